What follows belongs to an exercise in optimizing a design on an open flow for small area, a short achievable clock period and few clock cycles per item; a production flow would make more cautious choices. Where RTL was checked, it was by simulation tests only, not by an equivalence proof against the original. The runs stand in the order in which they began. Some may have run side by side, so a run need not build on the results above it, and the first need not be the original design. Some runs may be left out. An edit can pass the tests and still lose a function that they never use. Only the layout flow was run in runs 2 to 10, 14 to 18, 20, 21, 27 and 30; the RTL was not checked for function there. No activity file was given, so power comes from the tool's default toggle rates.

$ cat flow/config.mk
export PLATFORM = sky130hd
export DESIGN_NAME = flow_hash
export DESIGN_NICKNAME = flow_hash
export VERILOG_FILES = /design/flow/design.v
export SDC_FILE = /design/flow/constraint.sdc
export NUM_CORES = 4
export LEC_CHECK = 0
export CAP_MARGIN = 20
export CORE_MARGIN = 2
export CORE_UTILIZATION = 40
export SLEW_MARGIN = 20
$ cat flow/constraint.sdc
create_clock -name core_clock -period 8.0 [get_ports {clk}]
set_input_delay 1.6000 -clock core_clock [delete_from_list [all_inputs] [get_ports {clk}]]
set_output_delay 1.6000 -clock core_clock [all_outputs]
set_load 0.01 [all_outputs]
$ cat flow/design.v
module flow_hash (
    input  wire         clk,
    input  wire         rst,         
    input  wire         in_valid,
    output wire         in_ready,
    input  wire [1:0]   in_op,       
    input  wire [3:0]   in_len,      
    input  wire         in_frag,     
    input  wire [31:0]  in_seed,
    input  wire [511:0] in_words,    
    output wire         out_valid,
    input  wire         out_ready,
    output wire [31:0]  out_hash
);
    localparam [1:0] OP_HASH = 2'd0;
    localparam [1:0] OP_HSY4 = 2'd1;
    localparam [1:0] OP_HSY6 = 2'd2;
    localparam [1:0] S_IDLE = 2'd0;
    localparam [1:0] S_MIX  = 2'd1;
    localparam [1:0] S_MUL  = 2'd2;
    localparam [1:0] S_OUT  = 2'd3;
    localparam [31:0] GOLDEN = 32'h9e3779b1;
    wire [31:0] w [0:15];
    genvar gi;
    generate
        for (gi = 0; gi < 16; gi = gi + 1) begin : g_words
            assign w[gi] = in_words[32*gi +: 32];
        end
    endgenerate
    wire [15:0] sp4 = in_frag ? 16'd0 : w[2][31:16];
    wire [15:0] dp4 = in_frag ? 16'd0 : w[2][15:0];
    wire        keep4 = (w[0] < w[1]) || ((w[0] == w[1]) && (sp4 <= dp4));
    wire [31:0] pr4 = {w[3][7:0], 24'd0};
    wire [127:0] sa6 = {w[0], w[1], w[2], w[3]};
    wire [127:0] da6 = {w[4], w[5], w[6], w[7]};
    wire [15:0]  sp6 = in_frag ? 16'd0 : w[8][31:16];
    wire [15:0]  dp6 = in_frag ? 16'd0 : w[8][15:0];
    wire         keep6 = (sa6 < da6) || ((sa6 == da6) && (sp6 <= dp6));
    wire [31:0]  pr6 = {w[9][7:0], 24'd0};
    reg [1:0]  state;
    reg [31:0] key [0:15];
    reg [3:0]  last;      
    reg [3:0]  idx;       
    reg [31:0] h;
    reg [31:0] result;
    assign in_ready  = (state == S_IDLE);
    assign out_valid = (state == S_OUT);
    assign out_hash  = result;
    wire        accept  = in_valid && in_ready;
    wire [63:0] product = h * GOLDEN;
    wire [31:0] prod32  = product[31:0];
    integer i;
    always @(posedge clk) begin
        if (rst) begin
            state <= S_IDLE;
            idx   <= 4'd0;
        end else begin
            case (state)
                S_IDLE: begin
                    if (accept) begin
                        h     <= in_seed;
                        idx   <= 4'd0;
                        state <= S_MIX;
                        case (in_op)
                            OP_HSY4: begin
                                last   <= 4'd3;
                                key[0] <= keep4 ? w[0] : w[1];
                                key[1] <= keep4 ? w[1] : w[0];
                                key[2] <= keep4 ? {sp4, dp4} : {dp4, sp4};
                                key[3] <= pr4;
                            end
                            OP_HSY6: begin
                                last <= 4'd9;
                                for (i = 0; i < 4; i = i + 1) begin
                                    key[i]     <= keep6 ? w[i]     : w[i + 4];
                                    key[i + 4] <= keep6 ? w[i + 4] : w[i];
                                end
                                key[8] <= keep6 ? {sp6, dp6} : {dp6, sp6};
                                key[9] <= pr6;
                            end
                            default: begin
                                last <= in_len;
                                for (i = 0; i < 16; i = i + 1)
                                    key[i] <= w[i];
                            end
                        endcase
                    end
                end
                S_MIX: begin
                    h   <= {h[26:0], h[31:27]} ^ key[idx];
                    idx <= idx + 4'd1;
                    if (idx == last)
                        state <= S_MUL;
                end
                S_MUL: begin
                    result <= prod32 ^ (prod32 >> 15);
                    state  <= S_OUT;
                end
                S_OUT: begin
                    if (out_ready)
                        state <= S_IDLE;
                end
            endcase
        end
    end
endmodule
$ cat flow/run.sh
#!/bin/bash
# synth_recipe.tcl (not shown) runs the flow's synth.tcl, then flattens the netlist and writes it again
# the make line also repeats each setting of config.mk as NAME=value (left out here)
make -C /OpenROAD-flow-scripts/flow DESIGN_CONFIG=/design/flow/config.mk WORK_HOME=/design/flow/orfs CLKGATE_MAP_FILE= SYNTH_SCRIPT=/design/flow/synth_recipe.tcl finish
==> results.txt, run 1 <==
crit path DAT 7.71 ns; Num CTS Buffers 71; Area Overhead vs Synth 23.6%; die width 328 um; setup bufs post-CTS 0; number of filler cells placed in the layout 9484; Critical Path Sink Type flip-flop; max cap viols 0; CTS tree done; fraction of layout cells with a size suffix above 1 6.44%; CTS Root Cell clkbuf_16; max-slew violation count 0; synthesized area per cell 11.0 um^2; Floorplan Core Area 0.104 mm^2; cts repair resizes 0; Synth Flop Type edfxtp_1; Post-CTS Hold Buffers 0; Worst Tran Pin Value 1.16 ns; worst-case reg-to-reg path depth 24; CP Class reg2reg; die area 0.108 mm^2; DR vias/cell 5.98; synthesized area 0.0421 mm^2; Final WS setup 0.646 ns; wirelength, routed 189 mm; global route overflow 0; Final period util 91.9%; largest cells by area after synthesis edfxtp_1, ha_1, fa_1, inv_1, a22oi_1; Worst slew margin 22.8%; post-synth top area share 41.4%; htree depth 3; HP Class reg2reg; DRT Pass-1 Iters 6; final setup violating endpoints 0; unrepaired setup endpoints after global routing false; fin cells 5788; number of top-level pins 589; drt drc 0; Synth Instances 3809; Clk Latency, worst-skew pair 0.66 ns; Final Hold Viols 0; Final min period 7.35 ns; Unique masters post-synth 70; initial DRC count 4322; register area share after synthesis 41.7%; Initial Utilization 40.5%; Req. time, crit path 8.36 ns; crit start category flip-flop; crit-path max FO 9; Die H 328 um; TNS Setup 0 ns; global-route wire length before repair 260 mm; DRT antenna net count 0; clock slew at reported path FFs 0.06 ns; ys async rst share 0%; PortBufs 588; number of synthesized register bits 586; Post-synth EDFFs 580; via count 34600; setup slack at placement 0.685 ns; Highest Clock Rate 0.136 GHz; Sink Count 586; CTS max path bufs 3; Synth area leader edfxtp_1; synth warn 2; Worst Hold Path Cells 2; largest net degree at the start of global routing 138; row cnt 118; clk_skew 0.0366 ns; routed len/inst 32.7 um; post-DP HPWL 148 mm; Inst Count DP 5643; initial antenna violation count 28; vias in the first global route 34000; routability cong. 0.975; gr usage total 34.6%; Final #Nets 5484; status complete, no violations
==> cell usage after synthesis, types with 9 or more instances <==
cell type and instances:
ha_1 389, clkbuf_1 159, and3_1 9, o221ai_1 65, mux2_2 68, a22o_1 56
a22oi_1 171, nor3_1 18, nor2b_1 65, o21a_1 14, edfxtp_1 580, nand3_1 60
nor2_1 119, a221o_1 36, mux2i_1 66, nand2_1 121, o21ai_0 143, buf_1 16
a211oi_1 11, inv_1 601, buf_2 29, xor2_1 40, o31a_1 31, fa_1 204
nand2b_1 90, a21oi_1 173, o211ai_1 12, a221oi_1 36, xnor2_1 74, nand4_1 65
o22ai_1 58, and2_1 17, a32oi_1 64, nor4b_1 33, a21o_1 34
==> logic make-up after synthesis <==
group | count (synthesis) | synth area share, %
multiplexers | 138 | 3.50
AND/OR/NAND/NOR | 619 | 7.78
flip-flops | 586 | 41.7
XOR/XNOR | 114 | 2.37
AO/OA/AOI/OAI | 945 | 15.9
buffers and inverters | 814 | 7.46
adder cells (fa/ha/maj) | 593 | 21.3
==> state kept, by name (all words and copies together), names as in the netlist <==
name    flops
key       512
idx         4
state       2
h          32
result     32
last        4
==> critical path, cell delays in order (launching register included) <==
cell,delay (ns)
edfxtp_1,0.66
inv_1,0.26
fa_1,0.55
inv_1,0.07
fa_1,0.44
fa_1,0.54
inv_1,0.05
fa_1,0.53
inv_1,0.05
fa_1,0.45
ha_1,0.33
fa_1,0.54
inv_1,0.05
fa_1,0.52
inv_1,0.04
ha_1,0.36
a21oi_1,0.14
o21ai_0,0.09
a21oi_1,0.12
nand2_1,0.18
a31oi_1,0.40
o21ai_0,0.19
a21oi_1,0.20
xnor2_1,0.18
xnor2_1,0.10
==> final timing paths <==
| path | slack, ns | end | from |
|---|---|---|---|
| worst max register to register | 0.65 | result[10] | h[3] |
| worst min register to register | 0.57 | state[1] | state[1] |
| worst min-delay path | 0.57 | state[1] | state[1] |
| worst max-delay path | 0.65 | result[10] | h[3] |
==> stage by stage <==
step / utilization (%) / hold WS [ns] / instance area, um^2
floorplan: - / 0.510 / 42100
global placement: 47.7 / 0.538 / 49600
detailed placement: 47.7 / 0.552 / 49600
CTS: 50.0 / 0.565 / 51900
global route: 50.0 / 0.599 / 52000
finish: 50.0 / 0.566 / 52000
==> layer usage <==
metal | part of all wire (%) | vias to the layer above | global-route usage, %
li1 | - | 15000 | -
met1 | 39 | 17200 | 44.2
met2 | 46 | 2079 | 55.5
met3 | 9.0 | 379 | 6.49
met4 | 6.4 | 8 | 18.9
met5 | 0.030 | - | 0
==> final cells by class <==
| class | instances | area [um^2] | area share [%] |
|---|---|---|---|
| Clock inverter | 38 | 429 | 0.826 |
| Tap cell | 1380 | 1730 | 3.32 |
| Multi-Input combinational cell | 2409 | 21500 | 41.4 |
| Clock buffer | 91 | 1920 | 3.69 |
| Timing Repair Buffer | 667 | 6560 | 12.6 |
| Antenna cell | 16 | 40.0 | 0.0770 |
| Sequential cell | 586 | 17500 | 33.7 |
| Inverter | 601 | 2260 | 4.34 |
==> cell usage in the layout, fill, tap and decap left out, drive strengths merged, types with 12 or more instances in the layout <==
cell type        n
a32oi           64
a221o           36
mux2i           66
clkinv          23
a211oi          12
xnor2           74
edfxtp         580
clkbuf          91
fa             204
nor4b           33
nor2           119
nand3           60
a22o            56
a221oi          37
mux2            72
xor2            40
o21a            14
a21oi          174
buf             80
nor2b           65
a21o            34
clkdlybuf4s50  587
o211ai          12
diode           16
o31a            31
inv            603
a22oi          171
ha             389
nor3            18
o21ai          144
nand2b          90
and2            18
o22ai           58
nand4           65
o221ai          65
nand2          122
Testbench counts, summed over its fixed seeds: cycles 76,675, items 9,600.
Power of run 1 is left out: the tool's default activity adds up to more than one toggle a clock period on the data nets, which glitch-free logic cannot reach.
==> run 2, diff against run 1 <==
==> flow/design.v (replaced) <==
module flow_hash (
    input  wire         clk,
    input  wire         rst,         
    input  wire         in_valid,
    output wire         in_ready,
    input  wire [1:0]   in_op,       
    input  wire [3:0]   in_len,      
    input  wire         in_frag,     
    input  wire [31:0]  in_seed,
    input  wire [511:0] in_words,    
    output wire         out_valid,
    input  wire         out_ready,
    output wire [31:0]  out_hash
);
    wire [31:0] w0 = in_words[31:0];
    wire [31:0] w1 = in_words[63:32];
    wire [31:0] w2 = in_words[95:64];
    wire [31:0] w3 = in_words[127:96];
    wire [31:0] w4 = in_words[159:128];
    wire [31:0] w5 = in_words[191:160];
    wire [31:0] w6 = in_words[223:192];
    wire [31:0] w7 = in_words[255:224];
    wire [31:0] w8 = in_words[287:256];
    wire [31:0] w9 = in_words[319:288];
    wire [31:0] w10 = in_words[351:320];
    wire [31:0] w11 = in_words[383:352];
    wire [31:0] w12 = in_words[415:384];
    wire [31:0] w13 = in_words[447:416];
    wire [31:0] w14 = in_words[479:448];
    wire [31:0] w15 = in_words[511:480];
    wire op_hash = (in_op == 2'd0);
    wire op_hsy4 = (in_op == 2'd1);
    wire op_hsy6 = in_op[1];
    wire [15:0] sp4 = in_frag ? 16'd0 : w2[31:16];
    wire [15:0] dp4 = in_frag ? 16'd0 : w2[15:0];
    wire [15:0] sp6 = in_frag ? 16'd0 : w8[31:16];
    wire [15:0] dp6 = in_frag ? 16'd0 : w8[15:0];
    wire keep4 = ({w0, sp4} <= {w1, dp4});
    wire keep6 = ({w0, w1, w2, w3, sp6} <= {w4, w5, w6, w7, dp6});
    wire swap4 = op_hsy4 & ~keep4;
    wire swap6 = op_hsy6 & ~keep6;
    wire [3:0] nm1 = op_hash ? in_len : (op_hsy4 ? 4'd3 : 4'd9);
    wire [31:0] e0 = w0;
    wire en1 = (op_hash & (in_len >= 4'd1)) | op_hsy4 | op_hsy6;
    wire [31:0] e1 = en1 ? w1 : 32'd0;
    wire en2 = (op_hash & (in_len >= 4'd2)) | ((op_hsy4 | op_hsy6) & ~in_frag) | (op_hsy6 & in_frag);
    wire [31:0] e2 = en2 ? w2 : 32'd0;
    wire en3 = (op_hash & (in_len >= 4'd3)) | op_hsy6;
    wire [31:0] e3 = en3 ? w3 : 32'd0;
    wire en4 = (op_hash & (in_len >= 4'd4)) | op_hsy6;
    wire [31:0] e4 = en4 ? w4 : 32'd0;
    wire en5 = (op_hash & (in_len >= 4'd5)) | op_hsy6;
    wire [31:0] e5 = en5 ? w5 : 32'd0;
    wire en6 = (op_hash & (in_len >= 4'd6)) | op_hsy6;
    wire [31:0] e6 = en6 ? w6 : 32'd0;
    wire en7 = (op_hash & (in_len >= 4'd7)) | op_hsy6;
    wire [31:0] e7 = en7 ? w7 : 32'd0;
    wire en8 = (op_hash & (in_len >= 4'd8)) | (op_hsy6 & ~in_frag);
    wire [31:0] e8 = en8 ? w8 : 32'd0;
    wire en9 = (op_hash & (in_len >= 4'd9));
    wire [31:0] e9 = en9 ? w9 : 32'd0;
    wire en10 = (op_hash & (in_len >= 4'd10));
    wire [31:0] e10 = en10 ? w10 : 32'd0;
    wire en11 = (op_hash & (in_len >= 4'd11));
    wire [31:0] e11 = en11 ? w11 : 32'd0;
    wire en12 = (op_hash & (in_len >= 4'd12));
    wire [31:0] e12 = en12 ? w12 : 32'd0;
    wire en13 = (op_hash & (in_len >= 4'd13));
    wire [31:0] e13 = en13 ? w13 : 32'd0;
    wire en14 = (op_hash & (in_len >= 4'd14));
    wire [31:0] e14 = en14 ? w14 : 32'd0;
    wire en15 = (op_hash & (in_len >= 4'd15));
    wire [31:0] e15 = en15 ? w15 : 32'd0;
    wire [31:0] pr4 = {op_hsy4 ? w3[7:0] : 8'd0, 24'd0};
    wire [31:0] pr6 = {op_hsy6 ? w9[7:0] : 8'd0, 24'd0};
    wire [31:0] r0 = {e0[4:0], e0[31:5]};
    wire [31:0] r1 = {e1[9:0], e1[31:10]};
    wire [31:0] r2 = {e2[14:0], e2[31:15]};
    wire [31:0] r3 = {e3[19:0], e3[31:20]};
    wire [31:0] r4 = {e4[24:0], e4[31:25]};
    wire [31:0] r5 = {e5[29:0], e5[31:30]};
    wire [31:0] r6 = {e6[2:0], e6[31:3]};
    wire [31:0] r7 = {e7[7:0], e7[31:8]};
    wire [31:0] r8 = {e8[12:0], e8[31:13]};
    wire [31:0] r9 = {e9[17:0], e9[31:18]};
    wire [31:0] r10 = {e10[22:0], e10[31:23]};
    wire [31:0] r11 = {e11[27:0], e11[31:28]};
    wire [31:0] r12 = {e12[0:0], e12[31:1]};
    wire [31:0] r13 = {e13[5:0], e13[31:6]};
    wire [31:0] r14 = {e14[10:0], e14[31:11]};
    wire [31:0] r15 = {e15[15:0], e15[31:16]};
    wire [31:0] q3 = {pr4[19:0], pr4[31:20]};
    wire [31:0] q9 = {pr6[17:0], pr6[31:18]};
    wire [31:0] fa = r0 ^ r1 ^ r2 ^ r3;      
    wire [31:0] fb = r4 ^ r5 ^ r6 ^ r7;      
    wire [31:0] fc = r8 ^ r9 ^ r10 ^ r11 ^ q3 ^ q9;
    wire [31:0] fd = r12 ^ r13 ^ r14 ^ r15 ^ in_seed;
    wire [31:0] fold = (fa ^ fb) ^ (fc ^ fd);
    wire [31:0] d01 = w0 ^ w1;
    wire [15:0] x4  = sp4 ^ dp4;
    wire [31:0] x4w = {x4, x4};
    wire [31:0] cor4 = {d01[4:0], d01[31:5]} ^ {d01[9:0], d01[31:10]} ^ {x4w[14:0], x4w[31:15]};
    wire [31:0] fb20 = {fb[11:0], fb[31:12]};
    wire [31:0] pq  = fa ^ fb20;
    wire [15:0] x6  = sp6 ^ dp6;
    wire [31:0] x6w = {x6, x6};
    wire [31:0] cor6 = pq ^ {pq[19:0], pq[31:20]} ^ {x6w[12:0], x6w[31:13]};
    wire [31:0] g = fold ^ ((swap4 ? cor4 : 32'd0) | (swap6 ? cor6 : 32'd0));
    reg         v1;
    reg  [31:0] g1;
    reg  [3:0]  n1;
    reg         ov;
    reg  [31:0] res;
    reg         v2;
    reg  [31:0] s2, c2;
    wire stall = ov & ~out_ready;
    assign in_ready  = ~stall;
    assign out_valid = ov;
    assign out_hash  = res;
    wire [31:0] t0 = {g1[26:0], g1[31:27]};
    wire [31:0] t1 = n1[0] ? {t0[26:0], t0[31:27]} : t0;
    wire [31:0] t2 = n1[1] ? {t1[21:0], t1[31:22]} : t1;
    wire [31:0] t3 = n1[2] ? {t2[11:0], t2[31:12]} : t2;
    wire [31:0] hr = n1[3] ? {t3[23:0], t3[31:24]} : t3;
    wire m1;
    wire m2;
    wire m3;
    wire m4;
    wire m5;
    wire m6;
    wire m7;
    wire m8;
    wire m9;
    wire m10;
    wire m11;
    wire m12;
    wire m13;
    wire m14;
    wire m15;
    wire m16;
    wire m17;
    wire m18;
    wire m19;
    wire m20;
    wire m21;
    wire m22;
    wire m23;
    wire m24;
    wire m25;
    wire m26;
    wire m27;
    wire m28;
    wire m29;
    wire m30;
    wire m31;
    wire m32;
    wire m33;
    wire m34;
    wire m35;
    wire m36;
    wire m37;
    wire m38;
    wire m39;
    wire m40;
    wire m41;
    wire m42;
    wire m43;
    wire m44;
    wire m45;
    wire m46;
    wire m47;
    wire m48;
    wire m49;
    wire m50;
    wire m51;
    wire m52;
    wire m53;
    wire m54;
    wire m55;
    wire m56;
    wire m57;
    wire m58;
    wire m59;
    wire m60;
    wire m61;
    wire m62;
    wire m63;
    wire m64;
    wire m65;
    wire m66;
    wire m67;
    wire m68;
    wire m69;
    wire m70;
    wire m71;
    wire m72;
    wire m73;
    wire m74;
    wire m75;
    wire m76;
    wire m77;
    wire m78;
    wire m79;
    wire m80;
    wire m81;
    wire m82;
    wire m83;
    wire m84;
    wire m85;
    wire m86;
    wire m87;
    wire m88;
    wire m89;
    wire m90;
    wire m91;
    wire m92;
    wire m93;
    wire m94;
    wire m95;
    wire m96;
    wire m97;
    wire m98;
    wire m99;
    wire m100;
    wire m101;
    wire m102;
    wire m103;
    wire m104;
    wire m105;
    wire m106;
    wire m107;
    wire m108;
    wire m109;
    wire m110;
    wire m111;
    wire m112;
    wire m113;
    wire m114;
    wire m115;
    wire m116;
    wire m117;
    wire m118;
    wire m119;
    wire m120;
    wire m121;
    wire m122;
    wire m123;
    wire m124;
    wire m125;
    wire m126;
    wire m127;
    wire m128;
    wire m129;
    wire m130;
    wire m131;
    wire m132;
    wire m133;
    wire m134;
    wire m135;
    wire m136;
    wire m137;
    wire m138;
    wire m139;
    wire m140;
    wire m141;
    wire m142;
    wire m143;
    wire m144;
    wire m145;
    wire m146;
    wire m147;
    wire m148;
    wire m149;
    wire m150;
    wire m151;
    wire m152;
    wire m153;
    wire m154;
    wire m155;
    wire m156;
    wire m157;
    wire m158;
    wire m159;
    wire m160;
    wire m161;
    wire m162;
    wire m163;
    wire m164;
    wire m165;
    wire m166;
    wire m167;
    wire m168;
    wire m169;
    wire m170;
    wire m171;
    wire m172;
    wire m173;
    wire m174;
    wire m175;
    wire m176;
    wire m177;
    wire m178;
    wire m179;
    wire m180;
    wire m181;
    wire m182;
    wire m183;
    wire m184;
    wire m185;
    wire m186;
    wire m187;
    wire m188;
    wire m189;
    wire m190;
    wire m191;
    wire m192;
    wire m193;
    wire m194;
    wire m195;
    wire m196;
    wire m197;
    wire m198;
    wire m199;
    wire m200;
    wire m201;
    wire m202;
    wire m203;
    wire m204;
    wire m205;
    wire m206;
    wire m207;
    wire m208;
    wire m209;
    wire m210;
    wire m211;
    wire m212;
    wire m213;
    wire m214;
    wire m215;
    wire m216;
    wire m217;
    wire m218;
    wire m219;
    wire m220;
    wire m221;
    wire m222;
    wire m223;
    wire m224;
    wire m225;
    wire m226;
    wire m227;
    wire m228;
    wire m229;
    wire m230;
    wire m231;
    wire m232;
    wire m233;
    wire m234;
    wire m235;
    wire m236;
    wire m237;
    wire m238;
    wire m239;
    wire m240;
    wire m241;
    wire m242;
    wire m243;
    wire m244;
    wire m245;
    wire m246;
    wire m247;
    wire m248;
    wire m249;
    wire m250;
    wire m251;
    wire m252;
    assign m1 = hr[4] ^ ~hr[0] ^ 1'b1;
    assign m2 = (hr[4] & ~hr[0]) | (hr[4] & 1'b1) | (~hr[0] & 1'b1);
    assign m3 = hr[6] ^ ~hr[2] ^ ~hr[0];
    assign m4 = (hr[6] & ~hr[2]) | (hr[6] & ~hr[0]) | (~hr[2] & ~hr[0]);
    assign m5 = hr[7] ^ ~hr[3] ^ ~hr[1];
    assign m6 = (hr[7] & ~hr[3]) | (hr[7] & ~hr[1]) | (~hr[3] & ~hr[1]);
    assign m7 = hr[8] ^ ~hr[4] ^ ~hr[2];
    assign m8 = (hr[8] & ~hr[4]) | (hr[8] & ~hr[2]) | (~hr[4] & ~hr[2]);
    assign m9 = hr[9] ^ ~hr[5] ^ ~hr[3];
    assign m10 = (hr[9] & ~hr[5]) | (hr[9] & ~hr[3]) | (~hr[5] & ~hr[3]);
    assign m11 = hr[10] ^ ~hr[6] ^ ~hr[4];
    assign m12 = (hr[10] & ~hr[6]) | (hr[10] & ~hr[4]) | (~hr[6] & ~hr[4]);
    assign m13 = hr[11] ^ ~hr[7] ^ ~hr[5];
    assign m14 = (hr[11] & ~hr[7]) | (hr[11] & ~hr[5]) | (~hr[7] & ~hr[5]);
    assign m15 = hr[2] ^ ~hr[0] ^ 1'b1;
    assign m16 = (hr[2] & ~hr[0]) | (hr[2] & 1'b1) | (~hr[0] & 1'b1);
    assign m17 = hr[12] ^ ~hr[8] ^ ~hr[6];
    assign m18 = (hr[12] & ~hr[8]) | (hr[12] & ~hr[6]) | (~hr[8] & ~hr[6]);
    assign m19 = hr[13] ^ ~hr[9] ^ ~hr[7];
    assign m20 = (hr[13] & ~hr[9]) | (hr[13] & ~hr[7]) | (~hr[9] & ~hr[7]);
    assign m21 = hr[14] ^ ~hr[10] ^ ~hr[8];
    assign m22 = (hr[14] & ~hr[10]) | (hr[14] & ~hr[8]) | (~hr[10] & ~hr[8]);
    assign m23 = hr[15] ^ ~hr[11] ^ ~hr[9];
    assign m24 = (hr[15] & ~hr[11]) | (hr[15] & ~hr[9]) | (~hr[11] & ~hr[9]);
    assign m25 = hr[6] ^ ~hr[4] ^ ~hr[0];
    assign m26 = (hr[6] & ~hr[4]) | (hr[6] & ~hr[0]) | (~hr[4] & ~hr[0]);
    assign m27 = hr[16] ^ ~hr[12] ^ ~hr[10];
    assign m28 = (hr[16] & ~hr[12]) | (hr[16] & ~hr[10]) | (~hr[12] & ~hr[10]);
    assign m29 = hr[7] ^ ~hr[5] ^ ~hr[1];
    assign m30 = (hr[7] & ~hr[5]) | (hr[7] & ~hr[1]) | (~hr[5] & ~hr[1]);
    assign m31 = hr[17] ^ ~hr[13] ^ ~hr[11];
    assign m32 = (hr[17] & ~hr[13]) | (hr[17] & ~hr[11]) | (~hr[13] & ~hr[11]);
    assign m33 = hr[8] ^ ~hr[6] ^ ~hr[2];
    assign m34 = (hr[8] & ~hr[6]) | (hr[8] & ~hr[2]) | (~hr[6] & ~hr[2]);
    assign m35 = hr[18] ^ ~hr[14] ^ ~hr[12];
    assign m36 = (hr[18] & ~hr[14]) | (hr[18] & ~hr[12]) | (~hr[14] & ~hr[12]);
    assign m37 = hr[9] ^ ~hr[7] ^ ~hr[3];
    assign m38 = (hr[9] & ~hr[7]) | (hr[9] & ~hr[3]) | (~hr[7] & ~hr[3]);
    assign m39 = hr[19] ^ ~hr[15] ^ ~hr[13];
    assign m40 = (hr[19] & ~hr[15]) | (hr[19] & ~hr[13]) | (~hr[15] & ~hr[13]);
    assign m41 = hr[10] ^ ~hr[8] ^ ~hr[4];
    assign m42 = (hr[10] & ~hr[8]) | (hr[10] & ~hr[4]) | (~hr[8] & ~hr[4]);
    assign m43 = hr[20] ^ ~hr[16] ^ ~hr[14];
    assign m44 = (hr[20] & ~hr[16]) | (hr[20] & ~hr[14]) | (~hr[16] & ~hr[14]);
    assign m45 = hr[11] ^ ~hr[9] ^ ~hr[5];
    assign m46 = (hr[11] & ~hr[9]) | (hr[11] & ~hr[5]) | (~hr[9] & ~hr[5]);
    assign m47 = hr[21] ^ ~hr[17] ^ ~hr[15];
    assign m48 = (hr[21] & ~hr[17]) | (hr[21] & ~hr[15]) | (~hr[17] & ~hr[15]);
    assign m49 = hr[12] ^ ~hr[10] ^ ~hr[6];
    assign m50 = (hr[12] & ~hr[10]) | (hr[12] & ~hr[6]) | (~hr[10] & ~hr[6]);
    assign m51 = hr[22] ^ ~hr[18] ^ ~hr[16];
    assign m52 = (hr[22] & ~hr[18]) | (hr[22] & ~hr[16]) | (~hr[18] & ~hr[16]);
    assign m53 = hr[13] ^ ~hr[11] ^ ~hr[7];
    assign m54 = (hr[13] & ~hr[11]) | (hr[13] & ~hr[7]) | (~hr[11] & ~hr[7]);
    assign m55 = hr[23] ^ ~hr[19] ^ ~hr[17];
    assign m56 = (hr[23] & ~hr[19]) | (hr[23] & ~hr[17]) | (~hr[19] & ~hr[17]);
    assign m57 = hr[14] ^ ~hr[12] ^ ~hr[8];
    assign m58 = (hr[14] & ~hr[12]) | (hr[14] & ~hr[8]) | (~hr[12] & ~hr[8]);
    assign m59 = hr[24] ^ ~hr[20] ^ ~hr[18];
    assign m60 = (hr[24] & ~hr[20]) | (hr[24] & ~hr[18]) | (~hr[20] & ~hr[18]);
    assign m61 = hr[15] ^ ~hr[13] ^ ~hr[9];
    assign m62 = (hr[15] & ~hr[13]) | (hr[15] & ~hr[9]) | (~hr[13] & ~hr[9]);
    assign m63 = hr[25] ^ ~hr[21] ^ ~hr[19];
    assign m64 = (hr[25] & ~hr[21]) | (hr[25] & ~hr[19]) | (~hr[21] & ~hr[19]);
    assign m65 = hr[16] ^ ~hr[14] ^ ~hr[10];
    assign m66 = (hr[16] & ~hr[14]) | (hr[16] & ~hr[10]) | (~hr[14] & ~hr[10]);
    assign m67 = ~hr[6] ^ hr[3] ^ ~hr[0];
    assign m68 = (~hr[6] & hr[3]) | (~hr[6] & ~hr[0]) | (hr[3] & ~hr[0]);
    assign m69 = hr[26] ^ ~hr[22] ^ ~hr[20];
    assign m70 = (hr[26] & ~hr[22]) | (hr[26] & ~hr[20]) | (~hr[22] & ~hr[20]);
    assign m71 = hr[17] ^ ~hr[15] ^ ~hr[11];
    assign m72 = (hr[17] & ~hr[15]) | (hr[17] & ~hr[11]) | (~hr[15] & ~hr[11]);
    assign m73 = ~hr[7] ^ hr[4] ^ ~hr[1];
    assign m74 = (~hr[7] & hr[4]) | (~hr[7] & ~hr[1]) | (hr[4] & ~hr[1]);
    assign m75 = hr[27] ^ ~hr[23] ^ ~hr[21];
    assign m76 = (hr[27] & ~hr[23]) | (hr[27] & ~hr[21]) | (~hr[23] & ~hr[21]);
    assign m77 = hr[18] ^ ~hr[16] ^ ~hr[12];
    assign m78 = (hr[18] & ~hr[16]) | (hr[18] & ~hr[12]) | (~hr[16] & ~hr[12]);
    assign m79 = ~hr[8] ^ hr[5] ^ ~hr[2];
    assign m80 = (~hr[8] & hr[5]) | (~hr[8] & ~hr[2]) | (hr[5] & ~hr[2]);
    assign m81 = hr[28] ^ ~hr[24] ^ ~hr[22];
    assign m82 = (hr[28] & ~hr[24]) | (hr[28] & ~hr[22]) | (~hr[24] & ~hr[22]);
    assign m83 = hr[19] ^ ~hr[17] ^ ~hr[13];
    assign m84 = (hr[19] & ~hr[17]) | (hr[19] & ~hr[13]) | (~hr[17] & ~hr[13]);
    assign m85 = ~hr[9] ^ hr[6] ^ ~hr[3];
    assign m86 = (~hr[9] & hr[6]) | (~hr[9] & ~hr[3]) | (hr[6] & ~hr[3]);
    assign m87 = hr[29] ^ ~hr[25] ^ ~hr[23];
    assign m88 = (hr[29] & ~hr[25]) | (hr[29] & ~hr[23]) | (~hr[25] & ~hr[23]);
    assign m89 = hr[20] ^ ~hr[18] ^ ~hr[14];
    assign m90 = (hr[20] & ~hr[18]) | (hr[20] & ~hr[14]) | (~hr[18] & ~hr[14]);
    assign m91 = ~hr[10] ^ hr[7] ^ ~hr[4];
    assign m92 = (~hr[10] & hr[7]) | (~hr[10] & ~hr[4]) | (hr[7] & ~hr[4]);
    assign m93 = hr[30] ^ ~hr[26] ^ ~hr[24];
    assign m94 = (hr[30] & ~hr[26]) | (hr[30] & ~hr[24]) | (~hr[26] & ~hr[24]);
    assign m95 = hr[21] ^ ~hr[19] ^ ~hr[15];
    assign m96 = (hr[21] & ~hr[19]) | (hr[21] & ~hr[15]) | (~hr[19] & ~hr[15]);
    assign m97 = ~hr[11] ^ hr[8] ^ ~hr[5];
    assign m98 = (~hr[11] & hr[8]) | (~hr[11] & ~hr[5]) | (hr[8] & ~hr[5]);
    assign m99 = hr[31] ^ ~hr[27] ^ ~hr[25];
    assign m100 = (hr[31] & ~hr[27]) | (hr[31] & ~hr[25]) | (~hr[27] & ~hr[25]);
    assign m101 = hr[22] ^ ~hr[20] ^ ~hr[16];
    assign m102 = (hr[22] & ~hr[20]) | (hr[22] & ~hr[16]) | (~hr[20] & ~hr[16]);
    assign m103 = ~hr[12] ^ hr[9] ^ ~hr[6];
    assign m104 = (~hr[12] & hr[9]) | (~hr[12] & ~hr[6]) | (hr[9] & ~hr[6]);
    assign m105 = m2 ^ hr[5] ^ ~hr[1];
    assign m106 = (m2 & hr[5]) | (m2 & ~hr[1]) | (hr[5] & ~hr[1]);
    assign m107 = m8 ^ m9 ^ hr[0];
    assign m108 = (m8 & m9) | (m8 & hr[0]) | (m9 & hr[0]);
    assign m109 = m10 ^ m11 ^ hr[1];
    assign m110 = (m10 & m11) | (m10 & hr[1]) | (m11 & hr[1]);
    assign m111 = m12 ^ m13 ^ m15;
    assign m112 = (m12 & m13) | (m12 & m15) | (m13 & m15);
    assign m113 = m14 ^ m16 ^ m17;
    assign m114 = (m14 & m16) | (m14 & m17) | (m16 & m17);
    assign m115 = m18 ^ m19 ^ hr[4];
    assign m116 = (m18 & m19) | (m18 & hr[4]) | (m19 & hr[4]);
    assign m117 = m20 ^ m21 ^ hr[5];
    assign m118 = (m20 & m21) | (m20 & hr[5]) | (m21 & hr[5]);
    assign m119 = m22 ^ m23 ^ m25;
    assign m120 = (m22 & m23) | (m22 & m25) | (m23 & m25);
    assign m121 = m24 ^ m26 ^ m27;
    assign m122 = (m24 & m26) | (m24 & m27) | (m26 & m27);
    assign m123 = m28 ^ m30 ^ m31;
    assign m124 = (m28 & m30) | (m28 & m31) | (m30 & m31);
    assign m125 = m32 ^ m34 ^ m35;
    assign m126 = (m32 & m34) | (m32 & m35) | (m34 & m35);
    assign m127 = m36 ^ m38 ^ m39;
    assign m128 = (m36 & m38) | (m36 & m39) | (m38 & m39);
    assign m129 = m41 ^ ~hr[0] ^ 1'b1;
    assign m130 = (m41 & ~hr[0]) | (m41 & 1'b1) | (~hr[0] & 1'b1);
    assign m131 = m40 ^ m42 ^ m43;
    assign m132 = (m40 & m42) | (m40 & m43) | (m42 & m43);
    assign m133 = m44 ^ m46 ^ m47;
    assign m134 = (m44 & m46) | (m44 & m47) | (m46 & m47);
    assign m135 = m48 ^ m50 ^ m51;
    assign m136 = (m48 & m50) | (m48 & m51) | (m50 & m51);
    assign m137 = m53 ^ ~hr[3] ^ hr[0];
    assign m138 = (m53 & ~hr[3]) | (m53 & hr[0]) | (~hr[3] & hr[0]);
    assign m139 = m52 ^ m54 ^ m55;
    assign m140 = (m52 & m54) | (m52 & m55) | (m54 & m55);
    assign m141 = m57 ^ ~hr[4] ^ hr[1];
    assign m142 = (m57 & ~hr[4]) | (m57 & hr[1]) | (~hr[4] & hr[1]);
    assign m143 = m56 ^ m58 ^ m59;
    assign m144 = (m56 & m58) | (m56 & m59) | (m58 & m59);
    assign m145 = m61 ^ ~hr[5] ^ hr[2];
    assign m146 = (m61 & ~hr[5]) | (m61 & hr[2]) | (~hr[5] & hr[2]);
    assign m147 = m60 ^ m62 ^ m63;
    assign m148 = (m60 & m62) | (m60 & m63) | (m62 & m63);
    assign m149 = m65 ^ m67 ^ 1'b1;
    assign m150 = (m65 & m67) | (m65 & 1'b1) | (m67 & 1'b1);
    assign m151 = m64 ^ m66 ^ m68;
    assign m152 = (m64 & m66) | (m64 & m68) | (m66 & m68);
    assign m153 = m69 ^ m71 ^ m73;
    assign m154 = (m69 & m71) | (m69 & m73) | (m71 & m73);
    assign m155 = m70 ^ m72 ^ m74;
    assign m156 = (m70 & m72) | (m70 & m74) | (m72 & m74);
    assign m157 = m75 ^ m77 ^ m79;
    assign m158 = (m75 & m77) | (m75 & m79) | (m77 & m79);
    assign m159 = m76 ^ m78 ^ m80;
    assign m160 = (m76 & m78) | (m76 & m80) | (m78 & m80);
    assign m161 = m81 ^ m83 ^ m85;
    assign m162 = (m81 & m83) | (m81 & m85) | (m83 & m85);
    assign m163 = m82 ^ m84 ^ m86;
    assign m164 = (m82 & m84) | (m82 & m86) | (m84 & m86);
    assign m165 = m87 ^ m89 ^ m91;
    assign m166 = (m87 & m89) | (m87 & m91) | (m89 & m91);
    assign m167 = m88 ^ m90 ^ m92;
    assign m168 = (m88 & m90) | (m88 & m92) | (m90 & m92);
    assign m169 = m93 ^ m95 ^ m97;
    assign m170 = (m93 & m95) | (m93 & m97) | (m95 & m97);
    assign m171 = m94 ^ m96 ^ m98;
    assign m172 = (m94 & m96) | (m94 & m98) | (m96 & m98);
    assign m173 = m99 ^ m101 ^ m103;
    assign m174 = (m99 & m101) | (m99 & m103) | (m101 & m103);
    assign m175 = m106 ^ m3 ^ 1'b1;
    assign m176 = (m106 & m3) | (m106 & 1'b1) | (m3 & 1'b1);
    assign m177 = m112 ^ m113 ^ hr[3];
    assign m178 = (m112 & m113) | (m112 & hr[3]) | (m113 & hr[3]);
    assign m179 = m114 ^ m115 ^ ~hr[2];
    assign m180 = (m114 & m115) | (m114 & ~hr[2]) | (m115 & ~hr[2]);
    assign m181 = m116 ^ m117 ^ ~hr[3];
    assign m182 = (m116 & m117) | (m116 & ~hr[3]) | (m117 & ~hr[3]);
    assign m183 = m118 ^ m119 ^ 1'b1;
    assign m184 = (m118 & m119) | (m118 & 1'b1) | (m119 & 1'b1);
    assign m185 = m120 ^ m121 ^ m29;
    assign m186 = (m120 & m121) | (m120 & m29) | (m121 & m29);
    assign m187 = m122 ^ m123 ^ m33;
    assign m188 = (m122 & m123) | (m122 & m33) | (m123 & m33);
    assign m189 = m124 ^ m125 ^ m37;
    assign m190 = (m124 & m125) | (m124 & m37) | (m125 & m37);
    assign m191 = m126 ^ m127 ^ m129;
    assign m192 = (m126 & m127) | (m126 & m129) | (m127 & m129);
    assign m193 = m128 ^ m130 ^ m131;
    assign m194 = (m128 & m130) | (m128 & m131) | (m130 & m131);
    assign m195 = m132 ^ m133 ^ m49;
    assign m196 = (m132 & m133) | (m132 & m49) | (m133 & m49);
    assign m197 = m134 ^ m135 ^ m137;
    assign m198 = (m134 & m135) | (m134 & m137) | (m135 & m137);
    assign m199 = m136 ^ m138 ^ m139;
    assign m200 = (m136 & m138) | (m136 & m139) | (m138 & m139);
    assign m201 = m140 ^ m142 ^ m143;
    assign m202 = (m140 & m142) | (m140 & m143) | (m142 & m143);
    assign m203 = m144 ^ m146 ^ m147;
    assign m204 = (m144 & m146) | (m144 & m147) | (m146 & m147);
    assign m205 = m148 ^ m150 ^ m151;
    assign m206 = (m148 & m150) | (m148 & m151) | (m150 & m151);
    assign m207 = m152 ^ m154 ^ m155;
    assign m208 = (m152 & m154) | (m152 & m155) | (m154 & m155);
    assign m209 = m156 ^ m158 ^ m159;
    assign m210 = (m156 & m158) | (m156 & m159) | (m158 & m159);
    assign m211 = m160 ^ m162 ^ m163;
    assign m212 = (m160 & m162) | (m160 & m163) | (m162 & m163);
    assign m213 = m164 ^ m166 ^ m167;
    assign m214 = (m164 & m166) | (m164 & m167) | (m166 & m167);
    assign m215 = m168 ^ m170 ^ m171;
    assign m216 = (m168 & m170) | (m168 & m171) | (m170 & m171);
    assign m217 = m173 ^ hr[2] ^ hr[0];
    assign m218 = (m173 & hr[2]) | (m173 & hr[0]) | (hr[2] & hr[0]);
    assign m219 = m176 ^ m4 ^ m5;
    assign m220 = (m176 & m4) | (m176 & m5) | (m4 & m5);
    assign m221 = m192 ^ m193 ^ m45;
    assign m222 = (m192 & m193) | (m192 & m45) | (m193 & m45);
    assign m223 = m194 ^ m195 ^ ~hr[2];
    assign m224 = (m194 & m195) | (m194 & ~hr[2]) | (m195 & ~hr[2]);
    assign m225 = m198 ^ m199 ^ m141;
    assign m226 = (m198 & m199) | (m198 & m141) | (m199 & m141);
    assign m227 = m200 ^ m201 ^ m145;
    assign m228 = (m200 & m201) | (m200 & m145) | (m201 & m145);
    assign m229 = m202 ^ m203 ^ m149;
    assign m230 = (m202 & m203) | (m202 & m149) | (m203 & m149);
    assign m231 = m204 ^ m205 ^ m153;
    assign m232 = (m204 & m205) | (m204 & m153) | (m205 & m153);
    assign m233 = m206 ^ m207 ^ m157;
    assign m234 = (m206 & m207) | (m206 & m157) | (m207 & m157);
    assign m235 = m208 ^ m209 ^ m161;
    assign m236 = (m208 & m209) | (m208 & m161) | (m209 & m161);
    assign m237 = m210 ^ m211 ^ m165;
    assign m238 = (m210 & m211) | (m210 & m165) | (m211 & m165);
    assign m239 = m212 ^ m213 ^ m169;
    assign m240 = (m212 & m213) | (m212 & m169) | (m213 & m169);
    assign m241 = m214 ^ m215 ^ m217;
    assign m242 = (m214 & m215) | (m214 & m217) | (m215 & m217);
    assign m243 = m220 ^ m6 ^ m7;
    assign m244 = (m220 & m6) | (m220 & m7) | (m6 & m7);
    assign m245 = m224 ^ m196 ^ m197;
    assign m246 = (m224 & m196) | (m224 & m197) | (m196 & m197);
    assign m247 = m236 ^ m237 ^ hr[0];
    assign m248 = (m236 & m237) | (m236 & hr[0]) | (m237 & hr[0]);
    assign m249 = m238 ^ m239 ^ hr[1];
    assign m250 = (m238 & m239) | (m238 & hr[1]) | (m239 & hr[1]);
    assign m251 = m250 ^ m240 ^ m241;
    assign m252 = (m250 & m240) | (m250 & m241) | (m240 & m241);
    wire [31:0] ms = {m251, m248, m247, m234, m232, m230, m228, m226, m246, m245, m222, m221, m190, m188, m186, m184, m182, m180, m178, m177, m110, m108, m244, m243, m219, m175, m105, m1, hr[3], hr[2], hr[1], hr[0]};
    wire [31:0] mc = {1'b0, m249, 1'b0, m235, m233, m231, m229, m227, m225, 1'b0, m223, ~hr[1], m191, m189, m187, m185, m183, m181, m179, ~hr[1], m111, m109, m107, 1'b0, 1'b0, 1'b0, 1'b0, 1'b0, 1'b0, 1'b0, 1'b0, 1'b0};
    wire [31:0] prod = s2 + c2;
    wire [31:0] fin  = prod ^ {15'd0, prod[31:15]};
    always @(posedge clk) begin
        if (rst) begin
            v1 <= 1'b0;
            v2 <= 1'b0;
            ov <= 1'b0;
        end else if (~stall) begin
            v1 <= in_valid;
            v2 <= v1;
            ov <= v2;
        end
        if (~stall) begin
            g1  <= g;
            n1  <= nm1;
            s2  <= ms;
            c2  <= mc;
            res <= fin;
        end
    end
endmodule
==> run 2 against run 1 <==
Compared with the run above: still clean; sequential share of layout area down 23 points; area after synthesis down 38%; global-route usage down 0.68 points; first-iteration DRC count down 39%; routed wire length down 39%; critical path type is now in2reg; critical path depth down 13; non-clock buffer count down 27; maximum frequency up 15%; core utilization up 2.0 points; final cell count down 22%; register-to-register slack better by 0.93 ns; synthesized cell count down 17%; critical endpoint is now g1[20].
==> results.txt, run 2 <==
worst hold margin 0.482 ns (-0.0838 ns); die area 0.0676 mm^2 (-37%); post-synth top area share 13.6% (-28 points); via count 25500 (-26%); routability cong. 1.03 (+5.5%); Synth Flop Type edfxtp_1; CTS tree done; htree depth 4 (+1); Unique masters post-synth 86 (+23%); TNS Setup 0 ns (unchanged); Final Util 52.0% (+2.0 points); row cnt 93 (-21%); number of synthesized register bits 122 (-79%); max-slew violation count 0 (unchanged); post-synthesis adder-cell area fraction 19.1% (-2.2 points); pwr dens 352 mW/mm^2; Num CTS Buffers 17 (-76%); R2R setup slack 1.58 ns (+0.93 ns); XOR/XNOR Fraction of Synth Area 21.7% (+19 points); Synth area leader edfxtp_1; Req. time, crit path 8.15 ns (-0.21 ns); global route overflow 0 (unchanged); drt drc 0 (unchanged); Leakage 14.1 nW; Die H 260 um (-21%); max cap viols 0 (unchanged); mux contribution to synthesized area 6.83% (+3.3 points); final setup violating endpoints 0 (unchanged); Final min period 6.42 ns (-0.934 ns); Final Hold Viols 0 (unchanged); VDD IR max 0.707 mV; cts repair resizes 0 (unchanged); DRT Pass-1 Iters 6 (unchanged); Gate power share 77.5%; Synth top cells by count nand2_1, xnor2_1, inv_1, ha_1, xor2_1; initial antenna violation count 8 (-71%); DR vias/cell 5.61 (-6.2%); crit path DAT 6.57 ns (-1.14 ns); Highest Clock Rate 0.156 GHz (+15%); setup slack at placement 1.36 ns (+0.676 ns); clock power share 6.3%; CP Class in2reg; initial DRC count 2635 (-39%); post-synthesis compound-gate area fraction 13.2% (-2.7 points); Sw Pwr 5.55 mW; Switching Fraction 46.9%; Clk Latency, worst-skew pair 0.43 ns (-0.23 ns); post-DP HPWL 100 mm (-32%); global-route wire length before repair 167 mm (-36%); gr usage total 33.9% (-0.68 points); number of top-level pins 589 (unchanged); Post-synth EDFFs 119 (-79%); wirelength, routed 116 mm (-39%); Tot Pwr 11.8 mW; Final period util 80.2% (-12 points); Area Overhead vs Synth 28.1%; biggest regs g1 x32, res x32, s2 x32; synthesized area 0.0262 mm^2 (-38%); main combinational cell family by area after synthesis XOR/XNOR gates; met2 Use GR 55.1% (-0.41 points); PortBufs 588 (unchanged); ys async rst share 0% (unchanged); top-count cell post-synth nand2_1; Final #Nets 4555 (-17%); largest cells by area after synthesis edfxtp_1, xnor2_1, ha_1, fa_1, nand2_1; CTS Root Cell clkbuf_16; synth warn 1 (-1); GR peak layer met2; setup bufs post-CTS 0 (unchanged); unrepaired setup endpoints after global routing false; Finished Cell Area 0.0336 mm^2 (-35%); synthesized area per cell 8.34 um^2 (-24%); clock slew at reported path FFs 0.06 ns (about the same); vias in the first global route 25000 (-27%); Pint 6.28 mW; routed len/inst 25.6 um (-22%); Inst Count DP 4502 (-20%); CTS max path bufs 2 (-1); register area share after synthesis 13.9% (-28 points); Initial Utilization 40.6% (+0.13 points); Worst Tran Pin Value 1.12 ns (-0.0418 ns); clk_skew 0.00683 ns (-0.0298 ns); largest net degree at the start of global routing 67 (-51%); fraction of layout cells with a size suffix above 1 5.54% (-0.90 points); Sequential Power Share 16.2%; Worst slew margin 25.6% (+2.8 points); Critical Path Sink Type flip-flop; most frequent cells in the layout clkdlybuf4s50_1, nand2_1, xnor2_1; HP Class reg2reg; most common cell after layout, fill and taps aside clkdlybuf4s50_1; Simple-Gate Fraction of Synth Area 18.5% (+11 points); Final WS setup 1.58 ns (+0.934 ns); Post-DP Area 0.0330 mm^2 (-34%); status complete, no violations; die width 260 um (-21%); crit-path max FO 22 (+13); Sink Count 122 (-79%); met1 usage 43.2% (-0.98 points); Floorplan Core Area 0.0646 mm^2 (-38%); GR Util met3 5.61% (-0.87 points); Synth Instances 3143 (-17%); Post-CTS Hold Buffers 0 (unchanged); DRT antenna net count 0 (unchanged); fin cells 4542 (-22%); crit start category input port
[run 2: cell count changes after synthesis, moves of 162 or more]
cell / change
ha_1: -168
a22oi_1: -162
xnor2_1: +269
inv_1: -283
nand2_1: +344
edfxtp_1: -461
[run 2: final timing paths]
path | startpoint | end | depth (start not counted)
worst min-delay path | v2 | ov | 2
worst max register to register | n1[0] | s2[31] | 18
worst min register to register | v2 | ov | 2
worst max-delay path | in_words[5] | g1[20] | 11
[run 2: area by class of cell]
cell class / count / area, um^2
fill: 6231 / 31000
multi-input combinational: 2568 / 20800
timing repair buffer: 640 / 6280
sequential: 122 / 3630
inverter: 318 / 1200
tap: 855 / 1070
clock buffer: 19 / 433
clock inverter: 12 / 125
antenna: 8 / 20.0
[run 2: critical path, stage by stage]
cell and delay (ns):
clkdlybuf4s50_1 0.51, ha_1 0.39, nand4_1 0.15, nor4_1 0.63, nand4_1 0.36, nor4_1 0.65
a221o_1 0.26, or3_1 0.63, o21a_1 0.75, o211ai_1 0.41, xnor2_1 0.22
[run 2: power groups by stage]
stage / Combinational [mW] / Clock (mW) / Sequential (mW)
after floorplan: 6.18 / 0 / 1.90
after detailed placement: 9.21 / 0 / 1.92
final: 9.17 / 0.746 / 1.92
after global routing: 10.3 / 0.793 / 1.94
after global placement: 9.14 / 0 / 1.92
after CTS: 9.29 / 0.764 / 1.91
[run 2: per-layer routing]
| layer | part of all wire, % | vias to the layer above |
|---|---|---|
| met5 | 0 | - |
| met4 | 5.7 | 0 |
| met3 | 7.7 | 252 |
| met2 | 46 | 1265 |
| met1 | 40 | 12000 |
| li1 | - | 11900 |
[run 2: cells by family after synthesis]
group	after synthesis
mux	136
simple gates	998
xor+xnor	585
fa+ha+maj	333
buf+inv	453
flops	122
compound gates	516
==> run 3, diff against run 2 <==
--- a/flow/design.v
+++ b/flow/design.v
@@ -36,6 +36,419 @@
     wire [15:0] sp6 = in_frag ? 16'd0 : w8[31:16];
     wire [15:0] dp6 = in_frag ? 16'd0 : w8[15:0];
-    wire keep4 = ({w0, sp4} <= {w1, dp4});
-    wire keep6 = ({w0, w1, w2, w3, sp6} <= {w4, w5, w6, w7, dp6});
+    wire [47:0]  ca4 = {w0, sp4};
+    wire [47:0]  cb4 = {w1, dp4};
+    wire [143:0] ca6 = {w0, w1, w2, w3, sp6};
+    wire [143:0] cb6 = {w4, w5, w6, w7, dp6};
+    wire gt4, gt6;
+    wire [47:0] c4_g0 = ca4 & ~cb4;
+    wire [47:0] c4_e0 = ~(ca4 ^ cb4);
+    wire [23:0] c4_g1, c4_e1;
+    assign c4_g1[0] = c4_g0[1] | (c4_e0[1] & c4_g0[0]);
+    assign c4_e1[0] = c4_e0[1] & c4_e0[0];
+    assign c4_g1[1] = c4_g0[3] | (c4_e0[3] & c4_g0[2]);
+    assign c4_e1[1] = c4_e0[3] & c4_e0[2];
+    assign c4_g1[2] = c4_g0[5] | (c4_e0[5] & c4_g0[4]);
+    assign c4_e1[2] = c4_e0[5] & c4_e0[4];
+    assign c4_g1[3] = c4_g0[7] | (c4_e0[7] & c4_g0[6]);
+    assign c4_e1[3] = c4_e0[7] & c4_e0[6];
+    assign c4_g1[4] = c4_g0[9] | (c4_e0[9] & c4_g0[8]);
+    assign c4_e1[4] = c4_e0[9] & c4_e0[8];
+    assign c4_g1[5] = c4_g0[11] | (c4_e0[11] & c4_g0[10]);
+    assign c4_e1[5] = c4_e0[11] & c4_e0[10];
+    assign c4_g1[6] = c4_g0[13] | (c4_e0[13] & c4_g0[12]);
+    assign c4_e1[6] = c4_e0[13] & c4_e0[12];
+    assign c4_g1[7] = c4_g0[15] | (c4_e0[15] & c4_g0[14]);
+    assign c4_e1[7] = c4_e0[15] & c4_e0[14];
+    assign c4_g1[8] = c4_g0[17] | (c4_e0[17] & c4_g0[16]);
+    assign c4_e1[8] = c4_e0[17] & c4_e0[16];
+    assign c4_g1[9] = c4_g0[19] | (c4_e0[19] & c4_g0[18]);
+    assign c4_e1[9] = c4_e0[19] & c4_e0[18];
+    assign c4_g1[10] = c4_g0[21] | (c4_e0[21] & c4_g0[20]);
+    assign c4_e1[10] = c4_e0[21] & c4_e0[20];
+    assign c4_g1[11] = c4_g0[23] | (c4_e0[23] & c4_g0[22]);
+    assign c4_e1[11] = c4_e0[23] & c4_e0[22];
+    assign c4_g1[12] = c4_g0[25] | (c4_e0[25] & c4_g0[24]);
+    assign c4_e1[12] = c4_e0[25] & c4_e0[24];
+    assign c4_g1[13] = c4_g0[27] | (c4_e0[27] & c4_g0[26]);
+    assign c4_e1[13] = c4_e0[27] & c4_e0[26];
+    assign c4_g1[14] = c4_g0[29] | (c4_e0[29] & c4_g0[28]);
+    assign c4_e1[14] = c4_e0[29] & c4_e0[28];
+    assign c4_g1[15] = c4_g0[31] | (c4_e0[31] & c4_g0[30]);
+    assign c4_e1[15] = c4_e0[31] & c4_e0[30];
+    assign c4_g1[16] = c4_g0[33] | (c4_e0[33] & c4_g0[32]);
+    assign c4_e1[16] = c4_e0[33] & c4_e0[32];
+    assign c4_g1[17] = c4_g0[35] | (c4_e0[35] & c4_g0[34]);
+    assign c4_e1[17] = c4_e0[35] & c4_e0[34];
+    assign c4_g1[18] = c4_g0[37] | (c4_e0[37] & c4_g0[36]);
+    assign c4_e1[18] = c4_e0[37] & c4_e0[36];
+    assign c4_g1[19] = c4_g0[39] | (c4_e0[39] & c4_g0[38]);
+    assign c4_e1[19] = c4_e0[39] & c4_e0[38];
+    assign c4_g1[20] = c4_g0[41] | (c4_e0[41] & c4_g0[40]);
+    assign c4_e1[20] = c4_e0[41] & c4_e0[40];
+    assign c4_g1[21] = c4_g0[43] | (c4_e0[43] & c4_g0[42]);
+    assign c4_e1[21] = c4_e0[43] & c4_e0[42];
+    assign c4_g1[22] = c4_g0[45] | (c4_e0[45] & c4_g0[44]);
+    assign c4_e1[22] = c4_e0[45] & c4_e0[44];
+    assign c4_g1[23] = c4_g0[47] | (c4_e0[47] & c4_g0[46]);
+    assign c4_e1[23] = c4_e0[47] & c4_e0[46];
+    wire [11:0] c4_g2, c4_e2;
+    assign c4_g2[0] = c4_g1[1] | (c4_e1[1] & c4_g1[0]);
+    assign c4_e2[0] = c4_e1[1] & c4_e1[0];
+    assign c4_g2[1] = c4_g1[3] | (c4_e1[3] & c4_g1[2]);
+    assign c4_e2[1] = c4_e1[3] & c4_e1[2];
+    assign c4_g2[2] = c4_g1[5] | (c4_e1[5] & c4_g1[4]);
+    assign c4_e2[2] = c4_e1[5] & c4_e1[4];
+    assign c4_g2[3] = c4_g1[7] | (c4_e1[7] & c4_g1[6]);
+    assign c4_e2[3] = c4_e1[7] & c4_e1[6];
+    assign c4_g2[4] = c4_g1[9] | (c4_e1[9] & c4_g1[8]);
+    assign c4_e2[4] = c4_e1[9] & c4_e1[8];
+    assign c4_g2[5] = c4_g1[11] | (c4_e1[11] & c4_g1[10]);
+    assign c4_e2[5] = c4_e1[11] & c4_e1[10];
+    assign c4_g2[6] = c4_g1[13] | (c4_e1[13] & c4_g1[12]);
+    assign c4_e2[6] = c4_e1[13] & c4_e1[12];
+    assign c4_g2[7] = c4_g1[15] | (c4_e1[15] & c4_g1[14]);
+    assign c4_e2[7] = c4_e1[15] & c4_e1[14];
+    assign c4_g2[8] = c4_g1[17] | (c4_e1[17] & c4_g1[16]);
+    assign c4_e2[8] = c4_e1[17] & c4_e1[16];
+    assign c4_g2[9] = c4_g1[19] | (c4_e1[19] & c4_g1[18]);
+    assign c4_e2[9] = c4_e1[19] & c4_e1[18];
+    assign c4_g2[10] = c4_g1[21] | (c4_e1[21] & c4_g1[20]);
+    assign c4_e2[10] = c4_e1[21] & c4_e1[20];
+    assign c4_g2[11] = c4_g1[23] | (c4_e1[23] & c4_g1[22]);
+    assign c4_e2[11] = c4_e1[23] & c4_e1[22];
+    wire [5:0] c4_g3, c4_e3;
+    assign c4_g3[0] = c4_g2[1] | (c4_e2[1] & c4_g2[0]);
+    assign c4_e3[0] = c4_e2[1] & c4_e2[0];
+    assign c4_g3[1] = c4_g2[3] | (c4_e2[3] & c4_g2[2]);
+    assign c4_e3[1] = c4_e2[3] & c4_e2[2];
+    assign c4_g3[2] = c4_g2[5] | (c4_e2[5] & c4_g2[4]);
+    assign c4_e3[2] = c4_e2[5] & c4_e2[4];
+    assign c4_g3[3] = c4_g2[7] | (c4_e2[7] & c4_g2[6]);
+    assign c4_e3[3] = c4_e2[7] & c4_e2[6];
+    assign c4_g3[4] = c4_g2[9] | (c4_e2[9] & c4_g2[8]);
+    assign c4_e3[4] = c4_e2[9] & c4_e2[8];
+    assign c4_g3[5] = c4_g2[11] | (c4_e2[11] & c4_g2[10]);
+    assign c4_e3[5] = c4_e2[11] & c4_e2[10];
+    wire [2:0] c4_g4, c4_e4;
+    assign c4_g4[0] = c4_g3[1] | (c4_e3[1] & c4_g3[0]);
+    assign c4_e4[0] = c4_e3[1] & c4_e3[0];
+    assign c4_g4[1] = c4_g3[3] | (c4_e3[3] & c4_g3[2]);
+    assign c4_e4[1] = c4_e3[3] & c4_e3[2];
+    assign c4_g4[2] = c4_g3[5] | (c4_e3[5] & c4_g3[4]);
+    assign c4_e4[2] = c4_e3[5] & c4_e3[4];
+    wire [1:0] c4_g5, c4_e5;
+    assign c4_g5[0] = c4_g4[1] | (c4_e4[1] & c4_g4[0]);
+    assign c4_e5[0] = c4_e4[1] & c4_e4[0];
+    assign c4_g5[1] = c4_g4[2];
+    assign c4_e5[1] = c4_e4[2];
+    wire [0:0] c4_g6, c4_e6;
+    assign c4_g6[0] = c4_g5[1] | (c4_e5[1] & c4_g5[0]);
+    assign c4_e6[0] = c4_e5[1] & c4_e5[0];
+    assign gt4 = c4_g6[0];
+    wire [143:0] c6_g0 = ca6 & ~cb6;
+    wire [143:0] c6_e0 = ~(ca6 ^ cb6);
+    wire [71:0] c6_g1, c6_e1;
+    assign c6_g1[0] = c6_g0[1] | (c6_e0[1] & c6_g0[0]);
+    assign c6_e1[0] = c6_e0[1] & c6_e0[0];
+    assign c6_g1[1] = c6_g0[3] | (c6_e0[3] & c6_g0[2]);
+    assign c6_e1[1] = c6_e0[3] & c6_e0[2];
+    assign c6_g1[2] = c6_g0[5] | (c6_e0[5] & c6_g0[4]);
+    assign c6_e1[2] = c6_e0[5] & c6_e0[4];
+    assign c6_g1[3] = c6_g0[7] | (c6_e0[7] & c6_g0[6]);
+    assign c6_e1[3] = c6_e0[7] & c6_e0[6];
+    assign c6_g1[4] = c6_g0[9] | (c6_e0[9] & c6_g0[8]);
+    assign c6_e1[4] = c6_e0[9] & c6_e0[8];
+    assign c6_g1[5] = c6_g0[11] | (c6_e0[11] & c6_g0[10]);
+    assign c6_e1[5] = c6_e0[11] & c6_e0[10];
+    assign c6_g1[6] = c6_g0[13] | (c6_e0[13] & c6_g0[12]);
+    assign c6_e1[6] = c6_e0[13] & c6_e0[12];
+    assign c6_g1[7] = c6_g0[15] | (c6_e0[15] & c6_g0[14]);
+    assign c6_e1[7] = c6_e0[15] & c6_e0[14];
+    assign c6_g1[8] = c6_g0[17] | (c6_e0[17] & c6_g0[16]);
+    assign c6_e1[8] = c6_e0[17] & c6_e0[16];
+    assign c6_g1[9] = c6_g0[19] | (c6_e0[19] & c6_g0[18]);
+    assign c6_e1[9] = c6_e0[19] & c6_e0[18];
+    assign c6_g1[10] = c6_g0[21] | (c6_e0[21] & c6_g0[20]);
+    assign c6_e1[10] = c6_e0[21] & c6_e0[20];
+    assign c6_g1[11] = c6_g0[23] | (c6_e0[23] & c6_g0[22]);
+    assign c6_e1[11] = c6_e0[23] & c6_e0[22];
+    assign c6_g1[12] = c6_g0[25] | (c6_e0[25] & c6_g0[24]);
+    assign c6_e1[12] = c6_e0[25] & c6_e0[24];
+    assign c6_g1[13] = c6_g0[27] | (c6_e0[27] & c6_g0[26]);
+    assign c6_e1[13] = c6_e0[27] & c6_e0[26];
+    assign c6_g1[14] = c6_g0[29] | (c6_e0[29] & c6_g0[28]);
+    assign c6_e1[14] = c6_e0[29] & c6_e0[28];
+    assign c6_g1[15] = c6_g0[31] | (c6_e0[31] & c6_g0[30]);
+    assign c6_e1[15] = c6_e0[31] & c6_e0[30];
+    assign c6_g1[16] = c6_g0[33] | (c6_e0[33] & c6_g0[32]);
+    assign c6_e1[16] = c6_e0[33] & c6_e0[32];
+    assign c6_g1[17] = c6_g0[35] | (c6_e0[35] & c6_g0[34]);
+    assign c6_e1[17] = c6_e0[35] & c6_e0[34];
+    assign c6_g1[18] = c6_g0[37] | (c6_e0[37] & c6_g0[36]);
+    assign c6_e1[18] = c6_e0[37] & c6_e0[36];
+    assign c6_g1[19] = c6_g0[39] | (c6_e0[39] & c6_g0[38]);
+    assign c6_e1[19] = c6_e0[39] & c6_e0[38];
+    assign c6_g1[20] = c6_g0[41] | (c6_e0[41] & c6_g0[40]);
+    assign c6_e1[20] = c6_e0[41] & c6_e0[40];
+    assign c6_g1[21] = c6_g0[43] | (c6_e0[43] & c6_g0[42]);
+    assign c6_e1[21] = c6_e0[43] & c6_e0[42];
+    assign c6_g1[22] = c6_g0[45] | (c6_e0[45] & c6_g0[44]);
+    assign c6_e1[22] = c6_e0[45] & c6_e0[44];
+    assign c6_g1[23] = c6_g0[47] | (c6_e0[47] & c6_g0[46]);
+    assign c6_e1[23] = c6_e0[47] & c6_e0[46];
+    assign c6_g1[24] = c6_g0[49] | (c6_e0[49] & c6_g0[48]);
+    assign c6_e1[24] = c6_e0[49] & c6_e0[48];
+    assign c6_g1[25] = c6_g0[51] | (c6_e0[51] & c6_g0[50]);
+    assign c6_e1[25] = c6_e0[51] & c6_e0[50];
+    assign c6_g1[26] = c6_g0[53] | (c6_e0[53] & c6_g0[52]);
+    assign c6_e1[26] = c6_e0[53] & c6_e0[52];
+    assign c6_g1[27] = c6_g0[55] | (c6_e0[55] & c6_g0[54]);
+    assign c6_e1[27] = c6_e0[55] & c6_e0[54];
+    assign c6_g1[28] = c6_g0[57] | (c6_e0[57] & c6_g0[56]);
+    assign c6_e1[28] = c6_e0[57] & c6_e0[56];
+    assign c6_g1[29] = c6_g0[59] | (c6_e0[59] & c6_g0[58]);
+    assign c6_e1[29] = c6_e0[59] & c6_e0[58];
+    assign c6_g1[30] = c6_g0[61] | (c6_e0[61] & c6_g0[60]);
+    assign c6_e1[30] = c6_e0[61] & c6_e0[60];
+    assign c6_g1[31] = c6_g0[63] | (c6_e0[63] & c6_g0[62]);
+    assign c6_e1[31] = c6_e0[63] & c6_e0[62];
+    assign c6_g1[32] = c6_g0[65] | (c6_e0[65] & c6_g0[64]);
+    assign c6_e1[32] = c6_e0[65] & c6_e0[64];
+    assign c6_g1[33] = c6_g0[67] | (c6_e0[67] & c6_g0[66]);
+    assign c6_e1[33] = c6_e0[67] & c6_e0[66];
+    assign c6_g1[34] = c6_g0[69] | (c6_e0[69] & c6_g0[68]);
+    assign c6_e1[34] = c6_e0[69] & c6_e0[68];
+    assign c6_g1[35] = c6_g0[71] | (c6_e0[71] & c6_g0[70]);
+    assign c6_e1[35] = c6_e0[71] & c6_e0[70];
+    assign c6_g1[36] = c6_g0[73] | (c6_e0[73] & c6_g0[72]);
+    assign c6_e1[36] = c6_e0[73] & c6_e0[72];
+    assign c6_g1[37] = c6_g0[75] | (c6_e0[75] & c6_g0[74]);
+    assign c6_e1[37] = c6_e0[75] & c6_e0[74];
+    assign c6_g1[38] = c6_g0[77] | (c6_e0[77] & c6_g0[76]);
+    assign c6_e1[38] = c6_e0[77] & c6_e0[76];
+    assign c6_g1[39] = c6_g0[79] | (c6_e0[79] & c6_g0[78]);
+    assign c6_e1[39] = c6_e0[79] & c6_e0[78];
+    assign c6_g1[40] = c6_g0[81] | (c6_e0[81] & c6_g0[80]);
+    assign c6_e1[40] = c6_e0[81] & c6_e0[80];
+    assign c6_g1[41] = c6_g0[83] | (c6_e0[83] & c6_g0[82]);
+    assign c6_e1[41] = c6_e0[83] & c6_e0[82];
+    assign c6_g1[42] = c6_g0[85] | (c6_e0[85] & c6_g0[84]);
+    assign c6_e1[42] = c6_e0[85] & c6_e0[84];
+    assign c6_g1[43] = c6_g0[87] | (c6_e0[87] & c6_g0[86]);
+    assign c6_e1[43] = c6_e0[87] & c6_e0[86];
+    assign c6_g1[44] = c6_g0[89] | (c6_e0[89] & c6_g0[88]);
+    assign c6_e1[44] = c6_e0[89] & c6_e0[88];
+    assign c6_g1[45] = c6_g0[91] | (c6_e0[91] & c6_g0[90]);
+    assign c6_e1[45] = c6_e0[91] & c6_e0[90];
+    assign c6_g1[46] = c6_g0[93] | (c6_e0[93] & c6_g0[92]);
+    assign c6_e1[46] = c6_e0[93] & c6_e0[92];
+    assign c6_g1[47] = c6_g0[95] | (c6_e0[95] & c6_g0[94]);
+    assign c6_e1[47] = c6_e0[95] & c6_e0[94];
+    assign c6_g1[48] = c6_g0[97] | (c6_e0[97] & c6_g0[96]);
+    assign c6_e1[48] = c6_e0[97] & c6_e0[96];
+    assign c6_g1[49] = c6_g0[99] | (c6_e0[99] & c6_g0[98]);
+    assign c6_e1[49] = c6_e0[99] & c6_e0[98];
+    assign c6_g1[50] = c6_g0[101] | (c6_e0[101] & c6_g0[100]);
+    assign c6_e1[50] = c6_e0[101] & c6_e0[100];
+    assign c6_g1[51] = c6_g0[103] | (c6_e0[103] & c6_g0[102]);
+    assign c6_e1[51] = c6_e0[103] & c6_e0[102];
+    assign c6_g1[52] = c6_g0[105] | (c6_e0[105] & c6_g0[104]);
+    assign c6_e1[52] = c6_e0[105] & c6_e0[104];
+    assign c6_g1[53] = c6_g0[107] | (c6_e0[107] & c6_g0[106]);
+    assign c6_e1[53] = c6_e0[107] & c6_e0[106];
+    assign c6_g1[54] = c6_g0[109] | (c6_e0[109] & c6_g0[108]);
+    assign c6_e1[54] = c6_e0[109] & c6_e0[108];
+    assign c6_g1[55] = c6_g0[111] | (c6_e0[111] & c6_g0[110]);
+    assign c6_e1[55] = c6_e0[111] & c6_e0[110];
+    assign c6_g1[56] = c6_g0[113] | (c6_e0[113] & c6_g0[112]);
+    assign c6_e1[56] = c6_e0[113] & c6_e0[112];
+    assign c6_g1[57] = c6_g0[115] | (c6_e0[115] & c6_g0[114]);
+    assign c6_e1[57] = c6_e0[115] & c6_e0[114];
+    assign c6_g1[58] = c6_g0[117] | (c6_e0[117] & c6_g0[116]);
+    assign c6_e1[58] = c6_e0[117] & c6_e0[116];
+    assign c6_g1[59] = c6_g0[119] | (c6_e0[119] & c6_g0[118]);
+    assign c6_e1[59] = c6_e0[119] & c6_e0[118];
+    assign c6_g1[60] = c6_g0[121] | (c6_e0[121] & c6_g0[120]);
+    assign c6_e1[60] = c6_e0[121] & c6_e0[120];
+    assign c6_g1[61] = c6_g0[123] | (c6_e0[123] & c6_g0[122]);
+    assign c6_e1[61] = c6_e0[123] & c6_e0[122];
+    assign c6_g1[62] = c6_g0[125] | (c6_e0[125] & c6_g0[124]);
+    assign c6_e1[62] = c6_e0[125] & c6_e0[124];
+    assign c6_g1[63] = c6_g0[127] | (c6_e0[127] & c6_g0[126]);
+    assign c6_e1[63] = c6_e0[127] & c6_e0[126];
+    assign c6_g1[64] = c6_g0[129] | (c6_e0[129] & c6_g0[128]);
+    assign c6_e1[64] = c6_e0[129] & c6_e0[128];
+    assign c6_g1[65] = c6_g0[131] | (c6_e0[131] & c6_g0[130]);
+    assign c6_e1[65] = c6_e0[131] & c6_e0[130];
+    assign c6_g1[66] = c6_g0[133] | (c6_e0[133] & c6_g0[132]);
+    assign c6_e1[66] = c6_e0[133] & c6_e0[132];
+    assign c6_g1[67] = c6_g0[135] | (c6_e0[135] & c6_g0[134]);
+    assign c6_e1[67] = c6_e0[135] & c6_e0[134];
+    assign c6_g1[68] = c6_g0[137] | (c6_e0[137] & c6_g0[136]);
+    assign c6_e1[68] = c6_e0[137] & c6_e0[136];
+    assign c6_g1[69] = c6_g0[139] | (c6_e0[139] & c6_g0[138]);
+    assign c6_e1[69] = c6_e0[139] & c6_e0[138];
+    assign c6_g1[70] = c6_g0[141] | (c6_e0[141] & c6_g0[140]);
+    assign c6_e1[70] = c6_e0[141] & c6_e0[140];
+    assign c6_g1[71] = c6_g0[143] | (c6_e0[143] & c6_g0[142]);
+    assign c6_e1[71] = c6_e0[143] & c6_e0[142];
+    wire [35:0] c6_g2, c6_e2;
+    assign c6_g2[0] = c6_g1[1] | (c6_e1[1] & c6_g1[0]);
+    assign c6_e2[0] = c6_e1[1] & c6_e1[0];
+    assign c6_g2[1] = c6_g1[3] | (c6_e1[3] & c6_g1[2]);
+    assign c6_e2[1] = c6_e1[3] & c6_e1[2];
+    assign c6_g2[2] = c6_g1[5] | (c6_e1[5] & c6_g1[4]);
+    assign c6_e2[2] = c6_e1[5] & c6_e1[4];
+    assign c6_g2[3] = c6_g1[7] | (c6_e1[7] & c6_g1[6]);
+    assign c6_e2[3] = c6_e1[7] & c6_e1[6];
+    assign c6_g2[4] = c6_g1[9] | (c6_e1[9] & c6_g1[8]);
+    assign c6_e2[4] = c6_e1[9] & c6_e1[8];
+    assign c6_g2[5] = c6_g1[11] | (c6_e1[11] & c6_g1[10]);
+    assign c6_e2[5] = c6_e1[11] & c6_e1[10];
+    assign c6_g2[6] = c6_g1[13] | (c6_e1[13] & c6_g1[12]);
+    assign c6_e2[6] = c6_e1[13] & c6_e1[12];
+    assign c6_g2[7] = c6_g1[15] | (c6_e1[15] & c6_g1[14]);
+    assign c6_e2[7] = c6_e1[15] & c6_e1[14];
+    assign c6_g2[8] = c6_g1[17] | (c6_e1[17] & c6_g1[16]);
+    assign c6_e2[8] = c6_e1[17] & c6_e1[16];
+    assign c6_g2[9] = c6_g1[19] | (c6_e1[19] & c6_g1[18]);
+    assign c6_e2[9] = c6_e1[19] & c6_e1[18];
+    assign c6_g2[10] = c6_g1[21] | (c6_e1[21] & c6_g1[20]);
+    assign c6_e2[10] = c6_e1[21] & c6_e1[20];
+    assign c6_g2[11] = c6_g1[23] | (c6_e1[23] & c6_g1[22]);
+    assign c6_e2[11] = c6_e1[23] & c6_e1[22];
+    assign c6_g2[12] = c6_g1[25] | (c6_e1[25] & c6_g1[24]);
+    assign c6_e2[12] = c6_e1[25] & c6_e1[24];
+    assign c6_g2[13] = c6_g1[27] | (c6_e1[27] & c6_g1[26]);
+    assign c6_e2[13] = c6_e1[27] & c6_e1[26];
+    assign c6_g2[14] = c6_g1[29] | (c6_e1[29] & c6_g1[28]);
+    assign c6_e2[14] = c6_e1[29] & c6_e1[28];
+    assign c6_g2[15] = c6_g1[31] | (c6_e1[31] & c6_g1[30]);
+    assign c6_e2[15] = c6_e1[31] & c6_e1[30];
+    assign c6_g2[16] = c6_g1[33] | (c6_e1[33] & c6_g1[32]);
+    assign c6_e2[16] = c6_e1[33] & c6_e1[32];
+    assign c6_g2[17] = c6_g1[35] | (c6_e1[35] & c6_g1[34]);
+    assign c6_e2[17] = c6_e1[35] & c6_e1[34];
+    assign c6_g2[18] = c6_g1[37] | (c6_e1[37] & c6_g1[36]);
+    assign c6_e2[18] = c6_e1[37] & c6_e1[36];
+    assign c6_g2[19] = c6_g1[39] | (c6_e1[39] & c6_g1[38]);
+    assign c6_e2[19] = c6_e1[39] & c6_e1[38];
+    assign c6_g2[20] = c6_g1[41] | (c6_e1[41] & c6_g1[40]);
+    assign c6_e2[20] = c6_e1[41] & c6_e1[40];
+    assign c6_g2[21] = c6_g1[43] | (c6_e1[43] & c6_g1[42]);
+    assign c6_e2[21] = c6_e1[43] & c6_e1[42];
+    assign c6_g2[22] = c6_g1[45] | (c6_e1[45] & c6_g1[44]);
+    assign c6_e2[22] = c6_e1[45] & c6_e1[44];
+    assign c6_g2[23] = c6_g1[47] | (c6_e1[47] & c6_g1[46]);
+    assign c6_e2[23] = c6_e1[47] & c6_e1[46];
+    assign c6_g2[24] = c6_g1[49] | (c6_e1[49] & c6_g1[48]);
+    assign c6_e2[24] = c6_e1[49] & c6_e1[48];
+    assign c6_g2[25] = c6_g1[51] | (c6_e1[51] & c6_g1[50]);
+    assign c6_e2[25] = c6_e1[51] & c6_e1[50];
+    assign c6_g2[26] = c6_g1[53] | (c6_e1[53] & c6_g1[52]);
+    assign c6_e2[26] = c6_e1[53] & c6_e1[52];
+    assign c6_g2[27] = c6_g1[55] | (c6_e1[55] & c6_g1[54]);
+    assign c6_e2[27] = c6_e1[55] & c6_e1[54];
+    assign c6_g2[28] = c6_g1[57] | (c6_e1[57] & c6_g1[56]);
+    assign c6_e2[28] = c6_e1[57] & c6_e1[56];
+    assign c6_g2[29] = c6_g1[59] | (c6_e1[59] & c6_g1[58]);
+    assign c6_e2[29] = c6_e1[59] & c6_e1[58];
+    assign c6_g2[30] = c6_g1[61] | (c6_e1[61] & c6_g1[60]);
+    assign c6_e2[30] = c6_e1[61] & c6_e1[60];
+    assign c6_g2[31] = c6_g1[63] | (c6_e1[63] & c6_g1[62]);
+    assign c6_e2[31] = c6_e1[63] & c6_e1[62];
+    assign c6_g2[32] = c6_g1[65] | (c6_e1[65] & c6_g1[64]);
+    assign c6_e2[32] = c6_e1[65] & c6_e1[64];
+    assign c6_g2[33] = c6_g1[67] | (c6_e1[67] & c6_g1[66]);
+    assign c6_e2[33] = c6_e1[67] & c6_e1[66];
+    assign c6_g2[34] = c6_g1[69] | (c6_e1[69] & c6_g1[68]);
+    assign c6_e2[34] = c6_e1[69] & c6_e1[68];
+    assign c6_g2[35] = c6_g1[71] | (c6_e1[71] & c6_g1[70]);
+    assign c6_e2[35] = c6_e1[71] & c6_e1[70];
+    wire [17:0] c6_g3, c6_e3;
+    assign c6_g3[0] = c6_g2[1] | (c6_e2[1] & c6_g2[0]);
+    assign c6_e3[0] = c6_e2[1] & c6_e2[0];
+    assign c6_g3[1] = c6_g2[3] | (c6_e2[3] & c6_g2[2]);
+    assign c6_e3[1] = c6_e2[3] & c6_e2[2];
+    assign c6_g3[2] = c6_g2[5] | (c6_e2[5] & c6_g2[4]);
+    assign c6_e3[2] = c6_e2[5] & c6_e2[4];
+    assign c6_g3[3] = c6_g2[7] | (c6_e2[7] & c6_g2[6]);
+    assign c6_e3[3] = c6_e2[7] & c6_e2[6];
+    assign c6_g3[4] = c6_g2[9] | (c6_e2[9] & c6_g2[8]);
+    assign c6_e3[4] = c6_e2[9] & c6_e2[8];
+    assign c6_g3[5] = c6_g2[11] | (c6_e2[11] & c6_g2[10]);
+    assign c6_e3[5] = c6_e2[11] & c6_e2[10];
+    assign c6_g3[6] = c6_g2[13] | (c6_e2[13] & c6_g2[12]);
+    assign c6_e3[6] = c6_e2[13] & c6_e2[12];
+    assign c6_g3[7] = c6_g2[15] | (c6_e2[15] & c6_g2[14]);
+    assign c6_e3[7] = c6_e2[15] & c6_e2[14];
+    assign c6_g3[8] = c6_g2[17] | (c6_e2[17] & c6_g2[16]);
+    assign c6_e3[8] = c6_e2[17] & c6_e2[16];
+    assign c6_g3[9] = c6_g2[19] | (c6_e2[19] & c6_g2[18]);
+    assign c6_e3[9] = c6_e2[19] & c6_e2[18];
+    assign c6_g3[10] = c6_g2[21] | (c6_e2[21] & c6_g2[20]);
+    assign c6_e3[10] = c6_e2[21] & c6_e2[20];
+    assign c6_g3[11] = c6_g2[23] | (c6_e2[23] & c6_g2[22]);
+    assign c6_e3[11] = c6_e2[23] & c6_e2[22];
+    assign c6_g3[12] = c6_g2[25] | (c6_e2[25] & c6_g2[24]);
+    assign c6_e3[12] = c6_e2[25] & c6_e2[24];
+    assign c6_g3[13] = c6_g2[27] | (c6_e2[27] & c6_g2[26]);
+    assign c6_e3[13] = c6_e2[27] & c6_e2[26];
+    assign c6_g3[14] = c6_g2[29] | (c6_e2[29] & c6_g2[28]);
+    assign c6_e3[14] = c6_e2[29] & c6_e2[28];
+    assign c6_g3[15] = c6_g2[31] | (c6_e2[31] & c6_g2[30]);
+    assign c6_e3[15] = c6_e2[31] & c6_e2[30];
+    assign c6_g3[16] = c6_g2[33] | (c6_e2[33] & c6_g2[32]);
+    assign c6_e3[16] = c6_e2[33] & c6_e2[32];
+    assign c6_g3[17] = c6_g2[35] | (c6_e2[35] & c6_g2[34]);
+    assign c6_e3[17] = c6_e2[35] & c6_e2[34];
+    wire [8:0] c6_g4, c6_e4;
+    assign c6_g4[0] = c6_g3[1] | (c6_e3[1] & c6_g3[0]);
+    assign c6_e4[0] = c6_e3[1] & c6_e3[0];
+    assign c6_g4[1] = c6_g3[3] | (c6_e3[3] & c6_g3[2]);
+    assign c6_e4[1] = c6_e3[3] & c6_e3[2];
+    assign c6_g4[2] = c6_g3[5] | (c6_e3[5] & c6_g3[4]);
+    assign c6_e4[2] = c6_e3[5] & c6_e3[4];
+    assign c6_g4[3] = c6_g3[7] | (c6_e3[7] & c6_g3[6]);
+    assign c6_e4[3] = c6_e3[7] & c6_e3[6];
+    assign c6_g4[4] = c6_g3[9] | (c6_e3[9] & c6_g3[8]);
+    assign c6_e4[4] = c6_e3[9] & c6_e3[8];
+    assign c6_g4[5] = c6_g3[11] | (c6_e3[11] & c6_g3[10]);
+    assign c6_e4[5] = c6_e3[11] & c6_e3[10];
+    assign c6_g4[6] = c6_g3[13] | (c6_e3[13] & c6_g3[12]);
+    assign c6_e4[6] = c6_e3[13] & c6_e3[12];
+    assign c6_g4[7] = c6_g3[15] | (c6_e3[15] & c6_g3[14]);
+    assign c6_e4[7] = c6_e3[15] & c6_e3[14];
+    assign c6_g4[8] = c6_g3[17] | (c6_e3[17] & c6_g3[16]);
+    assign c6_e4[8] = c6_e3[17] & c6_e3[16];
+    wire [4:0] c6_g5, c6_e5;
+    assign c6_g5[0] = c6_g4[1] | (c6_e4[1] & c6_g4[0]);
+    assign c6_e5[0] = c6_e4[1] & c6_e4[0];
+    assign c6_g5[1] = c6_g4[3] | (c6_e4[3] & c6_g4[2]);
+    assign c6_e5[1] = c6_e4[3] & c6_e4[2];
+    assign c6_g5[2] = c6_g4[5] | (c6_e4[5] & c6_g4[4]);
+    assign c6_e5[2] = c6_e4[5] & c6_e4[4];
+    assign c6_g5[3] = c6_g4[7] | (c6_e4[7] & c6_g4[6]);
+    assign c6_e5[3] = c6_e4[7] & c6_e4[6];
+    assign c6_g5[4] = c6_g4[8];
+    assign c6_e5[4] = c6_e4[8];
+    wire [2:0] c6_g6, c6_e6;
+    assign c6_g6[0] = c6_g5[1] | (c6_e5[1] & c6_g5[0]);
+    assign c6_e6[0] = c6_e5[1] & c6_e5[0];
+    assign c6_g6[1] = c6_g5[3] | (c6_e5[3] & c6_g5[2]);
+    assign c6_e6[1] = c6_e5[3] & c6_e5[2];
+    assign c6_g6[2] = c6_g5[4];
+    assign c6_e6[2] = c6_e5[4];
+    wire [1:0] c6_g7, c6_e7;
+    assign c6_g7[0] = c6_g6[1] | (c6_e6[1] & c6_g6[0]);
+    assign c6_e7[0] = c6_e6[1] & c6_e6[0];
+    assign c6_g7[1] = c6_g6[2];
+    assign c6_e7[1] = c6_e6[2];
+    wire [0:0] c6_g8, c6_e8;
+    assign c6_g8[0] = c6_g7[1] | (c6_e7[1] & c6_g7[0]);
+    assign c6_e8[0] = c6_e7[1] & c6_e7[0];
+    assign gt6 = c6_g8[0];
+    wire keep4 = ~gt4;
+    wire keep6 = ~gt6;
     wire swap4 = op_hsy4 & ~keep4;
     wire swap6 = op_hsy6 & ~keep6;
--- a/flow/config.mk
+++ b/flow/config.mk
@@ -6,6 +6,9 @@
 export NUM_CORES = 4
 export LEC_CHECK = 0
+export ABC_CLOCK_PERIOD_IN_PS = 3500
 export CAP_MARGIN = 20
 export CORE_MARGIN = 2
 export CORE_UTILIZATION = 40
+export SETUP_SLACK_MARGIN = 4.4
 export SLEW_MARGIN = 20
+export TNS_END_PERCENT = 100
==> run 3 against run 2 <==
Compared with the run above: still clean; final cell count fell by 5.4%; maximum frequency rose by 21%; first-iteration DRC count rose by 0.95%; register-to-register slack improved by 1.1 ns; non-clock buffer count rose by 191; critical path type is now reg2reg.
==> results.txt, run 3 <==
status complete, no violations; CTS Root Cell clkbuf_16; Final Hold Viols 0 (unchanged); register area share after synthesis 15.2% (+1.3 points); synthesized area 0.0239 mm^2 (-8.7%); max cap viols 0 (unchanged); clk_skew 0.0121 ns (+0.00527 ns); CP max stage delay 0.56 ns (-0.19 ns); crit path DAT 5.49 ns (-1.08 ns); VDD IR max 0.746 mV (+5.5%); max-slew violation count 0 (unchanged); Post-synth EDFFs 119 (unchanged); global route overflow 0 (unchanged); Final min period 5.30 ns (-1.12 ns); HP Class reg2reg; Critical Path Sink Type flip-flop; Sink Count 122 (unchanged); Die H 249 um (-4.4%); reg2reg end s2[31]; worst-case reg-to-reg path depth 19 (+1); row cnt 89 (-4.3%); PortBufs 588 (unchanged); Synth area leader xnor2_1; gr usage total 38.8% (+4.9 points); most common cell after layout, fill and taps aside nand2_1; DRT Pass-1 Iters 23 (+17); Hold Path Origin v2; biggest regs g1 x32, res x32, s2 x32; Area Overhead vs Synth 51.2%; number of top-level pins 589 (unchanged); synthesized area per cell 8.69 um^2 (+4.2%); Final period util 66.2% (-14 points); largest net degree at the start of global routing 74 (+10%); routability cong. 1.07 (+4.1%); fraction of layout cells with a size suffix above 1 27.4% (+22 points); synth warn 1 (unchanged); Synth Instances 2755 (-12%); DR vias/cell 5.74 (+2.3%); via count 24700 (-3.2%); Clk Latency, worst-skew pair 0.45 ns (+0.02 ns); Worst slew margin 36.9% (+11 points); Final #Nets 4396 (-3.5%); Critical-path top delay cell fa_2; unrepaired setup endpoints after global routing true; routed len/inst 28.5 um (+11%); number of synthesized register bits 122 (unchanged); CTS max path bufs 2 (unchanged); crit start category flip-flop; Final Util 61.3% (+9.3 points); Worst Hold Path Cells 2 (unchanged); htree depth 4 (unchanged); wirelength, routed 123 mm (+5.5%); Initial Utilization 40.5% (-0.097 points); worst hold margin 0.503 ns (+0.0201 ns); die width 249 um (-4.4%); Req. time, crit path 8.19 ns (+0.04 ns); Worst Tran Pin Value 0.945 ns (-0.172 ns); Hold EP ov; ys async rst share 0% (unchanged); most frequent CP cell xnor2_1; crit-path max FO 5 (-77%); Synth Flop Type edfxtp_1; Leakage 14.9 nW (+6.2%); drt drc 0 (unchanged); largest cells by area after synthesis xnor2_1, edfxtp_1, ha_1, fa_1, xor2_1; final setup violating endpoints 0 (unchanged); clock slew at reported path FFs 0.06 ns (about the same); global-route wire length before repair 174 mm (+4.7%); Floorplan Core Area 0.0591 mm^2 (-8.4%); Unique masters post-synth 72 (-16%); Synth top cells by count xnor2_1, nand2_1, inv_1, ha_1, xor2_1; CP Class reg2reg; post-DP HPWL 98.4 mm (-2.0%); Num CTS Buffers 17 (unchanged); CTS tree done; top-count cell post-synth xnor2_1; initial DRC count 2660 (+0.95%); DRT antenna net count 0 (unchanged); vias in the first global route 25400 (+2.0%); pwr dens 379 mW/mm^2 (+7.6%); R2R Path Start n1[1]; most frequent cells in the layout nand2_1, xnor2_1, clkdlybuf4s50_1; R2R setup slack 2.70 ns (+1.12 ns); Highest Clock Rate 0.189 GHz (+21%); post-synth top area share 15.4% (+1.8 points); Tot Pwr 13.7 mW (+16%); initial antenna violation count 9 (+1); die area 0.0618 mm^2 (-8.5%); CP cell instances buf_12 -> buf_6 -> mux4_2 -> mux2_4 -> o21ai_4 -> inv_2 -> fa_1 -> inv_1 -> fa_2 -> fa_2 -> fa_1 -> fa_2 -> xnor2_2 -> xnor2_1 -> xnor2_1 -> xnor2_1 -> xnor2_1 -> xnor2_1 -> xnor2_1; TNS Setup 0 ns (unchanged)
-- run 3: changes by cell type after synthesis, sizes merged, moves of 41 or more --
cell and delta:
buf -42, nand3 -59, mux2i -62, nand2 -52, nor2b -41, xnor2 +80, a211oi +80
-- run 3: critical path: cells and delay by family, from the launching register on --
kind / cells / cell delay (ns)
fa+ha+maj: 5 / 2.24
mux: 2 / 0.80
buf+inv: 4 / 0.37
xor+xnor: 7 / 1.05
compound gates: 1 / 0.17
flops: 1 / 0.40
-- run 3: per-layer routing --
layer	wire length [um]	share of wire, %	GRT usage (%)	vias to the layer above
met5	49	0.040	0	-
met4	7630	6.2	20.7	4
met3	11300	9.3	7.16	376
met2	55100	45	62.0	1569
met1	48500	40	49.8	11900
li1	-	-	-	10800
-- run 3: timing repair --
item / in CTS / in global routing
hold buffers: 0 / 0
gates cloned: 23 / 0
pin swaps: 176 / 78
setup buffers: 152 / 46
endpoints found under the setup margin: 111 / 74
gates resized for setup: 1016 / 101
-- run 3: report_power, final --
part | internal [mW] | switching (mW) | leakage, nW
Combinational | 5.10 | 5.87 | 13.4
Sequential | 1.75 | 0.241 | 1.27
Clock | 0.457 | 0.308 | 0.268
Total | 7.31 | 6.42 | 14.9
-- run 3: kinds of logic after synthesis --
group,count (synthesis),synth area share [%]
AOI/OAI and AO/OA,446,13.0
buffers and inverters,412,6.73
DFF,122,15.2
and+or+nand+nor,723,13.6
xor gates and xnor gates,651,26.0
muxes,68,4.61
adders and majority gates,333,20.9
-- run 3: layout make-up --
cell class,instances,area [um^2]
Clock buffer,18,429
Inverter,308,1240
Sequential cell,122,3630
Clock inverter,14,146
Timing Repair Buffer,831,8180
Timing Repair inverter,1,7.51
Tap cell,773,967
Fill cell,5121,22900
Antenna cell,5,12.5
Multi-Input combinational cell,2227,21600
-- run 3: per-stage QoR --
| stage | area, um^2 | instances | setup slack [ns] |
|---|---|---|---|
| after global routing | 36200 | 4296 | 2.52 |
| after global placement | 31300 | 4041 | 1.73 |
| after CTS | 35500 | 4248 | 2.64 |
| after detailed placement | 31300 | 4041 | 1.65 |
| after floorplan | 24800 | 2755 | 2.78 |
| final | 36200 | 4299 | 2.70 |
-- run 3: worst max-delay path by stage --
stage	start	to	slack, ns
5_1_grt	n1[1]	s2[31]	2.52
3_3_place_gp	n1[1]	s2[31]	1.73
3_5_place_dp	n1[1]	s2[31]	1.65
2_1_floorplan	n1[0]	s2[31]	2.78
6_report	n1[1]	s2[31]	2.70
4_1_cts	n1[1]	s2[31]	2.64
==> run 4, diff against run 3 <==
--- a/flow/design.v
+++ b/flow/design.v
@@ -513,27 +513,25 @@
     wire [15:0] x4  = sp4 ^ dp4;
     wire [31:0] x4w = {x4, x4};
-    wire [31:0] cor4 = {d01[4:0], d01[31:5]} ^ {d01[9:0], d01[31:10]} ^ {x4w[14:0], x4w[31:15]};
+    wire [31:0] cor4 = {d01[16:0], d01[31:17]} ^ {d01[21:0], d01[31:22]} ^ {x4w[26:0], x4w[31:27]};    
     wire [31:0] fb20 = {fb[11:0], fb[31:12]};
     wire [31:0] pq  = fa ^ fb20;
     wire [15:0] x6  = sp6 ^ dp6;
     wire [31:0] x6w = {x6, x6};
-    wire [31:0] cor6 = pq ^ {pq[19:0], pq[31:20]} ^ {x6w[12:0], x6w[31:13]};
-    wire [31:0] g = fold ^ ((swap4 ? cor4 : 32'd0) | (swap6 ? cor6 : 32'd0));
+    wire [31:0] cor6 = {pq[13:0], pq[31:14]} ^ {pq[1:0], pq[31:2]} ^ {x6w[26:0], x6w[31:27]};   
+    wire [31:0] t0 = {fold[26:0], fold[31:27]};
+    wire [31:0] t1 = nm1[0] ? {t0[26:0], t0[31:27]} : t0;
+    wire [31:0] t2 = nm1[1] ? {t1[21:0], t1[31:22]} : t1;
+    wire [31:0] t3 = nm1[2] ? {t2[11:0], t2[31:12]} : t2;
+    wire [31:0] t4 = nm1[3] ? {t3[23:0], t3[31:24]} : t3;
+    wire [31:0] hrot = t4 ^ ((swap4 ? cor4 : 32'd0) | (swap6 ? cor6 : 32'd0));
     reg         v1;
     reg  [31:0] g1;
-    reg  [3:0]  n1;
     reg         ov;
     reg  [31:0] res;
-    reg         v2;
-    reg  [31:0] s2, c2;
     wire stall = ov & ~out_ready;
     assign in_ready  = ~stall;
     assign out_valid = ov;
     assign out_hash  = res;
-    wire [31:0] t0 = {g1[26:0], g1[31:27]};
-    wire [31:0] t1 = n1[0] ? {t0[26:0], t0[31:27]} : t0;
-    wire [31:0] t2 = n1[1] ? {t1[21:0], t1[31:22]} : t1;
-    wire [31:0] t3 = n1[2] ? {t2[11:0], t2[31:12]} : t2;
-    wire [31:0] hr = n1[3] ? {t3[23:0], t3[31:24]} : t3;
+    wire [31:0] hr = g1;
     wire m1;
     wire m2;
@@ -1042,21 +1040,16 @@
     wire [31:0] ms = {m251, m248, m247, m234, m232, m230, m228, m226, m246, m245, m222, m221, m190, m188, m186, m184, m182, m180, m178, m177, m110, m108, m244, m243, m219, m175, m105, m1, hr[3], hr[2], hr[1], hr[0]};
     wire [31:0] mc = {1'b0, m249, 1'b0, m235, m233, m231, m229, m227, m225, 1'b0, m223, ~hr[1], m191, m189, m187, m185, m183, m181, m179, ~hr[1], m111, m109, m107, 1'b0, 1'b0, 1'b0, 1'b0, 1'b0, 1'b0, 1'b0, 1'b0, 1'b0};
-    wire [31:0] prod = s2 + c2;
+    wire [31:0] prod = ms + mc;
     wire [31:0] fin  = prod ^ {15'd0, prod[31:15]};
     always @(posedge clk) begin
         if (rst) begin
             v1 <= 1'b0;
-            v2 <= 1'b0;
             ov <= 1'b0;
         end else if (~stall) begin
             v1 <= in_valid;
-            v2 <= v1;
-            ov <= v2;
+            ov <= v1;
         end
         if (~stall) begin
-            g1  <= g;
-            n1  <= nm1;
-            s2  <= ms;
-            c2  <= mc;
+            g1  <= hrot;
             res <= fin;
         end
--- a/flow/config.mk
+++ b/flow/config.mk
@@ -6,5 +6,4 @@
 export NUM_CORES = 4
 export LEC_CHECK = 0
-export ABC_CLOCK_PERIOD_IN_PS = 3500
 export CAP_MARGIN = 20
 export CORE_MARGIN = 2
==> run 4 against run 3 <==
Compared with the run above: maximum frequency increased by 7.3%; die area is 4.9% lower; sequential share of layout area decreased by 4.5 points; core utilization increased by 1.9 points; count of clock-buffer cells in the layout down 9; synthesized cell count fell by 4.2%; largest cell class unchanged.
==> results.txt, run 4 <==
status complete, no violations; clock slew at reported path FFs 0.06 ns (about the same); largest net degree at the start of global routing 65 (-12%); Clk Latency, worst-skew pair 0.35 ns (-0.10 ns); Req. time, crit path 8.10 ns (-0.09 ns); post-DP HPWL 102 mm (+3.8%); register area share after synthesis 8.62% (-6.6 points); post-synth top area share 18.3% (+2.8 points); Critical-path top delay cell or4_4; CTS Root Cell clkbuf_16; Final Hold Viols 0 (unchanged); Post-DP Area 0.0297 mm^2 (-5.3%); GR Util met3 9.04% (+1.9 points); Area Overhead vs Synth 56.1%; max-slew violation count 0 (unchanged); htree depth 3 (-1); synthesized area per cell 8.63 um^2 (-0.75%); CP max stage delay 0.61 ns (+0.05 ns); mux contribution to synthesized area 5.01% (+0.41 points); Inst Count DP 3887 (-3.8%); die width 243 um (-2.5%); crit path DAT 5.03 ns (-0.46 ns); Critical Path Sink Type flip-flop; synth warn 1 (unchanged); TNS Setup 0 ns (unchanged); Final min period 4.93 ns (-0.362 ns); via count 24600 (-0.073%); synthesized area 0.0228 mm^2 (-5.0%); met2 Use GR 69.2% (+7.2 points); most frequent CP cell buf_12; register area 0.00196 mm^2 (-46%); Final period util 61.7% (-4.5 points); biggest regs g1 x32, res x32; Multi-input gate area 0.0226 mm^2 (+4.7%); Post-synth EDFFs 64 (-46%); vias in the first global route 25500 (+0.047%); post-synthesis compound-gate area fraction 12.9% (-0.14 points); most frequent cells in the layout clkdlybuf4s50_1, xnor2_1, inv_1; largest cells by area after synthesis xnor2_1, ha_1, fa_1, edfxtp_1, xnor3_1; Worst Tran Pin Value 1.19 ns (+0.244 ns); clk_skew 0.00517 ns (-0.00693 ns); met1 usage 50.7% (+0.92 points); CP Class in2reg; Sink Count 66 (-46%); GR peak layer met2; Num CTS Buffers 9 (-8); Finished Cell Area 0.0355 mm^2 (-1.9%); Worst slew margin 20.6% (-16 points); Highest Clock Rate 0.203 GHz (+7.3%); Die H 243 um (-2.5%); XOR/XNOR Fraction of Synth Area 31.5% (+5.5 points); Final #Nets 4254 (-3.2%); routed len/inst 31.0 um (+8.5%); most common cell after layout, fill and taps aside clkdlybuf4s50_1; DR vias/cell 5.95 (+3.8%); Synth area leader xnor2_1; fin cells 4140 (-3.7%); gr usage total 42.2% (+3.4 points); row cnt 87 (-2.2%); drt drc 0 (unchanged); crit-path max FO 8 (+3); PortBufs 588 (unchanged); number of synthesized register bits 66 (-46%); number of filler cells placed in the layout 4653 (-9.1%); ys async rst share 0% (unchanged); global-route wire length before repair 178 mm (+2.3%); CTS max path bufs 2 (unchanged); initial DRC count 2424 (-8.9%); Floorplan Core Area 0.0563 mm^2 (-4.8%); Simple-Gate Fraction of Synth Area 12.2% (-1.4 points); crit start category input port; DRT antenna net count 0 (unchanged); main combinational cell family by area after synthesis XOR/XNOR gates; CP cell instances buf_12 -> buf_12 -> buf_12 -> or4_4 -> o21ai_4 -> xnor2_2 -> xnor3_1 -> xor2_1 -> xnor3_2 -> mux4_2 -> mux2_2 -> mux2i_1 -> xnor2_1; global route overflow 0 (unchanged); unrepaired setup endpoints after global routing true; Initial Utilization 40.4% (-0.061 points); Final Util 63.1% (+1.9 points); die area 0.0588 mm^2 (-4.9%); wirelength, routed 128 mm (+4.5%); post-synthesis adder-cell area fraction 22.0% (+1.1 points); number of top-level pins 589 (unchanged); fraction of layout cells with a size suffix above 1 26.1% (-1.2 points); Synth Flop Type edfxtp_1; Synth Instances 2638 (-4.2%); max cap viols 0 (unchanged); CTS tree done; DRT Pass-1 Iters 5 (-78%); final setup violating endpoints 0 (unchanged); routability cong. 1.07 (about the same); Synth top cells by count xnor2_1, inv_1, ha_1, nand3_1, xor2_1; Unique masters post-synth 73 (+1.4%); top-count cell post-synth xnor2_1; HP Class reg2reg; initial antenna violation count 17 (+8)
[run 4: cell types whose count changed in the layout (fill, tap and decap cells not counted), moves of 48 or more]
cell and delta:
nand2_1 -282, xor2_1 -48, inv_2 -52, a21oi_1 -58
clkdlybuf4s50_1 +108, inv_1 +66, nand3_1 +140, dlygate4sd2_1 -55
edfxtp_1 -55, ha_1 +55
[run 4: timing repair]
item / CTS / global route
setup endpoints to repair: 65 / 64
hold buffers: 0 / 0
resized for setup: 893 / 110
pin swaps: 187 / 94
setup buffers: 176 / 26
cloned: 21 / 1
[run 4: path summary, 6_finish.rpt]
| check | startpoint | to | slack, ns | cells after the start |
|---|---|---|---|---|
| max | in_len[0] | g1[0] | 3.07 | 13 |
| min | v1 | ov | 0.48 | 2 |
| max reg2reg | g1[10] | res[16] | 3.13 | 19 |
| min reg2reg | v1 | ov | 0.48 | 2 |
[run 4: critical path, delay by kind of cell]
family / cells / cell delay [ns]
buf+inv: 3 / 0.35
xor+xnor: 5 / 1.12
simple gates: 1 / 0.61
mux: 3 / 1.14
compound gates: 1 / 0.19
[run 4: logic make-up after synthesis]
family | Yosys count
AO/OA/AOI/OAI | 441
multiplexers | 95
AND/OR/NAND/NOR | 556
buffers and inverters | 439
adder cells (fa/ha/maj) | 333
flip-flops | 66
XOR/XNOR | 708
[run 4: layout make-up]
class                   instances  share of cell area [%]
diodes                         13                  0.0916
clock buffers                   9                   0.634
clock inverters                 7                   0.218
inverters                     309                    3.35
multi-input cells            2140                    63.7
flip-flops and latches         66                    5.52
well taps                     756                    2.66
repair buffers                840                    23.8
[run 4: through the flow]
stage               worst slack (ns)  hold WS, ns
global route                    2.95        0.511
CTS                             3.14        0.485
detailed placement              1.12        0.474
finish                          3.07        0.479
global placement                1.23        0.447
floorplan                       3.45        0.440
[run 4: per-layer routing]
layer	part of all wire, %	vias up
met4	7.2	4
li1	-	10500
met1	37	12000
met3	9.8	459
met2	46	1667
met5	0.015	-
Power of run 4 is left out: the tool's default activity adds up to more than one toggle a clock period on the data nets, which glitch-free logic cannot reach.
==> run 5, diff against run 4 <==
==> flow/flow/run.sh (new file) <==
#!/bin/bash
# Own layout flow: the standard layout (standard.sh: ORFS synthesis to
# final layout, unchanged), except that the port buffers that global
# placement inserts on every input and output are the platform's smallest
# plain buffer (buf_1) instead of the clkdlybuf4s50_1 delay cell that
# buffer_ports picks by default.  Repair may still resize them.
set -euo pipefail
export BUFFER_PORTS_ARGS="-buffer_cell sky130_fd_sc_hd__buf_1"
bash standard.sh finish > standard_flow.log 2>&1
==> flow/standard.sh (new file) <==
#!/bin/bash
# synth_recipe.tcl (not shown) runs the flow's synth.tcl, then flattens the netlist and writes it again
# the make line also repeats each setting of config.mk as NAME=value (left out here)
make -C /OpenROAD-flow-scripts/flow DESIGN_CONFIG=/design/flow/config.mk WORK_HOME=/design/flow/orfs CLKGATE_MAP_FILE= SYNTH_SCRIPT=/design/flow/synth_recipe.tcl "${@:-finish}"
removed: flow/run.sh
==> run 5 against run 4 <==
Compared with the run above: count of clock-buffer cells in the layout unchanged; sequential cell count unchanged; core utilization down 7.8 points; highest routed layer is now met4; worst hold slack worse by 0.0058 ns; via count down 3.0%; register-to-register slack better by 0.04 ns; maximum frequency down 0.37%; area after synthesis unchanged; routed wire length down 12%.
==> results.txt, run 5 <==
most frequent cells in the layout buf_1, xnor2_1, inv_1; TNS Setup 0 ns (unchanged); Post-synth EDFFs 64 (unchanged); Crit. path cell count 13 (unchanged); Critical-path top delay cell or4_4; biggest regs g1 x32, res x32; Highest Clock Rate 0.202 GHz (-0.37%); crit path DAT 5.04 ns (about the same); Initial Utilization 40.4% (unchanged); most frequent CP cell xnor3_2; ys async rst share 0% (unchanged); Synth area leader xnor2_1; GR peak layer met2; routed len/inst 27.5 um (-11%); met2 Use GR 58.0% (-11 points); Final #Nets 4227 (-0.63%); number of synthesized register bits 66 (unchanged); synth warn 1 (unchanged); max cap viols 0 (unchanged); Synth top cells by count xnor2_1, inv_1, ha_1, nand3_1, xor2_1; global route overflow 0 (unchanged); Synth Instances 2638 (unchanged); DRT antenna net count 0 (unchanged); CTS max path bufs 2 (unchanged); setup slack at placement 1.54 ns (+0.418 ns); PortBufs 588 (unchanged); post-DP HPWL 90.6 mm (-11%); CTS tree done; fraction of layout cells with a size suffix above 1 21.7% (-4.4 points); worst-case reg-to-reg path depth 20 (+1); synthesized area per cell 8.63 um^2 (unchanged); Critical Path Sink Type flip-flop; DRT Pass-1 Iters 6 (+1); Area Overhead vs Synth 36.7%; met1 usage 47.4% (-3.2 points); die area 0.0588 mm^2 (unchanged); crit-path max FO 8 (unchanged); Sink Count 66 (unchanged); Worst slew margin 41.3% (+21 points); largest net degree at the start of global routing 52 (-20%); row cnt 87 (unchanged); Unique masters post-synth 73 (unchanged); most common cell after layout, fill and taps aside buf_1; initial antenna violation count 8 (-9); Final min period 4.95 ns (+0.0181 ns); crit start category input port; Req. time, crit path 8.09 ns (about the same); drt drc 0 (unchanged); status complete, no violations; routability cong. 1.05 (-2.2%); Die H 243 um (unchanged); Worst Tran Pin Value 0.878 ns (-0.310 ns); Worst Hold Path Cells 2 (unchanged); largest cells by area after synthesis xnor2_1, ha_1, fa_1, edfxtp_1, xnor3_1; Final WS setup 3.05 ns (-0.0181 ns); gr usage total 36.8% (-5.4 points); Clk Latency, worst-skew pair 0.35 ns (about the same); vias in the first global route 23600 (-7.2%); post-synth top area share 18.3% (unchanged); GR Util met3 6.95% (-2.1 points); Synth Flop Type edfxtp_1; Final period util 61.9% (+0.23 points); htree depth 3 (unchanged); DR vias/cell 5.82 (-2.2%); CTS Root Cell clkbuf_16; Post-CTS Hold Buffers 0 (unchanged); CP max stage delay 0.68 ns (+0.07 ns); CP cell instances clkbuf_16 -> buf_12 -> or4_4 -> o21ai_4 -> xnor2_4 -> xnor3_2 -> xnor2_2 -> xnor3_2 -> mux4_2 -> mux2_4 -> nand2_2 -> o21ai_2 -> xor2_1; HP Class reg2reg; number of top-level pins 589 (unchanged); top-count cell post-synth xnor2_1; clk_skew 0.0132 ns (+0.00807 ns); wirelength, routed 113 mm (-12%); initial DRC count 2688 (+11%); clock slew at reported path FFs 0.06 ns (about the same); die width 243 um (unchanged); CP Class in2reg; Final Hold Viols 0 (unchanged); max-slew violation count 0 (unchanged); final setup violating endpoints 0 (unchanged); CP top delay family XOR/XNOR gates; Floorplan Core Area 0.0563 mm^2 (unchanged); register area share after synthesis 8.62% (unchanged); global-route wire length before repair 158 mm (-11%); synthesized area 0.0228 mm^2 (unchanged); unrepaired setup endpoints after global routing true; Num CTS Buffers 9 (unchanged); Buf/Inv on CP 2 (-1); via count 23900 (-3.0%)
==> run 5: cell types whose count changed in the layout (fill, tap and decap cells not counted), moves of 11 or more <==
cell,before,now
dlygate4sd2_1,92,0
o22ai_2,10,23
clkdlybuf4s50_1,439,0
ha_1,174,206
buf_2,21,2
buf_1,0,574
buf_6,42,30
inv_1,259,285
a21oi_1,44,55
o22ai_4,15,0
ha_4,44,13
buf_4,182,160
inv_2,40,19
==> run 5: worst reg2reg max path: stages (launching register included) <==
cell and delay (ns):
edfxtp_1 0.44, buf_4 0.16, clkinvlp_4 0.18, fa_2 0.39, inv_1 0.08, fa_2 0.44, fa_2 0.36, fa_2 0.37
inv_2 0.06, fa_2 0.18, inv_2 0.04, ha_4 0.23, nor2b_4 0.13, a21o_1 0.17, a21o_1 0.20, buf_4 0.16
a21o_1 0.20, a311oi_4 0.36, buf_4 0.19, xnor2_2 0.15, xnor2_1 0.09
==> run 5: cells by family (layout without fill, tap and decap cells) <==
| kind of cell | count (synthesis) | after routing | synth area share (%) |
|---|---|---|---|
| other | 0 | 9 | 0 |
| multiplexers | 95 | 95 | 5.01 |
| AND/OR/NAND/NOR | 556 | 567 | 12.2 |
| flip-flops | 66 | 66 | 8.62 |
| AO/OA/AOI/OAI | 441 | 447 | 12.9 |
| buffers and inverters | 439 | 1127 | 7.82 |
| XOR/XNOR | 708 | 708 | 31.5 |
| adder cells (fa/ha/maj) | 333 | 333 | 22.0 |
==> run 5: per-stage QoR <==
step                      util (%)  hold WS [ns]  std cells  area [um^2]
after floorplan                  -         0.440       2638        23300
after global placement        46.2         0.459       3884        26000
after detailed placement      46.2         0.462       3884        26000
after CTS                     53.2         0.471       4063        30000
after global routing          55.2         0.514       4101        31100
final                         55.3         0.473       4108        31100
==> run 5: worst paths after layout <==
kind	start	endpoint	slack [ns]
setup / recovery	in_len[3]	g1[26]	3.05
hold / removal	v1	ov	0.47
setup reg to reg	g1[10]	res[13]	3.17
hold reg to reg	v1	ov	0.47
==> run 5: routing by layer <==
layer | vias up | share of wire (%)
li1 | 10400 | -
met1 | 11500 | 38
met2 | 1688 | 45
met3 | 338 | 11
met4 | 0 | 6.4
met5 | - | 0
==> run 5: cell type report <==
class | count | area (um^2)
inverters | 309 | 1180
flip-flops and latches | 66 | 1960
well taps | 756 | 946
clock inverters | 6 | 58.8
multi-input cells | 2150 | 22200
clock buffers | 9 | 225
diodes | 9 | 22.5
repair buffers | 803 | 4500
fillers | 5255 | 25200
==> run 5: timing repair <==
item / CTS / global route
pin swaps: 132 / 72
gates cloned: 24 / 1
setup buffers: 140 / 34
endpoints found under the setup margin: 65 / 65
gates resized for setup: 395 / 140
Power of run 5 is left out for the same reason.
==> run 6: too many edits to list; what changed since run 5 <==
flow/design.v: 1057 -> 914 lines; modules unchanged: 0
  flow_hash: edited, 1057 -> 914 lines, shown in part
==> module flow_hash, changes in run 6, first 37 of 984 lines <==
@@ -449,39 +449,37 @@
     assign c6_e8[0] = c6_e7[1] & c6_e7[0];
     assign gt6 = c6_g8[0];
-    wire keep4 = ~gt4;
-    wire keep6 = ~gt6;
-    wire swap4 = op_hsy4 & ~keep4;
-    wire swap6 = op_hsy6 & ~keep6;
+    wire swap4 = op_hsy4 & gt4;
+    wire swap6 = op_hsy6 & gt6;
     wire [3:0] nm1 = op_hash ? in_len : (op_hsy4 ? 4'd3 : 4'd9);
     wire [31:0] e0 = w0;
-    wire en1 = (op_hash & (in_len >= 4'd1)) | op_hsy4 | op_hsy6;
+    wire en1 = ~(op_hash & (in_len == 4'd0));
+    wire en2 = (op_hash & (in_len >= 4'd2)) | (op_hsy4 & ~in_frag) | op_hsy6;
+    wire en3 = (op_hash & (in_len >= 4'd3)) | op_hsy6;
+    wire en4 = (op_hash & (in_len >= 4'd4)) | op_hsy6;
+    wire en5 = (op_hash & (in_len >= 4'd5)) | op_hsy6;
+    wire en6 = (op_hash & (in_len >= 4'd6)) | op_hsy6;
+    wire en7 = (op_hash & (in_len >= 4'd7)) | op_hsy6;
+    wire en8 = (op_hash & (in_len >= 4'd8)) | (op_hsy6 & ~in_frag);
+    wire en9 = op_hash & (in_len >= 4'd9);
+    wire en10 = op_hash & (in_len >= 4'd10);
+    wire en11 = op_hash & (in_len >= 4'd11);
+    wire en12 = op_hash & (in_len >= 4'd12);
+    wire en13 = op_hash & (in_len >= 4'd13);
+    wire en14 = op_hash & (in_len >= 4'd14);
+    wire en15 = op_hash & (in_len >= 4'd15);
     wire [31:0] e1 = en1 ? w1 : 32'd0;
-    wire en2 = (op_hash & (in_len >= 4'd2)) | ((op_hsy4 | op_hsy6) & ~in_frag) | (op_hsy6 & in_frag);
     wire [31:0] e2 = en2 ? w2 : 32'd0;
-    wire en3 = (op_hash & (in_len >= 4'd3)) | op_hsy6;
     wire [31:0] e3 = en3 ? w3 : 32'd0;
-    wire en4 = (op_hash & (in_len >= 4'd4)) | op_hsy6;
     wire [31:0] e4 = en4 ? w4 : 32'd0;
-    wire en5 = (op_hash & (in_len >= 4'd5)) | op_hsy6;
     wire [31:0] e5 = en5 ? w5 : 32'd0;
-    wire en6 = (op_hash & (in_len >= 4'd6)) | op_hsy6;
--- a/flow/config.mk
+++ b/flow/config.mk
@@ -9,5 +9,5 @@
 export CORE_MARGIN = 2
 export CORE_UTILIZATION = 40
-export SETUP_SLACK_MARGIN = 4.4
+export SETUP_SLACK_MARGIN = 4.0
 export SLEW_MARGIN = 20
-export TNS_END_PERCENT = 100
+export TNS_END_PERCENT = 0
==> run 6 against run 5 <==
Compared with the run above: sequential share of layout area up 3.9 points; core utilization down 7.8 points; register-to-register slack better by 0.17 ns; sequential cell count grew 37; maximum frequency is 4.7% higher; critical path type unchanged; count of clock-buffer cells in the layout stayed put; clock skew grew 0.0060 ns; critical endpoint is now g1[12]; cell area decreased by 4.0%; highest routed layer is now met5; still clean; via count increased by 6.0%; first-iteration DRC count shrank 16%.
==> results.txt, run 6 <==
status complete, no violations; crit path DAT 4.97 ns (-0.07 ns); Worst slew margin 27.9% (-13 points); Req. time, crit path 8.24 ns (+0.15 ns); met3 WL post-DR 7.53 mm (-37%); uppermost layer routed met5; synthesized area 0.0254 mm^2 (+11%); top-count cell post-synth xnor2_1; routability cong. 1.05 (+0.54%); post-DP HPWL 95.3 mm (+5.2%); number of synthesized register bits 103 (+56%); worst-case reg-to-reg path depth 19 (-5.0%); drt drc 0 (unchanged); biggest regs g1 x32, res x32, y2 x32; die width 256 um (+5.5%); post-synth top area share 16.8% (-1.4 points); vias in the first global route 24900 (+5.3%); PortBufs 588 (unchanged); synthesized area per cell 8.00 um^2 (-7.3%); crit start category input port; row cnt 92 (+5.7%); Synth Flop Type edfxtp_1; Inst Count DP 4502 (+16%); Final Hold Viols 0 (unchanged); fin cells 4567 (+11%); largest cells by area after synthesis xnor2_1, ha_1, edfxtp_1, xor2_1, nand2_1; Area Overhead vs Synth 17.7%; Unique masters post-synth 81 (+11%); Post-CTS Hold Buffers 0 (unchanged); largest net degree at the start of global routing 77 (+48%); metal2 WL 51.0 mm (+1.6%); Finished Cell Area 0.0299 mm^2 (-4.0%); initial antenna violation count 4 (-4); HP Class reg2reg; unrepaired setup endpoints after global routing true; Final period util 59.1% (-2.8 points); TNS Setup 0 ns (unchanged); max-slew violation count 0 (unchanged); Multi-input gate area 0.0213 mm^2 (-4.3%); wirelength, routed 111 mm (-1.9%); most common cell after layout, fill and taps aside buf_1; Hold Path Origin v2; Floorplan Core Area 0.0629 mm^2 (+12%); register area share after synthesis 12.1% (+3.5 points); gr usage total 32.8% (-4.0 points); number of top-level pins 589 (unchanged); Sink Count 103 (+56%); routed len/inst 24.2 um (-12%); Num CTS Buffers 9 (unchanged); Synth area leader xnor2_1; Highest Clock Rate 0.211 GHz (+4.7%); global route overflow 0 (unchanged); DRT antenna net count 0 (unchanged); Final #Nets 4598 (+8.8%); Worst Hold Path Cells 2 (unchanged); R2R Path Start n1[1]; Synth top cells by count xnor2_1, nand2_1, inv_1, ha_1, xor2_1; register area 0.00306 mm^2 (+56%); number of filler cells placed in the layout 6403 (+22%); Post-DP Area 0.0285 mm^2 (+9.5%); Setup crit start in_op[1]; fraction of layout cells with a size suffix above 1 7.02% (-15 points); Synth Instances 3172 (+20%); initial DRC count 2269 (-16%); via count 25300 (+6.0%); clock slew at reported path FFs 0.09 ns (+0.03 ns); synth warn 1 (unchanged); crit-path max FO 25 (+17); htree depth 3 (unchanged); Worst Tran Pin Value 1.08 ns (+0.204 ns); worst hold margin 0.478 ns (+0.00505 ns); Critical Path Sink Type flip-flop; die area 0.0654 mm^2 (+11%); Final min period 4.73 ns (-0.223 ns); Clk Latency, worst-skew pair 0.39 ns (+0.04 ns); global-route wire length before repair 161 mm (+1.6%); ys async rst share 0% (unchanged); DRT Pass-1 Iters 9 (+3); Die H 256 um (+5.5%); max cap viols 0 (unchanged); clk_skew 0.0192 ns (+0.00600 ns); final setup violating endpoints 0 (unchanged); CTS Root Cell clkbuf_16; CP Class in2reg; CTS tree done; most frequent cells in the layout buf_1, xnor2_1, nand2_1; DR vias/cell 5.55 (-4.7%); M1 wire length 44.1 mm (+1.8%); Post-synth EDFFs 100 (+56%); Initial Utilization 40.4% (-0.076 points); CTS max path bufs 2 (unchanged)
[run 6: path summary, 6_finish.rpt]
path / end / slack (ns)
worst min register to register: ov / 0.48
worst max register to register: y2[30] / 3.34
worst min-delay path: ov / 0.48
worst max-delay path: g1[12] / 3.27
[run 6: cell type report]
cell class | count | area share [%]
inverters | 292 | 3.74
clock buffers | 9 | 0.754
repair buffers | 665 | 10.2
diodes | 2 | 0.0168
well taps | 846 | 3.54
flip-flops and latches | 103 | 10.3
clock inverters | 7 | 0.264
multi-input cells | 2642 | 71.2
repair inverters | 1 | 0.0168
[run 6: layer usage]
| metal | track usage [%] | vias up |
|---|---|---|
| met5 | 0 | - |
| met1 | 40.6 | 11900 |
| met4 | 20.6 | 4 |
| met3 | 3.90 | 274 |
| met2 | 54.2 | 1171 |
| li1 | - | 12000 |
[run 6: critical path, stage by stage]
cell,delay (ns)
buf_4,0.21
buf_4,0.28
nor2_1,0.17
nand3_2,0.47
buf_4,0.39
nand2_1,0.11
xor2_1,0.44
xnor2_1,0.27
xor2_1,0.34
xnor2_1,0.13
or2_2,0.28
o32a_1,0.17
o211ai_1,0.08
[run 6: cells by family (layout without fill, tap and decap cells)]
group | Yosys count | in the layout | synth area share (%)
AOI/OAI and AO/OA | 599 | 599 | 17.0
xor gates and xnor gates | 698 | 698 | 24.1
adders and majority gates | 329 | 329 | 17.9
buffers and inverters | 427 | 974 | 6.48
DFF | 103 | 103 | 12.1
muxes | 116 | 116 | 5.68
other | 0 | 2 | 0
and+or+nand+nor | 900 | 900 | 16.8
[run 6: what timing repair did]
action                     CTS  global route
gates resized for setup    112            18
hold endpoints to repair     0             0
setup endpoints to repair   63            65
gates cloned                 7             0
setup buffers               35             4
pin swaps                   24             9
[run 6: metrics by stage]
stage               setup slack (ns)  utilization, %
global placement                2.25            45.3
global route                    3.17            47.5
detailed placement              2.16            45.3
floorplan                       3.43               -
CTS                             3.39            47.3
finish                          3.27            47.5
Power of run 6 is not shown: the default activity estimate is doubtful for this run.
==> run 7, diff against run 6 <==
--- a/flow/config.mk
+++ b/flow/config.mk
@@ -9,5 +9,3 @@
 export CORE_MARGIN = 2
 export CORE_UTILIZATION = 40
-export SETUP_SLACK_MARGIN = 4.0
 export SLEW_MARGIN = 20
-export TNS_END_PERCENT = 0
==> run 7 against run 6 <==
Compared with the run above: sequential share of layout area increased by 0.41 points; maximum frequency is 20% lower; routed wire length shrank 1.1%; synthesized cell count is the same.
==> results.txt, run 7 <==
status complete, no violations; gr usage total 32.3% (-0.46 points); PortBufs 588 (unchanged); Req. time, crit path 8.13 ns (-0.11 ns); top-count cell post-synth xnor2_1; clock slew at reported path FFs 0.10 ns (about the same); Final min period 5.89 ns (+1.16 ns); synth warn 1 (unchanged); Initial Utilization 40.4% (unchanged); CTS tree done; cts repair resizes 0 (-100%); biggest regs g1 x32, res x32, y2 x32; number of filler cells placed in the layout 6633 (+3.6%); CTS max path bufs 2 (unchanged); global-route wire length before repair 158 mm (-1.9%); Die H 256 um (unchanged); setup bufs post-CTS 0 (-100%); Final Util 45.7% (-1.8 points); CTS Root Cell clkbuf_16; Synth top cells by count xnor2_1, nand2_1, inv_1, ha_1, xor2_1; routability cong. 1.06 (+1.1%); global route overflow 0 (unchanged); register area share after synthesis 12.1% (unchanged); DR vias/cell 5.53 (-0.43%); Final period util 73.6% (+14 points); Area Overhead vs Synth 13.2%; Highest Clock Rate 0.170 GHz (-20%); fraction of layout cells with a size suffix above 1 3.59% (-3.4 points); initial DRC count 2154 (-5.1%); Synth Flop Type edfxtp_1; row cnt 92 (unchanged); crit path DAT 6.02 ns (+1.05 ns); register area 0.00306 mm^2 (unchanged); Floorplan Core Area 0.0629 mm^2 (unchanged); post-synth top area share 16.8% (unchanged); initial antenna violation count 3 (-1); max-slew violation count 0 (unchanged); die width 256 um (unchanged); ys async rst share 0% (unchanged); post-DP HPWL 95.7 mm (+0.39%); Final #Nets 4553 (-0.98%); crit start category flip-flop; CP Class reg2reg; Final Hold Viols 0 (unchanged); unrepaired setup endpoints after global routing false; htree depth 3 (unchanged); routed len/inst 24.2 um (-0.17%); Synth area leader xnor2_1; wirelength, routed 109 mm (-1.1%); via count 25000 (-1.3%); number of synthesized register bits 103 (unchanged); Worst slew margin 27.4% (-0.48 points); die area 0.0654 mm^2 (unchanged); Synth Instances 3172 (unchanged); Unique masters post-synth 81 (unchanged); largest net degree at the start of global routing 76 (-1.3%); vias in the first global route 24100 (-3.2%); Post-CTS Hold Buffers 0 (unchanged); Num CTS Buffers 9 (unchanged); HP Class reg2reg; max cap viols 0 (unchanged); final setup violating endpoints 0 (unchanged); most common cell after layout, fill and taps aside buf_1; clk_skew 0.0214 ns (+0.00219 ns); synthesized area 0.0254 mm^2 (unchanged); Multi-input gate area 0.0207 mm^2 (-2.7%); Sink Count 103 (unchanged); Worst Tran Pin Value 1.09 ns (+0.00724 ns); synthesized area per cell 8.00 um^2 (unchanged); DRT Pass-1 Iters 5 (-4); crit-path max FO 35 (+40%); Clk Latency, worst-skew pair 0.40 ns (about the same); number of top-level pins 589 (unchanged); drt drc 0 (unchanged); most frequent cells in the layout buf_1, xnor2_1, nand2_1; Critical Path Sink Type flip-flop; largest cells by area after synthesis xnor2_1, ha_1, edfxtp_1, xor2_1, nand2_1; DRT antenna net count 0 (unchanged); Post-synth EDFFs 100 (unchanged); TNS Setup 0 ns (unchanged)
==> run 7: changes by cell type in the layout (fill, tap and decap cells not counted), sizes merged <==
cell | before | now
clkinvlp | 4 | 0
diode | 2 | 6
clkinv | 3 | 6
buf | 662 | 618
==> run 7: logic make-up (layout without fill, tap and decap cells) <==
logic type / Yosys count / after routing / synth area share (%)
simple gates: 900 / 900 / 16.8
xor+xnor: 698 / 698 / 24.1
compound gates: 599 / 599 / 17.0
buf+inv: 427 / 929 / 6.48
fa+ha+maj: 329 / 329 / 17.9
mux: 116 / 116 / 5.68
flops: 103 / 103 / 12.1
other cells: 0 / 6 / 0
==> run 7: routing by layer <==
layer | wire, um | GRT usage [%]
met4 | 7400 | 19.6
met1 | 44500 | 40.4
met3 | 7190 | 4.20
met5 | 13 | 0
met2 | 50400 | 53.1
==> run 7: final cells by class <==
cell class	instances	area share, %
Multi-Input combinational cell	2642	72.1
Tap cell	846	3.69
Antenna cell	6	0.0523
Clock buffer	9	0.784
Sequential cell	103	10.7
Timing Repair Buffer	621	8.61
Inverter	292	3.82
Clock inverter	7	0.327
==> run 7: final timing paths <==
check	from	to	slack, ns	depth (start not counted)
min	v1	v2	0.50	2
max	n1[1]	y2[29]	2.11	16
max reg2reg	n1[1]	y2[29]	2.11	16
min reg2reg	v1	v2	0.50	2
==> run 7: critical path, cell delays in order (launching register included) <==
cell      delay, ns
edfxtp_1       0.88
buf_4          0.50
mux4_2         0.59
a22oi_1        0.18
nand3_1        0.29
fa_1           0.55
ha_1           0.36
o21ai_1        0.15
nand2b_1       0.12
a221oi_1       0.28
o21ai_0        0.16
a221o_1        0.34
a41o_1         0.25
a221oi_2       0.39
o21a_1         0.29
o21ai_1        0.12
xor2_1         0.15
==> run 7: per-stage QoR <==
stage | std cells | hold slack [ns] | setup WS (ns) | area [um^2]
4_1_cts | 4520 | 0.489 | 2.14 | 28700
5_1_grt | 4521 | 0.516 | 1.65 | 28700
2_1_floorplan | 3172 | 0.440 | 2.65 | 25400
3_5_place_dp | 4504 | 0.468 | 1.95 | 28400
6_report | 4526 | 0.501 | 2.11 | 28700
3_3_place_gp | 4504 | 0.463 | 2.03 | 28400
Power of run 7 is not shown: the default activity estimate is doubtful for this run.
==> run 8, diff against run 7 <==
--- a/flow/config.mk
+++ b/flow/config.mk
@@ -9,3 +9,5 @@
 export CORE_MARGIN = 2
 export CORE_UTILIZATION = 40
+export SETUP_SLACK_MARGIN = 4.0
 export SLEW_MARGIN = 20
+export TNS_END_PERCENT = 100
==> run 8 against run 7 <==
Compared with the run above: maximum frequency grew 26%; first-iteration DRC count grew 20%; cell area grew 14%; worst hold slack lost 0.028 ns; worst setup slack gained 1.2 ns; synthesized cell count is the same; via count grew 6.1%; largest cell class unchanged; critical path type unchanged; critical endpoint is now y2[23]; global-route usage grew 2.4 points.
==> results.txt, run 8 <==
status complete, no violations; crit-path max FO 18 (-49%); reg2reg end y2[23]; biggest regs g1 x32, res x32, y2 x32; CTS tree done; top-count cell post-synth xnor2_1; via count 26500 (+6.1%); Final #Nets 4711 (+3.5%); DRT antenna net count 0 (unchanged); die width 256 um (unchanged); routability cong. 1.06 (-0.13%); metal2 WL 55.5 mm (+10%); Final Hold Viols 0 (unchanged); Worst Hold Path Cells 2 (unchanged); Die H 256 um (unchanged); clk_skew 0.0200 ns (-0.00145 ns); largest cells by area after synthesis xnor2_1, ha_1, edfxtp_1, xor2_1, nand2_1; unrepaired setup endpoints after global routing true; routed len/inst 25.5 um (+5.3%); number of top-level pins 589 (unchanged); clock slew at reported path FFs 0.09 ns (about the same); gr usage total 34.7% (+2.4 points); Initial Utilization 40.4% (unchanged); Sink Count 103 (unchanged); wirelength, routed 119 mm (+9.0%); Floorplan Core Area 0.0629 mm^2 (unchanged); largest net degree at the start of global routing 69 (-9.2%); number of filler cells placed in the layout 6129 (-7.6%); max-slew violation count 0 (unchanged); global-route wire length before repair 169 mm (+7.1%); HP Class reg2reg; initial DRC count 2588 (+20%); register area share after synthesis 12.1% (unchanged); DR vias/cell 5.66 (+2.5%); Final min period 4.68 ns (-1.21 ns); Synth Instances 3172 (unchanged); ys async rst share 0% (unchanged); Synth area leader xnor2_1; Highest Clock Rate 0.214 GHz (+26%); vias in the first global route 25700 (+6.6%); CTS Root Cell clkbuf_16; final setup violating endpoints 0 (unchanged); Synth top cells by count xnor2_1, nand2_1, inv_1, ha_1, xor2_1; Hold EP ov; synthesized area 0.0254 mm^2 (unchanged); Unique masters post-synth 81 (unchanged); post-synth top area share 16.8% (unchanged); Hold Path Origin v2; synthesized area per cell 8.00 um^2 (unchanged); TNS Setup 0 ns (unchanged); met3 WL post-DR 9.13 mm (+27%); Critical Path Sink Type flip-flop; drt drc 0 (unchanged); htree depth 3 (unchanged); max cap viols 0 (unchanged); post-DP HPWL 97.1 mm (+1.5%); Post-synth EDFFs 100 (unchanged); M1 wire length 45.6 mm (+2.4%); Post-CTS Hold Buffers 0 (unchanged); initial antenna violation count 6 (+3); R2R Path Start n1[0]; Area Overhead vs Synth 29.4%; Clk Latency, worst-skew pair 0.39 ns (about the same); Multi-input gate area 0.0228 mm^2 (+10%); most frequent cells in the layout buf_1, xnor2_1, nand2_1; CP Class reg2reg; CTS max path bufs 2 (unchanged); uppermost layer routed met4; PortBufs 588 (unchanged); crit start category flip-flop; die area 0.0654 mm^2 (unchanged); register area 0.00306 mm^2 (unchanged); R2R setup slack 3.32 ns (+1.21 ns); Worst slew margin 33.1% (+5.8 points); most common cell after layout, fill and taps aside buf_1; Num CTS Buffers 9 (unchanged); synth warn 1 (unchanged); Worst Tran Pin Value 1.00 ns (-0.0864 ns); fraction of layout cells with a size suffix above 1 15.2% (+12 points); crit path DAT 4.81 ns (-1.21 ns); row cnt 92 (unchanged); global route overflow 0 (unchanged); Synth Flop Type edfxtp_1; Req. time, crit path 8.13 ns (about the same); worst-case reg-to-reg path depth 21 (+5); Final period util 58.5% (-15 points); DRT Pass-1 Iters 7 (+2); number of synthesized register bits 103 (unchanged)
[run 8: routing by layer]
| metal | vias up | track usage (%) |
|---|---|---|
| met5 | - | 0 |
| met4 | 0 | 20.7 |
| met3 | 344 | 3.95 |
| met2 | 1354 | 58.5 |
| met1 | 12600 | 42.7 |
| li1 | 12300 | - |
[run 8: kinds of logic after synthesis]
group,count (synthesis),share of synthesized area (%)
simple gates,900,16.8
xor+xnor,698,24.1
compound gates,599,17.0
buf+inv,427,6.48
fa+ha+maj,329,17.9
mux,116,5.68
flops,103,12.1
[run 8: repair_timing]
action | in CTS | in global routing
gates resized for setup | 314 | 102
pin swaps | 139 | 105
setup buffers | 108 | 26
setup endpoints to repair | 63 | 63
cloned | 21 | 6
[run 8: final cells by class]
type                            instances  share of cell area, %
Clock inverter                          7                  0.263
Clock buffer                            9                  0.686
Antenna cell                            7                 0.0533
Inverter                              292                   3.40
Multi-Input combinational cell       2643                   69.4
Sequential cell                       103                   9.33
Timing Repair Buffer                  777                   13.6
Tap cell                              846                   3.22
Timing Repair inverter                  1                 0.0152
[run 8: worst max-delay path by stage]
stage / to / cells past startpoint / from / slack [ns]
after floorplan: y2[25] / 21 / n1[1] / 3.43
after global placement: g1[17] / 16 / in_frag / 1.74
after detailed placement: g1[19] / 16 / in_frag / 1.65
after CTS: y2[30] / 19 / n1[0] / 3.43
after global routing: y2[23] / 21 / n1[1] / 3.11
final: y2[23] / 21 / n1[0] / 3.32
[run 8: worst max-delay path, stage by stage, from the launching register on]
cell,delay [ns]
edfxtp_1,0.43
buf_6,0.16
buf_4,0.16
bufbuf_16,0.29
o21ai_4,0.17
nor2_1,0.07
nor2_1,0.16
nand2_1,0.08
a21bo_4,0.24
fa_1,0.42
ha_2,0.23
a21oi_1,0.18
o21ai_1,0.10
a21oi_2,0.19
o21ai_2,0.10
a221o_1,0.30
a41o_1,0.27
a221oi_4,0.28
buf_4,0.17
o211ai_1,0.09
a21o_1,0.19
xor2_1,0.14
[run 8: metrics by stage]
stage,hold WS (ns),cells,instance area (um^2),util (%),worst slack (ns)
after floorplan,0.440,3172,26000,-,3.43
after CTS,0.480,4646,32000,50.9,3.43
after detailed placement,0.460,4501,28700,45.7,1.65
after global routing,0.528,4679,32800,52.2,3.11
final,0.473,4685,32800,52.2,3.32
after global placement,0.454,4501,28700,45.7,1.74
Power of run 8 is not shown: the default activity estimate is doubtful for this run.
==> run 9, diff against run 8 <==
--- a/flow/config.mk
+++ b/flow/config.mk
@@ -8,6 +8,6 @@
 export CAP_MARGIN = 20
 export CORE_MARGIN = 2
-export CORE_UTILIZATION = 40
-export SETUP_SLACK_MARGIN = 4.0
+export CORE_UTILIZATION = 55
+export SETUP_SLACK_MARGIN = 3.6
 export SLEW_MARGIN = 20
 export TNS_END_PERCENT = 100
==> run 9 against run 8 <==
Compared with the run above: still clean; clock skew is 0.0035 ns higher; area after synthesis unchanged; die area shrank 27%; sequential share of layout area up 0.18 points; non-clock buffer count is 25 lower; via count rose by 12%; critical path depth is 3 lower; maximum frequency fell by 7.7%; first-iteration DRC count up 83%; count of clock-buffer cells in the layout rose by 1; highest routed layer is now met5.
==> results.txt, run 9 <==
Critical Path Sink Type flip-flop; Floorplan Core Area 0.0455 mm^2 (-28%); Final #Nets 4693 (-0.38%); number of filler cells placed in the layout 3554 (-42%); number of top-level pins 589 (unchanged); Finished Cell Area 0.0322 mm^2 (-1.9%); CP Class reg2reg; Initial Utilization 55.8% (+15 points); synth warn 1 (unchanged); die area 0.0479 mm^2 (-27%); most frequent cells in the layout buf_1, xnor2_1, nand2_1; worst hold margin 0.503 ns (+0.0296 ns); crit-path max FO 5 (-13); Inst Count DP 4252 (-5.5%); Final Hold Viols 0 (unchanged); routed len/inst 30.2 um (+19%); Final min period 5.07 ns (+0.389 ns); PortBufs 588 (unchanged); max-slew violation count 0 (unchanged); die width 219 um (-14%); gr usage total 51.1% (+16 points); Synth Flop Type edfxtp_1; DRT antenna net count 0 (unchanged); final setup violating endpoints 0 (unchanged); clock slew at reported path FFs 0.09 ns (about the same); Post-DP Area 0.0283 mm^2 (-1.6%); DR vias/cell 6.71 (+18%); most common cell after layout, fill and taps aside buf_1; wirelength, routed 134 mm (+12%); biggest regs g1 x32, res x32, y2 x32; routability cong. 1.13 (+6.7%); Synth area leader xnor2_1; via count 29700 (+12%); Worst Tran Pin Value 1.40 ns (+0.398 ns); largest cells by area after synthesis xnor2_1, ha_1, edfxtp_1, xor2_1, nand2_1; clk_skew 0.0235 ns (+0.00352 ns); TNS Setup 0 ns (unchanged); crit path DAT 5.21 ns (+0.40 ns); register area share after synthesis 12.1% (unchanged); unrepaired setup endpoints after global routing true; Synth top cells by count xnor2_1, nand2_1, inv_1, ha_1, xor2_1; Area Overhead vs Synth 27.0%; max cap viols 0 (unchanged); Die H 219 um (-14%); global route overflow 0 (unchanged); row cnt 78 (-15%); HP Class reg2reg; post-DP HPWL 101 mm (+4.3%); Clk Latency, worst-skew pair 0.38 ns (about the same); Highest Clock Rate 0.197 GHz (-7.7%); Unique masters post-synth 81 (unchanged); Sink Count 103 (unchanged); Post-synth EDFFs 100 (unchanged); drt drc 0 (unchanged); crit start category flip-flop; CTS tree done; vias in the first global route 27500 (+7.0%); fraction of layout cells with a size suffix above 1 14.8% (-0.37 points); Worst slew margin 5.94% (-27 points); number of synthesized register bits 103 (unchanged); initial DRC count 4741 (+83%); Final period util 63.4% (+4.9 points); post-synth top area share 16.8% (unchanged); Num CTS Buffers 9 (unchanged); largest net degree at the start of global routing 58 (-16%); Req. time, crit path 8.14 ns (about the same); top-count cell post-synth xnor2_1; fin cells 4431 (-5.4%); DRT Pass-1 Iters 22 (+15); synthesized area 0.0254 mm^2 (unchanged); status complete, no violations; global-route wire length before repair 177 mm (+4.7%); htree depth 3 (unchanged); Synth Instances 3172 (unchanged); CTS Root Cell clkbuf_16; ys async rst share 0% (unchanged); initial antenna violation count 27 (+21); synthesized area per cell 8.00 um^2 (unchanged); CTS max path bufs 2 (unchanged)
run 9: cell counts after synthesis:
Identical to the previous run, type by type.
run 9: area by class of cell:
cell class / instances / area (um^2) / area share [%]
inverter: 292 / 1120 / 3.47
clock buffer: 10 / 229 / 0.711
multi-input combinational: 2651 / 22700 / 70.5
clock inverter: 6 / 43.8 / 0.136
tap: 600 / 751 / 2.33
sequential: 103 / 3060 / 9.51
antenna: 17 / 42.5 / 0.132
timing repair buffer: 752 / 4260 / 13.2
run 9: path summary, 6_finish.rpt:
check | from | endpoint | slack, ns | cells after the start
max | g1[7] | y2[21] | 2.93 | 18
min | v2 | ov | 0.50 | 2
max reg2reg | g1[7] | y2[21] | 2.93 | 18
min reg2reg | v2 | ov | 0.50 | 2
run 9: cell families (layout without fill, tap and decap cells):
logic type	Yosys count	in the layout	synth area share [%]
other	0	17	0
AO/OA/AOI/OAI	599	604	17.0
adder cells (fa/ha/maj)	329	329	17.9
AND/OR/NAND/NOR	900	904	16.8
multiplexers	116	116	5.68
buffers and inverters	427	1060	6.48
XOR/XNOR	698	698	24.1
flip-flops	103	103	12.1
run 9: repair_timing:
item                                    4_1_cts  5_1_grt
endpoints found under the hold margin         0        0
setup buffers                                72       42
cloned                                       17       15
hold buffers                                  0        0
gates resized for setup                     246      224
endpoints found under the setup margin       55       49
pin swaps                                    55      120
run 9: routing by layer:
layer,global-route usage [%],wire (um)
met2,77.7,55400
met1,57.6,43700
met5,0,195
met4,44.5,15200
met3,16.5,19600
run 9: worst max-delay path: stages (launching register included):
cell,delay (ns)
edfxtp_1,0.67
mux4_2,0.59
mux2i_2,0.26
nand2_1,0.14
nand2_2,0.12
inv_2,0.05
fa_1,0.58
ha_4,0.23
o21ai_2,0.07
nand2b_1,0.13
a221oi_2,0.40
o21ai_2,0.12
a221o_1,0.32
a41o_2,0.29
a221oi_4,0.34
buf_4,0.18
o21bai_1,0.10
a21oi_2,0.16
xnor2_1,0.08
run 9: metrics by stage:
step / utilization (%) / setup slack, ns
after CTS: 67.1 / 3.39
after detailed placement: 62.1 / 1.90
after global placement: 62.1 / 2.11
after global routing: 70.8 / 2.88
after floorplan: - / 3.43
final: 70.8 / 2.93
Power of run 9 is not shown: the default activity estimate is doubtful for this run.
--- run 10: outline of the changes from run 9 ---
flow/design.v: 914 -> 1576 lines; modules unchanged: 0
  flow_hash: edited, 914 -> 1576 lines, shown in part
==> module flow_hash, changes in run 10, first 40 of 969 lines <==
@@ -32,16 +32,12 @@
     wire op_hsy4 = (in_op == 2'd1);
     wire op_hsy6 = in_op[1];
-    wire [15:0] sp4 = in_frag ? 16'd0 : w2[31:16];
-    wire [15:0] dp4 = in_frag ? 16'd0 : w2[15:0];
-    wire [15:0] sp6 = in_frag ? 16'd0 : w8[31:16];
-    wire [15:0] dp6 = in_frag ? 16'd0 : w8[15:0];
-    wire [47:0]  ca4 = {w0, sp4};
-    wire [47:0]  cb4 = {w1, dp4};
-    wire [143:0] ca6 = {w0, w1, w2, w3, sp6};
-    wire [143:0] cb6 = {w4, w5, w6, w7, dp6};
-    wire gt4, gt6;
-    wire [47:0] c4_g0 = ca4 & ~cb4;
-    wire [47:0] c4_e0 = ~(ca4 ^ cb4);
-    wire [23:0] c4_g1, c4_e1;
+    wire [31:0]  ca4 = w0;
+    wire [31:0]  cb4 = w1;
+    wire [127:0] ca6 = {w0, w1, w2, w3};
+    wire [127:0] cb6 = {w4, w5, w6, w7};
+    wire agt4, aeq4, agt6, aeq6, pgt4, pgt6;
+    wire [31:0] c4_g0 = ca4 & ~cb4;
+    wire [31:0] c4_e0 = ~(ca4 ^ cb4);
+    wire [15:0] c4_g1, c4_e1;
     assign c4_g1[0] = c4_g0[1] | (c4_e0[1] & c4_g0[0]);
     assign c4_e1[0] = c4_e0[1] & c4_e0[0];
@@ -76,21 +72,5 @@
     assign c4_g1[15] = c4_g0[31] | (c4_e0[31] & c4_g0[30]);
     assign c4_e1[15] = c4_e0[31] & c4_e0[30];
-    assign c4_g1[16] = c4_g0[33] | (c4_e0[33] & c4_g0[32]);
-    assign c4_e1[16] = c4_e0[33] & c4_e0[32];
-    assign c4_g1[17] = c4_g0[35] | (c4_e0[35] & c4_g0[34]);
-    assign c4_e1[17] = c4_e0[35] & c4_e0[34];
-    assign c4_g1[18] = c4_g0[37] | (c4_e0[37] & c4_g0[36]);
-    assign c4_e1[18] = c4_e0[37] & c4_e0[36];
-    assign c4_g1[19] = c4_g0[39] | (c4_e0[39] & c4_g0[38]);
-    assign c4_e1[19] = c4_e0[39] & c4_e0[38];
-    assign c4_g1[20] = c4_g0[41] | (c4_e0[41] & c4_g0[40]);
-    assign c4_e1[20] = c4_e0[41] & c4_e0[40];
-    assign c4_g1[21] = c4_g0[43] | (c4_e0[43] & c4_g0[42]);
-    assign c4_e1[21] = c4_e0[43] & c4_e0[42];
--- a/flow/config.mk
+++ b/flow/config.mk
@@ -8,6 +8,6 @@
 export CAP_MARGIN = 20
 export CORE_MARGIN = 2
-export CORE_UTILIZATION = 55
-export SETUP_SLACK_MARGIN = 3.6
+export CORE_UTILIZATION = 40
+export SETUP_SLACK_MARGIN = 4.0
 export SLEW_MARGIN = 20
-export TNS_END_PERCENT = 100
+export TNS_END_PERCENT = 0
==> run 10 against run 9 <==
Compared with the run above: critical path type unchanged; cell area fell by 3.2%; critical path depth rose by 2; die area rose by 39%; largest cell class unchanged; still clean.
==> results.txt, run 10 <==
status complete, no violations; post-synth top area share 19.7% (+2.9 points); synthesized area 0.0259 mm^2 (+1.9%); DRT Pass-1 Iters 6 (-73%); Synth Flop Type edfxtp_1; Area Overhead vs Synth 20.6%; htree depth 4 (+1); Finished Cell Area 0.0312 mm^2 (-3.2%); CTS max path bufs 2 (unchanged); initial antenna violation count 8 (-70%); number of top-level pins 589 (unchanged); Final #Nets 4697 (+0.085%); Worst slew margin 35.6% (+30 points); Floorplan Core Area 0.0642 mm^2 (+41%); Synth area leader xnor2_1; Die H 258 um (+18%); Post-DP Area 0.0290 mm^2 (+2.6%); via count 25700 (-14%); max-slew violation count 0 (unchanged); crit-path max FO 14 (+9); gr usage total 31.5% (-20 points); register area share after synthesis 15.7% (+3.6 points); CTS Root Cell clkbuf_16; largest cells by area after synthesis xnor2_1, edfxtp_1, ha_1, nand2_1, xor2_1; CTS tree done; fraction of layout cells with a size suffix above 1 8.22% (-6.6 points); clk_skew 0.0148 ns (-0.00868 ns); post-DP HPWL 93.0 mm (-8.2%); Post-CTS Hold Buffers 0 (unchanged); CP Class reg2reg; most common cell after layout, fill and taps aside buf_1; synthesized area per cell 7.98 um^2 (-0.20%); HP Class reg2reg; wirelength, routed 109 mm (-18%); PortBufs 588 (unchanged); Unique masters post-synth 86 (+6.2%); DRT antenna net count 0 (unchanged); number of synthesized register bits 136 (+32%); top-count cell post-synth xnor2_1; Num CTS Buffers 17 (+8); Synth top cells by count xnor2_1, nand2_1, inv_1, ha_1, xor2_1; drt drc 0 (unchanged); crit start category flip-flop; Post-synth EDFFs 133 (+33%); ys async rst share 0% (unchanged); global route overflow 0 (unchanged); Final period util 60.4% (-3.1 points); routed len/inst 23.3 um (-23%); die area 0.0667 mm^2 (+39%); Req. time, crit path 8.26 ns (+0.12 ns); Critical Path Sink Type flip-flop; Final Hold Viols 0 (unchanged); synth warn 1 (unchanged); R2R setup slack 3.17 ns (+0.24 ns); initial DRC count 2316 (-51%); Worst Tran Pin Value 0.959 ns (-0.441 ns); most frequent cells in the layout buf_1, xnor2_1, nand2_1; Highest Clock Rate 0.207 GHz (+5.1%); vias in the first global route 24800 (-9.7%); routability cong. 1.05 (-7.6%); crit path DAT 5.09 ns (-0.12 ns); die width 258 um (+18%); final setup violating endpoints 0 (unchanged); largest net degree at the start of global routing 89 (+53%); global-route wire length before repair 156 mm (-12%); DR vias/cell 5.46 (-19%); Initial Utilization 40.3% (-16 points); Worst Hold Path Cells 2 (unchanged); worst-case reg-to-reg path depth 20 (+2); unrepaired setup endpoints after global routing true; TNS Setup 0 ns (unchanged); Clk Latency, worst-skew pair 0.45 ns (+0.07 ns); Synth Instances 3240 (+2.1%); clock slew at reported path FFs 0.07 ns (-0.02 ns); Sink Count 136 (+32%); max cap viols 0 (unchanged); row cnt 93 (+19%); Final min period 4.83 ns (-0.244 ns)
[run 10: changes by cell type after synthesis, moves of 36 or more]
cell | before | now
o31ai_1 | 83 | 29
nand2_1 | 409 | 521
o21ai_0 | 47 | 120
xnor2_1 | 488 | 583
nand2b_1 | 57 | 21
nor2_1 | 130 | 167
or3_1 | 58 | 20
[run 10: critical path, stage by stage (launching register included)]
cell	delay, ns
edfxtp_1	0.44
buf_6	0.19
buf_6	0.13
buf_16	0.14
nor2b_1	0.11
a211oi_1	0.06
a211o_1	0.34
mux4_2	0.56
mux2i_4	0.24
buf_4	0.19
xnor2_1	0.17
xnor2_1	0.12
ha_1	0.42
nand3b_1	0.25
nor2_4	0.18
and4_1	0.23
o311a_1	0.21
nand3_1	0.14
a21oi_2	0.20
nor2_1	0.08
o311ai_1	0.25
[run 10: routing by layer]
metal	wire length, um	vias to the layer above	GRT usage [%]
met5	51	-	0
met4	8210	8	21.4
met3	7260	273	4.09
met2	52300	1109	53.5
met1	41500	12100	37.0
li1	-	12200	-
[run 10: cell type report]
cell class	count	area [um^2]
antenna	4	10.0
clock buffer	18	429
clock inverter	14	163
fill	6510	33100
inverter	316	1200
multi-input combinational	2670	21100
sequential	136	4050
tap	855	1070
timing repair buffer	688	3180
[run 10: logic make-up after synthesis]
kind of cell	share of synthesized area, %
flops	15.7
compound gates	14.0
mux	4.73
simple gates	16.0
fa+ha+maj	16.9
buf+inv	6.48
xor+xnor	26.2
[run 10: stage by stage]
stage          util (%)  setup WS, ns  hold slack, ns  cells
2_1_floorplan         -          3.09           0.440   3240
5_1_grt            48.5          2.97           0.518   4699
4_1_cts            48.1          3.33           0.485   4686
6_report           48.5          3.17           0.483   4701
3_5_place_dp       45.1          1.93           0.472   4595
3_3_place_gp       45.1          2.14           0.461   4595
[run 10: path summary, 6_finish.rpt]
path / start / endpoint
worst max register to register: n1[0] / y2[26]
worst min-delay path: v2 / ov
worst max-delay path: n1[0] / y2[26]
worst min register to register: v2 / ov
[run 10: repair_timing]
action                                  4_1_cts  5_1_grt
pin swaps                                    40       22
gates resized for setup                     166       35
endpoints found under the setup margin       95      101
gates cloned                                  3        1
setup buffers                                56       10
Power of run 10 is not shown: the default activity estimate is doubtful for this run.
==> run 11, diff against run 10 <==
--- a/flow/design.v
+++ b/flow/design.v
@@ -517,12 +517,8 @@
     wire [31:0] x6w  = {x6, x6};
     wire [31:0] cor6 = pq ^ {pq[19:0], pq[31:20]} ^ {x6w[12:0], x6w[31:13]};
-    wire [31:0] cor  = op_hsy6 ? cor6 : cor4;
-    wire        swap = swap4 | swap6;
+    wire [31:0] g = fold ^ ((swap4 ? cor4 : 32'd0) | (swap6 ? cor6 : 32'd0));
     reg         v1, v2, ov;
     reg  [31:0] g1;
     reg  [3:0]  n1;
-    reg  [31:0] k1;
-    reg         sw1;
-    wire [31:0] gs = g1 ^ (sw1 ? k1 : 32'd0);
     reg  [31:0] y2;
     reg  [31:0] res;
@@ -531,5 +527,5 @@
     assign out_valid = ov;
     assign out_hash  = res;
-    wire [31:0] t0 = {gs[26:0], gs[31:27]};
+    wire [31:0] t0 = {g1[26:0], g1[31:27]};
     wire [31:0] t1 = n1[0] ? {t0[26:0], t0[31:27]} : t0;
     wire [31:0] t2 = n1[1] ? {t1[21:0], t1[31:22]} : t1;
@@ -1566,7 +1562,5 @@
         end
         if (~stall) begin
-            g1  <= fold;
-            k1  <= cor;
-            sw1 <= swap;
+            g1  <= g;
             n1  <= nm1;
             y2  <= ya;
==> run 11 against run 10 <==
Compared with the run above: area after synthesis decreased by 12%; count of clock-buffer cells in the layout decreased by 6; die area decreased by 12%; register-to-register slack got worse by 0.03 ns; final cell count decreased by 11%; still clean on timing, DRC and antenna; highest routed layer unchanged; global-route usage increased by 3.0 points; via count decreased by 9.6%; clock skew decreased by 0.0015 ns; sequential cell count decreased by 33; sequential share of layout area decreased by 1.7 points.
==> results.txt, run 11 <==
via count 23200 (-9.6%); Sink Count 103 (-24%); PortBufs 588 (unchanged); clock power share 3.6%; biggest regs g1 x32, res x32, y2 x32; die width 243 um (-6.0%); Pint 6.87 mW; HP Class reg2reg; number of filler cells placed in the layout 5894 (-9.5%); Post-CTS Hold Buffers 0 (unchanged); CTS Root Cell clkbuf_16; Sw Pwr 6.17 mW; Synth Instances 2807 (-13%); Floorplan Core Area 0.0564 mm^2 (-12%); number of synthesized register bits 103 (-24%); routed len/inst 25.2 um (+8.4%); Final min period 4.94 ns (+0.108 ns); Synth Flop Type edfxtp_1; Final Hold Viols 0 (unchanged); crit path DAT 5.05 ns (-0.04 ns); unrepaired setup endpoints after global routing true; Switching Fraction 47.3%; Synth top cells by count xnor2_1, nand2_1, inv_1, ha_1, xor2_1; Initial Utilization 40.5% (+0.22 points); most frequent cells in the layout buf_1, xnor2_1, nand2_1; htree depth 3 (-1); wirelength, routed 105 mm (-4.0%); CTS max path bufs 2 (unchanged); routability cong. 1.10 (+5.4%); row cnt 87 (-6.5%); number of top-level pins 589 (unchanged); final setup violating endpoints 0 (unchanged); status complete, no violations; global route overflow 0 (unchanged); Highest Clock Rate 0.203 GHz (-2.2%); CP Class in2reg; post-DP HPWL 90.6 mm (-2.6%); top-count cell post-synth xnor2_1; pwr dens 482 mW/mm^2; Num CTS Buffers 9 (-8); ys async rst share 0% (unchanged); register area share after synthesis 13.4% (-2.3 points); Final #Nets 4286 (-8.8%); fraction of layout cells with a size suffix above 1 6.50% (-1.7 points); crit-path max FO 32 (+18); synth warn 1 (unchanged); Worst slew margin 39.2% (+3.6 points); clock slew at reported path FFs 0.08 ns (about the same); TNS Setup 0 ns (unchanged); synthesized area per cell 8.13 um^2 (+1.9%); clk_skew 0.0133 ns (-0.00154 ns); Leakage 11.2 nW; post-synth top area share 20.1% (+0.40 points); global-route wire length before repair 149 mm (-4.5%); die area 0.0590 mm^2 (-12%); Clk Latency, worst-skew pair 0.38 ns (-0.07 ns); Final Util 48.0% (-0.55 points); largest cells by area after synthesis xnor2_1, ha_1, edfxtp_1, xor2_1, nand2_1; VDD IR max 0.696 mV; max cap viols 0 (unchanged); Critical Path Sink Type flip-flop; synthesized area 0.0228 mm^2 (-12%); Gate power share 81.3%; Final period util 61.7% (+1.4 points); most common cell after layout, fill and taps aside buf_1; Unique masters post-synth 73 (-15%); initial antenna violation count 6 (-2); Post-synth EDFFs 100 (-25%); Sequential Power Share 15.1%; Worst Tran Pin Value 0.912 ns (-0.0477 ns); Area Overhead vs Synth 18.6%; Die H 243 um (-6.0%); worst hold margin 0.491 ns (+0.00831 ns); initial DRC count 2509 (+8.3%); Synth area leader xnor2_1; vias in the first global route 22700 (-8.7%); largest net degree at the start of global routing 84 (-5.6%); DRT Pass-1 Iters 6 (unchanged); DRT antenna net count 0 (unchanged); drt drc 0 (unchanged); CTS tree done; gr usage total 34.4% (+3.0 points); max-slew violation count 0 (unchanged); Req. time, crit path 8.12 ns (-0.14 ns); crit start category input port; DR vias/cell 5.58 (+2.1%)
-- run 11: cell types whose count changed in the layout (fill, tap and decap cells not counted), sizes merged, moves of 17 or more --
| cell | delta |
|---|---|
| nand2 | -133 |
| xnor2 | -58 |
| a21o | -46 |
| nand3 | -41 |
| edfxtp | -33 |
| nor4 | +33 |
| o21ai | -32 |
| inv | -30 |
| a22oi | +29 |
| fa | +23 |
| a221oi | +22 |
| mux2i | -22 |
| a31oi | -18 |
| maj3 | -17 |
-- run 11: per-stage QoR --
stage               setup WS, ns  instances  cell area [um^2]  total power, mW
floorplan                   3.25       2807             23000             9.70
finish                      3.06       4161             27100             13.0
detailed placement          2.17       4074             25900             12.1
global route                2.99       4160             27100             14.3
global placement            2.18       4074             25900             12.0
CTS                         3.16       4143             26900             13.0
-- run 11: final timing paths --
kind / depth (start not counted) / end / startpoint / slack, ns
worst min register to register: 2 / ov / v2 / 0.49
worst max-delay path: 10 / g1[19] / in_len[3] / 3.06
worst min-delay path: 2 / ov / v2 / 0.49
worst max register to register: 19 / y2[31] / n1[0] / 3.14
-- run 11: repair_timing --
action | in CTS | in global routing
gates resized for setup | 60 | 15
endpoints found under the setup margin | 62 | 69
gates cloned | 3 | 0
setup buffers | 50 | 11
pin swaps | 15 | 8
-- run 11: cell families after synthesis --
family	count (synthesis)	synth area share, %
AND/OR/NAND/NOR	742	14.2
flip-flops	103	13.4
XOR/XNOR	714	27.5
multiplexers	73	4.92
buffers and inverters	391	6.51
adder cells (fa/ha/maj)	337	20.4
AO/OA/AOI/OAI	447	12.9
-- run 11: power groups by stage --
stage	logic (mW)	clock network [mW]	registers, mW
floorplan	7.77	0	1.93
finish	10.6	0.473	1.97
global placement	10.0	0	1.97
CTS	10.5	0.480	1.97
detailed placement	10.1	0	1.98
global route	11.8	0.495	2.00
-- run 11: cell type report --
class	count	area [um^2]	area share, %
Antenna cell	6	15.0	0.0555
Clock inverter	4	52.6	0.194
Timing Repair Buffer	676	3010	11.1
Multi-Input combinational cell	2314	18600	68.9
Inverter	290	1100	4.06
Sequential cell	103	3060	11.3
Tap cell	756	946	3.50
Clock buffer	12	246	0.911
-- run 11: routing by layer --
layer | global-route usage (%) | part of all wire, %
met1 | 43.7 | 40
met4 | 16.9 | 5.7
met3 | 4.41 | 8.2
met5 | 0 | 0.012
met2 | 57.6 | 46
-- run 11: critical path, cell delays in order --
cell	delay, ns
buf_1	0.36
or4_4	0.83
o21ai_0	0.51
xor2_1	0.43
xnor2_1	0.16
xnor2_1	0.38
xnor2_1	0.18
xnor2_1	0.15
a221oi_1	0.31
xnor2_1	0.12
Testbench counts for the RTL of run 11, summed over its fixed seeds: cycles 9,624, items 9,600.
==> run 12, diff against run 11 <==
--- a/flow/config.mk
+++ b/flow/config.mk
@@ -9,5 +9,5 @@
 export CORE_MARGIN = 2
 export CORE_UTILIZATION = 40
-export SETUP_SLACK_MARGIN = 4.0
+export SETUP_SLACK_MARGIN = 3.6
 export SLEW_MARGIN = 20
-export TNS_END_PERCENT = 0
+export TNS_END_PERCENT = 20
==> run 12 against run 11 <==
Compared with the run above: clock power rose by 3%; sequential power barely moved; area after synthesis unchanged; still clean on timing, DRC and antenna; critical path type is now reg2reg.
==> results.txt, run 12 <==
status complete, no violations; Synth area leader xnor2_1; die width 243 um (unchanged); Final #Nets 4289 (+0.070%); HP Class reg2reg; vias in the first global route 22600 (-0.24%); synthesized area per cell 8.13 um^2 (unchanged); largest net degree at the start of global routing 56 (-33%); DR vias/cell 5.58 (about the same); biggest regs g1 x32, res x32, y2 x32; CTS tree done; top-count cell post-synth xnor2_1; number of top-level pins 589 (unchanged); routability cong. 1.10 (-0.75%); Worst Tran Pin Value 0.832 ns (-0.0799 ns); worst-case reg-to-reg path depth 17 (-2); crit path DAT 4.98 ns (-0.07 ns); Critical-path top delay cell mux4_2; Synth top cells by count xnor2_1, nand2_1, inv_1, ha_1, xor2_1; most frequent cells in the layout buf_1, xnor2_1, nand2_1; synthesized area 0.0228 mm^2 (unchanged); post-synth top area share 20.1% (unchanged); drt drc 0 (unchanged); initial antenna violation count 12 (+6); global route overflow 0 (unchanged); pwr dens 484 mW/mm^2 (+0.54%); largest cells by area after synthesis xnor2_1, ha_1, edfxtp_1, xor2_1, nand2_1; Crit. path cell count 17 (+7); wirelength, routed 106 mm (+0.67%); DRT Pass-1 Iters 8 (+2); crit-path max FO 8 (-75%); Buf/Inv on CP 3 (+2); Clk Latency, worst-skew pair 0.38 ns (about the same); DRT antenna net count 0 (unchanged); Initial Utilization 40.5% (unchanged); final setup violating endpoints 0 (unchanged); Floorplan Core Area 0.0564 mm^2 (unchanged); global-route wire length before repair 148 mm (-0.31%); initial DRC count 2333 (-7.0%); Synth Flop Type edfxtp_1; TNS Setup 0 ns (unchanged); fraction of layout cells with a size suffix above 1 8.55% (+2.1 points); Finished Cell Area 0.0275 mm^2 (+1.6%); ys async rst share 0% (unchanged); synth warn 1 (unchanged); CP top delay family simple AND/OR/NAND/NOR gates; Worst Hold Path Cells 2 (unchanged); crit start category flip-flop; Synth Instances 2807 (unchanged); Final Hold Viols 0 (unchanged); max cap viols 0 (unchanged); register area share after synthesis 13.4% (unchanged); Post-DP Area 0.0259 mm^2 (about the same); Final period util 60.7% (-1.0 points); Post-synth EDFFs 100 (unchanged); Highest Clock Rate 0.206 GHz (+1.7%); Num CTS Buffers 9 (unchanged); max-slew violation count 0 (unchanged); worst hold margin 0.498 ns (+0.00738 ns); Final min period 4.85 ns (-0.0829 ns); via count 23200 (+0.21%); die area 0.0590 mm^2 (unchanged); clock slew at reported path FFs 0.08 ns (about the same); Critical Path Sink Type flip-flop; Die H 243 um (unchanged); routed len/inst 25.4 um (+0.52%); VDD IR max 0.771 mV (+11%); CTS max path bufs 2 (unchanged); Area Overhead vs Synth 20.4%; number of synthesized register bits 103 (unchanged); post-DP HPWL 90.6 mm (about the same); PortBufs 588 (unchanged); Worst slew margin 43.8% (+4.6 points); most common cell after layout, fill and taps aside buf_1; Leakage 11.4 nW (+1.3%); Unique masters post-synth 73 (unchanged); CP max stage delay 0.54 ns (-0.29 ns); CTS Root Cell clkbuf_16; htree depth 3 (unchanged); Sink Count 103 (unchanged); CP Class reg2reg; clk_skew 0.00986 ns (-0.00342 ns); CP cell instances buf_6 -> buf_12 -> mux4_2 -> mux2_4 -> o21ai_4 -> inv_1 -> fa_1 -> ha_4 -> and4_4 -> nand2_1 -> or4_1 -> or3_4 -> and2_4 -> or4b_4 -> nand3_2 -> a31oi_2 -> xnor2_1; row cnt 87 (unchanged); Req. time, crit path 8.13 ns (about the same); R2R setup slack 3.15 ns (about the same); gr usage total 34.2% (-0.18 points); unrepaired setup endpoints after global routing true
run 12: cell counts after synthesis:
Identical to the previous run, type by type.
run 12: layout make-up:
class / instances / area [um^2]
fillers: 5847 / 28900
repair buffers: 677 / 3010
flip-flops and latches: 103 / 3060
inverters: 290 / 1090
clock inverters: 7 / 92.6
multi-input cells: 2316 / 19000
well taps: 756 / 946
diodes: 9 / 22.5
clock buffers: 9 / 225
run 12: metrics by stage:
step,std cells,utilization [%],setup WS (ns),total power [mW]
global route,4165,48.7,3.04,14.5
CTS,4138,47.6,3.13,13.1
detailed placement,4076,45.9,2.43,12.1
global placement,4076,45.9,2.38,12.0
finish,4167,48.8,3.15,13.3
floorplan,2807,-,3.25,9.70
run 12: worst paths after layout:
kind	startpoint	end
worst max-delay path	n1[0]	y2[31]
worst min-delay path	v2	ov
worst max register to register	n1[0]	y2[31]
worst min register to register	v2	ov
run 12: timing repair:
action	in CTS	in global routing
setup endpoints to repair	56	55
hold buffers	0	0
pin swaps	27	20
resized for setup	74	97
gates cloned	2	5
setup buffers	44	15
run 12: worst min-delay path, cell delays in order (launching register included):
cell and delay, ns:
dfxtp_1 0.32, nor2_1 0.10, nor2_1 0.04
run 12: layer usage:
layer  track usage [%]  wire (um)  part of all wire [%]  vias to the layer above
li1                  -          -                     -                    10700
met1              43.2      41500                    39                    11000
met2              56.8      48700                    46                     1247
met3              5.17       8700                   8.2                      300
met4              17.3       6650                   6.3                        4
met5                 0         30                 0.028                        -
run 12: logic make-up (layout without fill, tap and decap cells):
logic type | after synthesis | in the layout | synth area share (%)
compound gates | 447 | 447 | 12.9
xor+xnor | 714 | 714 | 27.5
fa+ha+maj | 337 | 337 | 20.4
buf+inv | 391 | 983 | 6.51
flops | 103 | 103 | 13.4
mux | 73 | 73 | 4.92
other cells | 0 | 9 | 0
simple gates | 742 | 745 | 14.2
run 12: power breakdown:
part / switching (mW) / total (mW) / internal (mW)
Clock: 0.235 / 0.486 / 0.251
Sequential: 0.210 / 1.97 / 1.76
Combinational: 5.88 / 10.9 / 4.99
==> run 13, diff against run 12 <==
==> flow/flow/run.sh (replaced) <==
#!/bin/bash
# Own layout flow: the standard layout (standard.sh: ORFS synthesis to
# final layout), with two changes in how the layout is made:
#  - the port buffers that global placement inserts on every input and
#    output are the platform's smallest plain buffer (buf_1) instead of the
#    clkdlybuf4s50_1 delay cell that buffer_ports picks by default (repair
#    may still resize them);
#  - slow wide OR/NOR and deep and-or cells are added to the platform's
#    don't-use list (repeated here, since a make command-line setting
#    replaces it), so that technology mapping builds the logic from faster
#    cells.
set -euo pipefail
export BUFFER_PORTS_ARGS="-buffer_cell sky130_fd_sc_hd__buf_1"
plat="probe_p_8 probec_p_8 lpflow_bleeder_1 lpflow_clkbufkapwr_1 lpflow_clkbufkapwr_16
  lpflow_clkbufkapwr_2 lpflow_clkbufkapwr_4 lpflow_clkbufkapwr_8 lpflow_clkinvkapwr_1
  lpflow_clkinvkapwr_16 lpflow_clkinvkapwr_2 lpflow_clkinvkapwr_4 lpflow_clkinvkapwr_8
  lpflow_decapkapwr_12 lpflow_decapkapwr_3 lpflow_decapkapwr_4 lpflow_decapkapwr_6
  lpflow_decapkapwr_8 lpflow_inputiso0n_1 lpflow_inputiso0p_1 lpflow_inputiso1n_1
  lpflow_inputiso1p_1 lpflow_inputisolatch_1 lpflow_isobufsrc_1 lpflow_isobufsrc_16
  lpflow_isobufsrc_2 lpflow_isobufsrc_4 lpflow_isobufsrc_8 lpflow_isobufsrckapwr_16
  lpflow_lsbuf_lh_hl_isowell_tap_1 lpflow_lsbuf_lh_hl_isowell_tap_2
  lpflow_lsbuf_lh_hl_isowell_tap_4 lpflow_lsbuf_lh_isowell_4 lpflow_lsbuf_lh_isowell_tap_1
  lpflow_lsbuf_lh_isowell_tap_2 lpflow_lsbuf_lh_isowell_tap_4"
slow="a2111o_1 a2111o_2 a2111o_4 a2111oi_0 a2111oi_1 a2111oi_2 
  a2111oi_4 a311o_1 a311o_2 a311o_4 a311oi_1 a311oi_2 a311oi_4 a41o_1 
  a41o_2 a41o_4 a41oi_1 a41oi_2 a41oi_4 nor3_1 nor3_2 nor3_4 nor3b_1 
  nor3b_2 nor3b_4 nor4_1 nor4_2 nor4_4 nor4b_1 nor4b_2 nor4b_4 
  nor4bb_1 nor4bb_2 nor4bb_4 o2111a_1 o2111a_2 o2111a_4 o2111ai_1 
  o2111ai_2 o2111ai_4 o311a_1 o311a_2 o311a_4 o311ai_0 o311ai_1 
  o311ai_2 o311ai_4 o41a_1 o41a_2 o41a_4 o41ai_1 o41ai_2 o41ai_4 or3_1 
  or3_2 or3_4 or3b_1 or3b_2 or3b_4 or4_1 or4_2 or4_4 or4b_1 or4b_2 
  or4b_4 or4bb_1 or4bb_2 or4bb_4"
dont=$(for c in $plat $slow; do printf "sky130_fd_sc_hd__%s " "$c"; done)
bash standard.sh "DONT_USE_CELLS=$dont" finish > standard_flow.log 2>&1
--- a/flow/config.mk
+++ b/flow/config.mk
@@ -9,5 +9,5 @@
 export CORE_MARGIN = 2
 export CORE_UTILIZATION = 40
-export SETUP_SLACK_MARGIN = 3.6
+export SETUP_SLACK_MARGIN = 4.0
 export SLEW_MARGIN = 20
-export TNS_END_PERCENT = 20
+export TNS_END_PERCENT = 0
==> run 13 against run 12 <==
Compared with the run above: routed wire length rose by 10%; power increased by 2.9%; critical path depth fell by 7; non-clock buffer count up 10; synthesized cell count increased by 8.0%; via count grew 10%; sequential share of layout area down 0.94 points; final cell count rose by 7.0%; clock skew up 0.0076 ns; die area rose by 11%; worst setup slack gained 0.17 ns; critical endpoint is now g1[12]; largest power group unchanged.
==> results.txt, run 13 <==
status complete, no violations; die area 0.0655 mm^2 (+11%); Synth Instances 3031 (+8.0%); via count 25600 (+10%); Gate power share 82.3% (+0.7 points); most common cell after layout, fill and taps aside buf_1; Sink Count 103 (unchanged); number of synthesized register bits 103 (unchanged); biggest regs g1 x32, res x32, y2 x32; Final #Nets 4489 (+4.7%); Final Hold Viols 0 (unchanged); HP Class reg2reg; final setup violating endpoints 0 (unchanged); post-synth top area share 14.8% (-5.3 points); synth warn 1 (unchanged); Final Util 47.7% (-1.1 points); Highest Clock Rate 0.213 GHz (+3.6%); initial antenna violation count 11 (-1); register area share after synthesis 12.1% (-1.4 points); Switching Fraction 47.3% (-0.12 points); CTS Root Cell clkbuf_16; Inst Count DP 4364 (+7.1%); Sequential Power Share 14.3% (-0.5 points); Final min period 4.69 ns (-0.169 ns); Area Overhead vs Synth 18.1%; fraction of layout cells with a size suffix above 1 10.4% (+1.9 points); pwr dens 457 mW/mm^2 (-5.7%); Post-CTS Hold Buffers 0 (unchanged); Leakage 12.6 nW (+10%); htree depth 3 (unchanged); synthesized area per cell 8.38 um^2 (+3.1%); row cnt 92 (+5.7%); Initial Utilization 40.3% (-0.13 points); largest net degree at the start of global routing 70 (+25%); DRT Pass-1 Iters 7 (-1); Synth top cells by count xnor2_1, nand2_1, inv_1, ha_1, xor2_1; Pint 7.22 mW (+3.2%); TNS Setup 0 ns (unchanged); number of top-level pins 589 (unchanged); drt drc 0 (unchanged); Final period util 58.6% (-2.1 points); Sw Pwr 6.49 mW (+2.7%); VDD IR max 0.525 mV (-32%); DR vias/cell 5.74 (+2.9%); PortBufs 588 (unchanged); Clk Latency, worst-skew pair 0.39 ns (about the same); Floorplan Core Area 0.0630 mm^2 (+12%); routability cong. 1.09 (-0.91%); setup slack at placement 2.16 ns (-0.276 ns); crit-path max FO 34 (+26); initial DRC count 2575 (+10%); crit start category input port; routed len/inst 26.2 um (+3.2%); CP Class in2reg; Critical Path Sink Type flip-flop; clk_skew 0.0174 ns (+0.00758 ns); crit path DAT 4.84 ns (-0.14 ns); Synth area leader xnor2_1; Num CTS Buffers 9 (unchanged); worst-case reg-to-reg path depth 25 (+8); most frequent cells in the layout buf_1, xnor2_1, nand2_1; ys async rst share 0% (unchanged); wirelength, routed 117 mm (+10%); Worst slew margin 26.4% (-17 points); top-count cell post-synth xnor2_1; global-route wire length before repair 166 mm (+12%); clock slew at reported path FFs 0.09 ns (about the same); Synth Flop Type edfxtp_1; max cap viols 0 (unchanged); CTS tree done; Worst Tran Pin Value 1.10 ns (+0.271 ns); die width 256 um (+5.4%); fin cells 4458 (+7.0%); gr usage total 34.4% (+0.16 points); unrepaired setup endpoints after global routing true; synthesized area 0.0254 mm^2 (+11%); vias in the first global route 24600 (+8.8%); CTS max path bufs 2 (unchanged); DRT antenna net count 0 (unchanged); max-slew violation count 0 (unchanged); Post-synth EDFFs 100 (unchanged); Die H 256 um (+5.4%); clock power share 3.4% (-0.2 points); Req. time, crit path 8.16 ns (+0.03 ns); Final WS setup 3.31 ns (+0.169 ns); largest cells by area after synthesis xnor2_1, ha_1, edfxtp_1, xor2_1, nand2_1; post-DP HPWL 98.9 mm (+9.2%); Worst Hold Path Cells 2 (unchanged); Unique masters post-synth 66 (-9.6%); global route overflow 0 (unchanged)
-- run 13: metal layers --
layer / vias to the layer above / part of all wire, % / track usage (%)
li1: 11800 / - / -
met1: 12000 / 38 / 42.0
met2: 1489 / 45 / 55.5
met3: 313 / 9.1 / 6.63
met4: 2 / 7.7 / 22.1
met5: - / 0.011 / 0
-- run 13: what timing repair did --
action	in CTS	in global routing
gates resized for setup	127	33
endpoints found under the setup margin	63	73
gates cloned	6	0
pin swaps	35	17
setup buffers	46	16
-- run 13: area by class of cell --
class                   instances  area, um^2
clock inverters                 7        81.3
diodes                         10        25.0
repair buffers                687        3150
fillers                      6306       33000
inverters                     300        1140
multi-input cells            2496       21300
well taps                     846        1060
clock buffers                   9         225
flip-flops and latches        103        3060
-- run 13: kinds of logic after synthesis --
group / after synthesis / synth area share [%]
and+or+nand+nor: 750 / 13.6
xor gates and xnor gates: 666 / 25.0
AOI/OAI and AO/OA: 639 / 17.4
buffers and inverters: 436 / 7.05
adders and majority gates: 337 / 18.4
DFF: 103 / 12.1
muxes: 100 / 6.56
-- run 13: final timing paths --
path | start | end | slack, ns
worst max register to register | n1[0] | y2[31] | 3.32
worst min register to register | v2 | ov | 0.48
worst max-delay path | in_len[0] | g1[12] | 3.31
worst min-delay path | v2 | ov | 0.48
-- run 13: worst max-delay path, cell delays in order --
cell	delay (ns)
clkbuf_4	0.27
or2_2	0.36
buf_8	0.24
o31ai_2	0.40
xnor2_1	0.37
xnor3_2	0.56
xor2_1	0.25
o21ai_0	0.11
mux4_2	0.47
and3_1	0.16
-- run 13: power groups by stage --
stage          clock (mW)  sequential [mW]  combinational (mW)
2_1_floorplan           0             1.92                8.03
3_3_place_gp            0             1.97                10.4
3_5_place_dp            0             1.97                10.4
4_1_cts             0.479             1.96                10.9
5_1_grt             0.493             2.00                12.5
6_report            0.469             1.96                11.3
-- run 13: per-stage QoR --
stage               hold slack [ns]  power [mW]  area [um^2]
finish                        0.481        13.7        30000
global route                  0.529        15.0        30000
CTS                           0.486        13.4        29700
detailed placement            0.470        12.4        28400
global placement              0.456        12.3        28400
floorplan                     0.440        9.95        25500
==> run 14, diff against run 13 <==
--- a/flow/design.v
+++ b/flow/design.v
@@ -468,43 +468,50 @@
     wire en14 = op_hash & (in_len >= 4'd14);
     wire en15 = op_hash & (in_len >= 4'd15);
-    wire [31:0] e1 = en1 ? w1 : 32'd0;
-    wire [31:0] e2 = en2 ? w2 : 32'd0;
-    wire [31:0] e3 = en3 ? w3 : 32'd0;
-    wire [31:0] e4 = en4 ? w4 : 32'd0;
-    wire [31:0] e5 = en5 ? w5 : 32'd0;
-    wire [31:0] e6 = en6 ? w6 : 32'd0;
-    wire [31:0] e7 = en7 ? w7 : 32'd0;
-    wire [31:0] e8 = en8 ? w8 : 32'd0;
-    wire [31:0] e9 = en9 ? w9 : 32'd0;
-    wire [31:0] e10 = en10 ? w10 : 32'd0;
-    wire [31:0] e11 = en11 ? w11 : 32'd0;
-    wire [31:0] e12 = en12 ? w12 : 32'd0;
-    wire [31:0] e13 = en13 ? w13 : 32'd0;
-    wire [31:0] e14 = en14 ? w14 : 32'd0;
-    wire [31:0] e15 = en15 ? w15 : 32'd0;
+    wire [31:0] r0 = {w0[4:0], w0[31:5]};
+    wire [31:0] r1 = {w1[9:0], w1[31:10]};
+    wire [31:0] r2 = {w2[14:0], w2[31:15]};
+    wire [31:0] r3 = {w3[19:0], w3[31:20]};
+    wire [31:0] r4 = {w4[24:0], w4[31:25]};
+    wire [31:0] r5 = {w5[29:0], w5[31:30]};
+    wire [31:0] r6 = {w6[2:0], w6[31:3]};
+    wire [31:0] r7 = {w7[7:0], w7[31:8]};
+    wire [31:0] r8 = {w8[12:0], w8[31:13]};
+    wire [31:0] r9 = {w9[17:0], w9[31:18]};
+    wire [31:0] r10 = {w10[22:0], w10[31:23]};
+    wire [31:0] r11 = {w11[27:0], w11[31:28]};
+    wire [31:0] r12 = {w12[0:0], w12[31:1]};
+    wire [31:0] r13 = {w13[5:0], w13[31:6]};
+    wire [31:0] r14 = {w14[10:0], w14[31:11]};
+    wire [31:0] r15 = {w15[15:0], w15[31:16]};
+    wire [31:0] g3 = en3 ? r3 : 32'd0;
+    wire [31:0] x1_2 = r1 ^ r2;
+    wire sa1 = en1 & ~en2;
+    wire [31:0] p1 = ({32{sa1}} & r1) | ({32{en2}} & x1_2);
+    wire [31:0] x4_5 = r4 ^ r5;
+    wire sa4 = en4 & ~en5;
+    wire [31:0] p4 = ({32{sa4}} & r4) | ({32{en5}} & x4_5);
+    wire [31:0] x6_7 = r6 ^ r7;
+    wire sa6 = en6 & ~en7;
+    wire [31:0] p6 = ({32{sa6}} & r6) | ({32{en7}} & x6_7);
+    wire [31:0] x8_9 = r8 ^ r9;
+    wire sa8 = en8 & ~en9;
+    wire [31:0] p8 = ({32{sa8}} & r8) | ({32{en9}} & x8_9);
+    wire [31:0] x10_11 = r10 ^ r11;
+    wire sa10 = en10 & ~en11;
+    wire [31:0] p10 = ({32{sa10}} & r10) | ({32{en11}} & x10_11);
+    wire [31:0] x12_13 = r12 ^ r13;
+    wire sa12 = en12 & ~en13;
+    wire [31:0] p12 = ({32{sa12}} & r12) | ({32{en13}} & x12_13);
+    wire [31:0] x14_15 = r14 ^ r15;
+    wire sa14 = en14 & ~en15;
+    wire [31:0] p14 = ({32{sa14}} & r14) | ({32{en15}} & x14_15);
     wire [31:0] pr4 = {op_hsy4 ? w3[7:0] : 8'd0, 24'd0};
     wire [31:0] pr6 = {op_hsy6 ? w9[7:0] : 8'd0, 24'd0};
-    wire [31:0] r0 = {e0[4:0], e0[31:5]};
-    wire [31:0] r1 = {e1[9:0], e1[31:10]};
-    wire [31:0] r2 = {e2[14:0], e2[31:15]};
-    wire [31:0] r3 = {e3[19:0], e3[31:20]};
-    wire [31:0] r4 = {e4[24:0], e4[31:25]};
-    wire [31:0] r5 = {e5[29:0], e5[31:30]};
-    wire [31:0] r6 = {e6[2:0], e6[31:3]};
-    wire [31:0] r7 = {e7[7:0], e7[31:8]};
-    wire [31:0] r8 = {e8[12:0], e8[31:13]};
-    wire [31:0] r9 = {e9[17:0], e9[31:18]};
-    wire [31:0] r10 = {e10[22:0], e10[31:23]};
-    wire [31:0] r11 = {e11[27:0], e11[31:28]};
-    wire [31:0] r12 = {e12[0:0], e12[31:1]};
-    wire [31:0] r13 = {e13[5:0], e13[31:6]};
-    wire [31:0] r14 = {e14[10:0], e14[31:11]};
-    wire [31:0] r15 = {e15[15:0], e15[31:16]};
     wire [31:0] q3 = {pr4[19:0], pr4[31:20]};
     wire [31:0] q9 = {pr6[17:0], pr6[31:18]};
-    wire [31:0] fa = r0 ^ r1 ^ r2 ^ r3;      
-    wire [31:0] fb = r4 ^ r5 ^ r6 ^ r7;      
-    wire [31:0] fc = r8 ^ r9 ^ r10 ^ r11 ^ q3 ^ q9;
-    wire [31:0] fd = r12 ^ r13 ^ r14 ^ r15 ^ in_seed;
+    wire [31:0] fa = r0 ^ p1 ^ g3;           
+    wire [31:0] fb = p4 ^ p6;                
+    wire [31:0] fc = p8 ^ p10 ^ q3 ^ q9;     
+    wire [31:0] fd = p12 ^ p14 ^ in_seed;    
     wire [31:0] fold = (fa ^ fb) ^ (fc ^ fd);
     wire [31:0] d01 = w0 ^ w1;
@@ -521,4 +528,6 @@
     reg  [31:0] g1;
     reg  [3:0]  n1;
+    reg  [3:0]  n1b;
+    wire [31:0] gs = g1;
     reg  [31:0] y2;
     reg  [31:0] res;
@@ -527,9 +536,13 @@
     assign out_valid = ov;
     assign out_hash  = res;
-    wire [31:0] t0 = {g1[26:0], g1[31:27]};
-    wire [31:0] t1 = n1[0] ? {t0[26:0], t0[31:27]} : t0;
-    wire [31:0] t2 = n1[1] ? {t1[21:0], t1[31:22]} : t1;
-    wire [31:0] t3 = n1[2] ? {t2[11:0], t2[31:12]} : t2;
-    wire [31:0] hr = n1[3] ? {t3[23:0], t3[31:24]} : t3;
+    wire [31:0] t0 = {gs[26:0], gs[31:27]};
+    wire [31:0] u1 = {t0[26:0], t0[31:27]};
+    wire [31:0] t1 = {n1b[0] ? t0[31:16] : u1[31:16], n1[0] ? u1[15:0] : t0[15:0]};
+    wire [31:0] u2 = {t1[21:0], t1[31:22]};
+    wire [31:0] t2 = {n1b[1] ? t1[31:16] : u2[31:16], n1[1] ? u2[15:0] : t1[15:0]};
+    wire [31:0] u3 = {t2[11:0], t2[31:12]};
+    wire [31:0] t3 = {n1b[2] ? t2[31:16] : u3[31:16], n1[2] ? u3[15:0] : t2[15:0]};
+    wire [31:0] u4 = {t3[23:0], t3[31:24]};
+    wire [31:0] hr = {n1b[3] ? t3[31:16] : u4[31:16], n1[3] ? u4[15:0] : t3[15:0]};
     wire ma_1;
     wire ma_2;
@@ -1564,4 +1577,5 @@
             g1  <= g;
             n1  <= nm1;
+            n1b <= ~nm1;
             y2  <= ya;
             res <= fin;
==> flow/flow/run.sh (replaced) <==
#!/bin/bash
# Own layout flow: the standard layout (standard.sh: ORFS synthesis to
# final layout, unchanged), except that the port buffers that global
# placement inserts on every input and output are the platform's smallest
# plain buffer (buf_1) instead of the clkdlybuf4s50_1 delay cell that
# buffer_ports picks by default.  Repair may still resize them.
set -euo pipefail
export BUFFER_PORTS_ARGS="-buffer_cell sky130_fd_sc_hd__buf_1"
bash standard.sh finish > standard_flow.log 2>&1
--- a/flow/config.mk
+++ b/flow/config.mk
@@ -9,5 +9,5 @@
 export CORE_MARGIN = 2
 export CORE_UTILIZATION = 40
-export SETUP_SLACK_MARGIN = 4.0
+export SETUP_SLACK_MARGIN = 3.6
 export SLEW_MARGIN = 20
-export TNS_END_PERCENT = 0
+export TNS_END_PERCENT = 20
==> run 14 against run 13 <==
Compared with the run above: still clean; clock power down 4.3%; final cell count down 0.49%; worst hold slack better by 0.015 ns; critical endpoint is now y2[22]; largest cell class unchanged.
==> results.txt, run 14 <==
CTS tree done; Die H 248 um (-3.2%); status complete, no violations; post-DP HPWL 98.0 mm (-0.94%); top-count cell post-synth xnor2_1; post-synth top area share 14.6% (-0.24 points); Leakage 12.6 nW (-0.13%); ys async rst share 0% (unchanged); CP cell instances buf_6 -> buf_16 -> mux2_2 -> mux2i_1 -> nor2_1 -> a21oi_2 -> nand2_1 -> nand2_2 -> inv_2 -> fa_1 -> ha_4 -> a21o_1 -> a21o_1 -> a21o_1 -> buf_6 -> o31ai_4 -> a211oi_2 -> o31a_1 -> a21o_1 -> a21oi_2 -> xnor2_1; global-route wire length before repair 165 mm (-0.36%); Crit. path cell count 21 (+11); DR vias/cell 5.75 (about the same); Synth Flop Type edfxtp_1; row cnt 89 (-3.3%); Finished Cell Area 0.0298 mm^2 (-0.65%); Synth Instances 3018 (-0.43%); Setup crit start n1b[0]; Synth top cells by count xnor2_1, inv_1, nand2_1, ha_1, o21ai_0; largest net degree at the start of global routing 76 (+8.6%); Switching Fraction 47.8% (+0.41 points); most frequent cells in the layout buf_1, xnor2_1, inv_1; Sw Pwr 6.30 mW (-3.0%); DRT Pass-1 Iters 6 (-1); fraction of layout cells with a size suffix above 1 13.5% (+3.0 points); Initial Utilization 40.3% (about the same); worst setup path endpoint y2[22]; routed len/inst 27.1 um (+3.4%); CTS max path bufs 2 (unchanged); R2R setup slack 3.45 ns (+0.13 ns); CP max stage delay 0.55 ns (about the same); Sequential Power Share 15.1% (+0.8 points); die width 248 um (-3.2%); vias in the first global route 24000 (-2.5%); wirelength, routed 120 mm (+2.9%); max cap viols 0 (unchanged); clock power share 3.4% (about the same); Req. time, crit path 8.15 ns (about the same); largest cells by area after synthesis ha_1, edfxtp_1, xnor2_1, xor2_1, o21ai_0; worst-case reg-to-reg path depth 21 (-16%); setup slack at placement 1.88 ns (-0.281 ns); drt drc 0 (unchanged); VDD IR max 0.958 mV (+82%); pwr dens 442 mW/mm^2 (-3.2%); CTS Root Cell clkbuf_16; Critical Path Sink Type flip-flop; clock slew at reported path FFs 0.08 ns (about the same); crit-path max FO 5 (-85%); Post-CTS Hold Buffers 0 (unchanged); gr usage total 37.6% (+3.2 points); biggest regs g1 x32, res x32, y2 x32; Floorplan Core Area 0.0589 mm^2 (-6.4%); Synth area leader ha_1; Worst slew margin 25.2% (-1.2 points); Gate power share 81.5% (-0.8 points); Critical-path top delay cell fa_1; Final Hold Viols 0 (unchanged); crit start category flip-flop; htree depth 3 (unchanged); most common cell after layout, fill and taps aside buf_1; Buf/Inv on CP 4 (+2); clk_skew 0.0221 ns (+0.00462 ns); Unique masters post-synth 74 (+12%); max-slew violation count 0 (unchanged); most frequent CP cell a21o_1; Worst Tran Pin Value 1.12 ns (+0.0188 ns); Sink Count 107 (+3.9%); PortBufs 588 (unchanged); CP Class reg2reg; CP top delay family compound AO/OA/AOI/OAI gates; synthesized area 0.0238 mm^2 (-6.5%); Clk Latency, worst-skew pair 0.40 ns (about the same); Highest Clock Rate 0.220 GHz (+3.0%); reg2reg end y2[22]; Final WS setup 3.45 ns (+0.137 ns); Final min period 4.55 ns (-0.137 ns); final setup violating endpoints 0 (unchanged); unrepaired setup endpoints after global routing true; register area share after synthesis 13.4% (+1.3 points); Pint 6.89 mW (-4.6%); global route overflow 0 (unchanged); synth warn 1 (unchanged); Post-DP Area 0.0267 mm^2 (-5.8%); HP Class reg2reg; synthesized area per cell 7.87 um^2 (-6.0%); routability cong. 1.07 (-1.4%); number of top-level pins 589 (unchanged); Post-synth EDFFs 104 (+4.0%); Final #Nets 4532 (+0.96%); crit path DAT 4.70 ns (-0.14 ns); Num CTS Buffers 9 (unchanged); number of synthesized register bits 107 (+3.9%); initial DRC count 2515 (-2.3%); initial antenna violation count 21 (+10); R2R Path Start n1b[0]; Final period util 56.9% (-1.7 points); TNS Setup 0 ns (unchanged); via count 25500 (-0.41%); die area 0.0614 mm^2 (-6.4%); DRT antenna net count 0 (unchanged); Area Overhead vs Synth 25.5%
run 14: power groups by stage:
stage	registers [mW]	logic, mW	clock network [mW]
global placement	2.00	9.66	0
floorplan	1.93	7.51	0
global route	2.03	11.8	0.478
finish	2.00	10.7	0.449
detailed placement	2.00	9.76	0
CTS	1.98	10.3	0.460
run 14: how the worst min path moves through the flow:
| stage | startpoint | end | slack, ns | cells after the start |
|---|---|---|---|---|
| after floorplan | v2 | ov | 0.44 | 2 |
| after global placement | v2 | ov | 0.47 | 2 |
| after detailed placement | v2 | ov | 0.47 | 2 |
| after CTS | v2 | ov | 0.50 | 2 |
| after global routing | v1 | v2 | 0.52 | 2 |
| final | v2 | ov | 0.50 | 2 |
run 14: kinds of logic after synthesis:
group                    count (synthesis)  share of synthesized area, %
AND/OR/NAND/NOR                        780                          14.3
AO/OA/AOI/OAI                          747                          19.8
XOR/XNOR                               538                          21.8
buffers and inverters                  421                          6.98
adder cells (fa/ha/maj)                337                          19.6
flip-flops                             107                          13.4
multiplexers                            88                          4.08
run 14: layout make-up:
cell class                      instances  area [um^2]
Antenna cell                           19         47.5
Clock buffer                           10          229
Clock inverter                          5         36.3
Fill cell                            5793        29100
Inverter                              301         1150
Multi-Input combinational cell       2496        20400
Sequential cell                       107         3180
Tap cell                              773          967
Timing Repair Buffer                  725         3770
run 14: what timing repair did:
item / 4_1_cts / 5_1_grt
gates resized for setup: 214 / 177
cloned: 8 / 3
pin swaps: 55 / 78
setup buffers: 64 / 39
endpoints found under the setup margin: 56 / 48
run 14: layer usage:
layer / global-route usage (%) / share of wire (%)
met2: 60.7 / 45
met4: 23.5 / 7.8
met1: 44.7 / 38
met3: 9.70 / 9.8
met5: 0 / 0.052
run 14: tightest hold or removal path, cell delays in order, from the launching register on:
cell and delay (ns):
dfxtp_1 0.34, nor2_1 0.05, nor2_1 0.08
run 14: through the flow:
step / util (%) / power, mW / hold WS (ns) / instances
2_1_floorplan: - / 9.44 / 0.440 / 3018
3_3_place_gp: 45.4 / 11.7 / 0.466 / 4288
3_5_place_dp: 45.4 / 11.8 / 0.466 / 4288
4_1_cts: 48.8 / 12.8 / 0.497 / 4375
5_1_grt: 50.6 / 14.3 / 0.524 / 4429
6_report: 50.6 / 13.2 / 0.497 / 4436
--- run 15: outline of the changes from run 14 ---
flow/design.v: 1584 -> 1259 lines; modules unchanged: 0
  flow_hash: edited, 1584 -> 924 lines, shown in part
  flow_hash_add32: new, 335 lines, not shown
==> module flow_hash, changes in run 15, first 32 of 701 lines <==
@@ -528,5 +528,4 @@
     reg  [31:0] g1;
     reg  [3:0]  n1;
-    reg  [3:0]  n1b;
     wire [31:0] gs = g1;
     reg  [31:0] y2;
@@ -537,12 +536,8 @@
     assign out_hash  = res;
     wire [31:0] t0 = {gs[26:0], gs[31:27]};
-    wire [31:0] u1 = {t0[26:0], t0[31:27]};
-    wire [31:0] t1 = {n1b[0] ? t0[31:16] : u1[31:16], n1[0] ? u1[15:0] : t0[15:0]};
-    wire [31:0] u2 = {t1[21:0], t1[31:22]};
-    wire [31:0] t2 = {n1b[1] ? t1[31:16] : u2[31:16], n1[1] ? u2[15:0] : t1[15:0]};
-    wire [31:0] u3 = {t2[11:0], t2[31:12]};
-    wire [31:0] t3 = {n1b[2] ? t2[31:16] : u3[31:16], n1[2] ? u3[15:0] : t2[15:0]};
-    wire [31:0] u4 = {t3[23:0], t3[31:24]};
-    wire [31:0] hr = {n1b[3] ? t3[31:16] : u4[31:16], n1[3] ? u4[15:0] : t3[15:0]};
+    wire [31:0] t1 = n1[0] ? {t0[26:0], t0[31:27]} : t0;
+    wire [31:0] t2 = n1[1] ? {t1[21:0], t1[31:22]} : t1;
+    wire [31:0] t3 = n1[2] ? {t2[11:0], t2[31:12]} : t2;
+    wire [31:0] hr = n1[3] ? {t3[23:0], t3[31:24]} : t3;
     wire ma_1;
     wire ma_2;
@@ -655,333 +650,6 @@
     wire [31:0] ma_r0 = {ma_52, ma_50, ma_48, ma_46, ma_44, ma_42, ma_40, ma_38, ma_36, ma_34, ma_32, ma_30, ma_28, ma_26, ma_24, ma_22, ma_20, ma_18, ma_16, ma_14, ma_12, ma_10, ma_8, ma_6, ma_4, ma_2, 1'b1, ~hr[4], ~hr[3], ~hr[2], ~hr[1], ~hr[0]};
     wire [31:0] ma_r1 = {ma_53, ma_51, ma_49, ma_47, ma_45, ma_43, ma_41, ma_39, ma_37, ma_35, ma_33, ma_31, ma_29, ma_27, ma_25, ma_23, ma_21, ma_19, ma_17, ma_15, ma_13, ma_11, ma_9, ma_7, ma_5, ma_3, ma_1, 1'b0, 1'b0, 1'b0, 1'b0, 1'b1};
-    wire [31:0] ma_add_p = ma_r0 ^ ma_r1;
-    wire [31:0] ma_add_g0 = ma_r0 & ma_r1;
-    wire [31:0] ma_add_t0 = ma_add_p;
-    wire [31:0] ma_add_g1, ma_add_t1;
-    assign ma_add_g1[0] = ma_add_g0[0];
-    assign ma_add_t1[0] = ma_add_t0[0];
--- a/flow/config.mk
+++ b/flow/config.mk
@@ -11,3 +11,5 @@
 export SETUP_SLACK_MARGIN = 3.6
 export SLEW_MARGIN = 20
+export SYNTH_HIERARCHICAL = 1
+export SYNTH_MINIMUM_KEEP_SIZE = 0
 export TNS_END_PERCENT = 20
==> run 15 against run 14 <==
Compared with the run above: still clean; first-iteration DRC count increased by 27%; final cell count rose by 6.8%; sequential power decreased by 3%; clock power increased by 18%; clock skew fell by 0.0029 ns; maximum frequency down 1.8%; area after synthesis up 8.4%; core utilization is 1.1 points lower; power grew 8.4%; via count grew 10%; highest routed layer unchanged.
==> results.txt, run 15 <==
CTS Root Cell clkbuf_16; max-slew violation count 0 (unchanged); pwr dens 450 mW/mm^2 (+1.7%); Synth Instances 3247 (+7.6%); Post-DP Area 0.0289 mm^2 (+8.0%); unrepaired setup endpoints after global routing true; register area 0.00306 mm^2 (-3.8%); CTS max path bufs 2 (unchanged); worst-case reg-to-reg path depth 16 (-24%); Worst slew margin 33.4% (+8.2 points); CP Class in2reg; R2R Path Start n1[0]; gr usage total 36.1% (-1.5 points); die width 258 um (+4.1%); Area Overhead vs Synth 23.2%; Final min period 4.63 ns (+0.0844 ns); DR vias/cell 5.92 (+3.1%); htree depth 3 (unchanged); Synth Flop Type edfxtp_1; initial DRC count 3197 (+27%); vias in the first global route 26300 (+9.7%); clk_skew 0.0192 ns (-0.00289 ns); clock slew at reported path FFs 0.08 ns (about the same); setup slack at placement 2.17 ns (+0.297 ns); Unique masters post-synth 100 (+35%); Inst Count DP 4607 (+7.4%); Initial Utilization 40.2% (-0.15 points); Num CTS Buffers 9 (unchanged); crit start category input port; Final WS setup 3.37 ns (-0.0844 ns); drt drc 0 (unchanged); Final period util 57.9% (+1.1 points); synthesized area 0.0258 mm^2 (+8.4%); Worst Hold Path Cells 2 (unchanged); R2R setup slack 3.61 ns (+0.16 ns); worst hold margin 0.484 ns (-0.0127 ns); Critical Path Sink Type flip-flop; Final Hold Viols 0 (unchanged); Worst Tran Pin Value 0.992 ns (-0.129 ns); routability cong. 1.07 (+0.33%); Clk Latency, worst-skew pair 0.39 ns (about the same); Synth top cells by count inv_1, xnor2_1, o21ai_0, ha_1, nand2_1; DRT Pass-1 Iters 7 (+1); post-DP HPWL 101 mm (+3.3%); ys async rst share 0% (unchanged); number of synthesized register bits 103 (-3.7%); number of top-level pins 589 (unchanged); Final Util 49.5% (-1.1 points); initial antenna violation count 15 (-29%); biggest regs g1 x32, res x32, y2 x32; Final #Nets 4760 (+5.0%); DRT antenna net count 0 (unchanged); crit path DAT 4.88 ns (+0.18 ns); wirelength, routed 125 mm (+4.2%); fraction of layout cells with a size suffix above 1 13.2% (-0.30 points); most frequent cells in the layout buf_1, inv_1, xnor2_1; crit-path max FO 37 (+32); post-synth top area share 13.6% (-0.99 points); Critical-path top delay cell or4_4; final setup violating endpoints 0 (unchanged); Highest Clock Rate 0.216 GHz (-1.8%); Synth area leader ha_1; Multi-input gate area 0.0221 mm^2 (+8.4%); Post-CTS Hold Buffers 0 (unchanged); synth warn 7 (+6); Tot Pwr 14.3 mW (+8.4%); fin cells 4736 (+6.8%); row cnt 93 (+4.5%); Finished Cell Area 0.0318 mm^2 (+6.5%); register area share after synthesis 11.9% (-1.5 points); die area 0.0665 mm^2 (+8.3%); via count 28000 (+10%); largest cells by area after synthesis ha_1, edfxtp_1, xnor2_1, xor2_1, o21ai_0; global-route wire length before repair 176 mm (+6.7%); Die H 258 um (+4.1%); max cap viols 0 (unchanged); reg2reg end y2[23]; global route overflow 0 (unchanged); Leakage 13.3 nW (+5.8%); Hold Path Origin v2; top-count cell post-synth inv_1; TNS Setup 0 ns (unchanged); CP max stage delay 0.68 ns (+0.13 ns); most common cell after layout, fill and taps aside buf_1; routed len/inst 26.4 um (-2.4%); number of filler cells placed in the layout 6392 (+10%); Hold EP ov; Floorplan Core Area 0.0641 mm^2 (+8.8%); CTS tree done; synthesized area per cell 7.94 um^2 (+0.78%); Post-synth EDFFs 100 (-3.8%); status complete, no violations; largest net degree at the start of global routing 65 (-14%); CP cell instances clkbuf_2 -> buf_4 -> or4_4 -> a21oi_4 -> buf_12 -> buf_6 -> o21ai_0 -> a21oi_1 -> xnor2_2 -> xnor3_1 -> a31o_2 -> o22a_1 -> nand3_1; HP Class reg2reg; PortBufs 588 (unchanged); Req. time, crit path 8.25 ns (+0.10 ns); VDD IR max 0.553 mV (-42%); Sink Count 103 (-3.7%)
## run 15: final cells by class
class,count,area share [%]
diodes,18,0.142
clock buffers,9,0.709
clock inverters,6,0.339
inverters,361,4.29
multi-input cells,2667,69.7
flip-flops and latches,103,9.64
well taps,855,3.37
repair buffers,717,11.8
## run 15: layer usage
layer	global-route usage [%]	vias up	part of all wire, %
met1	43.2	13100	37
met5	0	-	0.022
li1	-	12700	-
met4	25.1	4	8.5
met3	7.71	467	10
met2	58.0	1819	45
## run 15: worst max-delay path by stage
stage                        from       end  slack (ns)
finish                  in_len[1]     g1[7]        3.37
global route                n1[0]    y2[23]        3.33
CTS                 in_words[143]    g1[30]        3.57
detailed placement       in_op[1]    g1[23]        2.17
global placement         in_op[1]    g1[23]        2.22
floorplan               out_ready  in_ready        3.44
## run 15: critical path, delay by kind of cell
kind	cells	cell delay, ns
buffers and inverters	4	0.64
AND/OR/NAND/NOR	2	0.76
AO/OA/AOI/OAI	5	1.05
XOR/XNOR	2	0.80
## run 15: what timing repair did
item | 4_1_cts | 5_1_grt
endpoints found under the setup margin | 56 | 45
resized for setup | 255 | 79
setup buffers | 64 | 15
pin swaps | 71 | 47
cloned | 15 | 2
## run 15: cell families after synthesis
kind of cell | count (synthesis) | synth area share, %
flops | 103 | 11.9
mux | 86 | 5.03
other cells | 2 | 0.0291
simple gates | 805 | 14.8
xor+xnor | 546 | 20.4
compound gates | 860 | 21.5
fa+ha+maj | 346 | 18.7
buf+inv | 499 | 7.61
## run 15: per-module statistics from Yosys, one instance, submodules excluded
module	copies in the design	area [um^2]	flops+latches	cells inside
flow_hash	1	22800	103	2887
flow_hash_add32	2	1460	0	180
## run 15: power by group
group          total (mW)  internal [mW]  switching [mW]
Combinational        11.8           5.06            6.75
Clock               0.528          0.304           0.224
Sequential           1.95           1.74           0.209
==> run 16, diff against run 15 <==
==> flow/design.v: back to that of run 14 <==
--- a/flow/config.mk
+++ b/flow/config.mk
@@ -9,7 +9,5 @@
 export CORE_MARGIN = 2
 export CORE_UTILIZATION = 40
-export SETUP_SLACK_MARGIN = 3.6
+export SETUP_SLACK_MARGIN = 4.0
 export SLEW_MARGIN = 20
-export SYNTH_HIERARCHICAL = 1
-export SYNTH_MINIMUM_KEEP_SIZE = 0
-export TNS_END_PERCENT = 20
+export TNS_END_PERCENT = 0
==> run 16 against run 15 <==
Compared with the run above: cell area fell by 8.6%; routed wire length fell by 7.8%; largest cell class unchanged; core utilization fell by 0.26 points; highest routed layer unchanged; critical path depth fell by 2; sequential power rose by 2%; largest power group unchanged; worst hold slack got worse by 0.0043 ns; combinational power fell by 11%; sequential cell count rose by 4; sequential share of layout area rose by 1.3 points.
==> results.txt, run 16 <==
post-synth top area share 14.6% (+0.99 points); reg2reg end y2[17]; Critical-path top delay cell or4_4; Worst Tran Pin Value 1.02 ns (+0.0307 ns); Leakage 12.2 nW (-8.4%); mux contribution to synthesized area 4.08% (-0.95 points); HP Class reg2reg; TNS Setup 0 ns (unchanged); register area share after synthesis 13.4% (+1.5 points); DRT Pass-1 Iters 6 (-1); clk_skew 0.0300 ns (+0.0108 ns); global-route wire length before repair 163 mm (-7.5%); post-synthesis adder-cell area fraction 19.6% (+0.91 points); global route overflow 0 (unchanged); Post-synth EDFFs 104 (+4.0%); DRT antenna net count 0 (unchanged); Final #Nets 4500 (-5.5%); max-slew violation count 0 (unchanged); crit path DAT 4.74 ns (-0.14 ns); crit-path max FO 13 (-65%); Synth Flop Type edfxtp_1; CP Class in2reg; via count 25200 (-10%); crit start category input port; Synth Instances 3018 (-7.1%); max cap viols 0 (unchanged); R2R setup slack 3.50 ns (-0.11 ns); Simple-Gate Fraction of Synth Area 14.3% (-0.57 points); main combinational cell family by area after synthesis XOR/XNOR gates; synth warn 1 (-6); XOR/XNOR Fraction of Synth Area 21.8% (+1.4 points); fin cells 4405 (-7.0%); Inst Count DP 4287 (-6.9%); Final Util 49.3% (-0.26 points); worst hold margin 0.479 ns (-0.00434 ns); Unique masters post-synth 74 (-26%); Sink Count 107 (+3.9%); biggest regs g1 x32, res x32, y2 x32; Setup crit start in_len[1]; CTS Root Cell clkbuf_16; Final Hold Viols 0 (unchanged); vias in the first global route 24200 (-8.0%); post-synthesis compound-gate area fraction 19.8% (-1.7 points); largest net degree at the start of global routing 73 (+12%); worst setup path endpoint g1[11]; routed len/inst 26.2 um (-0.86%); initial antenna violation count 18 (+3); Floorplan Core Area 0.0589 mm^2 (-8.1%); Final min period 4.59 ns (-0.0397 ns); Final WS setup 3.41 ns (+0.0397 ns); ys async rst share 0% (unchanged); Num CTS Buffers 9 (unchanged); die width 248 um (-3.9%); row cnt 89 (-4.3%); DR vias/cell 5.73 (-3.3%); Area Overhead vs Synth 22.1%; gr usage total 36.9% (+0.81 points); unrepaired setup endpoints after global routing true; Die H 248 um (-3.9%); Synth area leader ha_1; pwr dens 447 mW/mm^2 (-0.66%); Critical Path Sink Type flip-flop; fraction of layout cells with a size suffix above 1 10.5% (-2.7 points); synthesized area 0.0238 mm^2 (-7.8%); wirelength, routed 115 mm (-7.8%); Synth top cells by count xnor2_1, inv_1, nand2_1, ha_1, o21ai_0; clock slew at reported path FFs 0.08 ns (about the same); status complete, no violations; PortBufs 588 (unchanged); top-count cell post-synth xnor2_1; final setup violating endpoints 0 (unchanged); CTS tree done; largest cells by area after synthesis ha_1, edfxtp_1, xnor2_1, xor2_1, o21ai_0; R2R Path Start n1[0]; Req. time, crit path 8.15 ns (-0.10 ns); Tot Pwr 13.0 mW (-9.2%); Post-CTS Hold Buffers 0 (unchanged); Clk Latency, worst-skew pair 0.41 ns (+0.02 ns); post-DP HPWL 94.6 mm (-6.6%); CP cell instances buf_1 -> or4_4 -> a21oi_4 -> buf_4 -> buf_4 -> o31ai_1 -> xnor2_1 -> xnor3_1 -> a311oi_1 -> a211oi_1 -> xnor2_1; Post-DP Area 0.0267 mm^2 (-7.5%); CP max stage delay 0.69 ns (about the same); routability cong. 1.05 (-1.9%); most common cell after layout, fill and taps aside buf_1; Worst slew margin 31.8% (-1.6 points); Final period util 57.4% (-0.50 points); number of synthesized register bits 107 (+3.9%); VDD IR max 1.01 mV (+83%); drt drc 0 (unchanged); htree depth 3 (unchanged); Initial Utilization 40.3% (+0.15 points); initial DRC count 2704 (-15%); die area 0.0614 mm^2 (-7.7%); setup slack at placement 1.85 ns (-0.319 ns); most frequent cells in the layout buf_1, xnor2_1, inv_1; Highest Clock Rate 0.218 GHz (+0.86%); Finished Cell Area 0.0290 mm^2 (-8.6%); synthesized area per cell 7.87 um^2 (-0.78%); number of top-level pins 589 (unchanged); worst-case reg-to-reg path depth 18 (+2); CTS max path bufs 2 (unchanged)
[run 16: layout make-up]
cell class	count	area, um^2
antenna	19	47.5
fill	5928	29900
tap	773	967
sequential	107	3180
inverter	301	1130
multi-input combinational	2498	20200
clock buffer	9	225
timing repair buffer	691	3250
clock inverter	7	50.0
[run 16: power breakdown]
part           internal, mW  total, mW  switching (mW)  leakage (nW)
Clock                 0.214      0.454           0.240         0.136
Combinational          4.79       10.5            5.74          10.9
Sequential             1.77       1.99           0.220          1.12
Total                  6.77       13.0            6.20          12.2
[run 16: worst min path at each step]
stage	startpoint	endpoint	cells after the start
detailed placement	v2	ov	2
finish	v2	ov	2
global route	v2	ov	2
floorplan	v2	ov	2
CTS	v2	ov	2
global placement	v2	ov	2
[run 16: worst max-delay path, delay by kind of cell]
family	cells	cell delay [ns]
simple gates	1	0.69
xor+xnor	3	1.00
compound gates	4	0.77
buf+inv	3	0.64
[run 16: logic make-up (layout without fill, tap and decap cells)]
group	count (synthesis)	after routing
muxes	88	88
buffers and inverters	421	1008
xor gates and xnor gates	538	538
adders and majority gates	337	337
AOI/OAI and AO/OA	747	753
other	0	19
DFF	107	107
and+or+nand+nor	780	782
[run 16: repair_timing]
action	CTS	global route
endpoints found under the setup margin	64	68
pin swaps	49	27
gates resized for setup	181	71
setup buffers	58	13
cloned	12	0
[run 16: metal layers]
| layer | track usage [%] | part of all wire (%) | vias up |
|---|---|---|---|
| li1 | - | - | 11700 |
| met1 | 45.3 | 38 | 11700 |
| met2 | 58.3 | 44 | 1456 |
| met3 | 8.95 | 10 | 394 |
| met4 | 22.8 | 7.4 | 2 |
| met5 | 0 | 0.011 | - |
==> run 17, diff against run 16 <==
--- a/flow/config.mk
+++ b/flow/config.mk
@@ -6,8 +6,8 @@
 export NUM_CORES = 4
 export LEC_CHECK = 0
-export CAP_MARGIN = 20
+export CAP_MARGIN = 0
 export CORE_MARGIN = 2
 export CORE_UTILIZATION = 40
-export SETUP_SLACK_MARGIN = 4.0
-export SLEW_MARGIN = 20
-export TNS_END_PERCENT = 0
+export SETUP_SLACK_MARGIN = 3.6
+export SLEW_MARGIN = 0
+export TNS_END_PERCENT = 20
==> run 17 against run 16 <==
Compared with the run above: still clean on timing, DRC and antenna; register-to-register slack hardly changed; area after synthesis unchanged; sequential share of layout area shrank 0.16 points; critical path depth increased by 1; non-clock buffer count up 24; combinational power hardly changed; clock power is 2% lower; critical endpoint is now g1[17]; highest routed layer unchanged.
==> results.txt, run 17 <==
status complete, no violations; R2R setup slack 3.50 ns (about the same); Worst Tran Pin Value 1.10 ns (+0.0728 ns); post-synth top area share 14.6% (unchanged); Final Hold Viols 0 (unchanged); Switching Fraction 47.7% (-0.098 points); Gate power share 81.2% (about the same); register area share after synthesis 13.4% (unchanged); Hold Path Origin v2; synth warn 1 (unchanged); Leakage 12.5 nW (+2.5%); drt drc 0 (unchanged); DRT Pass-1 Iters 9 (+3); Post-CTS Hold Buffers 0 (unchanged); fraction of layout cells with a size suffix above 1 12.5% (+2.1 points); most frequent cells in the layout buf_1, xnor2_1, inv_1; Sequential Power Share 15.4% (about the same); Num CTS Buffers 9 (unchanged); Post-synth EDFFs 104 (unchanged); Floorplan Core Area 0.0589 mm^2 (unchanged); initial antenna violation count 21 (+3); VDD IR max 0.908 mV (-11%); Post-DP Area 0.0267 mm^2 (about the same); Inst Count DP 4288 (+0.023%); Clk Latency, worst-skew pair 0.41 ns (about the same); reg2reg end y2[22]; Synth Instances 3018 (unchanged); routability cong. 1.07 (+1.6%); row cnt 89 (unchanged); Final period util 56.6% (-0.79 points); Worst slew margin 26.9% (-4.9 points); Synth top cells by count xnor2_1, inv_1, nand2_1, ha_1, o21ai_0; DR vias/cell 5.75 (+0.42%); post-DP HPWL 98.0 mm (+3.7%); Req. time, crit path 8.15 ns (about the same); die area 0.0614 mm^2 (unchanged); clk_skew 0.0194 ns (-0.0105 ns); most common cell after layout, fill and taps aside buf_1; R2R Path Start n1b[0]; PortBufs 588 (unchanged); crit-path max FO 16 (+3); initial DRC count 2623 (-3.0%); CTS max path bufs 2 (unchanged); synthesized area 0.0238 mm^2 (unchanged); final setup violating endpoints 0 (unchanged); Die H 248 um (unchanged); DRT antenna net count 0 (unchanged); Final WS setup 3.47 ns (+0.0630 ns); Hold EP ov; largest net degree at the start of global routing 76 (+4.1%); Highest Clock Rate 0.221 GHz (+1.4%); Final #Nets 4523 (+0.51%); Initial Utilization 40.3% (unchanged); global-route wire length before repair 164 mm (+0.82%); CTS tree done; synthesized area per cell 7.87 um^2 (unchanged); Sink Count 107 (unchanged); worst-case reg-to-reg path depth 19 (+1); routed len/inst 26.9 um (+2.8%); pwr dens 440 mW/mm^2 (-1.4%); crit path DAT 4.68 ns (-0.06 ns); Synth area leader ha_1; fin cells 4425 (+0.45%); Sw Pwr 6.18 mW (-0.18%); max cap viols 0 (unchanged); HP Class reg2reg; Area Overhead vs Synth 24.0%; Worst Hold Path Cells 2 (unchanged); Final min period 4.53 ns (-0.0630 ns); gr usage total 37.5% (+0.56 points); die width 248 um (unchanged); setup slack at placement 1.76 ns (-0.0911 ns); largest cells by area after synthesis ha_1, edfxtp_1, xnor2_1, xor2_1, o21ai_0; clock slew at reported path FFs 0.08 ns (about the same); CTS Root Cell clkbuf_16; CP Class in2reg; Pint 6.79 mW (+0.21%); clock power share 3.4% (about the same); max-slew violation count 0 (unchanged); Finished Cell Area 0.0295 mm^2 (+1.5%); global route overflow 0 (unchanged); biggest regs g1 x32, res x32, y2 x32; via count 25400 (+0.87%); unrepaired setup endpoints after global routing true; ys async rst share 0% (unchanged); number of top-level pins 589 (unchanged); Unique masters post-synth 74 (unchanged); number of synthesized register bits 107 (unchanged); vias in the first global route 23900 (-1.2%); wirelength, routed 119 mm (+3.2%); htree depth 3 (unchanged); crit start category input port; top-count cell post-synth xnor2_1; worst hold margin 0.495 ns (+0.0151 ns); TNS Setup 0 ns (unchanged); Critical Path Sink Type flip-flop; Synth Flop Type edfxtp_1
==> run 17: changes by cell type in the layout (fill, tap and decap cells not counted), sizes merged <==
| cell | before | now |
|---|---|---|
| buf | 680 | 690 |
| clkbuf | 18 | 33 |
| a21oi | 176 | 175 |
| inv | 302 | 303 |
| clkinv | 4 | 2 |
| clkinvlp | 2 | 1 |
| diode | 19 | 17 |
==> run 17: cell type report <==
cell class	instances	area, um^2
fill	5849	29400
multi-input combinational	2497	20200
timing repair buffer	715	3630
sequential	107	3180
inverter	301	1150
tap	773	967
clock buffer	10	229
antenna	17	42.5
clock inverter	5	35.0
==> run 17: cells by family after synthesis <==
family	after synthesis	synth area share [%]
adders and majority gates	337	19.6
buffers and inverters	421	6.98
muxes	88	4.08
and+or+nand+nor	780	14.3
xor gates and xnor gates	538	21.8
DFF	107	13.4
AOI/OAI and AO/OA	747	19.8
==> run 17: what timing repair did <==
item | CTS | global route
setup endpoints to repair | 56 | 48
hold endpoints to repair | 0 | 0
setup buffers | 70 | 23
pin swaps | 52 | 45
gates cloned | 8 | 4
resized for setup | 216 | 134
==> run 17: routing by layer <==
layer	track usage [%]	part of all wire, %	vias to the layer above
met2	59.9	45	1491
met4	24.2	8.0	10
met1	44.8	37	11800
li1	-	-	11700
met5	0	0.059	-
met3	9.50	10	422
==> run 17: worst max path at each step <==
stage                             start  endpoint  slack, ns  cells after the start
after floorplan               out_ready  in_ready       3.40                      2
after global placement    in_words[266]    g1[30]       1.77                     13
after detailed placement       in_op[1]    g1[27]       1.76                     11
after CTS                        n1b[0]    y2[22]       3.53                     17
after global routing             n1b[0]    y2[22]       3.34                     19
final                         in_len[0]    g1[17]       3.47                     12
==> run 17: metrics by stage <==
step / power [mW] / util [%]
finish: 13.0 / 50.0
global route: 14.1 / 50.0
CTS: 12.8 / 48.8
detailed placement: 11.8 / 45.4
global placement: 11.7 / 45.4
floorplan: 9.44 / -
==> run 17: worst max-delay path: stages <==
cell      delay (ns)
clkbuf_2        0.19
or2_4           0.37
a221oi_4        0.30
buf_12          0.17
buf_4           0.23
o21ai_0         0.14
a21oi_2         0.33
xor2_2          0.27
xnor3_1         0.44
a311oi_1        0.36
a211oi_2        0.10
xnor2_1         0.14
==> run 17: power by group through the flow <==
stage	clock (mW)	sequential [mW]	combinational, mW
finish	0.445	1.99	10.5
global route	0.472	2.02	11.7
CTS	0.458	1.98	10.3
detailed placement	0	2.00	9.76
global placement	0	2.00	9.66
floorplan	0	1.93	7.51
==> run 18, diff against run 17 <==
--- a/flow/config.mk
+++ b/flow/config.mk
@@ -6,8 +6,8 @@
 export NUM_CORES = 4
 export LEC_CHECK = 0
-export CAP_MARGIN = 0
+export CAP_MARGIN = 20
 export CORE_MARGIN = 2
-export CORE_UTILIZATION = 40
+export CORE_UTILIZATION = 55
 export SETUP_SLACK_MARGIN = 3.6
-export SLEW_MARGIN = 0
+export SLEW_MARGIN = 20
 export TNS_END_PERCENT = 20
==> run 18 against run 17 <==
Compared with the run above: clock skew is 0.0045 ns lower; count of clock-buffer cells in the layout is 1 lower; worst setup slack worse by 0.30 ns; worst hold slack lost 0.0077 ns; register-to-register slack got worse by 0.33 ns; sequential power rose by 2%; critical endpoint is now y2[22]; largest cell class unchanged.
==> results.txt, run 18 <==
Final min period 4.83 ns (+0.301 ns); largest net degree at the start of global routing 73 (-3.9%); final setup violating endpoints 0 (unchanged); Final Hold Viols 0 (unchanged); row cnt 76 (-15%); CTS Root Cell clkbuf_16; Req. time, crit path 8.15 ns (about the same); most common cell after layout, fill and taps aside buf_1; CP Class reg2reg; drt drc 0 (unchanged); CP cell instances buf_4 -> buf_12 -> mux4_2 -> mux2i_2 -> nand2_1 -> nand2_2 -> inv_1 -> fa_1 -> ha_4 -> a21o_1 -> a21o_1 -> a21o_4 -> a311oi_4 -> a211oi_2 -> o31a_1 -> a21o_1 -> a21oi_2 -> xnor2_1; biggest regs g1 x32, res x32, y2 x32; routability cong. 1.13 (+5.9%); die area 0.0449 mm^2 (-27%); status complete, no violations; post-synth top area share 14.6% (unchanged); Final period util 60.4% (+3.8 points); htree depth 3 (unchanged); initial DRC count 4027 (+54%); HP Class reg2reg; most frequent CP cell a21o_1; fraction of layout cells with a size suffix above 1 14.3% (+1.7 points); Num CTS Buffers 9 (unchanged); Leakage 12.6 nW (+1.1%); most frequent cells in the layout buf_1, xnor2_1, inv_1; number of synthesized register bits 107 (unchanged); register area share after synthesis 13.4% (unchanged); Sink Count 107 (unchanged); DRT antenna net count 0 (unchanged); Die H 212 um (-14%); crit path DAT 4.98 ns (+0.30 ns); wirelength, routed 120 mm (+0.90%); Synth Instances 3018 (unchanged); PortBufs 588 (unchanged); largest cells by area after synthesis ha_1, edfxtp_1, xnor2_1, xor2_1, o21ai_0; routed len/inst 28.3 um (+5.1%); unrepaired setup endpoints after global routing true; pwr dens 490 mW/mm^2 (+11%); number of top-level pins 589 (unchanged); initial antenna violation count 16 (-24%); Critical Path Sink Type flip-flop; clk_skew 0.0150 ns (-0.00446 ns); die width 212 um (-14%); via count 27800 (+9.3%); Post-CTS Hold Buffers 0 (unchanged); setup slack at placement 2.14 ns (+0.378 ns); global route overflow 0 (unchanged); Post-DP Area 0.0265 mm^2 (-0.91%); TNS Setup 0 ns (unchanged); crit start category flip-flop; Highest Clock Rate 0.207 GHz (-6.2%); max-slew violation count 0 (unchanged); max cap viols 0 (unchanged); CP max stage delay 0.61 ns (+0.17 ns); Post-synth EDFFs 104 (unchanged); gr usage total 50.4% (+13 points); Worst Tran Pin Value 1.08 ns (-0.0191 ns); worst-case reg-to-reg path depth 18 (-1); Crit. path cell count 18 (+6); CP top delay family compound AO/OA/AOI/OAI gates; Clk Latency, worst-skew pair 0.40 ns (about the same); Worst Hold Path Cells 2 (unchanged); Synth area leader ha_1; synthesized area per cell 7.87 um^2 (unchanged); number of filler cells placed in the layout 3461 (-41%); crit-path max FO 5 (-11); Area Overhead vs Synth 24.8%; fin cells 4249 (-4.0%); ys async rst share 0% (unchanged); synthesized area 0.0238 mm^2 (unchanged); Final #Nets 4537 (+0.31%); DR vias/cell 6.55 (+14%); Inst Count DP 4099 (-4.4%); Final WS setup 3.17 ns (-0.301 ns); CTS tree done; Finished Cell Area 0.0297 mm^2 (+0.71%); VDD IR max 1.31 mV (+44%); Critical-path top delay cell fa_1; Synth top cells by count xnor2_1, inv_1, nand2_1, ha_1, o21ai_0; DRT Pass-1 Iters 8 (-1); Synth Flop Type edfxtp_1; vias in the first global route 25900 (+8.2%); Initial Utilization 55.4% (+15 points); Final Util 69.2% (+19 points); Worst slew margin 28.2% (+1.3 points); synth warn 1 (unchanged); Floorplan Core Area 0.0429 mm^2 (-27%); CTS max path bufs 2 (unchanged); clock slew at reported path FFs 0.08 ns (about the same); Unique masters post-synth 74 (unchanged); global-route wire length before repair 164 mm (-0.42%); post-DP HPWL 93.4 mm (-4.7%); top-count cell post-synth xnor2_1; Buf/Inv on CP 3 (unchanged)
==> run 18: cell type report <==
cell class	count	area [um^2]	share of cell area, %
antenna	16	40.0	0.135
clock buffer	9	225	0.759
clock inverter	5	80.1	0.270
inverter	301	1130	3.82
multi-input combinational	2495	20600	69.3
sequential	107	3180	10.7
tap	585	732	2.47
timing repair buffer	730	3700	12.5
timing repair inverter	1	5.00	0.0169
==> run 18: final timing paths <==
kind,startpoint,end,slack (ns)
min,v2,ov,0.49
min reg2reg,v2,ov,0.49
max reg2reg,n1[0],y2[22],3.17
max,n1[0],y2[22],3.17
==> run 18: worst min-delay path, delay by kind of cell (launching register included) <==
| family | cells | cell delay [ns] |
|---|---|---|
| simple gates | 2 | 0.12 |
| flops | 1 | 0.33 |
==> run 18: metrics by stage <==
| stage | hold slack [ns] | total power, mW |
|---|---|---|
| finish | 0.487 | 14.5 |
| CTS | 0.485 | 13.4 |
| global route | 0.563 | 15.3 |
| floorplan | 0.440 | 9.44 |
| global placement | 0.450 | 11.8 |
| detailed placement | 0.468 | 12.3 |
==> run 18: logic make-up after synthesis <==
logic type	share of synthesized area, %
simple gates	14.3
compound gates	19.8
xor+xnor	21.8
buf+inv	6.98
fa+ha+maj	19.6
flops	13.4
mux	4.08
==> run 18: report_power, final <==
group          leakage, nW  switching (mW)  internal (mW)
Combinational         11.3            6.90           5.12
Sequential            1.12           0.263           1.76
Clock                0.145           0.228          0.270
==> run 18: repair_timing <==
| action | CTS | global route |
|---|---|---|
| pin swaps | 67 | 56 |
| gates cloned | 11 | 2 |
| setup buffers | 68 | 39 |
| setup endpoints to repair | 57 | 60 |
| resized for setup | 243 | 126 |
==> run 18: layer usage <==
layer  track usage, %  up-vias  part of all wire, %
li1                 -    11700                    -
met4             37.5        4                  9.5
met2             76.3     2391                   42
met3             17.4      681                   14
met1             59.1    13000                   34
met5                0        -                 0.15
==> run 19, diff against run 18 <==
==> flow/design.v: back to that of run 11 <==
--- a/flow/config.mk
+++ b/flow/config.mk
@@ -6,8 +6,8 @@
 export NUM_CORES = 4
 export LEC_CHECK = 0
-export CAP_MARGIN = 20
+export CAP_MARGIN = 0
 export CORE_MARGIN = 2
-export CORE_UTILIZATION = 55
+export CORE_UTILIZATION = 40
 export SETUP_SLACK_MARGIN = 3.6
-export SLEW_MARGIN = 20
+export SLEW_MARGIN = 0
 export TNS_END_PERCENT = 20
==> run 19 against run 18 <==
Compared with the run above: global-route usage down 16 points; critical path depth is 1 lower; count of clock-buffer cells in the layout stayed put; power shrank 8.4%; die area grew 31%; area after synthesis fell by 4.0%; sequential power down 3%; sequential cell count fell by 4; maximum frequency shrank 0.48%; critical endpoint is now y2[31]; clock power fell by 2%.
==> results.txt, run 19 <==
Initial Utilization 40.5% (-15 points); CTS max path bufs 2 (unchanged); CP cell instances buf_6 -> buf_12 -> mux4_2 -> mux2_4 -> o21ai_4 -> inv_1 -> fa_1 -> ha_4 -> and4_4 -> nand2_1 -> or4_1 -> or3_4 -> and2_4 -> or4b_4 -> nand3_2 -> a31oi_2 -> xnor2_1; max-slew violation count 0 (unchanged); DRT Pass-1 Iters 8 (unchanged); Leakage 11.4 nW (-9.7%); Req. time, crit path 8.13 ns (-0.02 ns); max cap viols 0 (unchanged); clk_skew 0.00986 ns (-0.00513 ns); unrepaired setup endpoints after global routing true; VDD IR max 0.771 mV (-41%); die width 243 um (+15%); Die H 243 um (+15%); Final #Nets 4289 (-5.5%); die area 0.0590 mm^2 (+31%); HP Class reg2reg; initial antenna violation count 12 (-4); Num CTS Buffers 9 (unchanged); Highest Clock Rate 0.206 GHz (-0.48%); synthesized area 0.0228 mm^2 (-4.0%); Critical-path top delay cell mux4_2; TNS Setup 0 ns (unchanged); CP Class reg2reg; synthesized area per cell 8.13 um^2 (+3.3%); Synth top cells by count xnor2_1, nand2_1, inv_1, ha_1, xor2_1; gr usage total 34.2% (-16 points); largest net degree at the start of global routing 56 (-23%); worst hold margin 0.498 ns (+0.0117 ns); biggest regs g1 x32, res x32, y2 x32; global route overflow 0 (unchanged); number of synthesized register bits 103 (-3.7%); clock slew at reported path FFs 0.08 ns (about the same); Synth Flop Type edfxtp_1; pwr dens 484 mW/mm^2 (-1.1%); most common cell after layout, fill and taps aside buf_1; DR vias/cell 5.58 (-15%); Area Overhead vs Synth 20.4%; Critical Path Sink Type flip-flop; routability cong. 1.10 (-3.3%); R2R setup slack 3.15 ns (-0.02 ns); Final period util 60.7% (+0.29 points); drt drc 0 (unchanged); most frequent cells in the layout buf_1, xnor2_1, nand2_1; top-count cell post-synth xnor2_1; initial DRC count 2333 (-42%); Final min period 4.85 ns (+0.0235 ns); Post-synth EDFFs 100 (-3.8%); crit path DAT 4.98 ns (about the same); ys async rst share 0% (unchanged); crit start category flip-flop; Floorplan Core Area 0.0564 mm^2 (+31%); crit-path max FO 8 (+3); Synth Instances 2807 (-7.0%); synth warn 1 (unchanged); number of top-level pins 589 (unchanged); global-route wire length before repair 148 mm (-9.5%); final setup violating endpoints 0 (unchanged); post-synth top area share 20.1% (+5.6 points); Clk Latency, worst-skew pair 0.38 ns (-0.02 ns); vias in the first global route 22600 (-13%); htree depth 3 (unchanged); Sink Count 103 (-3.7%); Inst Count DP 4076 (-0.56%); Final Hold Viols 0 (unchanged); Unique masters post-synth 73 (-1.4%); largest cells by area after synthesis xnor2_1, ha_1, edfxtp_1, xor2_1, nand2_1; wirelength, routed 106 mm (-12%); Worst slew margin 43.8% (+16 points); CTS tree done; Worst Tran Pin Value 0.832 ns (-0.245 ns); via count 23200 (-16%); status complete, no violations; Tot Pwr 13.3 mW (-8.4%); number of filler cells placed in the layout 5847 (+69%); post-DP HPWL 90.6 mm (-3.0%); fraction of layout cells with a size suffix above 1 8.55% (-5.7 points); row cnt 87 (+14%); fin cells 4167 (-1.9%); DRT antenna net count 0 (unchanged); CTS Root Cell clkbuf_16; CP max stage delay 0.54 ns (-0.07 ns); Final Util 48.8% (-20 points); routed len/inst 25.4 um (-10%); Synth area leader xnor2_1; register area share after synthesis 13.4% (+0.027 points); Buf/Inv on CP 3 (unchanged); CP top delay family simple AND/OR/NAND/NOR gates; PortBufs 588 (unchanged)
run 19: changes by cell type after synthesis, sizes merged, moves of 27 or more:
cell	previous run	this run
a21oi	175	105
xnor2	320	525
a211oi	83	18
a22oi	10	37
a311oi	32	5
nor4	8	38
nand2	284	388
nor3	113	23
o21ai	278	97
nor2	255	175
run 19: power breakdown:
part / internal, mW / leakage [nW] / switching (mW)
combinational: 4.99 / 10.2 / 5.88
sequential: 1.76 / 1.08 / 0.210
clock: 0.251 / 0.155 / 0.235
run 19: final cells by class:
class / count / area (um^2) / area share [%]
inverter: 290 / 1090 / 3.98
sequential: 103 / 3060 / 11.1
antenna: 9 / 22.5 / 0.0819
tap: 756 / 946 / 3.44
clock inverter: 7 / 92.6 / 0.337
clock buffer: 9 / 225 / 0.819
timing repair buffer: 677 / 3010 / 11.0
multi-input combinational: 2316 / 19000 / 69.2
run 19: repair_timing:
| action | 4_1_cts | 5_1_grt |
|---|---|---|
| pin swaps | 27 | 20 |
| hold buffers | 0 | 0 |
| gates resized for setup | 74 | 97 |
| setup buffers | 44 | 15 |
| endpoints found under the setup margin | 56 | 55 |
| cloned | 2 | 5 |
run 19: cell families after synthesis:
family                     synth area share, %
muxes                                     4.92
AOI/OAI and AO/OA                         12.9
buffers and inverters                     6.51
DFF                                       13.4
and+or+nand+nor                           14.2
xor gates and xnor gates                  27.5
adders and majority gates                 20.4
run 19: per-layer routing:
metal,vias to the layer above,global-route usage (%),part of all wire [%],routed length [um]
met1,11000,43.2,39,41500
met2,1247,56.8,46,48700
li1,10700,-,-,-
met5,-,0,0.028,30
met4,4,17.3,6.3,6650
met3,300,5.17,8.2,8700
run 19: path summary, 6_finish.rpt:
path | startpoint | end | cells past startpoint
setup / recovery | n1[0] | y2[31] | 17
hold / removal | v2 | ov | 2
setup reg to reg | n1[0] | y2[31] | 17
hold reg to reg | v2 | ov | 2
run 19: stage by stage:
step	setup slack, ns	area [um^2]
after floorplan	3.25	23000
after global placement	2.38	25900
after detailed placement	2.43	25900
after CTS	3.13	26800
after global routing	3.04	27500
final	3.15	27500
run 19: tightest hold or removal path, stage by stage, from the launching register on:
cell and delay [ns]:
dfxtp_1 0.32, nor2_1 0.10, nor2_1 0.04
Testbench counts for the RTL of run 19, summed over its fixed seeds: cycles 9,624, items 9,600.
--- run 20: outline of the changes from run 19 ---
flow/design.v: 1570 -> 1491 lines; modules unchanged: 0
  flow_hash: edited, 1570 -> 1491 lines, shown in part
==> module flow_hash, changes in run 20, first 37 of 877 lines <==
@@ -32,421 +32,322 @@
     wire op_hsy4 = (in_op == 2'd1);
     wire op_hsy6 = in_op[1];
-    wire [31:0]  ca4 = w0;
-    wire [31:0]  cb4 = w1;
-    wire [127:0] ca6 = {w0, w1, w2, w3};
-    wire [127:0] cb6 = {w4, w5, w6, w7};
-    wire agt4, aeq4, agt6, aeq6, pgt4, pgt6;
-    wire [31:0] c4_g0 = ca4 & ~cb4;
-    wire [31:0] c4_e0 = ~(ca4 ^ cb4);
-    wire [15:0] c4_g1, c4_e1;
-    assign c4_g1[0] = c4_g0[1] | (c4_e0[1] & c4_g0[0]);
-    assign c4_e1[0] = c4_e0[1] & c4_e0[0];
-    assign c4_g1[1] = c4_g0[3] | (c4_e0[3] & c4_g0[2]);
-    assign c4_e1[1] = c4_e0[3] & c4_e0[2];
-    assign c4_g1[2] = c4_g0[5] | (c4_e0[5] & c4_g0[4]);
-    assign c4_e1[2] = c4_e0[5] & c4_e0[4];
-    assign c4_g1[3] = c4_g0[7] | (c4_e0[7] & c4_g0[6]);
-    assign c4_e1[3] = c4_e0[7] & c4_e0[6];
-    assign c4_g1[4] = c4_g0[9] | (c4_e0[9] & c4_g0[8]);
-    assign c4_e1[4] = c4_e0[9] & c4_e0[8];
-    assign c4_g1[5] = c4_g0[11] | (c4_e0[11] & c4_g0[10]);
-    assign c4_e1[5] = c4_e0[11] & c4_e0[10];
-    assign c4_g1[6] = c4_g0[13] | (c4_e0[13] & c4_g0[12]);
-    assign c4_e1[6] = c4_e0[13] & c4_e0[12];
-    assign c4_g1[7] = c4_g0[15] | (c4_e0[15] & c4_g0[14]);
-    assign c4_e1[7] = c4_e0[15] & c4_e0[14];
-    assign c4_g1[8] = c4_g0[17] | (c4_e0[17] & c4_g0[16]);
-    assign c4_e1[8] = c4_e0[17] & c4_e0[16];
-    assign c4_g1[9] = c4_g0[19] | (c4_e0[19] & c4_g0[18]);
-    assign c4_e1[9] = c4_e0[19] & c4_e0[18];
-    assign c4_g1[10] = c4_g0[21] | (c4_e0[21] & c4_g0[20]);
-    assign c4_e1[10] = c4_e0[21] & c4_e0[20];
-    assign c4_g1[11] = c4_g0[23] | (c4_e0[23] & c4_g0[22]);
-    assign c4_e1[11] = c4_e0[23] & c4_e0[22];
-    assign c4_g1[12] = c4_g0[25] | (c4_e0[25] & c4_g0[24]);
-    assign c4_e1[12] = c4_e0[25] & c4_e0[24];
==> run 20 against run 19 <==
Compared with the run above: still clean; largest power group unchanged; global-route usage rose by 3.2 points; sequential power barely moved; worst hold slack improved by 0.0043 ns; non-clock buffer count rose by 42; maximum frequency rose by 2.2%; critical path type unchanged; combinational power barely moved; final cell count rose by 2.8%; worst setup slack improved by 0.10 ns.
==> results.txt, run 20 <==
pwr dens 469 mW/mm^2 (-3.2%); crit path DAT 4.89 ns (-0.09 ns); Req. time, crit path 8.14 ns (about the same); Leakage 11.3 nW (-0.69%); Multi-input gate area 0.0195 mm^2 (+2.7%); Highest Clock Rate 0.211 GHz (+2.2%); Synth top cells by count xnor2_1, nand2_1, nor2_1, ha_1, inv_1; HP Class reg2reg; Area Overhead vs Synth 23.2%; Final Util 50.1% (+1.3 points); unrepaired setup endpoints after global routing true; CTS Root Cell clkbuf_16; max-slew violation count 0 (unchanged); post-synthesis adder-cell area fraction 17.6% (-2.8 points); Die H 244 um (+0.50%); Clk Latency, worst-skew pair 0.38 ns (about the same); GR Util met3 7.28% (+2.1 points); Setup crit start n1[0]; ys async rst share 0% (unchanged); final setup violating endpoints 0 (unchanged); top-count cell post-synth xnor2_1; Post-DP Area 0.0259 mm^2 (about the same); via count 24600 (+5.8%); register area 0.00318 mm^2 (+3.9%); number of top-level pins 589 (unchanged); most frequent CP cell a21o_1; number of filler cells placed in the layout 5662 (-3.2%); Synth area leader xnor2_1; Simple-Gate Fraction of Synth Area 14.8% (+0.53 points); post-synthesis compound-gate area fraction 17.9% (+5.0 points); status complete, no violations; largest cells by area after synthesis xnor2_1, edfxtp_1, ha_1, xor2_1, fa_1; Sink Count 107 (+3.9%); PortBufs 588 (unchanged); met1 usage 44.1% (+0.91 points); CP cell instances buf_4 -> buf_6 -> buf_16 -> mux2i_1 -> mux2i_1 -> mux2i_2 -> mux2_4 -> fa_1 -> ha_4 -> a21o_1 -> a21o_1 -> a21o_1 -> nand2_2 -> inv_2 -> o2111a_2 -> o31a_1 -> or3_4 -> a31oi_4 -> xnor2_1; CP top delay family compound AO/OA/AOI/OAI gates; biggest regs g1 x32, res x32, y2 x32; mux contribution to synthesized area 6.77% (+1.9 points); initial antenna violation count 9 (-3); die width 244 um (+0.50%); routability cong. 1.05 (-4.1%); synthesized area 0.0231 mm^2 (+1.0%); vias in the first global route 23600 (+4.1%); XOR/XNOR Fraction of Synth Area 23.3% (-4.2 points); GR peak layer met2; main combinational cell family by area after synthesis XOR/XNOR gates; post-DP HPWL 92.6 mm (+2.2%); drt drc 0 (unchanged); post-synth top area share 15.4% (-4.8 points); die area 0.0596 mm^2 (+0.99%); Post-synth EDFFs 104 (+4.0%); DR vias/cell 5.74 (+3.0%); R2R Path Start n1[0]; Tot Pwr 13.3 mW (about the same); DRT Pass-1 Iters 6 (-2); Unique masters post-synth 76 (+4.1%); Post-CTS Hold Buffers 0 (unchanged); CTS max path bufs 2 (unchanged); TNS Setup 0 ns (unchanged); Hold Path Origin v1; crit-path max FO 11 (+3); row cnt 87 (unchanged); global route overflow 0 (unchanged); Final #Nets 4359 (+1.6%); gr usage total 37.5% (+3.2 points); Final period util 59.4% (-1.3 points); met2 Use GR 61.1% (+4.3 points); DRT antenna net count 0 (unchanged); register area share after synthesis 13.8% (+0.39 points); VDD IR max 0.590 mV (-23%); global-route wire length before repair 162 mm (+9.1%); wirelength, routed 115 mm (+9.2%); Floorplan Core Area 0.0567 mm^2 (+0.58%); crit start category flip-flop; most frequent cells in the layout buf_1, xnor2_1, nand2_1; CP max stage delay 0.58 ns (+0.04 ns); Synth Flop Type edfxtp_1; synthesized area per cell 7.93 um^2 (-2.4%); max cap viols 0 (unchanged); Synth Instances 2906 (+3.5%); Num CTS Buffers 9 (unchanged); Final Hold Viols 0 (unchanged); Initial Utilization 40.6% (+0.17 points); routed len/inst 26.9 um (+6.2%); largest net degree at the start of global routing 73 (+30%); Worst slew margin 31.0% (-13 points); Worst Tran Pin Value 1.02 ns (+0.192 ns); CP Class reg2reg; fraction of layout cells with a size suffix above 1 13.3% (+4.7 points); Critical-path top delay cell fa_1; number of synthesized register bits 107 (+3.9%); synth warn 1 (unchanged); htree depth 3 (unchanged); Finished Cell Area 0.0284 mm^2 (+3.3%); most common cell after layout, fill and taps aside buf_1; Buf/Inv on CP 4 (+1); clock slew at reported path FFs 0.09 ns (about the same); CTS tree done; initial DRC count 2241 (-3.9%); Critical Path Sink Type flip-flop; Final min period 4.75 ns (-0.105 ns); clk_skew 0.0178 ns (+0.00790 ns)
[run 20: changes by cell type in the layout (fill, tap and decap cells not counted), sizes merged, moves of 61 or more]
cell / before / now
mux2i: 32 / 93
xnor2: 525 / 410
inv: 290 / 204
o21ai: 97 / 282
nor2: 175 / 244
nand2: 388 / 290
[run 20: metrics by stage]
step,setup WS [ns],hold slack [ns],std cells
after global routing,3.13,0.536,4278
final,3.25,0.503,4283
after CTS,3.37,0.498,4237
after detailed placement,1.50,0.478,4138
after floorplan,3.11,0.440,2906
after global placement,1.61,0.485,4138
[run 20: per-layer routing]
metal  vias up  part of all wire (%)
met5         -                 0.036
met4         6                   9.2
met3       426                   9.1
met1     11400                    37
li1      11300                     -
met2      1509                    44
[run 20: worst paths after layout]
check	slack (ns)	to	cells after the start
max reg2reg	3.25	y2[22]	19
max	3.25	y2[22]	19
min reg2reg	0.50	v2	2
min	0.50	v2	2
[run 20: area by class of cell]
class | instances | share of cell area, %
tap | 756 | 3.33
inverter | 199 | 2.64
sequential | 107 | 11.2
multi-input combinational | 2478 | 68.8
timing repair buffer | 719 | 12.9
timing repair inverter | 1 | 0.0176
clock inverter | 6 | 0.220
clock buffer | 10 | 0.841
antenna | 7 | 0.0617
[run 20: power by group]
group          switching [mW]  internal, mW
registers               0.212          1.74
clock network           0.250         0.232
logic                    6.10          4.79
[run 20: timing repair]
item	CTS	global route
resized for setup	203	78
pin swaps	56	46
setup endpoints to repair	57	57
setup buffers	57	39
cloned	26	0
[run 20: tightest hold or removal path, stage by stage, from the launching register on]
cell	delay, ns
dfxtp_1	0.34
mux2i_1	0.07
nor2_1	0.07
[run 20: cells by family (layout without fill, tap and decap cells)]
kind of cell,Yosys count,in the layout
mux,145,145
compound gates,680,688
fa+ha+maj,289,289
xor+xnor,587,587
other cells,0,7
flops,107,107
buf+inv,332,935
simple gates,766,769
==> run 21, diff against run 20 <==
--- a/flow/design.v
+++ b/flow/design.v
@@ -442,5 +442,5 @@
     assign in_ready  = ~stall;
     assign out_valid = ov;
-    assign out_hash  = res;
+    assign out_hash  = res ^ {15'd0, res[31:15]};
     wire [31:0] t0 = {gs[26:0], gs[31:27]};
     wire [31:0] u1 = {t0[26:0], t0[31:27]};
@@ -1470,5 +1470,5 @@
     assign mb_add_t5[31] = mb_add_t4[31] & mb_add_t4[15];
     wire [31:0] prod = mb_add_p ^ {mb_add_g5[30:0], 1'b0};
-    wire [31:0] fin = prod ^ {15'd0, prod[31:15]};
+    wire [31:0] fin = prod;
     always @(posedge clk) begin
         if (rst) begin
==> run 21 against run 20 <==
Compared with the run above: still clean on timing, DRC and antenna; non-clock buffer count fell by 25; power fell by 17%; sequential cell count did not move; die area fell by 2.7%; via count fell by 4.6%; count of clock-buffer cells in the layout fell by 1; cell area fell by 4.7%; maximum frequency fell by 3.5%; combinational power fell by 19%; routed wire length fell by 3.0%; area after synthesis fell by 2.7%; sequential share of layout area rose by 0.56 points; critical path type unchanged.
==> results.txt, run 21 <==
initial antenna violation count 27 (+18); register area share after synthesis 14.2% (+0.39 points); Leakage 11.4 nW (+0.88%); TNS Setup 0 ns (unchanged); clk_skew 0.0191 ns (+0.00140 ns); Synth Flop Type edfxtp_1; Final Hold Viols 0 (unchanged); htree depth 3 (unchanged); routability cong. 1.06 (+0.66%); synthesized area per cell 8.05 um^2 (+1.5%); crit start category flip-flop; post-DP HPWL 94.5 mm (+2.1%); Synth top cells by count xnor2_1, nand2_1, ha_1, o21ai_0, nor2_1; synthesized area 0.0224 mm^2 (-2.7%); drt drc 0 (unchanged); DR vias/cell 5.68 (-1.0%); CTS Root Cell clkbuf_16; clock power share 4.2% (+0.6 points); global route overflow 0 (unchanged); number of synthesized register bits 107 (unchanged); vias in the first global route 22100 (-6.3%); DRT Pass-1 Iters 5 (-1); initial DRC count 2616 (+17%); CP Class reg2reg; DRT antenna net count 0 (unchanged); gr usage total 37.6% (+0.10 points); routed len/inst 27.1 um (+0.59%); CP cell instances buf_6 -> buf_12 -> mux2i_1 -> mux2_4 -> mux2_4 -> mux2_4 -> inv_2 -> fa_2 -> ha_4 -> a21o_1 -> a21o_1 -> a2111o_1 -> a41oi_2 -> a21oi_2 -> o21ai_2 -> a21oi_2 -> or3_4 -> o31a_1 -> a21oi_2 -> xnor2_1; setup slack at placement 1.81 ns (+0.309 ns); Highest Clock Rate 0.203 GHz (-3.5%); Req. time, crit path 8.12 ns (-0.02 ns); max cap viols 0 (unchanged); number of top-level pins 589 (unchanged); Worst Tran Pin Value 1.15 ns (+0.124 ns); Final #Nets 4206 (-3.5%); CTS tree done; crit-path max FO 6 (-5); Unique masters post-synth 74 (-2.6%); wirelength, routed 112 mm (-3.0%); PortBufs 588 (unchanged); die area 0.0580 mm^2 (-2.7%); Critical-path top delay cell a2111o_1; Synth area leader xnor2_1; largest cells by area after synthesis xnor2_1, edfxtp_1, ha_1, xor2_1, fa_1; Switching Fraction 48.7% (-0.56 points); Final period util 61.5% (+2.1 points); Die H 241 um (-1.3%); post-synth top area share 14.8% (-0.55 points); row cnt 86 (-1.1%); Final min period 4.92 ns (+0.171 ns); Sw Pwr 5.35 mW (-18%); Num CTS Buffers 9 (unchanged); pwr dens 406 mW/mm^2 (-13%); die width 241 um (-1.3%); unrepaired setup endpoints after global routing true; Critical Path Sink Type flip-flop; final setup violating endpoints 0 (unchanged); largest net degree at the start of global routing 65 (-11%); worst hold margin 0.483 ns (-0.0197 ns); synth warn 1 (unchanged); fraction of layout cells with a size suffix above 1 10.4% (-2.9 points); ys async rst share 0% (unchanged); Post-synth EDFFs 104 (unchanged); crit path DAT 5.04 ns (+0.15 ns); Post-CTS Hold Buffers 0 (unchanged); HP Class reg2reg; via count 23500 (-4.6%); status complete, no violations; Pint 5.64 mW (-17%); Sink Count 107 (unchanged); global-route wire length before repair 154 mm (-4.6%); Synth Instances 2785 (-4.2%); Initial Utilization 40.5% (-0.098 points); biggest regs g1 x32, res x32, y2 x32; CP max stage delay 0.46 ns (-0.12 ns); Area Overhead vs Synth 20.7%; max-slew violation count 0 (unchanged); Clk Latency, worst-skew pair 0.38 ns (about the same); clock slew at reported path FFs 0.08 ns (about the same); VDD IR max 0.446 mV (-24%); most frequent cells in the layout buf_1, xnor2_1, nand2_1; most common cell after layout, fill and taps aside buf_1; Gate power share 80.4% (-1.3 points); Worst slew margin 22.8% (-8.2 points); Floorplan Core Area 0.0553 mm^2 (-2.5%); Final WS setup 3.08 ns (-0.171 ns); Sequential Power Share 15.4% (+0.8 points); top-count cell post-synth xnor2_1; CTS max path bufs 2 (unchanged)
run 21: cell types whose count changed in the layout (fill, tap and decap cells not counted), moves of 27 or more:
cell      before  now
a21o_1        33   73
a21oi_1      115   76
a21oi_2       36    9
a22oi_1       34    1
a31oi_1       37    2
nand2_1      282  317
nor3_1        47   10
o211ai_1      39    8
o21ai_0      155  205
o21ai_1      107   63
o31ai_1        1   57
xnor2_1      400  371
run 21: final timing paths:
path	startpoint	end	slack (ns)	cells past startpoint
setup / recovery	n1[0]	y2[31]	3.08	20
setup reg to reg	n1[0]	y2[31]	3.08	20
hold / removal	v2	ov	0.48	2
hold reg to reg	v2	ov	0.48	2
run 21: cell families after synthesis:
| kind of cell | count (synthesis) | share of synthesized area (%) |
|---|---|---|
| xor gates and xnor gates | 583 | 23.5 |
| DFF | 107 | 14.2 |
| AOI/OAI and AO/OA | 605 | 17.2 |
| muxes | 145 | 6.99 |
| and+or+nand+nor | 717 | 13.8 |
| adders and majority gates | 289 | 18.1 |
| buffers and inverters | 339 | 6.23 |
run 21: power by group through the flow:
| stage | clock network (mW) | logic, mW | registers (mW) |
|---|---|---|---|
| after CTS | 0.463 | 8.71 | 1.69 |
| after detailed placement | 0 | 8.43 | 1.71 |
| after global placement | 0 | 8.37 | 1.71 |
| final | 0.459 | 8.84 | 1.69 |
| after floorplan | 0 | 6.49 | 1.58 |
| after global routing | 0.481 | 9.83 | 1.72 |
run 21: critical path, delay by kind of cell, from the launching register on:
family	cells	cell delay, ns
DFF	1	0.38
adders and majority gates	2	0.68
and+or+nand+nor	1	0.33
xor gates and xnor gates	1	0.07
buffers and inverters	3	0.35
AOI/OAI and AO/OA	9	1.84
muxes	4	1.02
run 21: routing by layer:
metal	wire length, um	GRT usage (%)	share of wire (%)
met5	83	0	0.074
met4	7140	21.2	6.4
met3	11600	7.05	10
met2	48100	57.3	43
met1	45000	49.9	40
run 21: layout make-up:
class | count | area [um^2]
tap | 748 | 936
clock inverter | 7 | 71.3
sequential | 107 | 3180
fill | 5631 | 28200
antenna | 13 | 32.5
multi-input combinational | 2340 | 18500
clock buffer | 9 | 225
timing repair buffer | 694 | 3370
inverter | 210 | 792
run 21: what timing repair did:
item | in CTS | in global routing
gates resized for setup | 124 | 45
endpoints found under the hold margin | 0 | 0
pin swaps | 34 | 32
gates cloned | 9 | 1
setup buffers | 46 | 23
endpoints found under the setup margin | 57 | 50
run 21: per-stage QoR:
step / cells / cell area [um^2] / total power [mW] / util (%)
finish: 4128 / 27100 / 11.0 / 48.9
CTS: 4091 / 26700 / 10.9 / 48.2
floorplan: 2785 / 22500 / 8.07 / -
global placement: 4020 / 25200 / 10.1 / 45.6
global route: 4115 / 27000 / 12.0 / 48.9
detailed placement: 4020 / 25200 / 10.1 / 45.6
==> run 22, diff against run 21 <==
--- a/flow/design.v
+++ b/flow/design.v
@@ -425,11 +425,5 @@
     wire [31:0] x6w  = {x6, x6};
     wire [31:0] cor6 = pq ^ {pq[19:0], pq[31:20]} ^ {x6w[12:0], x6w[31:13]};
-    wire [31:0] fab  = fa ^ fb;
-    wire [31:0] fcd  = fc ^ fd;
-    wire [31:0] gk   = fab ^ fcd;
-    wire [31:0] gs4  = (fab ^ cor4) ^ fcd;
-    wire [31:0] sw6  = {fb[11:0], fb[31:12]} ^ {fa[19:0], fa[31:20]};
-    wire [31:0] gs6  = (sw6 ^ {x6w[12:0], x6w[31:13]}) ^ fcd;
-    wire [31:0] g = swap4 ? gs4 : (swap6 ? gs6 : gk);
+    wire [31:0] g = fold ^ ((swap4 ? cor4 : 32'd0) | (swap6 ? cor6 : 32'd0));
     reg         v1, v2, ov;
     reg  [31:0] g1;
@@ -442,5 +436,5 @@
     assign in_ready  = ~stall;
     assign out_valid = ov;
-    assign out_hash  = res ^ {15'd0, res[31:15]};
+    assign out_hash  = res;
     wire [31:0] t0 = {gs[26:0], gs[31:27]};
     wire [31:0] u1 = {t0[26:0], t0[31:27]};
@@ -1470,5 +1464,5 @@
     assign mb_add_t5[31] = mb_add_t4[31] & mb_add_t4[15];
     wire [31:0] prod = mb_add_p ^ {mb_add_g5[30:0], 1'b0};
-    wire [31:0] fin = prod;
+    wire [31:0] fin = prod ^ {15'd0, prod[31:15]};
     always @(posedge clk) begin
         if (rst) begin
==> run 22 against run 21 <==
Compared with the run above: power increased by 17%; first-iteration DRC count down 7.3%; largest cell class unchanged; largest power group unchanged; synthesized cell count rose by 0.32%; worst setup slack improved by 0.11 ns; cell area rose by 0.56%; count of clock-buffer cells in the layout grew 2; clock power is 0.9% lower; via count grew 1.5%; critical path type is now in2reg; core utilization rose by 0.56 points; clock skew fell by 0.0018 ns.
==> results.txt, run 22 <==
wirelength, routed 110 mm (-1.8%); Synth Instances 2794 (+0.32%); routed len/inst 26.4 um (-2.6%); Clk Latency, worst-skew pair 0.37 ns (about the same); Worst slew margin 31.2% (+8.4 points); CTS max path bufs 2 (unchanged); CP max stage delay 0.45 ns (about the same); CTS tree done; CTS Root Cell clkbuf_16; CP Class in2reg; Die H 239 um (-0.56%); most frequent cells in the layout buf_1, xnor2_1, nand2_1; Pint 6.58 mW (+17%); PortBufs 588 (unchanged); Unique masters post-synth 69 (-6.8%); Crit. path cell count 14 (-30%); Final period util 60.1% (-1.4 points); Final min period 4.81 ns (-0.109 ns); Floorplan Core Area 0.0550 mm^2 (-0.58%); Synth area leader xnor2_1; crit-path max FO 7 (+1); Setup crit start in_words[50]; pwr dens 473 mW/mm^2 (+16%); Req. time, crit path 8.12 ns (about the same); post-synth top area share 14.8% (-0.028 points); ys async rst share 0% (unchanged); Worst Tran Pin Value 1.02 ns (-0.127 ns); Switching Fraction 48.9% (+0.18 points); Highest Clock Rate 0.208 GHz (+2.3%); initial antenna violation count 14 (-48%); final setup violating endpoints 0 (unchanged); Sw Pwr 6.29 mW (+18%); Post-CTS Hold Buffers 0 (unchanged); largest cells by area after synthesis xnor2_1, edfxtp_1, ha_1, xor2_1, o21ai_0; reg2reg end res[15]; Initial Utilization 40.3% (-0.22 points); post-DP HPWL 91.5 mm (-3.2%); htree depth 3 (unchanged); crit start category input port; Sequential Power Share 15.2% (-0.2 points); Buf/Inv on CP 3 (unchanged); register area share after synthesis 14.4% (+0.16 points); initial DRC count 2424 (-7.3%); Tot Pwr 12.9 mW (+17%); Post-synth EDFFs 104 (unchanged); clock slew at reported path FFs 0.08 ns (about the same); DRT Pass-1 Iters 8 (+3); Num CTS Buffers 9 (unchanged); clk_skew 0.0174 ns (-0.00177 ns); via count 23800 (+1.5%); global-route wire length before repair 151 mm (-2.2%); die area 0.0573 mm^2 (-1.1%); fraction of layout cells with a size suffix above 1 10.4% (+0.022 points); unrepaired setup endpoints after global routing true; crit path DAT 4.93 ns (-0.11 ns); HP Class reg2reg; Area Overhead vs Synth 22.7%; gr usage total 36.7% (-0.85 points); row cnt 86 (unchanged); top-count cell post-synth xnor2_1; largest net degree at the start of global routing 65 (unchanged); R2R Path Start y2[21]; VDD IR max 0.459 mV (+2.9%); TNS Setup 0 ns (unchanged); worst setup path endpoint g1[18]; global route overflow 0 (unchanged); routability cong. 1.11 (+4.9%); worst-case reg-to-reg path depth 14 (-30%); max cap viols 0 (unchanged); status complete, no violations; die width 239 um (-0.56%); Critical Path Sink Type flip-flop; Leakage 11.3 nW (-0.59%); Gate power share 81.3% (+0.9 points); vias in the first global route 22100 (+0.15%); synthesized area per cell 7.94 um^2 (-1.4%); Final Hold Viols 0 (unchanged); drt drc 0 (unchanged); CP cell instances buf_1 -> mux2i_1 -> ha_1 -> and3_1 -> nand4_1 -> or2_1 -> or3_4 -> a311o_2 -> a31oi_4 -> buf_12 -> buf_6 -> nand2_4 -> a221oi_2 -> xnor2_1; number of synthesized register bits 107 (unchanged); synth warn 1 (unchanged); max-slew violation count 0 (unchanged); number of top-level pins 589 (unchanged); Synth Flop Type edfxtp_1; CP top delay family simple AND/OR/NAND/NOR gates; DRT antenna net count 0 (unchanged); Critical-path top delay cell ha_1; R2R setup slack 3.37 ns (+0.29 ns); Synth top cells by count xnor2_1, nand2_1, o21ai_0, ha_1, inv_1; Sink Count 107 (unchanged); clock power share 3.5% (-0.7 points); Final #Nets 4247 (+0.97%); most common cell after layout, fill and taps aside buf_1; biggest regs g1 x32, res x32, y2 x32; DR vias/cell 5.72 (+0.63%); synthesized area 0.0222 mm^2 (-1.1%)
run 22: worst min path at each step:
stage / startpoint / to / slack [ns] / depth (start not counted)
after floorplan: v2 / ov / 0.44 / 2
after global placement: v2 / ov / 0.46 / 2
after detailed placement: v2 / ov / 0.47 / 2
after CTS: v2 / ov / 0.49 / 2
after global routing: v2 / ov / 0.51 / 2
final: v2 / ov / 0.48 / 2
run 22: cells by family after synthesis:
group                      count (synthesis)  synth area share (%)
xor gates and xnor gates                 568                  22.5
DFF                                      107                  14.4
and+or+nand+nor                          738                  15.3
muxes                                    167                  8.03
adders and majority gates                289                  18.3
buffers and inverters                    314                  5.43
AOI/OAI and AO/OA                        611                  16.1
run 22: routing by layer:
metal | share of wire, % | GRT usage (%) | routed length [um]
met5 | 0.072 | 0 | 79
met1 | 38 | 44.5 | 41800
met3 | 9.1 | 6.12 | 10000
met2 | 45 | 60.4 | 49300
met4 | 7.8 | 23.8 | 8580
run 22: stage by stage:
stage | utilization, % | instances | hold slack, ns | instance area [um^2] | setup WS, ns
after floorplan | - | 2794 | 0.440 | 22300 | 2.94
after global placement | 45.7 | 4043 | 0.457 | 25200 | 1.64
after detailed placement | 45.7 | 4043 | 0.475 | 25200 | 1.54
after CTS | 47.6 | 4105 | 0.492 | 26200 | 3.29
after global routing | 49.5 | 4161 | 0.509 | 27200 | 3.13
final | 49.5 | 4163 | 0.481 | 27200 | 3.19
run 22: power groups by stage:
| stage | sequential, mW | clock (mW) | combinational [mW] |
|---|---|---|---|
| 4_1_cts | 1.94 | 0.460 | 9.85 |
| 2_1_floorplan | 1.90 | 0 | 7.28 |
| 6_report | 1.95 | 0.455 | 10.5 |
| 3_5_place_dp | 1.96 | 0 | 9.66 |
| 3_3_place_gp | 1.96 | 0 | 9.61 |
| 5_1_grt | 1.98 | 0.482 | 11.5 |
run 22: area by class of cell:
cell class | instances | area, um^2
antenna | 7 | 17.5
fill | 5437 | 27800
clock buffer | 11 | 233
tap | 748 | 936
sequential | 107 | 3180
timing repair buffer | 704 | 3390
multi-input combinational | 2380 | 18600
clock inverter | 5 | 55.1
inverter | 201 | 759
run 22: what timing repair did:
item / CTS / global route
endpoints found under the setup margin: 61 / 63
setup buffers: 40 / 42
gates cloned: 6 / 9
gates resized for setup: 95 / 120
pin swaps: 28 / 43
run 22: worst register-to-register path, cell delays in order, from the launching register on:
cell	delay, ns
edfxtp_1	0.35
inv_1	0.20
fa_1	0.51
fa_1	0.55
inv_1	0.06
fa_1	0.55
inv_1	0.04
ha_1	0.33
and4_1	0.23
nand2_1	0.06
o211ai_1	0.36
nor4_1	0.15
o41ai_2	0.60
xor2_1	0.19
xor2_1	0.20
Testbench counts for the RTL of run 22, summed over its fixed seeds: cycles 9,624, items 9,600.
==> run 23, diff against run 22 <==
--- a/flow/config.mk
+++ b/flow/config.mk
@@ -9,5 +9,5 @@
 export CORE_MARGIN = 2
 export CORE_UTILIZATION = 40
-export SETUP_SLACK_MARGIN = 3.6
+export SETUP_SLACK_MARGIN = 3.8
 export SLEW_MARGIN = 0
-export TNS_END_PERCENT = 20
+export TNS_END_PERCENT = 10
==> run 23 against run 22 <==
Compared with the run above: largest power group unchanged; critical path depth up 1; maximum frequency down 0.60%; highest routed layer unchanged; clock power about the same; sequential cell count unchanged; largest cell class unchanged.
==> results.txt, run 23 <==
TNS Setup 0 ns (unchanged); Worst Tran Pin Value 1.07 ns (+0.0538 ns); crit start category input port; Final #Nets 4241 (-0.14%); HP Class reg2reg; Area Overhead vs Synth 22.3%; Critical Path Sink Type flip-flop; Die H 239 um (unchanged); Initial Utilization 40.3% (unchanged); Hold EP ov; unrepaired setup endpoints after global routing true; CP Class in2reg; global-route wire length before repair 151 mm (+0.12%); CTS Root Cell clkbuf_16; vias in the first global route 22100 (+0.059%); Hold Path Origin v2; Unique masters post-synth 69 (unchanged); Leakage 11.3 nW (-0.51%); Worst Hold Path Cells 2 (unchanged); most frequent cells in the layout buf_1, xnor2_1, nand2_1; Highest Clock Rate 0.207 GHz (-0.60%); global route overflow 0 (unchanged); Critical-path top delay cell or4_1; number of filler cells placed in the layout 5455 (+0.33%); Num CTS Buffers 9 (unchanged); crit-path max FO 13 (+6); Synth area leader xnor2_1; DRT Pass-1 Iters 6 (-2); largest net degree at the start of global routing 65 (unchanged); routed len/inst 26.3 um (-0.14%); CTS tree done; biggest regs g1 x32, res x32, y2 x32; synthesized area per cell 7.94 um^2 (unchanged); PortBufs 588 (unchanged); die area 0.0573 mm^2 (unchanged); max cap viols 0 (unchanged); largest cells by area after synthesis xnor2_1, edfxtp_1, ha_1, xor2_1, o21ai_0; synth warn 1 (unchanged); ys async rst share 0% (unchanged); Synth top cells by count xnor2_1, nand2_1, o21ai_0, ha_1, inv_1; htree depth 3 (unchanged); crit path DAT 4.96 ns (+0.03 ns); fin cells 4157 (-0.14%); number of synthesized register bits 107 (unchanged); register area share after synthesis 14.4% (unchanged); CP cell instances clkbuf_16 -> mux2i_1 -> ha_2 -> nand4_1 -> or4_1 -> or2_1 -> or3_4 -> a311o_2 -> a31oi_4 -> buf_12 -> buf_6 -> nand2_4 -> nor2_1 -> a221oi_2 -> xnor2_1; worst hold margin 0.481 ns (+0.000287 ns); status complete, no violations; post-DP HPWL 91.5 mm (unchanged); clk_skew 0.0179 ns (+0.000517 ns); gr usage total 36.8% (+0.054 points); Synth Flop Type edfxtp_1; CTS max path bufs 2 (unchanged); Post-synth EDFFs 104 (unchanged); R2R Path Start y2[21]; Synth Instances 2794 (unchanged); R2R setup slack 3.36 ns (about the same); CP max stage delay 0.55 ns (+0.10 ns); Clk Latency, worst-skew pair 0.37 ns (about the same); die width 239 um (unchanged); synthesized area 0.0222 mm^2 (unchanged); number of top-level pins 589 (unchanged); Req. time, crit path 8.12 ns (about the same); Final min period 4.84 ns (+0.0293 ns); pwr dens 475 mW/mm^2 (+0.45%); Floorplan Core Area 0.0550 mm^2 (unchanged); clock slew at reported path FFs 0.08 ns (about the same); DRT antenna net count 0 (unchanged); most common cell after layout, fill and taps aside buf_1; Inst Count DP 4043 (unchanged); max-slew violation count 0 (unchanged); post-synth top area share 14.8% (unchanged); VDD IR max 0.462 mV (+0.66%); wirelength, routed 110 mm (-0.28%); reg2reg end res[15]; initial DRC count 2403 (-0.87%); Final period util 60.5% (+0.37 points); Tot Pwr 12.9 mW (about the same); DR vias/cell 5.70 (-0.39%); final setup violating endpoints 0 (unchanged); Final Hold Viols 0 (unchanged); fraction of layout cells with a size suffix above 1 9.73% (-0.69 points); via count 23700 (-0.53%); drt drc 0 (unchanged); Sink Count 107 (unchanged); row cnt 86 (unchanged); Worst slew margin 27.6% (-3.6 points); routability cong. 1.11 (unchanged); initial antenna violation count 12 (-2); worst-case reg-to-reg path depth 14 (unchanged); top-count cell post-synth xnor2_1
==> run 23: stage by stage <==
stage / utilization (%) / instance area, um^2 / setup slack (ns)
3_5_place_dp: 45.7 / 25200 / 1.54
6_report: 49.3 / 27100 / 3.16
2_1_floorplan: - / 22300 / 2.94
5_1_grt: 49.3 / 27100 / 3.08
4_1_cts: 47.6 / 26200 / 3.29
3_3_place_gp: 45.7 / 25200 / 1.64
==> run 23: what timing repair did <==
item                                    4_1_cts  5_1_grt
endpoints found under the setup margin       63       66
cloned                                        6        5
pin swaps                                    28       34
resized for setup                            95      101
setup buffers                                40       40
hold buffers                                  0        0
==> run 23: power breakdown <==
| part | internal (mW) | total [mW] | switching, mW |
|---|---|---|---|
| logic | 4.61 | 10.5 | 5.87 |
| registers | 1.74 | 1.95 | 0.204 |
| clock network | 0.243 | 0.456 | 0.213 |
==> run 23: worst max path at each step <==
stage / depth (start not counted) / slack [ns] / from / end
final: 15 / 3.16 / in_op[0] / g1[18]
after global placement: 13 / 1.64 / in_op[0] / g1[27]
after floorplan: 15 / 2.94 / in_op[0] / g1[18]
after detailed placement: 13 / 1.54 / in_op[0] / g1[27]
after global routing: 15 / 3.08 / in_op[0] / g1[22]
after CTS: 15 / 3.29 / in_op[0] / g1[22]
==> run 23: cell families after synthesis <==
| group | after synthesis | share of synthesized area (%) |
|---|---|---|
| simple gates | 738 | 15.3 |
| flops | 107 | 14.4 |
| buf+inv | 314 | 5.43 |
| fa+ha+maj | 289 | 18.3 |
| compound gates | 611 | 16.1 |
| mux | 167 | 8.03 |
| xor+xnor | 568 | 22.5 |
==> run 23: area by class of cell <==
class | instances | area [um^2] | area share (%)
well taps | 748 | 936 | 3.45
flip-flops and latches | 107 | 3180 | 11.7
inverters | 201 | 759 | 2.80
clock buffers | 11 | 233 | 0.858
diodes | 7 | 17.5 | 0.0646
repair buffers | 700 | 3330 | 12.3
clock inverters | 5 | 55.1 | 0.203
multi-input cells | 2378 | 18600 | 68.6
==> run 23: worst max-delay path: cells and delay by family <==
kind,cells,cell delay (ns)
XOR/XNOR,1,0.13
adder cells (fa/ha/maj),1,0.35
multiplexers,1,0.15
buffers and inverters,3,0.44
AO/OA/AOI/OAI,3,0.67
AND/OR/NAND/NOR,6,1.57
==> run 23: metal layers <==
layer / vias up / track usage, % / share of wire [%]
met5: - / 0 / 0.058
met4: 10 / 23.1 / 7.6
met3: 361 / 5.88 / 9.1
met2: 1415 / 60.8 / 45
met1: 11000 / 44.7 / 38
li1: 10900 / - / -
==> run 24, diff against run 23 <==
--- a/flow/config.mk
+++ b/flow/config.mk
@@ -8,6 +8,6 @@
 export CAP_MARGIN = 0
 export CORE_MARGIN = 2
-export CORE_UTILIZATION = 40
-export SETUP_SLACK_MARGIN = 3.8
+export CORE_UTILIZATION = 45
+export SETUP_SLACK_MARGIN = 3.4
 export SLEW_MARGIN = 0
-export TNS_END_PERCENT = 10
+export TNS_END_PERCENT = 30
==> run 24 against run 23 <==
Compared with the run above: still clean on timing, DRC and antenna; largest cell class unchanged; maximum frequency is 0.88% higher; first-iteration DRC count is 11% higher; area after synthesis stayed put; clock power is 2% higher; register-to-register slack better by 0.10 ns; global-route usage is 7.0 points higher; core utilization is 6.9 points higher; routed wire length is 6.9% higher; critical endpoint is now g1[27]; worst setup slack better by 0.042 ns; sequential cell count stayed put.
==> results.txt, run 24 <==
ys async rst share 0% (unchanged); Post-CTS Hold Buffers 0 (unchanged); max cap viols 0 (unchanged); worst hold margin 0.493 ns (+0.0113 ns); drt drc 0 (unchanged); Num CTS Buffers 9 (unchanged); status complete, no violations; vias in the first global route 23200 (+4.8%); htree depth 3 (unchanged); Final min period 4.80 ns (-0.0422 ns); DR vias/cell 6.07 (+6.6%); pwr dens 477 mW/mm^2 (+0.50%); setup slack at placement 1.69 ns (+0.157 ns); Final WS setup 3.20 ns (+0.0422 ns); initial DRC count 2660 (+11%); Inst Count DP 3960 (-2.1%); Die H 226 um (-5.6%); HP Class reg2reg; Highest Clock Rate 0.208 GHz (+0.88%); gr usage total 43.8% (+7.0 points); synth warn 1 (unchanged); clk_skew 0.0155 ns (-0.00236 ns); CTS tree done; die width 226 um (-5.6%); row cnt 81 (-5.8%); Worst slew margin 28.2% (+0.53 points); Req. time, crit path 8.15 ns (+0.03 ns); DRT Pass-1 Iters 7 (+1); Buf/Inv on CP 4 (+1); fin cells 4090 (-1.6%); clock slew at reported path FFs 0.09 ns (about the same); Area Overhead vs Synth 23.5%; global route overflow 0 (unchanged); Initial Utilization 45.5% (+5.2 points); final setup violating endpoints 0 (unchanged); routability cong. 1.12 (+1.0%); register area share after synthesis 14.4% (unchanged); synthesized area per cell 7.94 um^2 (unchanged); top-count cell post-synth xnor2_1; largest net degree at the start of global routing 74 (+14%); Final period util 60.0% (-0.53 points); via count 24800 (+4.8%); Synth Flop Type edfxtp_1; most frequent cells in the layout buf_1, xnor2_1, nand2_1; Worst Tran Pin Value 1.08 ns (+0.00337 ns); Post-DP Area 0.0251 mm^2 (-0.40%); DRT antenna net count 0 (unchanged); TNS Setup 0 ns (unchanged); CTS max path bufs 2 (unchanged); crit start category input port; Unique masters post-synth 69 (unchanged); synthesized area 0.0222 mm^2 (unchanged); global-route wire length before repair 159 mm (+5.1%); Final Util 56.2% (+6.9 points); Post-synth EDFFs 104 (unchanged); number of synthesized register bits 107 (unchanged); unrepaired setup endpoints after global routing true; most frequent CP cell buf_4; crit path DAT 4.95 ns (about the same); Sink Count 107 (unchanged); Synth area leader xnor2_1; routed len/inst 28.6 um (+8.7%); CP max stage delay 0.56 ns (about the same); Floorplan Core Area 0.0487 mm^2 (-11%); Final Hold Viols 0 (unchanged); initial antenna violation count 15 (+3); crit-path max FO 8 (-5); wirelength, routed 117 mm (+6.9%); max-slew violation count 0 (unchanged); number of top-level pins 589 (unchanged); CP cell instances buf_1 -> mux2i_1 -> ha_1 -> nand4_1 -> or4_4 -> or2_1 -> or3_4 -> nor3_1 -> o21a_2 -> buf_12 -> a41o_4 -> buf_4 -> buf_4 -> o21ai_0 -> a31oi_1 -> xnor2_1; Final #Nets 4253 (+0.28%); Critical Path Sink Type flip-flop; Tot Pwr 13.1 mW (+1.5%); VDD IR max 0.644 mV (+39%); PortBufs 588 (unchanged); fraction of layout cells with a size suffix above 1 11.0% (+1.3 points); CP Class in2reg; biggest regs g1 x32, res x32, y2 x32; Finished Cell Area 0.0274 mm^2 (+1.0%); Clk Latency, worst-skew pair 0.40 ns (+0.03 ns); post-synth top area share 14.8% (unchanged); Synth top cells by count xnor2_1, nand2_1, o21ai_0, ha_1, inv_1; Critical-path top delay cell or4_4; Leakage 11.4 nW (+1.4%); Synth Instances 2794 (unchanged); CP top delay family simple AND/OR/NAND/NOR gates; most common cell after layout, fill and taps aside buf_1; largest cells by area after synthesis xnor2_1, edfxtp_1, ha_1, xor2_1, o21ai_0; die area 0.0511 mm^2 (-11%); post-DP HPWL 96.3 mm (+5.3%); CTS Root Cell clkbuf_16
-- run 24: per-layer routing --
metal	share of wire, %	global-route usage [%]
met1	37	52.9
met2	44	69.5
met3	10	9.29
met4	8.6	31.0
met5	0.070	0
-- run 24: kinds of logic (layout without fill, tap and decap cells) --
group	count (synthesis)	count (layout)	synth area share (%)
simple gates	738	738	15.3
buf+inv	314	928	5.43
flops	107	107	14.4
mux	167	167	8.03
fa+ha+maj	289	289	18.3
xor+xnor	568	568	22.5
compound gates	611	617	16.1
other cells	0	12	0
-- run 24: final timing paths --
check | slack [ns] | cells after the start | endpoint | from
max | 3.20 | 16 | g1[27] | in_words[137]
max reg2reg | 3.46 | 14 | res[31] | y2[25]
min reg2reg | 0.49 | 2 | ov | v2
min | 0.49 | 2 | ov | v2
-- run 24: what timing repair did --
action | in CTS | in global routing
pin swaps | 40 | 27
gates resized for setup | 131 | 107
setup buffers | 53 | 32
cloned | 9 | 8
setup endpoints to repair | 57 | 52
-- run 24: report_power, final --
group / switching (mW) / internal, mW
clock: 0.247 / 0.217
sequential: 0.249 / 1.75
combinational: 6.11 / 4.51
-- run 24: worst reg2reg max path, delay by kind of cell, from the launching register on --
kind	cells	cell delay [ns]
adder cells (fa/ha/maj)	4	1.92
AO/OA/AOI/OAI	4	0.91
AND/OR/NAND/NOR	2	0.62
flip-flops	1	0.38
buffers and inverters	3	0.32
XOR/XNOR	1	0.13
-- run 24: final cells by class --
class	count	area, um^2
antenna	12	30.0
multi-input combinational	2379	18800
inverter	201	762
clock inverter	7	61.3
timing repair buffer	711	3540
tap	664	831
clock buffer	9	225
sequential	107	3180
fill	4685	21400
==> run 25, diff against run 24 <==
--- a/flow/design.v
+++ b/flow/design.v
@@ -429,5 +429,5 @@
     reg  [31:0] g1;
     reg  [3:0]  n1;
-    reg  [3:0]  n1b;
+    reg  [3:0]  rl1, rh1;
     wire [31:0] gs = g1;
     reg  [31:0] y2;
@@ -436,14 +436,9 @@
     assign in_ready  = ~stall;
     assign out_valid = ov;
-    assign out_hash  = res;
-    wire [31:0] t0 = {gs[26:0], gs[31:27]};
-    wire [31:0] u1 = {t0[26:0], t0[31:27]};
-    wire [31:0] t1 = {n1b[0] ? t0[31:16] : u1[31:16], n1[0] ? u1[15:0] : t0[15:0]};
-    wire [31:0] u2 = {t1[21:0], t1[31:22]};
-    wire [31:0] t2 = {n1b[1] ? t1[31:16] : u2[31:16], n1[1] ? u2[15:0] : t1[15:0]};
-    wire [31:0] u3 = {t2[11:0], t2[31:12]};
-    wire [31:0] t3 = {n1b[2] ? t2[31:16] : u3[31:16], n1[2] ? u3[15:0] : t2[15:0]};
-    wire [31:0] u4 = {t3[23:0], t3[31:24]};
-    wire [31:0] hr = {n1b[3] ? t3[31:16] : u4[31:16], n1[3] ? u4[15:0] : t3[15:0]};
+    assign out_hash  = res ^ {15'd0, res[31:15]};
+    wire [31:0] t0 = ({gs[26:0], gs[31:27]} & {32{rl1[0]}}) | ({gs[21:0], gs[31:22]} & {32{rl1[1]}})
+                   | ({gs[16:0], gs[31:17]} & {32{rl1[2]}}) | ({gs[11:0], gs[31:12]} & {32{rl1[3]}});
+    wire [31:0] hr = (t0 & {32{rh1[0]}}) | ({t0[11:0], t0[31:12]} & {32{rh1[1]}})
+                   | ({t0[23:0], t0[31:24]} & {32{rh1[2]}}) | ({t0[3:0], t0[31:4]} & {32{rh1[3]}});
     wire ma_1;
     wire ma_2;
@@ -1464,5 +1459,5 @@
     assign mb_add_t5[31] = mb_add_t4[31] & mb_add_t4[15];
     wire [31:0] prod = mb_add_p ^ {mb_add_g5[30:0], 1'b0};
-    wire [31:0] fin = prod ^ {15'd0, prod[31:15]};
+    wire [31:0] fin = prod;
     always @(posedge clk) begin
         if (rst) begin
@@ -1478,5 +1473,6 @@
             g1  <= g;
             n1  <= nm1;
-            n1b <= ~nm1;
+            rl1 <= 4'd1 << nm1[1:0];
+            rh1 <= 4'd1 << nm1[3:2];
             y2  <= ya;
             res <= fin;
--- a/flow/config.mk
+++ b/flow/config.mk
@@ -8,6 +8,6 @@
 export CAP_MARGIN = 0
 export CORE_MARGIN = 2
-export CORE_UTILIZATION = 45
-export SETUP_SLACK_MARGIN = 3.4
+export CORE_UTILIZATION = 40
+export SETUP_SLACK_MARGIN = 3.8
 export SLEW_MARGIN = 0
-export TNS_END_PERCENT = 30
+export TNS_END_PERCENT = 10
==> run 25 against run 24 <==
Compared with the run above: sequential cell count unchanged; register-to-register slack better by 0.06 ns; die area up 12%; core utilization down 6.2 points; critical path type unchanged; worst setup slack better by 0.28 ns; still clean; sequential share of layout area about the same; first-iteration DRC count down 15%.
==> results.txt, run 25 <==
die area 0.0571 mm^2 (+12%); Post-CTS Hold Buffers 0 (unchanged); Post-synth EDFFs 104 (unchanged); DRT antenna net count 0 (unchanged); Req. time, crit path 8.14 ns (about the same); final setup violating endpoints 0 (unchanged); post-DP HPWL 93.7 mm (-2.7%); top-count cell post-synth xnor2_1; vias in the first global route 22100 (-4.6%); status complete, no violations; crit-path max FO 32 (+24); worst hold margin 0.481 ns (-0.0119 ns); HP Class reg2reg; Final #Nets 4215 (-0.89%); max-slew violation count 0 (unchanged); Final Hold Viols 0 (unchanged); Synth area leader edfxtp_1; CTS max path bufs 2 (unchanged); initial DRC count 2248 (-15%); PortBufs 588 (unchanged); routability cong. 1.02 (-9.4%); number of synthesized register bits 107 (unchanged); die width 239 um (+5.8%); unrepaired setup endpoints after global routing true; CTS tree done; ys async rst share 0% (unchanged); number of top-level pins 589 (unchanged); crit start category input port; Final period util 56.4% (-3.6 points); global route overflow 0 (unchanged); most common cell after layout, fill and taps aside buf_1; largest cells by area after synthesis edfxtp_1, ha_1, xnor2_1, xor2_1, fa_1; Die H 239 um (+5.8%); gr usage total 37.8% (-6.0 points); clk_skew 0.0163 ns (+0.000733 ns); Initial Utilization 40.2% (-5.2 points); global-route wire length before repair 154 mm (-2.9%); Final min period 4.51 ns (-0.284 ns); Synth Flop Type edfxtp_1; synth warn 1 (unchanged); DRT Pass-1 Iters 7 (unchanged); Sink Count 107 (unchanged); register area share after synthesis 14.4% (+0.058 points); Multi-input gate area 0.0186 mm^2 (-0.81%); via count 23300 (-6.3%); Worst slew margin 41.0% (+13 points); synthesized area 0.0221 mm^2 (-0.40%); VDD IR max 0.661 mV (+2.7%); Highest Clock Rate 0.221 GHz (+6.3%); setup slack at placement 1.78 ns (+0.0869 ns); Unique masters post-synth 69 (unchanged); fraction of layout cells with a size suffix above 1 11.1% (+0.12 points); drt drc 0 (unchanged); number of filler cells placed in the layout 5456 (+16%); Num CTS Buffers 9 (unchanged); CP Class in2reg; Leakage 11.8 nW (+2.8%); TNS Setup 0 ns (unchanged); Clk Latency, worst-skew pair 0.39 ns (about the same); Area Overhead vs Synth 24.2%; max cap viols 0 (unchanged); Worst Tran Pin Value 0.882 ns (-0.196 ns); row cnt 86 (+6.2%); initial antenna violation count 11 (-4); Synth Instances 2760 (-1.2%); Floorplan Core Area 0.0549 mm^2 (+13%); post-synth top area share 14.1% (-0.67 points); DR vias/cell 5.69 (-6.3%); register area 0.00318 mm^2 (unchanged); Synth top cells by count xnor2_1, xor2_1, nor2_1, nand2_1, inv_1; synthesized area per cell 8.00 um^2 (+0.83%); pwr dens 413 mW/mm^2 (-13%); most frequent cells in the layout buf_1, xnor2_1, xor2_1; CTS Root Cell clkbuf_16; Critical Path Sink Type flip-flop; biggest regs g1 x32, res x32, y2 x32; wirelength, routed 111 mm (-5.0%); largest net degree at the start of global routing 56 (-24%); routed len/inst 27.2 um (-5.0%); crit path DAT 4.66 ns (-0.29 ns); Final WS setup 3.49 ns (+0.284 ns); htree depth 3 (unchanged); clock slew at reported path FFs 0.09 ns (about the same)
run 25: changes by cell type after synthesis, sizes merged, moves of 26 or more:
cell	previous run	this run
inv	200	233
mux2	47	16
nor2	186	293
a22o	0	27
nor3	78	20
a211oi	11	37
xor2	192	299
o21ai	253	177
a21oi	176	102
nor3b	32	4
xnor2	375	311
a22oi	5	105
run 25: worst max-delay path: stages:
cell and delay (ns):
buf_1 0.19, clkinv_1 0.51, nand3b_1 0.30, buf_6 0.31, nand2_1 0.13, xor2_1 0.15, nor2_1 0.27, xor2_1 0.45
xnor2_1 0.24, mux2i_1 0.19, mux2i_1 0.10, xnor2_1 0.15
run 25: final cells by class:
| class | count | share of cell area, % |
|---|---|---|
| clock buffer | 9 | 0.821 |
| antenna | 8 | 0.0730 |
| tap | 704 | 3.21 |
| inverter | 234 | 3.22 |
| multi-input combinational | 2308 | 67.8 |
| clock inverter | 7 | 0.310 |
| sequential | 107 | 11.6 |
| timing repair buffer | 711 | 12.9 |
run 25: what timing repair did:
| item | 4_1_cts | 5_1_grt |
|---|---|---|
| cloned | 12 | 6 |
| resized for setup | 174 | 84 |
| endpoints found under the setup margin | 56 | 54 |
| pin swaps | 48 | 51 |
| setup buffers | 52 | 26 |
run 25: path summary, 6_finish.rpt:
kind / end / cells past startpoint / from / slack, ns
worst min register to register: ov / 2 / v2 / 0.48
worst min-delay path: ov / 2 / v2 / 0.48
worst max-delay path: g1[1] / 12 / in_op[1] / 3.49
worst max register to register: y2[30] / 18 / rl1[0] / 3.52
run 25: cells by family (layout without fill, tap and decap cells):
kind of cell	Yosys count	in the layout	synth area share (%)
buffers and inverters	351	961	6.37
flip-flops	107	107	14.4
other	0	8	0
AO/OA/AOI/OAI	592	597	17.9
AND/OR/NAND/NOR	685	686	12.9
XOR/XNOR	610	610	24.2
multiplexers	126	126	5.80
adder cells (fa/ha/maj)	289	289	18.4
run 25: metal layers:
layer  global-route usage [%]  vias to the layer above  wire length [um]
li1                         -                    10700                 -
met1                     46.8                    10900             42700
met2                     61.5                     1308             50400
met3                     7.29                      289             10300
met4                     21.7                       10              7740
met5                        0                        -                63
run 25: power by group:
part / switching, mW / internal (mW) / leakage (nW)
sequential: 0.287 / 1.43 / 1.12
combinational: 5.24 / 3.88 / 10.5
clock: 0.238 / 0.248 / 0.149
total: 5.77 / 5.57 / 11.8
run 25: through the flow:
step                      instances  power (mW)  area [um^2]  util, %
after floorplan                2760        7.72        22200        -
after global placement         3968        10.2        25000     45.5
after detailed placement       3968        10.2        25000     45.5
after CTS                      4048        11.0        26700     48.6
after global routing           4080        12.3        27400     49.9
final                          4088        11.3        27400     50.0
Testbench counts for the RTL of run 25, summed over its fixed seeds: cycles 9,624, items 9,600.
==> run 26, diff against run 25 <==
--- a/flow/config.mk
+++ b/flow/config.mk
@@ -9,5 +9,5 @@
 export CORE_MARGIN = 2
 export CORE_UTILIZATION = 40
-export SETUP_SLACK_MARGIN = 3.8
+export SETUP_SLACK_MARGIN = 3.7
 export SLEW_MARGIN = 0
-export TNS_END_PERCENT = 10
+export TNS_END_PERCENT = 30
==> run 26 against run 25 <==
Compared with the run above: combinational power is 0.5% higher; cell area up 0.17%; sequential share of layout area barely moved; clock skew decreased by 0.00064 ns; final cell count about the same; die area did not move; critical path depth did not move; maximum frequency is 1.3% lower; clock power hardly changed.
==> results.txt, run 26 <==
CP Class in2reg; clock slew at reported path FFs 0.09 ns (about the same); clk_skew 0.0156 ns (-0.000640 ns); unrepaired setup endpoints after global routing true; status complete, no violations; CP cell instances buf_1 -> clkinv_1 -> nand3b_1 -> buf_6 -> nand2_1 -> xor2_1 -> nor2_1 -> xor2_1 -> xnor2_1 -> mux2i_1 -> mux2i_1 -> xnor2_1; Final Hold Viols 0 (unchanged); setup slack at placement 1.78 ns (unchanged); Buf/Inv on CP 3 (unchanged); die area 0.0571 mm^2 (unchanged); Die H 239 um (unchanged); routed len/inst 27.3 um (+0.22%); global-route wire length before repair 154 mm (+0.27%); top-count cell post-synth xnor2_1; Worst slew margin 41.1% (+0.079 points); CTS Root Cell clkbuf_16; htree depth 3 (unchanged); Leakage 11.8 nW (+0.13%); crit path DAT 4.71 ns (+0.05 ns); post-synth top area share 14.1% (unchanged); Area Overhead vs Synth 24.4%; Final Util 50.1% (+0.087 points); vias in the first global route 22200 (+0.21%); Clk Latency, worst-skew pair 0.39 ns (about the same); CTS max path bufs 2 (unchanged); Synth area leader edfxtp_1; Switching Fraction 50.9% (about the same); drt drc 0 (unchanged); Num CTS Buffers 9 (unchanged); Synth top cells by count xnor2_1, xor2_1, nor2_1, nand2_1, inv_1; PortBufs 588 (unchanged); Sink Count 107 (unchanged); initial antenna violation count 13 (+2); biggest regs g1 x32, res x32, y2 x32; CTS tree done; pwr dens 414 mW/mm^2 (+0.19%); DRT antenna net count 0 (unchanged); Unique masters post-synth 69 (unchanged); ys async rst share 0% (unchanged); row cnt 86 (unchanged); wirelength, routed 112 mm (+0.27%); VDD IR max 0.654 mV (-0.97%); Post-DP Area 0.0250 mm^2 (unchanged); Critical Path Sink Type flip-flop; fraction of layout cells with a size suffix above 1 11.5% (+0.38 points); routability cong. 1.02 (unchanged); crit-path max FO 32 (unchanged); Req. time, crit path 8.13 ns (about the same); global route overflow 0 (unchanged); synth warn 1 (unchanged); die width 239 um (unchanged); final setup violating endpoints 0 (unchanged); post-DP HPWL 93.7 mm (unchanged); CP top delay family buffers and inverters; number of top-level pins 589 (unchanged); gr usage total 37.9% (+0.073 points); Critical-path top delay cell xor2_1; Synth Flop Type edfxtp_1; most frequent cells in the layout buf_1, xnor2_1, xor2_1; Highest Clock Rate 0.219 GHz (-1.3%); Sequential Power Share 15.1% (about the same); Final #Nets 4217 (+0.047%); Finished Cell Area 0.0275 mm^2 (+0.17%); crit start category input port; Sw Pwr 5.79 mW (+0.33%); DR vias/cell 5.70 (+0.26%); max cap viols 0 (unchanged); DRT Pass-1 Iters 6 (-1); synthesized area 0.0221 mm^2 (unchanged); via count 23300 (+0.31%); max-slew violation count 0 (unchanged); Initial Utilization 40.2% (unchanged); CP max stage delay 0.54 ns (+0.03 ns); largest cells by area after synthesis edfxtp_1, ha_1, xnor2_1, xor2_1, fa_1; Pint 5.59 mW (+0.40%); TNS Setup 0 ns (unchanged); Synth Instances 2760 (unchanged); Floorplan Core Area 0.0549 mm^2 (unchanged); largest net degree at the start of global routing 56 (unchanged); Gate power share 80.7% (+0.2 points); Final min period 4.57 ns (+0.0599 ns); initial DRC count 2233 (-0.67%); Tot Pwr 11.4 mW (+0.37%); Final WS setup 3.43 ns (-0.0599 ns); synthesized area per cell 8.00 um^2 (unchanged); number of synthesized register bits 107 (unchanged); Final period util 57.2% (+0.75 points); HP Class reg2reg; clock power share 4.2% (about the same); register area share after synthesis 14.4% (unchanged); most common cell after layout, fill and taps aside buf_1; Worst Tran Pin Value 0.881 ns (-0.00118 ns); Post-synth EDFFs 104 (unchanged)
run 26: cell counts after synthesis:
Identical to the previous run, type by type.
run 26: path summary, 6_finish.rpt:
check / start / to / slack [ns] / depth (start not counted)
hold / removal: v2 / ov / 0.48 / 2
setup / recovery: in_op[1] / g1[11] / 3.43 / 12
setup reg to reg: rl1[0] / y2[30] / 3.54 / 19
hold reg to reg: v2 / ov / 0.48 / 2
run 26: power by group through the flow:
stage / Clock, mW / Combinational, mW / Sequential [mW]
2_1_floorplan: 0 / 6.13 / 1.59
3_5_place_dp: 0 / 8.48 / 1.71
6_report: 0.483 / 9.18 / 1.72
4_1_cts: 0.490 / 8.81 / 1.70
5_1_grt: 0.511 / 10.1 / 1.74
3_3_place_gp: 0 / 8.46 / 1.71
run 26: per-stage QoR:
| stage | std cells | hold WS [ns] |
|---|---|---|
| after floorplan | 2760 | 0.440 |
| after global placement | 3968 | 0.454 |
| after detailed placement | 3968 | 0.461 |
| after CTS | 4050 | 0.482 |
| after global routing | 4082 | 0.528 |
| final | 4090 | 0.481 |
run 26: worst min-delay path: stages, from the launching register on:
cell	delay (ns)
dfxtp_1	0.34
nor2_1	0.05
nor2_1	0.07
run 26: routing by layer:
layer | vias up | track usage, % | part of all wire, %
met5 | - | 0 | 0.071
met4 | 12 | 22.1 | 7.3
met3 | 320 | 7.21 | 8.9
met2 | 1282 | 61.5 | 45
met1 | 11000 | 46.9 | 39
li1 | 10700 | - | -
run 26: what timing repair did:
action                     CTS  global route
gates cloned                14             6
setup buffers               52            26
pin swaps                   55            54
hold buffers                 0             0
resized for setup          188            87
setup endpoints to repair   52            52
run 26: final cells by class:
| cell class | count | area, um^2 |
|---|---|---|
| inverters | 234 | 882 |
| fillers | 5465 | 27400 |
| multi-input cells | 2309 | 18600 |
| flip-flops and latches | 107 | 3180 |
| clock buffers | 9 | 225 |
| clock inverters | 7 | 85.1 |
| diodes | 8 | 20.0 |
| repair buffers | 712 | 3550 |
| well taps | 704 | 881 |
run 26: cells by family after synthesis:
logic type               share of synthesized area, %
flip-flops                                       14.4
buffers and inverters                            6.37
adder cells (fa/ha/maj)                          18.4
multiplexers                                     5.80
AO/OA/AOI/OAI                                    17.9
AND/OR/NAND/NOR                                  12.9
XOR/XNOR                                         24.2
==> run 27, diff against run 26 <==
--- a/flow/design.v
+++ b/flow/design.v
@@ -443,112 +443,72 @@
     wire ma_1;
     wire ma_2;
-    assign ma_1 = ~hr[5] ^ ~hr[0];
-    assign ma_2 = ~hr[5] & ~hr[0];
+    assign ma_1 = hr[15] ^ ~hr[0];
+    assign ma_2 = hr[15] & ~hr[0];
     wire ma_3;
     wire ma_4;
-    assign ma_3 = ~hr[6] ^ ~hr[1];
-    assign ma_4 = ~hr[6] & ~hr[1];
+    assign ma_3 = hr[16] ^ ~hr[1];
+    assign ma_4 = hr[16] & ~hr[1];
     wire ma_5;
     wire ma_6;
-    assign ma_5 = ~hr[7] ^ ~hr[2] ^ hr[0];
-    assign ma_6 = (~hr[7] & ~hr[2]) | (~hr[7] & hr[0]) | (~hr[2] & hr[0]);
+    assign ma_5 = hr[17] ^ ~hr[2];
+    assign ma_6 = hr[17] & ~hr[2];
     wire ma_7;
     wire ma_8;
-    assign ma_7 = ~hr[8] ^ ~hr[3] ^ hr[1];
-    assign ma_8 = (~hr[8] & ~hr[3]) | (~hr[8] & hr[1]) | (~hr[3] & hr[1]);
+    assign ma_7 = hr[18] ^ ~hr[3];
+    assign ma_8 = hr[18] & ~hr[3];
     wire ma_9;
     wire ma_10;
-    assign ma_9 = ~hr[9] ^ ~hr[4] ^ hr[2];
-    assign ma_10 = (~hr[9] & ~hr[4]) | (~hr[9] & hr[2]) | (~hr[4] & hr[2]);
+    assign ma_9 = hr[19] ^ ~hr[4];
+    assign ma_10 = hr[19] & ~hr[4];
     wire ma_11;
     wire ma_12;
-    assign ma_11 = ~hr[10] ^ ~hr[5] ^ hr[3];
-    assign ma_12 = (~hr[10] & ~hr[5]) | (~hr[10] & hr[3]) | (~hr[5] & hr[3]);
+    assign ma_11 = hr[20] ^ ~hr[5] ^ hr[0];
+    assign ma_12 = (hr[20] & ~hr[5]) | (hr[20] & hr[0]) | (~hr[5] & hr[0]);
     wire ma_13;
     wire ma_14;
-    assign ma_13 = ~hr[11] ^ ~hr[6] ^ hr[4];
-    assign ma_14 = (~hr[11] & ~hr[6]) | (~hr[11] & hr[4]) | (~hr[6] & hr[4]);
+    assign ma_13 = hr[21] ^ ~hr[6] ^ hr[1];
+    assign ma_14 = (hr[21] & ~hr[6]) | (hr[21] & hr[1]) | (~hr[6] & hr[1]);
     wire ma_15;
     wire ma_16;
-    assign ma_15 = ~hr[12] ^ ~hr[7] ^ hr[5];
-    assign ma_16 = (~hr[12] & ~hr[7]) | (~hr[12] & hr[5]) | (~hr[7] & hr[5]);
+    assign ma_15 = hr[22] ^ ~hr[7] ^ hr[2];
+    assign ma_16 = (hr[22] & ~hr[7]) | (hr[22] & hr[2]) | (~hr[7] & hr[2]);
     wire ma_17;
     wire ma_18;
-    assign ma_17 = ~hr[13] ^ ~hr[8] ^ hr[6];
-    assign ma_18 = (~hr[13] & ~hr[8]) | (~hr[13] & hr[6]) | (~hr[8] & hr[6]);
+    assign ma_17 = hr[23] ^ ~hr[8] ^ hr[3];
+    assign ma_18 = (hr[23] & ~hr[8]) | (hr[23] & hr[3]) | (~hr[8] & hr[3]);
     wire ma_19;
     wire ma_20;
-    assign ma_19 = ~hr[14] ^ ~hr[9] ^ hr[7];
-    assign ma_20 = (~hr[14] & ~hr[9]) | (~hr[14] & hr[7]) | (~hr[9] & hr[7]);
+    assign ma_19 = hr[24] ^ ~hr[9] ^ hr[4];
+    assign ma_20 = (hr[24] & ~hr[9]) | (hr[24] & hr[4]) | (~hr[9] & hr[4]);
     wire ma_21;
     wire ma_22;
-    assign ma_21 = ~hr[15] ^ ~hr[10] ^ hr[8];
-    assign ma_22 = (~hr[15] & ~hr[10]) | (~hr[15] & hr[8]) | (~hr[10] & hr[8]);
+    assign ma_21 = hr[25] ^ ~hr[10] ^ hr[5];
+    assign ma_22 = (hr[25] & ~hr[10]) | (hr[25] & hr[5]) | (~hr[10] & hr[5]);
     wire ma_23;
     wire ma_24;
-    assign ma_23 = ~hr[16] ^ ~hr[11] ^ hr[9];
-    assign ma_24 = (~hr[16] & ~hr[11]) | (~hr[16] & hr[9]) | (~hr[11] & hr[9]);
+    assign ma_23 = hr[26] ^ ~hr[11] ^ hr[6];
+    assign ma_24 = (hr[26] & ~hr[11]) | (hr[26] & hr[6]) | (~hr[11] & hr[6]);
     wire ma_25;
     wire ma_26;
-    assign ma_25 = ~hr[17] ^ ~hr[12] ^ hr[10];
-    assign ma_26 = (~hr[17] & ~hr[12]) | (~hr[17] & hr[10]) | (~hr[12] & hr[10]);
+    assign ma_25 = hr[27] ^ ~hr[12] ^ hr[7];
+    assign ma_26 = (hr[27] & ~hr[12]) | (hr[27] & hr[7]) | (~hr[12] & hr[7]);
     wire ma_27;
     wire ma_28;
-    assign ma_27 = ~hr[18] ^ ~hr[13] ^ hr[11];
-    assign ma_28 = (~hr[18] & ~hr[13]) | (~hr[18] & hr[11]) | (~hr[13] & hr[11]);
+    assign ma_27 = hr[28] ^ ~hr[13] ^ hr[8];
+    assign ma_28 = (hr[28] & ~hr[13]) | (hr[28] & hr[8]) | (~hr[13] & hr[8]);
     wire ma_29;
     wire ma_30;
-    assign ma_29 = ~hr[19] ^ ~hr[14] ^ hr[12];
-    assign ma_30 = (~hr[19] & ~hr[14]) | (~hr[19] & hr[12]) | (~hr[14] & hr[12]);
+    assign ma_29 = hr[29] ^ ~hr[14] ^ hr[9];
+    assign ma_30 = (hr[29] & ~hr[14]) | (hr[29] & hr[9]) | (~hr[14] & hr[9]);
     wire ma_31;
     wire ma_32;
-    assign ma_31 = ~hr[20] ^ ~hr[15] ^ hr[13];
-    assign ma_32 = (~hr[20] & ~hr[15]) | (~hr[20] & hr[13]) | (~hr[15] & hr[13]);
+    assign ma_31 = hr[30] ^ ~hr[15] ^ hr[10];
+    assign ma_32 = (hr[30] & ~hr[15]) | (hr[30] & hr[10]) | (~hr[15] & hr[10]);
     wire ma_33;
     wire ma_34;
-    assign ma_33 = ~hr[21] ^ ~hr[16] ^ hr[14];
-    assign ma_34 = (~hr[21] & ~hr[16]) | (~hr[21] & hr[14]) | (~hr[16] & hr[14]);
-    wire ma_35;
-    wire ma_36;
-    assign ma_35 = ~hr[22] ^ ~hr[17] ^ hr[15];
-    assign ma_36 = (~hr[22] & ~hr[17]) | (~hr[22] & hr[15]) | (~hr[17] & hr[15]);
-    wire ma_37;
-    wire ma_38;
-    assign ma_37 = ~hr[23] ^ ~hr[18] ^ hr[16];
-    assign ma_38 = (~hr[23] & ~hr[18]) | (~hr[23] & hr[16]) | (~hr[18] & hr[16]);
-    wire ma_39;
-    wire ma_40;
-    assign ma_39 = ~hr[24] ^ ~hr[19] ^ hr[17];
-    assign ma_40 = (~hr[24] & ~hr[19]) | (~hr[24] & hr[17]) | (~hr[19] & hr[17]);
-    wire ma_41;
-    wire ma_42;
-    assign ma_41 = ~hr[25] ^ ~hr[20] ^ hr[18];
-    assign ma_42 = (~hr[25] & ~hr[20]) | (~hr[25] & hr[18]) | (~hr[20] & hr[18]);
-    wire ma_43;
-    wire ma_44;
-    assign ma_43 = ~hr[26] ^ ~hr[21] ^ hr[19];
-    assign ma_44 = (~hr[26] & ~hr[21]) | (~hr[26] & hr[19]) | (~hr[21] & hr[19]);
-    wire ma_45;
-    wire ma_46;
-    assign ma_45 = ~hr[27] ^ ~hr[22] ^ hr[20];
-    assign ma_46 = (~hr[27] & ~hr[22]) | (~hr[27] & hr[20]) | (~hr[22] & hr[20]);
-    wire ma_47;
-    wire ma_48;
-    assign ma_47 = ~hr[28] ^ ~hr[23] ^ hr[21];
-    assign ma_48 = (~hr[28] & ~hr[23]) | (~hr[28] & hr[21]) | (~hr[23] & hr[21]);
-    wire ma_49;
-    wire ma_50;
-    assign ma_49 = ~hr[29] ^ ~hr[24] ^ hr[22];
-    assign ma_50 = (~hr[29] & ~hr[24]) | (~hr[29] & hr[22]) | (~hr[24] & hr[22]);
-    wire ma_51;
-    wire ma_52;
-    assign ma_51 = ~hr[30] ^ ~hr[25] ^ hr[23];
-    assign ma_52 = (~hr[30] & ~hr[25]) | (~hr[30] & hr[23]) | (~hr[25] & hr[23]);
-    wire ma_53;
-    wire ma_54;
-    assign ma_53 = ~hr[31] ^ ~hr[26] ^ hr[24];
-    assign ma_54 = (~hr[31] & ~hr[26]) | (~hr[31] & hr[24]) | (~hr[26] & hr[24]);
-    wire [31:0] ma_r0 = {ma_52, ma_50, ma_48, ma_46, ma_44, ma_42, ma_40, ma_38, ma_36, ma_34, ma_32, ma_30, ma_28, ma_26, ma_24, ma_22, ma_20, ma_18, ma_16, ma_14, ma_12, ma_10, ma_8, ma_6, ma_4, ma_2, 1'b1, ~hr[4], ~hr[3], ~hr[2], ~hr[1], ~hr[0]};
-    wire [31:0] ma_r1 = {ma_53, ma_51, ma_49, ma_47, ma_45, ma_43, ma_41, ma_39, ma_37, ma_35, ma_33, ma_31, ma_29, ma_27, ma_25, ma_23, ma_21, ma_19, ma_17, ma_15, ma_13, ma_11, ma_9, ma_7, ma_5, ma_3, ma_1, 1'b0, 1'b0, 1'b0, 1'b0, 1'b1};
+    assign ma_33 = hr[31] ^ ~hr[16] ^ hr[11];
+    assign ma_34 = (hr[31] & ~hr[16]) | (hr[31] & hr[11]) | (~hr[16] & hr[11]);
+    wire [31:0] ma_r0 = {ma_32, ma_30, ma_28, ma_26, ma_24, ma_22, ma_20, ma_18, ma_16, ma_14, ma_12, ma_10, ma_8, ma_6, ma_4, ma_2, 1'b1, hr[14], hr[13], hr[12], hr[11], hr[10], hr[9], hr[8], hr[7], hr[6], hr[5], hr[4], hr[3], hr[2], hr[1], hr[0]};
+    wire [31:0] ma_r1 = {ma_33, ma_31, ma_29, ma_27, ma_25, ma_23, ma_21, ma_19, ma_17, ma_15, ma_13, ma_11, ma_9, ma_7, ma_5, ma_3, ma_1, 1'b0, 1'b0, 1'b0, 1'b0, 1'b0, 1'b0, 1'b0, 1'b0, 1'b0, 1'b0, 1'b0, 1'b0, 1'b0, 1'b0, 1'b0};
     wire [31:0] ma_add_p = ma_r0 ^ ma_r1;
     wire [31:0] ma_add_g0 = ma_r0 & ma_r1;
@@ -882,252 +842,304 @@
     wire mb_1;
     wire mb_2;
-    assign mb_1 = ~y2[19] ^ ~y2[15];
-    assign mb_2 = ~y2[19] & ~y2[15];
+    assign mb_1 = y2[11] ^ ~y2[7] ^ ~y2[5];
+    assign mb_2 = (y2[11] & ~y2[7]) | (y2[11] & ~y2[5]) | (~y2[7] & ~y2[5]);
     wire mb_3;
     wire mb_4;
-    assign mb_3 = ~y2[20] ^ ~y2[16];
-    assign mb_4 = ~y2[20] & ~y2[16];
+    assign mb_3 = y2[12] ^ ~y2[8] ^ ~y2[6];
+    assign mb_4 = (y2[12] & ~y2[8]) | (y2[12] & ~y2[6]) | (~y2[8] & ~y2[6]);
     wire mb_5;
     wire mb_6;
-    assign mb_5 = ~y2[21] ^ ~y2[17];
-    assign mb_6 = ~y2[21] & ~y2[17];
+    assign mb_5 = y2[13] ^ ~y2[9] ^ ~y2[7];
+    assign mb_6 = (y2[13] & ~y2[9]) | (y2[13] & ~y2[7]) | (~y2[9] & ~y2[7]);
     wire mb_7;
     wire mb_8;
-    assign mb_7 = ~y2[22] ^ ~y2[18];
-    assign mb_8 = ~y2[22] & ~y2[18];
+    assign mb_7 = y2[14] ^ ~y2[10] ^ ~y2[8];
+    assign mb_8 = (y2[14] & ~y2[10]) | (y2[14] & ~y2[8]) | (~y2[10] & ~y2[8]);
     wire mb_9;
     wire mb_10;
-    assign mb_9 = ~y2[23] ^ ~y2[19];
-    assign mb_10 = ~y2[23] & ~y2[19];
+    assign mb_9 = y2[15] ^ ~y2[11] ^ ~y2[9];
+    assign mb_10 = (y2[15] & ~y2[11]) | (y2[15] & ~y2[9]) | (~y2[11] & ~y2[9]);
     wire mb_11;
     wire mb_12;
-    assign mb_11 = ~y2[24] ^ ~y2[20] ^ y2[9];
-    assign mb_12 = (~y2[24] & ~y2[20]) | (~y2[24] & y2[9]) | (~y2[20] & y2[9]);
+    assign mb_11 = y2[16] ^ ~y2[12] ^ ~y2[10];
+    assign mb_12 = (y2[16] & ~y2[12]) | (y2[16] & ~y2[10]) | (~y2[12] & ~y2[10]);
     wire mb_13;
     wire mb_14;
-    assign mb_13 = ~y2[5] ^ ~y2[0];
-    assign mb_14 = ~y2[5] & ~y2[0];
+    assign mb_13 = y2[17] ^ ~y2[13] ^ ~y2[11];
+    assign mb_14 = (y2[17] & ~y2[13]) | (y2[17] & ~y2[11]) | (~y2[13] & ~y2[11]);
     wire mb_15;
     wire mb_16;
-    assign mb_15 = ~y2[25] ^ ~y2[21] ^ y2[10];
-    assign mb_16 = (~y2[25] & ~y2[21]) | (~y2[25] & y2[10]) | (~y2[21] & y2[10]);
+    assign mb_15 = y2[18] ^ ~y2[14] ^ ~y2[12];
+    assign mb_16 = (y2[18] & ~y2[14]) | (y2[18] & ~y2[12]) | (~y2[14] & ~y2[12]);
     wire mb_17;
     wire mb_18;
-    assign mb_17 = ~y2[6] ^ ~y2[1];
-    assign mb_18 = ~y2[6] & ~y2[1];
+    assign mb_17 = y2[19] ^ ~y2[15] ^ ~y2[13];
+    assign mb_18 = (y2[19] & ~y2[15]) | (y2[19] & ~y2[13]) | (~y2[15] & ~y2[13]);
     wire mb_19;
     wire mb_20;
-    assign mb_19 = ~y2[26] ^ ~y2[22] ^ y2[11];
-    assign mb_20 = (~y2[26] & ~y2[22]) | (~y2[26] & y2[11]) | (~y2[22] & y2[11]);
+    assign mb_19 = y2[20] ^ ~y2[16] ^ ~y2[14];
+    assign mb_20 = (y2[20] & ~y2[16]) | (y2[20] & ~y2[14]) | (~y2[16] & ~y2[14]);
     wire mb_21;
     wire mb_22;
-    assign mb_21 = ~y2[7] ^ ~y2[2];
-    assign mb_22 = ~y2[7] & ~y2[2];
+    assign mb_21 = y2[21] ^ ~y2[17] ^ ~y2[15];
+    assign mb_22 = (y2[21] & ~y2[17]) | (y2[21] & ~y2[15]) | (~y2[17] & ~y2[15]);
     wire mb_23;
     wire mb_24;
-    assign mb_23 = ~y2[27] ^ ~y2[23] ^ y2[12];
-    assign mb_24 = (~y2[27] & ~y2[23]) | (~y2[27] & y2[12]) | (~y2[23] & y2[12]);
+    assign mb_23 = y2[22] ^ ~y2[18] ^ ~y2[16];
+    assign mb_24 = (y2[22] & ~y2[18]) | (y2[22] & ~y2[16]) | (~y2[18] & ~y2[16]);
     wire mb_25;
     wire mb_26;
-    assign mb_25 = ~y2[8] ^ ~y2[3];
-    assign mb_26 = ~y2[8] & ~y2[3];
+    assign mb_25 = y2[23] ^ ~y2[19] ^ ~y2[17];
+    assign mb_26 = (y2[23] & ~y2[19]) | (y2[23] & ~y2[17]) | (~y2[19] & ~y2[17]);
     wire mb_27;
     wire mb_28;
-    assign mb_27 = ~y2[28] ^ ~y2[24] ^ y2[13];
-    assign mb_28 = (~y2[28] & ~y2[24]) | (~y2[28] & y2[13]) | (~y2[24] & y2[13]);
+    assign mb_27 = y2[24] ^ ~y2[20] ^ ~y2[18];
+    assign mb_28 = (y2[24] & ~y2[20]) | (y2[24] & ~y2[18]) | (~y2[20] & ~y2[18]);
     wire mb_29;
     wire mb_30;
-    assign mb_29 = ~y2[9] ^ ~y2[4];
-    assign mb_30 = ~y2[9] & ~y2[4];
+    assign mb_29 = y2[25] ^ ~y2[21] ^ ~y2[19];
+    assign mb_30 = (y2[25] & ~y2[21]) | (y2[25] & ~y2[19]) | (~y2[21] & ~y2[19]);
     wire mb_31;
     wire mb_32;
-    assign mb_31 = ~y2[29] ^ ~y2[25] ^ y2[14];
-    assign mb_32 = (~y2[29] & ~y2[25]) | (~y2[29] & y2[14]) | (~y2[25] & y2[14]);
+    assign mb_31 = y2[26] ^ ~y2[22] ^ ~y2[20];
+    assign mb_32 = (y2[26] & ~y2[22]) | (y2[26] & ~y2[20]) | (~y2[22] & ~y2[20]);
     wire mb_33;
     wire mb_34;
-    assign mb_33 = ~y2[10] ^ ~y2[5];
-    assign mb_34 = ~y2[10] & ~y2[5];
+    assign mb_33 = y2[27] ^ ~y2[23] ^ ~y2[21];
+    assign mb_34 = (y2[27] & ~y2[23]) | (y2[27] & ~y2[21]) | (~y2[23] & ~y2[21]);
     wire mb_35;
     wire mb_36;
-    assign mb_35 = ~y2[30] ^ ~y2[26] ^ y2[15];
-    assign mb_36 = (~y2[30] & ~y2[26]) | (~y2[30] & y2[15]) | (~y2[26] & y2[15]);
+    assign mb_35 = y2[28] ^ ~y2[24] ^ ~y2[22];
+    assign mb_36 = (y2[28] & ~y2[24]) | (y2[28] & ~y2[22]) | (~y2[24] & ~y2[22]);
     wire mb_37;
     wire mb_38;
-    assign mb_37 = ~y2[11] ^ ~y2[6];
-    assign mb_38 = ~y2[11] & ~y2[6];
+    assign mb_37 = y2[29] ^ ~y2[25] ^ ~y2[23];
+    assign mb_38 = (y2[29] & ~y2[25]) | (y2[29] & ~y2[23]) | (~y2[25] & ~y2[23]);
     wire mb_39;
     wire mb_40;
-    assign mb_39 = ~y2[31] ^ ~y2[27] ^ y2[16];
-    assign mb_40 = (~y2[31] & ~y2[27]) | (~y2[31] & y2[16]) | (~y2[27] & y2[16]);
+    assign mb_39 = y2[30] ^ ~y2[26] ^ ~y2[24];
+    assign mb_40 = (y2[30] & ~y2[26]) | (y2[30] & ~y2[24]) | (~y2[26] & ~y2[24]);
     wire mb_41;
     wire mb_42;
-    assign mb_41 = ~y2[12] ^ ~y2[7];
-    assign mb_42 = ~y2[12] & ~y2[7];
+    assign mb_41 = y2[31] ^ ~y2[27] ^ ~y2[25];
+    assign mb_42 = (y2[31] & ~y2[27]) | (y2[31] & ~y2[25]) | (~y2[27] & ~y2[25]);
     wire mb_43;
     wire mb_44;
-    assign mb_43 = y2[4] ^ ~y2[0];
-    assign mb_44 = y2[4] & ~y2[0];
+    assign mb_43 = y2[6] ^ ~y2[2];
+    assign mb_44 = y2[6] & ~y2[2];
     wire mb_45;
     wire mb_46;
-    assign mb_45 = y2[5] ^ ~y2[1] ^ mb_2;
-    assign mb_46 = (y2[5] & ~y2[1]) | (y2[5] & mb_2) | (~y2[1] & mb_2);
+    assign mb_45 = y2[7] ^ ~y2[3];
+    assign mb_46 = y2[7] & ~y2[3];
     wire mb_47;
     wire mb_48;
-    assign mb_47 = y2[6] ^ ~y2[2] ^ mb_4;
-    assign mb_48 = (y2[6] & ~y2[2]) | (y2[6] & mb_4) | (~y2[2] & mb_4);
+    assign mb_47 = y2[8] ^ ~y2[4];
+    assign mb_48 = y2[8] & ~y2[4];
     wire mb_49;
     wire mb_50;
-    assign mb_49 = y2[7] ^ ~y2[3] ^ mb_6;
-    assign mb_50 = (y2[7] & ~y2[3]) | (y2[7] & mb_6) | (~y2[3] & mb_6);
+    assign mb_49 = y2[9] ^ ~y2[5] ^ ~y2[3];
+    assign mb_50 = (y2[9] & ~y2[5]) | (y2[9] & ~y2[3]) | (~y2[5] & ~y2[3]);
     wire mb_51;
     wire mb_52;
-    assign mb_51 = y2[8] ^ ~y2[4] ^ mb_8;
-    assign mb_52 = (y2[8] & ~y2[4]) | (y2[8] & mb_8) | (~y2[4] & mb_8);
+    assign mb_51 = y2[10] ^ ~y2[6] ^ ~y2[4];
+    assign mb_52 = (y2[10] & ~y2[6]) | (y2[10] & ~y2[4]) | (~y2[6] & ~y2[4]);
     wire mb_53;
     wire mb_54;
-    assign mb_53 = 1'b1 ^ mb_10 ^ mb_11;
-    assign mb_54 = (1'b1 & mb_10) | (1'b1 & mb_11) | (mb_10 & mb_11);
+    assign mb_53 = y2[2] ^ ~y2[0] ^ 1'b1;
+    assign mb_54 = (y2[2] & ~y2[0]) | (y2[2] & 1'b1) | (~y2[0] & 1'b1);
     wire mb_55;
     wire mb_56;
-    assign mb_55 = mb_12 ^ mb_14 ^ mb_15;
-    assign mb_56 = (mb_12 & mb_14) | (mb_12 & mb_15) | (mb_14 & mb_15);
+    assign mb_55 = y2[3] ^ ~y2[1] ^ mb_2;
+    assign mb_56 = (y2[3] & ~y2[1]) | (y2[3] & mb_2) | (~y2[1] & mb_2);
     wire mb_57;
     wire mb_58;
-    assign mb_57 = mb_16 ^ mb_18 ^ mb_19;
-    assign mb_58 = (mb_16 & mb_18) | (mb_16 & mb_19) | (mb_18 & mb_19);
+    assign mb_57 = y2[4] ^ ~y2[2] ^ mb_4;
+    assign mb_58 = (y2[4] & ~y2[2]) | (y2[4] & mb_4) | (~y2[2] & mb_4);
     wire mb_59;
     wire mb_60;
-    assign mb_59 = mb_20 ^ mb_22 ^ mb_23;
-    assign mb_60 = (mb_20 & mb_22) | (mb_20 & mb_23) | (mb_22 & mb_23);
+    assign mb_59 = y2[5] ^ ~y2[3] ^ mb_6;
+    assign mb_60 = (y2[5] & ~y2[3]) | (y2[5] & mb_6) | (~y2[3] & mb_6);
     wire mb_61;
     wire mb_62;
-    assign mb_61 = mb_24 ^ mb_26 ^ mb_27;
-    assign mb_62 = (mb_24 & mb_26) | (mb_24 & mb_27) | (mb_26 & mb_27);
+    assign mb_61 = y2[6] ^ ~y2[4] ^ mb_8;
+    assign mb_62 = (y2[6] & ~y2[4]) | (y2[6] & mb_8) | (~y2[4] & mb_8);
     wire mb_63;
     wire mb_64;
-    assign mb_63 = mb_28 ^ mb_30 ^ mb_31;
-    assign mb_64 = (mb_28 & mb_30) | (mb_28 & mb_31) | (mb_30 & mb_31);
+    assign mb_63 = y2[7] ^ ~y2[5] ^ mb_10;
+    assign mb_64 = (y2[7] & ~y2[5]) | (y2[7] & mb_10) | (~y2[5] & mb_10);
     wire mb_65;
     wire mb_66;
-    assign mb_65 = mb_32 ^ mb_34 ^ mb_35;
-    assign mb_66 = (mb_32 & mb_34) | (mb_32 & mb_35) | (mb_34 & mb_35);
+    assign mb_65 = y2[8] ^ ~y2[6] ^ mb_12;
+    assign mb_66 = (y2[8] & ~y2[6]) | (y2[8] & mb_12) | (~y2[6] & mb_12);
     wire mb_67;
     wire mb_68;
-    assign mb_67 = mb_36 ^ mb_38 ^ mb_39;
-    assign mb_68 = (mb_36 & mb_38) | (mb_36 & mb_39) | (mb_38 & mb_39);
+    assign mb_67 = y2[9] ^ ~y2[7] ^ mb_14;
+    assign mb_68 = (y2[9] & ~y2[7]) | (y2[9] & mb_14) | (~y2[7] & mb_14);
     wire mb_69;
     wire mb_70;
-    assign mb_69 = ~y2[4] ^ ~y2[0];
-    assign mb_70 = ~y2[4] & ~y2[0];
+    assign mb_69 = y2[10] ^ ~y2[8] ^ mb_16;
+    assign mb_70 = (y2[10] & ~y2[8]) | (y2[10] & mb_16) | (~y2[8] & mb_16);
     wire mb_71;
     wire mb_72;
-    assign mb_71 = ~y2[5] ^ ~y2[1];
-    assign mb_72 = ~y2[5] & ~y2[1];
+    assign mb_71 = y2[11] ^ ~y2[9] ^ mb_18;
+    assign mb_72 = (y2[11] & ~y2[9]) | (y2[11] & mb_18) | (~y2[9] & mb_18);
     wire mb_73;
     wire mb_74;
-    assign mb_73 = ~y2[6] ^ ~y2[2];
-    assign mb_74 = ~y2[6] & ~y2[2];
+    assign mb_73 = y2[12] ^ ~y2[10] ^ mb_20;
+    assign mb_74 = (y2[12] & ~y2[10]) | (y2[12] & mb_20) | (~y2[10] & mb_20);
     wire mb_75;
     wire mb_76;
-    assign mb_75 = ~y2[7] ^ ~y2[3];
-    assign mb_76 = ~y2[7] & ~y2[3];
+    assign mb_75 = y2[13] ^ ~y2[11] ^ mb_22;
+    assign mb_76 = (y2[13] & ~y2[11]) | (y2[13] & mb_22) | (~y2[11] & mb_22);
     wire mb_77;
     wire mb_78;
-    assign mb_77 = ~y2[8] ^ ~y2[4];
-    assign mb_78 = ~y2[8] & ~y2[4];
+    assign mb_77 = y2[14] ^ ~y2[12] ^ mb_24;
+    assign mb_78 = (y2[14] & ~y2[12]) | (y2[14] & mb_24) | (~y2[12] & mb_24);
     wire mb_79;
     wire mb_80;
-    assign mb_79 = ~y2[9] ^ ~y2[5];
-    assign mb_80 = ~y2[9] & ~y2[5];
+    assign mb_79 = y2[15] ^ ~y2[13] ^ mb_26;
+    assign mb_80 = (y2[15] & ~y2[13]) | (y2[15] & mb_26) | (~y2[13] & mb_26);
     wire mb_81;
     wire mb_82;
-    assign mb_81 = ~y2[10] ^ ~y2[6];
-    assign mb_82 = ~y2[10] & ~y2[6];
+    assign mb_81 = y2[16] ^ ~y2[14] ^ mb_28;
+    assign mb_82 = (y2[16] & ~y2[14]) | (y2[16] & mb_28) | (~y2[14] & mb_28);
     wire mb_83;
     wire mb_84;
-    assign mb_83 = ~y2[11] ^ ~y2[7];
-    assign mb_84 = ~y2[11] & ~y2[7];
+    assign mb_83 = y2[17] ^ ~y2[15] ^ mb_30;
+    assign mb_84 = (y2[17] & ~y2[15]) | (y2[17] & mb_30) | (~y2[15] & mb_30);
     wire mb_85;
     wire mb_86;
-    assign mb_85 = ~y2[12] ^ ~y2[8];
-    assign mb_86 = ~y2[12] & ~y2[8];
+    assign mb_85 = y2[18] ^ ~y2[16] ^ mb_32;
+    assign mb_86 = (y2[18] & ~y2[16]) | (y2[18] & mb_32) | (~y2[16] & mb_32);
     wire mb_87;
     wire mb_88;
-    assign mb_87 = ~y2[13] ^ ~y2[9];
-    assign mb_88 = ~y2[13] & ~y2[9];
+    assign mb_87 = y2[19] ^ ~y2[17] ^ mb_34;
+    assign mb_88 = (y2[19] & ~y2[17]) | (y2[19] & mb_34) | (~y2[17] & mb_34);
     wire mb_89;
     wire mb_90;
-    assign mb_89 = ~y2[14] ^ ~y2[10];
-    assign mb_90 = ~y2[14] & ~y2[10];
+    assign mb_89 = y2[20] ^ ~y2[18] ^ mb_36;
+    assign mb_90 = (y2[20] & ~y2[18]) | (y2[20] & mb_36) | (~y2[18] & mb_36);
     wire mb_91;
     wire mb_92;
-    assign mb_91 = ~y2[15] ^ ~y2[11] ^ y2[0];
-    assign mb_92 = (~y2[15] & ~y2[11]) | (~y2[15] & y2[0]) | (~y2[11] & y2[0]);
+    assign mb_91 = y2[21] ^ ~y2[19] ^ mb_38;
+    assign mb_92 = (y2[21] & ~y2[19]) | (y2[21] & mb_38) | (~y2[19] & mb_38);
     wire mb_93;
     wire mb_94;
-    assign mb_93 = ~y2[16] ^ ~y2[12] ^ y2[1];
-    assign mb_94 = (~y2[16] & ~y2[12]) | (~y2[16] & y2[1]) | (~y2[12] & y2[1]);
+    assign mb_93 = y2[22] ^ ~y2[20] ^ mb_40;
+    assign mb_94 = (y2[22] & ~y2[20]) | (y2[22] & mb_40) | (~y2[20] & mb_40);
     wire mb_95;
     wire mb_96;
-    assign mb_95 = ~y2[17] ^ ~y2[13] ^ y2[2];
-    assign mb_96 = (~y2[17] & ~y2[13]) | (~y2[17] & y2[2]) | (~y2[13] & y2[2]);
+    assign mb_95 = y2[4] ^ ~y2[0];
+    assign mb_96 = y2[4] & ~y2[0];
     wire mb_97;
     wire mb_98;
-    assign mb_97 = ~y2[18] ^ ~y2[14] ^ y2[3];
-    assign mb_98 = (~y2[18] & ~y2[14]) | (~y2[18] & y2[3]) | (~y2[14] & y2[3]);
+    assign mb_97 = y2[5] ^ ~y2[1];
+    assign mb_98 = y2[5] & ~y2[1];
     wire mb_99;
     wire mb_100;
-    assign mb_99 = 1'b1 ^ mb_1 ^ mb_43;
-    assign mb_100 = (1'b1 & mb_1) | (1'b1 & mb_43) | (mb_1 & mb_43);
+    assign mb_99 = ~y2[0] ^ 1'b1 ^ mb_43;
+    assign mb_100 = (~y2[0] & 1'b1) | (~y2[0] & mb_43) | (1'b1 & mb_43);
     wire mb_101;
     wire mb_102;
-    assign mb_101 = mb_3 ^ mb_44 ^ mb_45;
-    assign mb_102 = (mb_3 & mb_44) | (mb_3 & mb_45) | (mb_44 & mb_45);
+    assign mb_101 = ~y2[1] ^ mb_44 ^ mb_45;
+    assign mb_102 = (~y2[1] & mb_44) | (~y2[1] & mb_45) | (mb_44 & mb_45);
     wire mb_103;
     wire mb_104;
-    assign mb_103 = mb_5 ^ mb_46 ^ mb_47;
-    assign mb_104 = (mb_5 & mb_46) | (mb_5 & mb_47) | (mb_46 & mb_47);
+    assign mb_103 = ~y2[2] ^ mb_46 ^ mb_47;
+    assign mb_104 = (~y2[2] & mb_46) | (~y2[2] & mb_47) | (mb_46 & mb_47);
     wire mb_105;
     wire mb_106;
-    assign mb_105 = mb_7 ^ mb_48 ^ mb_49;
-    assign mb_106 = (mb_7 & mb_48) | (mb_7 & mb_49) | (mb_48 & mb_49);
+    assign mb_105 = y2[0] ^ mb_48 ^ mb_49;
+    assign mb_106 = (y2[0] & mb_48) | (y2[0] & mb_49) | (mb_48 & mb_49);
     wire mb_107;
     wire mb_108;
-    assign mb_107 = mb_9 ^ mb_50 ^ mb_51;
-    assign mb_108 = (mb_9 & mb_50) | (mb_9 & mb_51) | (mb_50 & mb_51);
+    assign mb_107 = y2[1] ^ mb_50 ^ mb_51;
+    assign mb_108 = (y2[1] & mb_50) | (y2[1] & mb_51) | (mb_50 & mb_51);
     wire mb_109;
     wire mb_110;
-    assign mb_109 = mb_13 ^ mb_52 ^ mb_53;
-    assign mb_110 = (mb_13 & mb_52) | (mb_13 & mb_53) | (mb_52 & mb_53);
+    assign mb_109 = mb_1 ^ mb_52 ^ mb_53;
+    assign mb_110 = (mb_1 & mb_52) | (mb_1 & mb_53) | (mb_52 & mb_53);
     wire mb_111;
     wire mb_112;
-    assign mb_111 = mb_17 ^ mb_54 ^ mb_55;
-    assign mb_112 = (mb_17 & mb_54) | (mb_17 & mb_55) | (mb_54 & mb_55);
+    assign mb_111 = mb_3 ^ mb_54 ^ mb_55;
+    assign mb_112 = (mb_3 & mb_54) | (mb_3 & mb_55) | (mb_54 & mb_55);
     wire mb_113;
     wire mb_114;
-    assign mb_113 = mb_21 ^ mb_56 ^ mb_57;
-    assign mb_114 = (mb_21 & mb_56) | (mb_21 & mb_57) | (mb_56 & mb_57);
+    assign mb_113 = mb_5 ^ mb_56 ^ mb_57;
+    assign mb_114 = (mb_5 & mb_56) | (mb_5 & mb_57) | (mb_56 & mb_57);
     wire mb_115;
     wire mb_116;
-    assign mb_115 = mb_25 ^ mb_58 ^ mb_59;
-    assign mb_116 = (mb_25 & mb_58) | (mb_25 & mb_59) | (mb_58 & mb_59);
+    assign mb_115 = mb_7 ^ mb_58 ^ mb_59;
+    assign mb_116 = (mb_7 & mb_58) | (mb_7 & mb_59) | (mb_58 & mb_59);
     wire mb_117;
     wire mb_118;
-    assign mb_117 = mb_29 ^ mb_60 ^ mb_61;
-    assign mb_118 = (mb_29 & mb_60) | (mb_29 & mb_61) | (mb_60 & mb_61);
+    assign mb_117 = mb_9 ^ mb_60 ^ mb_61;
+    assign mb_118 = (mb_9 & mb_60) | (mb_9 & mb_61) | (mb_60 & mb_61);
     wire mb_119;
     wire mb_120;
-    assign mb_119 = mb_33 ^ mb_62 ^ mb_63;
-    assign mb_120 = (mb_33 & mb_62) | (mb_33 & mb_63) | (mb_62 & mb_63);
+    assign mb_119 = mb_11 ^ mb_62 ^ mb_63;
+    assign mb_120 = (mb_11 & mb_62) | (mb_11 & mb_63) | (mb_62 & mb_63);
     wire mb_121;
     wire mb_122;
-    assign mb_121 = mb_37 ^ mb_64 ^ mb_65;
-    assign mb_122 = (mb_37 & mb_64) | (mb_37 & mb_65) | (mb_64 & mb_65);
+    assign mb_121 = mb_13 ^ mb_64 ^ mb_65;
+    assign mb_122 = (mb_13 & mb_64) | (mb_13 & mb_65) | (mb_64 & mb_65);
     wire mb_123;
     wire mb_124;
-    assign mb_123 = mb_41 ^ mb_66 ^ mb_67;
-    assign mb_124 = (mb_41 & mb_66) | (mb_41 & mb_67) | (mb_66 & mb_67);
-    wire [31:0] mb_r0 = {mb_122, mb_120, mb_118, mb_116, mb_114, mb_112, mb_110, mb_108, mb_106, mb_104, mb_102, mb_100, mb_98, mb_96, mb_94, mb_92, mb_90, mb_88, mb_86, mb_84, mb_82, mb_80, mb_78, mb_76, mb_74, mb_72, mb_70, 1'b1, ~y2[3], ~y2[2], ~y2[1], ~y2[0]};
-    wire [31:0] mb_r1 = {mb_123, mb_121, mb_119, mb_117, mb_115, mb_113, mb_111, mb_109, mb_107, mb_105, mb_103, mb_101, mb_99, mb_97, mb_95, mb_93, mb_91, mb_89, mb_87, mb_85, mb_83, mb_81, mb_79, mb_77, mb_75, mb_73, mb_71, mb_69, 1'b0, 1'b0, 1'b0, 1'b1};
+    assign mb_123 = mb_15 ^ mb_66 ^ mb_67;
+    assign mb_124 = (mb_15 & mb_66) | (mb_15 & mb_67) | (mb_66 & mb_67);
+    wire mb_125;
+    wire mb_126;
+    assign mb_125 = mb_17 ^ mb_68 ^ mb_69;
+    assign mb_126 = (mb_17 & mb_68) | (mb_17 & mb_69) | (mb_68 & mb_69);
+    wire mb_127;
+    wire mb_128;
+    assign mb_127 = mb_19 ^ mb_70 ^ mb_71;
+    assign mb_128 = (mb_19 & mb_70) | (mb_19 & mb_71) | (mb_70 & mb_71);
+    wire mb_129;
+    wire mb_130;
+    assign mb_129 = mb_21 ^ mb_72 ^ mb_73;
+    assign mb_130 = (mb_21 & mb_72) | (mb_21 & mb_73) | (mb_72 & mb_73);
+    wire mb_131;
+    wire mb_132;
+    assign mb_131 = mb_23 ^ mb_74 ^ mb_75;
+    assign mb_132 = (mb_23 & mb_74) | (mb_23 & mb_75) | (mb_74 & mb_75);
+    wire mb_133;
+    wire mb_134;
+    assign mb_133 = mb_25 ^ mb_76 ^ mb_77;
+    assign mb_134 = (mb_25 & mb_76) | (mb_25 & mb_77) | (mb_76 & mb_77);
+    wire mb_135;
+    wire mb_136;
+    assign mb_135 = mb_27 ^ mb_78 ^ mb_79;
+    assign mb_136 = (mb_27 & mb_78) | (mb_27 & mb_79) | (mb_78 & mb_79);
+    wire mb_137;
+    wire mb_138;
+    assign mb_137 = mb_29 ^ mb_80 ^ mb_81;
+    assign mb_138 = (mb_29 & mb_80) | (mb_29 & mb_81) | (mb_80 & mb_81);
+    wire mb_139;
+    wire mb_140;
+    assign mb_139 = mb_31 ^ mb_82 ^ mb_83;
+    assign mb_140 = (mb_31 & mb_82) | (mb_31 & mb_83) | (mb_82 & mb_83);
+    wire mb_141;
+    wire mb_142;
+    assign mb_141 = mb_33 ^ mb_84 ^ mb_85;
+    assign mb_142 = (mb_33 & mb_84) | (mb_33 & mb_85) | (mb_84 & mb_85);
+    wire mb_143;
+    wire mb_144;
+    assign mb_143 = mb_35 ^ mb_86 ^ mb_87;
+    assign mb_144 = (mb_35 & mb_86) | (mb_35 & mb_87) | (mb_86 & mb_87);
+    wire mb_145;
+    wire mb_146;
+    assign mb_145 = mb_37 ^ mb_88 ^ mb_89;
+    assign mb_146 = (mb_37 & mb_88) | (mb_37 & mb_89) | (mb_88 & mb_89);
+    wire mb_147;
+    wire mb_148;
+    assign mb_147 = mb_39 ^ mb_90 ^ mb_91;
+    assign mb_148 = (mb_39 & mb_90) | (mb_39 & mb_91) | (mb_90 & mb_91);
+    wire mb_149;
+    wire mb_150;
+    assign mb_149 = mb_41 ^ mb_92 ^ mb_93;
+    assign mb_150 = (mb_41 & mb_92) | (mb_41 & mb_93) | (mb_92 & mb_93);
+    wire [31:0] mb_r0 = {mb_148, mb_146, mb_144, mb_142, mb_140, mb_138, mb_136, mb_134, mb_132, mb_130, mb_128, mb_126, mb_124, mb_122, mb_120, mb_118, mb_116, mb_114, mb_112, mb_110, mb_108, mb_106, mb_104, mb_102, mb_100, mb_98, mb_96, 1'b1, y2[3], y2[2], y2[1], y2[0]};
+    wire [31:0] mb_r1 = {mb_149, mb_147, mb_145, mb_143, mb_141, mb_139, mb_137, mb_135, mb_133, mb_131, mb_129, mb_127, mb_125, mb_123, mb_121, mb_119, mb_117, mb_115, mb_113, mb_111, mb_109, mb_107, mb_105, mb_103, mb_101, mb_99, mb_97, mb_95, 1'b0, 1'b0, 1'b0, 1'b0};
     wire [31:0] mb_add_p = mb_r0 ^ mb_r1;
     wire [31:0] mb_add_g0 = mb_r0 & mb_r1;
--- a/flow/config.mk
+++ b/flow/config.mk
@@ -9,5 +9,5 @@
 export CORE_MARGIN = 2
 export CORE_UTILIZATION = 40
-export SETUP_SLACK_MARGIN = 3.7
+export SETUP_SLACK_MARGIN = 3.8
 export SLEW_MARGIN = 0
-export TNS_END_PERCENT = 30
+export TNS_END_PERCENT = 10
==> run 27 against run 26 <==
Compared with the run above: still clean on timing, DRC and antenna; sequential power grew 4%; die area grew 4.6%; combinational power increased by 2.8%; cell area grew 1.9%; final cell count is 3.3% higher; synthesized cell count rose by 3.7%; clock skew up 0.0077 ns; largest cell class unchanged; largest power group unchanged.
==> results.txt, run 27 <==
max cap viols 0 (unchanged); CTS max path bufs 2 (unchanged); vias in the first global route 23000 (+3.6%); post-synth top area share 13.5% (-0.63 points); Switching Fraction 49.8% (-1.1 points); crit path DAT 4.93 ns (+0.22 ns); Tot Pwr 11.7 mW (+3.0%); number of synthesized register bits 107 (unchanged); synth warn 1 (unchanged); number of filler cells placed in the layout 5725 (+4.8%); register area share after synthesis 13.8% (-0.64 points); post-DP HPWL 94.6 mm (+0.96%); max-slew violation count 0 (unchanged); routability cong. 1.05 (+3.7%); Post-DP Area 0.0261 mm^2 (+4.4%); synthesized area per cell 8.08 um^2 (+0.92%); final setup violating endpoints 0 (unchanged); unrepaired setup endpoints after global routing true; Buf/Inv on CP 3 (unchanged); largest cells by area after synthesis edfxtp_1, ha_1, xnor2_1, xor2_1, fa_1; ys async rst share 0% (unchanged); gr usage total 36.7% (-1.2 points); clock slew at reported path FFs 0.08 ns (about the same); die area 0.0597 mm^2 (+4.6%); status complete, no violations; Final #Nets 4273 (+1.3%); Sw Pwr 5.83 mW (+0.70%); Req. time, crit path 8.16 ns (+0.03 ns); CP Class in2reg; Synth Flop Type edfxtp_1; Num CTS Buffers 9 (unchanged); htree depth 3 (unchanged); CP cell instances buf_1 -> ha_1 -> nand4_1 -> nor4_4 -> nand4b_1 -> nor2_2 -> nand4_1 -> o221ai_4 -> o21ai_4 -> buf_12 -> buf_16 -> mux2i_1 -> nor4_1; HP Class reg2reg; Die H 244 um (+2.3%); row cnt 88 (+2.3%); Unique masters post-synth 71 (+2.9%); global-route wire length before repair 158 mm (+2.0%); pwr dens 419 mW/mm^2 (+1.1%); PortBufs 588 (unchanged); Worst Tran Pin Value 0.957 ns (+0.0760 ns); number of top-level pins 589 (unchanged); Synth area leader edfxtp_1; setup slack at placement 1.68 ns (-0.100 ns); initial antenna violation count 26 (+13); Leakage 11.6 nW (-1.4%); Critical Path Sink Type flip-flop; top-count cell post-synth nand2_1; Sink Count 107 (unchanged); Inst Count DP 4113 (+3.7%); global route overflow 0 (unchanged); die width 244 um (+2.3%); Worst slew margin 36.2% (-4.8 points); Final Hold Viols 0 (unchanged); DRT antenna net count 0 (unchanged); Final WS setup 3.23 ns (-0.193 ns); Clk Latency, worst-skew pair 0.38 ns (about the same); Area Overhead vs Synth 21.1%; DR vias/cell 5.89 (+3.2%); drt drc 0 (unchanged); CTS tree done; most frequent cells in the layout buf_1, nand2_1, xnor2_1; Pint 5.88 mW (+5.3%); Finished Cell Area 0.0280 mm^2 (+1.9%); fraction of layout cells with a size suffix above 1 9.46% (-2.0 points); routed len/inst 26.7 um (-2.0%); Initial Utilization 40.3% (+0.046 points); CP max stage delay 0.52 ns (-0.02 ns); biggest regs g1 x32, res x32, y2 x32; Floorplan Core Area 0.0574 mm^2 (+4.5%); CTS Root Cell clkbuf_16; Final period util 59.6% (+2.4 points); clock power share 4.2% (about the same); Final min period 4.77 ns (+0.193 ns); most common cell after layout, fill and taps aside buf_1; Post-synth EDFFs 104 (unchanged); largest net degree at the start of global routing 69 (+23%); DRT Pass-1 Iters 6 (unchanged); crit start category input port; fin cells 4225 (+3.3%); clk_skew 0.0233 ns (+0.00772 ns); Synth Instances 2862 (+3.7%); most frequent CP cell nand4_1; wirelength, routed 113 mm (+1.3%); Synth top cells by count nand2_1, xnor2_1, o21ai_0, inv_1, xor2_1; Gate power share 80.6% (about the same); Critical-path top delay cell nor4_4; TNS Setup 0 ns (unchanged); CP top delay family simple AND/OR/NAND/NOR gates; crit-path max FO 8 (-75%); Highest Clock Rate 0.210 GHz (-4.0%); VDD IR max 0.850 mV (+30%); synthesized area 0.0231 mm^2 (+4.7%); initial DRC count 2911 (+30%); via count 24900 (+6.6%); Sequential Power Share 15.3% (+0.2 points)
-- run 27: kinds of logic after synthesis --
group,count (synthesis),share of synthesized area [%]
muxes,102,5.92
buffers and inverters,353,6.16
xor gates and xnor gates,512,21.3
and+or+nand+nor,852,17.6
DFF,107,13.8
AOI/OAI and AO/OA,658,17.6
adders and majority gates,278,17.7
-- run 27: area by class of cell --
class | count | area (um^2) | share of cell area, %
Antenna cell | 15 | 37.5 | 0.134
Clock buffer | 10 | 229 | 0.818
Clock inverter | 6 | 82.6 | 0.295
Inverter | 217 | 818 | 2.92
Multi-Input combinational cell | 2405 | 19300 | 69.0
Sequential cell | 107 | 3180 | 11.4
Tap cell | 765 | 957 | 3.42
Timing Repair Buffer | 700 | 3360 | 12.0
-- run 27: worst register-to-register path: cells and delay by family (launching register included) --
family | cells | cell delay (ns)
AOI/OAI and AO/OA | 7 | 1.90
DFF | 1 | 0.54
buffers and inverters | 3 | 0.26
adders and majority gates | 3 | 1.38
and+or+nand+nor | 1 | 0.18
-- run 27: per-layer routing --
metal	wire length, um	track usage, %	up-vias
li1	-	-	11200
met1	43300	46.2	11800
met2	49500	57.4	1481
met3	11800	7.89	361
met4	8360	22.4	10
met5	60	0	-
-- run 27: timing repair --
| item | 4_1_cts | 5_1_grt |
|---|---|---|
| setup buffers | 53 | 17 |
| pin swaps | 42 | 20 |
| gates resized for setup | 122 | 33 |
| gates cloned | 9 | 2 |
| hold buffers | 0 | 0 |
| endpoints found under the setup margin | 52 | 53 |
-- run 27: per-stage QoR --
stage	hold WS, ns	utilization, %
finish	0.469	48.8
global route	0.484	48.7
CTS	0.474	48.1
detailed placement	0.454	45.4
global placement	0.436	45.4
floorplan	0.426	-
-- run 27: power groups by stage --
| stage | clock [mW] | sequential (mW) | combinational [mW] |
|---|---|---|---|
| after floorplan | 0 | 1.67 | 6.83 |
| after global placement | 0 | 1.81 | 8.98 |
| after detailed placement | 0 | 1.81 | 9.08 |
| after CTS | 0.493 | 1.79 | 9.29 |
| after global routing | 0.514 | 1.82 | 10.5 |
| final | 0.488 | 1.79 | 9.44 |
-- run 27: path summary, 6_finish.rpt --
check	slack [ns]	from	to	cells after the start
setup / recovery	3.23	in_words[80]	g1[4]	13
hold / removal	0.47	y2[2]	res[2]	0
setup reg to reg	3.47	y2[5]	res[20]	14
hold reg to reg	0.47	y2[2]	res[2]	0
==> run 28, diff against run 27 <==
==> flow/design.v: back to that of run 25 <==
--- a/flow/config.mk
+++ b/flow/config.mk
@@ -9,5 +9,5 @@
 export CORE_MARGIN = 2
 export CORE_UTILIZATION = 40
-export SETUP_SLACK_MARGIN = 3.8
+export SETUP_SLACK_MARGIN = 3.3
 export SLEW_MARGIN = 0
-export TNS_END_PERCENT = 10
+export TNS_END_PERCENT = 100
==> run 28 against run 27 <==
Compared with the run above: global-route usage rose by 0.079 points; count of clock-buffer cells in the layout shrank 1; clock power decreased by 4.9%; sequential share of layout area up 0.80 points; core utilization is 1.1 points lower; power down 8.3%; via count is 7.9% lower; worst hold slack better by 0.0071 ns; final cell count is 4.7% lower; worst setup slack better by 0.035 ns; cell area decreased by 6.6%; register-to-register slack about the same; critical path type unchanged; highest routed layer unchanged.
==> results.txt, run 28 <==
status complete, no violations; worst-case reg-to-reg path depth 19 (+5); Worst Tran Pin Value 0.935 ns (-0.0218 ns); Hold EP ov; global-route wire length before repair 151 mm (-4.4%); unrepaired setup endpoints after global routing true; final setup violating endpoints 0 (unchanged); max-slew violation count 0 (unchanged); Hold Path Origin v2; Unique masters post-synth 69 (-2.8%); most common cell after layout, fill and taps aside buf_1; synthesized area 0.0221 mm^2 (-4.4%); vias in the first global route 21600 (-6.2%); Synth area leader edfxtp_1; CTS max path bufs 2 (unchanged); initial DRC count 1971 (-32%); Sink Count 107 (unchanged); most frequent cells in the layout buf_1, xnor2_1, xor2_1; ys async rst share 0% (unchanged); htree depth 3 (unchanged); synth warn 1 (unchanged); global route overflow 0 (unchanged); CP cell instances buf_1 -> ha_1 -> nand4_1 -> or2_1 -> or4_1 -> or4_4 -> nor2_4 -> nor3b_4 -> buf_4 -> buf_12 -> mux2i_2 -> mux2i_1 -> xnor2_1; Highest Clock Rate 0.211 GHz (+0.75%); number of top-level pins 589 (unchanged); biggest regs g1 x32, res x32, y2 x32; Synth Flop Type edfxtp_1; Num CTS Buffers 9 (unchanged); Tot Pwr 10.7 mW (-8.3%); Synth top cells by count xnor2_1, xor2_1, nor2_1, nand2_1, inv_1; post-synth top area share 14.1% (+0.63 points); initial antenna violation count 7 (-73%); Req. time, crit path 8.10 ns (-0.06 ns); Switching Fraction 50.9% (+1.1 points); Clk Latency, worst-skew pair 0.37 ns (about the same); Post-synth EDFFs 104 (unchanged); Area Overhead vs Synth 18.4%; DRT Pass-1 Iters 5 (-1); synthesized area per cell 8.00 um^2 (-0.91%); CP top delay family simple AND/OR/NAND/NOR gates; gr usage total 36.8% (+0.079 points); CTS Root Cell clkbuf_16; routed len/inst 26.9 um (+0.60%); crit-path max FO 17 (+9); Gate power share 79.9% (-0.7 points); VDD IR max 0.585 mV (-31%); PortBufs 588 (unchanged); Final Hold Viols 0 (unchanged); Critical Path Sink Type flip-flop; Die H 239 um (-2.2%); Floorplan Core Area 0.0549 mm^2 (-4.3%); post-DP HPWL 93.5 mm (-1.1%); number of synthesized register bits 107 (unchanged); register area share after synthesis 14.4% (+0.64 points); Final #Nets 4157 (-2.7%); via count 22900 (-7.9%); Final min period 4.73 ns (-0.0352 ns); row cnt 86 (-2.3%); Synth Instances 2760 (-3.6%); Final period util 59.2% (-0.44 points); Final Util 47.6% (-1.1 points); DR vias/cell 5.69 (-3.3%); Buf/Inv on CP 3 (unchanged); CP max stage delay 0.65 ns (+0.13 ns); Initial Utilization 40.2% (-0.046 points); routability cong. 1.09 (+3.3%); crit start category input port; reg2reg end y2[22]; largest cells by area after synthesis edfxtp_1, ha_1, xnor2_1, xor2_1, fa_1; wirelength, routed 108 mm (-4.1%); clock power share 4.3% (about the same); R2R setup slack 3.47 ns (about the same); drt drc 0 (unchanged); max cap viols 0 (unchanged); CTS tree done; pwr dens 411 mW/mm^2 (-1.8%); Leakage 11.2 nW (-3.1%); die width 239 um (-2.2%); Sw Pwr 5.47 mW (-6.2%); Pint 5.28 mW (-10%); Post-CTS Hold Buffers 0 (unchanged); Sequential Power Share 15.7% (+0.4 points); fraction of layout cells with a size suffix above 1 6.03% (-3.4 points); Worst Hold Path Cells 2 (+2); R2R Path Start rl1[2]; HP Class reg2reg; die area 0.0571 mm^2 (-4.4%); clock slew at reported path FFs 0.10 ns (+0.02 ns); largest net degree at the start of global routing 70 (+1.4%); clk_skew 0.0208 ns (-0.00249 ns); crit path DAT 4.84 ns (-0.09 ns); Critical-path top delay cell or4_1; TNS Setup 0 ns (unchanged); CP Class in2reg; number of filler cells placed in the layout 5639 (-1.5%); top-count cell post-synth xnor2_1; DRT antenna net count 0 (unchanged); Worst slew margin 37.7% (+1.5 points)
## run 28: cell types whose count changed after synthesis, sizes merged, moves of 27 or more
cell,before,now
or3,29,1
ha,197,229
xor2,203,299
nand2b,38,11
nor3,53,20
o21ai,227,177
nand2,344,270
xnor2,278,311
a21oi,166,102
nor2,157,293
mux2i,58,110
nand3,55,19
nor3b,66,4
## run 28: per-stage QoR
step	instance area [um^2]	setup WS (ns)	cells	hold WS, ns
2_1_floorplan	22200	3.30	2760	0.440
3_3_place_gp	25000	2.11	3970	0.462
3_5_place_dp	25000	2.08	3970	0.481
4_1_cts	25600	3.32	3998	0.482
5_1_grt	26100	3.22	4022	0.505
6_report	26100	3.27	4027	0.476
## run 28: layer usage
layer  vias to the layer above  wire [um]  part of all wire [%]  GRT usage (%)
li1                      10600          -                     -              -
met1                     10900      43000                    40           47.3
met2                      1201      49400                    46           60.0
met3                       238       9480                   8.8           5.75
met4                         2       6410                   5.9           17.6
met5                         -         13                 0.012              0
## run 28: worst reg2reg max path, stage by stage (launching register included)
cell and delay (ns):
edfxtp_1 0.39, buf_6 0.20, a22oi_1 0.23, nand2_1 0.14
a22o_1 0.29, a221oi_4 0.27, inv_1 0.15, fa_2 0.58
ha_1 0.26, o21a_1 0.12, o21ai_0 0.25, nor2_1 0.11
o21ai_2 0.17, a21oi_4 0.07, a41oi_4 0.33, buf_4 0.18
o31ai_4 0.07, a21o_1 0.22, a21oi_1 0.17, xnor2_1 0.09
## run 28: cell families after synthesis
kind of cell	synth area share, %
mux	5.80
flops	14.4
buf+inv	6.37
fa+ha+maj	18.4
compound gates	17.9
simple gates	12.9
xor+xnor	24.2
## run 28: layout make-up
class,instances,area [um^2],share of cell area (%)
Antenna cell,5,12.5,0.0479
Clock buffer,9,225,0.861
Clock inverter,7,67.6,0.258
Inverter,234,886,3.39
Multi-Input combinational cell,2304,18000,68.8
Sequential cell,107,3180,12.2
Tap cell,704,881,3.37
Timing Repair Buffer,657,2900,11.1
## run 28: how the worst max path moves through the flow
stage,cells after the start,startpoint,slack (ns),to
finish,13,in_words[74],3.27,g1[14]
detailed placement,15,in_op[0],2.08,g1[2]
floorplan,20,rl1[0],3.30,y2[28]
global placement,13,in_op[0],2.11,g1[30]
global route,13,in_op[0],3.22,g1[29]
CTS,15,in_words[62],3.32,g1[2]
## run 28: power groups by stage
| stage | clock network [mW] | logic [mW] | registers (mW) |
|---|---|---|---|
| CTS | 0.468 | 8.40 | 1.69 |
| global placement | 0 | 8.26 | 1.71 |
| detailed placement | 0 | 8.32 | 1.71 |
| floorplan | 0 | 6.13 | 1.59 |
| global route | 0.487 | 9.50 | 1.72 |
| finish | 0.464 | 8.59 | 1.69 |
## run 28: timing repair
| action | 4_1_cts | 5_1_grt |
|---|---|---|
| gates resized for setup | 38 | 66 |
| gates cloned | 3 | 3 |
| pin swaps | 9 | 14 |
| setup buffers | 9 | 21 |
| setup endpoints to repair | 48 | 44 |
Testbench counts for the RTL of run 28, summed over its fixed seeds: cycles 9,624, items 9,600.
==> run 29, diff against run 28 <==
--- a/flow/config.mk
+++ b/flow/config.mk
@@ -9,5 +9,5 @@
 export CORE_MARGIN = 2
 export CORE_UTILIZATION = 40
-export SETUP_SLACK_MARGIN = 3.3
+export SETUP_SLACK_MARGIN = 3.7
 export SLEW_MARGIN = 0
 export TNS_END_PERCENT = 100
==> run 29 against run 28 <==
Compared with the run above: synthesized cell count did not move; area after synthesis is the same; cell area grew 5.0%; final cell count up 1.6%; count of clock-buffer cells in the layout unchanged; critical endpoint is now g1[22]; largest cell class unchanged; highest routed layer unchanged.
==> results.txt, run 29 <==
htree depth 3 (unchanged); vias in the first global route 22000 (+2.0%); Synth top cells by count xnor2_1, xor2_1, nor2_1, nand2_1, inv_1; Final Util 50.0% (+2.4 points); CP Class in2reg; initial antenna violation count 9 (+2); largest net degree at the start of global routing 75 (+7.1%); most frequent cells in the layout buf_1, xnor2_1, xor2_1; wirelength, routed 108 mm (-0.65%); top-count cell post-synth xnor2_1; worst-case reg-to-reg path depth 18 (-1); DRT Pass-1 Iters 7 (+2); ys async rst share 0% (unchanged); pwr dens 420 mW/mm^2 (+2.2%); Inst Count DP 3966 (-0.10%); CTS tree done; Area Overhead vs Synth 24.3%; Leakage 11.8 nW (+4.5%); routed len/inst 26.3 um (-2.2%); Switching Fraction 50.5% (-0.41 points); number of synthesized register bits 107 (unchanged); die area 0.0571 mm^2 (unchanged); initial DRC count 2340 (+19%); synth warn 1 (unchanged); clock slew at reported path FFs 0.09 ns (about the same); via count 23200 (+1.2%); HP Class reg2reg; PortBufs 588 (unchanged); TNS Setup 0 ns (unchanged); crit path DAT 4.67 ns (-0.17 ns); Req. time, crit path 8.13 ns (+0.03 ns); status complete, no violations; Tot Pwr 11.5 mW (+7.2%); clock power share 4.2% (about the same); register area 0.00318 mm^2 (unchanged); most common cell after layout, fill and taps aside buf_1; die width 239 um (unchanged); global-route wire length before repair 150 mm (-0.57%); crit start category input port; VDD IR max 0.424 mV (-27%); number of filler cells placed in the layout 5487 (-2.7%); CTS Root Cell clkbuf_16; drt drc 0 (unchanged); Sequential Power Share 14.8% (-0.9 points); Synth Flop Type edfxtp_1; post-DP HPWL 89.7 mm (-4.1%); Post-synth EDFFs 104 (unchanged); Sink Count 107 (unchanged); Num CTS Buffers 9 (unchanged); Unique masters post-synth 69 (unchanged); fraction of layout cells with a size suffix above 1 12.0% (+5.9 points); Floorplan Core Area 0.0549 mm^2 (unchanged); max cap viols 0 (unchanged); global route overflow 0 (unchanged); Highest Clock Rate 0.220 GHz (+4.2%); Final #Nets 4219 (+1.5%); largest cells by area after synthesis edfxtp_1, ha_1, xnor2_1, xor2_1, fa_1; Buf/Inv on CP 3 (unchanged); crit-path max FO 9 (-8); Multi-input gate area 0.0186 mm^2 (+3.6%); post-synth top area share 14.1% (unchanged); Final period util 56.8% (-2.4 points); CTS max path bufs 2 (unchanged); Final min period 4.54 ns (-0.190 ns); max-slew violation count 0 (unchanged); clk_skew 0.0210 ns (+0.000197 ns); Die H 239 um (unchanged); DR vias/cell 5.67 (-0.39%); Synth area leader edfxtp_1; final setup violating endpoints 0 (unchanged); Sw Pwr 5.82 mW (+6.4%); Worst Hold Path Cells 2 (unchanged); Critical Path Sink Type flip-flop; Final Hold Viols 0 (unchanged); DRT antenna net count 0 (unchanged); Synth Instances 2760 (unchanged); Critical-path top delay cell buf_1; row cnt 86 (unchanged); number of top-level pins 589 (unchanged); fin cells 4091 (+1.6%); Initial Utilization 40.2% (unchanged); register area share after synthesis 14.4% (unchanged); Pint 5.71 mW (+8.1%); Crit. path cell count 14 (+1); biggest regs g1 x32, res x32, y2 x32; CP max stage delay 0.40 ns (-0.25 ns); CP cell instances buf_1 -> ha_1 -> a21oi_1 -> o21ai_0 -> a22oi_1 -> a31oi_2 -> o21ai_0 -> a31oi_2 -> nor3b_4 -> buf_6 -> buf_12 -> mux2i_1 -> mux2i_1 -> xnor2_1; Clk Latency, worst-skew pair 0.38 ns (about the same); Worst slew margin 34.4% (-3.2 points); Gate power share 81.0% (+1.1 points); unrepaired setup endpoints after global routing true; synthesized area per cell 8.00 um^2 (unchanged); Worst Tran Pin Value 0.983 ns (+0.0483 ns); routability cong. 1.09 (+0.34%); CP top delay family compound AO/OA/AOI/OAI gates; synthesized area 0.0221 mm^2 (unchanged); gr usage total 36.4% (-0.34 points)
[run 29: cell counts after synthesis]
Identical to the previous run, type by type.
[run 29: through the flow]
stage	area, um^2	hold WS, ns	setup slack, ns
final	27400	0.497	3.46
after global routing	27400	0.527	3.35
after CTS	26500	0.500	3.58
after detailed placement	25000	0.481	1.92
after global placement	25000	0.453	1.95
after floorplan	22400	0.440	3.35
[run 29: kinds of logic after synthesis]
group | after synthesis | share of synthesized area (%)
compound gates | 592 | 17.9
simple gates | 685 | 12.9
flops | 107 | 14.4
mux | 126 | 5.80
fa+ha+maj | 289 | 18.4
xor+xnor | 610 | 24.2
buf+inv | 351 | 6.37
[run 29: cell type report]
class	instances	area share, %
antenna	7	0.0638
clock buffer	9	0.821
clock inverter	7	0.369
inverter	234	3.22
multi-input combinational	2306	67.9
sequential	107	11.6
tap	704	3.21
timing repair buffer	716	12.8
timing repair inverter	1	0.0182
[run 29: path summary, 6_finish.rpt]
check	slack (ns)	end	start
max reg2reg	3.61	y2[31]	rl1[2]
min	0.50	ov	v2
min reg2reg	0.50	ov	v2
max	3.46	g1[22]	in_words[97]
[run 29: power groups by stage]
stage | registers, mW | logic, mW | clock network, mW
4_1_cts | 1.69 | 8.69 | 0.499
5_1_grt | 1.74 | 10.3 | 0.513
3_3_place_gp | 1.70 | 8.39 | 0
2_1_floorplan | 1.59 | 6.20 | 0
3_5_place_dp | 1.70 | 8.41 | 0
6_report | 1.70 | 9.33 | 0.489
[run 29: timing repair]
action                     in CTS  in global routing
setup endpoints to repair      51                 51
gates cloned                   11                  5
hold buffers                    0                  0
setup buffers                  51                 35
resized for setup             141                133
pin swaps                      55                 79
[run 29: layer usage]
layer	vias to the layer above	share of wire [%]	track usage (%)	routed length (um)
met5	-	0.059	0	64
met4	10	7.1	22.0	7590
met3	267	8.2	6.07	8800
met2	1231	46	59.5	49600
met1	11000	39	44.9	41600
li1	10700	-	-	-
[run 29: tightest hold or removal path, cell delays in order, from the launching register on]
cell,delay (ns)
dfxtp_1,0.32
nor2_1,0.10
nor2_1,0.04
==> run 30, diff against run 29 <==
--- a/flow/design.v
+++ b/flow/design.v
@@ -425,5 +425,11 @@
     wire [31:0] x6w  = {x6, x6};
     wire [31:0] cor6 = pq ^ {pq[19:0], pq[31:20]} ^ {x6w[12:0], x6w[31:13]};
-    wire [31:0] g = fold ^ ((swap4 ? cor4 : 32'd0) | (swap6 ? cor6 : 32'd0));
+    wire [31:0] fab  = fa ^ fb;
+    wire [31:0] fcd  = fc ^ fd;
+    wire [31:0] gk   = fab ^ fcd;
+    wire [31:0] gs4  = (fab ^ cor4) ^ fcd;
+    wire [31:0] sw6  = {fb[11:0], fb[31:12]} ^ {fa[19:0], fa[31:20]};
+    wire [31:0] gs6  = (sw6 ^ {x6w[12:0], x6w[31:13]}) ^ fcd;
+    wire [31:0] g = swap4 ? gs4 : (swap6 ? gs6 : gk);
     reg         v1, v2, ov;
     reg  [31:0] g1;
--- a/flow/config.mk
+++ b/flow/config.mk
@@ -9,5 +9,5 @@
 export CORE_MARGIN = 2
 export CORE_UTILIZATION = 40
-export SETUP_SLACK_MARGIN = 3.7
+export SETUP_SLACK_MARGIN = 3.5
 export SLEW_MARGIN = 0
 export TNS_END_PERCENT = 100
==> run 30 against run 29 <==
Compared with the run above: largest cell class unchanged; first-iteration DRC count increased by 10%; critical path type unchanged; routed wire length grew 1.9%; sequential cell count unchanged; sequential share of layout area shrank 0.49 points.
==> results.txt, run 30 <==
wirelength, routed 110 mm (+1.9%); max cap viols 0 (unchanged); fraction of layout cells with a size suffix above 1 12.3% (+0.35 points); Post-synth EDFFs 104 (unchanged); die width 244 um (+2.1%); clk_skew 0.0161 ns (-0.00495 ns); register area share after synthesis 13.8% (-0.60 points); crit path DAT 4.68 ns (about the same); CTS max path bufs 2 (unchanged); Leakage 11.6 nW (-0.94%); Critical-path top delay cell ha_1; Synth Flop Type edfxtp_1; status complete, no violations; Synth area leader xnor2_1; R2R setup slack 3.46 ns (-0.15 ns); final setup violating endpoints 0 (unchanged); Highest Clock Rate 0.220 GHz (-0.26%); Final period util 56.9% (+0.15 points); via count 24400 (+5.3%); row cnt 87 (+1.2%); global-route wire length before repair 151 mm (+0.89%); Sink Count 107 (unchanged); Hold Path Origin v2; most frequent cells in the layout buf_1, xnor2_1, a21oi_1; CP max stage delay 0.38 ns (-0.02 ns); Num CTS Buffers 9 (unchanged); largest cells by area after synthesis xnor2_1, edfxtp_1, ha_1, xor2_1, a21oi_1; global route overflow 0 (unchanged); Synth Instances 2814 (+2.0%); most common cell after layout, fill and taps aside buf_1; worst-case reg-to-reg path depth 18 (unchanged); Final Hold Viols 0 (unchanged); die area 0.0595 mm^2 (+4.2%); number of top-level pins 589 (unchanged); initial DRC count 2578 (+10%); Req. time, crit path 8.12 ns (about the same); Worst slew margin 27.1% (-7.4 points); Setup crit start in_words[93]; Final Util 50.5% (+0.50 points); Die H 244 um (+2.1%); post-DP HPWL 91.4 mm (+2.0%); Area Overhead vs Synth 24.3% (about the same); routability cong. 1.07 (-2.1%); TNS Setup 0 ns (unchanged); DRT antenna net count 0 (unchanged); crit start category input port; CP cell instances buf_1 -> ha_1 -> and4_1 -> nand3_1 -> nor3_2 -> nand4_1 -> o21a_1 -> a311oi_4 -> buf_12 -> o31ai_4 -> buf_6 -> clkbuf_16 -> o221a_4 -> xnor2_1; biggest regs g1 x32, res x32, y2 x32; worst hold margin 0.484 ns (-0.0125 ns); Unique masters post-synth 76 (+10%); VDD IR max 0.840 mV (+98%); synthesized area per cell 8.19 um^2 (+2.3%); HP Class reg2reg; CTS Root Cell clkbuf_16; max-slew violation count 0 (unchanged); clock slew at reported path FFs 0.09 ns (about the same); ys async rst share 0% (unchanged); gr usage total 34.7% (-1.7 points); CP Class in2reg; CTS tree done; pwr dens 420 mW/mm^2 (about the same); Synth top cells by count xnor2_1, a21oi_1, inv_1, ha_1, o21ai_0; DRT Pass-1 Iters 6 (-1); number of filler cells placed in the layout 5557 (+1.3%); synth warn 1 (unchanged); Clk Latency, worst-skew pair 0.38 ns (about the same); Initial Utilization 40.6% (+0.38 points); crit-path max FO 8 (-1); routed len/inst 26.2 um (-0.33%); DR vias/cell 5.84 (+3.0%); number of synthesized register bits 107 (unchanged); unrepaired setup endpoints after global routing true; synthesized area 0.0230 mm^2 (+4.3%); Worst Tran Pin Value 1.09 ns (+0.111 ns); R2R Path Start rl1[0]; Floorplan Core Area 0.0567 mm^2 (+3.3%); Final #Nets 4254 (+0.83%); reg2reg end y2[31]; post-synth top area share 13.6% (-0.53 points); Post-CTS Hold Buffers 0 (unchanged); Hold EP ov; Critical Path Sink Type flip-flop; vias in the first global route 22300 (+1.2%); Worst Hold Path Cells 2 (unchanged); top-count cell post-synth xnor2_1; drt drc 0 (unchanged); initial antenna violation count 13 (+4); PortBufs 588 (unchanged); htree depth 3 (unchanged); largest net degree at the start of global routing 85 (+13%); Final min period 4.55 ns (+0.0120 ns)
## run 30: changes by cell type after synthesis, sizes merged, moves of 48 or more
cell	previous run	this run
xnor2	311	359
nor3	20	83
nor3b	4	65
a21oi	102	259
nor2	293	135
xor2	299	159
nand2	270	180
nand2b	11	95
mux2i	110	52
## run 30: cell type report
cell class | instances | area [um^2] | share of cell area [%]
antenna | 11 | 27.5 | 0.0961
clock buffer | 9 | 225 | 0.786
clock inverter | 7 | 108 | 0.376
inverter | 230 | 871 | 3.04
multi-input combinational | 2357 | 19900 | 69.3
sequential | 107 | 3180 | 11.1
tap | 756 | 946 | 3.30
timing repair buffer | 705 | 3430 | 12.0
## run 30: what timing repair did
| item | 4_1_cts | 5_1_grt |
|---|---|---|
| gates cloned | 7 | 6 |
| setup endpoints to repair | 52 | 49 |
| resized for setup | 99 | 185 |
| pin swaps | 21 | 82 |
| setup buffers | 24 | 61 |
## run 30: worst max path at each step
stage,end,slack (ns)
after floorplan,g1[5],3.06
after global placement,g1[4],1.82
after detailed placement,g1[12],1.71
after CTS,g1[12],3.48
after global routing,y2[31],3.30
final,g1[4],3.45
## run 30: power by group
group / internal (mW) / leakage [nW] / total, mW / switching, mW
Sequential: 1.44 / 1.12 / 1.71 / 0.275
Clock: 0.259 / 0.163 / 0.506 / 0.247
Combinational: 4.36 / 10.4 / 9.81 / 5.46
## run 30: cells by family after synthesis
logic type      after synthesis  share of synthesized area, %
compound gates              780                          21.7
xor+xnor                    550                          22.9
fa+ha+maj                   289                          17.7
mux                          68                          3.04
buf+inv                     355                          6.40
simple gates                665                          14.5
flops                       107                          13.8
## run 30: layer usage
layer | vias to the layer above | track usage, % | routed length [um]
li1 | 11200 | - | -
met1 | 11600 | 44.8 | 43100
met2 | 1390 | 55.8 | 48800
met3 | 297 | 4.64 | 9620
met4 | 4 | 19.9 | 8090
met5 | - | 0 | 25
## run 30: metrics by stage
step / cells / setup slack [ns] / area [um^2] / total power, mW
global route: 4173 / 3.30 / 28600 / 13.1
CTS: 4104 / 3.48 / 27200 / 11.3
finish: 4182 / 3.45 / 28600 / 12.0
global placement: 4057 / 1.82 / 25900 / 10.5
floorplan: 2814 / 3.06 / 23200 / 8.24
detailed placement: 4057 / 1.71 / 25900 / 10.6
## run 30: critical path: cells and delay by family
kind / cells / cell delay (ns)
fa+ha+maj: 1 / 0.38
simple gates: 4 / 1.02
compound gates: 4 / 0.83
xor+xnor: 1 / 0.12
buf+inv: 4 / 0.71
==> run 31, diff against run 30 <==
--- a/flow/design.v
+++ b/flow/design.v
@@ -425,11 +425,5 @@
     wire [31:0] x6w  = {x6, x6};
     wire [31:0] cor6 = pq ^ {pq[19:0], pq[31:20]} ^ {x6w[12:0], x6w[31:13]};
-    wire [31:0] fab  = fa ^ fb;
-    wire [31:0] fcd  = fc ^ fd;
-    wire [31:0] gk   = fab ^ fcd;
-    wire [31:0] gs4  = (fab ^ cor4) ^ fcd;
-    wire [31:0] sw6  = {fb[11:0], fb[31:12]} ^ {fa[19:0], fa[31:20]};
-    wire [31:0] gs6  = (sw6 ^ {x6w[12:0], x6w[31:13]}) ^ fcd;
-    wire [31:0] g = swap4 ? gs4 : (swap6 ? gs6 : gk);
+    wire [31:0] g = fold ^ ((swap4 ? cor4 : 32'd0) | (swap6 ? cor6 : 32'd0));
     reg         v1, v2, ov;
     reg  [31:0] g1;
--- a/flow/config.mk
+++ b/flow/config.mk
@@ -9,5 +9,5 @@
 export CORE_MARGIN = 2
 export CORE_UTILIZATION = 40
-export SETUP_SLACK_MARGIN = 3.5
+export SETUP_SLACK_MARGIN = 3.4
 export SLEW_MARGIN = 0
 export TNS_END_PERCENT = 100
==> run 31 against run 30 <==
Compared with the run above: largest power group unchanged; critical endpoint is now g1[10]; synthesized cell count down 1.9%; first-iteration DRC count down 11%; sequential power about the same; non-clock buffer count fell by 30; cell area fell by 6.8%; power down 8.2%; via count shrank 5.7%; routed wire length shrank 1.1%.
==> results.txt, run 31 <==
Worst Hold Path Cells 2 (unchanged); max-slew violation count 0 (unchanged); post-DP HPWL 93.0 mm (+1.7%); worst-case reg-to-reg path depth 17 (-1); crit-path max FO 8 (unchanged); Final Util 48.7% (-1.9 points); Unique masters post-synth 69 (-9.2%); register area 0.00318 mm^2 (unchanged); synthesized area 0.0221 mm^2 (-4.1%); Leakage 11.5 nW (-1.6%); Sequential Power Share 15.5% (+1.3 points); routability cong. 1.00 (-6.0%); Final min period 4.61 ns (+0.0603 ns); Floorplan Core Area 0.0549 mm^2 (-3.2%); Worst slew margin 46.0% (+19 points); max cap viols 0 (unchanged); Post-CTS Hold Buffers 0 (unchanged); TNS Setup 0 ns (unchanged); Synth Instances 2760 (-1.9%); register area share after synthesis 14.4% (+0.60 points); number of top-level pins 589 (unchanged); unrepaired setup endpoints after global routing true; biggest regs g1 x32, res x32, y2 x32; initial DRC count 2292 (-11%); Clk Latency, worst-skew pair 0.38 ns (about the same); HP Class reg2reg; global route overflow 0 (unchanged); wirelength, routed 108 mm (-1.1%); crit path DAT 4.74 ns (+0.06 ns); Synth area leader edfxtp_1; Pint 5.35 mW (-12%); largest cells by area after synthesis edfxtp_1, ha_1, xnor2_1, xor2_1, fa_1; most common cell after layout, fill and taps aside buf_1; Multi-input gate area 0.0183 mm^2 (-7.9%); routed len/inst 26.8 um (+2.2%); fraction of layout cells with a size suffix above 1 7.94% (-4.4 points); final setup violating endpoints 0 (unchanged); Switching Fraction 51.6% (+1.9 points); Worst Tran Pin Value 0.807 ns (-0.287 ns); Tot Pwr 11.0 mW (-8.2%); via count 23000 (-5.7%); CP cell instances buf_1 -> mux2_2 -> ha_1 -> nand2_1 -> nor4_4 -> o41ai_4 -> a2111oi_4 -> nor2_4 -> nor2_4 -> nor3b_4 -> buf_6 -> clkbuf_16 -> mux2i_1 -> mux2i_1 -> xnor2_1; Post-synth EDFFs 104 (unchanged); CTS tree done; clock slew at reported path FFs 0.09 ns (about the same); DRT antenna net count 0 (unchanged); global-route wire length before repair 150 mm (-0.83%); Num CTS Buffers 9 (unchanged); Final period util 57.7% (+0.75 points); vias in the first global route 21700 (-2.4%); CP max stage delay 0.44 ns (+0.06 ns); Critical-path top delay cell a2111oi_4; Sw Pwr 5.70 mW (-4.7%); Area Overhead vs Synth 20.9%; VDD IR max 0.547 mV (-35%); PortBufs 588 (unchanged); synth warn 1 (unchanged); htree depth 3 (unchanged); crit start category input port; Critical Path Sink Type flip-flop; most frequent cells in the layout buf_1, xnor2_1, nor2_1; Synth top cells by count xnor2_1, xor2_1, nor2_1, nand2_1, inv_1; clock power share 4.1% (about the same); number of filler cells placed in the layout 5585 (+0.50%); worst hold margin 0.496 ns (+0.0112 ns); largest net degree at the start of global routing 59 (-31%); Initial Utilization 40.2% (-0.38 points); Synth Flop Type edfxtp_1; Highest Clock Rate 0.217 GHz (-1.3%); Final Hold Viols 0 (unchanged); die area 0.0571 mm^2 (-4.1%); DRT Pass-1 Iters 6 (unchanged); row cnt 86 (-1.1%); die width 239 um (-2.1%); Sink Count 107 (unchanged); CTS Root Cell clkbuf_16; CTS max path bufs 2 (unchanged); Final #Nets 4175 (-1.9%); Req. time, crit path 8.12 ns (about the same); drt drc 0 (unchanged); post-synth top area share 14.1% (+0.53 points); gr usage total 36.6% (+1.8 points); pwr dens 414 mW/mm^2 (-1.5%); Die H 239 um (-2.1%); initial antenna violation count 16 (+3); top-count cell post-synth xnor2_1; ys async rst share 0% (unchanged); DR vias/cell 5.69 (-2.5%); Gate power share 80.4% (-1.2 points); synthesized area per cell 8.00 um^2 (-2.3%); clk_skew 0.0182 ns (+0.00206 ns); status complete, no violations; number of synthesized register bits 107 (unchanged); CP Class in2reg
[run 31: cell count changes in the layout (fill, tap and decap cells not counted), moves of 25 or more]
cell	change
nor2_1	+153
a21oi_1	-147
xor2_1	+126
nand2_1	+104
nand2b_1	-83
nor3_1	-64
nor3b_1	-62
mux2i_1	+56
o21ai_0	-46
xnor2_2	-42
a22oi_1	+38
xnor3_1	-31
buf_4	-25
[run 31: repair_timing]
| action | CTS | global route |
|---|---|---|
| gates resized for setup | 66 | 92 |
| setup buffers | 11 | 32 |
| endpoints found under the setup margin | 50 | 46 |
| cloned | 3 | 9 |
| pin swaps | 10 | 36 |
| hold endpoints to repair | 0 | 0 |
[run 31: through the flow]
stage / std cells / worst slack [ns] / instance area (um^2)
finish: 4047 / 3.39 / 26700
floorplan: 2760 / 3.35 / 22300
global placement: 3969 / 2.21 / 25000
detailed placement: 3969 / 2.21 / 25000
global route: 4041 / 3.31 / 26700
CTS: 3999 / 3.39 / 25800
[run 31: logic make-up (layout without fill, tap and decap cells)]
family	after synthesis	after routing	synth area share [%]
AOI/OAI and AO/OA	592	594	17.9
xor gates and xnor gates	610	610	24.2
adders and majority gates	289	289	18.4
buffers and inverters	351	925	6.37
DFF	107	107	14.4
muxes	126	126	5.80
other	0	7	0
and+or+nand+nor	685	685	12.9
[run 31: power by group through the flow]
| stage | clock (mW) | sequential [mW] | combinational [mW] |
|---|---|---|---|
| global placement | 0 | 1.71 | 8.37 |
| detailed placement | 0 | 1.71 | 8.43 |
| global route | 0.482 | 1.73 | 9.74 |
| floorplan | 0 | 1.59 | 6.13 |
| CTS | 0.463 | 1.70 | 8.60 |
| finish | 0.457 | 1.71 | 8.88 |
[run 31: routing by layer]
layer  track usage [%]  part of all wire (%)
met1              45.7                    39
met2              60.2                    46
met5                 0                 0.090
met3              6.55                   8.6
met4              18.8                   6.3
[run 31: layout make-up]
type	count	area share [%]
Clock buffer	9	0.844
Tap cell	704	3.30
Antenna cell	7	0.0656
Multi-Input combinational cell	2304	68.5
Sequential cell	107	11.9
Inverter	234	3.32
Timing Repair Buffer	675	11.8
Clock inverter	7	0.258
[run 31: worst paths after layout]
path	from	slack, ns	end
max	in_words[86]	3.39	g1[10]
min reg2reg	v2	0.50	ov
min	v2	0.50	ov
max reg2reg	rl1[1]	3.56	y2[31]
[run 31: critical path, delay by kind of cell]
| kind | cells | cell delay [ns] |
|---|---|---|
| xor gates and xnor gates | 1 | 0.15 |
| muxes | 3 | 0.67 |
| adders and majority gates | 1 | 0.33 |
| AOI/OAI and AO/OA | 2 | 0.60 |
| and+or+nand+nor | 5 | 0.76 |
| buffers and inverters | 3 | 0.64 |
Testbench counts for the RTL of run 31, summed over its fixed seeds: cycles 9,624, items 9,600.
==> run 32, diff against run 31 <==
--- a/flow/config.mk
+++ b/flow/config.mk
@@ -9,5 +9,5 @@
 export CORE_MARGIN = 2
 export CORE_UTILIZATION = 40
-export SETUP_SLACK_MARGIN = 3.4
+export SETUP_SLACK_MARGIN = 3.5
 export SLEW_MARGIN = 0
 export TNS_END_PERCENT = 100
==> run 32 against run 31 <==
Compared with the run above: still clean; maximum frequency increased by 1.5%; cell area increased by 1.3%; global-route usage decreased by 0.51 points; largest cell class unchanged.
==> results.txt, run 32 <==
DRT antenna net count 0 (unchanged); Final period util 56.9% (-0.83 points); DR vias/cell 5.74 (+0.80%); status complete, no violations; Final Hold Viols 0 (unchanged); top-count cell post-synth xnor2_1; global route overflow 0 (unchanged); Critical-path top delay cell or4_4; Initial Utilization 40.2% (unchanged); number of synthesized register bits 107 (unchanged); Buf/Inv on CP 5 (+2); routability cong. 1.03 (+2.5%); row cnt 86 (unchanged); most frequent cells in the layout buf_1, xnor2_1, xor2_1; Req. time, crit path 8.13 ns (about the same); biggest regs g1 x32, res x32, y2 x32; global-route wire length before repair 148 mm (-0.89%); post-DP HPWL 90.0 mm (-3.2%); Floorplan Core Area 0.0549 mm^2 (unchanged); most common cell after layout, fill and taps aside buf_1; GR Util met3 6.13% (-0.42 points); worst hold margin 0.484 ns (-0.0121 ns); Critical Path Sink Type flip-flop; Synth top cells by count xnor2_1, xor2_1, nor2_1, nand2_1, inv_1; Die H 239 um (unchanged); number of top-level pins 589 (unchanged); die area 0.0571 mm^2 (unchanged); drt drc 0 (unchanged); crit-path max FO 5 (-3); CP cell instances buf_1 -> inv_1 -> ha_1 -> nand4_1 -> buf_4 -> nor4_4 -> nand4_1 -> or4_4 -> nor2_4 -> nor3b_4 -> buf_12 -> clkbuf_16 -> mux2i_1 -> mux2i_1 -> xnor2_1; setup slack at placement 2.11 ns (-0.106 ns); Final #Nets 4188 (+0.31%); largest net degree at the start of global routing 76 (+29%); CP Class in2reg; Post-DP Area 0.0250 mm^2 (about the same); die width 239 um (unchanged); met2 Use GR 59.2% (-0.99 points); initial antenna violation count 13 (-3); crit path DAT 4.68 ns (-0.06 ns); synthesized area per cell 8.00 um^2 (unchanged); CP max stage delay 0.52 ns (+0.08 ns); clock slew at reported path FFs 0.09 ns (about the same); Clk Latency, worst-skew pair 0.38 ns (about the same); PortBufs 588 (unchanged); Unique masters post-synth 69 (unchanged); Final Util 49.3% (+0.63 points); max cap viols 0 (unchanged); final setup violating endpoints 0 (unchanged); met1 usage 44.1% (-1.6 points); wirelength, routed 107 mm (-1.4%); CP top delay family simple AND/OR/NAND/NOR gates; max-slew violation count 0 (unchanged); Final WS setup 3.45 ns (+0.0662 ns); Num CTS Buffers 9 (unchanged); post-synth top area share 14.1% (unchanged); TNS Setup 0 ns (unchanged); pwr dens 406 mW/mm^2 (-1.9%); CTS tree done; register area share after synthesis 14.4% (unchanged); Post-synth EDFFs 104 (unchanged); synth warn 1 (unchanged); Synth Instances 2760 (unchanged); routed len/inst 26.3 um (-1.8%); Final min period 4.55 ns (-0.0662 ns); ys async rst share 0% (unchanged); initial DRC count 2585 (+13%); VDD IR max 0.559 mV (+2.2%); htree depth 3 (unchanged); Leakage 11.6 nW (+1.3%); fin cells 4060 (+0.32%); Synth Flop Type edfxtp_1; Highest Clock Rate 0.220 GHz (+1.5%); HP Class reg2reg; crit start category input port; CTS Root Cell clkbuf_16; Area Overhead vs Synth 22.4%; synthesized area 0.0221 mm^2 (unchanged); vias in the first global route 22200 (+2.0%); Finished Cell Area 0.0270 mm^2 (+1.3%); Sink Count 107 (unchanged); Inst Count DP 3966 (-0.076%); clk_skew 0.0202 ns (+0.00201 ns); Synth area leader edfxtp_1; via count 23300 (+1.1%); gr usage total 36.1% (-0.51 points); Worst Tran Pin Value 1.05 ns (+0.241 ns); CTS max path bufs 2 (unchanged); GR peak layer met2; unrepaired setup endpoints after global routing true; fraction of layout cells with a size suffix above 1 10.4% (+2.4 points); DRT Pass-1 Iters 6 (unchanged); Tot Pwr 11.0 mW (-0.66%); largest cells by area after synthesis edfxtp_1, ha_1, xnor2_1, xor2_1, fa_1; Worst slew margin 30.2% (-16 points)
## run 32: cell counts after synthesis
No cell type changed its count.
## run 32: kinds of logic (layout without fill, tap and decap cells)
logic type / after synthesis / count (layout) / synth area share, %
other: 0 / 7 / 0
AO/OA/AOI/OAI: 592 / 597 / 17.9
adder cells (fa/ha/maj): 289 / 289 / 18.4
flip-flops: 107 / 107 / 14.4
multiplexers: 126 / 126 / 5.80
AND/OR/NAND/NOR: 685 / 686 / 12.9
buffers and inverters: 351 / 934 / 6.37
XOR/XNOR: 610 / 610 / 24.2
## run 32: power by group
part	switching [mW]	internal [mW]
registers	0.274	1.43
clock network	0.248	0.227
logic	5.03	3.76
## run 32: cell type report
cell class	count	area, um^2
diodes	7	17.5
fillers	5487	27800
clock buffers	9	225
repair buffers	684	3270
flip-flops and latches	107	3180
clock inverters	7	88.8
multi-input cells	2308	18500
well taps	704	881
inverters	234	885
## run 32: worst paths after layout
check,slack [ns],from,cells after the start,to
worst max-delay path,3.45,in_words[255],15,g1[14]
worst min-delay path,0.48,v2,2,ov
worst max register to register,3.64,rl1[2],18,y2[28]
worst min register to register,0.48,v2,2,ov
## run 32: routing by layer
metal	share of wire, %	wire [um]
met3	8.6	9220
met5	0.036	39
met1	38	41000
met2	46	48800
met4	7.4	7880
## run 32: repair_timing
action / CTS / global route
setup buffers: 17 / 38
endpoints found under the setup margin: 48 / 47
pin swaps: 14 / 48
hold buffers: 0 / 0
gates resized for setup: 78 / 165
endpoints found under the hold margin: 0 / 0
gates cloned: 6 / 10
## run 32: worst register-to-register path: stages, from the launching register on
cell and delay [ns]:
edfxtp_1 0.38, buf_4 0.18, clkbuf_16 0.19, a22oi_2 0.17, nand2_1 0.15, a22o_1 0.26, a221o_1 0.36, fa_1 0.51
inv_1 0.04, ha_1 0.33, nand3_1 0.10, nor2_1 0.17, o21ai_2 0.09, a21oi_4 0.18, a41oi_4 0.18, o31ai_4 0.35
a41o_1 0.24, a21oi_1 0.09, xnor2_1 0.14
==> run 33, diff against run 32 <==
--- a/flow/config.mk
+++ b/flow/config.mk
@@ -8,5 +8,5 @@
 export CAP_MARGIN = 0
 export CORE_MARGIN = 2
-export CORE_UTILIZATION = 40
+export CORE_UTILIZATION = 45
 export SETUP_SLACK_MARGIN = 3.5
 export SLEW_MARGIN = 0
==> run 33 against run 32 <==
Compared with the run above: still clean; via count is 2.0% higher; sequential power hardly changed; area after synthesis stayed put; non-clock buffer count is 1 higher; worst setup slack worse by 0.093 ns; critical path depth is 2 lower; synthesized cell count stayed put; critical path type unchanged.
==> results.txt, run 33 <==
status complete, no violations; CP Class in2reg; Leakage 11.6 nW (-0.31%); unrepaired setup endpoints after global routing true; number of filler cells placed in the layout 4702 (-14%); row cnt 81 (-5.8%); htree depth 3 (unchanged); crit-path max FO 5 (unchanged); Sw Pwr 5.90 mW (+6.1%); Initial Utilization 45.4% (+5.2 points); routability cong. 1.09 (+5.4%); biggest regs g1 x32, res x32, y2 x32; Gate power share 80.9% (+0.8 points); Die H 226 um (-5.6%); crit start category input port; clock slew at reported path FFs 0.08 ns (about the same); synth warn 1 (unchanged); post-synthesis adder-cell area fraction 18.4% (unchanged); Clk Latency, worst-skew pair 0.38 ns (about the same); Synth area leader edfxtp_1; initial antenna violation count 12 (-1); number of top-level pins 589 (unchanged); Highest Clock Rate 0.215 GHz (-2.0%); Worst slew margin 43.3% (+13 points); Switching Fraction 51.5% (+0.91 points); most common cell after layout, fill and taps aside buf_1; Final min period 4.64 ns (+0.0930 ns); Simple-Gate Fraction of Synth Area 12.9% (unchanged); Pint 5.54 mW (+2.3%); TNS Setup 0 ns (unchanged); Unique masters post-synth 69 (unchanged); Final Hold Viols 0 (unchanged); worst-case reg-to-reg path depth 19 (+1); drt drc 0 (unchanged); Worst Tran Pin Value 0.847 ns (-0.200 ns); crit path DAT 4.75 ns (+0.07 ns); Num CTS Buffers 9 (unchanged); Final WS setup 3.36 ns (-0.0930 ns); clock power share 4.1% (-0.2 points); ys async rst share 0% (unchanged); Req. time, crit path 8.11 ns (-0.02 ns); Synth top cells by count xnor2_1, xor2_1, nor2_1, nand2_1, inv_1; synthesized area per cell 8.00 um^2 (unchanged); CTS Root Cell clkbuf_16; mux contribution to synthesized area 5.80% (unchanged); Final #Nets 4191 (+0.072%); VDD IR max 0.555 mV (-0.82%); synthesized area 0.0221 mm^2 (unchanged); Worst Hold Path Cells 2 (unchanged); Area Overhead vs Synth 22.5% (about the same); gr usage total 41.9% (+5.8 points); global route overflow 0 (unchanged); initial DRC count 2670 (+3.3%); main combinational cell family by area after synthesis XOR/XNOR gates; vias in the first global route 22800 (+2.7%); Sink Count 107 (unchanged); Post-synth EDFFs 104 (unchanged); die width 226 um (-5.6%); DRT antenna net count 0 (unchanged); Synth Instances 2760 (unchanged); pwr dens 423 mW/mm^2 (+4.2%); die area 0.0509 mm^2 (-11%); via count 23800 (+2.0%); largest net degree at the start of global routing 55 (-28%); max-slew violation count 0 (unchanged); post-DP HPWL 92.9 mm (+3.3%); Synth Flop Type edfxtp_1; max cap viols 0 (unchanged); register area share after synthesis 14.4% (unchanged); top-count cell post-synth xnor2_1; CTS tree done; number of synthesized register bits 107 (unchanged); post-synth top area share 14.1% (unchanged); DRT Pass-1 Iters 6 (unchanged); XOR/XNOR Fraction of Synth Area 24.2% (unchanged); Final period util 58.0% (+1.2 points); post-synthesis compound-gate area fraction 17.9% (unchanged); largest cells by area after synthesis edfxtp_1, ha_1, xnor2_1, xor2_1, fa_1; wirelength, routed 110 mm (+2.9%); routed len/inst 27.6 um (+4.9%); Sequential Power Share 15.1% (-0.5 points); HP Class reg2reg; DR vias/cell 5.97 (+4.0%); most frequent cells in the layout buf_1, xnor2_1, xor2_1; Floorplan Core Area 0.0486 mm^2 (-11%); PortBufs 588 (unchanged); fraction of layout cells with a size suffix above 1 10.2% (-0.16 points); clk_skew 0.0149 ns (-0.00530 ns); Critical Path Sink Type flip-flop; final setup violating endpoints 0 (unchanged); global-route wire length before repair 152 mm (+2.7%); setup slack at placement 1.45 ns (-0.655 ns); CTS max path bufs 2 (unchanged)
-- run 33: changes by cell type in the layout (fill, tap and decap cells not counted), moves of 9 or more --
cell | before | now
xor2_1 | 292 | 283
clkbuf_2 | 25 | 11
nor2_1 | 284 | 268
buf_1 | 537 | 559
xor2_2 | 7 | 16
-- run 33: stage by stage --
step	total power [mW]	cell area [um^2]	util [%]	std cells	hold slack, ns
2_1_floorplan	7.74	22300	-	2760	0.440
3_3_place_gp	10.1	24800	51.0	3878	0.449
3_5_place_dp	10.2	24800	51.0	3878	0.478
4_1_cts	10.9	26100	53.7	3938	0.498
5_1_grt	12.3	27000	55.6	3974	0.568
6_report	11.4	27000	55.6	3981	0.498
-- run 33: critical path, cell delays in order --
cell and delay [ns]:
buf_1 0.22, ha_1 0.38, nand4_1 0.11, or2_1 0.25
or4_4 0.57, or4_4 0.61, nor2_4 0.15, nor3b_4 0.05
buf_6 0.15, buf_8 0.14, mux2i_2 0.23, mux2i_2 0.12
xnor2_1 0.17
-- run 33: power by group through the flow --
stage          Sequential, mW  Clock, mW  Combinational, mW
5_1_grt                  1.75      0.483               10.1
6_report                 1.72      0.464               9.25
3_5_place_dp             1.72          0               8.52
4_1_cts                  1.70      0.468               8.76
3_3_place_gp             1.72          0               8.40
2_1_floorplan            1.59          0               6.14
-- run 33: cells by family (layout without fill, tap and decap cells) --
logic type / Yosys count / in the layout
other: 0 / 7
AND/OR/NAND/NOR: 685 / 687
adder cells (fa/ha/maj): 289 / 289
multiplexers: 126 / 126
XOR/XNOR: 610 / 610
AO/OA/AOI/OAI: 592 / 598
buffers and inverters: 351 / 935
flip-flops: 107 / 107
-- run 33: repair_timing --
action,4_1_cts,5_1_grt
endpoints found under the setup margin,52,49
setup buffers,31,34
hold buffers,0,0
gates cloned,13,2
pin swaps,29,40
resized for setup,116,136
-- run 33: area by class of cell --
class	instances	area (um^2)	area share (%)
clock inverters	6	62.6	0.231
repair buffers	685	3240	12.0
diodes	7	17.5	0.0648
flip-flops and latches	107	3180	11.8
multi-input cells	2310	18600	68.9
inverters	234	883	3.27
well taps	622	778	2.88
clock buffers	10	239	0.884
-- run 33: metal layers --
layer / track usage [%] / wire (um) / up-vias
li1: - / - / 10700
met1: 52.1 / 42500 / 11400
met2: 67.8 / 49500 / 1408
met3: 6.96 / 9820 / 325
met4: 25.6 / 8100 / 2
met5: 0 / 12 / -
-- run 33: final timing paths --
| check | to | slack, ns | from |
|---|---|---|---|
| worst max register to register | y2[26] | 3.51 | rl1[1] |
| worst min-delay path | ov | 0.50 | v2 |
| worst max-delay path | g1[13] | 3.36 | in_words[79] |
| worst min register to register | ov | 0.50 | v2 |
==> run 34, diff against run 33 <==
--- a/flow/config.mk
+++ b/flow/config.mk
@@ -8,5 +8,5 @@
 export CAP_MARGIN = 0
 export CORE_MARGIN = 2
-export CORE_UTILIZATION = 45
+export CORE_UTILIZATION = 35
 export SETUP_SLACK_MARGIN = 3.5
 export SLEW_MARGIN = 0
==> run 34 against run 33 <==
Compared with the run above: still clean on timing, DRC and antenna; sequential power is essentially flat; die area rose by 28%; worst hold slack worse by 0.012 ns; clock power is 15% higher; maximum frequency grew 1.9%; non-clock buffer count increased by 15; sequential cell count unchanged; area after synthesis unchanged; synthesized cell count unchanged; global-route usage shrank 8.8 points; critical path depth stayed put; largest power group unchanged.
==> results.txt, run 34 <==
number of top-level pins 589 (unchanged); synth warn 1 (unchanged); htree depth 3 (unchanged); max-slew violation count 0 (unchanged); Num CTS Buffers 9 (unchanged); reg2reg end y2[29]; Final WS setup 3.45 ns (+0.0863 ns); Pint 5.58 mW (+0.61%); HP Class reg2reg; number of filler cells placed in the layout 6487 (+38%); Final Hold Viols 0 (unchanged); Req. time, crit path 8.12 ns (about the same); unrepaired setup endpoints after global routing true; Gate power share 79.7% (-1.2 points); PortBufs 588 (unchanged); Worst Tran Pin Value 1.06 ns (+0.209 ns); die width 255 um (+13%); status complete, no violations; DR vias/cell 5.54 (-7.2%); Post-CTS Hold Buffers 0 (unchanged); synthesized area per cell 8.00 um^2 (unchanged); CTS max path bufs 2 (unchanged); fraction of layout cells with a size suffix above 1 10.6% (+0.35 points); Final Util 43.7% (-12 points); register area share after synthesis 14.4% (unchanged); Leakage 11.7 nW (+1.3%); vias in the first global route 22300 (-2.2%); CTS tree done; die area 0.0651 mm^2 (+28%); Worst slew margin 29.6% (-14 points); gr usage total 33.1% (-8.8 points); Final min period 4.55 ns (-0.0863 ns); routed len/inst 26.8 um (-2.9%); ys async rst share 0% (unchanged); max cap viols 0 (unchanged); final setup violating endpoints 0 (unchanged); DRT antenna net count 0 (unchanged); number of synthesized register bits 107 (unchanged); Setup crit start in_words[122]; clock slew at reported path FFs 0.09 ns (about the same); routability cong. 1.07 (-1.1%); Synth top cells by count xnor2_1, xor2_1, nor2_1, nand2_1, inv_1; crit-path max FO 8 (+3); Sw Pwr 5.47 mW (-7.3%); worst setup path endpoint g1[2]; most common cell after layout, fill and taps aside buf_1; worst hold margin 0.486 ns (-0.0123 ns); Critical Path Sink Type flip-flop; Sequential Power Share 15.4% (+0.3 points); Finished Cell Area 0.0274 mm^2 (+1.5%); Sink Count 107 (unchanged); Switching Fraction 49.5% (-2.0 points); Synth Flop Type edfxtp_1; Unique masters post-synth 69 (unchanged); global-route wire length before repair 153 mm (+0.37%); TNS Setup 0 ns (unchanged); clk_skew 0.0188 ns (+0.00395 ns); biggest regs g1 x32, res x32, y2 x32; crit path DAT 4.68 ns (-0.07 ns); initial DRC count 2050 (-23%); Floorplan Core Area 0.0627 mm^2 (+29%); most frequent cells in the layout buf_1, xnor2_1, xor2_1; row cnt 92 (+14%); VDD IR max 0.391 mV (-30%); largest cells by area after synthesis edfxtp_1, ha_1, xnor2_1, xor2_1, fa_1; pwr dens 402 mW/mm^2 (-4.8%); Highest Clock Rate 0.220 GHz (+1.9%); worst-case reg-to-reg path depth 18 (-1); clock power share 4.8% (+0.7 points); Synth Instances 2760 (unchanged); post-synth top area share 14.1% (unchanged); largest net degree at the start of global routing 73 (+33%); post-DP HPWL 94.7 mm (+1.9%); setup slack at placement 1.84 ns (+0.389 ns); Initial Utilization 35.2% (-10 points); CP Class in2reg; crit start category input port; via count 23400 (-1.7%); CTS Root Cell clkbuf_16; Area Overhead vs Synth 24.3%; DRT Pass-1 Iters 8 (+2); synthesized area 0.0221 mm^2 (unchanged); Final #Nets 4204 (+0.31%); Synth area leader edfxtp_1; initial antenna violation count 11 (-1); Clk Latency, worst-skew pair 0.39 ns (about the same); top-count cell post-synth xnor2_1; R2R setup slack 3.65 ns (+0.14 ns); drt drc 0 (unchanged); Post-DP Area 0.0252 mm^2 (+1.4%); Post-synth EDFFs 104 (unchanged); Die H 255 um (+13%); Final period util 56.9% (-1.1 points); wirelength, routed 113 mm (+2.9%); global route overflow 0 (unchanged); R2R Path Start rl1[2]
-- run 34: layer usage --
layer / GRT usage (%) / vias to the layer above / wire length (um)
li1: - / 10700 / -
met1: 38.0 / 11000 / 41200
met2: 56.7 / 1270 / 53600
met3: 5.50 / 369 / 9070
met4: 22.1 / 6 / 9280
met5: 0 / - / 44
-- run 34: worst max-delay path, cell delays in order --
cell       delay, ns
buf_1           0.19
ha_1            0.36
nand4_1         0.28
nor4_2          0.51
nand4_1         0.21
or4_4           0.52
nor2_4          0.15
nor3b_4         0.06
buf_12          0.16
clkbuf_16       0.18
mux2i_1         0.18
mux2i_1         0.12
xnor2_1         0.16
-- run 34: worst min-delay path by stage --
stage	start	endpoint	cells after the start
6_report	v2	ov	2
5_1_grt	v2	ov	2
4_1_cts	v2	ov	2
3_5_place_dp	v2	ov	2
3_3_place_gp	v2	ov	2
2_1_floorplan	v2	ov	2
-- run 34: cell families after synthesis --
kind of cell / count (synthesis) / share of synthesized area (%)
simple gates: 685 / 12.9
flops: 107 / 14.4
compound gates: 592 / 17.9
buf+inv: 351 / 6.37
xor+xnor: 610 / 24.2
mux: 126 / 5.80
fa+ha+maj: 289 / 18.4
-- run 34: area by class of cell --
class                           instances  area (um^2)  share of cell area, %
Multi-Input combinational cell       2307        18600                   67.7
Timing Repair Buffer                  700         3380                   12.3
Sequential cell                       107         3180                   11.6
Tap cell                              846         1060                   3.86
Inverter                              234          885                   3.22
Clock buffer                            9          225                  0.821
Clock inverter                          7          110                  0.401
Antenna cell                            9         22.5                 0.0821
Timing Repair inverter                  1         5.00                 0.0182
-- run 34: power groups by stage --
stage | sequential, mW | combinational [mW] | clock [mW]
6_report | 1.71 | 8.80 | 0.533
3_5_place_dp | 1.71 | 8.11 | 0
3_3_place_gp | 1.71 | 8.07 | 0
2_1_floorplan | 1.59 | 6.14 | 0
4_1_cts | 1.69 | 8.38 | 0.537
5_1_grt | 1.74 | 9.74 | 0.554
-- run 34: stage by stage --
step	std cells	power (mW)
after floorplan	2760	7.74
after global placement	4111	9.78
after detailed placement	4111	9.82
after CTS	4171	10.6
after global routing	4215	12.0
final	4220	11.0
-- run 34: what timing repair did --
| action | CTS | global route |
|---|---|---|
| endpoints found under the setup margin | 52 | 48 |
| cloned | 6 | 10 |
| setup buffers | 38 | 30 |
| pin swaps | 22 | 65 |
| gates resized for setup | 109 | 141 |
==> run 35, diff against run 34 <==
--- a/flow/config.mk
+++ b/flow/config.mk
@@ -7,6 +7,8 @@
 export LEC_CHECK = 0
 export CAP_MARGIN = 0
+export CELL_PAD_IN_SITES_DETAIL_PLACEMENT = 0
+export CELL_PAD_IN_SITES_GLOBAL_PLACEMENT = 0
 export CORE_MARGIN = 2
-export CORE_UTILIZATION = 35
+export CORE_UTILIZATION = 40
 export SETUP_SLACK_MARGIN = 3.5
 export SLEW_MARGIN = 0
==> run 35 against run 34 <==
Compared with the run above: die area decreased by 12%; count of clock-buffer cells in the layout unchanged; power fell by 0.64%; clock power fell by 11%.
==> results.txt, run 35 <==
Post-DP Area 0.0250 mm^2 (-0.79%); global route overflow 0 (unchanged); unrepaired setup endpoints after global routing true; HP Class reg2reg; Post-synth EDFFs 104 (unchanged); Unique masters post-synth 69 (unchanged); number of filler cells placed in the layout 5487 (-15%); post-DP HPWL 90.0 mm (-5.0%); Final WS setup 3.45 ns (+0.00670 ns); CTS Root Cell clkbuf_16; drt drc 0 (unchanged); post-synth top area share 14.1% (unchanged); synth warn 1 (unchanged); Synth Instances 2760 (unchanged); Initial Utilization 40.2% (+5.0 points); vias in the first global route 22200 (-0.41%); biggest regs g1 x32, res x32, y2 x32; synthesized area per cell 8.00 um^2 (unchanged); register area share after synthesis 14.4% (unchanged); top-count cell post-synth xnor2_1; synthesized area 0.0221 mm^2 (unchanged); largest net degree at the start of global routing 76 (+4.1%); die width 239 um (-6.4%); DR vias/cell 5.74 (+3.6%); gr usage total 36.1% (+2.9 points); status complete, no violations; CP Class in2reg; pwr dens 406 mW/mm^2 (+0.82%); Buf/Inv on CP 5 (+2); number of synthesized register bits 107 (unchanged); fin cells 4060 (-3.8%); number of top-level pins 589 (unchanged); max cap viols 0 (unchanged); Final Util 49.3% (+5.5 points); DRT antenna net count 0 (unchanged); ys async rst share 0% (unchanged); Highest Clock Rate 0.220 GHz (+0.15%); global-route wire length before repair 148 mm (-3.0%); setup slack at placement 2.11 ns (+0.266 ns); Critical Path Sink Type flip-flop; clock slew at reported path FFs 0.09 ns (about the same); crit-path max FO 5 (-3); Sink Count 107 (unchanged); routed len/inst 26.3 um (-1.8%); most frequent cells in the layout buf_1, xnor2_1, xor2_1; row cnt 86 (-6.5%); max-slew violation count 0 (unchanged); via count 23300 (-0.30%); register area 0.00318 mm^2 (unchanged); routability cong. 1.03 (-4.0%); PortBufs 588 (unchanged); wirelength, routed 107 mm (-5.6%); Post-CTS Hold Buffers 0 (unchanged); final setup violating endpoints 0 (unchanged); Tot Pwr 11.0 mW (-0.64%); most common cell after layout, fill and taps aside buf_1; initial antenna violation count 13 (+2); Worst Tran Pin Value 1.05 ns (-0.00852 ns); Finished Cell Area 0.0270 mm^2 (-1.5%); Clk Latency, worst-skew pair 0.38 ns (about the same); Synth top cells by count xnor2_1, xor2_1, nor2_1, nand2_1, inv_1; CTS max path bufs 2 (unchanged); CP max stage delay 0.52 ns (about the same); clk_skew 0.0202 ns (+0.00135 ns); Critical-path top delay cell or4_4; Leakage 11.6 nW (-0.99%); Num CTS Buffers 9 (unchanged); Die H 239 um (-6.4%); CTS tree done; TNS Setup 0 ns (unchanged); DRT Pass-1 Iters 6 (-2); Final Hold Viols 0 (unchanged); CP cell instances buf_1 -> inv_1 -> ha_1 -> nand4_1 -> buf_4 -> nor4_4 -> nand4_1 -> or4_4 -> nor2_4 -> nor3b_4 -> buf_12 -> clkbuf_16 -> mux2i_1 -> mux2i_1 -> xnor2_1; initial DRC count 2585 (+26%); Synth area leader edfxtp_1; Final #Nets 4188 (-0.38%); crit path DAT 4.68 ns (about the same); Inst Count DP 3966 (-3.5%); Multi-input gate area 0.0185 mm^2 (-0.44%); CP top delay family simple AND/OR/NAND/NOR gates; VDD IR max 0.559 mV (+43%); fraction of layout cells with a size suffix above 1 10.4% (-0.19 points); Floorplan Core Area 0.0549 mm^2 (-13%); Worst slew margin 30.2% (+0.57 points); crit start category input port; Final min period 4.55 ns (-0.00670 ns); largest cells by area after synthesis edfxtp_1, ha_1, xnor2_1, xor2_1, fa_1; htree depth 3 (unchanged); die area 0.0571 mm^2 (-12%); Req. time, crit path 8.13 ns (about the same); Area Overhead vs Synth 22.4%; Final period util 56.9% (-0.084 points); worst hold margin 0.484 ns (-0.00236 ns); Synth Flop Type edfxtp_1
## run 35: area by class of cell
cell class / count / share of cell area (%)
timing repair buffer: 684 / 12.1
clock inverter: 7 / 0.329
multi-input combinational: 2308 / 68.4
inverter: 234 / 3.27
antenna: 7 / 0.0648
clock buffer: 9 / 0.833
sequential: 107 / 11.8
tap: 704 / 3.26
## run 35: cells by family (layout without fill, tap and decap cells)
logic type               after synthesis  after routing  share of synthesized area (%)
AND/OR/NAND/NOR                      685            686                           12.9
XOR/XNOR                             610            610                           24.2
AO/OA/AOI/OAI                        592            597                           17.9
buffers and inverters                351            934                           6.37
adder cells (fa/ha/maj)              289            289                           18.4
multiplexers                         126            126                           5.80
flip-flops                           107            107                           14.4
other                                  0              7                              0
## run 35: worst paths after layout
check	cells past startpoint	end	slack, ns	from
min reg2reg	2	ov	0.48	v2
min	2	ov	0.48	v2
max	15	g1[14]	3.45	in_words[255]
max reg2reg	18	y2[28]	3.64	rl1[2]
## run 35: worst min-delay path, cell delays in order (launching register included)
cell and delay [ns]:
dfxtp_1 0.34, nor2_1 0.05, nor2_1 0.07
## run 35: what timing repair did
action | CTS | global route
gates resized for setup | 78 | 165
pin swaps | 14 | 48
setup buffers | 17 | 38
setup endpoints to repair | 48 | 47
gates cloned | 6 | 10
## run 35: layer usage
layer | vias up | wire, um | track usage (%)
met2 | 1324 | 48800 | 59.2
met5 | - | 39 | 0
met3 | 316 | 9220 | 6.13
met4 | 8 | 7880 | 21.8
met1 | 11000 | 41000 | 44.1
li1 | 10700 | - | -
## run 35: where the power goes
group	internal, mW	switching [mW]
Clock	0.227	0.248
Sequential	1.43	0.274
Combinational	3.76	5.03
Total	5.42	5.56
==> run 36, diff against run 35 <==
--- a/flow/config.mk
+++ b/flow/config.mk
@@ -7,8 +7,7 @@
 export LEC_CHECK = 0
 export CAP_MARGIN = 0
-export CELL_PAD_IN_SITES_DETAIL_PLACEMENT = 0
-export CELL_PAD_IN_SITES_GLOBAL_PLACEMENT = 0
 export CORE_MARGIN = 2
 export CORE_UTILIZATION = 40
+export GPL_ROUTABILITY_DRIVEN = 0
 export SETUP_SLACK_MARGIN = 3.5
 export SLEW_MARGIN = 0
==> run 36 against run 35 <==
Compared with the run above: synthesized cell count unchanged; non-clock buffer count down 33; sequential power about the same; clock skew down 0.0056 ns; worst setup slack worse by 0.048 ns; core utilization down 1.3 points; clock power up 3%; first-iteration DRC count down 5.7%; cell area down 2.6%; highest routed layer unchanged.
==> results.txt, run 36 <==
global route overflow 0 (unchanged); Num CTS Buffers 9 (unchanged); vias in the first global route 21600 (-2.5%); Final Hold Viols 0 (unchanged); largest cells by area after synthesis edfxtp_1, ha_1, xnor2_1, xor2_1, fa_1; Synth Instances 2760 (unchanged); number of synthesized register bits 107 (unchanged); Area Overhead vs Synth 19.3%; number of top-level pins 589 (unchanged); TNS Setup 0 ns (unchanged); largest net degree at the start of global routing 60 (-21%); CTS Root Cell clkbuf_16; initial antenna violation count 10 (-3); most common cell after layout, fill and taps aside buf_1; CTS max path bufs 2 (unchanged); Req. time, crit path 8.11 ns (-0.02 ns); Initial Utilization 40.2% (unchanged); CTS tree done; Simple-Gate Fraction of Synth Area 12.9% (unchanged); register area share after synthesis 14.4% (unchanged); ys async rst share 0% (unchanged); Highest Clock Rate 0.218 GHz (-1.1%); final setup violating endpoints 0 (unchanged); max-slew violation count 0 (unchanged); status complete, no violations; Synth area leader edfxtp_1; DRT antenna net count 0 (unchanged); synth warn 1 (unchanged); R2R setup slack 3.68 ns (+0.04 ns); post-synthesis compound-gate area fraction 17.9% (unchanged); routed len/inst 25.2 um (-4.1%); VDD IR max 0.403 mV (-28%); crit start category input port; Worst slew margin 31.9% (+1.8 points); PortBufs 588 (unchanged); Die H 239 um (unchanged); Sink Count 107 (unchanged); crit-path max FO 7 (+2); Worst Tran Pin Value 1.02 ns (-0.0268 ns); Post-CTS Hold Buffers 0 (unchanged); DR vias/cell 5.66 (-1.4%); die area 0.0571 mm^2 (unchanged); synthesized area per cell 8.00 um^2 (unchanged); CP Class in2reg; post-synthesis adder-cell area fraction 18.4% (unchanged); Final min period 4.60 ns (+0.0484 ns); clock slew at reported path FFs 0.08 ns (about the same); post-DP HPWL 85.7 mm (-4.8%); via count 22800 (-2.2%); Floorplan Core Area 0.0549 mm^2 (unchanged); HP Class reg2reg; drt drc 0 (unchanged); Final #Nets 4153 (-0.84%); global-route wire length before repair 142 mm (-4.6%); Post-synth EDFFs 104 (unchanged); row cnt 86 (unchanged); fraction of layout cells with a size suffix above 1 7.27% (-3.1 points); most frequent cells in the layout buf_1, xnor2_1, xor2_1; XOR/XNOR Fraction of Synth Area 24.2% (unchanged); Final Util 48.0% (-1.3 points); biggest regs g1 x32, res x32, y2 x32; Synth Flop Type edfxtp_1; Leakage 11.3 nW (-2.4%); initial DRC count 2438 (-5.7%); Final period util 57.5% (+0.60 points); gr usage total 34.3% (-1.7 points); htree depth 3 (unchanged); post-synth top area share 14.1% (unchanged); max cap viols 0 (unchanged); crit path DAT 4.71 ns (+0.03 ns); wirelength, routed 102 mm (-4.9%); mux contribution to synthesized area 5.80% (unchanged); pwr dens 405 mW/mm^2 (about the same); die width 239 um (unchanged); Critical Path Sink Type flip-flop; DRT Pass-1 Iters 6 (unchanged); Post-DP Area 0.0250 mm^2 (unchanged); main combinational cell family by area after synthesis XOR/XNOR gates; Unique masters post-synth 69 (unchanged); unrepaired setup endpoints after global routing true; clk_skew 0.0146 ns (-0.00556 ns); Synth top cells by count xnor2_1, xor2_1, nor2_1, nand2_1, inv_1; Finished Cell Area 0.0263 mm^2 (-2.6%); Clk Latency, worst-skew pair 0.37 ns (about the same); top-count cell post-synth xnor2_1; synthesized area 0.0221 mm^2 (unchanged)
[run 36: cell count changes in the layout (fill, tap and decap cells not counted), sizes merged]
| cell | before | now |
|---|---|---|
| bufinv | 0 | 1 |
| clkbuf | 41 | 29 |
| buf | 652 | 631 |
| diode | 7 | 8 |
| inv | 236 | 237 |
| clkinvlp | 1 | 2 |
| a21bo | 6 | 3 |
| clkinv | 4 | 2 |
[run 36: cell families (layout without fill, tap and decap cells)]
| group | Yosys count | in the layout |
|---|---|---|
| mux | 126 | 126 |
| xor+xnor | 610 | 610 |
| buf+inv | 351 | 902 |
| other cells | 0 | 8 |
| simple gates | 685 | 686 |
| fa+ha+maj | 289 | 289 |
| flops | 107 | 107 |
| compound gates | 592 | 594 |
[run 36: cell type report]
type,count,area (um^2)
Antenna cell,8,20.0
Fill cell,5581,28500
Clock buffer,9,225
Tap cell,704,881
Clock inverter,7,90.1
Sequential cell,107,3180
Timing Repair Buffer,651,2870
Timing Repair inverter,1,5.00
Inverter,234,883
Multi-Input combinational cell,2305,18200
[run 36: final timing paths]
path                 startpoint  endpoint  depth (start not counted)
setup / recovery  in_words[249]    g1[11]                         14
hold / removal               v2        ov                          2
setup reg to reg         rl1[0]    y2[28]                         18
hold reg to reg              v2        ov                          2
[run 36: per-layer routing]
metal | track usage [%] | share of wire, % | vias to the layer above
met5 | 0 | 0.036 | -
met2 | 56.2 | 45 | 1312
met4 | 20.9 | 8.0 | 6
met3 | 5.70 | 8.5 | 338
met1 | 42.1 | 39 | 10600
li1 | - | - | 10600
[run 36: repair_timing]
item / 4_1_cts / 5_1_grt
pin swaps: 8 / 29
gates resized for setup: 68 / 81
setup buffers: 8 / 18
endpoints found under the setup margin: 49 / 46
cloned: 5 / 5
hold endpoints to repair: 0 / 0
[run 36: metrics by stage]
stage	hold WS, ns	worst slack (ns)	cells	total power, mW
after global placement	0.458	1.82	3966	9.83
after CTS	0.497	3.48	3995	10.5
after global routing	0.527	3.35	4018	11.7
after detailed placement	0.467	1.72	3966	9.89
final	0.492	3.40	4026	10.7
after floorplan	0.440	3.35	2760	7.74
[run 36: critical path, cell delays in order]
cell and delay (ns):
clkbuf_2 0.11, inv_2 0.06, ha_4 0.27, nand4_1 0.27
nor4_4 0.54, nand4_1 0.31, or4_4 0.54, nor2_4 0.13
nor3b_4 0.06, buf_12 0.16, buf_12 0.14, mux2i_1 0.13
mux2i_1 0.26, xnor2_1 0.12
[run 36: power by group]
part,internal (mW),leakage (nW),switching [mW],total (mW)
clock,0.253,0.156,0.237,0.490
combinational,3.65,10.1,4.85,8.51
sequential,1.43,1.12,0.252,1.68
==> run 37, diff against run 36 <==
--- a/flow/config.mk
+++ b/flow/config.mk
@@ -10,5 +10,5 @@
 export CORE_UTILIZATION = 40
 export GPL_ROUTABILITY_DRIVEN = 0
-export SETUP_SLACK_MARGIN = 3.5
+export SETUP_SLACK_MARGIN = 3.3
 export SLEW_MARGIN = 0
 export TNS_END_PERCENT = 100
==> run 37 against run 36 <==
Compared with the run above: still clean; count of clock-buffer cells in the layout stayed put; maximum frequency fell by 5.1%; power fell by 0.71%; sequential share of layout area is 0.23 points higher; critical path type unchanged; critical endpoint is now g1[19]; highest routed layer unchanged.
==> results.txt, run 37 <==
ys async rst share 0% (unchanged); Tot Pwr 10.6 mW (-0.71%); CTS tree done; Worst slew margin 37.1% (+5.2 points); status complete, no violations; Synth Instances 2760 (unchanged); CTS max path bufs 2 (unchanged); Critical Path Sink Type flip-flop; Final Hold Viols 0 (unchanged); Final period util 60.5% (+3.1 points); VDD IR max 0.503 mV (+25%); most common cell after layout, fill and taps aside buf_1; Initial Utilization 40.2% (unchanged); global-route wire length before repair 142 mm (+0.42%); largest cells by area after synthesis edfxtp_1, ha_1, xnor2_1, xor2_1, fa_1; CTS Root Cell clkbuf_16; wirelength, routed 102 mm (+0.82%); max-slew violation count 0 (unchanged); Synth top cells by count xnor2_1, xor2_1, nor2_1, nand2_1, inv_1; vias in the first global route 21300 (-1.4%); die width 239 um (unchanged); crit path DAT 4.95 ns (+0.24 ns); crit-path max FO 17 (+10); synthesized area per cell 8.00 um^2 (unchanged); max cap viols 0 (unchanged); Floorplan Core Area 0.0549 mm^2 (unchanged); Sink Count 107 (unchanged); Highest Clock Rate 0.207 GHz (-5.1%); crit start category input port; htree depth 3 (unchanged); initial antenna violation count 15 (+5); Area Overhead vs Synth 17.0%; DR vias/cell 5.73 (+1.3%); global route overflow 0 (unchanged); Req. time, crit path 8.10 ns (about the same); DRT Pass-1 Iters 6 (unchanged); Post-CTS Hold Buffers 0 (unchanged); Synth area leader edfxtp_1; Sw Pwr 5.35 mW (+0.13%); pwr dens 410 mW/mm^2 (+1.2%); register area share after synthesis 14.4% (unchanged); final setup violating endpoints 0 (unchanged); clk_skew 0.0236 ns (+0.00901 ns); Post-synth EDFFs 104 (unchanged); PortBufs 588 (unchanged); biggest regs g1 x32, res x32, y2 x32; most frequent cells in the layout buf_1, xnor2_1, xor2_1; initial DRC count 2465 (+1.1%); Synth Flop Type edfxtp_1; routed len/inst 25.5 um (+1.2%); unrepaired setup endpoints after global routing true; number of synthesized register bits 107 (unchanged); fraction of layout cells with a size suffix above 1 4.49% (-2.8 points); clock power share 4.6% (about the same); Switching Fraction 50.4% (+0.42 points); Final #Nets 4136 (-0.41%); Final min period 4.84 ns (+0.246 ns); Gate power share 79.5% (-0.2 points); die area 0.0571 mm^2 (unchanged); number of top-level pins 589 (unchanged); post-synth top area share 14.1% (unchanged); top-count cell post-synth xnor2_1; row cnt 86 (unchanged); Clk Latency, worst-skew pair 0.37 ns (about the same); TNS Setup 0 ns (unchanged); post-DP HPWL 87.4 mm (+2.1%); DRT antenna net count 0 (unchanged); clock slew at reported path FFs 0.10 ns (+0.02 ns); Num CTS Buffers 9 (unchanged); Leakage 11.1 nW (-2.0%); Die H 239 um (unchanged); CP Class in2reg; largest net degree at the start of global routing 62 (+3.3%); Unique masters post-synth 69 (unchanged); Sequential Power Share 15.9% (about the same); gr usage total 34.4% (+0.065 points); HP Class reg2reg; Worst Tran Pin Value 0.938 ns (-0.0828 ns); synth warn 1 (unchanged); synthesized area 0.0221 mm^2 (unchanged); drt drc 0 (unchanged); via count 23000 (+0.91%); Pint 5.26 mW (-1.6%)
## run 37: cell counts after synthesis
No cell type changed its count.
## run 37: final timing paths
check | from | end | slack (ns) | cells after the start
setup reg to reg | rl1[1] | y2[28] | 3.42 | 17
hold / removal | v2 | ov | 0.49 | 2
setup / recovery | in_words[92] | g1[19] | 3.16 | 14
hold reg to reg | v2 | ov | 0.49 | 2
## run 37: worst max-delay path, stage by stage
cell and delay [ns]:
buf_1 0.42, ha_1 0.23, nand4_1 0.28, nor4_2 0.60, nand2_1 0.15, nor3_1 0.16
o21ai_0 0.11, a31oi_1 0.44, nor3b_4 0.10, buf_12 0.16, clkbuf_16 0.19, mux2i_1 0.23
mux2i_1 0.12, xnor2_1 0.14
## run 37: logic make-up (layout without fill, tap and decap cells)
family,after synthesis,count (layout),synth area share (%)
simple gates,685,685,12.9
xor+xnor,610,610,24.2
compound gates,592,592,17.9
buf+inv,351,888,6.37
fa+ha+maj,289,289,18.4
mux,126,126,5.80
flops,107,107,14.4
other cells,0,11,0
## run 37: per-layer routing
metal / up-vias / part of all wire [%] / routed length, um / track usage [%]
met2: 1418 / 45 / 45800 / 55.6
met1: 10700 / 38 / 38900 / 42.6
met4: 4 / 7.4 / 7630 / 20.7
met3: 333 / 9.9 / 10100 / 6.27
li1: 10500 / - / - / -
met5: - / 0.026 / 27 / 0
## run 37: per-stage QoR
step           utilization (%)  setup slack [ns]  cell area [um^2]  std cells  hold slack, ns
2_1_floorplan                -              3.30             22200       2760           0.440
3_3_place_gp              45.5              2.09             25000       3968           0.461
3_5_place_dp              45.5              2.09             25000       3968           0.476
4_1_cts                   46.4              3.30             25500       3991           0.489
5_1_grt                   47.0              3.24             25800       4001           0.526
6_report                  47.1              3.16             25800       4012           0.485
## run 37: timing repair
item	in CTS	in global routing
cloned	1	4
gates resized for setup	16	48
setup buffers	6	6
endpoints found under the setup margin	48	44
endpoints found under the hold margin	0	0
pin swaps	4	10
## run 37: area by class of cell
cell class                 instances  area, um^2
antenna                           11        27.5
clock buffer                       9         225
clock inverter                     7        95.1
fill                            5705       29000
inverter                         234         882
multi-input combinational       2302       17800
sequential                       107        3180
tap                              704         881
timing repair buffer             637        2720
timing repair inverter             1        5.00
## run 37: power groups by stage
stage	combinational, mW	clock, mW	sequential (mW)
global placement	8.15	0	1.70
CTS	8.30	0.504	1.69
finish	8.43	0.491	1.69
global route	9.33	0.518	1.71
detailed placement	8.22	0	1.70
floorplan	6.13	0	1.59
==> run 38, diff against run 37 <==
--- a/flow/config.mk
+++ b/flow/config.mk
@@ -10,5 +10,5 @@
 export CORE_UTILIZATION = 40
 export GPL_ROUTABILITY_DRIVEN = 0
-export SETUP_SLACK_MARGIN = 3.3
+export SETUP_SLACK_MARGIN = 3.4
 export SLEW_MARGIN = 0
 export TNS_END_PERCENT = 100
==> run 38 against run 37 <==
Compared with the run above: maximum frequency increased by 3.6%; critical path depth is 1 higher; power increased by 2.4%; sequential power barely moved; worst setup slack improved by 0.17 ns; final cell count up 0.45%; area after synthesis is the same; synthesized cell count is the same; worst hold slack got worse by 0.012 ns; count of clock-buffer cells in the layout is the same.
==> results.txt, run 38 <==
Final Hold Viols 0 (unchanged); Critical-path top delay cell a22oi_1; clk_skew 0.0169 ns (-0.00677 ns); Synth top cells by count xnor2_1, xor2_1, nor2_1, nand2_1, inv_1; Hold Path Origin v2; setup slack at placement 2.10 ns (+0.0185 ns); max cap viols 0 (unchanged); CP Class in2reg; via count 23100 (+0.40%); Highest Clock Rate 0.214 GHz (+3.6%); max-slew violation count 0 (unchanged); Synth area leader edfxtp_1; reg2reg end y2[31]; Worst Hold Path Cells 2 (unchanged); die area 0.0571 mm^2 (unchanged); Worst Tran Pin Value 0.999 ns (+0.0609 ns); Req. time, crit path 8.11 ns (about the same); largest net degree at the start of global routing 61 (-1.6%); VDD IR max 0.489 mV (-2.8%); Floorplan Core Area 0.0549 mm^2 (unchanged); worst-case reg-to-reg path depth 18 (+1); global route overflow 0 (unchanged); global-route wire length before repair 144 mm (+0.95%); initial antenna violation count 9 (-6); synthesized area 0.0221 mm^2 (unchanged); top-count cell post-synth xnor2_1; Synth Flop Type edfxtp_1; DR vias/cell 5.72 (about the same); DRT antenna net count 0 (unchanged); Worst slew margin 33.2% (-3.9 points); number of top-level pins 589 (unchanged); Post-synth EDFFs 104 (unchanged); Finished Cell Area 0.0263 mm^2 (+1.7%); largest cells by area after synthesis edfxtp_1, ha_1, xnor2_1, xor2_1, fa_1; synthesized area per cell 8.00 um^2 (unchanged); biggest regs g1 x32, res x32, y2 x32; PortBufs 588 (unchanged); Final period util 58.5% (-2.1 points); die width 239 um (unchanged); synth warn 1 (unchanged); crit path DAT 4.78 ns (-0.17 ns); Switching Fraction 50.6% (+0.14 points); clock slew at reported path FFs 0.09 ns (about the same); row cnt 86 (unchanged); CTS max path bufs 2 (unchanged); Final min period 4.68 ns (-0.166 ns); routed len/inst 25.7 um (+0.69%); most frequent cells in the layout buf_1, xnor2_1, xor2_1; TNS Setup 0 ns (unchanged); Final #Nets 4159 (+0.56%); CTS tree done; crit-path max FO 9 (-8); Critical Path Sink Type flip-flop; clock power share 4.5% (about the same); register area share after synthesis 14.4% (unchanged); unrepaired setup endpoints after global routing true; DRT Pass-1 Iters 7 (+1); status complete, no violations; Final WS setup 3.32 ns (+0.166 ns); HP Class reg2reg; Area Overhead vs Synth 19.1%; Unique masters post-synth 69 (unchanged); post-synth top area share 14.1% (unchanged); post-DP HPWL 86.6 mm (-0.93%); crit start category input port; initial DRC count 2336 (-5.2%); Clk Latency, worst-skew pair 0.37 ns (about the same); Sink Count 107 (unchanged); Pint 5.37 mW (+2.1%); Leakage 11.3 nW (+1.8%); vias in the first global route 21200 (-0.29%); final setup violating endpoints 0 (unchanged); Synth Instances 2760 (unchanged); fraction of layout cells with a size suffix above 1 6.87% (+2.4 points); drt drc 0 (unchanged); Num CTS Buffers 9 (unchanged); Post-DP Area 0.0250 mm^2 (about the same); R2R setup slack 3.61 ns (+0.19 ns); Die H 239 um (unchanged); Initial Utilization 40.2% (unchanged); Buf/Inv on CP 4 (+1); gr usage total 34.8% (+0.42 points); Hold EP ov; CP top delay family compound AO/OA/AOI/OAI gates; CTS Root Cell clkbuf_16; Sequential Power Share 15.6% (-0.3 points); worst hold margin 0.474 ns (-0.0116 ns); number of synthesized register bits 107 (unchanged); R2R Path Start rl1[0]; CP max stage delay 0.40 ns (-0.20 ns); most common cell after layout, fill and taps aside buf_1; Gate power share 79.8% (+0.3 points); wirelength, routed 104 mm (+1.1%); htree depth 3 (unchanged); ys async rst share 0% (unchanged); pwr dens 413 mW/mm^2 (+0.65%); CP cell instances buf_1 -> inv_1 -> ha_1 -> a21oi_1 -> o21ai_0 -> a22oi_1 -> o211ai_1 -> o21ai_0 -> a31oi_2 -> nor3b_4 -> buf_12 -> clkbuf_16 -> mux2i_1 -> mux2i_1 -> xnor2_1; Sw Pwr 5.49 mW (+2.7%)
run 38: cell counts after synthesis:
No cell type changed its count.
run 38: logic make-up (layout without fill, tap and decap cells):
kind of cell             Yosys count  after routing  share of synthesized area [%]
AO/OA/AOI/OAI                    592            594                           17.9
XOR/XNOR                         610            610                           24.2
adder cells (fa/ha/maj)          289            289                           18.4
buffers and inverters            351            908                           6.37
flip-flops                       107            107                           14.4
multiplexers                     126            126                           5.80
other                              0              6                              0
AND/OR/NAND/NOR                  685            686                           12.9
run 38: routing by layer:
layer	vias to the layer above	wire, um	GRT usage (%)
li1	10600	-	-
met1	10700	39900	43.1
met2	1407	46400	57.3
met3	347	9350	5.89
met4	4	7840	19.5
met5	-	28	0
run 38: area by class of cell:
cell class | instances | area [um^2]
clock buffers | 9 | 225
clock inverters | 7 | 90.1
fillers | 5545 | 28600
diodes | 6 | 15.0
repair buffers | 658 | 2950
inverters | 234 | 883
flip-flops and latches | 107 | 3180
well taps | 704 | 881
multi-input cells | 2305 | 18100
run 38: through the flow:
stage | std cells | utilization, % | power [mW]
finish | 4030 | 47.9 | 10.9
global route | 4024 | 47.9 | 11.8
CTS | 4001 | 46.7 | 10.6
detailed placement | 3965 | 45.5 | 10.0
global placement | 3965 | 45.5 | 9.89
floorplan | 2760 | - | 7.73
run 38: worst max path at each step:
| stage | from | endpoint | cells after the start |
|---|---|---|---|
| after global placement | in_op[0] | g1[25] | 13 |
| after CTS | in_words[59] | g1[30] | 13 |
| after detailed placement | in_op[0] | g1[25] | 13 |
| final | in_words[241] | g1[16] | 15 |
| after floorplan | in_op[0] | g1[23] | 17 |
| after global routing | in_words[81] | g1[16] | 15 |
run 38: power by group through the flow:
stage                     Sequential (mW)  Combinational [mW]  Clock, mW
final                                1.70                8.67      0.493
after detailed placement             1.71                8.29          0
after global routing                 1.72                9.60      0.517
after global placement               1.71                8.18          0
after floorplan                      1.59                6.13          0
after CTS                            1.69                8.44      0.502
run 38: repair_timing:
item | in CTS | in global routing
pin swaps | 9 | 18
hold buffers | 0 | 0
setup buffers | 17 | 16
setup endpoints to repair | 49 | 47
cloned | 3 | 7
resized for setup | 34 | 87
run 38: worst min-delay path: cells and delay by family, from the launching register on:
family	cells	cell delay, ns
flip-flops	1	0.33
AND/OR/NAND/NOR	2	0.11
==> run 39, diff against run 38 <==
--- a/flow/config.mk
+++ b/flow/config.mk
@@ -10,5 +10,5 @@
 export CORE_UTILIZATION = 40
 export GPL_ROUTABILITY_DRIVEN = 0
-export SETUP_SLACK_MARGIN = 3.4
+export SETUP_SLACK_MARGIN = 3.6
 export SLEW_MARGIN = 0
 export TNS_END_PERCENT = 100
==> run 39 against run 38 <==
Compared with the run above: non-clock buffer count up 77; maximum frequency barely moved; final cell count grew 1.9%; clock skew fell by 0.0015 ns; sequential share of layout area decreased by 0.56 points; routed wire length is 2.2% higher; sequential cell count is the same; worst setup slack worse by 0.0018 ns; die area is the same; first-iteration DRC count rose by 16%.
==> results.txt, run 39 <==
Synth top cells by count xnor2_1, xor2_1, nor2_1, nand2_1, inv_1; crit-path max FO 8 (-1); ys async rst share 0% (unchanged); Worst Tran Pin Value 1.10 ns (+0.0997 ns); synth warn 1 (unchanged); Num CTS Buffers 9 (unchanged); fraction of layout cells with a size suffix above 1 11.5% (+4.7 points); Multi-input gate area 0.0186 mm^2 (+3.0%); post-DP HPWL 86.2 mm (-0.48%); biggest regs g1 x32, res x32, y2 x32; DRT Pass-1 Iters 6 (-1); gr usage total 35.9% (+1.1 points); CTS tree done; die width 239 um (unchanged); VDD IR max 0.502 mV (+2.5%); post-synth top area share 14.1% (unchanged); number of filler cells placed in the layout 5389 (-2.8%); global-route wire length before repair 148 mm (+3.1%); Synth Instances 2760 (unchanged); die area 0.0571 mm^2 (unchanged); routed len/inst 25.8 um (+0.28%); htree depth 3 (unchanged); CTS Root Cell clkbuf_16; register area 0.00318 mm^2 (unchanged); Final min period 4.68 ns (+0.00178 ns); Post-CTS Hold Buffers 0 (unchanged); Clk Latency, worst-skew pair 0.37 ns (about the same); Critical-path top delay cell or4_4; CP Class in2reg; vias in the first global route 22100 (+3.9%); most common cell after layout, fill and taps aside buf_1; most frequent cells in the layout buf_1, xnor2_1, xor2_1; Unique masters post-synth 69 (unchanged); via count 23700 (+2.7%); reg2reg end y2[31]; Leakage 11.8 nW (+4.3%); crit path DAT 4.78 ns (about the same); HP Class reg2reg; R2R setup slack 3.65 ns (+0.04 ns); CP max stage delay 0.53 ns (+0.13 ns); number of top-level pins 589 (unchanged); largest cells by area after synthesis edfxtp_1, ha_1, xnor2_1, xor2_1, fa_1; pwr dens 407 mW/mm^2 (-1.5%); Worst slew margin 26.8% (-6.5 points); worst setup path endpoint g1[13]; Final #Nets 4237 (+1.9%); worst-case reg-to-reg path depth 19 (+1); initial DRC count 2705 (+16%); synthesized area 0.0221 mm^2 (unchanged); fin cells 4106 (+1.9%); TNS Setup 0 ns (unchanged); Die H 239 um (unchanged); wirelength, routed 106 mm (+2.2%); Final Hold Viols 0 (unchanged); Synth Flop Type edfxtp_1; initial antenna violation count 11 (+2); max cap viols 0 (unchanged); Setup crit start in_words[248]; DR vias/cell 5.77 (+0.77%); row cnt 86 (unchanged); max-slew violation count 0 (unchanged); number of synthesized register bits 107 (unchanged); DRT antenna net count 0 (unchanged); largest net degree at the start of global routing 66 (+8.2%); Sink Count 107 (unchanged); Post-synth EDFFs 104 (unchanged); Highest Clock Rate 0.214 GHz (about the same); final setup violating endpoints 0 (unchanged); unrepaired setup endpoints after global routing true; Initial Utilization 40.2% (unchanged); PortBufs 588 (unchanged); Critical Path Sink Type flip-flop; Inst Count DP 3965 (unchanged); clk_skew 0.0153 ns (-0.00153 ns); CP cell instances buf_1 -> inv_1 -> ha_1 -> nand4_1 -> nor4_4 -> nand4_1 -> or4_4 -> nor2_4 -> nor3b_4 -> buf_6 -> buf_12 -> buf_16 -> mux2i_1 -> mux2i_1 -> xnor2_1; Final period util 58.5% (about the same); status complete, no violations; crit start category input port; Synth area leader edfxtp_1; CTS max path bufs 2 (unchanged); top-count cell post-synth xnor2_1; Area Overhead vs Synth 24.8%; Req. time, crit path 8.11 ns (about the same); R2R Path Start rl1[1]; drt drc 0 (unchanged); register area share after synthesis 14.4% (unchanged); Floorplan Core Area 0.0549 mm^2 (unchanged); global route overflow 0 (unchanged); clock slew at reported path FFs 0.09 ns (about the same); synthesized area per cell 8.00 um^2 (unchanged)
## run 39: cell counts after synthesis
Identical to the previous run, type by type.
## run 39: per-layer routing
layer / part of all wire, % / vias to the layer above / GRT usage, %
li1: - / 10700 / -
met1: 38 / 11000 / 43.6
met2: 45 / 1542 / 57.8
met3: 9.5 / 367 / 7.30
met4: 7.7 / 10 / 23.0
met5: 0.052 / - / 0
## run 39: final cells by class
| cell class | instances | area share (%) |
|---|---|---|
| timing repair buffer | 735 | 13.4 |
| antenna | 4 | 0.0363 |
| timing repair inverter | 1 | 0.0182 |
| tap | 704 | 3.20 |
| clock inverter | 7 | 0.277 |
| clock buffer | 9 | 0.817 |
| multi-input combinational | 2305 | 67.5 |
| sequential | 107 | 11.5 |
| inverter | 234 | 3.21 |
## run 39: worst max-delay path: cells and delay by family
kind          cells  cell delay (ns)
xor+xnor          1             0.14
mux               2             0.30
buf+inv           5             0.60
fa+ha+maj         1             0.28
simple gates      6             1.88
## run 39: kinds of logic (layout without fill, tap and decap cells)
logic type	count (synthesis)	after routing	synth area share [%]
DFF	107	107	14.4
buffers and inverters	351	986	6.37
muxes	126	126	5.80
adders and majority gates	289	289	18.4
other	0	4	0
xor gates and xnor gates	610	610	24.2
AOI/OAI and AO/OA	592	594	17.9
and+or+nand+nor	685	686	12.9
## run 39: timing repair
action | in CTS | in global routing
gates resized for setup | 150 | 114
pin swaps | 62 | 79
setup endpoints to repair | 53 | 45
gates cloned | 12 | 2
setup buffers | 78 | 29
## run 39: how the worst min path moves through the flow
stage	startpoint	end	slack, ns	cells past startpoint
floorplan	v2	ov	0.44	2
global placement	v2	ov	0.47	2
detailed placement	v2	ov	0.47	2
CTS	v2	ov	0.49	2
global route	v2	ov	0.55	2
finish	v2	ov	0.49	2
## run 39: report_power, final
group          switching, mW  leakage, nW  internal (mW)
Sequential             0.286         1.12           1.43
Combinational           5.09         10.5           3.93
Clock                  0.250        0.149          0.224
Total                   5.63         11.8           5.59
## run 39: metrics by stage
stage / hold slack, ns / setup WS [ns] / instance area [um^2] / utilization [%] / total power [mW]
CTS: 0.491 / 3.48 / 26800 / 48.9 / 10.9
floorplan: 0.440 / 3.35 / 22300 / - / 7.76
global placement: 0.465 / 2.02 / 25000 / 45.5 / 9.95
detailed placement: 0.470 / 1.99 / 25000 / 45.5 / 9.99
global route: 0.547 / 3.30 / 27500 / 50.2 / 12.2
finish: 0.491 / 3.32 / 27600 / 50.2 / 11.2

## separate check: timing with driven ports
How much do the figures lean on ideal ports? The routed layouts below were timed once more, with nothing changed but the port constraints.
Step 1: set_driving_cell puts a clkbuf_16 on clk and a buf_2 on each other input, an assumption about the parent block.
Step 2 times the ports against the registers' clock, not the clock port: input delays grow and output delays shrink by t, the midpoint of the rising clock arrivals with the driver on.
Three values: ideal, step 1, step 2; two values: the first two.
run	t (ns)	slack for setup (ns)	cell pins on the clock port's net
run 1	0.719	0.646 / 0.646 / 0.646	1
run 2	0.473	1.580 / 1.581 / 1.132	1
run 3	0.504	2.704 / 2.704 / 2.704	1
run 4	0.394	3.066 / 2.968 / 2.574	1
run 5	0.386	3.048 / 3.039 / 2.653	1
run 6	0.435	3.271 / 3.301 / 2.866	1
run 7	0.431	2.111 / 2.111 / 1.821	1
run 8	0.421	3.316 / 3.219 / 2.798	1
run 9	0.420	2.927 / 2.927 / 2.609	1
run 10	0.497	3.171 / 3.171 / 2.833	1
run 11	0.429	3.063 / 3.076 / 2.646	1
run 12	0.424	3.146 / 3.146 / 2.845	1
run 13	0.427	3.315 / 3.286 / 2.859	1
run 14	0.445	3.452 / 3.452 / 3.036	1
run 15	0.430	3.368 / 3.339 / 2.909	1
run 16	0.447	3.407 / 3.433 / 2.986	1
run 17	0.454	3.470 / 3.476 / 3.022	1
run 18	0.451	3.169 / 3.169 / 2.953	1
run 19	0.424	3.146 / 3.146 / 2.845	1
run 20	0.423	3.250 / 3.011 / 2.588	1
run 21	0.422	3.079 / 2.825 / 2.403	1
run 22	0.414	3.188 / 2.989 / 2.575	1
run 23	0.415	3.159 / 2.978 / 2.563	1
run 24	0.453	3.201 / 2.943 / 2.490	1
run 25	0.437	3.485 / 3.162 / 2.725	1
run 26	0.437	3.425 / 3.183 / 2.746	1
run 27	0.425	3.232 / 3.186 / 2.761	1
run 28	0.416	3.268 / 3.171 / 2.755	1
run 29	0.422	3.458 / 3.263 / 2.840	1
run 30	0.406	3.446 / 3.217 / 2.811	1
run 31	0.418	3.386 / 3.269 / 2.851	1
run 32	0.424	3.452 / 3.285 / 2.861	1
run 33	0.421	3.359 / 3.190 / 2.768	1
run 34	0.431	3.445 / 3.250 / 2.819	1
run 35	0.424	3.452 / 3.285 / 2.861	1
run 36	0.414	3.403 / 3.339 / 2.925	1
run 37	0.407	3.158 / 3.173 / 2.765	1
run 38	0.415	3.324 / 3.208 / 2.793	1
run 39	0.422	3.322 / 3.275 / 2.853	1
After both steps every run listed still meets setup and hold. The setup slack of run 25, which loses most, moves by -0.323 ns with the drivers and by -0.760 ns with both steps.
